This design comes from an exercise in tuning for small area, a short achievable clock period and few clock cycles per item on the open sky130 flow, not from production work.
Where RTL was checked, it was by simulation tests only, not by an equivalence proof against the original.
Order is by start time. A run may have started before the one above it ended, and the first run may already hold edits.
Some runs may be left out. An edit can pass the tests and still lose a function that they never use.
The RTL of runs 1, 3, 4, 13 to 16, 19, 20 and 27 to 30 was laid out without a check of its function.

## flow/config.mk

```make
export PLATFORM = sky130hd
export DESIGN_NAME = chard_lane
export DESIGN_NICKNAME = chard_lane
export VERILOG_FILES = /design/flow/design.v
export SDC_FILE = /design/flow/constraint.sdc
export NUM_CORES = 4
export LEC_CHECK = 0
export CAP_MARGIN = 20
export CORE_MARGIN = 2
export CORE_UTILIZATION = 40
export SLEW_MARGIN = 20
```

## flow/constraint.sdc

```tcl
create_clock -name core_clock -period 5.0 [get_ports {clk}]
set_input_delay 1.0000 -clock core_clock [delete_from_list [all_inputs] [get_ports {clk}]]
set_output_delay 1.0000 -clock core_clock [all_outputs]
set_load 0.01 [all_outputs]
```

## flow/design.v

```verilog
module chard_lane (
    input  wire        clk,
    input  wire        rst,
    input  wire        cmd_valid,
    output wire        cmd_ready,
    input  wire        cmd_slot,       
    input  wire [63:0] cmd_seed,
    input  wire [63:0] cmd_index,      
    input  wire [15:0] cmd_epoch,      
    input  wire [9:0]  cmd_stream,     
    input  wire [15:0] cmd_op,         
    input  wire [63:0] cmd_pos,        
    input  wire [15:0] cmd_count,      
    output wire        out_valid,
    input  wire        out_ready,
    output wire [31:0] out_word,
    output wire [63:0] out_hash,       
    output wire        out_last,       
    output wire        out_wrap,       
    output wire        tbl_en,
    output wire [9:0]  tbl_addr_a,
    output wire [9:0]  tbl_addr_b,
    input  wire [31:0] tbl_data_a,
    input  wire [31:0] tbl_data_b
);
    localparam [31:0] K6 = 32'h9E37_79B9;
    localparam [31:0] K7 = 32'h7F4A_7C15;
    localparam NST = 10;               
    wire adv = out_ready | ~out_valid;
    reg         g_busy;
    reg         g_slot;
    reg         g_first;
    reg  [63:0] g_pos;
    reg  [15:0] g_left;
    reg  [31:0] g_k0, g_k1, g_k2, g_k3, g_k4, g_k5;
    assign cmd_ready = ~g_busy;
    wire [63:0] g_next_pos = g_slot ? {g_pos[63:48], g_pos[47:0] + 48'd1}
                                    : g_pos + 64'd1;
    wire        g_wrap     = g_slot & ~g_first & (g_pos[47:0] == 48'd0);
    wire        g_last     = (g_left == 16'd1);
    always @(posedge clk) begin
        if (rst) begin
            g_busy <= 1'b0;
        end else if (cmd_valid && cmd_ready) begin
            g_busy  <= 1'b1;
            g_slot  <= cmd_slot;
            g_first <= 1'b1;
            g_pos   <= cmd_pos;
            g_left  <= cmd_count;
            g_k0    <= cmd_seed[31:0];
            g_k1    <= cmd_seed[63:32];
            g_k2    <= cmd_slot ? 32'd0 : cmd_index[31:0];
            g_k3    <= cmd_slot ? 32'd0 : cmd_index[63:32];
            g_k4    <= cmd_slot ? 32'd0 : {cmd_epoch, 6'd0, cmd_stream};
            g_k5    <= cmd_slot ? 32'h0200_0000 : {8'h01, 8'h00, cmd_op};
        end else if (g_busy && adv) begin
            g_first <= 1'b0;
            g_pos   <= g_next_pos;
            g_left  <= g_left - 16'd1;
            if (g_last)
                g_busy <= 1'b0;
        end
    end
    reg         s_valid [1:NST];
    reg         s_last  [1:NST];
    reg         s_wrap  [1:NST];
    reg  [31:0] s_a     [1:8];
    reg  [31:0] s_b     [1:8];
    reg  [31:0] s_k     [1:8][0:5];
    function [63:0] round;
        input [31:0] a, b, k;
        reg   [31:0] na;
        begin
            na    = ({a[7:0], a[31:8]} + b) ^ k;     
            round = {na, {b[28:0], b[31:29]} ^ na};  
        end
    endfunction
    function [31:0] key_of;
        input integer i;
        input [31:0] k0, k1, k2, k3, k4, k5;
        begin
            case (i)
                0: key_of = k0;
                1: key_of = k1;
                2: key_of = k2;
                3: key_of = k3;
                4: key_of = k4;
                5: key_of = k5;
                6: key_of = K6;
                default: key_of = K7;
            endcase
        end
    endfunction
    wire [63:0] r0 = round(g_pos[63:32], g_pos[31:0], g_k0);
    integer st, j;
    always @(posedge clk) begin
        if (rst) begin
            for (st = 1; st <= NST; st = st + 1)
                s_valid[st] <= 1'b0;
        end else if (adv) begin
            s_valid[1] <= g_busy;
            for (st = 2; st <= NST; st = st + 1)
                s_valid[st] <= s_valid[st-1];
        end
    end
    reg [63:0] rn;
    always @(posedge clk) begin
        if (adv) begin
            s_last[1] <= g_last;
            s_wrap[1] <= g_wrap;
            s_a[1]    <= r0[63:32];
            s_b[1]    <= r0[31:0];
            s_k[1][0] <= g_k0;
            s_k[1][1] <= g_k1;
            s_k[1][2] <= g_k2;
            s_k[1][3] <= g_k3;
            s_k[1][4] <= g_k4;
            s_k[1][5] <= g_k5;
            for (st = 2; st <= 8; st = st + 1) begin
                rn = round(s_a[st-1], s_b[st-1],
                           key_of(st - 1, s_k[st-1][0], s_k[st-1][1], s_k[st-1][2],
                                  s_k[st-1][3], s_k[st-1][4], s_k[st-1][5]));
                s_last[st] <= s_last[st-1];
                s_wrap[st] <= s_wrap[st-1];
                s_a[st]    <= rn[63:32];
                s_b[st]    <= rn[31:0];
                for (j = 0; j < 6; j = j + 1)
                    s_k[st][j] <= s_k[st-1][j];
            end
            for (st = 9; st <= NST; st = st + 1) begin
                s_last[st] <= s_last[st-1];
                s_wrap[st] <= s_wrap[st-1];
            end
        end
    end
    reg  [31:0] t_a, t_b;
    reg  [31:0] o_word;
    reg  [63:0] o_hash;
    assign tbl_en     = adv & s_valid[8];
    assign tbl_addr_a = s_b[8][9:0];
    assign tbl_addr_b = s_b[8][19:10];
    wire [4:0]  rot    = t_b[24:20];
    wire [63:0] tb_dbl = {tbl_data_b, tbl_data_b} << rot;
    always @(posedge clk)
        if (adv) begin
            t_a    <= s_a[8];
            t_b    <= s_b[8];
            o_word <= tbl_data_a ^ tb_dbl[63:32] ^ t_a;
            o_hash <= {t_a, t_b};
        end
    assign out_valid = s_valid[NST];
    assign out_word  = o_word;
    assign out_hash  = o_hash;
    assign out_last  = s_last[NST];
    assign out_wrap  = s_wrap[NST];
endmodule
```

## flow/run.sh

```bash
#!/bin/bash
# synth_recipe.tcl (not shown) runs the flow's synth.tcl, then flattens the netlist and writes it again
# the make line also repeats each setting of config.mk as NAME=value (left out here)
make -C /OpenROAD-flow-scripts/flow DESIGN_CONFIG=/design/flow/config.mk WORK_HOME=/design/flow/orfs CLKGATE_MAP_FILE= SYNTH_SCRIPT=/design/flow/synth_recipe.tcl finish
```

==> results of run 1 <==
critical path: cells and delay by family, from the launching register on:
kind / cells / cell delay (ns)
compound gates: 6 / 1.98
fa+ha+maj: 2 / 0.60
flops: 1 / 0.42
xor+xnor: 2 / 0.29
simple gates: 1 / 0.21
buf+inv: 1 / 0.05
stage by stage:
stage | setup slack (ns) | hold slack, ns | util | instance area (sq um)
after floorplan | -0.1995 | 0.4003 | - | 62380
after global placement | 1.260 | 0.4003 | 0.4476 | 69110
after detailed placement | 1.255 | 0.4045 | 0.4476 | 69110
after CTS | 1.244 | 0.4012 | 0.4788 | 73930
after global routing | 0.9664 | 0.4167 | 0.4790 | 73960
final | 1.183 | 0.4096 | 0.4790 | 73960
path summary, 6_finish.rpt:
| path | from | to | slack [ns] | depth (start not counted) |
|---|---|---|---|---|
| max | g_pos[0] | s_b[1][28] | 1.18 | 12 |
| min | s_k[16][3] | s_k[22][3] | 0.41 | 0 |
| max reg2reg | g_pos[0] | s_b[1][28] | 1.18 | 12 |
| min reg2reg | s_k[16][3] | s_k[22][3] | 0.41 | 0 |
metal layers:
layer	GRT usage	share of wire	vias up
met5	0	0.00029	-
met4	0.06078	0.025	6
met3	0.03241	0.057	202
met2	0.3129	0.47	1152
met1	0.2703	0.45	17828
li1	-	-	17364
logic make-up (layout without fill, tap and decap cells):
group / after synthesis / count (layout) / synth area share
flops: 1342 / 1342 / 0.6446
other cells: 0 / 1 / 0
fa+ha+maj: 260 / 260 / 0.05314
simple gates: 845 / 845 / 0.06707
compound gates: 823 / 823 / 0.08257
mux: 97 / 97 / 0.02232
xor+xnor: 816 / 816 / 0.1169
buf+inv: 201 / 814 / 0.01339
layout make-up:
class	count	area (sq um)	area share
inverter	82	316.6	0.004280
sequential	1342	40190	0.5434
antenna	1	2.502	0.00003383
clock buffer	179	3894	0.05265
tap	2044	2557	0.03458
timing repair buffer	469	4737	0.06405
clock inverter	84	925.9	0.01252
multi-input combinational	2841	21340	0.2885
state kept, by name, summed over array words and instances, names as in the netlist, 64 cells and up:
register,count
s_k,386
s_a,256
s_b,256
g_pos,64
o_hash,64
cell usage after synthesis (all sizes together), types with 68 or more instances:
library cell  number  area share
nor2             126      0.0076
xnor2            392       0.055
xor2             414       0.058
ha               252       0.051
a21oi            227       0.018
nand3             68      0.0055
nor2b            133       0.013
edfxtp          1331        0.64
inv               82      0.0049
o21ai            230       0.019
a21o             146       0.018
clkbuf            82      0.0049
nand2            298       0.018
==> implementation parameters, run 1 <==
Parameter                              Value

Layout
  Most common library cell in the layout ignoring fill and taps ... sky130_fd_sc_hd__edfxtp_1
  Share of final-layout standard cells stronger than drive strength 1 ... 0.06344
  Most used cells in the layout excluding fill and tap cells ... sky130_fd_sc_hd__edfxtp_1, sky130_fd_sc_hd__clkdlybuf4s50_1, sky130_fd_sc_hd__xor2_1, sky130_fd_sc_hd__xnor2_1, sky130_fd_sc_hd__nand2_1
  Layout Area Growth over Synthesis ... 18.63%
  Final standard cell count with taps included and fillers excluded ... between 7000 and 8000
  Nets ... ~5500
  Number of fillers in the final layout ... ~13000

Floorplan
  Die extent in x ... around 400 um
  Die footprint ... about 0.16 sq mm
  FP Rows ... approximately 140
  Height of the die ... approximately 400 um
  Number of top-level design ports ... 440
  Core region area ... 0.1544 sq mm
  Initial standard-cell utilization of the core ... 0.4038

Logic synthesis
  Count of mapped cells out of synthesis ... 4384
  Number of synthesized register bits ... roughly 1300
  Syn_nets ... 4963
  Avg Synthesized Cell Area ... ~14 sq um
  Number of flops mapped to enable cells by yosys ... approximately 1300
  Seq/Total Area, Yosys ... 0.6446
  Most common flop cell mapped by yosys ... sky130_fd_sc_hd__edfxtp_1
  Async set or reset register ratio after synthesis ... 0
  Number of warnings issued by yosys ... 7
  Library cells used by synthesis ... 87
  Netlist area before placement ... just over 0.06 sq mm

STA
  Unrepaired setup endpoints after global routing ... false
  Setup violation total in the final timing report ... 0
  Slew margin rel. ... 0.2752
  Tcrit/Tclk final ... 0.7634
  Final Skew ... 0.03072 ns
  Final hold violation count ... 0
  Tmin final ... 3.817 ns
  Setup_tns ... 0 ns
  Measured slew at the worst slew-check pin ... approximately 1.1 ns
  Final max-slew violation count ... 0
  Fmax ... approximately 260 MHz

Clocking
  CTS tree ... built
  Root Buffer ... sky130_fd_sc_hd__clkbuf_16
  Level count of the clock H-tree ... 4
  Clock edge transition at the registers on the reported setup and hold paths ... around 0.06 ns
  Number of setup buffers added after CTS ... 0
  Number of buffers inserted during clock tree synthesis ... 148
  Clock Path Buffers ... 3
  Hold Buf Count CTS ... 0
  Post-CTS sizing ... 0
  Insertion delay to the later sink of the worst-skew pair ... between 0.7 and 0.8 ns
  Clock sink total ... 1342

Global route
  First-pass GRT wire length ... approximately 230 mm
  Initial antenna violation count ... 15
  Largest net degree at the start of global routing ... between 200 and 250
  Global routing usage summed across all routing layers ... 0.1948
  Remaining Overflow, GRT ... 0
  Number of global-route vias before repair ... about 36000

Placed design
  Sum of net half-perimeters after detailed placement ... 119.4 mm
  RePlAce Congestion ... around 0.9
  Placed instance count ... 6777
  Port bufs ... between 400 and 500

Critical path
  Crit path largest cell delay ... between 0.7 and 0.8 ns
  Standard cell with the maximum stage delay on the critical path ... sky130_fd_sc_hd__o31ai_1
  Required time at the endpoint of the critical path ... between 5 and 6 ns
  Cell-by-cell listing of the critical path ... ha_1, inv_1, fa_1, nor2b_1, o2111ai_1, a31oi_1, o21ai_1, o31ai_1, a31oi_1, o221ai_1, xnor2_1, xor2_1
  Nature of the critical path endpoint ... flip-flop
  Cell seen most often among critical-path stages ... sky130_fd_sc_hd__a31oi_1
  Worst-path fanout max ... 5
  Sort of element at the start of the critical path ... flip-flop
  Setup CP Type ... reg -> reg
  Data arrival, critical path ... approximately 4.3 ns

Routing
  Detailed-route wire length per cell ... between 20 and 25 um
  Iteration-0 DRC count of the detailed router ... 2977
  DR pass1 iterations ... 6
  Total wirelength of the detailed-routed design ... around 160 mm
  Drc violations ... 0
  Vias per std cell ... a little over 5
  Via count ... between 30000 and 40000
  Number of nets with antenna violations after routing ... 0

Status
  Result of the run ... no timing/DRC/antenna violations

Worst hold path
  Class of the tightest hold or removal check ... reg -> reg

Run
  Count of maximum capacitance violations ... 0
Power of run 1 is not shown: the default activity estimate is doubtful for this run.
==> run 2: changes to the inputs <==
==> flow/design.v (replaced) <==
module chard_lane (
    input  wire        clk,
    input  wire        rst,
    input  wire        cmd_valid,
    output wire        cmd_ready,
    input  wire        cmd_slot,       
    input  wire [63:0] cmd_seed,
    input  wire [63:0] cmd_index,      
    input  wire [15:0] cmd_epoch,      
    input  wire [9:0]  cmd_stream,     
    input  wire [15:0] cmd_op,         
    input  wire [63:0] cmd_pos,        
    input  wire [15:0] cmd_count,      
    output wire        out_valid,
    input  wire        out_ready,
    output wire [31:0] out_word,
    output wire [63:0] out_hash,       
    output wire        out_last,       
    output wire        out_wrap,       
    output wire        tbl_en,
    output wire [9:0]  tbl_addr_a,
    output wire [9:0]  tbl_addr_b,
    input  wire [31:0] tbl_data_a,
    input  wire [31:0] tbl_data_b
);
    localparam RPS = 1;                
    localparam NS  = 8 / RPS;          
    localparam J5  = 5 / RPS;          
    localparam [31:0] K6 = 32'h9E37_79B9;
    localparam [31:0] K7 = 32'h7F4A_7C15;
    wire adv = out_ready | ~out_valid;
    reg         pending;               
    reg         ready_r;               
    reg         g_busy;
    reg         g_slot;
    reg         g_first;
    reg  [63:0] g_pos;
    reg  [15:0] g_left;
    assign cmd_ready = ready_r;
    wire g_last  = (g_left == 16'd1);
    wire g_wrap  = g_slot & ~g_first & (g_pos[47:0] == 48'd0);
    wire [63:0] g_next_pos = g_slot ? {g_pos[63:48], g_pos[47:0] + 48'd1}
                                    : g_pos + 64'd1;
    wire take    = cmd_valid & ready_r;
    wire abort   = pending & ~cmd_valid;             
    wire vacc    = cmd_valid & ~pending & (~g_busy | (adv & g_last));
    wire        v  [0:NS+2];           
    wire        f  [0:NS+2];           
    wire        sp [0:NS+2];           
    wire        l  [0:NS+2];           
    wire        w  [0:NS+2];           
    assign v[0]  = g_busy;
    assign f[0]  = g_first;
    assign sp[0] = pending;
    assign l[0]  = g_last;
    assign w[0]  = g_wrap;
    wire keys_in = (J5 == 0) ? vacc : (adv & v[J5-1] & f[J5-1] & sp[J5-1]);
    always @(posedge clk) begin
        if (rst) begin
            pending <= 1'b0;
            ready_r <= 1'b0;
            g_busy  <= 1'b0;
        end else begin
            if (take | abort) begin
                pending <= 1'b0;
                ready_r <= 1'b0;
            end else begin
                if (vacc)
                    pending <= 1'b1;
                if (keys_in)
                    ready_r <= 1'b1;
            end
            if (abort)
                g_busy <= 1'b0;
            else if (vacc)
                g_busy <= 1'b1;
            else if (g_busy & adv & g_last)
                g_busy <= 1'b0;
        end
    end
    always @(posedge clk) begin
        if (vacc) begin
            g_slot  <= cmd_slot;
            g_first <= 1'b1;
            g_pos   <= cmd_pos;
            g_left  <= cmd_count;
        end else if (g_busy & adv) begin
            g_first <= 1'b0;
            g_pos   <= g_next_pos;
            g_left  <= g_left - 16'd1;
        end
    end
    reg  [31:0] kb0, kb1, kb2, kb3;
    reg  [25:0] kb4;                   
    reg  [15:0] kb5;                   
    reg         kb5s;                  
    wire [31:0] k4 = {kb4[25:10], 6'd0, kb4[9:0]};
    wire [31:0] k5 = {6'd0, kb5s, ~kb5s, 8'h00, kb5};
    function kload;
        input integer i;
        begin
            if (i / RPS == 0) kload = vacc;
            else kload = adv & v[i/RPS-1] & f[i/RPS-1] & sp[i/RPS-1];
        end
    endfunction
    always @(posedge clk) begin
        if (kload(0)) kb0 <= cmd_seed[31:0];
        if (kload(1)) kb1 <= cmd_seed[63:32];
        if (kload(2)) kb2 <= cmd_slot ? 32'd0 : cmd_index[31:0];
        if (kload(3)) kb3 <= cmd_slot ? 32'd0 : cmd_index[63:32];
        if (kload(4)) kb4 <= cmd_slot ? 26'd0 : {cmd_epoch, cmd_stream};
        if (kload(5)) begin
            kb5  <= cmd_slot ? 16'd0 : cmd_op;
            kb5s <= cmd_slot;
        end
    end
    function [31:0] key_of;
        input integer i;
        begin
            case (i)
                0: key_of = kb0;
                1: key_of = kb1;
                2: key_of = kb2;
                3: key_of = kb3;
                4: key_of = k4;
                5: key_of = k5;
                6: key_of = K6;
                default: key_of = K7;
            endcase
        end
    endfunction
    function [63:0] round;
        input [31:0] a, b, k;
        reg   [31:0] s;
        begin
            s     = {a[7:0], a[31:8]} + b;
            round = {s ^ k, s ^ ({b[28:0], b[31:29]} ^ k)};
        end
    endfunction
    wire [31:0] sa [0:NS];             
    wire [31:0] sb [0:NS];
    assign sa[0] = g_pos[63:32];
    assign sb[0] = g_pos[31:0];
    genvar gs, gr;
    generate
        for (gs = 1; gs <= NS; gs = gs + 1) begin : st
            reg  [31:0] ra, rb;
            reg         rv, rf, rsp, rl, rw;
            wire [63:0] h [0:RPS];
            assign h[0] = {sa[gs-1], sb[gs-1]};
            for (gr = 0; gr < RPS; gr = gr + 1) begin : rn
                assign h[gr+1] = round(h[gr][63:32], h[gr][31:0],
                                       key_of((gs - 1) * RPS + gr));
            end
            always @(posedge clk) begin
                if (rst)
                    rv <= 1'b0;
                else if (adv)          
                    rv <= v[gs-1] & ~(abort & sp[gs-1]);
                else if (abort & rsp)
                    rv <= 1'b0;
                if (take)
                    rsp <= 1'b0;
                else if (adv)
                    rsp <= sp[gs-1];
            end
            always @(posedge clk)
                if (adv) begin
                    ra <= h[RPS][63:32];
                    rb <= h[RPS][31:0];
                    rf <= f[gs-1];
                    rl <= l[gs-1];
                    rw <= w[gs-1];
                end
            assign sa[gs] = ra;
            assign sb[gs] = rb;
            assign v[gs]  = rv;
            assign f[gs]  = rf;
            assign sp[gs] = rsp;
            assign l[gs]  = rl;
            assign w[gs]  = rw;
        end
    endgenerate
    reg  [31:0] t_a, t_b;
    reg  [31:0] o_word;
    reg  [63:0] o_hash;
    reg         t_v, t_l, t_w, o_v, o_l, o_w;
    assign tbl_en     = adv & v[NS];
    assign tbl_addr_a = sb[NS][9:0];
    assign tbl_addr_b = sb[NS][19:10];
    wire [63:0] tb_dbl = {tbl_data_b, tbl_data_b} << t_b[24:20];
    always @(posedge clk) begin
        if (rst) begin
            t_v <= 1'b0;
            o_v <= 1'b0;
        end else if (adv) begin
            t_v <= v[NS];
            o_v <= t_v;
        end
    end
    always @(posedge clk)
        if (adv) begin
            t_a    <= sa[NS];
            t_b    <= sb[NS];
            t_l    <= l[NS];
            t_w    <= w[NS];
            o_word <= tbl_data_a ^ tb_dbl[63:32] ^ t_a;
            o_hash <= {t_a, t_b};
            o_l    <= t_l;
            o_w    <= t_w;
        end
    assign out_valid = o_v;
    assign out_word  = o_word;
    assign out_hash  = o_hash;
    assign out_last  = o_l;
    assign out_wrap  = o_w;
endmodule
==> implementation parameters, run 2 <==
Parameter                              Value

Critical path
  Reg-to-reg startpoint ... g_pos[40]
  Worst-path fanout max ... 5
  Worst reg-to-reg path cell count ... 12
  Nature of the critical path endpoint ... flip-flop
  Capture point of the critical path ... st[1].rb[30]
  Critical R2R Capture ... st[1].rb[30]
  Required time at the endpoint of the critical path ... between 5 and 6 ns
  Register-to-register path setup slack ... 1.29 ns
  Worst setup path startpoint ... g_pos[40]
  Sort of element at the start of the critical path ... flip-flop
  Data arrival, critical path ... 4.16 ns
  Setup CP Type ... reg -> reg

Layout
  Biggest registers after layout ... st.ra (256), st.rb (256)
  Number of fillers in the final layout ... approximately 11000
  Post-layout utilization of the core ... 0.4809
  Share of final-layout standard cells stronger than drive strength 1 ... 0.06690
  Nets ... between 5000 and 6000
  Layout Area Growth over Synthesis ... 19.01%
  Most common library cell in the layout ignoring fill and taps ... sky130_fd_sc_hd__edfxtp_1
  Most used cells in the layout excluding fill and tap cells ... sky130_fd_sc_hd__edfxtp_1, sky130_fd_sc_hd__clkdlybuf4s50_1, sky130_fd_sc_hd__xor2_1, sky130_fd_sc_hd__xnor2_1, sky130_fd_sc_hd__nand2_1

Routing
  Iteration-0 DRC count of the detailed router ... around 2500
  Drc violations ... 0
  Via count ... about 33000
  Number of nets with antenna violations after routing ... 0
  DR pass1 iterations ... 5
  Total wirelength of the detailed-routed design ... ~150 mm
  Vias per std cell ... between 5 and 6
  Detailed-route wire length per cell ... about 23 um

Global route
  First-pass GRT wire length ... 212.0 mm
  Largest net degree at the start of global routing ... 172
  Most used routing layer ... met2
  Global routing usage summed across all routing layers ... 0.2164
  Grt met1 use ... 0.2759
  Fraction of met2 tracks used by global routing ... 0.3738
  Number of global-route vias before repair ... ~33000
  Remaining Overflow, GRT ... 0
  Initial antenna violation count ... 5
  Routing usage on met3 ... 0.03195

Logic synthesis
  Number of synthesized register bits ... 970
  Number of flops mapped to enable cells by yosys ... between 900 and 1000
  Library cell with the highest instance count after synthesis ... sky130_fd_sc_hd__edfxtp_1
  Avg Synthesized Cell Area ... around 13 sq um
  Syn_nets ... 4661
  Most common flop cell mapped by yosys ... sky130_fd_sc_hd__edfxtp_1
  Top cells by count, synth ... sky130_fd_sc_hd__edfxtp_1, sky130_fd_sc_hd__xor2_1, sky130_fd_sc_hd__xnor2_1
  Library cells used by synthesis ... 100
  Main area contributors after synthesis ... sky130_fd_sc_hd__edfxtp_1, sky130_fd_sc_hd__xor2_1, sky130_fd_sc_hd__xnor2_1
  Netlist area before placement ... roughly 0.052 sq mm
  Count of mapped cells out of synthesis ... between 4000 and 5000
  Number of warnings issued by yosys ... 1
  Async set or reset register ratio after synthesis ... 0
  Post-synth top area share ... 0.5511
  Yosys top cell by area ... sky130_fd_sc_hd__edfxtp_1
  Seq/Total Area, Yosys ... 0.5596

STA
  Setup_tns ... 0 ns
  Final Skew ... ~0.024 ns
  Tcrit/Tclk final ... 0.7413
  Measured slew at the worst slew-check pin ... around 1.1 ns
  Final hold violation count ... 0
  Final max-slew violation count ... 0
  Tmin final ... 3.706 ns
  Fmax ... ~270 MHz
  Setup violation total in the final timing report ... 0
  Slew margin rel. ... 0.2841
  Unrepaired setup endpoints after global routing ... false

Clocking
  Post-CTS sizing ... 0
  Clock sink total ... 970
  Insertion delay to the later sink of the worst-skew pair ... about 0.72 ns
  Number of buffers inserted during clock tree synthesis ... 106
  Root Buffer ... sky130_fd_sc_hd__clkbuf_16
  Clock edge transition at the registers on the reported setup and hold paths ... ~0.06 ns
  CTS tree ... built
  Clock Path Buffers ... 3
  Level count of the clock H-tree ... 3
  Hold Buf Count CTS ... 0
  Number of setup buffers added after CTS ... 0

Placed design
  Sum of net half-perimeters after detailed placement ... 115.0 mm
  Port bufs ... ~440
  RePlAce Congestion ... 0.9403

Run
  Count of maximum capacitance violations ... 0

Status
  Result of the run ... no timing/DRC/antenna violations

Floorplan
  Core region area ... about 0.13 sq mm
  FP Rows ... 131
  Height of the die ... ~360 um
  Die footprint ... between 0.1 and 0.15 sq mm
  Number of top-level design ports ... 440
  Die extent in x ... ~360 um
  Initial standard-cell utilization of the core ... 0.4041

Worst hold path
  Class of the tightest hold or removal check ... reg -> reg
  WHS Path Cells ... 0
[run 2: cell types whose count changed after synthesis, moves of 12 or more]
| cell | delta |
|---|---|
| sky130_fd_sc_hd__a21o_1 | +12 |
| sky130_fd_sc_hd__edfxtp_1 | -383 |
| sky130_fd_sc_hd__nand2_1 | +13 |
| sky130_fd_sc_hd__nand3_1 | +25 |
| sky130_fd_sc_hd__o21ai_1 | -13 |
| sky130_fd_sc_hd__o21ai_2 | +15 |
[run 2: how the worst min path moves through the flow]
stage                 startpoint        end  slack [ns]
floorplan                 t_b[0]  o_hash[0]        0.40
global placement    st[8].rb[25]    t_b[25]        0.40
detailed placement      st[3].rl   st[4].rl        0.40
CTS                       t_b[1]  o_hash[1]        0.41
global route            st[3].rl   st[4].rl        0.42
finish                  st[3].rl   st[4].rl        0.41
[run 2: layer usage]
layer | vias up | wire length (um)
met1 | 16027 | 61700
met2 | 1016 | 71120
met5 | - | 0
met3 | 238 | 7169
met4 | 0 | 5335
li1 | 15940 | -
[run 2: kinds of logic after synthesis]
kind of cell	share of synthesized area
adders and majority gates	0.06414
AOI/OAI and AO/OA	0.1053
muxes	0.02693
buffers and inverters	0.01880
DFF	0.5596
and+or+nand+nor	0.08497
xor gates and xnor gates	0.1403
[run 2: critical path, stage by stage (launching register included)]
cell and delay (ns):
sky130_fd_sc_hd__edfxtp_1 0.48, sky130_fd_sc_hd__ha_1 0.24, sky130_fd_sc_hd__inv_1 0.06, sky130_fd_sc_hd__fa_1 0.40, sky130_fd_sc_hd__nor2b_1 0.18, sky130_fd_sc_hd__o211ai_1 0.12, sky130_fd_sc_hd__a21boi_0 0.38, sky130_fd_sc_hd__o2111ai_1 0.31
sky130_fd_sc_hd__a311oi_2 0.44, sky130_fd_sc_hd__or2_2 0.22, sky130_fd_sc_hd__a31oi_1 0.10, sky130_fd_sc_hd__xnor2_1 0.39, sky130_fd_sc_hd__xor2_1 0.11
[run 2: layout make-up]
class | count | area [sq um] | share of cell area
Antenna cell | 4 | 10.01 | 0.0001628
Clock buffer | 122 | 2775 | 0.04514
Clock inverter | 74 | 962.2 | 0.01565
Inverter | 73 | 284.0 | 0.004620
Multi-Input combinational cell | 2903 | 21820 | 0.3550
Sequential cell | 970 | 28910 | 0.4702
Tap cell | 1662 | 2079 | 0.03383
Timing Repair Buffer | 462 | 4634 | 0.07539
[run 2: stage by stage]
| stage | cell area (sq um) | hold slack (ns) | std cells | worst slack (ns) |
|---|---|---|---|---|
| 2_1_floorplan | 51680 | 0.4003 | 4082 | 0.4074 |
| 3_3_place_gp | 57710 | 0.4005 | 6069 | 1.278 |
| 3_5_place_dp | 57710 | 0.4045 | 6069 | 1.264 |
| 4_1_cts | 61450 | 0.4139 | 6265 | 1.333 |
| 5_1_grt | 61470 | 0.4177 | 6268 | 1.020 |
| 6_report | 61480 | 0.4135 | 6270 | 1.294 |
Testbench counts for the RTL of run 2, summed over its fixed seeds: cycles 24,293, items 23,934.
Power of run 2 is not shown: the default activity estimate is doubtful for this run.
==> run 3: changes to the inputs <==
--- a/flow/design.v
+++ b/flow/design.v
@@ -24,5 +24,5 @@
     input  wire [31:0] tbl_data_b
 );
-    localparam RPS = 1;                
+    localparam RPS = 2;                
     localparam NS  = 8 / RPS;          
     localparam J5  = 5 / RPS;          
--- a/flow/config.mk
+++ b/flow/config.mk
@@ -6,6 +6,8 @@
 export NUM_CORES = 4
 export LEC_CHECK = 0
+export ABC_CLOCK_PERIOD_IN_PS = 2500
 export CAP_MARGIN = 20
 export CORE_MARGIN = 2
 export CORE_UTILIZATION = 40
+export SETUP_SLACK_MARGIN = 2.5
 export SLEW_MARGIN = 20
==> implementation parameters, run 3 <==
Parameter                              Value

Logic synthesis
  Compound-gate portion of the synthesized area ... 0.1227
  Async set or reset register ratio after synthesis ... 0
  Avg Synthesized Cell Area ... about 11 sq um
  Netlist area before placement ... between 0.04 and 0.05 sq mm
  Number of flops mapped to enable cells by yosys ... just under 700
  Simple logic cell fraction of the synthesized area ... 0.09687
  Main area contributors after synthesis ... sky130_fd_sc_hd__edfxtp_1, sky130_fd_sc_hd__xnor2_1, sky130_fd_sc_hd__ha_1
  Most common flop cell mapped by yosys ... sky130_fd_sc_hd__edfxtp_1
  Number of synthesized register bits ... around 700
  Share of the synthesized netlist area taken by xor and xnor gates ... 0.1689
  Combinational family with the most area after synthesis ... XOR/XNOR gates
  Top cells by count, synth ... sky130_fd_sc_hd__edfxtp_1, sky130_fd_sc_hd__xnor2_1, sky130_fd_sc_hd__xor2_1
  Syn_nets ... 4358
  Post-synthesis adder-cell area fraction ... 0.07637
  Number of warnings issued by yosys ... 1
  Count of mapped cells out of synthesis ... ~3800
  Seq/Total Area, Yosys ... 0.4778
  Post-synth top area share ... 0.4714
  Library cells used by synthesis ... 85
  Yosys top cell by area ... sky130_fd_sc_hd__edfxtp_1
  Library cell with the highest instance count after synthesis ... sky130_fd_sc_hd__edfxtp_1
  Multiplexer share of the synthesized area ... 0.03472

Critical path
  Worst setup path startpoint ... st[1].rb[0]
  Cell seen most often among critical-path stages ... sky130_fd_sc_hd__o211ai_1
  Reg-to-reg startpoint ... st[1].rb[0]
  Sort of element at the start of the critical path ... flip-flop
  Data arrival, critical path ... ~5.5 ns
  Required time at the endpoint of the critical path ... between 5 and 6 ns
  Cell-by-cell listing of the critical path ... ha_2, fa_2, a21o_1, a31oi_4, o31a_1, o211ai_1, a221o_1, a211o_1, a221oi_2, xnor2_1, ha_2, buf_12, o211ai_1, o31ai_2, a311oi_2, or4b_4, o211ai_1, xnor2_2, xnor2_1
  Worst-path fanout max ... 7
  Crit path largest cell delay ... just over 0.5 ns
  Critical R2R Capture ... st[2].rb[31]
  Nature of the critical path endpoint ... flip-flop
  Register-to-register path setup slack ... -0.16 ns
  Worst reg-to-reg path cell count ... 19
  Setup CP Type ... reg -> reg
  Cell type group with the largest total delay on the critical path ... compound AO/OA/AOI/OAI gates
  Standard cell with the maximum stage delay on the critical path ... sky130_fd_sc_hd__or4b_4
  Buffer and inverter count on the worst path ... 1

STA
  Hold Slack ... approximately 0.41 ns
  Unrepaired setup endpoints after global routing ... true
  Fmax ... between 150 and 200 MHz
  Setup violation total in the final timing report ... 3
  Measured slew at the worst slew-check pin ... roughly 1.1 ns
  Final setup margin ... -0.1609 ns
  Final max-slew violation count ... 0
  Slew margin rel. ... 0.2989
  Tmin final ... between 5 and 6 ns
  Final Skew ... 0.02780 ns
  Tcrit/Tclk final ... 1.032
  Final hold violation count ... 0

Routing
  DR pass1 iterations ... 5
  Drc violations ... 0
  Total wirelength of the detailed-routed design ... between 100 and 150 mm
  Via count ... 33351
  Iteration-0 DRC count of the detailed router ... between 2000 and 2500
  Detailed-route wire length per cell ... roughly 21 um
  Vias per std cell ... 5.258
  Number of nets with antenna violations after routing ... 0

Layout
  Antenna fix cells ... 0
  Biggest registers after layout ... st.ra (128), st.rb (128)
  Layout Area Growth over Synthesis ... 42.04%
  Nets ... ~5500
  Most common library cell in the layout ignoring fill and taps ... sky130_fd_sc_hd__edfxtp_1
  Post-layout utilization of the core ... 0.5740
  Most used cells in the layout excluding fill and tap cells ... sky130_fd_sc_hd__edfxtp_1, sky130_fd_sc_hd__buf_4, sky130_fd_sc_hd__clkdlybuf4s50_1, sky130_fd_sc_hd__xnor2_1, sky130_fd_sc_hd__xor2_1
  Final standard cell count with taps included and fillers excluded ... approximately 6300
  Share of final-layout standard cells stronger than drive strength 1 ... 0.2911

Global route
  Remaining Overflow, GRT ... 0
  First-pass GRT wire length ... just under 200 mm
  Initial antenna violation count ... 2
  Largest net degree at the start of global routing ... ~180
  Global routing usage summed across all routing layers ... 0.2338
  Number of global-route vias before repair ... between 30000 and 40000

Floorplan
  Die extent in x ... between 300 and 400 um
  Number of top-level design ports ... between 400 and 500
  FP Rows ... 120
  Die footprint ... 0.1111 sq mm
  Height of the die ... about 330 um
  Initial standard-cell utilization of the core ... 0.4041
  Core region area ... approximately 0.11 sq mm

Worst hold path
  Worst min-delay path endpoint ... t_l
  Min-Delay Startpoint ... st[4].rl
  Class of the tightest hold or removal check ... reg -> reg
  WHS Path Cells ... 0

Clocking
  Clock edge transition at the registers on the reported setup and hold paths ... around 0.060 ns
  CTS tree ... built
  Clock sink total ... 695
  Root Buffer ... sky130_fd_sc_hd__clkbuf_16
  Hold Buf Count CTS ... 0
  Number of buffers inserted during clock tree synthesis ... 80
  Insertion delay to the later sink of the worst-skew pair ... about 0.65 ns
  Clock Path Buffers ... 3
  Level count of the clock H-tree ... 3

Status
  Result of the run ... failed layout checks
  Layout violations ..... negative setup slack

Placed design
  Port bufs ... 439
  Sum of net half-perimeters after detailed placement ... around 110 mm
  RePlAce Congestion ... between 0.9 and 1
  Worst slack at placement ... -0.3057 ns
  Placed instance count ... between 5000 and 6000

Run
  Count of maximum capacitance violations ... 0
## run 3: cell types whose count changed after synthesis, moves of 15 or more
cell,previous run,this run
sky130_fd_sc_hd__edfxtp_1,948,681
sky130_fd_sc_hd__nand3_1,93,72
sky130_fd_sc_hd__o21ai_2,16,1
sky130_fd_sc_hd__a21oi_1,232,217
sky130_fd_sc_hd__nand2_1,311,277
sky130_fd_sc_hd__xnor2_1,388,452
sky130_fd_sc_hd__a21o_1,158,134
sky130_fd_sc_hd__inv_1,71,106
sky130_fd_sc_hd__xor2_1,416,331
## run 3: logic make-up after synthesis
logic type               count (synthesis)
flip-flops                             695
AO/OA/AOI/OAI                          829
AND/OR/NAND/NOR                        846
multiplexers                           108
adder cells (fa/ha/maj)                260
buffers and inverters                  237
XOR/XNOR                               804
## run 3: worst max path at each step
stage	end	slack, ns	cells after the start
2_1_floorplan	st[1].rb[31]	0.22	20
3_3_place_gp	st[2].rb[21]	-0.22	22
3_5_place_dp	st[4].rb[28]	-0.31	20
4_1_cts	st[2].rb[31]	-0.02	18
5_1_grt	st[2].rb[31]	-0.33	22
6_report	st[2].rb[31]	-0.16	19
## run 3: layer usage
| layer | GRT usage | share of wire | vias up |
|---|---|---|---|
| met5 | 0 | 0.000088 | - |
| met4 | 0.07365 | 0.038 | 2 |
| met3 | 0.03460 | 0.045 | 237 |
| met2 | 0.4165 | 0.50 | 940 |
| met1 | 0.2906 | 0.42 | 16109 |
| li1 | - | - | 16063 |
## run 3: area by class of cell
class	count	area, sq um
inverter	107	427.9
clock inverter	45	479.2
sequential	695	20730
timing repair buffer	1152	10240
fill	8922	45730
multi-input combinational	2847	25890
clock buffer	94	2097
tap	1403	1755
## run 3: through the flow
stage	setup TNS, ns	instance area, sq um
after global placement	-2.591	53030
after floorplan	0	43880
final	-0.2373	61620
after CTS	-0.01761	58560
after global routing	-1.908	61620
after detailed placement	-4.479	53030
## run 3: repair_timing
item,in CTS,in global routing
pin swaps,245,290
setup buffers,110,117
endpoints found under the setup margin,745,1021
resized for setup,392,382
Power of run 3 is not shown: default switching activity piles up to over one toggle a cycle in this logic, so the estimate is an artifact.
==> run 4: changes to the inputs <==
--- a/flow/design.v
+++ b/flow/design.v
@@ -24,5 +24,5 @@
     input  wire [31:0] tbl_data_b
 );
-    localparam RPS = 2;                
+    localparam RPS = 1;                
     localparam NS  = 8 / RPS;          
     localparam J5  = 5 / RPS;          
@@ -130,9 +130,26 @@
         end
     endfunction
+    function [31:0] add32;
+        input [31:0] x, y;
+        reg   [31:0] p, g, pp, gg;
+        integer i, d;
+        begin
+            p  = x ^ y;
+            g  = x & y;
+            pp = p;
+            gg = g;
+            for (d = 1; d < 32; d = d * 2)
+                for (i = 31; i >= d; i = i - 1) begin
+                    gg[i] = gg[i] | (pp[i] & gg[i-d]);
+                    pp[i] = pp[i] & pp[i-d];
+                end
+            add32 = p ^ {gg[30:0], 1'b0};
+        end
+    endfunction
     function [63:0] round;
         input [31:0] a, b, k;
         reg   [31:0] s;
         begin
-            s     = {a[7:0], a[31:8]} + b;
+            s     = add32({a[7:0], a[31:8]}, b);
             round = {s ^ k, s ^ ({b[28:0], b[31:29]} ^ k)};
         end
--- a/flow/config.mk
+++ b/flow/config.mk
@@ -6,8 +6,7 @@
 export NUM_CORES = 4
 export LEC_CHECK = 0
-export ABC_CLOCK_PERIOD_IN_PS = 2500
 export CAP_MARGIN = 20
 export CORE_MARGIN = 2
 export CORE_UTILIZATION = 40
-export SETUP_SLACK_MARGIN = 2.5
+export SETUP_SLACK_MARGIN = 2.6
 export SLEW_MARGIN = 20
==> implementation parameters, run 4 <==
Parameter                              Value

Status
  Result of the run ... no timing/DRC/antenna violations

Layout
  Most common library cell in the layout ignoring fill and taps ... sky130_fd_sc_hd__edfxtp_1
  Layout Area Growth over Synthesis ... 43.23%
  Most used cells in the layout excluding fill and tap cells ... sky130_fd_sc_hd__edfxtp_1, sky130_fd_sc_hd__xor2_1, sky130_fd_sc_hd__buf_4, sky130_fd_sc_hd__clkdlybuf4s50_1, sky130_fd_sc_hd__nand2_1
  Layout Cell Area excl Fill ... between 0.07 and 0.08 sq mm
  Number of fillers in the final layout ... 9957
  Final standard cell count with taps included and fillers excluded ... just under 7000
  Share of final-layout standard cells stronger than drive strength 1 ... 0.3356
  Nets ... between 5000 and 6000
  Biggest registers after layout ... st.ra (256), st.rb (256)
  Area used by multi-input combinational logic ... between 0.02 and 0.03 sq mm
  Combined flip-flop and latch cell area ... around 0.029 sq mm

Routing
  Iteration-0 DRC count of the detailed router ... roughly 2900
  Number of nets with antenna violations after routing ... 0
  Drc violations ... 0
  Vias per std cell ... around 5.4
  Via count ... roughly 37000
  DR pass1 iterations ... 6
  Total wirelength of the detailed-routed design ... between 150 and 200 mm
  Detailed-route wire length per cell ... about 24 um

Logic synthesis
  Number of flops mapped to enable cells by yosys ... between 900 and 1000
  Library cells used by synthesis ... 82
  Netlist area before placement ... between 0.05 and 0.06 sq mm
  Library cell with the highest instance count after synthesis ... sky130_fd_sc_hd__edfxtp_1
  Avg Synthesized Cell Area ... between 10 and 15 sq um
  Most common flop cell mapped by yosys ... sky130_fd_sc_hd__edfxtp_1
  Number of warnings issued by yosys ... 1
  Number of synthesized register bits ... 970
  Async set or reset register ratio after synthesis ... 0
  Yosys top cell by area ... sky130_fd_sc_hd__edfxtp_1
  Main area contributors after synthesis ... sky130_fd_sc_hd__edfxtp_1, sky130_fd_sc_hd__xor2_1, sky130_fd_sc_hd__xnor2_1
  Count of mapped cells out of synthesis ... around 4000
  Post-synth top area share ... 0.5559
  Seq/Total Area, Yosys ... 0.5645
  Syn_nets ... between 4000 and 5000
  Top cells by count, synth ... sky130_fd_sc_hd__edfxtp_1, sky130_fd_sc_hd__xor2_1, sky130_fd_sc_hd__xnor2_1

Placed design
  Port bufs ... roughly 440
  Placed instance count ... 6052
  Area after detailed placement ... approximately 0.057 sq mm
  RePlAce Congestion ... around 0.93
  Sum of net half-perimeters after detailed placement ... about 120 mm

STA
  Tmin final ... about 3.2 ns
  Unrepaired setup endpoints after global routing ... true
  Final max-slew violation count ... 0
  Final Skew ... roughly 0.033 ns
  Slew margin rel. ... 0.3008
  Setup violation total in the final timing report ... 0
  Final hold violation count ... 0
  Setup_tns ... 0 ns
  Tcrit/Tclk final ... 0.6417
  Measured slew at the worst slew-check pin ... 1.049 ns
  Fmax ... a little over 300 MHz

Global route
  Fraction of met2 tracks used by global routing ... 0.4127
  Most used routing layer ... met2
  First-pass GRT wire length ... between 200 and 250 mm
  Routing usage on met3 ... 0.03912
  Number of global-route vias before repair ... 36341
  Grt met1 use ... 0.2978
  Initial antenna violation count ... 7
  Largest net degree at the start of global routing ... 199
  Global routing usage summed across all routing layers ... 0.2395
  Remaining Overflow, GRT ... 0

Critical path
  Buffer and inverter count on the worst path ... 1
  Worst setup path startpoint ... st[5].rb[0]
  Logic depth of the worst path, buffers included ... 13
  Reg-to-reg startpoint ... st[5].rb[0]
  Cell type group with the largest total delay on the critical path ... compound AO/OA/AOI/OAI gates
  Setup CP Type ... reg -> reg
  Nature of the critical path endpoint ... flip-flop
  Sort of element at the start of the critical path ... flip-flop
  Data arrival, critical path ... ~3.7 ns
  Required time at the endpoint of the critical path ... between 5 and 6 ns
  Crit path largest cell delay ... approximately 0.42 ns
  Standard cell with the maximum stage delay on the critical path ... sky130_fd_sc_hd__edfxtp_1
  Worst reg-to-reg path cell count ... 13
  Worst-path fanout max ... 3
  Cell-by-cell listing of the critical path ... ha_4, inv_2, fa_2, nor2b_2, o21ai_2, a21boi_2, o41ai_4, o21ba_4, o31a_1, o21ai_4, a41oi_2, xnor2_2, xor2_1

Clocking
  Root Buffer ... sky130_fd_sc_hd__clkbuf_16
  Clock edge transition at the registers on the reported setup and hold paths ... roughly 0.070 ns
  Clock sink total ... 970
  Clock Path Buffers ... 3
  CTS tree ... built
  Level count of the clock H-tree ... 3
  Insertion delay to the later sink of the worst-skew pair ... about 0.74 ns
  Number of buffers inserted during clock tree synthesis ... 106

Floorplan
  FP Rows ... approximately 130
  Die footprint ... 0.1309 sq mm
  Initial standard-cell utilization of the core ... 0.4021
  Core region area ... between 0.1 and 0.15 sq mm
  Die extent in x ... ~360 um
  Height of the die ... roughly 360 um
  Number of top-level design ports ... between 400 and 500

Run
  Count of maximum capacitance violations ... 0

Worst hold path
  Class of the tightest hold or removal check ... reg -> reg
  Min-Delay Startpoint ... st[8].ra[6]
  WHS Path Cells ... 0
==> run 4: cell types whose count changed in the layout (fill, tap and decap cells not counted), sizes merged, moves of 39 or more <==
cell	before	now
a21oi	217	263
buf	714	665
clkbuf	94	144
clkdlybuf4s15	0	67
clkdlybuf4s50	438	313
edfxtp	681	948
o21ai	203	242
xnor2	454	390
xor2	331	420
==> run 4: timing repair <==
item	4_1_cts	5_1_grt
setup buffers	395	180
gates cloned	29	4
pin swaps	430	359
hold buffers	0	0
endpoints found under the setup margin	866	634
gates resized for setup	1324	534
==> run 4: final cells by class <==
type / instances / share of cell area
well taps: 1662 / 0.02835
diodes: 3 / 0.0001024
flip-flops and latches: 970 / 0.3942
repair buffers: 1056 / 0.1421
clock buffers: 138 / 0.04067
repair inverters: 10 / 0.002098
multi-input cells: 2863 / 0.3775
clock inverters: 61 / 0.009143
inverters: 101 / 0.005834
==> run 4: logic make-up (layout without fill, tap and decap cells) <==
family | Yosys count | in the layout | share of synthesized area
DFF | 970 | 970 | 0.5645
and+or+nand+nor | 850 | 854 | 0.08139
AOI/OAI and AO/OA | 840 | 840 | 0.1024
xor gates and xnor gates | 813 | 813 | 0.1400
adders and majority gates | 260 | 260 | 0.06470
buffers and inverters | 247 | 1366 | 0.02004
muxes | 96 | 96 | 0.02697
other | 0 | 3 | 0
==> run 4: metrics by stage <==
stage	util	setup slack (ns)	hold slack (ns)
floorplan	-	0.4940	0.4003
global placement	0.4508	1.128	0.4007
detailed placement	0.4508	1.124	0.4045
CTS	0.5436	1.783	0.4152
global route	0.5759	1.716	0.4158
finish	0.5759	1.792	0.4086
==> run 4: routing by layer <==
layer / wire length [um] / up-vias
li1: - / 17047
met1: 66280 / 18155
met2: 82020 / 1329
met3: 9105 / 346
met4: 7924 / 4
met5: 24 / -
==> run 4: worst paths after layout <==
check / to / slack [ns]
setup / recovery: st[6].rb[30] / 1.79
hold / removal: t_a[6] / 0.41
setup reg to reg: st[6].rb[30] / 1.79
hold reg to reg: t_a[6] / 0.41
Power of run 4 is not shown: the default activity estimate is doubtful for this run.
==> run 5: changes to the inputs <==
--- a/flow/design.v
+++ b/flow/design.v
@@ -130,26 +130,9 @@
         end
     endfunction
-    function [31:0] add32;
-        input [31:0] x, y;
-        reg   [31:0] p, g, pp, gg;
-        integer i, d;
-        begin
-            p  = x ^ y;
-            g  = x & y;
-            pp = p;
-            gg = g;
-            for (d = 1; d < 32; d = d * 2)
-                for (i = 31; i >= d; i = i - 1) begin
-                    gg[i] = gg[i] | (pp[i] & gg[i-d]);
-                    pp[i] = pp[i] & pp[i-d];
-                end
-            add32 = p ^ {gg[30:0], 1'b0};
-        end
-    endfunction
     function [63:0] round;
         input [31:0] a, b, k;
         reg   [31:0] s;
         begin
-            s     = add32({a[7:0], a[31:8]}, b);
+            s     = {a[7:0], a[31:8]} + b;
             round = {s ^ k, s ^ ({b[28:0], b[31:29]} ^ k)};
         end
==> implementation parameters, run 5 <==
Parameter                              Value

Status
  Result of the run ... no timing/DRC/antenna violations

Clocking
  Insertion delay to the later sink of the worst-skew pair ... 0.74 ns
  Number of buffers inserted during clock tree synthesis ... between 100 and 150
  Clock sink total ... 970
  Root Buffer ... sky130_fd_sc_hd__clkbuf_16
  Level count of the clock H-tree ... 3
  Clock Path Buffers ... 3
  CTS tree ... built
  Clock edge transition at the registers on the reported setup and hold paths ... roughly 0.06 ns

Layout
  Layout Area Growth over Synthesis ... 41.84%
  Number of fillers in the final layout ... 10115
  Area used by multi-input combinational logic ... around 0.028 sq mm
  Most common library cell in the layout ignoring fill and taps ... sky130_fd_sc_hd__edfxtp_1
  Most used cells in the layout excluding fill and tap cells ... sky130_fd_sc_hd__edfxtp_1, sky130_fd_sc_hd__buf_4, sky130_fd_sc_hd__xor2_1, sky130_fd_sc_hd__clkdlybuf4s50_1, sky130_fd_sc_hd__nand2_1
  Combined flip-flop and latch cell area ... ~0.029 sq mm
  Nets ... ~5700
  Biggest registers after layout ... st.ra (256), st.rb (256)
  Share of final-layout standard cells stronger than drive strength 1 ... 0.3400

Critical path
  Standard cell with the maximum stage delay on the critical path ... sky130_fd_sc_hd__edfxtp_1
  Capture point of the critical path ... st[1].ra[28]
  Required time at the endpoint of the critical path ... approximately 5.5 ns
  Worst-path fanout max ... 7
  Cell-by-cell listing of the critical path ... ha_2, a21o_1, a21o_1, a21oi_2, a2bb2oi_4, a311oi_4, a221o_1, a31o_2, a21oi_4, xnor2_2
  Logic depth of the worst path, buffers included ... 10
  Cell type group with the largest total delay on the critical path ... compound AO/OA/AOI/OAI gates
  Crit path largest cell delay ... slightly below 0.5 ns
  Worst reg-to-reg path cell count ... 10
  Data arrival, critical path ... about 3.6 ns
  Setup CP Type ... reg -> reg
  Reg-to-reg startpoint ... g_pos[55]
  Register-to-register path setup slack ... roughly 1.9 ns
  Critical R2R Capture ... st[1].ra[28]
  Sort of element at the start of the critical path ... flip-flop
  Worst setup path startpoint ... g_pos[55]
  Nature of the critical path endpoint ... flip-flop
  Buffer and inverter count on the worst path ... 0
  Cell seen most often among critical-path stages ... sky130_fd_sc_hd__a21o_1

Global route
  Remaining Overflow, GRT ... 0
  Number of global-route vias before repair ... 36679
  Global routing usage summed across all routing layers ... 0.2385
  Largest net degree at the start of global routing ... 192
  First-pass GRT wire length ... roughly 230 mm
  Initial antenna violation count ... 8

Floorplan
  FP Rows ... roughly 130
  Die extent in x ... between 300 and 400 um
  Number of top-level design ports ... 440
  Die footprint ... roughly 0.13 sq mm
  Core region area ... approximately 0.13 sq mm
  Height of the die ... approximately 360 um
  Initial standard-cell utilization of the core ... 0.4041

STA
  Fmax ... 318.2 MHz
  Tcrit/Tclk final ... 0.6286
  Final hold violation count ... 0
  Setup_tns ... 0 ns
  Measured slew at the worst slew-check pin ... just over 1 ns
  Final Skew ... ~0.036 ns
  Final setup margin ... between 1.5 and 2 ns
  Unrepaired setup endpoints after global routing ... true
  Final max-slew violation count ... 0
  Slew margin rel. ... 0.3227
  Hold Slack ... 0.4111 ns
  Tmin final ... 3.143 ns
  Setup violation total in the final timing report ... 0

Logic synthesis
  Share of the synthesized netlist area taken by xor and xnor gates ... 0.1403
  Number of synthesized register bits ... between 900 and 1000
  Yosys top cell by area ... sky130_fd_sc_hd__edfxtp_1
  Multiplexer share of the synthesized area ... 0.02693
  Post-synth top area share ... 0.5511
  Combinational family with the most area after synthesis ... XOR/XNOR gates
  Main area contributors after synthesis ... sky130_fd_sc_hd__edfxtp_1, sky130_fd_sc_hd__xor2_1, sky130_fd_sc_hd__xnor2_1
  Most common flop cell mapped by yosys ... sky130_fd_sc_hd__edfxtp_1
  Number of flops mapped to enable cells by yosys ... 948
  Seq/Total Area, Yosys ... 0.5596
  Number of warnings issued by yosys ... 1
  Avg Synthesized Cell Area ... 12.66 sq um
  Simple logic cell fraction of the synthesized area ... 0.08497
  Top cells by count, synth ... sky130_fd_sc_hd__edfxtp_1, sky130_fd_sc_hd__xor2_1, sky130_fd_sc_hd__xnor2_1
  Compound-gate portion of the synthesized area ... 0.1053
  Async set or reset register ratio after synthesis ... 0
  Library cell with the highest instance count after synthesis ... sky130_fd_sc_hd__edfxtp_1
  Library cells used by synthesis ... 100
  Syn_nets ... roughly 4700
  Netlist area before placement ... about 0.052 sq mm
  Count of mapped cells out of synthesis ... roughly 4000
  Post-synthesis adder-cell area fraction ... 0.06414

Routing
  Via count ... about 37000
  Number of nets with antenna violations after routing ... 0
  Iteration-0 DRC count of the detailed router ... 2936
  Drc violations ... 0
  Detailed-route wire length per cell ... 23.86 um
  Total wirelength of the detailed-routed design ... ~160 mm
  DR pass1 iterations ... 7
  Vias per std cell ... 5.393

Placed design
  Worst slack at placement ... a little over 1 ns
  Sum of net half-perimeters after detailed placement ... 114.9 mm
  Port bufs ... between 400 and 500
  RePlAce Congestion ... ~0.90

Worst hold path
  Class of the tightest hold or removal check ... reg -> reg

Run
  Count of maximum capacitance violations ... 0
-- run 5: cell count changes in the layout (fill, tap and decap cells not counted), sizes merged, moves of 15 or more --
cell,before,now
inv,108,79
a21o,130,158
a211oi,14,29
o21ai,242,221
nand3,80,95
a21oi,263,235
-- run 5: layer usage --
layer,global-route usage,vias up,share of wire
met4,0.09438,2,0.045
met2,0.4085,1367,0.49
met3,0.03455,356,0.056
li1,-,17136,-
met5,0,-,0.000073
met1,0.3039,18248,0.41
-- run 5: metrics by stage --
step / area, sq um / utilization / std cells
3_5_place_dp: 57910 / 0.4530 / 6071
2_1_floorplan: 51950 / - / 4082
5_1_grt: 73270 / 0.5731 / 6881
4_1_cts: 69390 / 0.5427 / 6691
3_3_place_gp: 57910 / 0.4530 / 6071
6_report: 73270 / 0.5731 / 6881
-- run 5: how the worst min path moves through the flow --
| stage | startpoint | end | slack [ns] | depth (start not counted) |
|---|---|---|---|---|
| global placement | t_b[31] | o_hash[31] | 0.40 | 0 |
| detailed placement | t_b[31] | o_hash[31] | 0.40 | 0 |
| CTS | st[8].rb[31] | t_b[31] | 0.41 | 0 |
| global route | st[8].rb[21] | t_b[21] | 0.42 | 0 |
| finish | st[8].rb[31] | t_b[31] | 0.41 | 0 |
| floorplan | t_b[0] | o_hash[0] | 0.40 | 0 |
-- run 5: what timing repair did --
action	in CTS	in global routing
resized for setup	1240	500
setup buffers	389	189
pin swaps	411	319
gates cloned	33	0
endpoints found under the setup margin	714	608
hold buffers	0	0
endpoints found under the hold margin	0	0
-- run 5: layout make-up --
class,instances,area share
clock buffer,127,0.03782
timing repair buffer,1056,0.1359
clock inverter,71,0.01076
timing repair inverter,16,0.004047
sequential,970,0.3946
antenna,1,0.00003415
tap,1662,0.02838
multi-input combinational,2905,0.3840
inverter,73,0.004508
-- run 5: kinds of logic after synthesis --
| family | Yosys count |
|---|---|
| AO/OA/AOI/OAI | 847 |
| XOR/XNOR | 813 |
| adder cells (fa/ha/maj) | 260 |
| buffers and inverters | 209 |
| flip-flops | 970 |
| multiplexers | 97 |
| AND/OR/NAND/NOR | 886 |
Testbench counts for the RTL of run 5, summed over its fixed seeds: cycles 24,293, items 23,934.
Power of run 5 is not shown: the default activity estimate is doubtful for this run.
==> run 6: changes to the inputs <==
==> flow/flow/run.sh (new file) <==
#!/bin/bash
# The standard layout (standard.sh), with two synthesis changes that touch
# only the combinational mapping (registers are mapped exactly as in the
# standard synthesis, before either step):
#  - abc maps with a delay target (flow/abc_speed.script) in place of the
#    stock speed script;
#  - no full/half-adder extraction (ADDER_MAP_FILE empty), so abc sees the
#    adders as plain logic.
# Everything else is ORFS's own scripts, unchanged.
set -euo pipefail
here=$(pwd)
rm -rf "$here/scripts"
cp -r "$FLOW_HOME/scripts" "$here/scripts"
cp "$here/flow/abc_speed.script" "$here/scripts/abc_speed.script"
export SCRIPTS_DIR="$here/scripts"
export ADDER_MAP_FILE=
bash "$here/standard.sh" > "$here/standard.log" 2>&1
==> flow/flow/abc_speed.script (new file) <==
strash
dch -f
map -D 1400
buffer -c
topo
stime -c
upsize -c
dnsize -c
==> flow/standard.sh (new file) <==
#!/bin/bash
# synth_recipe.tcl (not shown) runs the flow's synth.tcl, then flattens the netlist and writes it again
# the make line also repeats each setting of config.mk as NAME=value (left out here)
make -C /OpenROAD-flow-scripts/flow DESIGN_CONFIG=/design/flow/config.mk WORK_HOME=/design/flow/orfs CLKGATE_MAP_FILE= SYNTH_SCRIPT=/design/flow/synth_recipe.tcl "${@:-finish}"
removed: flow/run.sh
==> implementation parameters, run 6 <==
Parameter                              Value

Worst hold path
  Class of the tightest hold or removal check ... reg -> reg
  Min-Delay Startpoint ... st[8].rb[22]
  Worst min-delay path endpoint ... t_b[22]
  WHS Path Cells ... 0

Routing
  DR pass1 iterations ... 6
  Vias per std cell ... 5.291
  Number of nets with antenna violations after routing ... 0
  Total wirelength of the detailed-routed design ... slightly below 200 mm
  Via count ... around 47000
  Drc violations ... 0
  Iteration-0 DRC count of the detailed router ... roughly 4200
  Detailed-route wire length per cell ... 22.06 um

Placed design
  Sum of net half-perimeters after detailed placement ... between 100 and 150 mm
  Port bufs ... 439
  Worst slack at placement ... between 1 and 1.5 ns
  RePlAce Congestion ... between 0.9 and 1
  Area after detailed placement ... between 0.06 and 0.07 sq mm

Global route
  Initial antenna violation count ... 4
  First-pass GRT wire length ... roughly 280 mm
  Global routing usage summed across all routing layers ... 0.2642
  Number of global-route vias before repair ... 43671
  Remaining Overflow, GRT ... 0
  Largest net degree at the start of global routing ... about 190

Floorplan
  Initial standard-cell utilization of the core ... 0.4018
  Die footprint ... 0.1408 sq mm
  Height of the die ... ~380 um
  Number of top-level design ports ... 440
  FP Rows ... 136
  Core region area ... approximately 0.14 sq mm
  Die extent in x ... 375.2 um

Status
  Result of the run ... no timing/DRC/antenna violations

STA
  Measured slew at the worst slew-check pin ... roughly 1.0 ns
  Unrepaired setup endpoints after global routing ... true
  Fmax ... between 300 and 400 MHz
  Setup_tns ... 0 ns
  Final max-slew violation count ... 0
  Tcrit/Tclk final ... 0.5282
  Final setup margin ... between 2 and 2.5 ns
  Setup violation total in the final timing report ... 0
  Final hold violation count ... 0
  Final Skew ... slightly above 0.04 ns
  Slew margin rel. ... 0.3337
  Tmin final ... around 2.6 ns

Critical path
  Sort of element at the start of the critical path ... input port
  Worst-path fanout max ... 2
  Data arrival, critical path ... approximately 1.6 ns
  Worst reg-to-reg path cell count ... 11
  Required time at the endpoint of the critical path ... 4.00 ns
  Critical R2R Capture ... st[2].ra[31]
  Register-to-register path setup slack ... about 2.4 ns
  Nature of the critical path endpoint ... output pin
  Setup CP Type ... in -> out
  Reg-to-reg startpoint ... st[1].rb[3]

Clocking
  Clock edge transition at the registers on the reported setup and hold paths ... around 0.06 ns
  Level count of the clock H-tree ... 3
  Clock sink total ... 970
  Number of buffers inserted during clock tree synthesis ... 110
  Hold Buf Count CTS ... 0
  Clock Path Buffers ... 3
  CTS tree ... built
  Insertion delay to the later sink of the worst-skew pair ... roughly 0.75 ns
  Root Buffer ... sky130_fd_sc_hd__clkbuf_16

Logic synthesis
  Yosys top cell by area ... sky130_fd_sc_hd__edfxtp_1
  Syn_nets ... 6251
  Library cell with the highest instance count after synthesis ... sky130_fd_sc_hd__nand2_1
  Async set or reset register ratio after synthesis ... 0
  Number of synthesized register bits ... slightly below 1000
  Netlist area before placement ... between 0.05 and 0.06 sq mm
  Main area contributors after synthesis ... sky130_fd_sc_hd__edfxtp_1, sky130_fd_sc_hd__xor2_1, sky130_fd_sc_hd__nand2_1
  Most common flop cell mapped by yosys ... sky130_fd_sc_hd__edfxtp_1
  Number of warnings issued by yosys ... 1
  Seq/Total Area, Yosys ... 0.5246
  Avg Synthesized Cell Area ... about 9.3 sq um
  Count of mapped cells out of synthesis ... 5932
  Library cells used by synthesis ... 79
  Post-synth top area share ... 0.5166
  Top cells by count, synth ... sky130_fd_sc_hd__nand2_1, sky130_fd_sc_hd__nor2_1, sky130_fd_sc_hd__edfxtp_1
  Number of flops mapped to enable cells by yosys ... about 950

Layout
  Layout Area Growth over Synthesis ... 42.79%
  Share of final-layout standard cells stronger than drive strength 1 ... 0.3429
  Layout Cell Area excl Fill ... ~0.079 sq mm
  Nets ... 7367
  Most common library cell in the layout ignoring fill and taps ... sky130_fd_sc_hd__edfxtp_1
  Most used cells in the layout excluding fill and tap cells ... sky130_fd_sc_hd__edfxtp_1, sky130_fd_sc_hd__nand2_1, sky130_fd_sc_hd__buf_4, sky130_fd_sc_hd__xor2_1, sky130_fd_sc_hd__inv_1
  Biggest registers after layout ... st.ra (256), st.rb (256)

Run
  Count of maximum capacitance violations ... 0
## run 6: cell families after synthesis
logic type	after synthesis	share of synthesized area
AND/OR/NAND/NOR	2448	0.1849
flip-flops	970	0.5246
AO/OA/AOI/OAI	913	0.09784
XOR/XNOR	867	0.1396
buffers and inverters	731	0.05252
adder cells (fa/ha/maj)	3	0.0005449
## run 6: cell type report
type | instances | area (sq um)
repair inverters | 6 | 71.32
flip-flops and latches | 970 | 28910
multi-input cells | 4231 | 31610
diodes | 3 | 7.507
repair buffers | 1102 | 9575
clock buffers | 127 | 2858
clock inverters | 79 | 959.7
well taps | 1794 | 2245
fillers | 11751 | 58460
inverters | 627 | 2455
## run 6: worst max path at each step
stage                            to  cells after the start  slack [ns]       from
after floorplan              kb3[0]                      5        0.80  out_ready
after global routing      g_pos[56]                     15        2.30   g_pos[0]
final                        tbl_en                      7        2.36  out_ready
after global placement       tbl_en                      6        1.03  out_ready
after detailed placement     tbl_en                      6        1.01  out_ready
after CTS                    tbl_en                      7        2.34        o_v
## run 6: metrics by stage
step / utilization / cells / hold WS [ns]
2_1_floorplan: - / 5932 / 0.4003
3_3_place_gp: 0.4483 / 8078 / 0.4007
3_5_place_dp: 0.4484 / 8078 / 0.4045
4_1_cts: 0.5177 / 8587 / 0.4075
5_1_grt: 0.5737 / 8938 / 0.4110
6_report: 0.5737 / 8939 / 0.4132
## run 6: worst max-delay path, stage by stage
cell                        delay [ns]
sky130_fd_sc_hd__buf_6            0.11
sky130_fd_sc_hd__nor2_4           0.12
sky130_fd_sc_hd__buf_12           0.13
sky130_fd_sc_hd__clkinv_16        0.05
sky130_fd_sc_hd__nand2_8          0.06
sky130_fd_sc_hd__inv_6            0.04
sky130_fd_sc_hd__buf_6            0.11
## run 6: timing repair
| item | CTS | global route |
|---|---|---|
| gates resized for setup | 1263 | 1347 |
| hold endpoints to repair | 0 | 0 |
| setup buffers | 295 | 346 |
| pin swaps | 135 | 437 |
| gates cloned | 8 | 3 |
| endpoints found under the setup margin | 1100 | 461 |
## run 6: metal layers
layer,global-route usage,part of all wire
met4,0.07320,0.032
met3,0.03609,0.060
met5,0,0.000091
met1,0.3719,0.44
met2,0.4273,0.47
Power of run 6 is not shown: the default activity estimate is doubtful for this run.
==> run 7: changes to the inputs <==
--- a/flow/flow/run.sh
+++ b/flow/flow/run.sh
@@ -15,3 +15,4 @@
 export SCRIPTS_DIR="$here/scripts"
 export ADDER_MAP_FILE=
+export BUFFER_PORTS_ARGS="-buffer_cell sky130_fd_sc_hd__buf_1"
 bash "$here/standard.sh" > "$here/standard.log" 2>&1
--- a/flow/config.mk
+++ b/flow/config.mk
@@ -9,4 +9,3 @@
 export CORE_MARGIN = 2
 export CORE_UTILIZATION = 40
-export SETUP_SLACK_MARGIN = 2.6
 export SLEW_MARGIN = 20
==> implementation parameters, run 7 <==
Parameter                              Value

Layout
  Most common library cell in the layout ignoring fill and taps ... sky130_fd_sc_hd__nand2_1
  Nets ... between 6000 and 7000
  Post-layout utilization of the core ... 0.4565
  Final standard cell count with taps included and fillers excluded ... a little over 8000
  Biggest registers after layout ... st.ra (256), st.rb (256)
  Share of final-layout standard cells stronger than drive strength 1 ... 0.04664
  Layout Cell Area excl Fill ... approximately 0.063 sq mm
  Most used cells in the layout excluding fill and tap cells ... sky130_fd_sc_hd__nand2_1, sky130_fd_sc_hd__nor2_1, sky130_fd_sc_hd__edfxtp_1, sky130_fd_sc_hd__xor2_1, sky130_fd_sc_hd__inv_1
  Layout Area Growth over Synthesis ... 13.62%

Floorplan
  Core region area ... ~0.14 sq mm
  Number of top-level design ports ... 440
  Die extent in x ... between 300 and 400 um
  FP Rows ... ~140
  Die footprint ... about 0.14 sq mm
  Height of the die ... 375.2 um
  Initial standard-cell utilization of the core ... 0.4018

STA
  Final max-slew violation count ... 0
  Measured slew at the worst slew-check pin ... around 1.1 ns
  Tcrit/Tclk final ... 0.6977
  Final hold violation count ... 0
  Unrepaired setup endpoints after global routing ... false
  Fmax ... approximately 290 MHz
  Slew margin rel. ... 0.2821
  Setup_tns ... 0 ns
  Setup violation total in the final timing report ... 0
  Final Skew ... between 0.04 and 0.05 ns
  Tmin final ... between 3 and 4 ns

Placed design
  Area after detailed placement ... slightly below 0.06 sq mm
  Sum of net half-perimeters after detailed placement ... 145.9 mm
  Port bufs ... 439
  Placed instance count ... 8085
  RePlAce Congestion ... about 0.99

Routing
  Number of nets with antenna violations after routing ... 0
  Via count ... approximately 43000
  Vias per std cell ... 5.181
  DR pass1 iterations ... 6
  Detailed-route wire length per cell ... roughly 22 um
  Iteration-0 DRC count of the detailed router ... 3830
  Total wirelength of the detailed-routed design ... 178.9 mm
  Drc violations ... 0

Clocking
  Level count of the clock H-tree ... 3
  Clock edge transition at the registers on the reported setup and hold paths ... 0.06 ns
  Clock sink total ... between 900 and 1000
  Number of buffers inserted during clock tree synthesis ... approximately 110
  Number of setup buffers added after CTS ... 0
  Hold Buf Count CTS ... 0
  Clock Path Buffers ... 3
  CTS tree ... built
  Insertion delay to the later sink of the worst-skew pair ... between 0.7 and 0.8 ns
  Root Buffer ... sky130_fd_sc_hd__clkbuf_16
  Post-CTS sizing ... 0

Logic synthesis
  Number of synthesized register bits ... 970
  Library cells used by synthesis ... between 70 and 80
  Most common flop cell mapped by yosys ... sky130_fd_sc_hd__edfxtp_1
  Count of mapped cells out of synthesis ... a little under 6000
  Post-synth top area share ... 0.5166
  Main area contributors after synthesis ... sky130_fd_sc_hd__edfxtp_1, sky130_fd_sc_hd__xor2_1, sky130_fd_sc_hd__nand2_1
  Number of flops mapped to enable cells by yosys ... between 900 and 1000
  Seq/Total Area, Yosys ... 0.5246
  Yosys top cell by area ... sky130_fd_sc_hd__edfxtp_1
  Syn_nets ... roughly 6300
  Netlist area before placement ... ~0.055 sq mm
  Library cell with the highest instance count after synthesis ... sky130_fd_sc_hd__nand2_1
  Avg Synthesized Cell Area ... about 9.3 sq um
  Async set or reset register ratio after synthesis ... 0
  Number of warnings issued by yosys ... 1
  Top cells by count, synth ... sky130_fd_sc_hd__nand2_1, sky130_fd_sc_hd__nor2_1, sky130_fd_sc_hd__edfxtp_1

Critical path
  Data arrival, critical path ... 2.49 ns
  Worst setup path startpoint ... out_ready
  Required time at the endpoint of the critical path ... 4.00 ns
  Worst-path fanout max ... 53
  Reg-to-reg startpoint ... g_pos[21]
  Sort of element at the start of the critical path ... input port
  Nature of the critical path endpoint ... output pin
  Register-to-register path setup slack ... ~1.7 ns
  Setup CP Type ... in -> out

Worst hold path
  Class of the tightest hold or removal check ... reg -> reg
  Min-Delay Startpoint ... st[8].rb[22]

Global route
  Remaining Overflow, GRT ... 0
  Largest net degree at the start of global routing ... between 150 and 200
  Initial antenna violation count ... 7
  Number of global-route vias before repair ... between 40000 and 50000
  Global routing usage summed across all routing layers ... 0.2489
  First-pass GRT wire length ... 260.0 mm

Run
  Count of maximum capacitance violations ... 0

Status
  Result of the run ... no timing/DRC/antenna violations
-- run 7: cell count changes in the layout (fill, tap and decap cells not counted), sizes merged --
cell,previous run,this run
clkdlybuf4s50,316,0
buf,724,463
clkdlybuf4s15,53,0
clkinv,54,46
clkinvlp,16,9
inv,626,629
bufbuf,1,0
bufinv,16,15
diode,3,2
dlygate4sd2,1,0
-- run 7: final timing paths --
check              endpoint  depth (start not counted)
setup / recovery     tbl_en                          7
hold reg to reg     t_b[22]                          0
hold / removal      t_b[22]                          0
setup reg to reg  g_pos[58]                          9
-- run 7: cell families (layout without fill, tap and decap cells) --
| logic type | count (synthesis) | in the layout | synth area share |
|---|---|---|---|
| AND/OR/NAND/NOR | 2448 | 2448 | 0.1849 |
| AO/OA/AOI/OAI | 913 | 913 | 0.09784 |
| buffers and inverters | 731 | 1296 | 0.05252 |
| XOR/XNOR | 867 | 867 | 0.1396 |
| adder cells (fa/ha/maj) | 3 | 3 | 0.0005449 |
| flip-flops | 970 | 970 | 0.5246 |
| other | 0 | 2 | 0 |
-- run 7: layout make-up --
class | instances | area (sq um)
Fill cell | 13380 | 74540
Clock inverter | 72 | 895.9
Sequential cell | 970 | 28910
Timing Repair Buffer | 464 | 1909
Clock buffer | 133 | 2955
Antenna cell | 2 | 5.005
Inverter | 627 | 2365
Tap cell | 1794 | 2245
Multi-Input combinational cell | 4231 | 23330
-- run 7: stage by stage --
| step | hold WS [ns] | worst slack (ns) |
|---|---|---|
| CTS | 0.3657 | 1.482 |
| global route | 0.3887 | 1.433 |
| floorplan | 0.4003 | 0.05978 |
| finish | 0.4082 | 1.512 |
| detailed placement | 0.4045 | 1.483 |
| global placement | 0.4005 | 1.514 |
-- run 7: per-layer routing --
| metal | vias to the layer above | global-route usage | share of wire |
|---|---|---|---|
| li1 | 20909 | - | - |
| met1 | 20527 | 0.3541 | 0.46 |
| met2 | 1321 | 0.4029 | 0.46 |
| met3 | 210 | 0.03504 | 0.058 |
| met4 | 2 | 0.05660 | 0.022 |
| met5 | - | 0 | 0.000073 |
-- run 7: worst max-delay path: stages --
cell and delay [ns]:
sky130_fd_sc_hd__buf_1 0.26, sky130_fd_sc_hd__nor2_2 0.15, sky130_fd_sc_hd__buf_4 0.23, sky130_fd_sc_hd__inv_8 0.30, sky130_fd_sc_hd__nand2_1 0.16, sky130_fd_sc_hd__inv_1 0.08, sky130_fd_sc_hd__buf_1 0.27
Power of run 7 is not shown: the default activity estimate is doubtful for this run.
==> run 8: changes to the inputs <==
--- a/flow/config.mk
+++ b/flow/config.mk
@@ -6,6 +6,7 @@
 export NUM_CORES = 4
 export LEC_CHECK = 0
-export CAP_MARGIN = 20
+export CAP_MARGIN = 30
 export CORE_MARGIN = 2
 export CORE_UTILIZATION = 40
-export SLEW_MARGIN = 20
+export SETUP_SLACK_MARGIN = 2.1
+export SLEW_MARGIN = 30
==> implementation parameters, run 8 <==
Parameter                              Value

Worst hold path
  WHS Path Cells ... 0
  Min-Delay Startpoint ... st[5].rw
  Class of the tightest hold or removal check ... reg -> reg

Critical path
  Crit path largest cell delay ... 0.19 ns
  Buffer and inverter count on the worst path ... 5
  Data arrival, critical path ... 1.87 ns
  Nature of the critical path endpoint ... output pin
  Setup CP Type ... in -> out
  Cell type group with the largest total delay on the critical path ... buffers and inverters
  Worst-path fanout max ... 15
  Logic depth of the worst path, buffers included ... 7
  Standard cell with the maximum stage delay on the critical path ... sky130_fd_sc_hd__buf_2
  Cell-by-cell listing of the critical path ... buf_2, nor2_4, buf_12, clkinv_16, nand2_2, inv_2, buf_1
  Required time at the endpoint of the critical path ... 4.00 ns
  Worst setup path startpoint ... out_ready
  Worst reg-to-reg path cell count ... 10
  Reg-to-reg startpoint ... st[2].rb[17]
  Sort of element at the start of the critical path ... input port

Logic synthesis
  Async set or reset register ratio after synthesis ... 0
  Top cells by count, synth ... sky130_fd_sc_hd__nand2_1, sky130_fd_sc_hd__nor2_1, sky130_fd_sc_hd__edfxtp_1
  Syn_nets ... ~6300
  Number of flops mapped to enable cells by yosys ... 948
  Seq/Total Area, Yosys ... 0.5246
  Avg Synthesized Cell Area ... between 9 and 10 sq um
  Number of synthesized register bits ... between 900 and 1000
  Library cell with the highest instance count after synthesis ... sky130_fd_sc_hd__nand2_1
  Netlist area before placement ... 0.05511 sq mm
  Library cells used by synthesis ... a little under 80
  Most common flop cell mapped by yosys ... sky130_fd_sc_hd__edfxtp_1
  Number of warnings issued by yosys ... 1
  Post-synth top area share ... 0.5166
  Yosys top cell by area ... sky130_fd_sc_hd__edfxtp_1
  Count of mapped cells out of synthesis ... 5932
  Main area contributors after synthesis ... sky130_fd_sc_hd__edfxtp_1, sky130_fd_sc_hd__xor2_1, sky130_fd_sc_hd__nand2_1

Layout
  Biggest registers after layout ... st.ra (256), st.rb (256)
  Number of fillers in the final layout ... between 10000 and 15000
  Layout Area Growth over Synthesis ... 15.34%
  Most used cells in the layout excluding fill and tap cells ... sky130_fd_sc_hd__nand2_1, sky130_fd_sc_hd__edfxtp_1, sky130_fd_sc_hd__nor2_1, sky130_fd_sc_hd__xor2_1, sky130_fd_sc_hd__inv_1
  Antenna fix cells ... 0
  Nets ... a little under 7000
  Share of final-layout standard cells stronger than drive strength 1 ... 0.07065
  Most common library cell in the layout ignoring fill and taps ... sky130_fd_sc_hd__nand2_1

STA
  Tcrit/Tclk final ... 0.5740
  Final hold violation count ... 0
  Tmin final ... 2.870 ns
  Setup_tns ... 0 ns
  Final max-slew violation count ... 0
  Measured slew at the worst slew-check pin ... 1.039 ns
  Slew margin rel. ... 0.3011
  Final Skew ... around 0.047 ns
  Unrepaired setup endpoints after global routing ... true
  Fmax ... approximately 350 MHz
  Setup violation total in the final timing report ... 0

Clocking
  Level count of the clock H-tree ... 3
  Clock Path Buffers ... 3
  Insertion delay to the later sink of the worst-skew pair ... 0.74 ns
  Clock edge transition at the registers on the reported setup and hold paths ... approximately 0.060 ns
  Hold Buf Count CTS ... 0
  CTS tree ... built
  Clock sink total ... 970
  Number of buffers inserted during clock tree synthesis ... approximately 110
  Root Buffer ... sky130_fd_sc_hd__clkbuf_16

Global route
  First-pass GRT wire length ... between 200 and 300 mm
  Number of global-route vias before repair ... 40394
  Global routing usage summed across all routing layers ... 0.2480
  Largest net degree at the start of global routing ... a little under 200
  Initial antenna violation count ... 5
  Remaining Overflow, GRT ... 0

Routing
  Vias per std cell ... around 5.2
  Detailed-route wire length per cell ... about 22 um
  Number of nets with antenna violations after routing ... 0
  Iteration-0 DRC count of the detailed router ... about 3900
  DR pass1 iterations ... 8
  Drc violations ... 0
  Total wirelength of the detailed-routed design ... 179.6 mm
  Via count ... about 43000

Floorplan
  Height of the die ... roughly 380 um
  Die extent in x ... 375.2 um
  Number of top-level design ports ... 440
  Initial standard-cell utilization of the core ... 0.4018
  Core region area ... 0.1372 sq mm
  Die footprint ... around 0.14 sq mm
  FP Rows ... roughly 140

Placed design
  Sum of net half-perimeters after detailed placement ... roughly 140 mm
  Port bufs ... about 440
  RePlAce Congestion ... 0.9669

Status
  Result of the run ... no timing/DRC/antenna violations

Run
  Count of maximum capacitance violations ... 0
==> run 8: cell counts after synthesis <==
Identical to the previous run, type by type.
==> run 8: final timing paths <==
check | end | slack (ns)
max | tbl_en | 2.13
min | st[6].rw | 0.41
max reg2reg | st[3].rb[31] | 2.17
min reg2reg | st[6].rw | 0.41
==> run 8: logic make-up (layout without fill, tap and decap cells) <==
| group | after synthesis | after routing | synth area share |
|---|---|---|---|
| xor+xnor | 867 | 867 | 0.1396 |
| compound gates | 913 | 913 | 0.09784 |
| simple gates | 2448 | 2448 | 0.1849 |
| flops | 970 | 970 | 0.5246 |
| fa+ha+maj | 3 | 3 | 0.0005449 |
| buf+inv | 731 | 1352 | 0.05252 |
==> run 8: timing repair <==
item / CTS / global route
cloned: 2 / 2
setup buffers: 10 / 45
pin swaps: 1 / 10
endpoints found under the setup margin: 128 / 155
resized for setup: 20 / 111
==> run 8: layout make-up <==
type / instances / area, sq um / share of cell area
clock inverters: 68 / 735.7 / 0.01158
well taps: 1794 / 2245 / 0.03532
flip-flops and latches: 970 / 28910 / 0.4549
repair inverters: 4 / 51.30 / 0.0008071
clock buffers: 133 / 2927 / 0.04605
repair buffers: 520 / 2379 / 0.03742
multi-input cells: 4231 / 23920 / 0.3763
inverters: 627 / 2395 / 0.03768
==> run 8: layer usage <==
layer,routed length [um],global-route usage
met5,12,0
met4,3822,0.05327
met3,10670,0.03674
met2,82850,0.4049
met1,82270,0.3498
==> run 8: metrics by stage <==
step                instances  area (sq um)  setup slack, ns    util  hold WS (ns)
floorplan                5932         55170           0.7998       -        0.4003
global placement         8082         58740            1.224  0.4283        0.4006
detailed placement       8085         58790            1.178  0.4287        0.4045
CTS                      8298         62660            1.949  0.4569        0.3699
global route             8347         63560            2.028  0.4634        0.3952
finish                   8347         63560            2.130  0.4634        0.4124
==> run 8: worst reg2reg max path, cell delays in order, from the launching register on <==
cell and delay (ns):
sky130_fd_sc_hd__edfxtp_1 0.54, sky130_fd_sc_hd__and2_1 0.26, sky130_fd_sc_hd__a21oi_1 0.28, sky130_fd_sc_hd__o21ai_0 0.21, sky130_fd_sc_hd__a21oi_1 0.23, sky130_fd_sc_hd__nor2_1 0.08, sky130_fd_sc_hd__nor4_2 0.25, sky130_fd_sc_hd__o31ai_4 0.15
sky130_fd_sc_hd__xor2_2 0.19, sky130_fd_sc_hd__buf_4 0.18, sky130_fd_sc_hd__xor2_2 0.17
Power of run 8 is not shown: the default activity estimate is doubtful for this run.
==> run 9: changes to the inputs <==
--- a/flow/config.mk
+++ b/flow/config.mk
@@ -9,4 +9,4 @@
 export CORE_MARGIN = 2
 export CORE_UTILIZATION = 40
-export SETUP_SLACK_MARGIN = 2.1
+export SETUP_SLACK_MARGIN = 2.3
 export SLEW_MARGIN = 30
==> implementation parameters, run 9 <==
Parameter                              Value

Global route
  Global routing usage summed across all routing layers ... 0.2455
  Largest net degree at the start of global routing ... between 150 and 200
  Remaining Overflow, GRT ... 0
  Initial antenna violation count ... 3
  Number of global-route vias before repair ... just over 40000
  First-pass GRT wire length ... around 260 mm

Floorplan
  Number of top-level design ports ... 440
  Die footprint ... approximately 0.14 sq mm
  Initial standard-cell utilization of the core ... 0.4018
  Die extent in x ... approximately 380 um
  FP Rows ... roughly 140
  Core region area ... 0.1372 sq mm
  Height of the die ... 375.2 um

Critical path
  Data arrival, critical path ... between 3 and 4 ns
  Setup CP Type ... reg -> reg
  Cell-by-cell listing of the critical path ... nand2_1, inv_1, a21oi_1, nand3_1, a21boi_2, a21oi_1, nor3_2, nor4_4, xnor3_1
  Sort of element at the start of the critical path ... flip-flop
  Cell seen most often among critical-path stages ... sky130_fd_sc_hd__a21oi_1
  Crit path largest cell delay ... approximately 0.45 ns
  Worst-path fanout max ... 3
  Nature of the critical path endpoint ... flip-flop
  Standard cell with the maximum stage delay on the critical path ... sky130_fd_sc_hd__edfxtp_1
  Required time at the endpoint of the critical path ... between 5 and 6 ns

Logic synthesis
  Netlist area before placement ... roughly 0.055 sq mm
  Async set or reset register ratio after synthesis ... 0
  Seq/Total Area, Yosys ... 0.5246
  Post-synth top area share ... 0.5166
  Most common flop cell mapped by yosys ... sky130_fd_sc_hd__edfxtp_1
  Avg Synthesized Cell Area ... slightly above 9 sq um
  Number of synthesized register bits ... slightly below 1000
  Main area contributors after synthesis ... sky130_fd_sc_hd__edfxtp_1, sky130_fd_sc_hd__xor2_1, sky130_fd_sc_hd__nand2_1
  Top cells by count, synth ... sky130_fd_sc_hd__nand2_1, sky130_fd_sc_hd__nor2_1, sky130_fd_sc_hd__edfxtp_1
  Library cells used by synthesis ... between 70 and 80
  Library cell with the highest instance count after synthesis ... sky130_fd_sc_hd__nand2_1
  Count of mapped cells out of synthesis ... around 5900
  Syn_nets ... ~6300
  Number of flops mapped to enable cells by yosys ... between 900 and 1000
  Number of warnings issued by yosys ... 1
  Yosys top cell by area ... sky130_fd_sc_hd__edfxtp_1

Clocking
  Level count of the clock H-tree ... 3
  Insertion delay to the later sink of the worst-skew pair ... 0.73 ns
  Clock sink total ... between 900 and 1000
  Number of buffers inserted during clock tree synthesis ... 108
  Clock Path Buffers ... 3
  Hold Buf Count CTS ... 0
  Root Buffer ... sky130_fd_sc_hd__clkbuf_16
  CTS tree ... built
  Clock edge transition at the registers on the reported setup and hold paths ... around 0.070 ns

STA
  Measured slew at the worst slew-check pin ... roughly 1.1 ns
  Tcrit/Tclk final ... 0.5383
  Hold Slack ... between 0.4 and 0.5 ns
  Slew margin rel. ... 0.2875
  Fmax ... roughly 370 MHz
  Unrepaired setup endpoints after global routing ... true
  Setup violation total in the final timing report ... 0
  Final max-slew violation count ... 0
  Setup_tns ... 0 ns
  Final Skew ... 0.03196 ns
  Final hold violation count ... 0
  Tmin final ... 2.692 ns

Status
  Result of the run ... no timing/DRC/antenna violations

Routing
  Via count ... about 44000
  DR pass1 iterations ... 8
  Detailed-route wire length per cell ... 21.10 um
  Iteration-0 DRC count of the detailed router ... around 3600
  Drc violations ... 0
  Total wirelength of the detailed-routed design ... 178.1 mm
  Vias per std cell ... about 5.2
  Number of nets with antenna violations after routing ... 0

Layout
  Most used cells in the layout excluding fill and tap cells ... sky130_fd_sc_hd__nand2_1, sky130_fd_sc_hd__edfxtp_1, sky130_fd_sc_hd__nor2_1, sky130_fd_sc_hd__xor2_1, sky130_fd_sc_hd__inv_1
  Nets ... roughly 7000
  Share of final-layout standard cells stronger than drive strength 1 ... 0.1176
  Biggest registers after layout ... st.ra (256), st.rb (256)
  Most common library cell in the layout ignoring fill and taps ... sky130_fd_sc_hd__nand2_1
  Layout Area Growth over Synthesis ... 19.01%

Run
  Count of maximum capacitance violations ... 0

Placed design
  RePlAce Congestion ... slightly below 1
  Port bufs ... ~440
  Sum of net half-perimeters after detailed placement ... between 100 and 150 mm

Worst hold path
  Class of the tightest hold or removal check ... reg -> reg
==> run 9: changes by cell type in the layout (fill, tap and decap cells not counted), sizes merged <==
cell / previous run / this run
bufinv: 11 / 22
clkinvlp: 14 / 8
clkbuf: 133 / 129
diode: 0 / 2
buf: 520 / 611
inv: 627 / 629
==> run 9: worst paths after layout <==
| check | to | cells after the start | slack, ns | from |
|---|---|---|---|---|
| min reg2reg | o_hash[8] | 0 | 0.41 | t_b[8] |
| max | st[5].rb[26] | 9 | 2.31 | st[4].rb[4] |
| min | o_hash[8] | 0 | 0.41 | t_b[8] |
| max reg2reg | st[5].rb[26] | 9 | 2.31 | st[4].rb[4] |
==> run 9: area by class of cell <==
cell class | count | area (sq um)
fill | 13052 | 71570
timing repair inverter | 6 | 70.07
sequential | 970 | 28910
tap | 1794 | 2245
timing repair buffer | 612 | 3092
clock buffer | 128 | 2820
antenna | 2 | 5.005
multi-input combinational | 4231 | 25030
inverter | 627 | 2411
clock inverter | 73 | 996.0
==> run 9: routing by layer <==
layer	share of wire	routed length (um)	up-vias	GRT usage
met5	0	0	-	0
met4	0.031	5600	0	0.06873
met3	0.057	10190	267	0.03349
met2	0.45	80760	1362	0.3932
met1	0.46	81570	20960	0.3484
li1	-	-	21200	-
==> run 9: timing repair <==
action	CTS	global route
pin swaps	10	39
endpoints found under the setup margin	227	344
resized for setup	96	357
cloned	4	2
setup buffers	36	111
==> run 9: kinds of logic (layout without fill, tap and decap cells) <==
| logic type | Yosys count | count (layout) | share of synthesized area |
|---|---|---|---|
| adders and majority gates | 3 | 3 | 0.0005449 |
| other | 0 | 2 | 0 |
| xor gates and xnor gates | 867 | 867 | 0.1396 |
| and+or+nand+nor | 2448 | 2448 | 0.1849 |
| AOI/OAI and AO/OA | 913 | 913 | 0.09784 |
| buffers and inverters | 731 | 1446 | 0.05252 |
| DFF | 970 | 970 | 0.5246 |
==> run 9: critical path: cells and delay by family, from the launching register on <==
kind	cells	cell delay, ns
AND/OR/NAND/NOR	4	0.66
buffers and inverters	1	0.07
AO/OA/AOI/OAI	3	0.91
flip-flops	1	0.45
XOR/XNOR	1	0.32
==> run 9: through the flow <==
stage | cell area [sq um] | std cells | util | setup slack (ns)
6_report | 65580 | 8443 | 0.4782 | 2.308
5_1_grt | 65580 | 8442 | 0.4782 | 2.221
4_1_cts | 63340 | 8325 | 0.4618 | 2.120
3_5_place_dp | 58780 | 8084 | 0.4286 | 1.284
3_3_place_gp | 58740 | 8082 | 0.4283 | 1.351
2_1_floorplan | 55180 | 5932 | - | 0.7998
Power of run 9 is not shown: the default activity estimate is doubtful for this run.
==> run 10: changes to the inputs <==
--- a/flow/config.mk
+++ b/flow/config.mk
@@ -9,4 +9,4 @@
 export CORE_MARGIN = 2
 export CORE_UTILIZATION = 40
-export SETUP_SLACK_MARGIN = 2.3
+export SETUP_SLACK_MARGIN = 2.45
 export SLEW_MARGIN = 30
==> implementation parameters, run 10 <==
Parameter                              Value

Status
  Result of the run ... no timing/DRC/antenna violations

Routing
  DR pass1 iterations ... 6
  Number of nets with antenna violations after routing ... 0
  Detailed-route wire length per cell ... roughly 22 um
  Vias per std cell ... about 5.3
  Via count ... 45176
  Drc violations ... 0
  Total wirelength of the detailed-routed design ... 186.5 mm
  Iteration-0 DRC count of the detailed router ... 4130

Floorplan
  FP Rows ... ~140
  Die extent in x ... about 380 um
  Die footprint ... about 0.14 sq mm
  Height of the die ... ~380 um
  Core region area ... around 0.14 sq mm
  Number of top-level design ports ... between 400 and 500
  Initial standard-cell utilization of the core ... 0.4018

Layout
  Number of fillers in the final layout ... around 13000
  Combined flip-flop and latch cell area ... 0.02891 sq mm
  Layout Area Growth over Synthesis ... 24.56%
  Most used cells in the layout excluding fill and tap cells ... sky130_fd_sc_hd__nand2_1, sky130_fd_sc_hd__edfxtp_1, sky130_fd_sc_hd__nor2_1, sky130_fd_sc_hd__xor2_1, sky130_fd_sc_hd__inv_1
  Most common library cell in the layout ignoring fill and taps ... sky130_fd_sc_hd__nand2_1
  Biggest registers after layout ... st.ra (256), st.rb (256)
  Nets ... around 7000
  Area used by multi-input combinational logic ... about 0.027 sq mm
  Share of final-layout standard cells stronger than drive strength 1 ... 0.1896

Critical path
  Critical R2R Capture ... st[2].ra[31]
  Reg-to-reg startpoint ... st[1].rb[1]
  Register-to-register path setup slack ... about 2.3 ns
  Nature of the critical path endpoint ... flip-flop
  Required time at the endpoint of the critical path ... 5.49 ns
  Sort of element at the start of the critical path ... flip-flop
  Worst-path fanout max ... 3
  Data arrival, critical path ... between 3 and 4 ns
  Worst reg-to-reg path cell count ... 10
  Setup CP Type ... reg -> reg

Worst hold path
  Min-Delay Startpoint ... st[8].rb[23]
  WHS Path Cells ... 0
  Worst min-delay path endpoint ... t_b[23]
  Class of the tightest hold or removal check ... reg -> reg

STA
  Tmin final ... around 2.7 ns
  Slew margin rel. ... 0.3183
  Final hold violation count ... 0
  Final setup margin ... approximately 2.3 ns
  Setup violation total in the final timing report ... 0
  Tcrit/Tclk final ... 0.5312
  Hold Slack ... 0.4171 ns
  Final Skew ... between 0.03 and 0.04 ns
  Final max-slew violation count ... 0
  Setup_tns ... 0 ns
  Measured slew at the worst slew-check pin ... slightly above 1 ns
  Unrepaired setup endpoints after global routing ... true
  Fmax ... around 380 MHz

Logic synthesis
  Library cell with the highest instance count after synthesis ... sky130_fd_sc_hd__nand2_1
  Count of mapped cells out of synthesis ... 5932
  Post-synth top area share ... 0.5166
  Number of synthesized register bits ... slightly below 1000
  Number of flops mapped to enable cells by yosys ... roughly 950
  Syn_nets ... ~6300
  Async set or reset register ratio after synthesis ... 0
  Main area contributors after synthesis ... sky130_fd_sc_hd__edfxtp_1, sky130_fd_sc_hd__xor2_1, sky130_fd_sc_hd__nand2_1
  Avg Synthesized Cell Area ... 9.290 sq um
  Most common flop cell mapped by yosys ... sky130_fd_sc_hd__edfxtp_1
  Yosys top cell by area ... sky130_fd_sc_hd__edfxtp_1
  Top cells by count, synth ... sky130_fd_sc_hd__nand2_1, sky130_fd_sc_hd__nor2_1, sky130_fd_sc_hd__edfxtp_1
  Seq/Total Area, Yosys ... 0.5246
  Library cells used by synthesis ... 79
  Netlist area before placement ... ~0.055 sq mm
  Number of warnings issued by yosys ... 1

Global route
  Largest net degree at the start of global routing ... 160
  Number of global-route vias before repair ... approximately 42000
  Global routing usage summed across all routing layers ... 0.2526
  Remaining Overflow, GRT ... 0
  Initial antenna violation count ... 6
  First-pass GRT wire length ... between 200 and 300 mm

Clocking
  Clock Path Buffers ... 3
  Clock edge transition at the registers on the reported setup and hold paths ... about 0.06 ns
  Insertion delay to the later sink of the worst-skew pair ... ~0.75 ns
  Root Buffer ... sky130_fd_sc_hd__clkbuf_16
  Level count of the clock H-tree ... 3
  CTS tree ... built
  Clock sink total ... 970
  Number of buffers inserted during clock tree synthesis ... about 110

Run
  Count of maximum capacitance violations ... 0

Placed design
  Worst slack at placement ... 1.353 ns
  Port bufs ... 439
  RePlAce Congestion ... 0.9817
  Sum of net half-perimeters after detailed placement ... 144.3 mm
-- run 10: cell counts after synthesis --
Identical to the previous run, type by type.
-- run 10: area by class of cell --
class,instances,area share
sequential,970,0.4211
clock inverter,73,0.01134
antenna,4,0.0001458
timing repair buffer,760,0.06192
inverter,627,0.03545
timing repair inverter,8,0.001312
clock buffer,126,0.04050
multi-input combinational,4231,0.3955
tap,1794,0.03270
-- run 10: metal layers --
layer  part of all wire  global-route usage  vias to the layer above
li1                   -                   -                    21482
met1               0.45              0.3598                    21858
met2               0.46              0.4035                     1558
met3              0.060             0.03427                      278
met4              0.029             0.06964                        0
met5                  0                   0                        -
-- run 10: worst max path at each step --
stage,from,endpoint,cells past startpoint
finish,st[1].rb[1],st[2].ra[31],10
global route,st[2].rb[3],st[3].ra[30],10
CTS,o_v,tbl_en,7
detailed placement,out_ready,g_pos[29],9
global placement,out_ready,g_pos[50],12
floorplan,out_ready,kb3[0],5
-- run 10: logic make-up after synthesis --
kind of cell,share of synthesized area
buffers and inverters,0.05252
flip-flops,0.5246
AND/OR/NAND/NOR,0.1849
AO/OA/AOI/OAI,0.09784
XOR/XNOR,0.1396
adder cells (fa/ha/maj),0.0005449
-- run 10: stage by stage --
| step | std cells | area [sq um] | util |
|---|---|---|---|
| after floorplan | 5932 | 55190 | - |
| after global placement | 8081 | 58730 | 0.4282 |
| after detailed placement | 8084 | 58790 | 0.4287 |
| after CTS | 8418 | 64610 | 0.4711 |
| after global routing | 8591 | 68640 | 0.5005 |
| final | 8593 | 68640 | 0.5005 |
-- run 10: worst max-delay path: stages, from the launching register on --
cell and delay (ns):
sky130_fd_sc_hd__edfxtp_1 0.51, sky130_fd_sc_hd__nand2_2 0.13, sky130_fd_sc_hd__inv_1 0.09, sky130_fd_sc_hd__nor3_4 0.16, sky130_fd_sc_hd__a21oi_2 0.12, sky130_fd_sc_hd__o311ai_4 0.32
sky130_fd_sc_hd__a41oi_2 0.25, sky130_fd_sc_hd__o31ai_2 0.34, sky130_fd_sc_hd__xor2_2 0.26, sky130_fd_sc_hd__buf_4 0.16, sky130_fd_sc_hd__xor2_1 0.05
-- run 10: repair_timing --
action	in CTS	in global routing
gates cloned	6	2
resized for setup	302	711
setup buffers	129	169
setup endpoints to repair	384	438
hold buffers	0	0
pin swaps	35	125
Power of run 10 is not shown: the default activity estimate is doubtful for this run.
==> run 11: changes to the inputs <==
--- a/flow/config.mk
+++ b/flow/config.mk
@@ -8,5 +8,5 @@
 export CAP_MARGIN = 30
 export CORE_MARGIN = 2
-export CORE_UTILIZATION = 40
-export SETUP_SLACK_MARGIN = 2.45
+export CORE_UTILIZATION = 60
+export SETUP_SLACK_MARGIN = 2.3
 export SLEW_MARGIN = 30
==> implementation parameters, run 11 <==
Parameter                              Value

Critical path
  Reg-to-reg startpoint ... st[5].rb[11]
  Cell type group with the largest total delay on the critical path ... compound AO/OA/AOI/OAI gates
  Sort of element at the start of the critical path ... flip-flop
  Logic depth of the worst path, buffers included ... 11
  Worst setup path startpoint ... st[5].rb[11]
  Worst-path fanout max ... 4
  Nature of the critical path endpoint ... flip-flop
  Worst reg-to-reg path cell count ... 11
  Setup CP Type ... reg -> reg
  Crit path largest cell delay ... around 0.51 ns
  Standard cell with the maximum stage delay on the critical path ... sky130_fd_sc_hd__edfxtp_1
  Buffer and inverter count on the worst path ... 2
  Cell-by-cell listing of the critical path ... nor2_1, inv_1, nand2_1, nor2_2, nand2_1, o21ai_1, a41oi_4, o21ai_0, xor2_1, buf_4, xor2_1
  Data arrival, critical path ... 3.22 ns
  Required time at the endpoint of the critical path ... 5.49 ns

Clocking
  CTS tree ... built
  Clock Path Buffers ... 3
  Insertion delay to the later sink of the worst-skew pair ... around 0.71 ns
  Number of buffers inserted during clock tree synthesis ... 99
  Root Buffer ... sky130_fd_sc_hd__clkbuf_16
  Hold Buf Count CTS ... 0
  Clock sink total ... between 900 and 1000
  Clock edge transition at the registers on the reported setup and hold paths ... around 0.060 ns
  Level count of the clock H-tree ... 3

Logic synthesis
  Combinational family with the most area after synthesis ... simple AND/OR/NAND/NOR gates
  Post-synthesis adder-cell area fraction ... 0.0005449
  Library cells used by synthesis ... just under 80
  Simple logic cell fraction of the synthesized area ... 0.1849
  Multiplexer share of the synthesized area ... 0
  Count of mapped cells out of synthesis ... between 5000 and 6000
  Yosys top cell by area ... sky130_fd_sc_hd__edfxtp_1
  Number of flops mapped to enable cells by yosys ... approximately 950
  Seq/Total Area, Yosys ... 0.5246
  Library cell with the highest instance count after synthesis ... sky130_fd_sc_hd__nand2_1
  Avg Synthesized Cell Area ... 9.290 sq um
  Syn_nets ... between 6000 and 7000
  Netlist area before placement ... between 0.05 and 0.06 sq mm
  Number of warnings issued by yosys ... 1
  Share of the synthesized netlist area taken by xor and xnor gates ... 0.1396
  Most common flop cell mapped by yosys ... sky130_fd_sc_hd__edfxtp_1
  Compound-gate portion of the synthesized area ... 0.09784
  Number of synthesized register bits ... between 900 and 1000
  Top cells by count, synth ... sky130_fd_sc_hd__nand2_1, sky130_fd_sc_hd__nor2_1, sky130_fd_sc_hd__edfxtp_1
  Main area contributors after synthesis ... sky130_fd_sc_hd__edfxtp_1, sky130_fd_sc_hd__xor2_1, sky130_fd_sc_hd__nand2_1
  Post-synth top area share ... 0.5166
  Async set or reset register ratio after synthesis ... 0

Global route
  Initial antenna violation count ... 9
  Remaining Overflow, GRT ... 0
  Number of global-route vias before repair ... 41224
  Largest net degree at the start of global routing ... 160
  First-pass GRT wire length ... between 200 and 300 mm
  Global routing usage summed across all routing layers ... 0.3606

STA
  Measured slew at the worst slew-check pin ... between 0.9 and 1 ns
  Slew margin rel. ... 0.3664
  Final max-slew violation count ... 0
  Unrepaired setup endpoints after global routing ... true
  Final Skew ... 0.04753 ns
  Tmin final ... about 2.7 ns
  Fmax ... ~370 MHz
  Final hold violation count ... 0
  Setup_tns ... 0 ns
  Setup violation total in the final timing report ... 0
  Tcrit/Tclk final ... 0.5457

Status
  Result of the run ... no timing/DRC/antenna violations

Run
  Count of maximum capacitance violations ... 0

Floorplan
  Core region area ... 0.09139 sq mm
  Initial standard-cell utilization of the core ... 0.6030
  Height of the die ... just over 300 um
  Die extent in x ... between 300 and 400 um
  FP Rows ... about 110
  Die footprint ... ~0.094 sq mm
  Number of top-level design ports ... 440

Routing
  Detail Route met3 WL ... 16.79 mm
  DR pass1 iterations ... 6
  Uppermost layer routed ... met5
  Post-Route M1 WL ... ~72 mm
  Iteration-0 DRC count of the detailed router ... 5794
  Drc violations ... 0
  Detailed-route wire length per cell ... approximately 23 um
  Via count ... between 40000 and 50000
  Total wirelength of the detailed-routed design ... between 150 and 200 mm
  Vias per std cell ... between 5 and 6
  Total met2 wirelength after detailed routing ... about 80 mm
  Number of nets with antenna violations after routing ... 0

Layout
  Most used cells in the layout excluding fill and tap cells ... sky130_fd_sc_hd__nand2_1, sky130_fd_sc_hd__edfxtp_1, sky130_fd_sc_hd__nor2_1, sky130_fd_sc_hd__xor2_1, sky130_fd_sc_hd__inv_1
  Share of final-layout standard cells stronger than drive strength 1 ... 0.1119
  Nets ... 6850
  Layout Area Growth over Synthesis ... 16.60%
  Most common library cell in the layout ignoring fill and taps ... sky130_fd_sc_hd__nand2_1
  Biggest registers after layout ... st.ra (256), st.rb (256)

Worst hold path
  Min-Delay Startpoint ... st[6].rl
  Class of the tightest hold or removal check ... reg -> reg
  WHS Path Cells ... 0

Placed design
  Sum of net half-perimeters after detailed placement ... around 140 mm
  RePlAce Congestion ... 1.021
  Port bufs ... 439
[run 11: cell types whose count changed in the layout (fill, tap and decap cells not counted), sizes merged]
cell      change
buf         -164
nor2          +1
diode         -1
bufinv        -5
clkbuf        -1
clkinvlp      -7
inv           -5
clkinv        +2
[run 11: repair_timing]
action / in CTS / in global routing
pin swaps: 10 / 36
setup buffers: 44 / 91
gates resized for setup: 87 / 338
setup endpoints to repair: 221 / 324
gates cloned: 4 / 2
[run 11: cell families after synthesis]
family,count (synthesis)
XOR/XNOR,867
AND/OR/NAND/NOR,2448
adder cells (fa/ha/maj),3
flip-flops,970
AO/OA/AOI/OAI,913
buffers and inverters,731
[run 11: cell type report]
cell class / instances / area (sq um)
multi-input combinational: 4232 / 25060
fill: 6953 / 27130
clock buffer: 125 / 2655
sequential: 970 / 28910
timing repair inverter: 5 / 56.30
antenna: 3 / 7.507
clock inverter: 61 / 661.9
inverter: 627 / 2411
tap: 1186 / 1484
timing repair buffer: 596 / 3005
[run 11: path summary, 6_finish.rpt]
kind / end / slack, ns
max: st[6].rb[22] / 2.27
max reg2reg: st[6].rb[22] / 2.27
min reg2reg: st[7].rl / 0.41
min: st[7].rl / 0.41
[run 11: metal layers]
metal	track usage	vias up
met5	0	-
met4	0.1305	8
met3	0.06085	427
met2	0.5626	2359
met1	0.5109	21688
li1	-	21084
[run 11: worst register-to-register path: stages (launching register included)]
cell                       delay [ns]
sky130_fd_sc_hd__edfxtp_1        0.51
sky130_fd_sc_hd__nor2_1          0.09
sky130_fd_sc_hd__inv_1           0.07
sky130_fd_sc_hd__nand2_1         0.14
sky130_fd_sc_hd__nor2_2          0.27
sky130_fd_sc_hd__nand2_1         0.14
sky130_fd_sc_hd__o21ai_1         0.27
sky130_fd_sc_hd__a41oi_4         0.10
sky130_fd_sc_hd__o21ai_0         0.31
sky130_fd_sc_hd__xor2_1          0.22
sky130_fd_sc_hd__buf_4           0.18
sky130_fd_sc_hd__xor2_1          0.22
[run 11: stage by stage]
step / worst slack, ns / area [sq um] / std cells / util / hold slack, ns
finish: 2.271 / 64250 / 7805 / 0.7031 / 0.4107
global route: 2.204 / 64250 / 7803 / 0.7031 / 0.4047
CTS: 2.264 / 62090 / 7707 / 0.6795 / 0.3994
detailed placement: 1.360 / 57970 / 7473 / 0.6344 / 0.4045
global placement: 1.475 / 57960 / 7473 / 0.6342 / 0.4012
floorplan: 0.7998 / 55180 / 5932 / - / 0.4003
Power of run 11 is not shown: the default activity estimate is doubtful for this run.
==> run 12: changes to the inputs <==
==> flow/flow/abc_speed.script (replaced) <==
strash
dch -f
map -D 1600
buffer -c
topo
stime -c
upsize -c
dnsize -c
--- a/flow/config.mk
+++ b/flow/config.mk
@@ -8,5 +8,5 @@
 export CAP_MARGIN = 30
 export CORE_MARGIN = 2
-export CORE_UTILIZATION = 60
+export CORE_UTILIZATION = 40
 export SETUP_SLACK_MARGIN = 2.3
 export SLEW_MARGIN = 30
==> implementation parameters, run 12 <==
Parameter                              Value

Routing
  Vias per std cell ... 5.189
  Detailed-route wire length per cell ... 21.92 um
  Total wirelength of the detailed-routed design ... 184.4 mm
  Via count ... 43660
  Drc violations ... 0
  Number of nets with antenna violations after routing ... 0
  Iteration-0 DRC count of the detailed router ... between 4000 and 5000
  DR pass1 iterations ... 6

Floorplan
  Die extent in x ... around 370 um
  Height of the die ... between 300 and 400 um
  Core region area ... around 0.13 sq mm
  FP Rows ... around 140
  Number of top-level design ports ... 440
  Die footprint ... 0.1386 sq mm
  Initial standard-cell utilization of the core ... 0.4020

Layout
  Share of final-layout standard cells stronger than drive strength 1 ... 0.1591
  Nets ... 6864
  Most used cells in the layout excluding fill and tap cells ... sky130_fd_sc_hd__edfxtp_1, sky130_fd_sc_hd__nand2_1, sky130_fd_sc_hd__nor2_1, sky130_fd_sc_hd__xor2_1, sky130_fd_sc_hd__inv_1
  Biggest registers after layout ... st.ra (256), st.rb (256)
  Layout Area Growth over Synthesis ... 22.27%
  Most common library cell in the layout ignoring fill and taps ... sky130_fd_sc_hd__edfxtp_1

Logic synthesis
  Number of synthesized register bits ... 970
  Number of warnings issued by yosys ... 1
  Post-synth top area share ... 0.5247
  Async set or reset register ratio after synthesis ... 0
  Netlist area before placement ... roughly 0.054 sq mm
  Seq/Total Area, Yosys ... 0.5328
  Avg Synthesized Cell Area ... between 9 and 10 sq um
  Count of mapped cells out of synthesis ... roughly 5800
  Syn_nets ... 6144
  Library cell with the highest instance count after synthesis ... sky130_fd_sc_hd__nor2_1
  Most common flop cell mapped by yosys ... sky130_fd_sc_hd__edfxtp_1
  Library cells used by synthesis ... 56
  Number of flops mapped to enable cells by yosys ... about 950
  Yosys top cell by area ... sky130_fd_sc_hd__edfxtp_1
  Main area contributors after synthesis ... sky130_fd_sc_hd__edfxtp_1, sky130_fd_sc_hd__xor2_1, sky130_fd_sc_hd__nor2_1
  Top cells by count, synth ... sky130_fd_sc_hd__nor2_1, sky130_fd_sc_hd__edfxtp_1, sky130_fd_sc_hd__nand2_1

Clocking
  Hold Buf Count CTS ... 0
  Root Buffer ... sky130_fd_sc_hd__clkbuf_16
  Number of buffers inserted during clock tree synthesis ... roughly 110
  Insertion delay to the later sink of the worst-skew pair ... 0.73 ns
  Clock sink total ... 970
  CTS tree ... built
  Clock Path Buffers ... 3
  Clock edge transition at the registers on the reported setup and hold paths ... ~0.06 ns
  Level count of the clock H-tree ... 3

STA
  Final Skew ... around 0.028 ns
  Setup violation total in the final timing report ... 0
  Final hold violation count ... 0
  Unrepaired setup endpoints after global routing ... true
  Tmin final ... 2.819 ns
  Tcrit/Tclk final ... 0.5639
  Final max-slew violation count ... 0
  Slew margin rel. ... 0.3407
  Fmax ... 354.7 MHz
  Setup_tns ... 0 ns
  Measured slew at the worst slew-check pin ... slightly below 1 ns

Status
  Result of the run ... no timing/DRC/antenna violations

Critical path
  Buffer and inverter count on the worst path ... 2
  Standard cell with the maximum stage delay on the critical path ... sky130_fd_sc_hd__nor4_1
  Crit path largest cell delay ... between 0.7 and 0.8 ns
  Worst-path fanout max ... 5
  Nature of the critical path endpoint ... flip-flop
  Setup CP Type ... reg -> reg
  Cell seen most often among critical-path stages ... sky130_fd_sc_hd__buf_4
  Cell-by-cell listing of the critical path ... buf_4, buf_4, or2_2, nor4_1, nand4_1, nor3_1
  Sort of element at the start of the critical path ... flip-flop
  Data arrival, critical path ... 3.32 ns
  Cell type group with the largest total delay on the critical path ... simple AND/OR/NAND/NOR gates
  Required time at the endpoint of the critical path ... between 5 and 6 ns

Placed design
  RePlAce Congestion ... a little under 1
  Sum of net half-perimeters after detailed placement ... 147.4 mm
  Port bufs ... 439

Global route
  Global routing usage summed across all routing layers ... 0.2572
  Largest net degree at the start of global routing ... 175
  Remaining Overflow, GRT ... 0
  First-pass GRT wire length ... ~260 mm
  Number of global-route vias before repair ... 40118
  Initial antenna violation count ... 3

Worst hold path
  Class of the tightest hold or removal check ... reg -> reg

Run
  Count of maximum capacitance violations ... 0
## run 12: changes by cell type after synthesis, sizes merged, moves of 31 or more
cell	delta
nand2	-133
xor2	+35
a21oi	-63
nor3	+31
nand3	-33
inv	+41
nor2	+43
## run 12: layout make-up
| type | count | area (sq um) |
|---|---|---|
| Timing Repair inverter | 5 | 63.81 |
| Clock buffer | 119 | 2744 |
| Timing Repair Buffer | 699 | 3770 |
| Clock inverter | 75 | 778.2 |
| Fill cell | 12755 | 68620 |
| Tap cell | 1781 | 2228 |
| Sequential cell | 970 | 28910 |
| Antenna cell | 2 | 5.005 |
| Inverter | 665 | 2541 |
| Multi-Input combinational cell | 4098 | 25300 |
## run 12: routing by layer
metal	vias to the layer above	track usage	share of wire
met5	-	0	0.000070
met4	2	0.06542	0.025
met3	243	0.02834	0.056
met2	1432	0.4124	0.46
met1	21006	0.3708	0.46
li1	20977	-	-
## run 12: metrics by stage
| stage | area, sq um | hold WS (ns) | worst slack, ns | util | cells |
|---|---|---|---|---|---|
| CTS | 63160 | 0.3878 | 2.109 | 0.4680 | 8256 |
| global route | 66330 | 0.4164 | 2.143 | 0.4915 | 8412 |
| global placement | 57960 | 0.4014 | 1.536 | 0.4295 | 7972 |
| finish | 66340 | 0.4137 | 2.181 | 0.4915 | 8414 |
| floorplan | 54340 | 0.4003 | 0.7998 | - | 5825 |
| detailed placement | 58020 | 0.4045 | 1.496 | 0.4299 | 7974 |
## run 12: cells by family (layout without fill, tap and decap cells)
group,after synthesis,count (layout),synth area share
simple gates,2344,2344,0.1787
flops,970,970,0.5328
compound gates,879,879,0.09342
xor+xnor,872,872,0.1408
buf+inv,757,1563,0.05378
fa+ha+maj,3,3,0.0005535
other cells,0,2,0
## run 12: timing repair
action	in CTS	in global routing
pin swaps	29	87
endpoints found under the hold margin	0	0
setup endpoints to repair	317	332
cloned	4	1
setup buffers	84	153
gates resized for setup	241	561
## run 12: path summary, 6_finish.rpt
kind                            depth (start not counted)       end  slack (ns)         start
worst max-delay path                                    6  st[1].rw        2.18      g_pos[0]
worst min-delay path                                    0   t_b[29]        0.41  st[8].rb[29]
worst max register to register                          6  st[1].rw        2.18      g_pos[0]
worst min register to register                          0   t_b[29]        0.41  st[8].rb[29]
## run 12: worst register-to-register path: cells and delay by family, from the launching register on
family | cells | cell delay, ns
simple gates | 4 | 1.86
flops | 1 | 0.43
buf+inv | 2 | 0.32
Power of run 12 is not shown: the default activity estimate is doubtful for this run.
==> run 13: changes to the inputs <==
--- a/flow/design.v
+++ b/flow/design.v
@@ -79,14 +79,11 @@
         end
     end
-    always @(posedge clk) begin
-        if (vacc) begin
-            g_slot  <= cmd_slot;
-            g_first <= 1'b1;
-            g_pos   <= cmd_pos;
-            g_left  <= cmd_count;
-        end else if (g_busy & adv) begin
-            g_first <= 1'b0;
-            g_pos   <= g_next_pos;
-            g_left  <= g_left - 16'd1;
+    wire g_load = ~g_busy | g_last;
+    always @(posedge clk) begin
+        if (~g_busy | adv) begin
+            g_slot  <= g_load ? cmd_slot : g_slot;
+            g_first <= g_load;
+            g_pos   <= g_load ? cmd_pos : g_next_pos;
+            g_left  <= g_load ? cmd_count : g_left - 16'd1;
         end
     end
@@ -100,5 +97,5 @@
         input integer i;
         begin
-            if (i / RPS == 0) kload = vacc;
+            if (i / RPS == 0) kload = ~g_busy | (adv & g_last);
             else kload = adv & v[i/RPS-1] & f[i/RPS-1] & sp[i/RPS-1];
         end
@@ -186,5 +183,7 @@
     reg  [63:0] o_hash;
     reg         t_v, t_l, t_w, o_v, o_l, o_w;
-    assign tbl_en     = adv & v[NS];
+    reg         fresh;
+    reg  [31:0] d_word;
+    assign tbl_en     = v[NS];
     assign tbl_addr_a = sb[NS][9:0];
     assign tbl_addr_b = sb[NS][19:10];
@@ -199,4 +198,10 @@
         end
     end
+    wire [31:0] t_word = tbl_data_a ^ tb_dbl[63:32] ^ t_a;
+    always @(posedge clk) begin
+        fresh <= adv;
+        if (fresh)
+            d_word <= t_word;
+    end
     always @(posedge clk)
         if (adv) begin
@@ -205,5 +210,5 @@
             t_l    <= l[NS];
             t_w    <= w[NS];
-            o_word <= tbl_data_a ^ tb_dbl[63:32] ^ t_a;
+            o_word <= fresh ? t_word : d_word;
             o_hash <= {t_a, t_b};
             o_l    <= t_l;
==> flow/flow/abc_speed.script (replaced) <==
strash
dch -f
map -D 1400
buffer -c
topo
stime -c
upsize -c
dnsize -c
==> implementation parameters, run 13 <==
Parameter                              Value

STA
  Slew margin rel. ... 0.3049
  Tmin final ... roughly 2.7 ns
  Measured slew at the worst slew-check pin ... between 1 and 1.5 ns
  Unrepaired setup endpoints after global routing ... true
  Tcrit/Tclk final ... 0.5441
  Hold Slack ... 0.3819 ns
  Setup violation total in the final timing report ... 0
  Fmax ... 367.6 MHz
  Final Skew ... roughly 0.052 ns
  Setup_tns ... 0 ns
  Final max-slew violation count ... 0
  Final hold violation count ... 0

Floorplan
  Height of the die ... around 380 um
  Initial standard-cell utilization of the core ... 0.4021
  Die footprint ... 0.1452 sq mm
  FP Rows ... around 140
  Die extent in x ... 381.1 um
  Core region area ... 0.1414 sq mm
  Number of top-level design ports ... 440

Routing
  Drc violations ... 0
  Total wirelength of the detailed-routed design ... between 150 and 200 mm
  Via count ... ~46000
  Vias per std cell ... around 5.2
  Detailed-route wire length per cell ... approximately 22 um
  Iteration-0 DRC count of the detailed router ... 3600
  DR pass1 iterations ... 5
  Number of nets with antenna violations after routing ... 0

Logic synthesis
  Top cells by count, synth ... sky130_fd_sc_hd__nand2_1, sky130_fd_sc_hd__nor2_1, sky130_fd_sc_hd__edfxtp_1
  Netlist area before placement ... ~0.057 sq mm
  Avg Synthesized Cell Area ... just over 9 sq um
  Number of flops mapped to enable cells by yosys ... 949
  Library cell with the highest instance count after synthesis ... sky130_fd_sc_hd__nand2_1
  Yosys top cell by area ... sky130_fd_sc_hd__edfxtp_1
  Count of mapped cells out of synthesis ... 6221
  Seq/Total Area, Yosys ... 0.5201
  Async set or reset register ratio after synthesis ... 0
  Syn_nets ... 6540
  Number of warnings issued by yosys ... 1
  Most common flop cell mapped by yosys ... sky130_fd_sc_hd__edfxtp_1
  Library cells used by synthesis ... 86
  Number of synthesized register bits ... 1003
  Post-synth top area share ... 0.5011
  Main area contributors after synthesis ... sky130_fd_sc_hd__edfxtp_1, sky130_fd_sc_hd__xor2_1, sky130_fd_sc_hd__nand2_1

Clocking
  CTS tree ... built
  Clock Path Buffers ... 3
  Level count of the clock H-tree ... 3
  Insertion delay to the later sink of the worst-skew pair ... ~0.75 ns
  Clock sink total ... around 1000
  Root Buffer ... sky130_fd_sc_hd__clkbuf_16
  Clock edge transition at the registers on the reported setup and hold paths ... ~0.06 ns
  Number of buffers inserted during clock tree synthesis ... 109

Placed design
  Sum of net half-perimeters after detailed placement ... about 160 mm
  Area after detailed placement ... between 0.06 and 0.07 sq mm
  Port bufs ... roughly 440
  RePlAce Congestion ... 0.9895

Worst hold path
  Class of the tightest hold or removal check ... reg -> reg

Layout
  Most used cells in the layout excluding fill and tap cells ... sky130_fd_sc_hd__nand2_1, sky130_fd_sc_hd__edfxtp_1, sky130_fd_sc_hd__nor2_1, sky130_fd_sc_hd__inv_1, sky130_fd_sc_hd__xor2_1
  Biggest registers after layout ... st.ra (256), st.rb (256)
  Number of fillers in the final layout ... roughly 14000
  Combined flip-flop and latch cell area ... 0.02958 sq mm
  Most common library cell in the layout ignoring fill and taps ... sky130_fd_sc_hd__nand2_1
  Layout Area Growth over Synthesis ... 18.56%
  Share of final-layout standard cells stronger than drive strength 1 ... 0.1203
  Area used by multi-input combinational logic ... between 0.02 and 0.03 sq mm
  Layout Cell Area excl Fill ... around 0.067 sq mm
  Nets ... ~7000

Global route
  Initial antenna violation count ... 3
  First-pass GRT wire length ... between 200 and 300 mm
  Largest net degree at the start of global routing ... 174
  Remaining Overflow, GRT ... 0
  Number of global-route vias before repair ... roughly 43000
  Global routing usage summed across all routing layers ... 0.2590

Critical path
  Nature of the critical path endpoint ... flip-flop
  Worst-path fanout max ... 3
  Sort of element at the start of the critical path ... flip-flop
  Data arrival, critical path ... 3.22 ns
  Setup CP Type ... reg -> reg
  Required time at the endpoint of the critical path ... roughly 5.5 ns

Run
  Count of maximum capacitance violations ... 0

Status
  Result of the run ... no timing/DRC/antenna violations
==> run 13: changes by cell type in the layout (fill, tap and decap cells not counted), moves of 17 or more <==
cell	previous run	this run
sky130_fd_sc_hd__nand2_2	35	18
sky130_fd_sc_hd__xor2_1	640	518
sky130_fd_sc_hd__o31ai_1	15	36
sky130_fd_sc_hd__xnor2_1	173	245
sky130_fd_sc_hd__nor2_2	208	145
sky130_fd_sc_hd__nor2_1	782	860
sky130_fd_sc_hd__and2_1	41	66
sky130_fd_sc_hd__dfxtp_1	21	54
sky130_fd_sc_hd__buf_4	242	176
sky130_fd_sc_hd__nand2_1	871	1178
sky130_fd_sc_hd__o21ai_1	72	89
sky130_fd_sc_hd__a31oi_1	78	30
sky130_fd_sc_hd__nand3_1	87	130
sky130_fd_sc_hd__a21oi_1	184	246
==> run 13: area by class of cell <==
cell class              count  area share
multi-input cells        4432      0.3850
well taps                1890     0.03507
diodes                      1  0.00003712
flip-flops and latches   1003      0.4387
clock inverters            66     0.01162
inverters                 679     0.03830
repair buffers            628     0.04743
clock buffers             139     0.04382
==> run 13: cell families after synthesis <==
kind of cell	Yosys count	share of synthesized area
AOI/OAI and AO/OA	917	0.09615
buffers and inverters	787	0.05373
and+or+nand+nor	2681	0.1971
xor gates and xnor gates	832	0.1328
adders and majority gates	1	0.0001760
DFF	1003	0.5201
==> run 13: repair_timing <==
action / 4_1_cts / 5_1_grt
resized for setup: 113 / 348
gates cloned: 1 / 0
pin swaps: 10 / 55
setup buffers: 31 / 123
endpoints found under the setup margin: 193 / 346
hold buffers: 0 / 0
==> run 13: through the flow <==
step | setup WS, ns | utilization | cells
3_5_place_dp | 1.300 | 0.4295 | 8475
6_report | 2.279 | 0.4768 | 8838
5_1_grt | 2.181 | 0.4768 | 8838
2_1_floorplan | 0.8029 | - | 6221
4_1_cts | 2.189 | 0.4611 | 8712
3_3_place_gp | 1.399 | 0.4295 | 8475
==> run 13: worst paths after layout <==
kind                             startpoint  cells past startpoint      endpoint  slack [ns]
worst max-delay path            st[6].rb[2]                     11  st[7].rb[24]        2.28
worst min-delay path                t_b[25]                      0    o_hash[25]        0.38
worst max register to register  st[6].rb[2]                     11  st[7].rb[24]        2.28
worst min register to register      t_b[25]                      0    o_hash[25]        0.38
==> run 13: per-layer routing <==
| metal | vias up | part of all wire | global-route usage |
|---|---|---|---|
| met2 | 1463 | 0.48 | 0.4346 |
| met3 | 264 | 0.054 | 0.02892 |
| li1 | 22020 | - | - |
| met1 | 21938 | 0.43 | 0.3469 |
| met4 | 0 | 0.036 | 0.09032 |
| met5 | - | 0 | 0 |
==> run 13: worst max-delay path, cell delays in order (launching register included) <==
cell and delay [ns]:
sky130_fd_sc_hd__edfxtp_1 0.49, sky130_fd_sc_hd__nand2_1 0.15, sky130_fd_sc_hd__inv_1 0.05, sky130_fd_sc_hd__or2_2 0.29, sky130_fd_sc_hd__nor3_1 0.21, sky130_fd_sc_hd__nor2_1 0.11, sky130_fd_sc_hd__o211ai_2 0.31, sky130_fd_sc_hd__a21oi_1 0.24
sky130_fd_sc_hd__o211ai_2 0.33, sky130_fd_sc_hd__xor2_2 0.16, sky130_fd_sc_hd__nand2_1 0.09, sky130_fd_sc_hd__nand2_1 0.05
Power of run 13 is not shown: the default activity estimate is doubtful for this run.
==> run 14: changes to the inputs <==
--- a/flow/design.v
+++ b/flow/design.v
@@ -79,11 +79,14 @@
         end
     end
-    wire g_load = ~g_busy | g_last;
-    always @(posedge clk) begin
-        if (~g_busy | adv) begin
-            g_slot  <= g_load ? cmd_slot : g_slot;
-            g_first <= g_load;
-            g_pos   <= g_load ? cmd_pos : g_next_pos;
-            g_left  <= g_load ? cmd_count : g_left - 16'd1;
+    always @(posedge clk) begin
+        if (vacc) begin
+            g_slot  <= cmd_slot;
+            g_first <= 1'b1;
+            g_pos   <= cmd_pos;
+            g_left  <= cmd_count;
+        end else if (g_busy & adv) begin
+            g_first <= 1'b0;
+            g_pos   <= g_next_pos;
+            g_left  <= g_left - 16'd1;
         end
     end
@@ -97,5 +100,5 @@
         input integer i;
         begin
-            if (i / RPS == 0) kload = ~g_busy | (adv & g_last);
+            if (i / RPS == 0) kload = vacc;
             else kload = adv & v[i/RPS-1] & f[i/RPS-1] & sp[i/RPS-1];
         end
@@ -127,9 +130,31 @@
         end
     endfunction
+    function [31:0] add32;
+        input [31:0] x, y;
+        reg   [31:0] p, g, pp, gg;
+        integer i, d;
+        begin
+            p  = x ^ y;
+            g  = x & y;
+            pp = p;
+            gg = g;
+            for (d = 1; d < 32; d = d * 2)
+                for (i = 2 * d - 1; i < 32; i = i + 2 * d) begin
+                    gg[i] = gg[i] | (pp[i] & gg[i-d]);
+                    pp[i] = pp[i] & pp[i-d];
+                end
+            for (d = 8; d >= 1; d = d / 2)
+                for (i = 3 * d - 1; i < 32; i = i + 2 * d) begin
+                    gg[i] = gg[i] | (pp[i] & gg[i-d]);
+                    pp[i] = pp[i] & pp[i-d];
+                end
+            add32 = p ^ {gg[30:0], 1'b0};
+        end
+    endfunction
     function [63:0] round;
         input [31:0] a, b, k;
         reg   [31:0] s;
         begin
-            s     = {a[7:0], a[31:8]} + b;
+            s     = add32({a[7:0], a[31:8]}, b);
             round = {s ^ k, s ^ ({b[28:0], b[31:29]} ^ k)};
         end
@@ -183,7 +208,5 @@
     reg  [63:0] o_hash;
     reg         t_v, t_l, t_w, o_v, o_l, o_w;
-    reg         fresh;
-    reg  [31:0] d_word;
-    assign tbl_en     = v[NS];
+    assign tbl_en     = adv & v[NS];
     assign tbl_addr_a = sb[NS][9:0];
     assign tbl_addr_b = sb[NS][19:10];
@@ -198,10 +221,4 @@
         end
     end
-    wire [31:0] t_word = tbl_data_a ^ tb_dbl[63:32] ^ t_a;
-    always @(posedge clk) begin
-        fresh <= adv;
-        if (fresh)
-            d_word <= t_word;
-    end
     always @(posedge clk)
         if (adv) begin
@@ -210,5 +227,5 @@
             t_l    <= l[NS];
             t_w    <= w[NS];
-            o_word <= fresh ? t_word : d_word;
+            o_word <= tbl_data_a ^ tb_dbl[63:32] ^ t_a;
             o_hash <= {t_a, t_b};
             o_l    <= t_l;
==> implementation parameters, run 14 <==
Parameter                              Value

Worst hold path
  WHS Path Cells ... 0
  Class of the tightest hold or removal check ... reg -> reg

Critical path
  Nature of the critical path endpoint ... flip-flop
  Sort of element at the start of the critical path ... flip-flop
  Required time at the endpoint of the critical path ... 5.45 ns
  Worst reg-to-reg path cell count ... 8
  Worst-path fanout max ... 6
  Data arrival, critical path ... around 3.2 ns
  Setup CP Type ... reg -> reg

Logic synthesis
  Number of synthesized register bits ... 970
  Yosys top cell by area ... sky130_fd_sc_hd__edfxtp_1
  Post-synth top area share ... 0.5382
  Netlist area before placement ... 0.05289 sq mm
  Avg Synthesized Cell Area ... approximately 10 sq um
  Simple logic cell fraction of the synthesized area ... 0.1734
  Syn_nets ... approximately 5600
  Most common flop cell mapped by yosys ... sky130_fd_sc_hd__edfxtp_1
  Main area contributors after synthesis ... sky130_fd_sc_hd__edfxtp_1, sky130_fd_sc_hd__xor2_1, sky130_fd_sc_hd__nor2_1
  Seq/Total Area, Yosys ... 0.5466
  Post-synthesis adder-cell area fraction ... 0.0003785
  Async set or reset register ratio after synthesis ... 0
  Top cells by count, synth ... sky130_fd_sc_hd__edfxtp_1, sky130_fd_sc_hd__nor2_1, sky130_fd_sc_hd__nand2_1
  Compound-gate portion of the synthesized area ... 0.08433
  Share of the synthesized netlist area taken by xor and xnor gates ... 0.1440
  Multiplexer share of the synthesized area ... 0
  Number of flops mapped to enable cells by yosys ... 948
  Library cells used by synthesis ... 79
  Count of mapped cells out of synthesis ... approximately 5300
  Number of warnings issued by yosys ... 1
  Combinational family with the most area after synthesis ... simple AND/OR/NAND/NOR gates
  Library cell with the highest instance count after synthesis ... sky130_fd_sc_hd__edfxtp_1

Routing
  Drc violations ... 0
  Vias per std cell ... 5.031
  Iteration-0 DRC count of the detailed router ... between 3000 and 4000
  DR pass1 iterations ... 8
  Detailed-route wire length per cell ... ~20 um
  Number of nets with antenna violations after routing ... 0
  Via count ... roughly 39000
  Total wirelength of the detailed-routed design ... between 150 and 200 mm

Layout
  Nets ... 6227
  Layout Cell Area excl Fill ... about 0.063 sq mm
  Layout Area Growth over Synthesis ... 19.28%
  Most used cells in the layout excluding fill and tap cells ... sky130_fd_sc_hd__edfxtp_1, sky130_fd_sc_hd__nand2_1, sky130_fd_sc_hd__nor2_1, sky130_fd_sc_hd__inv_1, sky130_fd_sc_hd__xor2_1
  Most common library cell in the layout ignoring fill and taps ... sky130_fd_sc_hd__edfxtp_1
  Biggest registers after layout ... st.ra (256), st.rb (256)
  Share of final-layout standard cells stronger than drive strength 1 ... 0.1378

Clocking
  Number of buffers inserted during clock tree synthesis ... 106
  Root Buffer ... sky130_fd_sc_hd__clkbuf_16
  CTS tree ... built
  Clock Path Buffers ... 3
  Hold Buf Count CTS ... 0
  Insertion delay to the later sink of the worst-skew pair ... between 0.7 and 0.8 ns
  Level count of the clock H-tree ... 3
  Clock sink total ... 970
  Clock edge transition at the registers on the reported setup and hold paths ... ~0.060 ns

Floorplan
  Core region area ... approximately 0.13 sq mm
  Die extent in x ... between 300 and 400 um
  FP Rows ... around 130
  Height of the die ... 367.6 um
  Die footprint ... between 0.1 and 0.15 sq mm
  Number of top-level design ports ... 440
  Initial standard-cell utilization of the core ... 0.4028

Global route
  Grt met1 use ... 0.2917
  Largest net degree at the start of global routing ... roughly 170
  Routing usage on met3 ... 0.02527
  Number of global-route vias before repair ... 36656
  Remaining Overflow, GRT ... 0
  Global routing usage summed across all routing layers ... 0.2244
  First-pass GRT wire length ... about 230 mm
  Initial antenna violation count ... 6
  Fraction of met2 tracks used by global routing ... 0.3895
  Most used routing layer ... met2

Run
  Count of maximum capacitance violations ... 0

Status
  Result of the run ... no timing/DRC/antenna violations

Placed design
  Sum of net half-perimeters after detailed placement ... ~120 mm
  RePlAce Congestion ... between 0.9 and 1
  Port bufs ... approximately 440
  Area after detailed placement ... 0.05653 sq mm

STA
  Slew margin rel. ... 0.4030
  Fmax ... around 370 MHz
  Final max-slew violation count ... 0
  Final hold violation count ... 0
  Tmin final ... 2.726 ns
  Measured slew at the worst slew-check pin ... 0.8946 ns
  Tcrit/Tclk final ... 0.5451
  Unrepaired setup endpoints after global routing ... true
  Final Skew ... 0.02856 ns
  Setup_tns ... 0 ns
  Setup violation total in the final timing report ... 0
==> run 14: cell count changes after synthesis, moves of 21 or more <==
cell / before / now
sky130_fd_sc_hd__a21oi_1: 274 / 149
sky130_fd_sc_hd__clkbuf_1: 65 / 42
sky130_fd_sc_hd__dfxtp_1: 54 / 22
sky130_fd_sc_hd__inv_1: 664 / 565
sky130_fd_sc_hd__nand2_1: 1191 / 841
sky130_fd_sc_hd__nor2_1: 1015 / 908
sky130_fd_sc_hd__nor3_1: 85 / 45
sky130_fd_sc_hd__o211ai_1: 12 / 33
sky130_fd_sc_hd__o21ai_0: 339 / 164
sky130_fd_sc_hd__xnor2_1: 261 / 178
sky130_fd_sc_hd__xnor3_1: 12 / 44
sky130_fd_sc_hd__xor2_1: 551 / 502
==> run 14: repair_timing <==
| item | CTS | global route |
|---|---|---|
| pin swaps | 17 | 100 |
| cloned | 4 | 1 |
| gates resized for setup | 88 | 295 |
| setup buffers | 63 | 111 |
| endpoints found under the setup margin | 167 | 254 |
==> run 14: kinds of logic after synthesis <==
logic type,Yosys count
AOI/OAI and AO/OA,671
adders and majority gates,2
and+or+nand+nor,2179
DFF,970
xor gates and xnor gates,757
buffers and inverters,687
==> run 14: cell type report <==
| type | instances | area, sq um |
|---|---|---|
| Tap cell | 1755 | 2196 |
| Antenna cell | 1 | 2.502 |
| Timing Repair inverter | 5 | 63.81 |
| Timing Repair Buffer | 637 | 3343 |
| Multi-Input combinational cell | 3609 | 22780 |
| Fill cell | 12219 | 68210 |
| Clock inverter | 65 | 673.1 |
| Clock buffer | 130 | 2878 |
| Sequential cell | 970 | 28910 |
| Inverter | 579 | 2237 |
==> run 14: metrics by stage <==
stage                     cells    util  worst slack (ns)  hold slack (ns)
after detailed placement   7375  0.4306             1.280           0.4045
after CTS                  7637  0.4644             2.160           0.3734
after global routing       7750  0.4805             2.144           0.4076
after floorplan            5266       -            0.7785           0.4003
after global placement     7373  0.4301             1.270           0.4003
final                      7751  0.4805             2.274           0.4158
==> run 14: final timing paths <==
check | start | endpoint | slack, ns
worst max-delay path | g_pos[31] | g_pos[36] | 2.27
worst min-delay path | st[6].rw | st[7].rw | 0.42
worst max register to register | g_pos[31] | g_pos[36] | 2.27
worst min register to register | st[6].rw | st[7].rw | 0.42
==> run 14: routing by layer <==
| metal | part of all wire | up-vias |
|---|---|---|
| met5 | 0 | - |
| met4 | 0.034 | 0 |
| met3 | 0.052 | 237 |
| met2 | 0.49 | 1226 |
| met1 | 0.42 | 18572 |
| li1 | - | 18962 |
==> run 14: worst max-delay path, stage by stage (launching register included) <==
cell and delay, ns:
sky130_fd_sc_hd__edfxtp_1 0.56, sky130_fd_sc_hd__inv_1 0.21, sky130_fd_sc_hd__nor3_1 0.35, sky130_fd_sc_hd__inv_1 0.16, sky130_fd_sc_hd__nor2_1 0.21, sky130_fd_sc_hd__nand2_1 0.13
sky130_fd_sc_hd__nor3_1 0.53, sky130_fd_sc_hd__xor2_1 0.23, sky130_fd_sc_hd__o21ai_0 0.10
Power of run 14 is not shown: the default activity estimate is doubtful for this run.
==> run 15: changes to the inputs <==
--- a/flow/config.mk
+++ b/flow/config.mk
@@ -9,4 +9,4 @@
 export CORE_MARGIN = 2
 export CORE_UTILIZATION = 40
-export SETUP_SLACK_MARGIN = 2.3
+export SETUP_SLACK_MARGIN = 2.4
 export SLEW_MARGIN = 30
==> implementation parameters, run 15 <==
Parameter                              Value

Clocking
  Clock edge transition at the registers on the reported setup and hold paths ... 0.06 ns
  Clock Path Buffers ... 3
  Level count of the clock H-tree ... 3
  Number of buffers inserted during clock tree synthesis ... around 110
  Insertion delay to the later sink of the worst-skew pair ... around 0.73 ns
  CTS tree ... built
  Root Buffer ... sky130_fd_sc_hd__clkbuf_16
  Hold Buf Count CTS ... 0
  Clock sink total ... a little under 1000

Layout
  Post-layout utilization of the core ... 0.4924
  Share of final-layout standard cells stronger than drive strength 1 ... 0.1722
  Layout Cell Area excl Fill ... roughly 0.065 sq mm
  Area used by multi-input combinational logic ... around 0.023 sq mm
  Number of fillers in the final layout ... ~12000
  Layout Area Growth over Synthesis ... 22.24%
  Most used cells in the layout excluding fill and tap cells ... sky130_fd_sc_hd__edfxtp_1, sky130_fd_sc_hd__nand2_1, sky130_fd_sc_hd__nor2_1, sky130_fd_sc_hd__inv_1, sky130_fd_sc_hd__xor2_1
  Combined flip-flop and latch cell area ... 0.02891 sq mm
  Biggest registers after layout ... st.ra (256), st.rb (256)
  Nets ... between 6000 and 7000
  Most common library cell in the layout ignoring fill and taps ... sky130_fd_sc_hd__edfxtp_1

Routing
  Detailed-route wire length per cell ... between 20 and 25 um
  Iteration-0 DRC count of the detailed router ... roughly 3300
  DR pass1 iterations ... 6
  Number of nets with antenna violations after routing ... 0
  Total wirelength of the detailed-routed design ... between 150 and 200 mm
  Drc violations ... 0
  Vias per std cell ... around 5.0
  Via count ... around 40000

Global route
  Number of global-route vias before repair ... 37340
  Initial antenna violation count ... 6
  Remaining Overflow, GRT ... 0
  Largest net degree at the start of global routing ... about 190
  Global routing usage summed across all routing layers ... 0.2262
  First-pass GRT wire length ... about 230 mm

Logic synthesis
  Async set or reset register ratio after synthesis ... 0
  Number of warnings issued by yosys ... 1
  Number of flops mapped to enable cells by yosys ... 948
  Yosys top cell by area ... sky130_fd_sc_hd__edfxtp_1
  Syn_nets ... between 5000 and 6000
  Post-synth top area share ... 0.5382
  Seq/Total Area, Yosys ... 0.5466
  Library cell with the highest instance count after synthesis ... sky130_fd_sc_hd__edfxtp_1
  Netlist area before placement ... between 0.05 and 0.06 sq mm
  Most common flop cell mapped by yosys ... sky130_fd_sc_hd__edfxtp_1
  Library cells used by synthesis ... between 70 and 80
  Avg Synthesized Cell Area ... around 10 sq um
  Top cells by count, synth ... sky130_fd_sc_hd__edfxtp_1, sky130_fd_sc_hd__nor2_1, sky130_fd_sc_hd__nand2_1
  Count of mapped cells out of synthesis ... between 5000 and 6000
  Main area contributors after synthesis ... sky130_fd_sc_hd__edfxtp_1, sky130_fd_sc_hd__xor2_1, sky130_fd_sc_hd__nor2_1
  Number of synthesized register bits ... between 900 and 1000

Placed design
  Area after detailed placement ... 0.05654 sq mm
  Port bufs ... 439
  Sum of net half-perimeters after detailed placement ... roughly 120 mm
  RePlAce Congestion ... ~0.97

STA
  Unrepaired setup endpoints after global routing ... true
  Hold Slack ... about 0.41 ns
  Setup_tns ... 0 ns
  Final hold violation count ... 0
  Measured slew at the worst slew-check pin ... approximately 0.90 ns
  Setup violation total in the final timing report ... 0
  Fmax ... approximately 370 MHz
  Slew margin rel. ... 0.4020
  Final max-slew violation count ... 0
  Tmin final ... 2.738 ns
  Tcrit/Tclk final ... 0.5477
  Final Skew ... about 0.047 ns

Critical path
  Nature of the critical path endpoint ... flip-flop
  Cell-by-cell listing of the critical path ... inv_1, nor2_1, nor2_1, a21oi_1, nand3_2, o21ai_2, a21oi_2, o22ai_4, o211ai_1, nand3_1, nand2_2
  Standard cell with the maximum stage delay on the critical path ... sky130_fd_sc_hd__edfxtp_1
  Register-to-register path setup slack ... ~2.3 ns
  Setup CP Type ... reg -> reg
  Capture point of the critical path ... st[1].rb[31]
  Cell type group with the largest total delay on the critical path ... compound AO/OA/AOI/OAI gates
  Worst setup path startpoint ... g_pos[23]
  Critical R2R Capture ... st[1].rb[31]
  Worst-path fanout max ... 8
  Data arrival, critical path ... between 3 and 4 ns
  Logic depth of the worst path, buffers included ... 11
  Crit path largest cell delay ... 0.56 ns
  Worst reg-to-reg path cell count ... 11
  Cell seen most often among critical-path stages ... sky130_fd_sc_hd__nor2_1
  Sort of element at the start of the critical path ... flip-flop
  Required time at the endpoint of the critical path ... 5.47 ns
  Reg-to-reg startpoint ... g_pos[23]
  Buffer and inverter count on the worst path ... 1

Floorplan
  Initial standard-cell utilization of the core ... 0.4028
  Height of the die ... 367.6 um
  FP Rows ... about 130
  Number of top-level design ports ... 440
  Die extent in x ... 367.6 um
  Core region area ... about 0.13 sq mm
  Die footprint ... about 0.14 sq mm

Worst hold path
  Min-Delay Startpoint ... st[8].ra[13]
  Class of the tightest hold or removal check ... reg -> reg

Run
  Count of maximum capacitance violations ... 0

Status
  Result of the run ... no timing/DRC/antenna violations
-- run 15: area by class of cell --
| type | count | share of cell area |
|---|---|---|
| Antenna cell | 5 | 0.0001935 |
| Sequential cell | 970 | 0.4471 |
| Timing Repair inverter | 5 | 0.001026 |
| Clock inverter | 71 | 0.01391 |
| Timing Repair Buffer | 722 | 0.06212 |
| Inverter | 579 | 0.03456 |
| Multi-Input combinational cell | 3609 | 0.3634 |
| Clock buffer | 125 | 0.04374 |
| Tap cell | 1755 | 0.03396 |
-- run 15: how the worst min path moves through the flow --
stage	end	depth (start not counted)
floorplan	o_hash[0]	0
global placement	o_hash[3]	0
detailed placement	o_hash[2]	0
CTS	kb0[20]	1
global route	kb1[16]	1
finish	t_a[13]	0
-- run 15: routing by layer --
layer | routed length [um] | GRT usage
met5 | 13 | 0
met4 | 6371 | 0.08733
met3 | 8169 | 0.03005
met2 | 78140 | 0.3914
met1 | 65590 | 0.2868
-- run 15: timing repair --
action                                  CTS  global route
setup buffers                           136           118
gates cloned                              4             1
endpoints found under the setup margin  433           328
resized for setup                       202           384
pin swaps                                58           156
-- run 15: cell families after synthesis --
family          count (synthesis)  synth area share
fa+ha+maj                       2         0.0003785
flops                         970            0.5466
xor+xnor                      757            0.1440
compound gates                671           0.08433
simple gates                 2179            0.1734
buf+inv                       687           0.05133
-- run 15: stage by stage --
stage | setup slack, ns | std cells
final | 2.262 | 7841
after global routing | 2.207 | 7841
after CTS | 2.335 | 7715
after detailed placement | 1.302 | 7379
after global placement | 1.362 | 7378
after floorplan | 0.7785 | 5266
Power of run 15 is not shown: the default activity estimate is doubtful for this run.
==> run 16: changes to the inputs <==
--- a/flow/config.mk
+++ b/flow/config.mk
@@ -9,4 +9,6 @@
 export CORE_MARGIN = 2
 export CORE_UTILIZATION = 40
-export SETUP_SLACK_MARGIN = 2.4
+export CTS_CLUSTER_DIAMETER = 80
+export CTS_CLUSTER_SIZE = 20
+export SETUP_SLACK_MARGIN = 2.3
 export SLEW_MARGIN = 30
==> implementation parameters, run 16 <==
Parameter                              Value

Status
  Result of the run ... no timing/DRC/antenna violations

Placed design
  Port bufs ... 439
  RePlAce Congestion ... between 0.9 and 1
  Sum of net half-perimeters after detailed placement ... 121.1 mm

Routing
  Vias per std cell ... approximately 5.0
  Via count ... 38821
  Total wirelength of the detailed-routed design ... around 160 mm
  Detailed-route wire length per cell ... 20.32 um
  Number of nets with antenna violations after routing ... 0
  Iteration-0 DRC count of the detailed router ... around 3400
  DR pass1 iterations ... 6
  Drc violations ... 0

STA
  Measured slew at the worst slew-check pin ... just over 0.9 ns
  Final Skew ... about 0.041 ns
  Final max-slew violation count ... 0
  Unrepaired setup endpoints after global routing ... true
  Tmin final ... approximately 2.8 ns
  Final hold violation count ... 0
  Setup violation total in the final timing report ... 0
  Fmax ... 359.2 MHz
  Tcrit/Tclk final ... 0.5568
  Slew margin rel. ... 0.3967
  Setup_tns ... 0 ns

Run
  Count of maximum capacitance violations ... 0

Layout
  Share of final-layout standard cells stronger than drive strength 1 ... 0.1342
  Nets ... around 6200
  Biggest registers after layout ... st.ra (256), st.rb (256)
  Most used cells in the layout excluding fill and tap cells ... sky130_fd_sc_hd__edfxtp_1, sky130_fd_sc_hd__nor2_1, sky130_fd_sc_hd__nand2_1, sky130_fd_sc_hd__inv_1, sky130_fd_sc_hd__xor2_1
  Most common library cell in the layout ignoring fill and taps ... sky130_fd_sc_hd__edfxtp_1
  Layout Area Growth over Synthesis ... 17.53%
  Antenna fix cells ... 0

Critical path
  Setup CP Type ... reg -> reg
  Nature of the critical path endpoint ... flip-flop
  Worst-path fanout max ... 6
  Required time at the endpoint of the critical path ... 5.44 ns
  Sort of element at the start of the critical path ... flip-flop
  Data arrival, critical path ... around 3.2 ns

Logic synthesis
  Async set or reset register ratio after synthesis ... 0
  Seq/Total Area, Yosys ... 0.5466
  Number of warnings issued by yosys ... 1
  Number of synthesized register bits ... 970
  Library cell with the highest instance count after synthesis ... sky130_fd_sc_hd__edfxtp_1
  Library cells used by synthesis ... 79
  Most common flop cell mapped by yosys ... sky130_fd_sc_hd__edfxtp_1
  Post-synth top area share ... 0.5382
  Count of mapped cells out of synthesis ... about 5300
  Yosys top cell by area ... sky130_fd_sc_hd__edfxtp_1
  Avg Synthesized Cell Area ... between 10 and 15 sq um
  Netlist area before placement ... approximately 0.053 sq mm
  Number of flops mapped to enable cells by yosys ... roughly 950
  Main area contributors after synthesis ... sky130_fd_sc_hd__edfxtp_1, sky130_fd_sc_hd__xor2_1, sky130_fd_sc_hd__nor2_1
  Top cells by count, synth ... sky130_fd_sc_hd__edfxtp_1, sky130_fd_sc_hd__nor2_1, sky130_fd_sc_hd__nand2_1
  Syn_nets ... approximately 5600

Clocking
  Number of buffers inserted during clock tree synthesis ... 71
  Clock Path Buffers ... 3
  Clock edge transition at the registers on the reported setup and hold paths ... approximately 0.080 ns
  Insertion delay to the later sink of the worst-skew pair ... about 0.70 ns
  Clock sink total ... 970
  CTS tree ... built
  Level count of the clock H-tree ... 3
  Hold Buf Count CTS ... 0
  Root Buffer ... sky130_fd_sc_hd__clkbuf_16

Floorplan
  FP Rows ... 133
  Die extent in x ... around 370 um
  Initial standard-cell utilization of the core ... 0.4028
  Core region area ... ~0.13 sq mm
  Die footprint ... 0.1352 sq mm
  Height of the die ... ~370 um
  Number of top-level design ports ... 440

Worst hold path
  Class of the tightest hold or removal check ... reg -> reg

Global route
  First-pass GRT wire length ... between 200 and 250 mm
  Number of global-route vias before repair ... 36412
  Remaining Overflow, GRT ... 0
  Initial antenna violation count ... 5
  Largest net degree at the start of global routing ... approximately 170
  Global routing usage summed across all routing layers ... 0.2239
## run 16: logic make-up (layout without fill, tap and decap cells)
kind of cell             after synthesis  count (layout)  synth area share
buffers and inverters                687            1369           0.05133
AND/OR/NAND/NOR                     2179            2179            0.1734
adder cells (fa/ha/maj)                2               2         0.0003785
XOR/XNOR                             757             757            0.1440
flip-flops                           970             970            0.5466
AO/OA/AOI/OAI                        671             671           0.08433
## run 16: what timing repair did
item | 4_1_cts | 5_1_grt
setup endpoints to repair | 169 | 308
gates resized for setup | 91 | 305
cloned | 4 | 1
setup buffers | 69 | 141
pin swaps | 18 | 94
## run 16: worst paths after layout
check / endpoint / slack (ns) / depth (start not counted) / startpoint
hold reg to reg: t_b[31] / 0.42 / 0 / st[8].rb[31]
setup / recovery: g_pos[36] / 2.22 / 8 / g_pos[31]
hold / removal: t_b[31] / 0.42 / 0 / st[8].rb[31]
setup reg to reg: g_pos[36] / 2.22 / 8 / g_pos[31]
## run 16: critical path, stage by stage, from the launching register on
cell	delay, ns
sky130_fd_sc_hd__edfxtp_1	0.58
sky130_fd_sc_hd__inv_1	0.21
sky130_fd_sc_hd__nor3_1	0.36
sky130_fd_sc_hd__inv_1	0.16
sky130_fd_sc_hd__nor2_1	0.22
sky130_fd_sc_hd__nand2_1	0.13
sky130_fd_sc_hd__nor3_1	0.51
sky130_fd_sc_hd__xor2_1	0.24
sky130_fd_sc_hd__o21ai_0	0.10
## run 16: area by class of cell
class | instances | area, sq um
multi-input cells | 3609 | 22810
clock buffers | 82 | 1892
fillers | 12280 | 69140
repair inverters | 5 | 63.81
repair buffers | 673 | 3636
inverters | 579 | 2246
flip-flops and latches | 970 | 28910
well taps | 1755 | 2196
clock inverters | 30 | 406.6
## run 16: layer usage
layer	up-vias	wire length [um]	share of wire	GRT usage
met4	0	5428	0.035	0.07188
met3	227	7967	0.051	0.02742
li1	18903	-	-	-
met5	-	0	0	0
met1	18542	66340	0.42	0.2912
met2	1149	76790	0.49	0.3874
## run 16: metrics by stage
stage	setup WS, ns	std cells	utilization	area (sq um)	hold WS [ns]
floorplan	0.7785	5266	-	52970	0.4003
global route	2.091	7703	0.4734	62160	0.4266
finish	2.216	7703	0.4734	62160	0.4169
detailed placement	1.280	7375	0.4306	56530	0.4045
CTS	2.205	7560	0.4553	59780	0.4058
global placement	1.270	7373	0.4301	56480	0.4003
Power of run 16 is not shown: the default activity estimate is doubtful for this run.
==> run 17: changes to the inputs <==
--- a/flow/design.v
+++ b/flow/design.v
@@ -79,14 +79,11 @@
         end
     end
-    always @(posedge clk) begin
-        if (vacc) begin
-            g_slot  <= cmd_slot;
-            g_first <= 1'b1;
-            g_pos   <= cmd_pos;
-            g_left  <= cmd_count;
-        end else if (g_busy & adv) begin
-            g_first <= 1'b0;
-            g_pos   <= g_next_pos;
-            g_left  <= g_left - 16'd1;
+    wire g_load = ~g_busy | g_last;
+    always @(posedge clk) begin
+        if (~g_busy | adv) begin
+            g_slot  <= g_load ? cmd_slot : g_slot;
+            g_first <= g_load;
+            g_pos   <= g_load ? cmd_pos : g_next_pos;
+            g_left  <= g_load ? cmd_count : g_left - 16'd1;
         end
     end
@@ -100,5 +97,5 @@
         input integer i;
         begin
-            if (i / RPS == 0) kload = vacc;
+            if (i / RPS == 0) kload = ~g_busy | (adv & g_last);
             else kload = adv & v[i/RPS-1] & f[i/RPS-1] & sp[i/RPS-1];
         end
--- a/flow/config.mk
+++ b/flow/config.mk
@@ -9,6 +9,4 @@
 export CORE_MARGIN = 2
 export CORE_UTILIZATION = 40
-export CTS_CLUSTER_DIAMETER = 80
-export CTS_CLUSTER_SIZE = 20
 export SETUP_SLACK_MARGIN = 2.3
 export SLEW_MARGIN = 30
==> implementation parameters, run 17 <==
Parameter                              Value

Logic synthesis
  Yosys top cell by area ... sky130_fd_sc_hd__edfxtp_1
  Netlist area before placement ... 0.05194 sq mm
  Number of flops mapped to enable cells by yosys ... ~950
  Count of mapped cells out of synthesis ... a little over 5000
  Number of synthesized register bits ... 970
  Post-synth top area share ... 0.5487
  Syn_nets ... between 5000 and 6000
  Async set or reset register ratio after synthesis ... 0
  Library cells used by synthesis ... 75
  Library cell with the highest instance count after synthesis ... sky130_fd_sc_hd__edfxtp_1
  Seq/Total Area, Yosys ... 0.5568
  Most common flop cell mapped by yosys ... sky130_fd_sc_hd__edfxtp_1
  Main area contributors after synthesis ... sky130_fd_sc_hd__edfxtp_1, sky130_fd_sc_hd__xor2_1, sky130_fd_sc_hd__nor2_1
  Top cells by count, synth ... sky130_fd_sc_hd__edfxtp_1, sky130_fd_sc_hd__nor2_1, sky130_fd_sc_hd__nand2_1
  Number of warnings issued by yosys ... 1
  Avg Synthesized Cell Area ... roughly 10 sq um

Critical path
  Worst setup path startpoint ... g_pos[45]
  Worst reg-to-reg path cell count ... 7
  Data arrival, critical path ... 3.21 ns
  Cell type group with the largest total delay on the critical path ... simple AND/OR/NAND/NOR gates
  Cell-by-cell listing of the critical path ... inv_2, nor4_1, nand4_1, or4_1, nor2_1, nand2_1, a32o_1
  Worst-path fanout max ... 6
  Setup CP Type ... reg -> reg
  Standard cell with the maximum stage delay on the critical path ... sky130_fd_sc_hd__nor4_1
  Critical R2R Capture ... g_pos[57]
  Capture point of the critical path ... g_pos[57]
  Buffer and inverter count on the worst path ... 1
  Reg-to-reg startpoint ... g_pos[45]
  Logic depth of the worst path, buffers included ... 7
  Required time at the endpoint of the critical path ... around 5.5 ns
  Crit path largest cell delay ... 0.58 ns
  Sort of element at the start of the critical path ... flip-flop
  Register-to-register path setup slack ... approximately 2.3 ns
  Nature of the critical path endpoint ... flip-flop

Status
  Result of the run ... no timing/DRC/antenna violations

Global route
  First-pass GRT wire length ... around 220 mm
  Initial antenna violation count ... 10
  Largest net degree at the start of global routing ... about 180
  Number of global-route vias before repair ... 35426
  Remaining Overflow, GRT ... 0
  Global routing usage summed across all routing layers ... 0.2220

STA
  Fmax ... 367.1 MHz
  Setup_tns ... 0 ns
  Tcrit/Tclk final ... 0.5447
  Measured slew at the worst slew-check pin ... 0.9177 ns
  Unrepaired setup endpoints after global routing ... true
  Final max-slew violation count ... 0
  Slew margin rel. ... 0.3882
  Tmin final ... 2.724 ns
  Final setup margin ... between 2 and 2.5 ns
  Setup violation total in the final timing report ... 0
  Final hold violation count ... 0
  Final Skew ... between 0.03 and 0.04 ns

Layout
  Most common library cell in the layout ignoring fill and taps ... sky130_fd_sc_hd__edfxtp_1
  Layout Area Growth over Synthesis ... 20.29%
  Layout Cell Area excl Fill ... 0.06248 sq mm
  Share of final-layout standard cells stronger than drive strength 1 ... 0.1329
  Most used cells in the layout excluding fill and tap cells ... sky130_fd_sc_hd__edfxtp_1, sky130_fd_sc_hd__nor2_1, sky130_fd_sc_hd__nand2_1, sky130_fd_sc_hd__inv_1, sky130_fd_sc_hd__xor2_1
  Number of fillers in the final layout ... about 12000
  Nets ... 6127
  Biggest registers after layout ... st.ra (256), st.rb (256)

Floorplan
  Number of top-level design ports ... 440
  FP Rows ... around 130
  Core region area ... 0.1292 sq mm
  Die extent in x ... 364.3 um
  Height of the die ... approximately 360 um
  Die footprint ... between 0.1 and 0.15 sq mm
  Initial standard-cell utilization of the core ... 0.4022

Routing
  DR pass1 iterations ... 5
  Total wirelength of the detailed-routed design ... between 150 and 200 mm
  Drc violations ... 0
  Number of nets with antenna violations after routing ... 0
  Via count ... approximately 38000
  Detailed-route wire length per cell ... 19.80 um
  Iteration-0 DRC count of the detailed router ... about 2900
  Vias per std cell ... around 5.0

Clocking
  CTS tree ... built
  Number of buffers inserted during clock tree synthesis ... 107
  Hold Buf Count CTS ... 0
  Root Buffer ... sky130_fd_sc_hd__clkbuf_16
  Clock Path Buffers ... 3
  Level count of the clock H-tree ... 3
  Clock edge transition at the registers on the reported setup and hold paths ... roughly 0.06 ns
  Insertion delay to the later sink of the worst-skew pair ... approximately 0.74 ns
  Clock sink total ... between 900 and 1000

Placed design
  Sum of net half-perimeters after detailed placement ... 115.7 mm
  Port bufs ... between 400 and 500
  RePlAce Congestion ... around 0.94
  Worst slack at placement ... 1.209 ns
  Area after detailed placement ... ~0.056 sq mm

Worst hold path
  Class of the tightest hold or removal check ... reg -> reg

Run
  Count of maximum capacitance violations ... 0
run 17: changes by cell type after synthesis, moves of 15 or more:
cell / before / now
sky130_fd_sc_hd__a21oi_2: 24 / 7
sky130_fd_sc_hd__buf_2: 20 / 2
sky130_fd_sc_hd__clkbuf_1: 42 / 64
sky130_fd_sc_hd__nand2_1: 841 / 814
sky130_fd_sc_hd__nor2_1: 908 / 881
sky130_fd_sc_hd__nor2_2: 18 / 3
sky130_fd_sc_hd__o211ai_1: 33 / 49
sky130_fd_sc_hd__o21ai_0: 164 / 201
sky130_fd_sc_hd__o21ai_1: 46 / 23
sky130_fd_sc_hd__o21ai_2: 19 / 3
sky130_fd_sc_hd__or2_2: 15 / 35
sky130_fd_sc_hd__xor2_1: 502 / 520
run 17: worst min path at each step:
stage	start	endpoint	slack (ns)	cells after the start
3_5_place_dp	st[8].ra[22]	t_a[22]	0.40	0
4_1_cts	cmd_seed[26]	kb0[26]	0.37	1
6_report	t_b[6]	o_hash[6]	0.41	0
5_1_grt	cmd_seed[48]	kb1[16]	0.40	1
2_1_floorplan	t_b[0]	o_hash[0]	0.40	0
3_3_place_gp	t_b[11]	o_hash[11]	0.40	0
run 17: area by class of cell:
class                      instances  area (sq um)  area share
sequential                       970         28920      0.4629
multi-input combinational       3514         22140      0.3543
timing repair buffer             646          3356     0.05371
clock buffer                     129          2823     0.04518
inverter                         565          2181     0.03491
tap                             1742          2180     0.03489
clock inverter                    72         800.8     0.01282
timing repair inverter             4         60.06   0.0009613
antenna                            8         20.02   0.0003204
run 17: what timing repair did:
action	CTS	global route
gates cloned	6	1
setup endpoints to repair	467	355
setup buffers	43	136
pin swaps	18	82
resized for setup	116	325
run 17: logic make-up after synthesis:
kind of cell / count (synthesis) / synth area share
AND/OR/NAND/NOR: 2088 / 0.1678
flip-flops: 970 / 0.5568
XOR/XNOR: 755 / 0.1451
buffers and inverters: 665 / 0.04960
AO/OA/AOI/OAI: 666 / 0.08031
adder cells (fa/ha/maj): 2 / 0.0003854
run 17: per-stage QoR:
step / utilization / instances / hold slack, ns
6_report: 0.4837 / 7650 / 0.4072
5_1_grt: 0.4837 / 7649 / 0.4006
4_1_cts: 0.4651 / 7503 / 0.3716
2_1_floorplan: - / 5146 / 0.4003
3_3_place_gp: 0.4305 / 7252 / 0.4005
3_5_place_dp: 0.4307 / 7253 / 0.4045
run 17: routing by layer:
| layer | part of all wire | GRT usage | wire length, um |
|---|---|---|---|
| met1 | 0.42 | 0.2842 | 63930 |
| met2 | 0.48 | 0.3810 | 73250 |
| met3 | 0.051 | 0.03047 | 7700 |
| met4 | 0.043 | 0.08572 | 6575 |
| met5 | 0 | 0 | 0 |
Testbench counts for the RTL of run 17, summed over its fixed seeds: cycles 24,293, items 23,934.
Power of run 17 is not shown: the default activity estimate is doubtful for this run.
==> run 18: changes to the inputs <==
--- a/flow/config.mk
+++ b/flow/config.mk
@@ -9,4 +9,6 @@
 export CORE_MARGIN = 2
 export CORE_UTILIZATION = 40
+export CTS_CLUSTER_DIAMETER = 80
+export CTS_CLUSTER_SIZE = 20
 export SETUP_SLACK_MARGIN = 2.3
 export SLEW_MARGIN = 30
==> implementation parameters, run 18 <==
Parameter                              Value

Status
  Result of the run ... no timing/DRC/antenna violations

Layout
  Post-layout utilization of the core ... 0.4749
  Most common library cell in the layout ignoring fill and taps ... sky130_fd_sc_hd__edfxtp_1
  Combined flip-flop and latch cell area ... around 0.029 sq mm
  Most used cells in the layout excluding fill and tap cells ... sky130_fd_sc_hd__edfxtp_1, sky130_fd_sc_hd__nor2_1, sky130_fd_sc_hd__nand2_1, sky130_fd_sc_hd__inv_1, sky130_fd_sc_hd__xor2_1
  Area used by multi-input combinational logic ... about 0.022 sq mm
  Biggest registers after layout ... st.ra (256), st.rb (256)
  Nets ... approximately 6100
  Layout Area Growth over Synthesis ... 18.09%
  Layout Cell Area excl Fill ... about 0.061 sq mm
  Number of fillers in the final layout ... between 10000 and 15000
  Share of final-layout standard cells stronger than drive strength 1 ... 0.1324

Run
  Count of maximum capacitance violations ... 0

Critical path
  Crit path largest cell delay ... around 0.50 ns
  Buffer and inverter count on the worst path ... 2
  Worst-path fanout max ... 5
  Data arrival, critical path ... around 3.2 ns
  Required time at the endpoint of the critical path ... roughly 5.4 ns
  Nature of the critical path endpoint ... flip-flop
  Setup CP Type ... reg -> reg
  Cell-by-cell listing of the critical path ... inv_1, nand2_2, nand2_4, nor3_4, nand2_2, nor2_4, o21ai_4, and2_4, o31ai_4, buf_4, nand2_2, a21oi_4, o22ai_2, nand3_1, nand2_2
  Sort of element at the start of the critical path ... flip-flop
  Cell type group with the largest total delay on the critical path ... simple AND/OR/NAND/NOR gates
  Cell seen most often among critical-path stages ... sky130_fd_sc_hd__nand2_2
  Standard cell with the maximum stage delay on the critical path ... sky130_fd_sc_hd__edfxtp_1

Worst hold path
  Class of the tightest hold or removal check ... reg -> reg

Clocking
  Hold Buf Count CTS ... 0
  Clock sink total ... 970
  Number of buffers inserted during clock tree synthesis ... 69
  Clock Path Buffers ... 3
  Level count of the clock H-tree ... 3
  Insertion delay to the later sink of the worst-skew pair ... just under 0.7 ns
  Root Buffer ... sky130_fd_sc_hd__clkbuf_16
  CTS tree ... built
  Clock edge transition at the registers on the reported setup and hold paths ... 0.09 ns

STA
  Unrepaired setup endpoints after global routing ... true
  Setup_tns ... 0 ns
  Final max-slew violation count ... 0
  Final hold violation count ... 0
  Tmin final ... 2.783 ns
  Fmax ... 359.3 MHz
  Setup violation total in the final timing report ... 0
  Tcrit/Tclk final ... 0.5566
  Final Skew ... ~0.040 ns
  Measured slew at the worst slew-check pin ... around 0.95 ns
  Slew margin rel. ... 0.3649

Logic synthesis
  Netlist area before placement ... about 0.052 sq mm
  Post-synth top area share ... 0.5487
  Library cells used by synthesis ... 75
  Top cells by count, synth ... sky130_fd_sc_hd__edfxtp_1, sky130_fd_sc_hd__nor2_1, sky130_fd_sc_hd__nand2_1
  Number of flops mapped to enable cells by yosys ... between 900 and 1000
  Count of mapped cells out of synthesis ... slightly above 5000
  Number of synthesized register bits ... 970
  Async set or reset register ratio after synthesis ... 0
  Library cell with the highest instance count after synthesis ... sky130_fd_sc_hd__edfxtp_1
  Seq/Total Area, Yosys ... 0.5568
  Main area contributors after synthesis ... sky130_fd_sc_hd__edfxtp_1, sky130_fd_sc_hd__xor2_1, sky130_fd_sc_hd__nor2_1
  Number of warnings issued by yosys ... 1
  Avg Synthesized Cell Area ... 10.09 sq um
  Most common flop cell mapped by yosys ... sky130_fd_sc_hd__edfxtp_1
  Yosys top cell by area ... sky130_fd_sc_hd__edfxtp_1
  Syn_nets ... ~5500

Global route
  Remaining Overflow, GRT ... 0
  Number of global-route vias before repair ... 34995
  First-pass GRT wire length ... 216.6 mm
  Global routing usage summed across all routing layers ... 0.2202
  Initial antenna violation count ... 8
  Largest net degree at the start of global routing ... roughly 180

Routing
  DR pass1 iterations ... 5
  Number of nets with antenna violations after routing ... 0
  Detailed-route wire length per cell ... 19.90 um
  Total wirelength of the detailed-routed design ... approximately 150 mm
  Drc violations ... 0
  Vias per std cell ... 5.003
  Via count ... around 38000
  Iteration-0 DRC count of the detailed router ... between 2000 and 3000

Floorplan
  Die extent in x ... 364.3 um
  Initial standard-cell utilization of the core ... 0.4022
  Core region area ... about 0.13 sq mm
  Number of top-level design ports ... 440
  Die footprint ... between 0.1 and 0.15 sq mm
  Height of the die ... roughly 360 um
  FP Rows ... around 130

Placed design
  Sum of net half-perimeters after detailed placement ... around 120 mm
  Port bufs ... roughly 440
  Area after detailed placement ... around 0.056 sq mm
  RePlAce Congestion ... roughly 0.94
[run 18: cell counts after synthesis]
No cell type changed its count.
[run 18: area by class of cell]
class                           count  share of cell area
Sequential cell                   970              0.4715
Multi-Input combinational cell   3514              0.3630
Timing Repair Buffer              667             0.05738
Inverter                          565             0.03568
Tap cell                         1742             0.03554
Clock buffer                       79             0.02980
Clock inverter                     31            0.005997
Timing Repair inverter              3           0.0007956
Antenna cell                        8           0.0003264
[run 18: metal layers]
metal  up-vias  global-route usage  routed length [um]
li1      18526                   -                   -
met1     17947              0.2832               63170
met2      1191              0.3849               73830
met3       255             0.02616                8138
met4         0             0.07308                5651
met5         -                   0                   0
[run 18: stage by stage]
stage / setup WS (ns) / std cells / hold WS, ns
finish: 2.217 / 7579 / 0.4128
global route: 2.146 / 7576 / 0.4199
CTS: 2.194 / 7417 / 0.4195
detailed placement: 1.209 / 7253 / 0.4045
global placement: 1.224 / 7252 / 0.4005
floorplan: 0.7751 / 5146 / 0.4003
[run 18: path summary, 6_finish.rpt]
path                        to  slack (ns)  depth (start not counted)    startpoint
setup reg to reg  st[2].rb[23]        2.22                         15  st[1].rb[14]
setup / recovery  st[2].rb[23]        2.22                         15  st[1].rb[14]
hold / removal        st[4].rw        0.41                          0      st[3].rw
hold reg to reg       st[4].rw        0.41                          0      st[3].rw
[run 18: logic make-up after synthesis]
group,Yosys count,share of synthesized area
adder cells (fa/ha/maj),2,0.0003854
AO/OA/AOI/OAI,666,0.08031
flip-flops,970,0.5568
AND/OR/NAND/NOR,2088,0.1678
XOR/XNOR,755,0.1451
buffers and inverters,665,0.04960
[run 18: repair_timing]
item | 4_1_cts | 5_1_grt
resized for setup | 123 | 363
setup buffers | 48 | 152
pin swaps | 19 | 126
hold endpoints to repair | 0 | 0
gates cloned | 6 | 0
setup endpoints to repair | 468 | 391
Power of run 18 is not shown: the default activity estimate is doubtful for this run.
==> run 19: changes to the inputs <==
--- a/flow/design.v
+++ b/flow/design.v
@@ -37,10 +37,11 @@
     reg  [63:0] g_pos;
     reg  [15:0] g_left;
-    assign cmd_ready = ready_r;
+    wire keys_in;
+    assign cmd_ready = ready_r | keys_in;
     wire g_last  = (g_left == 16'd1);
     wire g_wrap  = g_slot & ~g_first & (g_pos[47:0] == 48'd0);
     wire [63:0] g_next_pos = g_slot ? {g_pos[63:48], g_pos[47:0] + 48'd1}
                                     : g_pos + 64'd1;
-    wire take    = cmd_valid & ready_r;
+    wire take    = cmd_valid & cmd_ready;
     wire abort   = pending & ~cmd_valid;             
     wire vacc    = cmd_valid & ~pending & (~g_busy | (adv & g_last));
@@ -55,5 +56,5 @@
     assign l[0]  = g_last;
     assign w[0]  = g_wrap;
-    wire keys_in = (J5 == 0) ? vacc : (adv & v[J5-1] & f[J5-1] & sp[J5-1]);
+    assign keys_in = (J5 == 0) ? vacc : (adv & v[J5-1] & f[J5-1] & sp[J5-1]);
     always @(posedge clk) begin
         if (rst) begin
--- a/flow/config.mk
+++ b/flow/config.mk
@@ -9,6 +9,4 @@
 export CORE_MARGIN = 2
 export CORE_UTILIZATION = 40
-export CTS_CLUSTER_DIAMETER = 80
-export CTS_CLUSTER_SIZE = 20
 export SETUP_SLACK_MARGIN = 2.3
 export SLEW_MARGIN = 30
==> implementation parameters, run 19 <==
Parameter                              Value

Global route
  Largest net degree at the start of global routing ... 179
  Fraction of met2 tracks used by global routing ... 0.3749
  Number of global-route vias before repair ... roughly 36000
  Global routing usage summed across all routing layers ... 0.2179
  Remaining Overflow, GRT ... 0
  First-pass GRT wire length ... roughly 220 mm
  Initial antenna violation count ... 8
  Grt met1 use ... 0.2744
  Most used routing layer ... met2
  Routing usage on met3 ... 0.02895

Layout
  Share of final-layout standard cells stronger than drive strength 1 ... 0.1339
  Layout Area Growth over Synthesis ... 20.23%
  Most common library cell in the layout ignoring fill and taps ... sky130_fd_sc_hd__edfxtp_1
  Biggest registers after layout ... st.ra (256), st.rb (256)
  Number of fillers in the final layout ... approximately 12000
  Nets ... 6147
  Most used cells in the layout excluding fill and tap cells ... sky130_fd_sc_hd__edfxtp_1, sky130_fd_sc_hd__nor2_1, sky130_fd_sc_hd__nand2_1, sky130_fd_sc_hd__inv_1, sky130_fd_sc_hd__xor2_1
  Post-layout utilization of the core ... 0.4835

Logic synthesis
  Main area contributors after synthesis ... sky130_fd_sc_hd__edfxtp_1, sky130_fd_sc_hd__xor2_1, sky130_fd_sc_hd__nor2_1
  Count of mapped cells out of synthesis ... around 5200
  Async set or reset register ratio after synthesis ... 0
  Seq/Total Area, Yosys ... 0.5567
  Number of flops mapped to enable cells by yosys ... roughly 950
  Most common flop cell mapped by yosys ... sky130_fd_sc_hd__edfxtp_1
  Number of synthesized register bits ... 970
  Number of warnings issued by yosys ... 1
  Avg Synthesized Cell Area ... 10.08 sq um
  Netlist area before placement ... 0.05194 sq mm
  Yosys top cell by area ... sky130_fd_sc_hd__edfxtp_1
  Library cell with the highest instance count after synthesis ... sky130_fd_sc_hd__edfxtp_1
  Top cells by count, synth ... sky130_fd_sc_hd__edfxtp_1, sky130_fd_sc_hd__nor2_1, sky130_fd_sc_hd__nand2_1
  Post-synth top area share ... 0.5486
  Syn_nets ... 5471
  Library cells used by synthesis ... about 70

Routing
  Drc violations ... 0
  Iteration-0 DRC count of the detailed router ... about 3100
  Vias per std cell ... around 5
  Detailed-route wire length per cell ... 19.42 um
  DR pass1 iterations ... 6
  Number of nets with antenna violations after routing ... 0
  Total wirelength of the detailed-routed design ... roughly 150 mm
  Via count ... between 30000 and 40000

Placed design
  Port bufs ... about 440
  Sum of net half-perimeters after detailed placement ... about 110 mm
  RePlAce Congestion ... 0.9409

Clocking
  Clock edge transition at the registers on the reported setup and hold paths ... approximately 0.06 ns
  Clock Path Buffers ... 3
  Clock sink total ... between 900 and 1000
  Level count of the clock H-tree ... 3
  Root Buffer ... sky130_fd_sc_hd__clkbuf_16
  CTS tree ... built
  Hold Buf Count CTS ... 0
  Number of buffers inserted during clock tree synthesis ... between 100 and 150
  Insertion delay to the later sink of the worst-skew pair ... ~0.73 ns

Critical path
  Reg-to-reg startpoint ... st[1].rb[10]
  Register-to-register path setup slack ... between 2 and 2.5 ns
  Nature of the critical path endpoint ... output pin
  Cell type group with the largest total delay on the critical path ... simple AND/OR/NAND/NOR gates
  Worst reg-to-reg path cell count ... 11
  Capture point of the critical path ... cmd_ready
  Required time at the endpoint of the critical path ... 4.00 ns
  Sort of element at the start of the critical path ... input port
  Buffer and inverter count on the worst path ... 5
  Setup CP Type ... in -> out
  Cell-by-cell listing of the critical path ... buf_6, nor2_4, inv_16, nand4_1, inv_2, nor2_4, inv_2, buf_6
  Critical R2R Capture ... st[2].ra[31]
  Standard cell with the maximum stage delay on the critical path ... sky130_fd_sc_hd__nor2_4
  Logic depth of the worst path, buffers included ... 8
  Worst setup path startpoint ... out_ready
  Worst-path fanout max ... 3
  Data arrival, critical path ... roughly 1.8 ns
  Crit path largest cell delay ... roughly 0.24 ns

Run
  Count of maximum capacitance violations ... 0

STA
  Slew margin rel. ... 0.2731
  Tmin final ... about 2.8 ns
  Tcrit/Tclk final ... 0.5676
  Fmax ... 352.4 MHz
  Final Skew ... 0.04007 ns
  Unrepaired setup endpoints after global routing ... true
  Setup_tns ... 0 ns
  Setup violation total in the final timing report ... 0
  Final max-slew violation count ... 0
  Final hold violation count ... 0
  Measured slew at the worst slew-check pin ... 1.090 ns

Status
  Result of the run ... no timing/DRC/antenna violations

Floorplan
  FP Rows ... approximately 130
  Number of top-level design ports ... 440
  Die extent in x ... roughly 360 um
  Initial standard-cell utilization of the core ... 0.4022
  Height of the die ... 364.4 um
  Core region area ... approximately 0.13 sq mm
  Die footprint ... 0.1328 sq mm

Worst hold path
  Class of the tightest hold or removal check ... reg -> reg
  WHS Path Cells ... 0
## run 19: stage by stage
stage	hold WS [ns]	area, sq um	instances	setup slack [ns]
2_1_floorplan	0.4003	52010	5152	0.6271
3_3_place_gp	0.4010	55580	7254	1.279
3_5_place_dp	0.4045	55580	7254	1.232
4_1_cts	0.3893	60340	7533	2.108
5_1_grt	0.4152	62450	7667	2.066
6_report	0.4116	62450	7667	2.162
## run 19: timing repair
item / 4_1_cts / 5_1_grt
setup endpoints to repair: 234 / 234
gates cloned: 3 / 0
resized for setup: 134 / 285
setup buffers: 71 / 131
pin swaps: 42 / 118
## run 19: layout make-up
type	instances	area (sq um)	area share
Sequential cell	970	28920	0.4631
Timing Repair Buffer	664	3420	0.05476
Clock buffer	119	2765	0.04428
Multi-Input combinational cell	3514	22080	0.3536
Inverter	567	2152	0.03446
Clock inverter	86	905.9	0.01451
Timing Repair inverter	2	17.52	0.0002805
Tap cell	1742	2180	0.03490
Antenna cell	3	7.507	0.0001202
## run 19: routing by layer
| layer | routed length [um] | vias to the layer above | part of all wire |
|---|---|---|---|
| li1 | - | 18657 | - |
| met1 | 61870 | 17969 | 0.42 |
| met2 | 72060 | 1252 | 0.48 |
| met3 | 7855 | 291 | 0.053 |
| met4 | 7078 | 0 | 0.048 |
| met5 | 0 | - | 0 |
## run 19: logic make-up (layout without fill, tap and decap cells)
family / Yosys count / in the layout / share of synthesized area
compound gates: 675 / 675 / 0.07980
xor+xnor: 759 / 759 / 0.1461
fa+ha+maj: 2 / 2 / 0.0003854
buf+inv: 669 / 1438 / 0.04989
flops: 970 / 970 / 0.5567
other cells: 0 / 3 / 0
simple gates: 2077 / 2078 / 0.1671
## run 19: worst min-delay path by stage
stage	end	slack, ns	from
after detailed placement	o_hash[1]	0.40	t_b[1]
final	t_a[30]	0.41	st[8].ra[30]
after floorplan	o_hash[0]	0.40	t_b[0]
after global routing	kb0[26]	0.42	cmd_seed[26]
after CTS	kb0[26]	0.39	cmd_seed[26]
after global placement	t_b[23]	0.40	st[8].rb[23]
Power of run 19 is not shown: the default activity estimate is doubtful for this run.
==> run 20: changes to the inputs <==
--- a/flow/config.mk
+++ b/flow/config.mk
@@ -9,4 +9,6 @@
 export CORE_MARGIN = 2
 export CORE_UTILIZATION = 40
+export CTS_CLUSTER_DIAMETER = 80
+export CTS_CLUSTER_SIZE = 20
 export SETUP_SLACK_MARGIN = 2.3
 export SLEW_MARGIN = 30
==> implementation parameters, run 20 <==
Parameter                              Value

Logic synthesis
  Combinational family with the most area after synthesis ... simple AND/OR/NAND/NOR gates
  Library cells used by synthesis ... between 60 and 70
  Avg Synthesized Cell Area ... 10.08 sq um
  Most common flop cell mapped by yosys ... sky130_fd_sc_hd__edfxtp_1
  Post-synth top area share ... 0.5486
  Async set or reset register ratio after synthesis ... 0
  Share of the synthesized netlist area taken by xor and xnor gates ... 0.1461
  Seq/Total Area, Yosys ... 0.5567
  Number of flops mapped to enable cells by yosys ... ~950
  Top cells by count, synth ... sky130_fd_sc_hd__edfxtp_1, sky130_fd_sc_hd__nor2_1, sky130_fd_sc_hd__nand2_1
  Count of mapped cells out of synthesis ... ~5200
  Yosys top cell by area ... sky130_fd_sc_hd__edfxtp_1
  Multiplexer share of the synthesized area ... 0
  Compound-gate portion of the synthesized area ... 0.07980
  Simple logic cell fraction of the synthesized area ... 0.1671
  Netlist area before placement ... approximately 0.052 sq mm
  Library cell with the highest instance count after synthesis ... sky130_fd_sc_hd__edfxtp_1
  Main area contributors after synthesis ... sky130_fd_sc_hd__edfxtp_1, sky130_fd_sc_hd__xor2_1, sky130_fd_sc_hd__nor2_1
  Number of warnings issued by yosys ... 1
  Syn_nets ... 5471
  Number of synthesized register bits ... a little under 1000
  Post-synthesis adder-cell area fraction ... 0.0003854

Clocking
  Root Buffer ... sky130_fd_sc_hd__clkbuf_16
  Clock Path Buffers ... 3
  Clock edge transition at the registers on the reported setup and hold paths ... 0.08 ns
  Clock sink total ... 970
  Insertion delay to the later sink of the worst-skew pair ... roughly 0.68 ns
  CTS tree ... built
  Number of buffers inserted during clock tree synthesis ... 70
  Level count of the clock H-tree ... 3
  Hold Buf Count CTS ... 0

Layout
  Combined flip-flop and latch cell area ... about 0.029 sq mm
  Layout Area Growth over Synthesis ... 18.03%
  Share of final-layout standard cells stronger than drive strength 1 ... 0.1289
  Most common library cell in the layout ignoring fill and taps ... sky130_fd_sc_hd__edfxtp_1
  Number of fillers in the final layout ... 12093
  Nets ... 6121
  Area used by multi-input combinational logic ... between 0.02 and 0.025 sq mm
  Most used cells in the layout excluding fill and tap cells ... sky130_fd_sc_hd__edfxtp_1, sky130_fd_sc_hd__nor2_1, sky130_fd_sc_hd__nand2_1, sky130_fd_sc_hd__inv_1, sky130_fd_sc_hd__xor2_1
  Final standard cell count with taps included and fillers excluded ... approximately 7600
  Biggest registers after layout ... st.ra (256), st.rb (256)

Floorplan
  Initial standard-cell utilization of the core ... 0.4022
  Die footprint ... around 0.13 sq mm
  Number of top-level design ports ... 440
  FP Rows ... 132
  Height of the die ... 364.4 um
  Die extent in x ... 364.4 um
  Core region area ... around 0.13 sq mm

STA
  Slew margin rel. ... 0.2918
  Final Skew ... between 0.04 and 0.05 ns
  Final hold violation count ... 0
  Setup violation total in the final timing report ... 0
  Final setup margin ... 2.159 ns
  Fmax ... 352.0 MHz
  Setup_tns ... 0 ns
  Final max-slew violation count ... 0
  Tcrit/Tclk final ... 0.5682
  Unrepaired setup endpoints after global routing ... true
  Measured slew at the worst slew-check pin ... ~1.1 ns
  Tmin final ... approximately 2.8 ns

Routing
  Drc violations ... 0
  Via count ... 38021
  Detailed-route wire length per cell ... 19.65 um
  Iteration-0 DRC count of the detailed router ... ~3000
  Total wirelength of the detailed-routed design ... between 100 and 150 mm
  Vias per std cell ... around 5.0
  DR pass1 iterations ... 5
  Number of nets with antenna violations after routing ... 0

Placed design
  RePlAce Congestion ... about 0.94
  Port bufs ... 439
  Worst slack at placement ... between 1 and 1.5 ns
  Sum of net half-perimeters after detailed placement ... 113.9 mm
  Placed instance count ... approximately 7300

Global route
  First-pass GRT wire length ... 215.5 mm
  Remaining Overflow, GRT ... 0
  Global routing usage summed across all routing layers ... 0.2178
  Largest net degree at the start of global routing ... between 150 and 200
  Initial antenna violation count ... 7
  Number of global-route vias before repair ... 35791

Critical path
  Required time at the endpoint of the critical path ... about 4 ns
  Setup CP Type ... in -> out
  Nature of the critical path endpoint ... output pin
  Data arrival, critical path ... around 1.8 ns
  Sort of element at the start of the critical path ... input port
  Worst-path fanout max ... 4
  Worst reg-to-reg path cell count ... 13

Run
  Count of maximum capacitance violations ... 0

Worst hold path
  WHS Path Cells ... 0
  Class of the tightest hold or removal check ... reg -> reg

Status
  Result of the run ... no timing/DRC/antenna violations
## run 20: cell counts after synthesis
No cell type changed its count.
## run 20: kinds of logic (layout without fill, tap and decap cells)
logic type,count (synthesis),after routing
XOR/XNOR,759,759
AND/OR/NAND/NOR,2077,2078
other,0,4
flip-flops,970,970
adder cells (fa/ha/maj),2,2
AO/OA/AOI/OAI,675,675
buffers and inverters,669,1360
## run 20: per-layer routing
metal	vias up	track usage	wire length (um)
li1	18548	-	-
met2	1248	0.3746	71980
met1	17936	0.2756	61840
met3	289	0.02646	7950
met5	-	0	0
met4	0	0.09609	7359
## run 20: layout make-up
type / count / area share
multi-input cells: 3514 / 0.3617
clock buffers: 79 / 0.03033
clock inverters: 35 / 0.007061
inverters: 567 / 0.03510
diodes: 4 / 0.0001633
repair inverters: 2 / 0.0002857
flip-flops and latches: 970 / 0.4717
well taps: 1742 / 0.03555
repair buffers: 677 / 0.05808
## run 20: repair_timing
item                                    in CTS  in global routing
gates cloned                                 3                  1
gates resized for setup                    137                307
endpoints found under the setup margin     256                236
setup buffers                               83                131
pin swaps                                   38                135
## run 20: metrics by stage
step | instance area, sq um | utilization | hold WS [ns]
floorplan | 52010 | - | 0.4003
CTS | 59040 | 0.4572 | 0.4210
finish | 61310 | 0.4747 | 0.4195
detailed placement | 55580 | 0.4304 | 0.4045
global route | 61310 | 0.4747 | 0.4280
global placement | 55580 | 0.4303 | 0.4010
## run 20: path summary, 6_finish.rpt
kind                                   from   endpoint  slack (ns)
worst max-delay path              out_ready  cmd_ready        2.16
worst min-delay path            st[8].ra[0]     t_a[0]        0.42
worst max register to register     g_pos[2]  g_pos[56]        2.21
worst min register to register  st[8].ra[0]     t_a[0]        0.42
## run 20: critical path: stages
cell and delay (ns):
sky130_fd_sc_hd__buf_8 0.11, sky130_fd_sc_hd__nor2_4 0.23, sky130_fd_sc_hd__inv_16 0.04, sky130_fd_sc_hd__nand4_1 0.08, sky130_fd_sc_hd__inv_2 0.06, sky130_fd_sc_hd__nor2_4 0.10, sky130_fd_sc_hd__inv_2 0.07, sky130_fd_sc_hd__buf_6 0.12
Power of run 20 is not shown: the default activity estimate is doubtful for this run.
==> run 21: changes to the inputs <==
--- a/flow/design.v
+++ b/flow/design.v
@@ -37,11 +37,10 @@
     reg  [63:0] g_pos;
     reg  [15:0] g_left;
-    wire keys_in;
-    assign cmd_ready = ready_r | keys_in;
+    assign cmd_ready = ready_r;
     wire g_last  = (g_left == 16'd1);
     wire g_wrap  = g_slot & ~g_first & (g_pos[47:0] == 48'd0);
     wire [63:0] g_next_pos = g_slot ? {g_pos[63:48], g_pos[47:0] + 48'd1}
                                     : g_pos + 64'd1;
-    wire take    = cmd_valid & cmd_ready;
+    wire take    = cmd_valid & ready_r;
     wire abort   = pending & ~cmd_valid;             
     wire vacc    = cmd_valid & ~pending & (~g_busy | (adv & g_last));
@@ -56,5 +55,5 @@
     assign l[0]  = g_last;
     assign w[0]  = g_wrap;
-    assign keys_in = (J5 == 0) ? vacc : (adv & v[J5-1] & f[J5-1] & sp[J5-1]);
+    wire keys_in = (J5 == 0) ? vacc : (adv & v[J5-1] & f[J5-1] & sp[J5-1]);
     always @(posedge clk) begin
         if (rst) begin
--- a/flow/config.mk
+++ b/flow/config.mk
@@ -9,6 +9,5 @@
 export CORE_MARGIN = 2
 export CORE_UTILIZATION = 40
-export CTS_CLUSTER_DIAMETER = 80
-export CTS_CLUSTER_SIZE = 20
 export SETUP_SLACK_MARGIN = 2.3
 export SLEW_MARGIN = 30
+export TNS_END_PERCENT = 5
==> implementation parameters, run 21 <==
Parameter                              Value

Global route
  Initial antenna violation count ... 9
  Number of global-route vias before repair ... 34912
  Remaining Overflow, GRT ... 0
  Largest net degree at the start of global routing ... around 160
  First-pass GRT wire length ... 212.3 mm
  Global routing usage summed across all routing layers ... 0.2146

Layout
  Layout Area Growth over Synthesis ... 17.58%
  Biggest registers after layout ... st.ra (256), st.rb (256)
  Share of final-layout standard cells stronger than drive strength 1 ... 0.1025
  Number of fillers in the final layout ... about 12000
  Nets ... 6053
  Most common library cell in the layout ignoring fill and taps ... sky130_fd_sc_hd__edfxtp_1
  Most used cells in the layout excluding fill and tap cells ... sky130_fd_sc_hd__edfxtp_1, sky130_fd_sc_hd__nor2_1, sky130_fd_sc_hd__nand2_1, sky130_fd_sc_hd__inv_1, sky130_fd_sc_hd__xor2_1

Critical path
  Nature of the critical path endpoint ... output pin
  Data arrival, critical path ... approximately 1.8 ns
  Standard cell with the maximum stage delay on the critical path ... sky130_fd_sc_hd__buf_2
  Worst-path fanout max ... 16
  Crit path largest cell delay ... about 0.18 ns
  Sort of element at the start of the critical path ... input port
  Register-to-register path setup slack ... around 2.2 ns
  Required time at the endpoint of the critical path ... 4.00 ns
  Setup CP Type ... in -> out
  Cell type group with the largest total delay on the critical path ... buffers and inverters
  Buffer and inverter count on the worst path ... 5
  Cell-by-cell listing of the critical path ... buf_2, nor2_4, buf_12, clkinv_16, nand2_2, inv_2, buf_1

Routing
  Number of nets with antenna violations after routing ... 0
  DR pass1 iterations ... 6
  Detail Route met3 WL ... 7.652 mm
  Uppermost layer routed ... met4
  Total wirelength of the detailed-routed design ... approximately 150 mm
  Via count ... 37680
  Drc violations ... 0
  Post-Route M1 WL ... 62.04 mm
  Total met2 wirelength after detailed routing ... slightly above 70 mm
  Vias per std cell ... 4.978
  Detailed-route wire length per cell ... between 15 and 20 um
  Iteration-0 DRC count of the detailed router ... approximately 3000

Clocking
  Level count of the clock H-tree ... 3
  Number of buffers inserted during clock tree synthesis ... between 100 and 150
  CTS tree ... built
  Clock Path Buffers ... 3
  Insertion delay to the later sink of the worst-skew pair ... 0.74 ns
  Root Buffer ... sky130_fd_sc_hd__clkbuf_16
  Clock sink total ... 970
  Clock edge transition at the registers on the reported setup and hold paths ... about 0.06 ns

Placed design
  Sum of net half-perimeters after detailed placement ... 113.4 mm
  Worst slack at placement ... between 1 and 1.5 ns
  RePlAce Congestion ... roughly 0.95
  Port bufs ... about 440

Floorplan
  Height of the die ... between 300 and 400 um
  FP Rows ... 132
  Die footprint ... 0.1327 sq mm
  Number of top-level design ports ... 440
  Die extent in x ... between 300 and 400 um
  Core region area ... approximately 0.13 sq mm
  Initial standard-cell utilization of the core ... 0.4022

STA
  Final max-slew violation count ... 0
  Tcrit/Tclk final ... 0.5596
  Tmin final ... 2.798 ns
  Slew margin rel. ... 0.3791
  Final hold violation count ... 0
  Setup violation total in the final timing report ... 0
  Fmax ... roughly 360 MHz
  Measured slew at the worst slew-check pin ... roughly 0.93 ns
  Final setup margin ... roughly 2.2 ns
  Unrepaired setup endpoints after global routing ... true
  Setup_tns ... 0 ns
  Final Skew ... roughly 0.041 ns

Run
  Count of maximum capacitance violations ... 0

Logic synthesis
  Number of synthesized register bits ... 970
  Post-synth top area share ... 0.5487
  Main area contributors after synthesis ... sky130_fd_sc_hd__edfxtp_1, sky130_fd_sc_hd__xor2_1, sky130_fd_sc_hd__nor2_1
  Avg Synthesized Cell Area ... 10.09 sq um
  Number of warnings issued by yosys ... 1
  Async set or reset register ratio after synthesis ... 0
  Library cell with the highest instance count after synthesis ... sky130_fd_sc_hd__edfxtp_1
  Netlist area before placement ... slightly above 0.05 sq mm
  Syn_nets ... about 5500
  Library cells used by synthesis ... 75
  Count of mapped cells out of synthesis ... approximately 5000
  Most common flop cell mapped by yosys ... sky130_fd_sc_hd__edfxtp_1
  Seq/Total Area, Yosys ... 0.5568
  Top cells by count, synth ... sky130_fd_sc_hd__edfxtp_1, sky130_fd_sc_hd__nor2_1, sky130_fd_sc_hd__nand2_1
  Yosys top cell by area ... sky130_fd_sc_hd__edfxtp_1
  Number of flops mapped to enable cells by yosys ... approximately 950

Worst hold path
  Class of the tightest hold or removal check ... reg -> reg

Status
  Result of the run ... no timing/DRC/antenna violations
==> run 21: changes by cell type after synthesis, sizes merged, moves of 4 or more <==
cell	before	now
nand2	809	817
a21oi	176	169
nor2	895	888
xnor2	176	170
nor3	57	62
o21ai	232	227
nor4	24	20
xor2	516	520
==> run 21: timing repair <==
action	CTS	global route
setup endpoints to repair	243	289
hold buffers	0	0
gates resized for setup	55	203
cloned	4	0
setup buffers	19	93
pin swaps	12	61
==> run 21: routing by layer <==
metal | vias up | GRT usage
met5 | - | 0
met4 | 0 | 0.07325
met3 | 252 | 0.02792
met2 | 1167 | 0.3725
met1 | 17781 | 0.2758
li1 | 18480 | -
==> run 21: cells by family after synthesis <==
group                    share of synthesized area
flip-flops                                  0.5568
buffers and inverters                      0.04960
adder cells (fa/ha/maj)                  0.0003854
AO/OA/AOI/OAI                              0.08031
XOR/XNOR                                    0.1451
AND/OR/NAND/NOR                             0.1678
==> run 21: path summary, 6_finish.rpt <==
path / start / to / cells after the start
max: out_ready / tbl_en / 7
min: st[7].rw / st[8].rw / 0
max reg2reg: st[1].rb[14] / st[2].rb[23] / 13
min reg2reg: st[7].rw / st[8].rw / 0
==> run 21: cell type report <==
| type | instances | area [sq um] | area share |
|---|---|---|---|
| Sequential cell | 970 | 28920 | 0.4735 |
| Multi-Input combinational cell | 3512 | 21420 | 0.3507 |
| Timing Repair Buffer | 578 | 2801 | 0.04587 |
| Clock buffer | 127 | 2730 | 0.04470 |
| Tap cell | 1742 | 2180 | 0.03569 |
| Inverter | 565 | 2160 | 0.03536 |
| Clock inverter | 68 | 808.3 | 0.01323 |
| Timing Repair inverter | 3 | 48.80 | 0.0007990 |
| Antenna cell | 4 | 10.01 | 0.0001639 |
==> run 21: per-stage QoR <==
step | utilization | std cells | cell area, sq um | hold slack (ns)
final | 0.4729 | 7569 | 61070 | 0.4026
after global routing | 0.4729 | 7569 | 61070 | 0.3762
after CTS | 0.4613 | 7470 | 59580 | 0.3558
after detailed placement | 0.4307 | 7252 | 55620 | 0.4045
after floorplan | - | 5146 | 52000 | 0.4003
after global placement | 0.4304 | 7251 | 55590 | 0.4011
Testbench counts for the RTL of run 21, summed over its fixed seeds: cycles 24,293, items 23,934.
Power of run 21 is not shown: the default activity estimate is doubtful for this run.
==> run 22: changes to the inputs <==
--- a/flow/design.v
+++ b/flow/design.v
@@ -38,8 +38,9 @@
     reg  [15:0] g_left;
     assign cmd_ready = ready_r;
-    wire g_last  = (g_left == 16'd1);
-    wire g_wrap  = g_slot & ~g_first & (g_pos[47:0] == 48'd0);
-    wire [63:0] g_next_pos = g_slot ? {g_pos[63:48], g_pos[47:0] + 48'd1}
-                                    : g_pos + 64'd1;
+    reg         g_last;                
+    reg         g_wrap;                
+    wire        g_c48 = &g_pos[47:0];
+    wire [63:0] g_next_pos = {g_pos[63:48] + {15'd0, g_c48 & ~g_slot},
+                              g_pos[47:0] + 48'd1};
     wire take    = cmd_valid & ready_r;
     wire abort   = pending & ~cmd_valid;             
@@ -86,4 +87,6 @@
             g_pos   <= g_load ? cmd_pos : g_next_pos;
             g_left  <= g_load ? cmd_count : g_left - 16'd1;
+            g_last  <= g_load ? (cmd_count == 16'd1) : (g_left == 16'd2);
+            g_wrap  <= g_load ? 1'b0 : (g_slot & g_c48);
         end
     end
==> implementation parameters, run 22 <==
Parameter                              Value

Status
  Result of the run ... no timing/DRC/antenna violations

Floorplan
  FP Rows ... 132
  Die extent in x ... about 360 um
  Core region area ... between 0.1 and 0.15 sq mm
  Number of top-level design ports ... 440
  Die footprint ... between 0.1 and 0.15 sq mm
  Initial standard-cell utilization of the core ... 0.4018
  Height of the die ... around 360 um

Placed design
  Port bufs ... 439
  Sum of net half-perimeters after detailed placement ... 111.9 mm
  Worst slack at placement ... approximately 1.4 ns
  Area after detailed placement ... about 0.056 sq mm
  RePlAce Congestion ... between 0.9 and 1

Global route
  Remaining Overflow, GRT ... 0
  Number of global-route vias before repair ... 35194
  Initial antenna violation count ... 3
  Global routing usage summed across all routing layers ... 0.2137
  First-pass GRT wire length ... 211.3 mm
  Largest net degree at the start of global routing ... roughly 200

Logic synthesis
  Count of mapped cells out of synthesis ... just over 5000
  Post-synth top area share ... 0.5503
  Library cell with the highest instance count after synthesis ... sky130_fd_sc_hd__edfxtp_1
  Seq/Total Area, Yosys ... 0.5584
  Yosys top cell by area ... sky130_fd_sc_hd__edfxtp_1
  Number of synthesized register bits ... between 900 and 1000
  Top cells by count, synth ... sky130_fd_sc_hd__edfxtp_1, sky130_fd_sc_hd__nor2_1, sky130_fd_sc_hd__nand2_1
  Netlist area before placement ... slightly above 0.05 sq mm
  Number of flops mapped to enable cells by yosys ... between 900 and 1000
  Library cells used by synthesis ... 72
  Syn_nets ... 5466
  Main area contributors after synthesis ... sky130_fd_sc_hd__edfxtp_1, sky130_fd_sc_hd__xor2_1, sky130_fd_sc_hd__nor2_1
  Number of warnings issued by yosys ... 1
  Async set or reset register ratio after synthesis ... 0
  Most common flop cell mapped by yosys ... sky130_fd_sc_hd__edfxtp_1
  Avg Synthesized Cell Area ... just over 10 sq um

Critical path
  Nature of the critical path endpoint ... flip-flop
  Setup CP Type ... reg -> reg
  Sort of element at the start of the critical path ... flip-flop
  Worst-path fanout max ... 4
  Data arrival, critical path ... between 3 and 4 ns
  Worst reg-to-reg path cell count ... 10
  Register-to-register path setup slack ... between 2 and 2.5 ns
  Reg-to-reg startpoint ... g_pos[3]
  Crit path largest cell delay ... roughly 0.50 ns
  Required time at the endpoint of the critical path ... roughly 5.4 ns
  Cell seen most often among critical-path stages ... sky130_fd_sc_hd__nor2_1
  Critical R2R Capture ... st[1].rb[8]
  Standard cell with the maximum stage delay on the critical path ... sky130_fd_sc_hd__xnor2_1
  Cell-by-cell listing of the critical path ... buf_4, nor2_1, nor2_1, nor2_1, a21oi_4, nor2_1, or2_2, nand2_1, xnor2_1, xor2_1

Layout
  Most common library cell in the layout ignoring fill and taps ... sky130_fd_sc_hd__edfxtp_1
  Nets ... ~6100
  Layout Cell Area excl Fill ... between 0.06 and 0.07 sq mm
  Area used by multi-input combinational logic ... between 0.02 and 0.025 sq mm
  Layout Area Growth over Synthesis ... 18.58%
  Number of fillers in the final layout ... 12084
  Share of final-layout standard cells stronger than drive strength 1 ... 0.1090
  Biggest registers after layout ... st.ra (256), st.rb (256)
  Most used cells in the layout excluding fill and tap cells ... sky130_fd_sc_hd__edfxtp_1, sky130_fd_sc_hd__nand2_1, sky130_fd_sc_hd__nor2_1, sky130_fd_sc_hd__inv_1, sky130_fd_sc_hd__xor2_1
  Combined flip-flop and latch cell area ... 0.02898 sq mm

Clocking
  Number of buffers inserted during clock tree synthesis ... between 100 and 150
  CTS tree ... built
  Clock edge transition at the registers on the reported setup and hold paths ... about 0.060 ns
  Hold Buf Count CTS ... 0
  Root Buffer ... sky130_fd_sc_hd__clkbuf_16
  Clock sink total ... roughly 970
  Level count of the clock H-tree ... 3
  Insertion delay to the later sink of the worst-skew pair ... about 0.72 ns
  Clock Path Buffers ... 3

STA
  Hold Slack ... 0.4133 ns
  Final hold violation count ... 0
  Final setup margin ... roughly 2.2 ns
  Final max-slew violation count ... 0
  Measured slew at the worst slew-check pin ... between 0.9 and 1 ns
  Setup violation total in the final timing report ... 0
  Final Skew ... between 0.02 and 0.025 ns
  Slew margin rel. ... 0.3471
  Tcrit/Tclk final ... 0.5519
  Setup_tns ... 0 ns
  Unrepaired setup endpoints after global routing ... true
  Tmin final ... between 2 and 3 ns
  Fmax ... 362.4 MHz

Routing
  Via count ... 37426
  Total wirelength of the detailed-routed design ... roughly 150 mm
  Iteration-0 DRC count of the detailed router ... 2900
  DR pass1 iterations ... 6
  Vias per std cell ... around 4.9
  Number of nets with antenna violations after routing ... 0
  Detailed-route wire length per cell ... between 15 and 20 um
  Drc violations ... 0

Worst hold path
  Class of the tightest hold or removal check ... reg -> reg
  WHS Path Cells ... 0
  Worst min-delay path endpoint ... t_a[4]
  Min-Delay Startpoint ... st[8].ra[4]

Run
  Count of maximum capacitance violations ... 0
## run 22: changes by cell type in the layout (fill, tap and decap cells not counted), moves of 8 or more
cell	previous run	this run
sky130_fd_sc_hd__a32o_1	9	0
sky130_fd_sc_hd__nor2_1	815	802
sky130_fd_sc_hd__nand2_1	798	820
sky130_fd_sc_hd__a31oi_1	55	80
sky130_fd_sc_hd__xor2_1	507	497
sky130_fd_sc_hd__nand3_1	125	135
sky130_fd_sc_hd__inv_1	544	536
sky130_fd_sc_hd__o21ai_0	180	156
sky130_fd_sc_hd__clkinvlp_4	15	6
sky130_fd_sc_hd__a21oi_1	134	125
## run 22: critical path, delay by kind of cell (launching register included)
kind | cells | cell delay, ns
compound gates | 1 | 0.11
xor+xnor | 2 | 0.74
flops | 1 | 0.45
buf+inv | 1 | 0.18
simple gates | 6 | 0.96
## run 22: final cells by class
| class | count | share of cell area |
|---|---|---|
| antenna | 1 | 0.00004066 |
| clock buffer | 129 | 0.04587 |
| clock inverter | 73 | 0.01346 |
| inverter | 553 | 0.03416 |
| multi-input combinational | 3523 | 0.3510 |
| sequential | 972 | 0.4709 |
| tap | 1742 | 0.03542 |
| timing repair buffer | 589 | 0.04833 |
| timing repair inverter | 3 | 0.0007930 |
## run 22: through the flow
step	utilization	std cells
3_5_place_dp	0.4306	7253
5_1_grt	0.4765	7585
6_report	0.4765	7585
3_3_place_gp	0.4301	7250
2_1_floorplan	-	5147
4_1_cts	0.4619	7474
## run 22: cell families after synthesis
group                      Yosys count  share of synthesized area
DFF                                972                     0.5584
and+or+nand+nor                   2115                     0.1703
xor gates and xnor gates           754                     0.1451
adders and majority gates            2                  0.0003858
buffers and inverters              653                    0.04890
AOI/OAI and AO/OA                  651                    0.07691
## run 22: worst max-delay path by stage
stage | end | cells past startpoint | start
after floorplan | tbl_en | 5 | out_ready
after global placement | tbl_en | 6 | out_ready
after detailed placement | tbl_en | 6 | out_ready
after CTS | st[6].rb[29] | 11 | st[5].rb[14]
after global routing | st[5].rb[21] | 11 | st[4].ra[22]
final | st[1].rb[8] | 10 | g_pos[3]
## run 22: metal layers
layer / part of all wire / GRT usage
met4: 0.038 / 0.07859
met1: 0.42 / 0.2717
met5: 0 / 0
met3: 0.046 / 0.02569
met2: 0.49 / 0.3732
## run 22: repair_timing
action                                  in CTS  in global routing
setup buffers                               15                107
endpoints found under the hold margin        0                  0
gates cloned                                 4                  0
resized for setup                           57                244
endpoints found under the setup margin     252                289
pin swaps                                    8                 72
Testbench counts for the RTL of run 22, summed over its fixed seeds: cycles 24,293, items 23,934.
Power of run 22 is not shown: the default activity estimate is doubtful for this run.
==> run 23: changes to the inputs <==
--- a/flow/config.mk
+++ b/flow/config.mk
@@ -9,4 +9,6 @@
 export CORE_MARGIN = 2
 export CORE_UTILIZATION = 40
+export CTS_CLUSTER_DIAMETER = 80
+export CTS_CLUSTER_SIZE = 20
 export SETUP_SLACK_MARGIN = 2.3
 export SLEW_MARGIN = 30
==> implementation parameters, run 23 <==
Parameter                              Value

Status
  Result of the run ... no timing/DRC/antenna violations

STA
  Final max-slew violation count ... 0
  Final Skew ... 0.03797 ns
  Slew margin rel. ... 0.3632
  Setup violation total in the final timing report ... 0
  Tcrit/Tclk final ... 0.5561
  Hold Slack ... approximately 0.41 ns
  Fmax ... about 360 MHz
  Final hold violation count ... 0
  Tmin final ... between 2 and 3 ns
  Measured slew at the worst slew-check pin ... ~0.96 ns
  Setup_tns ... 0 ns
  Unrepaired setup endpoints after global routing ... true

Layout
  Most used cells in the layout excluding fill and tap cells ... sky130_fd_sc_hd__edfxtp_1, sky130_fd_sc_hd__nand2_1, sky130_fd_sc_hd__nor2_1, sky130_fd_sc_hd__inv_1, sky130_fd_sc_hd__xor2_1
  Most common library cell in the layout ignoring fill and taps ... sky130_fd_sc_hd__edfxtp_1
  Post-layout utilization of the core ... 0.4628
  Nets ... about 6000
  Biggest registers after layout ... st.ra (256), st.rb (256)
  Share of final-layout standard cells stronger than drive strength 1 ... 0.09009
  Layout Area Growth over Synthesis ... 15.18%

Floorplan
  Number of top-level design ports ... between 400 and 500
  Core region area ... about 0.13 sq mm
  Height of the die ... around 360 um
  Initial standard-cell utilization of the core ... 0.4018
  Die extent in x ... ~360 um
  Die footprint ... 0.1326 sq mm
  FP Rows ... roughly 130

Routing
  Total wirelength of the detailed-routed design ... roughly 140 mm
  Drc violations ... 0
  Number of nets with antenna violations after routing ... 0
  Detailed-route wire length per cell ... about 19 um
  Iteration-0 DRC count of the detailed router ... 2879
  DR pass1 iterations ... 5
  Via count ... 37269
  Vias per std cell ... around 5

Placed design
  RePlAce Congestion ... about 0.94
  Sum of net half-perimeters after detailed placement ... between 100 and 150 mm
  Port bufs ... about 440

Logic synthesis
  Syn_nets ... approximately 5500
  Netlist area before placement ... about 0.052 sq mm
  Number of flops mapped to enable cells by yosys ... about 950
  Library cells used by synthesis ... about 70
  Async set or reset register ratio after synthesis ... 0
  Most common flop cell mapped by yosys ... sky130_fd_sc_hd__edfxtp_1
  Number of synthesized register bits ... ~1000
  Count of mapped cells out of synthesis ... between 5000 and 6000
  Post-synth top area share ... 0.5503
  Avg Synthesized Cell Area ... 10.08 sq um
  Library cell with the highest instance count after synthesis ... sky130_fd_sc_hd__edfxtp_1
  Seq/Total Area, Yosys ... 0.5584
  Top cells by count, synth ... sky130_fd_sc_hd__edfxtp_1, sky130_fd_sc_hd__nor2_1, sky130_fd_sc_hd__nand2_1
  Number of warnings issued by yosys ... 1
  Main area contributors after synthesis ... sky130_fd_sc_hd__edfxtp_1, sky130_fd_sc_hd__xor2_1, sky130_fd_sc_hd__nor2_1
  Yosys top cell by area ... sky130_fd_sc_hd__edfxtp_1

Critical path
  Sort of element at the start of the critical path ... flip-flop
  Nature of the critical path endpoint ... flip-flop
  Crit path largest cell delay ... 0.48 ns
  Worst-path fanout max ... 6
  Cell seen most often among critical-path stages ... sky130_fd_sc_hd__nor2_4
  Data arrival, critical path ... about 3.2 ns
  Standard cell with the maximum stage delay on the critical path ... sky130_fd_sc_hd__edfxtp_1
  Cell-by-cell listing of the critical path ... inv_2, nor2_4, inv_2, nor2_4, nand2_2, nor3_4, nand3_2, nor3_4, nand2_4, nor2_4, buf_4, nand2_1, nand2_1, a31oi_1
  Setup CP Type ... reg -> reg
  Required time at the endpoint of the critical path ... 5.40 ns

Clocking
  Clock edge transition at the registers on the reported setup and hold paths ... around 0.090 ns
  Root Buffer ... sky130_fd_sc_hd__clkbuf_16
  Number of buffers inserted during clock tree synthesis ... slightly below 70
  Insertion delay to the later sink of the worst-skew pair ... 0.69 ns
  Clock Path Buffers ... 3
  Clock sink total ... 972
  Level count of the clock H-tree ... 3
  CTS tree ... built

Global route
  Initial antenna violation count ... 4
  Number of global-route vias before repair ... between 30000 and 40000
  First-pass GRT wire length ... around 210 mm
  Remaining Overflow, GRT ... 0
  Global routing usage summed across all routing layers ... 0.2124
  Largest net degree at the start of global routing ... slightly below 200

Worst hold path
  Class of the tightest hold or removal check ... reg -> reg

Run
  Count of maximum capacitance violations ... 0
==> run 23: timing repair <==
item | 4_1_cts | 5_1_grt
setup buffers | 16 | 90
hold buffers | 0 | 0
pin swaps | 6 | 59
gates resized for setup | 52 | 201
gates cloned | 4 | 2
endpoints found under the setup margin | 257 | 422
==> run 23: path summary, 6_finish.rpt <==
check            from          to  slack, ns  cells past startpoint
max          g_pos[2]   g_pos[54]       2.22                     14
min           t_b[31]  o_hash[31]       0.41                      0
max reg2reg  g_pos[2]   g_pos[54]       2.22                     14
min reg2reg   t_b[31]  o_hash[31]       0.41                      0
==> run 23: final cells by class <==
cell class              instances  area [sq um]
clock inverters                28         372.9
clock buffers                  85          1829
multi-input cells            3525         21410
flip-flops and latches        972         28980
inverters                     553          2105
well taps                    1742          2180
diodes                          1         2.502
repair inverters                3         48.80
repair buffers                573          2843
fillers                     12247         69380
==> run 23: metal layers <==
metal / up-vias / wire length [um] / GRT usage
met5: - / 0 / 0
met4: 0 / 5812 / 0.07722
met3: 230 / 6478 / 0.02520
met2: 1105 / 71330 / 0.3706
met1: 17573 / 61360 / 0.2707
li1: 18361 / - / -
==> run 23: cells by family (layout without fill, tap and decap cells) <==
group | after synthesis | count (layout) | synth area share
flops | 972 | 972 | 0.5584
buf+inv | 653 | 1242 | 0.04890
fa+ha+maj | 2 | 2 | 0.0003858
simple gates | 2115 | 2118 | 0.1703
compound gates | 651 | 651 | 0.07691
other cells | 0 | 1 | 0
xor+xnor | 754 | 754 | 0.1451
==> run 23: worst max-delay path, delay by kind of cell (launching register included) <==
| kind | cells | cell delay (ns) |
|---|---|---|
| compound gates | 1 | 0.07 |
| buf+inv | 3 | 0.31 |
| flops | 1 | 0.48 |
| simple gates | 10 | 1.62 |
==> run 23: stage by stage <==
step	instance area, sq um	worst slack [ns]	instances
floorplan	51940	0.7759	5147
global placement	55540	1.452	7250
detailed placement	55610	1.407	7253
CTS	58180	2.124	7386
global route	59770	2.087	7482
finish	59770	2.220	7482
Power of run 23 is not shown: the default activity estimate is doubtful for this run.
==> run 24: changes to the inputs <==
--- a/flow/design.v
+++ b/flow/design.v
@@ -40,7 +40,16 @@
     reg         g_last;                
     reg         g_wrap;                
-    wire        g_c48 = &g_pos[47:0];
+    reg  [2:0]  g_ones;
+    wire        g_c16 = g_ones[0];
+    wire        g_c32 = g_ones[0] & g_ones[1];
+    wire        g_c48 = g_ones[0] & g_ones[1] & g_ones[2];
     wire [63:0] g_next_pos = {g_pos[63:48] + {15'd0, g_c48 & ~g_slot},
-                              g_pos[47:0] + 48'd1};
+                              g_pos[47:32] + {15'd0, g_c32},
+                              g_pos[31:16] + {15'd0, g_c16},
+                              g_pos[15:0] + 16'd1};
+    wire [2:0]  g_next_ones = {g_c32 ? (g_pos[47:32] == 16'hFFFE) : g_ones[2],
+                               g_c16 ? (g_pos[31:16] == 16'hFFFE) : g_ones[1],
+                               g_pos[15:0] == 16'hFFFE};
+    wire [2:0]  cmd_ones = {&cmd_pos[47:32], &cmd_pos[31:16], &cmd_pos[15:0]};
     wire take    = cmd_valid & ready_r;
     wire abort   = pending & ~cmd_valid;             
@@ -86,4 +95,5 @@
             g_first <= g_load;
             g_pos   <= g_load ? cmd_pos : g_next_pos;
+            g_ones  <= g_load ? cmd_ones : g_next_ones;
             g_left  <= g_load ? cmd_count : g_left - 16'd1;
             g_last  <= g_load ? (cmd_count == 16'd1) : (g_left == 16'd2);
==> implementation parameters, run 24 <==
Parameter                              Value

Status
  Result of the run ... no timing/DRC/antenna violations

Routing
  Number of nets with antenna violations after routing ... 0
  Post-Route M1 WL ... 58.86 mm
  Detailed-route wire length per cell ... ~19 um
  Drc violations ... 0
  DR pass1 iterations ... 5
  Iteration-0 DRC count of the detailed router ... roughly 2600
  Via count ... 36395
  Vias per std cell ... between 4 and 5
  Total met2 wirelength after detailed routing ... around 70 mm
  Total wirelength of the detailed-routed design ... around 140 mm
  Uppermost layer routed ... met5
  Detail Route met3 WL ... a little under 7 mm

Clocking
  Hold Buf Count CTS ... 0
  Clock Path Buffers ... 3
  Clock sink total ... 975
  Clock edge transition at the registers on the reported setup and hold paths ... 0.08 ns
  CTS tree ... built
  Root Buffer ... sky130_fd_sc_hd__clkbuf_16
  Level count of the clock H-tree ... 3
  Insertion delay to the later sink of the worst-skew pair ... 0.68 ns
  Number of buffers inserted during clock tree synthesis ... 67

Logic synthesis
  Library cells used by synthesis ... a little under 80
  Async set or reset register ratio after synthesis ... 0
  Seq/Total Area, Yosys ... 0.5576
  Number of synthesized register bits ... between 900 and 1000
  Main area contributors after synthesis ... sky130_fd_sc_hd__edfxtp_1, sky130_fd_sc_hd__xor2_1, sky130_fd_sc_hd__nor2_1
  Number of flops mapped to enable cells by yosys ... roughly 950
  Syn_nets ... between 5000 and 6000
  Top cells by count, synth ... sky130_fd_sc_hd__edfxtp_1, sky130_fd_sc_hd__nor2_1, sky130_fd_sc_hd__nand2_1
  Avg Synthesized Cell Area ... about 10 sq um
  Library cell with the highest instance count after synthesis ... sky130_fd_sc_hd__edfxtp_1
  Most common flop cell mapped by yosys ... sky130_fd_sc_hd__edfxtp_1
  Netlist area before placement ... 0.05214 sq mm
  Count of mapped cells out of synthesis ... around 5100
  Yosys top cell by area ... sky130_fd_sc_hd__edfxtp_1
  Post-synth top area share ... 0.5495
  Number of warnings issued by yosys ... 1

Layout
  Area used by multi-input combinational logic ... 0.02138 sq mm
  Combined flip-flop and latch cell area ... 0.02907 sq mm
  Layout Cell Area excl Fill ... about 0.060 sq mm
  Nets ... just under 6000
  Final standard cell count with taps included and fillers excluded ... around 7400
  Most used cells in the layout excluding fill and tap cells ... sky130_fd_sc_hd__edfxtp_1, sky130_fd_sc_hd__nand2_1, sky130_fd_sc_hd__nor2_1, sky130_fd_sc_hd__inv_1, sky130_fd_sc_hd__xor2_1
  Share of final-layout standard cells stronger than drive strength 1 ... 0.09242
  Biggest registers after layout ... st.ra (256), st.rb (256)
  Most common library cell in the layout ignoring fill and taps ... sky130_fd_sc_hd__edfxtp_1
  Number of fillers in the final layout ... approximately 12000
  Layout Area Growth over Synthesis ... 14.24%

Floorplan
  Die extent in x ... 365.0 um
  FP Rows ... 132
  Height of the die ... between 300 and 400 um
  Number of top-level design ports ... between 400 and 500
  Die footprint ... between 0.1 and 0.15 sq mm
  Initial standard-cell utilization of the core ... 0.4026
  Core region area ... 0.1295 sq mm

Critical path
  Nature of the critical path endpoint ... output pin
  Crit path largest cell delay ... around 0.16 ns
  Sort of element at the start of the critical path ... input port
  Worst-path fanout max ... 18
  Required time at the endpoint of the critical path ... ~4.0 ns
  Setup CP Type ... in -> out
  Standard cell with the maximum stage delay on the critical path ... sky130_fd_sc_hd__buf_2
  Data arrival, critical path ... roughly 1.8 ns
  Cell-by-cell listing of the critical path ... buf_2, nor2_4, buf_12, clkinv_16, nand2_2, inv_2, buf_1

Global route
  First-pass GRT wire length ... between 200 and 250 mm
  Initial antenna violation count ... 2
  Global routing usage summed across all routing layers ... 0.2051
  Largest net degree at the start of global routing ... 181
  Remaining Overflow, GRT ... 0
  Number of global-route vias before repair ... 34003

STA
  Setup_tns ... 0 ns
  Final max-slew violation count ... 0
  Setup violation total in the final timing report ... 0
  Slew margin rel. ... 0.3640
  Fmax ... approximately 360 MHz
  Tcrit/Tclk final ... 0.5493
  Tmin final ... approximately 2.7 ns
  Final setup margin ... approximately 2.3 ns
  Final Skew ... between 0.02 and 0.03 ns
  Final hold violation count ... 0
  Measured slew at the worst slew-check pin ... between 0.9 and 1 ns
  Unrepaired setup endpoints after global routing ... true

Placed design
  Worst slack at placement ... roughly 1.1 ns
  Placed instance count ... 7205
  RePlAce Congestion ... about 0.9
  Port bufs ... 439
  Area after detailed placement ... between 0.05 and 0.06 sq mm
  Sum of net half-perimeters after detailed placement ... 109.4 mm

Worst hold path
  Class of the tightest hold or removal check ... reg -> reg

Run
  Count of maximum capacitance violations ... 0
-- run 24: cell types whose count changed after synthesis, sizes merged, moves of 7 or more --
cell / previous run / this run
a31oi: 86 / 62
o21ai: 209 / 225
nor3: 53 / 38
xor2: 513 / 498
nor2: 878 / 864
nand2: 840 / 849
nand4: 47 / 38
clkbuf: 62 / 55
inv: 552 / 545
-- run 24: cell families after synthesis --
group / share of synthesized area
compound gates: 0.08268
flops: 0.5576
simple gates: 0.1663
xor+xnor: 0.1444
fa+ha+maj: 0.0005760
buf+inv: 0.04843
-- run 24: worst paths after layout --
| kind | startpoint | end | slack [ns] | cells past startpoint |
|---|---|---|---|---|
| setup / recovery | out_ready | tbl_en | 2.25 | 7 |
| hold / removal | st[8].ra[4] | t_a[4] | 0.41 | 0 |
| setup reg to reg | st[5].ra[23] | st[6].ra[23] | 2.25 | 10 |
| hold reg to reg | st[8].ra[4] | t_a[4] | 0.41 | 0 |
-- run 24: per-layer routing --
metal / up-vias / global-route usage
li1: 18117 / -
met1: 17088 / 0.2583
met2: 1017 / 0.3657
met3: 171 / 0.02795
met4: 2 / 0.06076
met5: - / 0
-- run 24: metrics by stage --
step                hold slack, ns  utilization
finish                      0.4101       0.4600
detailed placement          0.4045       0.4311
floorplan                   0.4003            -
CTS                         0.4209       0.4491
global placement            0.4006       0.4309
global route                0.4242       0.4599
-- run 24: area by class of cell --
cell class                      count  share of cell area
Antenna cell                        2          0.00008403
Clock buffer                       82             0.03105
Clock inverter                     25            0.005987
Inverter                          547             0.03500
Multi-Input combinational cell   3478              0.3589
Sequential cell                   975              0.4880
Tap cell                         1742             0.03660
Timing Repair Buffer              550             0.04378
Timing Repair inverter              2           0.0005462
-- run 24: what timing repair did --
item	in CTS	in global routing
gates cloned	3	0
pin swaps	2	46
setup endpoints to repair	382	416
setup buffers	5	79
gates resized for setup	7	180
-- run 24: critical path: cells and delay by family --
family                 cells  cell delay, ns
buffers and inverters      5            0.51
AND/OR/NAND/NOR            2            0.20
Testbench counts for the RTL of run 24, summed over its fixed seeds: cycles 24,293, items 23,934.
Power of run 24 is not shown: the default activity estimate is doubtful for this run.
==> run 25: changes to the inputs <==
--- a/flow/config.mk
+++ b/flow/config.mk
@@ -11,5 +11,5 @@
 export CTS_CLUSTER_DIAMETER = 80
 export CTS_CLUSTER_SIZE = 20
-export SETUP_SLACK_MARGIN = 2.3
+export SETUP_SLACK_MARGIN = 2.4
 export SLEW_MARGIN = 30
 export TNS_END_PERCENT = 5
==> implementation parameters, run 25 <==
Parameter                              Value

Logic synthesis
  Top cells by count, synth ... sky130_fd_sc_hd__edfxtp_1, sky130_fd_sc_hd__nor2_1, sky130_fd_sc_hd__nand2_1
  Number of flops mapped to enable cells by yosys ... ~950
  Netlist area before placement ... between 0.05 and 0.06 sq mm
  Async set or reset register ratio after synthesis ... 0
  Syn_nets ... between 5000 and 6000
  Count of mapped cells out of synthesis ... 5098
  Number of synthesized register bits ... between 900 and 1000
  Library cell with the highest instance count after synthesis ... sky130_fd_sc_hd__edfxtp_1
  Library cells used by synthesis ... 78
  Seq/Total Area, Yosys ... 0.5576
  Post-synth top area share ... 0.5495
  Yosys top cell by area ... sky130_fd_sc_hd__edfxtp_1
  Most common flop cell mapped by yosys ... sky130_fd_sc_hd__edfxtp_1
  Main area contributors after synthesis ... sky130_fd_sc_hd__edfxtp_1, sky130_fd_sc_hd__xor2_1, sky130_fd_sc_hd__nor2_1
  Avg Synthesized Cell Area ... 10.23 sq um
  Number of warnings issued by yosys ... 1

Critical path
  Crit path largest cell delay ... 0.49 ns
  Cell type group with the largest total delay on the critical path ... simple AND/OR/NAND/NOR gates
  Required time at the endpoint of the critical path ... roughly 5.4 ns
  Data arrival, critical path ... ~3.2 ns
  Worst-path fanout max ... 4
  Cell-by-cell listing of the critical path ... or2_1, nand2_2, nor3_4, nand4_1, a21oi_4, nor2_4, o21ai_4, a21oi_2, nor2_2, nor2_2, xnor2_2
  Reg-to-reg startpoint ... st[5].ra[22]
  Sort of element at the start of the critical path ... flip-flop
  Logic depth of the worst path, buffers included ... 11
  Capture point of the critical path ... st[6].ra[23]
  Critical R2R Capture ... st[6].ra[23]
  Worst setup path startpoint ... st[5].ra[22]
  Setup CP Type ... reg -> reg
  Buffer and inverter count on the worst path ... 0
  Nature of the critical path endpoint ... flip-flop
  Standard cell with the maximum stage delay on the critical path ... sky130_fd_sc_hd__edfxtp_1
  Worst reg-to-reg path cell count ... 11
  Cell seen most often among critical-path stages ... sky130_fd_sc_hd__nor2_2
  Register-to-register path setup slack ... 2.30 ns

Clocking
  Hold Buf Count CTS ... 0
  Clock Path Buffers ... 3
  Level count of the clock H-tree ... 3
  Number of buffers inserted during clock tree synthesis ... 67
  CTS tree ... built
  Insertion delay to the later sink of the worst-skew pair ... about 0.68 ns
  Clock edge transition at the registers on the reported setup and hold paths ... approximately 0.080 ns
  Root Buffer ... sky130_fd_sc_hd__clkbuf_16
  Clock sink total ... between 900 and 1000

Layout
  Layout Cell Area excl Fill ... a little over 0.06 sq mm
  Combined flip-flop and latch cell area ... 0.02907 sq mm
  Layout Area Growth over Synthesis ... 16.86%
  Number of fillers in the final layout ... 12068
  Final standard cell count with taps included and fillers excluded ... around 7500
  Share of final-layout standard cells stronger than drive strength 1 ... 0.1293
  Biggest registers after layout ... st.ra (256), st.rb (256)
  Most used cells in the layout excluding fill and tap cells ... sky130_fd_sc_hd__edfxtp_1, sky130_fd_sc_hd__nand2_1, sky130_fd_sc_hd__nor2_1, sky130_fd_sc_hd__inv_1, sky130_fd_sc_hd__xor2_1
  Most common library cell in the layout ignoring fill and taps ... sky130_fd_sc_hd__edfxtp_1
  Post-layout utilization of the core ... 0.4705
  Area used by multi-input combinational logic ... about 0.022 sq mm
  Nets ... 6034

Run
  Count of maximum capacitance violations ... 0

STA
  Final Skew ... between 0.02 and 0.03 ns
  Tcrit/Tclk final ... 0.5408
  Final hold violation count ... 0
  Setup violation total in the final timing report ... 0
  Fmax ... 369.9 MHz
  Slew margin rel. ... 0.3482
  Setup_tns ... 0 ns
  Unrepaired setup endpoints after global routing ... true
  Final max-slew violation count ... 0
  Measured slew at the worst slew-check pin ... 0.9651 ns
  Tmin final ... roughly 2.7 ns

Routing
  DR pass1 iterations ... 5
  Total met2 wirelength after detailed routing ... about 70 mm
  Detail Route met3 WL ... roughly 6.9 mm
  Post-Route M1 WL ... between 50 and 60 mm
  Iteration-0 DRC count of the detailed router ... 2776
  Vias per std cell ... just under 5
  Number of nets with antenna violations after routing ... 0
  Detailed-route wire length per cell ... 18.96 um
  Total wirelength of the detailed-routed design ... 142.1 mm
  Drc violations ... 0
  Via count ... between 30000 and 40000
  Uppermost layer routed ... met5

Global route
  Global routing usage summed across all routing layers ... 0.2054
  Largest net degree at the start of global routing ... approximately 180
  Remaining Overflow, GRT ... 0
  First-pass GRT wire length ... 204.0 mm
  Number of global-route vias before repair ... 34064
  Initial antenna violation count ... 2

Floorplan
  Core region area ... approximately 0.13 sq mm
  FP Rows ... between 100 and 150
  Initial standard-cell utilization of the core ... 0.4026
  Die extent in x ... 365.0 um
  Number of top-level design ports ... 440
  Height of the die ... roughly 370 um
  Die footprint ... 0.1332 sq mm

Placed design
  Placed instance count ... 7205
  Sum of net half-perimeters after detailed placement ... 109.4 mm
  Port bufs ... 439
  Area after detailed placement ... about 0.056 sq mm
  RePlAce Congestion ... between 0.9 and 1

Worst hold path
  Min-Delay Startpoint ... st[8].ra[4]
  Class of the tightest hold or removal check ... reg -> reg

Status
  Result of the run ... no timing/DRC/antenna violations
==> run 25: worst register-to-register path, stage by stage, from the launching register on <==
cell,delay (ns)
sky130_fd_sc_hd__edfxtp_1,0.49
sky130_fd_sc_hd__or2_1,0.18
sky130_fd_sc_hd__nand2_2,0.08
sky130_fd_sc_hd__nor3_4,0.25
sky130_fd_sc_hd__nand4_1,0.24
sky130_fd_sc_hd__a21oi_4,0.26
sky130_fd_sc_hd__nor2_4,0.07
sky130_fd_sc_hd__o21ai_4,0.24
sky130_fd_sc_hd__a21oi_2,0.09
sky130_fd_sc_hd__nor2_2,0.16
sky130_fd_sc_hd__nor2_2,0.07
sky130_fd_sc_hd__xnor2_2,0.32
==> run 25: layer usage <==
metal	global-route usage	up-vias
li1	-	18300
met1	0.2603	17459
met2	0.3648	1002
met3	0.02556	183
met4	0.06399	2
met5	0	-
==> run 25: cell type report <==
| cell class | count | share of cell area |
|---|---|---|
| tap | 1742 | 0.03578 |
| multi-input combinational | 3478 | 0.3616 |
| sequential | 975 | 0.4771 |
| clock buffer | 82 | 0.03035 |
| timing repair buffer | 644 | 0.05448 |
| timing repair inverter | 2 | 0.0005340 |
| antenna | 1 | 0.00004107 |
| clock inverter | 25 | 0.005853 |
| inverter | 547 | 0.03421 |
==> run 25: cell families (layout without fill, tap and decap cells) <==
kind of cell / after synthesis / count (layout) / share of synthesized area
buf+inv: 646 / 1300 / 0.04843
compound gates: 654 / 654 / 0.08268
other cells: 0 / 1 / 0
flops: 975 / 975 / 0.5576
xor+xnor: 743 / 743 / 0.1444
simple gates: 2077 / 2078 / 0.1663
fa+ha+maj: 3 / 3 / 0.0005760
==> run 25: per-stage QoR <==
stage	hold WS, ns	worst slack, ns
detailed placement	0.4045	1.125
global route	0.4242	2.221
CTS	0.4209	2.228
global placement	0.4006	1.211
floorplan	0.4003	0.7732
finish	0.4098	2.296
==> run 25: repair_timing <==
item | in CTS | in global routing
cloned | 3 | 0
resized for setup | 39 | 324
setup buffers | 16 | 162
endpoints found under the setup margin | 507 | 536
pin swaps | 6 | 104
==> run 25: how the worst min path moves through the flow <==
stage                 end  slack, ns  depth (start not counted)
2_1_floorplan   o_hash[0]       0.40                          0
3_3_place_gp    o_hash[7]       0.40                          0
3_5_place_dp   o_hash[17]       0.40                          0
6_report           t_a[4]       0.41                          0
4_1_cts           t_a[13]       0.42                          0
5_1_grt           t_a[23]       0.42                          0
Power of run 25 is not shown: the default activity estimate is doubtful for this run.
==> run 26: changes to the inputs <==
--- a/flow/config.mk
+++ b/flow/config.mk
@@ -11,5 +11,5 @@
 export CTS_CLUSTER_DIAMETER = 80
 export CTS_CLUSTER_SIZE = 20
-export SETUP_SLACK_MARGIN = 2.4
+export SETUP_SLACK_MARGIN = 2.5
 export SLEW_MARGIN = 30
 export TNS_END_PERCENT = 5
==> implementation parameters, run 26 <==
Parameter                              Value

Status
  Result of the run ... no timing/DRC/antenna violations

Routing
  Via count ... about 37000
  Drc violations ... 0
  DR pass1 iterations ... 7
  Number of nets with antenna violations after routing ... 0
  Vias per std cell ... between 4 and 5
  Total wirelength of the detailed-routed design ... 142.9 mm
  Detailed-route wire length per cell ... 18.95 um
  Iteration-0 DRC count of the detailed router ... around 2700

Global route
  First-pass GRT wire length ... 204.9 mm
  Remaining Overflow, GRT ... 0
  Fraction of met2 tracks used by global routing ... 0.3657
  Largest net degree at the start of global routing ... 181
  Grt met1 use ... 0.2606
  Global routing usage summed across all routing layers ... 0.2063
  Initial antenna violation count ... 2
  Routing usage on met3 ... 0.02566
  Number of global-route vias before repair ... between 30000 and 40000
  Most used routing layer ... met2

Layout
  Most used cells in the layout excluding fill and tap cells ... sky130_fd_sc_hd__edfxtp_1, sky130_fd_sc_hd__nand2_1, sky130_fd_sc_hd__nor2_1, sky130_fd_sc_hd__inv_1, sky130_fd_sc_hd__xor2_1
  Layout Area Growth over Synthesis ... 18.24%
  Share of final-layout standard cells stronger than drive strength 1 ... 0.1468
  Area used by multi-input combinational logic ... approximately 0.022 sq mm
  Most common library cell in the layout ignoring fill and taps ... sky130_fd_sc_hd__edfxtp_1
  Nets ... around 6000
  Combined flip-flop and latch cell area ... 0.02907 sq mm
  Number of fillers in the final layout ... 12027
  Biggest registers after layout ... st.ra (256), st.rb (256)
  Post-layout utilization of the core ... 0.4761
  Final standard cell count with taps included and fillers excluded ... 7541

Logic synthesis
  Share of the synthesized netlist area taken by xor and xnor gates ... 0.1444
  Combinational family with the most area after synthesis ... simple AND/OR/NAND/NOR gates
  Compound-gate portion of the synthesized area ... 0.08268
  Most common flop cell mapped by yosys ... sky130_fd_sc_hd__edfxtp_1
  Post-synth top area share ... 0.5495
  Syn_nets ... around 5400
  Main area contributors after synthesis ... sky130_fd_sc_hd__edfxtp_1, sky130_fd_sc_hd__xor2_1, sky130_fd_sc_hd__nor2_1
  Number of synthesized register bits ... slightly below 1000
  Seq/Total Area, Yosys ... 0.5576
  Library cell with the highest instance count after synthesis ... sky130_fd_sc_hd__edfxtp_1
  Simple logic cell fraction of the synthesized area ... 0.1663
  Library cells used by synthesis ... 78
  Yosys top cell by area ... sky130_fd_sc_hd__edfxtp_1
  Top cells by count, synth ... sky130_fd_sc_hd__edfxtp_1, sky130_fd_sc_hd__nor2_1, sky130_fd_sc_hd__nand2_1
  Async set or reset register ratio after synthesis ... 0
  Number of warnings issued by yosys ... 1
  Multiplexer share of the synthesized area ... 0
  Netlist area before placement ... around 0.052 sq mm
  Post-synthesis adder-cell area fraction ... 0.0005760
  Count of mapped cells out of synthesis ... approximately 5000
  Avg Synthesized Cell Area ... 10.23 sq um
  Number of flops mapped to enable cells by yosys ... 954

Critical path
  Logic depth of the worst path, buffers included ... 13
  Cell-by-cell listing of the critical path ... nand2_2, nand2_1, a21oi_1, nand4_1, nor2_2, o21ai_2, a21oi_4, o21ai_4, a21oi_4, o22ai_4, o2bb2ai_2, nand3_1, nand2_1
  Nature of the critical path endpoint ... flip-flop
  Worst setup path startpoint ... g_pos[54]
  Crit path largest cell delay ... around 0.50 ns
  Cell type group with the largest total delay on the critical path ... compound AO/OA/AOI/OAI gates
  Standard cell with the maximum stage delay on the critical path ... sky130_fd_sc_hd__edfxtp_1
  Buffer and inverter count on the worst path ... 0
  Worst-path fanout max ... 8
  Required time at the endpoint of the critical path ... 5.43 ns
  Sort of element at the start of the critical path ... flip-flop
  Setup CP Type ... reg -> reg
  Data arrival, critical path ... 3.12 ns
  Reg-to-reg startpoint ... g_pos[54]
  Worst reg-to-reg path cell count ... 13

STA
  Setup violation total in the final timing report ... 0
  Setup_tns ... 0 ns
  Fmax ... approximately 370 MHz
  Final max-slew violation count ... 0
  Tcrit/Tclk final ... 0.5391
  Final Skew ... 0.02606 ns
  Unrepaired setup endpoints after global routing ... true
  Tmin final ... around 2.7 ns
  Measured slew at the worst slew-check pin ... about 0.95 ns
  Slew margin rel. ... 0.3700
  Final hold violation count ... 0

Clocking
  Clock edge transition at the registers on the reported setup and hold paths ... about 0.09 ns
  Clock sink total ... 975
  Number of buffers inserted during clock tree synthesis ... 67
  Level count of the clock H-tree ... 3
  Insertion delay to the later sink of the worst-skew pair ... 0.67 ns
  Root Buffer ... sky130_fd_sc_hd__clkbuf_16
  CTS tree ... built
  Hold Buf Count CTS ... 0
  Clock Path Buffers ... 3

Floorplan
  Die footprint ... 0.1332 sq mm
  Number of top-level design ports ... 440
  Initial standard-cell utilization of the core ... 0.4026
  Die extent in x ... 365.0 um
  Height of the die ... approximately 370 um
  Core region area ... about 0.13 sq mm
  FP Rows ... between 100 and 150

Placed design
  Sum of net half-perimeters after detailed placement ... about 110 mm
  RePlAce Congestion ... just over 0.9
  Placed instance count ... 7205
  Port bufs ... ~440

Worst hold path
  WHS Path Cells ... 0
  Class of the tightest hold or removal check ... reg -> reg
  Min-Delay Startpoint ... st[8].ra[4]

Run
  Count of maximum capacitance violations ... 0
## run 26: cell counts after synthesis
Identical to the previous run, type by type.
## run 26: final cells by class
class,instances,share of cell area
timing repair buffer,689,0.05994
multi-input combinational,3478,0.3630
sequential,975,0.4715
antenna,1,0.00004059
clock buffer,82,0.03000
timing repair inverter,2,0.0005277
inverter,547,0.03387
clock inverter,25,0.005784
tap,1742,0.03536
## run 26: repair_timing
action                     4_1_cts  5_1_grt
gates resized for setup         96      372
pin swaps                       25      134
cloned                           3        0
setup buffers                   51      172
setup endpoints to repair      615      638
## run 26: through the flow
stage / hold WS, ns / worst slack, ns / instance area [sq um]
floorplan: 0.4003 / 0.7732 / 52190
CTS: 0.4209 / 2.329 / 58860
global placement: 0.4006 / 1.211 / 55790
detailed placement: 0.4045 / 1.125 / 55820
finish: 0.4103 / 2.304 / 61650
global route: 0.4242 / 2.204 / 61640
## run 26: worst paths after layout
check                 endpoint  slack [ns]
setup / recovery  st[1].ra[31]        2.30
hold / removal          t_a[4]        0.41
setup reg to reg  st[1].ra[31]        2.30
hold reg to reg         t_a[4]        0.41
## run 26: logic make-up after synthesis
logic type | count (synthesis)
flops | 975
simple gates | 2077
xor+xnor | 743
fa+ha+maj | 3
buf+inv | 646
compound gates | 654
## run 26: layer usage
layer / up-vias / part of all wire
met5: - / 0.000049
met4: 2 / 0.034
met3: 197 / 0.047
met2: 973 / 0.50
met1: 17551 / 0.42
li1: 18393 / -
Power of run 26 is not shown: the default activity estimate is doubtful for this run.
==> run 27: changes to the inputs <==
--- a/flow/design.v
+++ b/flow/design.v
@@ -218,5 +218,7 @@
     reg  [63:0] o_hash;
     reg         t_v, t_l, t_w, o_v, o_l, o_w;
-    assign tbl_en     = adv & v[NS];
+    reg         fresh;
+    reg  [31:0] d_word;
+    assign tbl_en     = v[NS];
     assign tbl_addr_a = sb[NS][9:0];
     assign tbl_addr_b = sb[NS][19:10];
@@ -231,4 +233,10 @@
         end
     end
+    wire [31:0] t_word = tbl_data_a ^ tb_dbl[63:32] ^ t_a;
+    always @(posedge clk) begin
+        fresh <= adv;
+        if (fresh)
+            d_word <= t_word;
+    end
     always @(posedge clk)
         if (adv) begin
@@ -237,5 +245,5 @@
             t_l    <= l[NS];
             t_w    <= w[NS];
-            o_word <= tbl_data_a ^ tb_dbl[63:32] ^ t_a;
+            o_word <= fresh ? t_word : d_word;
             o_hash <= {t_a, t_b};
             o_l    <= t_l;
--- a/flow/config.mk
+++ b/flow/config.mk
@@ -11,5 +11,5 @@
 export CTS_CLUSTER_DIAMETER = 80
 export CTS_CLUSTER_SIZE = 20
-export SETUP_SLACK_MARGIN = 2.5
+export SETUP_SLACK_MARGIN = 2.3
 export SLEW_MARGIN = 30
 export TNS_END_PERCENT = 5
==> implementation parameters, run 27 <==
Parameter                              Value

Status
  Result of the run ... no timing/DRC/antenna violations

Critical path
  Cell type group with the largest total delay on the critical path ... buffers and inverters
  Worst setup path startpoint ... out_ready
  Crit path largest cell delay ... approximately 0.7 ns
  Data arrival, critical path ... 3.19 ns
  Cell seen most often among critical-path stages ... sky130_fd_sc_hd__nor2_4
  Logic depth of the worst path, buffers included ... 7
  Capture point of the critical path ... kb3[4]
  Register-to-register path setup slack ... roughly 2.2 ns
  Reg-to-reg startpoint ... st[6].rb[11]
  Setup CP Type ... in -> reg
  Cell-by-cell listing of the critical path ... buf_1, nor2_4, buf_12, clkinv_16, nand2_1, nor2_4, buf_4
  Required time at the endpoint of the critical path ... 5.38 ns
  Nature of the critical path endpoint ... flip-flop
  Worst-path fanout max ... between 100 and 150
  Standard cell with the maximum stage delay on the critical path ... sky130_fd_sc_hd__nor2_4
  Buffer and inverter count on the worst path ... 4
  Critical R2R Capture ... st[7].rb[24]
  Worst reg-to-reg path cell count ... 9
  Sort of element at the start of the critical path ... input port

Logic synthesis
  Number of flops mapped to enable cells by yosys ... about 950
  Library cell with the highest instance count after synthesis ... sky130_fd_sc_hd__edfxtp_1
  Post-synth top area share ... 0.5373
  Most common flop cell mapped by yosys ... sky130_fd_sc_hd__edfxtp_1
  Library cells used by synthesis ... 79
  Top cells by count, synth ... sky130_fd_sc_hd__edfxtp_1, sky130_fd_sc_hd__nand2_1, sky130_fd_sc_hd__nor2_1
  Yosys top cell by area ... sky130_fd_sc_hd__edfxtp_1
  Count of mapped cells out of synthesis ... between 5000 and 6000
  Async set or reset register ratio after synthesis ... 0
  Syn_nets ... ~5500
  Seq/Total Area, Yosys ... 0.5576
  Avg Synthesized Cell Area ... around 10 sq um
  Number of synthesized register bits ... approximately 1000
  Netlist area before placement ... around 0.053 sq mm
  Number of warnings issued by yosys ... 1
  Main area contributors after synthesis ... sky130_fd_sc_hd__edfxtp_1, sky130_fd_sc_hd__xor2_1, sky130_fd_sc_hd__nand2_1

Routing
  Total wirelength of the detailed-routed design ... roughly 140 mm
  Detailed-route wire length per cell ... 19.08 um
  Number of nets with antenna violations after routing ... 0
  Drc violations ... 0
  DR pass1 iterations ... 6
  Via count ... 37196
  Vias per std cell ... 4.924
  Iteration-0 DRC count of the detailed router ... 2669

Clocking
  CTS tree ... built
  Clock edge transition at the registers on the reported setup and hold paths ... ~0.090 ns
  Root Buffer ... sky130_fd_sc_hd__clkbuf_16
  Number of buffers inserted during clock tree synthesis ... 70
  Insertion delay to the later sink of the worst-skew pair ... 0.68 ns
  Clock Path Buffers ... 3
  Clock sink total ... 1008
  Level count of the clock H-tree ... 3

Global route
  Global routing usage summed across all routing layers ... 0.2060
  Remaining Overflow, GRT ... 0
  Largest net degree at the start of global routing ... about 170
  Initial antenna violation count ... 6
  First-pass GRT wire length ... between 200 and 250 mm
  Number of global-route vias before repair ... around 35000

STA
  Slew margin rel. ... 0.3292
  Final Skew ... between 0.03 and 0.04 ns
  Unrepaired setup endpoints after global routing ... true
  Final hold violation count ... 0
  Setup violation total in the final timing report ... 0
  Setup_tns ... 0 ns
  Final max-slew violation count ... 0
  Fmax ... roughly 360 MHz
  Tcrit/Tclk final ... 0.5621
  Measured slew at the worst slew-check pin ... 0.9931 ns
  Tmin final ... 2.811 ns
  Final setup margin ... 2.189 ns

Floorplan
  Initial standard-cell utilization of the core ... 0.4040
  Die footprint ... around 0.14 sq mm
  Core region area ... roughly 0.13 sq mm
  Die extent in x ... around 370 um
  Height of the die ... ~370 um
  FP Rows ... 133
  Number of top-level design ports ... 440

Layout
  Layout Area Growth over Synthesis ... 13.77%
  Biggest registers after layout ... st.ra (256), st.rb (256)
  Final standard cell count with taps included and fillers excluded ... roughly 7600
  Share of final-layout standard cells stronger than drive strength 1 ... 0.09367
  Post-layout utilization of the core ... 0.4596
  Nets ... just over 6000
  Most used cells in the layout excluding fill and tap cells ... sky130_fd_sc_hd__edfxtp_1, sky130_fd_sc_hd__nand2_1, sky130_fd_sc_hd__nor2_1, sky130_fd_sc_hd__inv_1, sky130_fd_sc_hd__xor2_1
  Most common library cell in the layout ignoring fill and taps ... sky130_fd_sc_hd__edfxtp_1

Placed design
  Sum of net half-perimeters after detailed placement ... approximately 110 mm
  Port bufs ... between 400 and 500
  RePlAce Congestion ... 0.9154
  Placed instance count ... between 7000 and 8000
  Worst slack at placement ... around 1.4 ns

Worst hold path
  Class of the tightest hold or removal check ... reg -> reg

Run
  Count of maximum capacitance violations ... 0
[run 27: final cells by class]
cell class / instances / area (sq um)
Antenna cell: 2 / 5.005
Clock buffer: 91 / 1929
Clock inverter: 24 / 250.2
Fill cell: 12450 / 71310
Inverter: 569 / 2163
Multi-Input combinational cell: 3546 / 21710
Sequential cell: 1008 / 29730
Tap cell: 1755 / 2196
Timing Repair Buffer: 559 / 2673
[run 27: per-layer routing]
metal | vias to the layer above | wire (um) | global-route usage
met3 | 237 | 6568 | 0.02471
li1 | 18477 | - | -
met4 | 0 | 5776 | 0.07433
met1 | 17461 | 61500 | 0.2651
met2 | 1021 | 70280 | 0.3564
met5 | - | 0 | 0
[run 27: through the flow]
step                hold WS, ns  instance area [sq um]
global placement         0.4003                  56980
CTS                      0.4153                  59400
global route             0.4259                  60650
detailed placement       0.4045                  57040
floorplan                0.4003                  53360
finish                   0.4132                  60650
[run 27: cells by family after synthesis]
kind of cell,synth area share
fa+ha+maj,0.0005633
simple gates,0.1628
compound gates,0.08472
xor+xnor,0.1452
buf+inv,0.04917
flops,0.5576
[run 27: worst min path at each step]
stage | depth (start not counted) | start | end
after floorplan | 0 | t_b[0] | o_hash[0]
after global placement | 0 | t_b[3] | o_hash[3]
after detailed placement | 0 | t_b[25] | o_hash[25]
after CTS | 0 | t_b[12] | o_hash[12]
after global routing | 0 | st[8].rb[22] | t_b[22]
final | 0 | st[1].rw | st[2].rw
[run 27: repair_timing]
action / in CTS / in global routing
hold buffers: 0 / 0
setup buffers: 10 / 84
gates resized for setup: 40 / 155
pin swaps: 3 / 53
endpoints found under the setup margin: 243 / 381
gates cloned: 1 / 0
Power of run 27 is not shown: the default activity estimate is doubtful for this run.
==> run 28: changes to the inputs <==
--- a/flow/config.mk
+++ b/flow/config.mk
@@ -11,5 +11,5 @@
 export CTS_CLUSTER_DIAMETER = 80
 export CTS_CLUSTER_SIZE = 20
-export SETUP_SLACK_MARGIN = 2.3
+export SETUP_SLACK_MARGIN = 2.4
 export SLEW_MARGIN = 30
 export TNS_END_PERCENT = 5
==> implementation parameters, run 28 <==
Parameter                              Value

Status
  Result of the run ... no timing/DRC/antenna violations

Layout
  Most common library cell in the layout ignoring fill and taps ... sky130_fd_sc_hd__edfxtp_1
  Layout Area Growth over Synthesis ... 14.49%
  Nets ... just over 6000
  Final standard cell count with taps included and fillers excluded ... about 7600
  Biggest registers after layout ... st.ra (256), st.rb (256)
  Number of fillers in the final layout ... between 10000 and 15000
  Share of final-layout standard cells stronger than drive strength 1 ... 0.1028
  Most used cells in the layout excluding fill and tap cells ... sky130_fd_sc_hd__edfxtp_1, sky130_fd_sc_hd__nand2_1, sky130_fd_sc_hd__nor2_1, sky130_fd_sc_hd__inv_1, sky130_fd_sc_hd__xor2_1

Global route
  Initial antenna violation count ... 6
  Global routing usage summed across all routing layers ... 0.2077
  Number of global-route vias before repair ... roughly 35000
  First-pass GRT wire length ... 211.9 mm
  Largest net degree at the start of global routing ... 172
  Remaining Overflow, GRT ... 0

Logic synthesis
  Avg Synthesized Cell Area ... about 10 sq um
  Number of synthesized register bits ... between 1000 and 1500
  Top cells by count, synth ... sky130_fd_sc_hd__edfxtp_1, sky130_fd_sc_hd__nand2_1, sky130_fd_sc_hd__nor2_1
  Netlist area before placement ... ~0.053 sq mm
  Main area contributors after synthesis ... sky130_fd_sc_hd__edfxtp_1, sky130_fd_sc_hd__xor2_1, sky130_fd_sc_hd__nand2_1
  Syn_nets ... about 5500
  Async set or reset register ratio after synthesis ... 0
  Count of mapped cells out of synthesis ... between 5000 and 6000
  Post-synth top area share ... 0.5373
  Number of warnings issued by yosys ... 1
  Most common flop cell mapped by yosys ... sky130_fd_sc_hd__edfxtp_1
  Library cells used by synthesis ... about 80
  Seq/Total Area, Yosys ... 0.5576
  Yosys top cell by area ... sky130_fd_sc_hd__edfxtp_1
  Library cell with the highest instance count after synthesis ... sky130_fd_sc_hd__edfxtp_1
  Number of flops mapped to enable cells by yosys ... about 950

Floorplan
  Die footprint ... 0.1362 sq mm
  Die extent in x ... around 370 um
  Number of top-level design ports ... 440
  Core region area ... roughly 0.13 sq mm
  Height of the die ... roughly 370 um
  Initial standard-cell utilization of the core ... 0.4040
  FP Rows ... around 130

Critical path
  Required time at the endpoint of the critical path ... 5.43 ns
  Nature of the critical path endpoint ... flip-flop
  Setup CP Type ... reg -> reg
  Worst-path fanout max ... 5
  Data arrival, critical path ... 3.18 ns
  Sort of element at the start of the critical path ... flip-flop

STA
  Tcrit/Tclk final ... 0.5500
  Final Skew ... 0.03529 ns
  Setup_tns ... 0 ns
  Final setup margin ... 2.250 ns
  Unrepaired setup endpoints after global routing ... true
  Final max-slew violation count ... 0
  Measured slew at the worst slew-check pin ... between 0.9 and 1 ns
  Slew margin rel. ... 0.3435
  Setup violation total in the final timing report ... 0
  Tmin final ... between 2 and 3 ns
  Fmax ... ~360 MHz
  Final hold violation count ... 0
  Hold Slack ... 0.4127 ns

Routing
  Vias per std cell ... 4.930
  Via count ... around 37000
  DR pass1 iterations ... 6
  Total wirelength of the detailed-routed design ... ~150 mm
  Drc violations ... 0
  Iteration-0 DRC count of the detailed router ... 2810
  Detailed-route wire length per cell ... just under 20 um
  Number of nets with antenna violations after routing ... 0

Placed design
  Placed instance count ... roughly 7300
  Port bufs ... 439
  RePlAce Congestion ... 0.9154
  Worst slack at placement ... between 1 and 1.5 ns
  Sum of net half-perimeters after detailed placement ... 112.9 mm

Clocking
  Insertion delay to the later sink of the worst-skew pair ... 0.68 ns
  Level count of the clock H-tree ... 3
  Number of buffers inserted during clock tree synthesis ... 70
  Root Buffer ... sky130_fd_sc_hd__clkbuf_16
  Clock edge transition at the registers on the reported setup and hold paths ... about 0.090 ns
  Clock sink total ... about 1000
  Clock Path Buffers ... 3
  CTS tree ... built
  Hold Buf Count CTS ... 0

Worst hold path
  Class of the tightest hold or removal check ... reg -> reg

Run
  Count of maximum capacitance violations ... 0
[run 28: cell counts after synthesis]
No cell type changed its count.
[run 28: worst paths after layout]
kind | startpoint | to | slack, ns | cells after the start
setup / recovery | st[1].rb[14] | st[2].ra[30] | 2.25 | 12
hold / removal | st[1].rw | st[2].rw | 0.41 | 0
setup reg to reg | st[1].rb[14] | st[2].ra[30] | 2.25 | 12
hold reg to reg | st[1].rw | st[2].rw | 0.41 | 0
[run 28: cells by family (layout without fill, tap and decap cells)]
logic type               Yosys count  after routing  share of synthesized area
XOR/XNOR                         760            760                     0.1452
other                              0              2                          0
buffers and inverters            671           1255                    0.04917
AO/OA/AOI/OAI                    696            696                    0.08472
flip-flops                      1008           1008                     0.5576
AND/OR/NAND/NOR                 2086           2088                     0.1628
adder cells (fa/ha/maj)            3              3                  0.0005633
[run 28: area by class of cell]
| class | instances | area [sq um] | share of cell area |
|---|---|---|---|
| antenna | 2 | 5.005 | 0.00008199 |
| clock buffer | 91 | 1929 | 0.03161 |
| clock inverter | 24 | 250.2 | 0.004100 |
| inverter | 569 | 2180 | 0.03571 |
| multi-input combinational | 3547 | 21940 | 0.3595 |
| sequential | 1008 | 29730 | 0.4870 |
| tap | 1755 | 2196 | 0.03597 |
| timing repair buffer | 570 | 2805 | 0.04596 |
| timing repair inverter | 1 | 5.005 | 0.00008199 |
[run 28: what timing repair did]
| item | CTS | global route |
|---|---|---|
| cloned | 2 | 1 |
| pin swaps | 6 | 57 |
| setup buffers | 25 | 80 |
| endpoints found under the setup margin | 330 | 373 |
| gates resized for setup | 63 | 230 |
[run 28: per-stage QoR]
step / area [sq um] / utilization
after floorplan: 53360 / -
after global placement: 56980 / 0.4318
after detailed placement: 57040 / 0.4322
after CTS: 59630 / 0.4519
after global routing: 61040 / 0.4625
final: 61040 / 0.4626
[run 28: critical path, cell delays in order, from the launching register on]
cell,delay [ns]
sky130_fd_sc_hd__edfxtp_1,0.54
sky130_fd_sc_hd__xnor2_2,0.24
sky130_fd_sc_hd__a21oi_2,0.17
sky130_fd_sc_hd__nand2_1,0.09
sky130_fd_sc_hd__nor2_2,0.20
sky130_fd_sc_hd__o21ai_2,0.11
sky130_fd_sc_hd__a21oi_2,0.24
sky130_fd_sc_hd__o21ai_2,0.11
sky130_fd_sc_hd__a21oi_2,0.23
sky130_fd_sc_hd__o22ai_4,0.14
sky130_fd_sc_hd__buf_4,0.17
sky130_fd_sc_hd__a21oi_1,0.17
sky130_fd_sc_hd__nor2_2,0.07
[run 28: layer usage]
| layer | GRT usage | wire (um) | vias to the layer above |
|---|---|---|---|
| met2 | 0.3597 | 71380 | 985 |
| met1 | 0.2674 | 61660 | 17579 |
| met4 | 0.07410 | 5789 | 0 |
| met3 | 0.02514 | 6624 | 230 |
| li1 | - | - | 18511 |
| met5 | 0 | 0 | - |
Power of run 28 is not shown: the default activity estimate is doubtful for this run.
==> run 29: changes to the inputs <==
--- a/flow/design.v
+++ b/flow/design.v
@@ -150,10 +150,5 @@
             gg = g;
             for (d = 1; d < 32; d = d * 2)
-                for (i = 2 * d - 1; i < 32; i = i + 2 * d) begin
-                    gg[i] = gg[i] | (pp[i] & gg[i-d]);
-                    pp[i] = pp[i] & pp[i-d];
-                end
-            for (d = 8; d >= 1; d = d / 2)
-                for (i = 3 * d - 1; i < 32; i = i + 2 * d) begin
+                for (i = 31; i >= d; i = i - 1) begin
                     gg[i] = gg[i] | (pp[i] & gg[i-d]);
                     pp[i] = pp[i] & pp[i-d];
@@ -218,7 +213,5 @@
     reg  [63:0] o_hash;
     reg         t_v, t_l, t_w, o_v, o_l, o_w;
-    reg         fresh;
-    reg  [31:0] d_word;
-    assign tbl_en     = v[NS];
+    assign tbl_en     = adv & v[NS];
     assign tbl_addr_a = sb[NS][9:0];
     assign tbl_addr_b = sb[NS][19:10];
@@ -233,10 +226,4 @@
         end
     end
-    wire [31:0] t_word = tbl_data_a ^ tb_dbl[63:32] ^ t_a;
-    always @(posedge clk) begin
-        fresh <= adv;
-        if (fresh)
-            d_word <= t_word;
-    end
     always @(posedge clk)
         if (adv) begin
@@ -245,5 +232,5 @@
             t_l    <= l[NS];
             t_w    <= w[NS];
-            o_word <= fresh ? t_word : d_word;
+            o_word <= tbl_data_a ^ tb_dbl[63:32] ^ t_a;
             o_hash <= {t_a, t_b};
             o_l    <= t_l;
--- a/flow/config.mk
+++ b/flow/config.mk
@@ -11,5 +11,5 @@
 export CTS_CLUSTER_DIAMETER = 80
 export CTS_CLUSTER_SIZE = 20
-export SETUP_SLACK_MARGIN = 2.4
+export SETUP_SLACK_MARGIN = 2.3
 export SLEW_MARGIN = 30
 export TNS_END_PERCENT = 5
==> implementation parameters, run 29 <==
Parameter                              Value

Clocking
  Root Buffer ... sky130_fd_sc_hd__clkbuf_16
  CTS tree ... built
  Clock sink total ... just under 1000
  Clock Path Buffers ... 3
  Insertion delay to the later sink of the worst-skew pair ... 0.70 ns
  Level count of the clock H-tree ... 3
  Number of buffers inserted during clock tree synthesis ... 70
  Clock edge transition at the registers on the reported setup and hold paths ... 0.08 ns
  Hold Buf Count CTS ... 0

Layout
  Layout Area Growth over Synthesis ... 12.84%
  Share of final-layout standard cells stronger than drive strength 1 ... 0.07119
  Nets ... between 6000 and 7000
  Most common library cell in the layout ignoring fill and taps ... sky130_fd_sc_hd__nand2_1
  Biggest registers after layout ... st.ra (256), st.rb (256)
  Most used cells in the layout excluding fill and tap cells ... sky130_fd_sc_hd__nand2_1, sky130_fd_sc_hd__edfxtp_1, sky130_fd_sc_hd__nor2_1, sky130_fd_sc_hd__xor2_1, sky130_fd_sc_hd__inv_1

Routing
  Iteration-0 DRC count of the detailed router ... around 3600
  Vias per std cell ... roughly 5.2
  DR pass1 iterations ... 7
  Via count ... approximately 42000
  Total wirelength of the detailed-routed design ... 173.2 mm
  Detailed-route wire length per cell ... between 20 and 25 um
  Drc violations ... 0
  Number of nets with antenna violations after routing ... 0

Global route
  Largest net degree at the start of global routing ... 189
  Number of global-route vias before repair ... between 40000 and 50000
  Initial antenna violation count ... 7
  Remaining Overflow, GRT ... 0
  Global routing usage summed across all routing layers ... 0.2403
  First-pass GRT wire length ... approximately 250 mm

Run
  Count of maximum capacitance violations ... 0

STA
  Tcrit/Tclk final ... 0.5715
  Setup violation total in the final timing report ... 0
  Slew margin rel. ... 0.4084
  Final hold violation count ... 0
  Tmin final ... 2.858 ns
  Final Skew ... roughly 0.053 ns
  Final max-slew violation count ... 0
  Measured slew at the worst slew-check pin ... between 0.8 and 0.9 ns
  Setup_tns ... 0 ns
  Unrepaired setup endpoints after global routing ... true
  Fmax ... 349.9 MHz

Critical path
  Sort of element at the start of the critical path ... input port
  Register-to-register path setup slack ... roughly 2.2 ns
  Critical R2R Capture ... st[7].rb[31]
  Required time at the endpoint of the critical path ... about 4.0 ns
  Worst reg-to-reg path cell count ... 8
  Worst-path fanout max ... 22
  Nature of the critical path endpoint ... output pin
  Data arrival, critical path ... 1.86 ns
  Capture point of the critical path ... tbl_en
  Setup CP Type ... in -> out
  Reg-to-reg startpoint ... st[6].rb[3]
  Worst setup path startpoint ... out_ready

Logic synthesis
  Number of flops mapped to enable cells by yosys ... approximately 950
  Post-synth top area share ... 0.5226
  Number of synthesized register bits ... slightly below 1000
  Netlist area before placement ... around 0.055 sq mm
  Yosys top cell by area ... sky130_fd_sc_hd__edfxtp_1
  Number of warnings issued by yosys ... 1
  Top cells by count, synth ... sky130_fd_sc_hd__nand2_1, sky130_fd_sc_hd__nor2_1, sky130_fd_sc_hd__edfxtp_1
  Main area contributors after synthesis ... sky130_fd_sc_hd__edfxtp_1, sky130_fd_sc_hd__xor2_1, sky130_fd_sc_hd__nand2_1
  Library cells used by synthesis ... 79
  Seq/Total Area, Yosys ... 0.5303
  Avg Synthesized Cell Area ... 9.375 sq um
  Count of mapped cells out of synthesis ... about 5800
  Syn_nets ... 6166
  Library cell with the highest instance count after synthesis ... sky130_fd_sc_hd__nand2_1
  Async set or reset register ratio after synthesis ... 0
  Most common flop cell mapped by yosys ... sky130_fd_sc_hd__edfxtp_1

Floorplan
  Die footprint ... around 0.14 sq mm
  Initial standard-cell utilization of the core ... 0.4036
  Core region area ... 0.1358 sq mm
  Number of top-level design ports ... 440
  Die extent in x ... ~370 um
  Height of the die ... 374.2 um
  FP Rows ... between 100 and 150

Worst hold path
  Min-Delay Startpoint ... t_b[2]
  Class of the tightest hold or removal check ... reg -> reg

Placed design
  Sum of net half-perimeters after detailed placement ... between 100 and 150 mm
  RePlAce Congestion ... about 0.99
  Port bufs ... about 440

Status
  Result of the run ... no timing/DRC/antenna violations
[run 29: metal layers]
| layer | track usage | vias to the layer above | routed length, um |
|---|---|---|---|
| met1 | 0.3293 | 19963 | 77030 |
| met4 | 0.08726 | 0 | 6427 |
| met3 | 0.03140 | 256 | 10130 |
| met5 | 0 | - | 0 |
| li1 | - | 20576 | - |
| met2 | 0.3899 | 1319 | 79580 |
[run 29: per-stage QoR]
step | cell area, sq um | worst slack, ns | hold slack, ns | util | instances
after detailed placement | 58540 | 1.357 | 0.4045 | 0.4310 | 8000
after global routing | 61850 | 2.130 | 0.4037 | 0.4554 | 8159
after floorplan | 54870 | 0.7684 | 0.4003 | - | 5847
after CTS | 60940 | 2.124 | 0.4085 | 0.4487 | 8124
after global placement | 58530 | 1.259 | 0.4006 | 0.4310 | 8000
final | 61850 | 2.142 | 0.4107 | 0.4554 | 8161
[run 29: area by class of cell]
type / instances / area, sq um
repair buffers: 499 / 2176
multi-input cells: 4177 / 23760
flip-flops and latches: 975 / 29070
diodes: 3 / 7.507
clock buffers: 81 / 1814
repair inverters: 4 / 32.53
fillers: 13321 / 73950
clock inverters: 36 / 465.4
inverters: 605 / 2297
well taps: 1781 / 2228
[run 29: worst min-delay path by stage]
stage | endpoint | cells after the start
after floorplan | o_hash[0] | 0
after global placement | o_hash[13] | 0
after detailed placement | o_hash[14] | 0
after CTS | kb0[23] | 1
after global routing | o_hash[2] | 0
final | o_hash[2] | 0
[run 29: cell families (layout without fill, tap and decap cells)]
| group | count (synthesis) | count (layout) | share of synthesized area |
|---|---|---|---|
| xor gates and xnor gates | 841 | 841 | 0.1353 |
| AOI/OAI and AO/OA | 886 | 886 | 0.09961 |
| adders and majority gates | 2 | 2 | 0.0003652 |
| other | 0 | 3 | 0 |
| and+or+nand+nor | 2448 | 2448 | 0.1853 |
| DFF | 975 | 975 | 0.5303 |
| buffers and inverters | 695 | 1225 | 0.04910 |
[run 29: worst max-delay path, cell delays in order]
cell and delay (ns):
sky130_fd_sc_hd__buf_2 0.17, sky130_fd_sc_hd__nor2_4 0.25, sky130_fd_sc_hd__inv_16 0.11, sky130_fd_sc_hd__nand2_1 0.12
sky130_fd_sc_hd__inv_2 0.06, sky130_fd_sc_hd__buf_1 0.12
[run 29: repair_timing]
item,CTS,global route
pin swaps,1,13
resized for setup,20,165
setup buffers,5,30
hold endpoints to repair,0,0
gates cloned,2,2
endpoints found under the setup margin,336,278
Power of run 29 is not shown: the default activity estimate is doubtful for this run.
==> run 30: changes to the inputs <==
--- a/flow/design.v
+++ b/flow/design.v
@@ -150,8 +150,9 @@
             gg = g;
             for (d = 1; d < 32; d = d * 2)
-                for (i = 31; i >= d; i = i - 1) begin
-                    gg[i] = gg[i] | (pp[i] & gg[i-d]);
-                    pp[i] = pp[i] & pp[i-d];
-                end
+                for (i = 0; i < 32; i = i + 1)
+                    if ((i / d) % 2 == 1) begin
+                        gg[i] = gg[i] | (pp[i] & gg[(i / d) * d - 1]);
+                        pp[i] = pp[i] & pp[(i / d) * d - 1];
+                    end
             add32 = p ^ {gg[30:0], 1'b0};
         end
==> implementation parameters, run 30 <==
Parameter                              Value

Critical path
  Data arrival, critical path ... 1.77 ns
  Reg-to-reg startpoint ... g_ones[0]
  Cell seen most often among critical-path stages ... sky130_fd_sc_hd__buf_2
  Crit path largest cell delay ... 0.15 ns
  Buffer and inverter count on the worst path ... 5
  Worst-path fanout max ... 13
  Setup CP Type ... in -> out
  Cell type group with the largest total delay on the critical path ... buffers and inverters
  Nature of the critical path endpoint ... output pin
  Cell-by-cell listing of the critical path ... buf_2, nor2_4, buf_12, inv_16, nand2_2, inv_2, buf_2
  Critical R2R Capture ... g_pos[63]
  Required time at the endpoint of the critical path ... 4.00 ns
  Worst reg-to-reg path cell count ... 13
  Standard cell with the maximum stage delay on the critical path ... sky130_fd_sc_hd__buf_12
  Sort of element at the start of the critical path ... input port
  Register-to-register path setup slack ... 2.24 ns

Layout
  Area used by multi-input combinational logic ... roughly 0.022 sq mm
  Combined flip-flop and latch cell area ... ~0.029 sq mm
  Most used cells in the layout excluding fill and tap cells ... sky130_fd_sc_hd__edfxtp_1, sky130_fd_sc_hd__nand2_1, sky130_fd_sc_hd__nor2_1, sky130_fd_sc_hd__inv_1, sky130_fd_sc_hd__xor2_1
  Share of final-layout standard cells stronger than drive strength 1 ... 0.07407
  Nets ... roughly 5700
  Layout Area Growth over Synthesis ... 12.92%
  Most common library cell in the layout ignoring fill and taps ... sky130_fd_sc_hd__edfxtp_1
  Biggest registers after layout ... st.ra (256), st.rb (256)
  Number of fillers in the final layout ... between 10000 and 15000

Global route
  Grt met1 use ... 0.2575
  Largest net degree at the start of global routing ... 193
  Routing usage on met3 ... 0.03474
  Fraction of met2 tracks used by global routing ... 0.3431
  Remaining Overflow, GRT ... 0
  Most used routing layer ... met2
  Initial antenna violation count ... 10
  Global routing usage summed across all routing layers ... 0.2015
  First-pass GRT wire length ... 203.1 mm
  Number of global-route vias before repair ... ~33000

Logic synthesis
  Most common flop cell mapped by yosys ... sky130_fd_sc_hd__edfxtp_1
  Syn_nets ... between 5000 and 6000
  Async set or reset register ratio after synthesis ... 0
  Netlist area before placement ... ~0.053 sq mm
  Number of synthesized register bits ... 975
  Number of flops mapped to enable cells by yosys ... between 900 and 1000
  Main area contributors after synthesis ... sky130_fd_sc_hd__edfxtp_1, sky130_fd_sc_hd__xor2_1, sky130_fd_sc_hd__xnor3_1
  Number of warnings issued by yosys ... 1
  Library cell with the highest instance count after synthesis ... sky130_fd_sc_hd__edfxtp_1
  Avg Synthesized Cell Area ... 10.89 sq um
  Library cells used by synthesis ... 75
  Post-synth top area share ... 0.5411
  Top cells by count, synth ... sky130_fd_sc_hd__edfxtp_1, sky130_fd_sc_hd__nand2_1, sky130_fd_sc_hd__nor2_1
  Seq/Total Area, Yosys ... 0.5491
  Yosys top cell by area ... sky130_fd_sc_hd__edfxtp_1
  Count of mapped cells out of synthesis ... 4862

STA
  Fmax ... around 360 MHz
  Tmin final ... about 2.8 ns
  Measured slew at the worst slew-check pin ... just over 0.9 ns
  Final hold violation count ... 0
  Setup violation total in the final timing report ... 0
  Hold Slack ... 0.4094 ns
  Setup_tns ... 0 ns
  Unrepaired setup endpoints after global routing ... true
  Slew margin rel. ... 0.3801
  Tcrit/Tclk final ... 0.5543
  Final max-slew violation count ... 0
  Final Skew ... 0.05038 ns

Routing
  DR pass1 iterations ... 5
  Number of nets with antenna violations after routing ... 0
  Detailed-route wire length per cell ... about 20 um
  Drc violations ... 0
  Vias per std cell ... 4.922
  Total wirelength of the detailed-routed design ... ~140 mm
  Iteration-0 DRC count of the detailed router ... about 2800
  Via count ... approximately 35000

Clocking
  Clock sink total ... 975
  Clock edge transition at the registers on the reported setup and hold paths ... around 0.080 ns
  Number of buffers inserted during clock tree synthesis ... 69
  Insertion delay to the later sink of the worst-skew pair ... a little over 0.7 ns
  Clock Path Buffers ... 3
  CTS tree ... built
  Level count of the clock H-tree ... 3
  Root Buffer ... sky130_fd_sc_hd__clkbuf_16

Worst hold path
  WHS Path Cells ... 0
  Class of the tightest hold or removal check ... reg -> reg
  Min-Delay Startpoint ... st[8].ra[10]
  Worst min-delay path endpoint ... t_a[10]

Run
  Count of maximum capacitance violations ... 0

Floorplan
  Core region area ... ~0.13 sq mm
  Height of the die ... 367.8 um
  Die extent in x ... 367.8 um
  Die footprint ... 0.1353 sq mm
  Initial standard-cell utilization of the core ... 0.4027
  Number of top-level design ports ... 440
  FP Rows ... 133

Status
  Result of the run ... no timing/DRC/antenna violations

Placed design
  RePlAce Congestion ... about 0.89
  Port bufs ... 439
  Sum of net half-perimeters after detailed placement ... 108.4 mm
-- run 30: layer usage --
| metal | share of wire | wire length [um] | vias up |
|---|---|---|---|
| met4 | 0.035 | 4891 | 0 |
| met1 | 0.43 | 59780 | 16675 |
| met2 | 0.48 | 67230 | 1047 |
| met3 | 0.056 | 7767 | 180 |
| met5 | 0 | 0 | - |
| li1 | - | - | 17362 |
-- run 30: area by class of cell --
class	count	area share
Timing Repair Buffer	516	0.04000
Tap cell	1755	0.03673
Timing Repair inverter	3	0.0004395
Clock buffer	79	0.02951
Inverter	491	0.03142
Sequential cell	975	0.4862
Antenna cell	9	0.0003767
Multi-Input combinational cell	3302	0.3677
Clock inverter	34	0.007577
-- run 30: worst reg2reg max path, stage by stage (launching register included) --
cell and delay (ns):
sky130_fd_sc_hd__edfxtp_1 0.50, sky130_fd_sc_hd__nand2_2 0.13, sky130_fd_sc_hd__inv_4 0.10, sky130_fd_sc_hd__nand3b_4 0.17, sky130_fd_sc_hd__nor2_4 0.16, sky130_fd_sc_hd__nand2_2 0.09, sky130_fd_sc_hd__nor2_4 0.12, sky130_fd_sc_hd__nand2_2 0.08
sky130_fd_sc_hd__nor2_4 0.21, sky130_fd_sc_hd__nand4_4 0.15, sky130_fd_sc_hd__nor4_4 0.35, sky130_fd_sc_hd__nand4_1 0.18, sky130_fd_sc_hd__xor2_1 0.19, sky130_fd_sc_hd__o21ai_1 0.07
-- run 30: kinds of logic after synthesis --
kind of cell              share of synthesized area
AOI/OAI and AO/OA                           0.07208
and+or+nand+nor                              0.1471
DFF                                          0.5491
xor gates and xnor gates                     0.1882
buffers and inverters                       0.04353
-- run 30: what timing repair did --
action                                  in CTS  in global routing
hold buffers                                 0                  0
gates resized for setup                     21                 71
endpoints found under the setup margin     251                267
pin swaps                                    1                 17
gates cloned                                 3                  2
setup buffers                                7                 46
-- run 30: worst max-delay path by stage --
stage | startpoint | to | depth (start not counted) | slack (ns)
3_5_place_dp | out_ready | g_pos[49] | 6 | 1.33
4_1_cts | st[1].rb[1] | st[2].rb[17] | 11 | 2.23
6_report | out_ready | tbl_en | 7 | 2.23
2_1_floorplan | out_ready | tbl_en | 5 | 0.77
3_3_place_gp | out_ready | g_pos[48] | 6 | 1.41
5_1_grt | g_ones[0] | g_pos[63] | 13 | 2.03
-- run 30: metrics by stage --
stage	cell area (sq um)	cells	utilization	setup WS (ns)
finish	59780	7164	0.4547	2.229
global route	59780	7162	0.4547	2.026
CTS	59020	7104	0.4489	2.227
detailed placement	56620	6981	0.4307	1.334
global placement	56590	6980	0.4305	1.408
floorplan	53000	4862	-	0.7684
Power of run 30 is not shown: the default activity estimate is doubtful for this run.
==> run 31: changes to the inputs <==
--- a/flow/design.v
+++ b/flow/design.v
@@ -150,9 +150,13 @@
             gg = g;
             for (d = 1; d < 32; d = d * 2)
-                for (i = 0; i < 32; i = i + 1)
-                    if ((i / d) % 2 == 1) begin
-                        gg[i] = gg[i] | (pp[i] & gg[(i / d) * d - 1]);
-                        pp[i] = pp[i] & pp[(i / d) * d - 1];
-                    end
+                for (i = 2 * d - 1; i < 32; i = i + 2 * d) begin
+                    gg[i] = gg[i] | (pp[i] & gg[i-d]);
+                    pp[i] = pp[i] & pp[i-d];
+                end
+            for (d = 8; d >= 1; d = d / 2)
+                for (i = 3 * d - 1; i < 32; i = i + 2 * d) begin
+                    gg[i] = gg[i] | (pp[i] & gg[i-d]);
+                    pp[i] = pp[i] & pp[i-d];
+                end
             add32 = p ^ {gg[30:0], 1'b0};
         end
--- a/flow/config.mk
+++ b/flow/config.mk
@@ -9,7 +9,7 @@
 export CORE_MARGIN = 2
 export CORE_UTILIZATION = 40
-export CTS_CLUSTER_DIAMETER = 80
-export CTS_CLUSTER_SIZE = 20
-export SETUP_SLACK_MARGIN = 2.3
+export CTS_CLUSTER_DIAMETER = 90
+export CTS_CLUSTER_SIZE = 24
+export SETUP_SLACK_MARGIN = 2.35
 export SLEW_MARGIN = 30
 export TNS_END_PERCENT = 5
==> implementation parameters, run 31 <==
Parameter                              Value

Global route
  Number of global-route vias before repair ... approximately 34000
  Global routing usage summed across all routing layers ... 0.2031
  First-pass GRT wire length ... 202.7 mm
  Remaining Overflow, GRT ... 0
  Initial antenna violation count ... 4
  Largest net degree at the start of global routing ... approximately 180

Logic synthesis
  Share of the synthesized netlist area taken by xor and xnor gates ... 0.1444
  Post-synthesis adder-cell area fraction ... 0.0005760
  Post-synth top area share ... 0.5495
  Library cells used by synthesis ... about 80
  Number of warnings issued by yosys ... 1
  Number of flops mapped to enable cells by yosys ... 954
  Multiplexer share of the synthesized area ... 0
  Seq/Total Area, Yosys ... 0.5576
  Compound-gate portion of the synthesized area ... 0.08268
  Avg Synthesized Cell Area ... slightly above 10 sq um
  Top cells by count, synth ... sky130_fd_sc_hd__edfxtp_1, sky130_fd_sc_hd__nor2_1, sky130_fd_sc_hd__nand2_1
  Simple logic cell fraction of the synthesized area ... 0.1663
  Yosys top cell by area ... sky130_fd_sc_hd__edfxtp_1
  Library cell with the highest instance count after synthesis ... sky130_fd_sc_hd__edfxtp_1
  Netlist area before placement ... approximately 0.052 sq mm
  Async set or reset register ratio after synthesis ... 0
  Combinational family with the most area after synthesis ... simple AND/OR/NAND/NOR gates
  Syn_nets ... around 5400
  Main area contributors after synthesis ... sky130_fd_sc_hd__edfxtp_1, sky130_fd_sc_hd__xor2_1, sky130_fd_sc_hd__nor2_1
  Number of synthesized register bits ... between 900 and 1000
  Count of mapped cells out of synthesis ... about 5100
  Most common flop cell mapped by yosys ... sky130_fd_sc_hd__edfxtp_1

Floorplan
  Die extent in x ... ~370 um
  FP Rows ... about 130
  Die footprint ... between 0.1 and 0.15 sq mm
  Initial standard-cell utilization of the core ... 0.4026
  Core region area ... about 0.13 sq mm
  Number of top-level design ports ... 440
  Height of the die ... 365.0 um

Layout
  Most common library cell in the layout ignoring fill and taps ... sky130_fd_sc_hd__edfxtp_1
  Most used cells in the layout excluding fill and tap cells ... sky130_fd_sc_hd__edfxtp_1, sky130_fd_sc_hd__nand2_1, sky130_fd_sc_hd__nor2_1, sky130_fd_sc_hd__inv_1, sky130_fd_sc_hd__xor2_1
  Share of final-layout standard cells stronger than drive strength 1 ... 0.1018
  Layout Area Growth over Synthesis ... 14.08%
  Biggest registers after layout ... st.ra (256), st.rb (256)
  Nets ... between 5000 and 6000

Critical path
  Nature of the critical path endpoint ... output pin
  Setup CP Type ... in -> out
  Data arrival, critical path ... 1.74 ns
  Required time at the endpoint of the critical path ... 4.00 ns
  Worst-path fanout max ... 18
  Sort of element at the start of the critical path ... input port

STA
  Setup violation total in the final timing report ... 0
  Measured slew at the worst slew-check pin ... roughly 0.9 ns
  Unrepaired setup endpoints after global routing ... true
  Setup_tns ... 0 ns
  Tcrit/Tclk final ... 0.5481
  Final max-slew violation count ... 0
  Fmax ... between 300 and 400 MHz
  Tmin final ... 2.741 ns
  Final Skew ... roughly 0.052 ns
  Slew margin rel. ... 0.3762
  Final hold violation count ... 0

Clocking
  CTS tree ... built
  Clock Path Buffers ... 3
  Level count of the clock H-tree ... 2
  Insertion delay to the later sink of the worst-skew pair ... a little over 0.7 ns
  Root Buffer ... sky130_fd_sc_hd__clkbuf_16
  Clock edge transition at the registers on the reported setup and hold paths ... ~0.090 ns
  Clock sink total ... just under 1000
  Number of buffers inserted during clock tree synthesis ... 53

Routing
  Total wirelength of the detailed-routed design ... about 140 mm
  Detailed-route wire length per cell ... 18.86 um
  Vias per std cell ... between 4 and 5
  DR pass1 iterations ... 6
  Via count ... 36309
  Iteration-0 DRC count of the detailed router ... approximately 2700
  Number of nets with antenna violations after routing ... 0
  Drc violations ... 0

Placed design
  Port bufs ... 439
  RePlAce Congestion ... a little over 0.9
  Sum of net half-perimeters after detailed placement ... around 110 mm

Run
  Count of maximum capacitance violations ... 0

Worst hold path
  Class of the tightest hold or removal check ... reg -> reg

Status
  Result of the run ... no timing/DRC/antenna violations
run 31: cell count changes after synthesis, moves of 15 or more:
| cell | previous run | this run |
|---|---|---|
| sky130_fd_sc_hd__xnor2_1 | 199 | 176 |
| sky130_fd_sc_hd__o211ai_1 | 10 | 35 |
| sky130_fd_sc_hd__xnor3_1 | 146 | 47 |
| sky130_fd_sc_hd__nand3_1 | 76 | 143 |
| sky130_fd_sc_hd__xor3_1 | 38 | 17 |
| sky130_fd_sc_hd__a21oi_2 | 8 | 23 |
| sky130_fd_sc_hd__xor2_1 | 449 | 487 |
| sky130_fd_sc_hd__o2bb2ai_1 | 0 | 15 |
| sky130_fd_sc_hd__and2_1 | 81 | 63 |
| sky130_fd_sc_hd__nand2_1 | 783 | 839 |
| sky130_fd_sc_hd__inv_1 | 476 | 538 |
| sky130_fd_sc_hd__nor2_1 | 751 | 849 |
| sky130_fd_sc_hd__a21oi_1 | 184 | 145 |
run 31: logic make-up after synthesis:
logic type,after synthesis
XOR/XNOR,743
adder cells (fa/ha/maj),3
flip-flops,975
AO/OA/AOI/OAI,654
buffers and inverters,646
AND/OR/NAND/NOR,2077
run 31: cell type report:
cell class                 instances  area, sq um
timing repair inverter             2        32.53
tap                             1742         2180
antenna                            1        2.502
timing repair buffer             581         2839
fill                           12192        70010
inverter                         547         2085
clock buffer                      58         1366
sequential                       975        29070
clock inverter                    26        314.1
multi-input combinational       3478        21590
run 31: repair_timing:
| item | CTS | global route |
|---|---|---|
| setup buffers | 6 | 109 |
| pin swaps | 3 | 65 |
| resized for setup | 9 | 246 |
| cloned | 3 | 0 |
| setup endpoints to repair | 418 | 479 |
| hold buffers | 0 | 0 |
run 31: metal layers:
metal  GRT usage  up-vias  wire (um)
li1            -    18140          -
met3     0.02181      178       6445
met4     0.06060        2       4219
met5           0        -         12
met2      0.3642      890      70240
met1      0.2578    17099      58820
run 31: stage by stage:
| step | area [sq um] | setup WS (ns) | std cells | hold slack [ns] | utilization |
|---|---|---|---|---|---|
| after floorplan | 52190 | 0.7732 | 5098 | 0.4003 | - |
| after global placement | 55790 | 1.211 | 7204 | 0.4006 | 0.4309 |
| after detailed placement | 55820 | 1.125 | 7205 | 0.4045 | 0.4311 |
| after CTS | 57640 | 2.145 | 7298 | 0.3907 | 0.4451 |
| after global routing | 59480 | 2.164 | 7410 | 0.4201 | 0.4593 |
| final | 59480 | 2.259 | 7410 | 0.4091 | 0.4593 |
run 31: final timing paths:
check	startpoint	depth (start not counted)	slack, ns	endpoint
setup / recovery	out_ready	7	2.26	tbl_en
hold / removal	st[8].ra[3]	0	0.41	t_a[3]
setup reg to reg	st[5].rb[13]	9	2.30	st[6].rb[29]
hold reg to reg	st[8].ra[3]	0	0.41	t_a[3]
run 31: worst max-delay path, stage by stage:
cell and delay [ns]:
sky130_fd_sc_hd__buf_4 0.15, sky130_fd_sc_hd__nor2_4 0.10, sky130_fd_sc_hd__buf_12 0.13, sky130_fd_sc_hd__clkinv_16 0.10, sky130_fd_sc_hd__nand2_2 0.10, sky130_fd_sc_hd__inv_2 0.03
sky130_fd_sc_hd__buf_1 0.11
Testbench counts for the RTL of run 31, summed over its fixed seeds: cycles 24,293, items 23,934.
Power of run 31 is not shown: the default activity estimate is doubtful for this run.
==> run 32: changes to the inputs <==
--- a/flow/config.mk
+++ b/flow/config.mk
@@ -8,7 +8,7 @@
 export CAP_MARGIN = 30
 export CORE_MARGIN = 2
-export CORE_UTILIZATION = 40
-export CTS_CLUSTER_DIAMETER = 90
-export CTS_CLUSTER_SIZE = 24
+export CORE_UTILIZATION = 50
+export CTS_CLUSTER_DIAMETER = 80
+export CTS_CLUSTER_SIZE = 20
 export SETUP_SLACK_MARGIN = 2.35
 export SLEW_MARGIN = 30
==> implementation parameters, run 32 <==
Parameter                              Value

Routing
  Vias per std cell ... between 5 and 6
  Total wirelength of the detailed-routed design ... 139.0 mm
  Iteration-0 DRC count of the detailed router ... approximately 2900
  Drc violations ... 0
  Detailed-route wire length per cell ... 19.59 um
  DR pass1 iterations ... 5
  Number of nets with antenna violations after routing ... 0
  Via count ... roughly 37000

Critical path
  Critical R2R Capture ... st[1].rb[23]
  Worst reg-to-reg path cell count ... 11
  Standard cell with the maximum stage delay on the critical path ... sky130_fd_sc_hd__edfxtp_1
  Data arrival, critical path ... around 3.1 ns
  Sort of element at the start of the critical path ... flip-flop
  Worst-path fanout max ... 7
  Reg-to-reg startpoint ... g_pos[0]
  Buffer and inverter count on the worst path ... 0
  Required time at the endpoint of the critical path ... between 5 and 6 ns
  Crit path largest cell delay ... 0.62 ns
  Register-to-register path setup slack ... approximately 2.3 ns
  Cell type group with the largest total delay on the critical path ... compound AO/OA/AOI/OAI gates
  Setup CP Type ... reg -> reg
  Logic depth of the worst path, buffers included ... 11
  Nature of the critical path endpoint ... flip-flop
  Cell-by-cell listing of the critical path ... nand2_2, o21ai_4, nand3_4, a21oi_4, o21ai_4, nand2_2, a21oi_4, o22ai_2, nand2_1, o21ai_0, xnor3_1

Clocking
  Hold Buf Count CTS ... 0
  Root Buffer ... sky130_fd_sc_hd__clkbuf_16
  CTS tree ... built
  Insertion delay to the later sink of the worst-skew pair ... ~0.7 ns
  Number of buffers inserted during clock tree synthesis ... between 50 and 60
  Level count of the clock H-tree ... 2
  Clock Path Buffers ... 3
  Clock sink total ... between 900 and 1000
  Clock edge transition at the registers on the reported setup and hold paths ... 0.09 ns

Logic synthesis
  Count of mapped cells out of synthesis ... ~5100
  Number of warnings issued by yosys ... 1
  Top cells by count, synth ... sky130_fd_sc_hd__edfxtp_1, sky130_fd_sc_hd__nor2_1, sky130_fd_sc_hd__nand2_1
  Library cell with the highest instance count after synthesis ... sky130_fd_sc_hd__edfxtp_1
  Number of flops mapped to enable cells by yosys ... roughly 950
  Netlist area before placement ... between 0.05 and 0.06 sq mm
  Yosys top cell by area ... sky130_fd_sc_hd__edfxtp_1
  Async set or reset register ratio after synthesis ... 0
  Main area contributors after synthesis ... sky130_fd_sc_hd__edfxtp_1, sky130_fd_sc_hd__xor2_1, sky130_fd_sc_hd__nor2_1
  Number of synthesized register bits ... about 980
  Most common flop cell mapped by yosys ... sky130_fd_sc_hd__edfxtp_1
  Post-synth top area share ... 0.5495
  Avg Synthesized Cell Area ... 10.23 sq um
  Seq/Total Area, Yosys ... 0.5576
  Library cells used by synthesis ... 78
  Syn_nets ... 5417

Placed design
  Area after detailed placement ... 0.05537 sq mm
  RePlAce Congestion ... just over 0.9
  Sum of net half-perimeters after detailed placement ... around 110 mm
  Port bufs ... approximately 440

Layout
  Post-layout utilization of the core ... 0.5749
  Biggest registers after layout ... st.ra (256), st.rb (256)
  Layout Area Growth over Synthesis ... 14.13%
  Layout Cell Area excl Fill ... between 0.05 and 0.06 sq mm
  Most common library cell in the layout ignoring fill and taps ... sky130_fd_sc_hd__edfxtp_1
  Nets ... about 6000
  Most used cells in the layout excluding fill and tap cells ... sky130_fd_sc_hd__edfxtp_1, sky130_fd_sc_hd__nand2_1, sky130_fd_sc_hd__nor2_1, sky130_fd_sc_hd__inv_1, sky130_fd_sc_hd__xor2_1
  Share of final-layout standard cells stronger than drive strength 1 ... 0.1101

STA
  Slew margin rel. ... 0.3790
  Setup violation total in the final timing report ... 0
  Hold Slack ... roughly 0.42 ns
  Measured slew at the worst slew-check pin ... between 0.9 and 1 ns
  Tcrit/Tclk final ... 0.5321
  Unrepaired setup endpoints after global routing ... true
  Final hold violation count ... 0
  Fmax ... between 300 and 400 MHz
  Final Skew ... around 0.032 ns
  Final max-slew violation count ... 0
  Setup_tns ... 0 ns
  Tmin final ... between 2 and 3 ns

Global route
  Largest net degree at the start of global routing ... between 100 and 150
  Initial antenna violation count ... 4
  Global routing usage summed across all routing layers ... 0.2517
  Number of global-route vias before repair ... approximately 34000
  First-pass GRT wire length ... around 200 mm
  Remaining Overflow, GRT ... 0

Floorplan
  Number of top-level design ports ... 440
  Die footprint ... 0.1069 sq mm
  Initial standard-cell utilization of the core ... 0.5037
  Die extent in x ... around 330 um
  Core region area ... slightly above 0.1 sq mm
  FP Rows ... 118
  Height of the die ... ~330 um

Worst hold path
  WHS Path Cells ... 0
  Worst min-delay path endpoint ... o_l
  Min-Delay Startpoint ... t_l
  Class of the tightest hold or removal check ... reg -> reg

Status
  Result of the run ... no timing/DRC/antenna violations

Run
  Count of maximum capacitance violations ... 0
run 32: changes by cell type in the layout (fill, tap and decap cells not counted), moves of 5 or more:
cell                        previous run  this run
sky130_fd_sc_hd__nor3_1               23        18
sky130_fd_sc_hd__clkbuf_16            54        63
sky130_fd_sc_hd__nor3_2               11        16
sky130_fd_sc_hd__nor2_1              780       760
sky130_fd_sc_hd__inv_6                 6         1
sky130_fd_sc_hd__o21ai_0             138       148
sky130_fd_sc_hd__clkbuf_1              4        34
sky130_fd_sc_hd__buf_4               134       150
sky130_fd_sc_hd__nor2_2               63        82
sky130_fd_sc_hd__clkinv_4              5         0
sky130_fd_sc_hd__o21ai_1              56        40
run 32: worst max path at each step:
| stage | start | endpoint | slack (ns) |
|---|---|---|---|
| 6_report | g_pos[0] | st[1].rb[23] | 2.34 |
| 5_1_grt | st[6].rb[15] | st[7].rb[31] | 2.21 |
| 4_1_cts | st[1].rb[6] | st[2].rb[25] | 2.21 |
| 3_5_place_dp | out_ready | kb1[20] | 1.21 |
| 3_3_place_gp | out_ready | kb1[30] | 1.26 |
| 2_1_floorplan | out_ready | tbl_en | 0.77 |
run 32: kinds of logic after synthesis:
group / share of synthesized area
xor gates and xnor gates: 0.1444
and+or+nand+nor: 0.1663
DFF: 0.5576
AOI/OAI and AO/OA: 0.08268
adders and majority gates: 0.0005760
buffers and inverters: 0.04843
run 32: metrics by stage:
stage,instances,worst slack [ns]
6_report,7097,2.340
3_3_place_gp,6842,1.264
2_1_floorplan,5098,0.7732
5_1_grt,7096,2.214
4_1_cts,6967,2.215
3_5_place_dp,6844,1.210
run 32: area by class of cell:
cell class	instances	area, sq um
multi-input combinational	3478	21780
clock buffer	98	1718
timing repair buffer	598	2947
tap	1380	1727
fill	9030	44000
timing repair inverter	5	63.81
inverter	547	2088
clock inverter	12	95.09
antenna	4	10.01
sequential	975	29070
run 32: layer usage:
layer  GRT usage  share of wire  vias to the layer above
met5           0              0                        -
met4     0.06542          0.025                        0
met3     0.02525          0.047                      169
met2      0.4390           0.50                      974
met1      0.3371           0.43                    17409
li1            -              -                    18205
run 32: what timing repair did:
action / CTS / global route
resized for setup: 13 / 276
cloned: 5 / 1
setup buffers: 8 / 124
pin swaps: 3 / 68
setup endpoints to repair: 221 / 379
hold endpoints to repair: 0 / 0
Power of run 32 is not shown: the default activity estimate is doubtful for this run.
==> run 33: changes to the inputs <==
--- a/flow/design.v
+++ b/flow/design.v
@@ -209,5 +209,5 @@
             assign v[gs]  = rv;
             assign f[gs]  = rf;
-            assign sp[gs] = rsp;
+            assign sp[gs] = (gs <= J5) ? rsp : 1'b0;
             assign l[gs]  = rl;
             assign w[gs]  = rw;
--- a/flow/config.mk
+++ b/flow/config.mk
@@ -9,6 +9,6 @@
 export CORE_MARGIN = 2
 export CORE_UTILIZATION = 50
-export CTS_CLUSTER_DIAMETER = 80
-export CTS_CLUSTER_SIZE = 20
+export CTS_CLUSTER_DIAMETER = 90
+export CTS_CLUSTER_SIZE = 24
 export SETUP_SLACK_MARGIN = 2.35
 export SLEW_MARGIN = 30
==> implementation parameters, run 33 <==
Parameter                              Value

Layout
  Nets ... between 5000 and 6000
  Number of fillers in the final layout ... between 9000 and 10000
  Final standard cell count with taps included and fillers excluded ... 7010
  Layout Area Growth over Synthesis ... 12.55%
  Area used by multi-input combinational logic ... 0.02152 sq mm
  Most common library cell in the layout ignoring fill and taps ... sky130_fd_sc_hd__edfxtp_1
  Layout Cell Area excl Fill ... 0.05863 sq mm
  Combined flip-flop and latch cell area ... approximately 0.029 sq mm
  Biggest registers after layout ... st.ra (256), st.rb (256)
  Most used cells in the layout excluding fill and tap cells ... sky130_fd_sc_hd__edfxtp_1, sky130_fd_sc_hd__nand2_1, sky130_fd_sc_hd__nor2_1, sky130_fd_sc_hd__inv_1, sky130_fd_sc_hd__xor2_1
  Antenna fix cells ... 0
  Share of final-layout standard cells stronger than drive strength 1 ... 0.09929

STA
  Tcrit/Tclk final ... 0.5373
  Setup violation total in the final timing report ... 0
  Final hold violation count ... 0
  Measured slew at the worst slew-check pin ... slightly below 0.9 ns
  Final setup margin ... around 2.3 ns
  Fmax ... between 300 and 400 MHz
  Slew margin rel. ... 0.4060
  Final max-slew violation count ... 0
  Tmin final ... approximately 2.7 ns
  Final Skew ... just under 0.03 ns
  Setup_tns ... 0 ns
  Unrepaired setup endpoints after global routing ... true

Clocking
  Clock sink total ... approximately 970
  Level count of the clock H-tree ... 2
  Hold Buf Count CTS ... 0
  Number of buffers inserted during clock tree synthesis ... 50
  Clock Path Buffers ... 3
  Insertion delay to the later sink of the worst-skew pair ... just under 0.7 ns
  CTS tree ... built
  Root Buffer ... sky130_fd_sc_hd__clkbuf_16
  Clock edge transition at the registers on the reported setup and hold paths ... approximately 0.1 ns

Routing
  Via count ... 36319
  Iteration-0 DRC count of the detailed router ... about 2800
  DR pass1 iterations ... 6
  Number of nets with antenna violations after routing ... 0
  Total wirelength of the detailed-routed design ... approximately 140 mm
  Vias per std cell ... roughly 5.2
  Detailed-route wire length per cell ... about 19 um
  Drc violations ... 0

Critical path
  Cell-by-cell listing of the critical path ... nand2_1, inv_1, nor2_1, nand2_1, o21ai_2, a21oi_4, and2_1, o31ai_4, nand2_1, a21oi_1, o22ai_1, nand3_1, nand2_1
  Nature of the critical path endpoint ... flip-flop
  Setup CP Type ... reg -> reg
  Cell seen most often among critical-path stages ... sky130_fd_sc_hd__nand2_1
  Data arrival, critical path ... approximately 3.1 ns
  Required time at the endpoint of the critical path ... 5.42 ns
  Sort of element at the start of the critical path ... flip-flop
  Crit path largest cell delay ... about 0.47 ns
  Standard cell with the maximum stage delay on the critical path ... sky130_fd_sc_hd__edfxtp_1
  Worst-path fanout max ... 4

Logic synthesis
  Yosys top cell by area ... sky130_fd_sc_hd__edfxtp_1
  Post-synth top area share ... 0.5500
  Async set or reset register ratio after synthesis ... 0
  Number of synthesized register bits ... between 900 and 1000
  Most common flop cell mapped by yosys ... sky130_fd_sc_hd__edfxtp_1
  Seq/Total Area, Yosys ... 0.5573
  Main area contributors after synthesis ... sky130_fd_sc_hd__edfxtp_1, sky130_fd_sc_hd__xor2_1, sky130_fd_sc_hd__nand2_1
  Top cells by count, synth ... sky130_fd_sc_hd__edfxtp_1, sky130_fd_sc_hd__nand2_1, sky130_fd_sc_hd__nor2_1
  Number of flops mapped to enable cells by yosys ... about 950
  Netlist area before placement ... between 0.05 and 0.06 sq mm
  Count of mapped cells out of synthesis ... a little over 5000
  Number of warnings issued by yosys ... 1
  Syn_nets ... about 5400
  Library cell with the highest instance count after synthesis ... sky130_fd_sc_hd__edfxtp_1
  Avg Synthesized Cell Area ... 10.26 sq um
  Library cells used by synthesis ... 83

Global route
  Global routing usage summed across all routing layers ... 0.2478
  Remaining Overflow, GRT ... 0
  Largest net degree at the start of global routing ... roughly 170
  Initial antenna violation count ... 2
  Number of global-route vias before repair ... 33302
  First-pass GRT wire length ... 199.0 mm

Floorplan
  Core region area ... 0.1035 sq mm
  Height of the die ... 326.8 um
  Die extent in x ... 326.8 um
  Die footprint ... approximately 0.11 sq mm
  Initial standard-cell utilization of the core ... 0.5033
  FP Rows ... 118
  Number of top-level design ports ... 440

Placed design
  Port bufs ... ~440
  Sum of net half-perimeters after detailed placement ... 106.4 mm
  Area after detailed placement ... 0.05532 sq mm
  Worst slack at placement ... roughly 1.4 ns
  RePlAce Congestion ... 0.9126
  Placed instance count ... a little under 7000

Run
  Count of maximum capacitance violations ... 0

Status
  Result of the run ... no timing/DRC/antenna violations

Worst hold path
  Class of the tightest hold or removal check ... reg -> reg
## run 33: path summary, 6_finish.rpt
kind / start / end / slack [ns] / cells after the start
min reg2reg: st[8].ra[25] / t_a[25] / 0.42 / 0
max: st[2].rb[11] / st[3].rb[23] / 2.31 / 13
max reg2reg: st[2].rb[11] / st[3].rb[23] / 2.31 / 13
min: st[8].ra[25] / t_a[25] / 0.42 / 0
## run 33: kinds of logic after synthesis
logic type	after synthesis	synth area share
flops	973	0.5573
compound gates	648	0.08230
simple gates	2054	0.1663
buf+inv	641	0.04792
fa+ha+maj	4	0.0007687
xor+xnor	757	0.1455
## run 33: layer usage
layer | routed length [um] | track usage
met1 | 57770 | 0.3206
met2 | 69730 | 0.4462
met3 | 5190 | 0.02089
met4 | 3473 | 0.06761
met5 | 0 | 0
## run 33: what timing repair did
item / in CTS / in global routing
setup buffers: 15 / 96
endpoints found under the hold margin: 0 / 0
setup endpoints to repair: 211 / 313
cloned: 2 / 0
gates resized for setup: 20 / 200
pin swaps: 2 / 61
## run 33: worst max-delay path, delay by kind of cell (launching register included)
family	cells	cell delay, ns
AOI/OAI and AO/OA	5	0.95
and+or+nand+nor	7	0.95
DFF	1	0.47
buffers and inverters	1	0.05
## run 33: cell type report
cell class | instances | share of cell area
flip-flops and latches | 973 | 0.4951
multi-input cells | 3463 | 0.3671
repair buffers | 572 | 0.04714
inverters | 545 | 0.03553
well taps | 1380 | 0.02945
clock buffers | 59 | 0.02264
clock inverters | 16 | 0.002774
repair inverters | 2 | 0.0002561
## run 33: per-stage QoR
stage               utilization  hold WS, ns
finish                   0.5665       0.4247
global route             0.5665       0.4331
CTS                      0.5508       0.4255
detailed placement       0.5345       0.4045
global placement         0.5338       0.4001
floorplan                     -       0.4003
Testbench counts for the RTL of run 33, summed over its fixed seeds: cycles 24,293, items 23,934.
Power of run 33 is not shown: the default activity estimate is doubtful for this run.
==> run 34: changes to the inputs <==
--- a/flow/config.mk
+++ b/flow/config.mk
@@ -9,6 +9,6 @@
 export CORE_MARGIN = 2
 export CORE_UTILIZATION = 50
-export CTS_CLUSTER_DIAMETER = 90
-export CTS_CLUSTER_SIZE = 24
+export CTS_CLUSTER_DIAMETER = 80
+export CTS_CLUSTER_SIZE = 20
 export SETUP_SLACK_MARGIN = 2.35
 export SLEW_MARGIN = 30
==> implementation parameters, run 34 <==
Parameter                              Value

Critical path
  Capture point of the critical path ... st[3].rb[21]
  Reg-to-reg startpoint ... st[2].rb[15]
  Setup CP Type ... reg -> reg
  Required time at the endpoint of the critical path ... about 5.4 ns
  Worst reg-to-reg path cell count ... 9
  Sort of element at the start of the critical path ... flip-flop
  Data arrival, critical path ... between 3 and 4 ns
  Register-to-register path setup slack ... around 2.3 ns
  Nature of the critical path endpoint ... flip-flop
  Worst setup path startpoint ... st[2].rb[15]
  Worst-path fanout max ... 4
  Critical R2R Capture ... st[3].rb[21]

Logic synthesis
  Number of flops mapped to enable cells by yosys ... approximately 950
  Avg Synthesized Cell Area ... slightly above 10 sq um
  Number of synthesized register bits ... 973
  Library cell with the highest instance count after synthesis ... sky130_fd_sc_hd__edfxtp_1
  Most common flop cell mapped by yosys ... sky130_fd_sc_hd__edfxtp_1
  Top cells by count, synth ... sky130_fd_sc_hd__edfxtp_1, sky130_fd_sc_hd__nand2_1, sky130_fd_sc_hd__nor2_1
  Main area contributors after synthesis ... sky130_fd_sc_hd__edfxtp_1, sky130_fd_sc_hd__xor2_1, sky130_fd_sc_hd__nand2_1
  Syn_nets ... between 5000 and 6000
  Number of warnings issued by yosys ... 1
  Post-synth top area share ... 0.5500
  Netlist area before placement ... around 0.052 sq mm
  Seq/Total Area, Yosys ... 0.5573
  Library cells used by synthesis ... just over 80
  Async set or reset register ratio after synthesis ... 0
  Count of mapped cells out of synthesis ... around 5000
  Yosys top cell by area ... sky130_fd_sc_hd__edfxtp_1

STA
  Fmax ... 374.4 MHz
  Setup_tns ... 0 ns
  Tcrit/Tclk final ... 0.5341
  Final max-slew violation count ... 0
  Final Skew ... approximately 0.032 ns
  Setup violation total in the final timing report ... 0
  Slew margin rel. ... 0.4087
  Tmin final ... about 2.7 ns
  Unrepaired setup endpoints after global routing ... true
  Measured slew at the worst slew-check pin ... about 0.89 ns
  Final hold violation count ... 0

Global route
  Number of global-route vias before repair ... 33579
  Remaining Overflow, GRT ... 0
  Largest net degree at the start of global routing ... approximately 170
  Initial antenna violation count ... 4
  Global routing usage summed across all routing layers ... 0.2496
  First-pass GRT wire length ... between 200 and 250 mm

Layout
  Combined flip-flop and latch cell area ... about 0.029 sq mm
  Share of final-layout standard cells stronger than drive strength 1 ... 0.09802
  Layout Area Growth over Synthesis ... 12.92%
  Most common library cell in the layout ignoring fill and taps ... sky130_fd_sc_hd__edfxtp_1
  Area used by multi-input combinational logic ... between 0.02 and 0.025 sq mm
  Number of fillers in the final layout ... roughly 9000
  Nets ... just under 6000
  Most used cells in the layout excluding fill and tap cells ... sky130_fd_sc_hd__edfxtp_1, sky130_fd_sc_hd__nand2_1, sky130_fd_sc_hd__nor2_1, sky130_fd_sc_hd__inv_1, sky130_fd_sc_hd__xor2_1
  Biggest registers after layout ... st.ra (256), st.rb (256)

Floorplan
  Die footprint ... ~0.11 sq mm
  Die extent in x ... 326.8 um
  Initial standard-cell utilization of the core ... 0.5033
  Core region area ... slightly above 0.1 sq mm
  Height of the die ... 326.8 um
  Number of top-level design ports ... 440
  FP Rows ... around 120

Routing
  Total wirelength of the detailed-routed design ... roughly 140 mm
  Via count ... ~36000
  Number of nets with antenna violations after routing ... 0
  Detailed-route wire length per cell ... approximately 20 um
  Vias per std cell ... 5.185
  Drc violations ... 0
  DR pass1 iterations ... 8
  Iteration-0 DRC count of the detailed router ... between 2000 and 3000

Clocking
  Root Buffer ... sky130_fd_sc_hd__clkbuf_16
  Clock sink total ... 973
  Level count of the clock H-tree ... 2
  Insertion delay to the later sink of the worst-skew pair ... 0.70 ns
  Number of buffers inserted during clock tree synthesis ... 59
  Clock Path Buffers ... 3
  CTS tree ... built
  Clock edge transition at the registers on the reported setup and hold paths ... 0.09 ns

Placed design
  Sum of net half-perimeters after detailed placement ... about 110 mm
  Port bufs ... between 400 and 500
  RePlAce Congestion ... just over 0.9

Status
  Result of the run ... no timing/DRC/antenna violations

Run
  Count of maximum capacitance violations ... 0

Worst hold path
  Class of the tightest hold or removal check ... reg -> reg
==> run 34: changes by cell type in the layout (fill, tap and decap cells not counted), sizes merged <==
cell and delta:
clkinvlp +2, clkbuf +21, inv -1, diode +1
==> run 34: metal layers <==
metal  track usage  vias to the layer above  wire length, um
met5             0                        -               12
met4       0.06243                        2             3551
met2        0.4486                      929            69880
met1        0.3212                    17293            57230
met3       0.02812                      158             5963
li1              -                    18085                -
==> run 34: per-stage QoR <==
step                utilization  worst slack [ns]  instances  area [sq um]  hold WS (ns)
floorplan                     -            0.1145       5077         52130        0.4003
global placement         0.5338             1.498       6817         55250        0.4001
detailed placement       0.5345             1.412       6820         55320        0.4045
CTS                      0.5547             2.255       6946         57410        0.4064
global route             0.5683             2.199       7032         58820        0.4206
finish                   0.5683             2.329       7033         58820        0.4186
==> run 34: worst max-delay path: stages (launching register included) <==
cell and delay (ns):
sky130_fd_sc_hd__edfxtp_1 0.50, sky130_fd_sc_hd__xnor2_2 0.20, sky130_fd_sc_hd__nor4_2 0.41, sky130_fd_sc_hd__a21oi_4 0.16, sky130_fd_sc_hd__and2_1 0.23, sky130_fd_sc_hd__o31ai_4 0.28
sky130_fd_sc_hd__buf_4 0.16, sky130_fd_sc_hd__nand2_1 0.04, sky130_fd_sc_hd__o21ai_1 0.13, sky130_fd_sc_hd__xor3_1 0.27
==> run 34: repair_timing <==
| item | CTS | global route |
|---|---|---|
| cloned | 2 | 1 |
| setup buffers | 27 | 83 |
| endpoints found under the setup margin | 215 | 308 |
| gates resized for setup | 35 | 172 |
| hold buffers | 0 | 0 |
| pin swaps | 7 | 44 |
==> run 34: cell type report <==
type,count,area share
sequential,973,0.4935
antenna,1,0.00004254
timing repair inverter,3,0.0003829
inverter,545,0.03548
tap,1380,0.02936
clock inverter,16,0.002319
clock buffer,81,0.02723
multi-input combinational,3463,0.3646
timing repair buffer,571,0.04712
==> run 34: worst min-delay path by stage <==
stage | slack (ns) | end | startpoint | cells past startpoint
floorplan | 0.40 | o_hash[0] | t_b[0] | 0
global placement | 0.40 | t_a[30] | st[8].ra[30] | 0
detailed placement | 0.40 | t_a[3] | st[8].ra[3] | 0
CTS | 0.41 | kb1[7] | cmd_seed[39] | 1
global route | 0.42 | kb0[6] | cmd_seed[6] | 1
finish | 0.42 | t_a[25] | st[8].ra[25] | 0
==> run 34: logic make-up after synthesis <==
family,Yosys count,synth area share
AND/OR/NAND/NOR,2054,0.1663
flip-flops,973,0.5573
XOR/XNOR,757,0.1455
AO/OA/AOI/OAI,648,0.08230
buffers and inverters,641,0.04792
adder cells (fa/ha/maj),4,0.0007687
Power of run 34 is not shown: the default activity estimate is doubtful for this run.
==> run 35: changes to the inputs <==
--- a/flow/config.mk
+++ b/flow/config.mk
@@ -8,5 +8,5 @@
 export CAP_MARGIN = 30
 export CORE_MARGIN = 2
-export CORE_UTILIZATION = 50
+export CORE_UTILIZATION = 58
 export CTS_CLUSTER_DIAMETER = 80
 export CTS_CLUSTER_SIZE = 20
==> implementation parameters, run 35 <==
Parameter                              Value

Status
  Result of the run ... no timing/DRC/antenna violations

Clocking
  Level count of the clock H-tree ... 2
  Number of buffers inserted during clock tree synthesis ... a little under 60
  CTS tree ... built
  Hold Buf Count CTS ... 0
  Clock edge transition at the registers on the reported setup and hold paths ... around 0.090 ns
  Clock sink total ... between 900 and 1000
  Insertion delay to the later sink of the worst-skew pair ... 0.69 ns
  Clock Path Buffers ... 3
  Root Buffer ... sky130_fd_sc_hd__clkbuf_16

Logic synthesis
  Yosys top cell by area ... sky130_fd_sc_hd__edfxtp_1
  Multiplexer share of the synthesized area ... 0
  Async set or reset register ratio after synthesis ... 0
  Seq/Total Area, Yosys ... 0.5573
  Netlist area before placement ... around 0.052 sq mm
  Library cell with the highest instance count after synthesis ... sky130_fd_sc_hd__edfxtp_1
  Count of mapped cells out of synthesis ... approximately 5100
  Main area contributors after synthesis ... sky130_fd_sc_hd__edfxtp_1, sky130_fd_sc_hd__xor2_1, sky130_fd_sc_hd__nand2_1
  Share of the synthesized netlist area taken by xor and xnor gates ... 0.1455
  Simple logic cell fraction of the synthesized area ... 0.1663
  Post-synthesis adder-cell area fraction ... 0.0007687
  Top cells by count, synth ... sky130_fd_sc_hd__edfxtp_1, sky130_fd_sc_hd__nand2_1, sky130_fd_sc_hd__nor2_1
  Combinational family with the most area after synthesis ... simple AND/OR/NAND/NOR gates
  Avg Synthesized Cell Area ... 10.26 sq um
  Compound-gate portion of the synthesized area ... 0.08230
  Syn_nets ... about 5400
  Most common flop cell mapped by yosys ... sky130_fd_sc_hd__edfxtp_1
  Number of flops mapped to enable cells by yosys ... 954
  Number of warnings issued by yosys ... 1
  Number of synthesized register bits ... around 1000
  Library cells used by synthesis ... 83
  Post-synth top area share ... 0.5500

Layout
  Layout Area Growth over Synthesis ... 11.71%
  Most common library cell in the layout ignoring fill and taps ... sky130_fd_sc_hd__edfxtp_1
  Nets ... 5900
  Biggest registers after layout ... st.ra (256), st.rb (256)
  Most used cells in the layout excluding fill and tap cells ... sky130_fd_sc_hd__edfxtp_1, sky130_fd_sc_hd__nand2_1, sky130_fd_sc_hd__nor2_1, sky130_fd_sc_hd__inv_1, sky130_fd_sc_hd__xor2_1
  Share of final-layout standard cells stronger than drive strength 1 ... 0.08711
  Number of fillers in the final layout ... around 7200

Floorplan
  Core region area ... 0.08865 sq mm
  FP Rows ... between 100 and 150
  Initial standard-cell utilization of the core ... 0.5876
  Die extent in x ... 303.7 um
  Height of the die ... 303.7 um
  Die footprint ... just over 0.09 sq mm
  Number of top-level design ports ... 440

STA
  Setup violation total in the final timing report ... 0
  Final max-slew violation count ... 0
  Measured slew at the worst slew-check pin ... 0.9229 ns
  Setup_tns ... 0 ns
  Tmin final ... 2.769 ns
  Fmax ... between 300 and 400 MHz
  Slew margin rel. ... 0.3848
  Tcrit/Tclk final ... 0.5538
  Unrepaired setup endpoints after global routing ... true
  Final setup margin ... around 2.2 ns
  Final hold violation count ... 0
  Final Skew ... ~0.025 ns

Routing
  Via count ... between 30000 and 40000
  Vias per std cell ... between 5 and 6
  Number of nets with antenna violations after routing ... 0
  Iteration-0 DRC count of the detailed router ... 3130
  Detailed-route wire length per cell ... 20.40 um
  Total wirelength of the detailed-routed design ... 138.6 mm
  DR pass1 iterations ... 6
  Drc violations ... 0

Placed design
  Port bufs ... roughly 440
  Sum of net half-perimeters after detailed placement ... 108.7 mm
  RePlAce Congestion ... between 0.9 and 1
  Worst slack at placement ... approximately 1.2 ns

Run
  Count of maximum capacitance violations ... 0

Global route
  First-pass GRT wire length ... just over 200 mm
  Global routing usage summed across all routing layers ... 0.2936
  Remaining Overflow, GRT ... 0
  Initial antenna violation count ... 4
  Largest net degree at the start of global routing ... 164
  Number of global-route vias before repair ... ~35000

Critical path
  Sort of element at the start of the critical path ... input port
  Worst-path fanout max ... 3
  Data arrival, critical path ... ~1.8 ns
  Required time at the endpoint of the critical path ... 4.00 ns
  Setup CP Type ... in -> out
  Nature of the critical path endpoint ... output pin

Worst hold path
  Class of the tightest hold or removal check ... reg -> reg
[run 35: cell counts after synthesis]
Identical to the previous run, type by type.
[run 35: area by class of cell]
| class | count | area (sq um) | area share |
|---|---|---|---|
| Tap cell | 1165 | 1458 | 0.02505 |
| Clock buffer | 89 | 1642 | 0.02821 |
| Inverter | 545 | 2083 | 0.03580 |
| Sequential cell | 973 | 29030 | 0.4989 |
| Multi-Input combinational cell | 3463 | 21300 | 0.3660 |
| Antenna cell | 4 | 10.01 | 0.0001720 |
| Timing Repair inverter | 3 | 22.52 | 0.0003871 |
| Timing Repair Buffer | 537 | 2511 | 0.04316 |
| Clock inverter | 15 | 135.1 | 0.002322 |
[run 35: through the flow]
stage	hold slack [ns]	area (sq um)	util	instances
global placement	0.4004	54990	0.6204	6606
global route	0.4306	58180	0.6563	6792
CTS	0.4151	56900	0.6418	6715
detailed placement	0.4045	55080	0.6213	6609
floorplan	0.4003	52130	-	5077
finish	0.4132	58190	0.6564	6794
[run 35: final timing paths]
kind	cells past startpoint	start	to	slack, ns
min	0	st[8].ra[17]	t_a[17]	0.41
max	4	out_ready	tbl_en	2.23
max reg2reg	11	st[6].ra[27]	st[7].rb[31]	2.27
min reg2reg	0	st[8].ra[17]	t_a[17]	0.41
[run 35: cells by family (layout without fill, tap and decap cells)]
kind of cell / Yosys count / after routing
simple gates: 2054 / 2054
flops: 973 / 973
fa+ha+maj: 4 / 4
compound gates: 648 / 648
buf+inv: 641 / 1189
other cells: 0 / 4
xor+xnor: 757 / 757
[run 35: worst max-delay path, stage by stage]
cell	delay (ns)
sky130_fd_sc_hd__buf_1	0.25
sky130_fd_sc_hd__nor2_4	0.09
sky130_fd_sc_hd__nor2_1	0.17
sky130_fd_sc_hd__clkbuf_2	0.25
[run 35: per-layer routing]
layer,track usage,vias to the layer above,share of wire
met3,0.02718,197,0.057
met2,0.5057,1142,0.49
li1,-,18026,-
met4,0.08851,2,0.031
met1,0.3974,17605,0.42
met5,0,-,0.000072
[run 35: what timing repair did]
| action | in CTS | in global routing |
|---|---|---|
| setup buffers | 2 | 71 |
| cloned | 0 | 3 |
| endpoints found under the hold margin | 0 | 0 |
| endpoints found under the setup margin | 274 | 412 |
| resized for setup | 4 | 174 |
| pin swaps | 1 | 37 |
Power of run 35 is not shown: the default activity estimate is doubtful for this run.

-- port drivers added, routing unchanged --
No port has a modelled driver above. Below, the same layouts with a new extraction and two added sets of constraints.
Step 1 assumes that a clkbuf_16 drives the clock port and a buf_2 every other input.
Step 2 also shifts input and output timing later by t, the mid clock arrival at the registers, as if the neighbouring blocks saw the same clock.
Slacks: ideal ports / drivers / drivers and shift; pairs: ideal ports / drivers.
run | t (ns) | setup slack, ns | clock arrival spread, ns | slew at the worst register clock pin (ns)
run 1 | 0.843 | 1.183 / 1.183 / 1.183 | 0.040 / 0.039 | 0.07 / 0.07
run 2 | 0.780 | 1.294 / 1.294 / 1.294 | 0.031 / 0.031 | 0.07 / 0.07
run 3 | 0.711 | -0.161 / -0.161 / -0.161 | 0.032 / 0.032 | 0.07 / 0.07
run 4 | 0.793 | 1.792 / 1.792 / 1.587 | 0.044 / 0.045 | 0.07 / 0.07
run 5 | 0.794 | 1.857 / 1.857 / 1.819 | 0.036 / 0.036 | 0.07 / 0.07
run 6 | 0.814 | 2.359 / 2.313 / 1.855 | 0.049 / 0.049 | 0.07 / 0.07
run 7 | 0.805 | 1.512 / 1.490 / 1.480 | 0.046 / 0.046 | 0.07 / 0.07
run 8 | 0.799 | 2.130 / 2.104 / 1.555 | 0.059 / 0.059 | 0.07 / 0.07
run 9 | 0.803 | 2.308 / 2.280 / 1.604 | 0.042 / 0.043 | 0.07 / 0.07
run 10 | 0.807 | 2.344 / 2.312 / 1.728 | 0.045 / 0.045 | 0.07 / 0.07
run 11 | 0.768 | 2.271 / 2.271 / 1.585 | 0.066 / 0.066 | 0.07 / 0.07
run 12 | 0.791 | 2.181 / 2.181 / 1.886 | 0.031 / 0.032 | 0.07 / 0.07
run 13 | 0.805 | 2.279 / 2.279 / 1.658 | 0.059 / 0.059 | 0.07 / 0.07
run 14 | 0.793 | 2.274 / 2.274 / 1.819 | 0.038 / 0.038 | 0.07 / 0.07
run 15 | 0.784 | 2.262 / 2.262 / 1.820 | 0.051 / 0.050 | 0.08 / 0.08
run 16 | 0.756 | 2.216 / 2.216 / 1.829 | 0.053 / 0.052 | 0.09 / 0.09
run 17 | 0.796 | 2.276 / 2.270 / 1.580 | 0.037 / 0.037 | 0.07 / 0.07
run 18 | 0.748 | 2.217 / 2.217 / 1.682 | 0.041 / 0.041 | 0.09 / 0.09
run 19 | 0.786 | 2.162 / 2.120 / 1.493 | 0.040 / 0.040 | 0.07 / 0.07
run 20 | 0.738 | 2.159 / 2.119 / 1.610 | 0.053 / 0.053 | 0.10 / 0.10
run 21 | 0.798 | 2.202 / 2.173 / 1.844 | 0.043 / 0.044 | 0.07 / 0.07
run 22 | 0.787 | 2.241 / 2.232 / 1.736 | 0.030 / 0.030 | 0.07 / 0.07
run 23 | 0.750 | 2.220 / 2.220 / 1.619 | 0.041 / 0.041 | 0.09 / 0.09
run 24 | 0.734 | 2.253 / 2.227 / 1.677 | 0.039 / 0.039 | 0.09 / 0.09
run 25 | 0.738 | 2.296 / 2.295 / 1.750 | 0.039 / 0.040 | 0.09 / 0.09
run 26 | 0.738 | 2.304 / 2.303 / 1.688 | 0.039 / 0.039 | 0.09 / 0.09
run 27 | 0.736 | 2.189 / 2.201 / 1.501 | 0.037 / 0.037 | 0.09 / 0.09
run 28 | 0.736 | 2.250 / 2.250 / 1.688 | 0.037 / 0.037 | 0.09 / 0.09
run 29 | 0.762 | 2.142 / 2.107 / 2.063 | 0.069 / 0.069 | 0.09 / 0.09
run 30 | 0.760 | 2.229 / 2.206 / 1.873 | 0.052 / 0.052 | 0.09 / 0.09
run 31 | 0.762 | 2.259 / 2.230 / 1.699 | 0.058 / 0.057 | 0.10 / 0.10
run 32 | 0.762 | 2.340 / 2.320 / 1.639 | 0.043 / 0.043 | 0.10 / 0.10
run 33 | 0.748 | 2.314 / 2.314 / 1.807 | 0.035 / 0.035 | 0.11 / 0.11
run 34 | 0.753 | 2.329 / 2.329 / 1.654 | 0.045 / 0.044 | 0.10 / 0.10
run 35 | 0.746 | 2.231 / 2.205 / 1.666 | 0.034 / 0.033 | 0.09 / 0.09
For run 9, which loses most, drivers alone change the setup slack by -0.028 ns; drivers and shift together by -0.704 ns.
